From an optimization exercise on the open Yosys and OpenROAD flow, aimed at small area, a short achievable clock period and few clock cycles per item; shortcuts taken in it are not production practice.
RTL that was checked went through simulation tests only; none was proved equivalent to the original.
The runs stand in the order in which they began. Some may have run side by side, so a run need not build on the results above it, and the first need not be the original design.
The series may have gaps, and a smaller design here may also do less where the tests do not look.
Only the layout flow was run in runs 2 to 5; the RTL was not checked for function there.

<file path="flow/run.sh">
#!/bin/bash
# synth_recipe.tcl (not shown) runs the flow's synth.tcl, then flattens the netlist and writes it again
# the make line also repeats each setting of config.mk as NAME=value (left out here)
make -C /OpenROAD-flow-scripts/flow DESIGN_CONFIG=/design/flow/config.mk WORK_HOME=/design/flow/orfs CLKGATE_MAP_FILE= SYNTH_SCRIPT=/design/flow/synth_recipe.tcl finish
</file>
<file path="flow/config.mk">
export PLATFORM = sky130hd
export DESIGN_NAME = casub_flit_enc
export DESIGN_NICKNAME = casub_flit_enc
export VERILOG_FILES = /design/flow/design.v
export SDC_FILE = /design/flow/constraint.sdc
export NUM_CORES = 4
export LEC_CHECK = 0
export CAP_MARGIN = 20
export CORE_MARGIN = 2
export CORE_UTILIZATION = 40
export PLACE_DENSITY = 0.6
export SLEW_MARGIN = 20
</file>
<file path="flow/constraint.sdc">
create_clock -name core_clock -period 10.0 [get_ports {clk}]
set_input_delay 2.0000 -clock core_clock [delete_from_list [all_inputs] [get_ports {clk}]]
set_output_delay 2.0000 -clock core_clock [all_outputs]
set_load 0.01 [all_outputs]
</file>
<file path="flow/design.v">
module casub_flit_enc (
    input  wire        clk,
    input  wire        rst,         
    input  wire        in_valid,
    output wire        in_ready,
    input  wire [63:0] in_data,
    output wire        out_valid,
    input  wire        out_ready,
    output wire [63:0] out_data,
    output wire        out_last
);
    localparam [63:0] CRC_POLY = 64'h42F0_E1EB_A9EA_3693;
    localparam [4:0]  BEAT_CRC = 5'd29;
    localparam [4:0]  BEAT_P0  = 5'd30;
    localparam [4:0]  BEAT_P1  = 5'd31;
    function [7:0] gf_mul;
        input [7:0] a;
        input [7:0] b;
        integer i;
        reg [7:0] p;
        reg [7:0] x;
        begin
            p = 8'd0;
            x = a;
            for (i = 0; i < 8; i = i + 1) begin
                if (b[i])
                    p = p ^ x;
                x = {x[6:0], 1'b0} ^ (x[7] ? 8'h1D : 8'h00);
            end
            gf_mul = p;
        end
    endfunction
    function [7:0] rs_gen;
        input integer i;
        begin
            case (i)
                0: rs_gen = 8'h18;
                1: rs_gen = 8'hC8;
                2: rs_gen = 8'hAD;
                3: rs_gen = 8'hEF;
                4: rs_gen = 8'h36;
                5: rs_gen = 8'h51;
                6: rs_gen = 8'h0B;
                default: rs_gen = 8'hFF;
            endcase
        end
    endfunction
    function [63:0] rs_step;
        input [63:0] rem;
        input [7:0]  sym;
        integer k;
        reg [7:0] fb;
        begin
            fb = sym ^ rem[63:56];
            rs_step[7:0] = gf_mul(fb, rs_gen(0));
            for (k = 1; k < 8; k = k + 1)
                rs_step[8*k +: 8] = rem[8*(k-1) +: 8] ^ gf_mul(fb, rs_gen(k));
        end
    endfunction
    function [63:0] crc_byte;
        input [63:0] crc;
        input [7:0]  byte_in;
        integer i;
        reg [63:0] c;
        begin
            c = crc;
            for (i = 7; i >= 0; i = i - 1) begin
                if (c[63] ^ byte_in[i])
                    c = {c[62:0], 1'b0} ^ CRC_POLY;
                else
                    c = {c[62:0], 1'b0};
            end
            crc_byte = c;
        end
    endfunction
    reg  [4:0]  beat;         
    reg  [63:0] crc;
    reg  [63:0] rem0;         
    reg  [63:0] rem1;         
    reg         out_valid_q;
    reg  [63:0] out_data_q;
    reg         out_last_q;
    wire        slot_free = !out_valid_q || out_ready;
    wire        data_beat = (beat < BEAT_CRC);
    assign in_ready  = slot_free && data_beat;
    assign out_valid = out_valid_q;
    assign out_data  = out_data_q;
    assign out_last  = out_last_q;
    wire [63:0] crc_out = ~crc;
    wire [63:0] code_in = data_beat ? in_data : crc_out;
    reg  [63:0] crc_next;
    reg  [63:0] rem0_next;
    reg  [63:0] rem1_next;
    integer j;
    always @(*) begin
        crc_next  = crc;
        rem0_next = rem0;
        rem1_next = rem1;
        for (j = 0; j < 8; j = j + 1) begin
            crc_next = crc_byte(crc_next, in_data[63-8*j -: 8]);
            if (j % 2 == 0)
                rem0_next = rs_step(rem0_next, code_in[63-8*j -: 8]);
            else
                rem1_next = rs_step(rem1_next, code_in[63-8*j -: 8]);
        end
    end
    wire [63:0] parity_hi = {rem0[63:56], rem1[63:56], rem0[55:48], rem1[55:48],
                             rem0[47:40], rem1[47:40], rem0[39:32], rem1[39:32]};
    wire [63:0] parity_lo = {rem0[31:24], rem1[31:24], rem0[23:16], rem1[23:16],
                             rem0[15:8],  rem1[15:8],  rem0[7:0],   rem1[7:0]};
    always @(posedge clk) begin
        if (rst) begin
            beat        <= 5'd0;
            crc         <= {64{1'b1}};
            rem0        <= 64'd0;
            rem1        <= 64'd0;
            out_valid_q <= 1'b0;
            out_data_q  <= 64'd0;
            out_last_q  <= 1'b0;
        end else if (slot_free) begin
            out_valid_q <= 1'b0;
            out_last_q  <= 1'b0;
            if (data_beat) begin
                if (in_valid) begin
                    out_valid_q <= 1'b1;
                    out_data_q  <= in_data;
                    crc         <= crc_next;
                    rem0        <= rem0_next;
                    rem1        <= rem1_next;
                    beat        <= beat + 5'd1;
                end
            end else if (beat == BEAT_CRC) begin
                out_valid_q <= 1'b1;
                out_data_q  <= crc_out;
                rem0        <= rem0_next;
                rem1        <= rem1_next;
                beat        <= BEAT_P0;
            end else if (beat == BEAT_P0) begin
                out_valid_q <= 1'b1;
                out_data_q  <= parity_hi;
                beat        <= BEAT_P1;
            end else begin
                out_valid_q <= 1'b1;
                out_data_q  <= parity_lo;
                out_last_q  <= 1'b1;
                crc         <= {64{1'b1}};
                rem0        <= 64'd0;
                rem1        <= 64'd0;
                beat        <= 5'd0;
            end
        end
    end
endmodule
</file>
==> notes.md, run 1 <==
* Outcome: no timing/DRC/antenna violations
* Die H at 308 um
* Routed len/inst at between 20 and 30 um
* Final WL at approximately 160,000 um
* Clock Skew at around 17 ps
* Count of different cell masters after synthesis at 52
* Initial antenna violation count at 2
* Tot GR Track Use at approximately 32%
* Total number of vias at 29,900
* Slew @ Worst Pin at 1180 ps
* Synthesized cell area at roughly 37,000 um2
* Kind of critical path: in2reg
* Worst Hold Class: reg2reg
* Clk root buf: clkbuf_16
* Largest net degree at the start of global routing at 127
* Crit start category: primary input
* CTS tree: built
* Worst Path Required at 10,520 ps
* Commonest non-fill, non-tap cells in the layout: xnor2_1 (1,525), buf_4 (631), xor2_1 (349), nor2_1 (282)
* Final Util at around half
* Port Buffers at around 130
* Remaining Overflow, GRT at 0
* Flops & latches, synth at approximately 260
* Die area at roughly 95,000 um2
* Crit-path max cell delay at approximately 700 ps
* Max Fclk at 101 MHz
* DP Area at 44,200 um2
* Vias in the first global route at just under 30,000
* Clk sinks at around 260
* R2R depth at 19
* Post-synth top area share at between 30% and 40%
* Max-Cap Viols at 0
* Area grow syn2layout at 22.4%
* Post-synth top area cell: xnor2_1
* Arr. time, crit path at roughly 10,000 ps
* CP endpoint kind: register
* Slew Viols, Final at 0
* Core box area at between 90,000 and 100,000 um2
* Slowest stage cell, crit path: clkdlybuf4s50_1
* Crit share post-route at 98.6%
* Hold Path Stages at 2
* Rows at roughly 110
* H-tree depth at 1
* Share of synthesized registers carrying an async set or reset at 0%
* Setup violators final at 0
* Final hold violations at 0
* DP Wirelength at 130,000 um
* I/O pin count at ~140
* Min Hold Slack at between 400 and 500 ps
* Post-DRT Antenna Nets at 0
* Top cells by area, synth: xnor2_1 (36%), xnor3_1 (16%), dfxtp_1 (14%), xor2_1 (8.4%), nor2_1 (2.9%)
* Gpl congestion at 1.05
* Avg Cell Area, Syn at around 10 um2
* Tmin final at ~10000 ps
* YS warnings at 1
* Critical path fanouts, max at 11
* Seq/Total Area, Yosys at ~14%
* Clock transition at path regs at 70 ps
* Most common cell after layout, fill and taps aside: xnor2_1
* Layout cell share with drive strength beyond 1 at between 10% and 20%
* 1st-iter DRT viols at 3,740
* Worst slew margin at a little over a fifth
* Die Wd at between 300 and 400 um
* Main synth FF type: dfxtp_1
* Starting Density at a little over 40%
* Number of iterations in the first detailed-routing pass at 5
* Max clock buf depth at 3
* DRC at 0
* # nets final at 4,391
* Post-synth EDFFs at 0
* Clock latency (worst-skew pair) at about 590 ps
* Via density at 5.41
* Mapped Cells at between 3,000 and 4,000
* Finished Layout Cells at approximately 5,500
* Unrepaired setup endpoints after global routing: false
* CTS Buf Count at 29
* Post-Syn Nets at 3,753
* Post-Place Cells at between 5,000 and 6,000
* Post-route cell area at 45,200 um2
* Global-route wire length before repair at about 220,000 um
[per-layer routing]
metal,GRT usage (%),routed length [um]
met1,45.8,68000
met2,50.5,68700
met3,4.35,13400
met4,12.0,7020
met5,0,13
[worst paths after layout]
| check | from | to | slack (ps) |
|---|---|---|---|
| max reg2reg | beat[0] | rem0[20] | 1120 |
| max | in_data[56] | crc[41] | 140 |
| min | out_data_q[58] | out_data_q[58] | 470 |
| min reg2reg | out_data_q[58] | out_data_q[58] | 470 |
[area by class of cell]
| cell class | count | area (um2) |
|---|---|---|
| clock buffers | 41 | 821 |
| well taps | 1186 | 1480 |
| flip-flops and latches | 263 | 5270 |
| clock inverters | 11 | 128 |
| repair buffers | 779 | 6360 |
| multi-input cells | 3190 | 30900 |
| inverters | 57 | 214 |
| diodes | 1 | 2.50 |
| fillers | 8667 | 46400 |
[what timing repair did]
item / in CTS / in global routing
hold buffers: 0 / 0
setup endpoints to repair: 4 / 40
cloned: 0 / 0
pin swaps: 0 / 1
setup buffers: 0 / 2
resized for setup: 1 / 7
[Yosys cell counts (26+ instances only)]
cell      instances
a22oi_1         139
o22ai_1          26
nand2_1          72
xnor2_2          39
inv_1            57
clkbuf_1        127
nor2_1          287
a221o_1          39
xor2_1          353
dfxtp_1         263
xnor3_1         266
a21oi_1          68
o21ai_0          89
xor3_1           28
mux2i_1          33
xnor2_1        1534
a311oi_1         50
[kinds of logic (layout without fill, tap and decap cells)]
logic type / count (synthesis) / count (layout) / synth area share, %
compound gates: 455 / 455 / 8.58
xor+xnor: 2296 / 2296 / 69.2
fa+ha+maj: 3 / 3 / 0.102
buf+inv: 229 / 888 / 2.59
flops: 263 / 263 / 14.2
mux: 34 / 34 / 0.924
other cells: 0 / 1 / 0
simple gates: 402 / 402 / 4.33
[worst max-delay path, delay by kind of cell]
kind / cells / cell delay, ps
xor gates and xnor gates: 18 / 6000
buffers and inverters: 8 / 2160
AOI/OAI and AO/OA: 1 / 160
[state kept, by name, summed over array words and instances, names as in the netlist]
name and flops:
crc 64, out_data_q 64, out_valid_q 1, rem0 64, out_last_q 1, rem1 64, beat 5
[per-stage QoR]
step	setup TNS, ps	worst slack (ps)
finish	0	139
global route	0	6.13
CTS	0	113
detailed placement	-25410	-602
global placement	-20820	-530
floorplan	0	19.8
Testbench counts, summed over its fixed seeds: cycles 12,296, flits 384.
Power of run 1 is left out: the tool's default activity adds up to more than one toggle a clock period on the data nets, which glitch-free logic cannot reach.
==> inputs of run 2 (changes only) <==
==> flow/design.v (replaced) <==
module casub_flit_enc (
    input  wire        clk,
    input  wire        rst,
    input  wire        in_valid,
    output wire        in_ready,
    input  wire [63:0] in_data,
    output wire        out_valid,
    input  wire        out_ready,
    output wire [63:0] out_data,
    output wire        out_last
);
    localparam [63:0] CRC_POLY = 64'h42F0_E1EB_A9EA_3693;
    function [7:0] gf_mul;
        input [7:0] a;
        input [7:0] b;
        integer i;
        reg [7:0] p;
        reg [7:0] x;
        begin
            p = 8'd0;
            x = a;
            for (i = 0; i < 8; i = i + 1) begin
                if (b[i])
                    p = p ^ x;
                x = {x[6:0], 1'b0} ^ (x[7] ? 8'h1D : 8'h00);
            end
            gf_mul = p;
        end
    endfunction
    function [7:0] rs_gen;
        input integer i;
        begin
            case (i)
                0: rs_gen = 8'h18;
                1: rs_gen = 8'hC8;
                2: rs_gen = 8'hAD;
                3: rs_gen = 8'hEF;
                4: rs_gen = 8'h36;
                5: rs_gen = 8'h51;
                6: rs_gen = 8'h0B;
                default: rs_gen = 8'hFF;
            endcase
        end
    endfunction
    function [63:0] rs_step;
        input [63:0] rem;
        input [7:0]  sym;
        integer k;
        reg [7:0] fb;
        begin
            fb = sym ^ rem[63:56];
            rs_step[7:0] = gf_mul(fb, rs_gen(0));
            for (k = 1; k < 8; k = k + 1)
                rs_step[8*k +: 8] = rem[8*(k-1) +: 8] ^ gf_mul(fb, rs_gen(k));
        end
    endfunction
    function [63:0] crc_byte;
        input [63:0] crc;
        input [7:0]  byte_in;
        integer i;
        reg [63:0] c;
        begin
            c = crc;
            for (i = 7; i >= 0; i = i - 1) begin
                if (c[63] ^ byte_in[i])
                    c = {c[62:0], 1'b0} ^ CRC_POLY;
                else
                    c = {c[62:0], 1'b0};
            end
            crc_byte = c;
        end
    endfunction
    reg  [4:0]  beat;       
    reg         out_v, out_l;
    reg  [63:0] out_q;
    reg         sk_v;
    reg  [63:0] sk_q;
    reg         fr, fd;     
    reg  [63:0] crc, rem0, rem1;
    wire dp = (beat < 5'd29);
    assign in_ready  = !sk_v && dp;
    assign out_valid = out_v;
    assign out_data  = out_q;
    assign out_last  = out_l;
    reg [63:0] crc_n, rem0_n, rem1_n;
    integer j;
    always @(*) begin
        crc_n = crc; rem0_n = rem0; rem1_n = rem1;
        for (j = 0; j < 8; j = j + 1) begin
            crc_n = crc_byte(crc_n, out_q[63-8*j -: 8]);
            if (j % 2 == 0) rem0_n = rs_step(rem0_n, out_q[63-8*j -: 8]);
            else            rem1_n = rs_step(rem1_n, out_q[63-8*j -: 8]);
        end
    end
    wire [63:0] crc_d  = fd ? crc_n : (fr ? {64{1'b1}} : crc);
    wire [63:0] rem0_d = fr ? rem0_n : rem0;
    wire [63:0] rem1_d = fr ? rem1_n : rem1;
    wire [63:0] par = {rem0_d[63:56], rem1_d[63:56], rem0_d[55:48], rem1_d[55:48],
                       rem0_d[47:40], rem1_d[47:40], rem0_d[39:32], rem1_d[39:32]};
    wire [63:0] gen = (beat == 5'd29) ? ~crc_d : par;
    wire ld = !out_v || out_ready;
    wire have = sk_v || !dp || in_valid;
    always @(posedge clk) begin
        crc  <= crc_d;
        rem0 <= rem0_d;
        rem1 <= rem1_d;
        if (!sk_v) sk_q <= in_data;
        if (ld) begin
            fr <= 1'b0; fd <= 1'b0;
            out_v <= have;
            if (have) begin
                out_q <= sk_v ? sk_q : (dp ? in_data : gen);
                out_l <= (beat == 5'd31);
                beat  <= beat + 5'd1;
                fr    <= 1'b1;
                fd    <= dp;
                sk_v  <= 1'b0;
            end
        end else begin
            fr <= 1'b0; fd <= 1'b0;
            if (in_valid && in_ready) sk_v <= 1'b1;
        end
        if (rst) begin
            beat <= 5'd0; out_v <= 1'b0; out_l <= 1'b0; sk_v <= 1'b0;
            fr <= 1'b0; fd <= 1'b0;
            crc <= {64{1'b1}}; rem0 <= 64'd0; rem1 <= 64'd0;
        end
    end
endmodule
==> notes.md, run 2 <==
* Post-DRT Antenna Nets at 0 (unchanged)
* Max Fclk at 102 MHz (+0.26%)
* Slew @ Worst Pin at 1100 ps (-80.2 ps)
* Die Wd at 314 um (+1.8%)
* Max clock buf depth at 3 (unchanged)
* Via density at 5.38 (-0.48%)
* DP Wirelength at 131,000 um (+0.47%)
* YS warnings at 1 (unchanged)
* I/O pin count at 135 (unchanged)
* Commonest non-fill, non-tap cells in the layout: xnor2_1 (1,564), xor2_1 (360), buf_4 (317), xnor3_1 (272), dfxtp_1 (199)
* Seq/Total Area, Yosys at 20.6% (+6.3 points)
* Clk root buf: clkbuf_16
* Avg Cell Area, Syn at 10.8 um2 (+7.6%)
* Final WL at 160,000 um (+1.8%)
* Post-Syn Nets at 3,622 (-3.5%)
* DP Area at 43,200 um2 (-2.2%)
* Slew Viols, Final at 0 (unchanged)
* Setup tns final at 0 ps (unchanged)
* Most common cell after layout, fill and taps aside: xnor2_1
* CP endpoint kind: register
* Fillers at 8,986 (+3.7%)
* Post-synth top area cell: xnor2_1
* Final hold violations at 0 (unchanged)
* Max-Cap Viols at 0 (unchanged)
* Clock latency (worst-skew pair) at 600 ps (about the same)
* Global-route wire length before repair at 222,000 um (+0.51%)
* Most frequent cell after synthesis: xnor2_1
* Flops & latches, synth at 330 (+25%)
* Critical path fanouts, max at 8 (-3)
* Core box area at 95,000 um2 (+3.7%)
* DRC at 0 (unchanged)
* Crit share post-route at 98.3% (-0.26 points)
* Kind of critical path: reg2reg
* Total number of vias at 28,000 (-6.2%)
* Port Buffers at 134 (unchanged)
* Gpl congestion at 1.02 (-2.6%)
* Die area at 98,400 um2 (+3.7%)
* Arr. time, crit path at 10,120 ps (-260 ps)
* Finished Layout Cells at 5,210 (-5.8%)
* Commonest cells in the synthesized netlist: xnor2_1 (1,572), xor2_1 (361), xnor3_1 (274)
* # nets final at 3,985 (-9.2%)
* Mapped Cells at 3,551 (-3.6%)
* Routed len/inst at 30.7 um (+8.0%)
* CTS tree: built
* Vias in the first global route at 27,400 (-5.5%)
* Worst Path Required at 10,290 ps (-230 ps)
* Crit-path max cell delay at 680 ps (about the same)
* Post-synth top area share at 35.9% (-0.45 points)
* Outcome: no timing/DRC/antenna violations
* Layout cell share with drive strength beyond 1 at 12.8% (-6.6 points)
* Synthesized cell area at 38,300 um2 (+3.8%)
* CTS Buf Count at 39 (+34%)
* Tmin final at 9830 ps (-25.7 ps)
* Hold_buf cts at 0 (unchanged)
* Worst Hold Class: reg2reg
* Post-synth EDFFs at 128 (+128)
* Count of different cell masters after synthesis at 51 (-1.9%)
* Unrepaired setup endpoints after global routing: false
* Top cells by area, synth: xnor2_1 (36%), xnor3_1 (16%), dfxtp_1 (11%), edfxtp_1 (10%), xor2_1 (8.2%)
* Tot GR Track Use at 32.0% (-0.44 points)
* Post-Place Cells at 5,137 (-6.1%)
* Largest net degree at the start of global routing at 128 (+0.79%)
* 1st-iter DRT viols at 3,267 (-13%)
* Share of synthesized registers carrying an async set or reset at 0% (unchanged)
* Clk sinks at 330 (+25%)
* Cell mode on critical path: xnor3_2
* Main synth FF type: dfxtp_1
* Setup violators final at 0 (unchanged)
* Remaining Overflow, GRT at 0 (unchanged)
* Post-route cell area at 44,600 um2 (-1.5%)
* Crit start category: register
* Number of iterations in the first detailed-routing pass at 5 (unchanged)
* Die H at 314 um (+1.8%)
* H-tree depth at 2 (+1)
* Clock Skew at 39.6 ps (+22.4 ps)
* Rows at 113 (+1.8%)
* Slowest stage cell, crit path: xnor3_1
* Area grow syn2layout at 16.2%
* Initial antenna violation count at 4 (+2)
* Clock transition at path regs at 60 ps (about the same)
* Worst-path cell chain: xnor2_2, buf_4, xor2_1, xnor3_2, xnor2_1, xnor3_2, xor2_1, xnor3_1, xor3_2, xnor3_1, xnor3_1, xnor3_1, xnor3_2, xnor3_2, xnor3_2, xnor3_2, xor2_2, xor2_1, xnor2_1, a211oi_1, o221ai_1
* Starting Density at 40.4% (+0.044 points)
* Worst slew margin at 26.3% (+5.4 points)
[run 2: changes by cell type in the layout (fill, tap and decap cells not counted), moves of 50 or more]
cell      previous run  this run
inv_1               57         7
dfxtp_1            263       199
a22oi_1            139         0
a311oi_1            50         0
a211oi_1             4        65
buf_4              631       317
nor2_1             282       157
edfxtp_1             0       128
[run 2: critical path: cells and delay by family (launching register included)]
kind	cells	cell delay (ps)
flops	1	620
xor+xnor	18	8230
compound gates	2	440
buf+inv	1	240
[run 2: path summary, 6_finish.rpt]
kind | end | slack (ps) | from | cells past startpoint
worst max-delay path | out_q[55] | 170 | out_q[62] | 21
worst min-delay path | out_l | 460 | out_l | 2
worst max register to register | out_q[55] | 170 | out_q[62] | 21
worst min register to register | out_l | 460 | out_l | 2
[run 2: area by class of cell]
class                           instances  area [um2]  share of cell area, %
Multi-Input combinational cell       3081       30000                   67.4
Antenna cell                            1        2.50                0.00562
Timing Repair Buffer                  453        3770                   8.46
Clock buffer                           56        1120                   2.52
Inverter                                9        37.5                 0.0842
Sequential cell                       330        7900                   17.7
Clock inverter                         15         125                  0.281
Tap cell                             1265        1580                   3.55
[run 2: per-layer routing]
layer  routed length [um]  vias up  GRT usage, %
li1                     -    12500             -
met5                   20        -             0
met4                 6460        2          11.4
met2                70900     1349          49.9
met3                12900      209          3.66
met1                69700    14000          45.8
[run 2: timing repair]
action,in CTS,in global routing
endpoints found under the hold margin,0,0
setup buffers,0,0
resized for setup,0,9
endpoints found under the setup margin,0,33
[run 2: metrics by stage]
step	hold slack [ps]	worst slack, ps	util (%)
after floorplan	453	1170	-
after global placement	449	62.4	45.5
after detailed placement	452	38.5	45.5
after CTS	465	26.0	46.8
after global routing	484	22.0	46.9
final	459	165	46.9
[run 2: cells by family after synthesis]
| family | synth area share, % |
|---|---|
| compound gates | 6.00 |
| xor+xnor | 66.2 |
| fa+ha+maj | 0.0979 |
| buf+inv | 1.47 |
| flops | 20.6 |
| mux | 1.44 |
| simple gates | 4.27 |
Power of run 2 is left out for the same reason.
==> inputs of run 3 (changes only) <==
==> flow/design.v (replaced) <==
module casub_flit_enc (
    input  wire        clk,
    input  wire        rst,         
    input  wire        in_valid,
    output wire        in_ready,
    input  wire [63:0] in_data,
    output wire        out_valid,
    input  wire        out_ready,
    output wire [63:0] out_data,
    output wire        out_last
);
    reg  [4:0]  beat;       
    reg         dp;         
    reg         out_v, out_l;
    reg  [63:0] out_q;
    reg         sk_v;
    reg  [63:0] sk_q;
    reg         fr, fd;     
    reg  [63:0] crc, rem0, rem1;
    assign in_ready  = !sk_v && dp;
    assign out_valid = out_v;
    assign out_data  = out_q;
    assign out_last  = out_l;
    wire [63:0] cu = crc ^ out_q;
    wire [63:0] crc_n;
    wire cx64 = cu[0] ^ cu[63];
    wire cx65 = cu[4] ^ cu[24];
    wire cx66 = cu[5] ^ cu[16];
    wire cx67 = cu[10] ^ cu[17];
    wire cx68 = cu[11] ^ cu[18];
    wire cx69 = cu[19] ^ cu[54];
    wire cx70 = cu[20] ^ cu[55];
    wire cx71 = cu[37] ^ cu[42];
    wire cx72 = cu[41] ^ cu[43];
    wire cx73 = cu[7] ^ cu[12];
    wire cx74 = cu[1] ^ cu[59];
    wire cx75 = cu[2] ^ cu[22];
    wire cx76 = cu[3] ^ cu[23];
    wire cx77 = cu[9] ^ cu[13];
    wire cx78 = cu[30] ^ cu[44];
    wire cx79 = cu[31] ^ cu[45];
    wire cx80 = cu[51] ^ cu[58];
    wire cx81 = cu[8] ^ cu[15];
    wire cx82 = cu[14] ^ cu[50];
    wire cx83 = cu[28] ^ cu[53];
    wire cx84 = cu[36] ^ cu[48];
    wire cx85 = cu[32] ^ cu[57];
    wire cx86 = cu[33] ^ cu[56];
    wire cx87 = cu[35] ^ cu[47];
    wire cx88 = cu[21] ^ cu[46];
    wire cx89 = cu[6] ^ cu[39];
    wire cx90 = cu[34] ^ cu[40];
    wire cx91 = cu[29] ^ cx69;
    wire cx92 = cx67 ^ cx81;
    wire cx93 = cu[38] ^ cx79;
    wire cx94 = cu[52] ^ cx73;
    wire cx95 = cx66 ^ cx77;
    wire cx96 = cu[49] ^ cx74;
    wire cx97 = cu[27] ^ cx72;
    wire cx98 = cu[26] ^ cx64;
    wire cx99 = cx68 ^ cx70;
    wire cx100 = cx65 ^ cx85;
    wire cx101 = cx78 ^ cx80;
    wire cx102 = cx71 ^ cx75;
    wire cx103 = cx82 ^ cx86;
    wire cx104 = cu[61] ^ cx76;
    wire cx105 = cu[60] ^ cu[62];
    wire cx106 = cu[34] ^ cx88;
    wire cx107 = cu[25] ^ cx87;
    wire cx108 = cu[12] ^ cx92;
    wire cx109 = cu[5] ^ cu[18];
    wire cx110 = cu[21] ^ cu[38];
    wire cx111 = cx83 ^ cx90;
    wire cx112 = cx73 ^ cx84;
    wire cx113 = cu[49] ^ cx89;
    wire cx114 = cu[59] ^ cx65;
    wire cx115 = cu[36] ^ cx91;
    wire cx116 = cu[1] ^ cu[53];
    wire cx117 = cu[50] ^ cu[51];
    wire cx118 = cu[6] ^ cu[25];
    wire cx119 = cu[57] ^ cu[58];
    wire cx120 = cu[27] ^ cu[41];
    wire cx121 = cu[8] ^ cu[29];
    wire cx122 = cu[16] ^ cu[24];
    wire cx123 = cu[2] ^ cx83;
    wire cx124 = cx84 ^ cx94;
    wire cx125 = cu[46] ^ cx102;
    wire cx126 = cu[39] ^ cx98;
    wire cx127 = cu[10] ^ cx93;
    wire cx128 = cu[7] ^ cu[17];
    wire cx129 = cu[47] ^ cu[52];
    wire cx130 = cu[35] ^ cu[60];
    wire cx131 = cu[34] ^ cu[53];
    wire cx132 = cu[32] ^ cu[56];
    wire cx133 = cu[26] ^ cu[48];
    wire cx134 = cu[20] ^ cu[37];
    wire cx135 = cx64 ^ cx67;
    wire cx136 = cx66 ^ cx76;
    wire cx137 = cx76 ^ cx80;
    wire cx138 = cu[40] ^ cx68;
    wire cx139 = cu[28] ^ cx71;
    wire cx140 = cu[9] ^ cx90;
    wire cx141 = cx101 ^ cx104;
    wire cx142 = cx87 ^ cx99;
    wire cx143 = cx78 ^ cx96;
    wire cx144 = cu[16] ^ cx97;
    wire cx145 = cu[14] ^ cx95;
    wire cx146 = cu[38] ^ cu[45];
    wire cx147 = cu[42] ^ cu[44];
    wire cx148 = cu[3] ^ cu[61];
    wire cx149 = cu[29] ^ cu[48];
    wire cx150 = cu[4] ^ cu[31];
    wire cx151 = cu[22] ^ cu[47];
    wire cx152 = cu[7] ^ cu[30];
    wire cx153 = cu[21] ^ cu[40];
    wire cx154 = cu[19] ^ cu[23];
    wire cx155 = cx70 ^ cx89;
    wire cx156 = cx70 ^ cx72;
    wire cx157 = cx75 ^ cx85;
    wire cx158 = cx79 ^ cx105;
    wire cx159 = cu[36] ^ cx88;
    wire cx160 = cu[56] ^ cx75;
    wire cx161 = cu[13] ^ cx81;
    wire cx162 = cx67 ^ cx107;
    wire cx163 = cu[0] ^ cx103;
    wire cx164 = cu[37] ^ cx106;
    wire cx165 = cu[58] ^ cx97;
    wire cx166 = cu[15] ^ cx91;
    wire cx167 = cu[33] ^ cu[57];
    wire cx168 = cu[33] ^ cu[44];
    wire cx169 = cu[34] ^ cu[54];
    wire cx170 = cu[35] ^ cu[52];
    wire cx171 = cu[37] ^ cu[50];
    wire cx172 = cu[32] ^ cu[33];
    wire cx173 = cu[39] ^ cu[49];
    wire cx174 = cu[43] ^ cu[46];
    wire cx175 = cu[45] ^ cu[54];
    wire cx176 = cu[25] ^ cu[56];
    wire cx177 = cu[51] ^ cu[63];
    wire cx178 = cu[20] ^ cu[62];
    wire cx179 = cu[17] ^ cu[19];
    wire cx180 = cu[15] ^ cu[28];
    wire cx181 = cu[14] ^ cu[31];
    wire cx182 = cu[5] ^ cu[61];
    wire cx183 = cx65 ^ cx84;
    wire cx184 = cx68 ^ cx90;
    wire cx185 = cx71 ^ cx77;
    wire cx186 = cx74 ^ cx121;
    wire cx187 = cx78 ^ cx119;
    wire cx188 = cx79 ^ cx85;
    wire cx189 = cx80 ^ cx87;
    wire cx190 = cx82 ^ cx149;
    wire cx191 = cu[41] ^ cx68;
    wire cx192 = cu[55] ^ cx88;
    wire cx193 = cu[62] ^ cx86;
    wire cx194 = cu[13] ^ cx64;
    wire cx195 = cu[11] ^ cx70;
    wire cx196 = cu[9] ^ cx122;
    wire cx197 = cu[7] ^ cx82;
    wire cx198 = cx93 ^ cx112;
    wire cx199 = cx94 ^ cx114;
    wire cx200 = cx96 ^ cx136;
    wire cx201 = cx98 ^ cx139;
    wire cx202 = cx75 ^ cx113;
    wire cx203 = cx97 ^ cx118;
    wire cx204 = cx110 ^ cx111;
    wire cx205 = cx119 ^ cx140;
    wire cx206 = cu[44] ^ cx95;
    wire cx207 = cu[59] ^ cx95;
    wire cx208 = cu[6] ^ cx158;
    wire cx209 = cx100 ^ cx126;
    wire cx210 = cx108 ^ cx137;
    wire cx211 = cx66 ^ cx125;
    wire cx212 = cx83 ^ cx143;
    wire cx213 = cx115 ^ cx180;
    wire cx214 = cu[22] ^ cu[48];
    wire cx215 = cu[23] ^ cu[63];
    wire cx216 = cu[21] ^ cu[29];
    wire cx217 = cu[23] ^ cu[30];
    wire cx218 = cu[25] ^ cu[43];
    wire cx219 = cu[0] ^ cu[42];
    wire cx220 = cu[27] ^ cu[51];
    wire cx221 = cu[27] ^ cu[38];
    wire cx222 = cu[35] ^ cu[57];
    wire cx223 = cu[17] ^ cu[33];
    wire cx224 = cu[35] ^ cu[39];
    wire cx225 = cu[36] ^ cu[61];
    wire cx226 = cu[16] ^ cu[19];
    wire cx227 = cu[49] ^ cu[52];
    wire cx228 = cu[50] ^ cu[62];
    wire cx229 = cu[14] ^ cu[17];
    wire cx230 = cu[13] ^ cu[18];
    wire cx231 = cu[60] ^ cu[63];
    wire cx232 = cu[12] ^ cu[52];
    wire cx233 = cu[11] ^ cu[26];
    wire cx234 = cu[9] ^ cu[47];
    wire cx235 = cu[4] ^ cu[62];
    wire cx236 = cu[3] ^ cu[54];
    wire cx237 = cu[2] ^ cu[7];
    wire cx238 = cx65 ^ cx72;
    wire cx239 = cx66 ^ cx148;
    wire cx240 = cx69 ^ cx71;
    wire cx241 = cx68 ^ cx120;
    wire cx242 = cx71 ^ cx218;
    wire cx243 = cx122 ^ cx152;
    wire cx244 = cx120 ^ cx170;
    wire cx245 = cx116 ^ cx168;
    wire cx246 = cx109 ^ cx167;
    wire cx247 = cx109 ^ cx177;
    wire cx248 = cx109 ^ cx130;
    wire cx249 = cx105 ^ cx225;
    wire cx250 = cx89 ^ cx153;
    wire cx251 = cx88 ^ cx178;
    wire cx252 = cx86 ^ cx221;
    wire cx253 = cx86 ^ cx150;
    wire cx254 = cx82 ^ cx132;
    wire cx255 = cx80 ^ cx130;
    wire cx256 = cx74 ^ cx235;
    wire cx257 = cx72 ^ cx237;
    wire cx258 = cu[4] ^ cx116;
    wire cx259 = cu[4] ^ cx117;
    wire cx260 = cu[8] ^ cx83;
    wire cx261 = cu[8] ^ cx131;
    wire cx262 = cu[60] ^ cx76;
    wire cx263 = cu[58] ^ cx71;
    wire cx264 = cu[55] ^ cx133;
    wire cx265 = cu[55] ^ cx74;
    wire cx266 = cu[46] ^ cx64;
    wire cx267 = cu[46] ^ cx69;
    wire cx268 = cu[43] ^ cx129;
    wire cx269 = cu[32] ^ cx169;
    wire cx270 = cu[18] ^ cx151;
    wire cx271 = cu[14] ^ cx175;
    wire cx272 = cx139 ^ cx269;
    wire cx273 = cx138 ^ cx196;
    wire cx274 = cx123 ^ cx185;
    wire cx275 = cx107 ^ cx136;
    wire cx276 = cx104 ^ cx157;
    wire cx277 = cx103 ^ cx266;
    wire cx278 = cx100 ^ cx184;
    wire cx279 = cx100 ^ cx156;
    wire cx280 = cx99 ^ cx256;
    wire cx281 = cx96 ^ cx161;
    wire cx282 = cx94 ^ cx188;
    wire cx283 = cx92 ^ cx194;
    wire cx284 = cx160 ^ cx230;
    wire cx285 = cx146 ^ cx159;
    wire cx286 = cx123 ^ cx128;
    wire cx287 = cx103 ^ cx147;
    wire cx288 = cx102 ^ cx173;
    wire cx289 = cx102 ^ cx128;
    wire cx290 = cx101 ^ cx151;
    wire cx291 = cx99 ^ cx133;
    wire cx292 = cx96 ^ cx147;
    wire cx293 = cx93 ^ cx232;
    wire cx294 = cx85 ^ cx197;
    wire cx295 = cx78 ^ cx190;
    wire cx296 = cx64 ^ cx99;
    wire cx297 = cu[1] ^ cx113;
    wire cx298 = cu[63] ^ cx251;
    wire cx299 = cu[49] ^ cx91;
    wire cx300 = cu[43] ^ cx114;
    wire cx301 = cu[40] ^ cx189;
    wire cx302 = cu[25] ^ cx111;
    wire cx303 = cu[23] ^ cx135;
    wire cx304 = cx162 ^ cx164;
    wire cx305 = cx142 ^ cx144;
    wire cx306 = cx127 ^ cx205;
    wire cx307 = cx200 ^ cx257;
    wire cx308 = cx144 ^ cx195;
    wire cx309 = cx138 ^ cx166;
    wire cx310 = cx127 ^ cx261;
    wire cx311 = cx127 ^ cx159;
    wire cx312 = cx125 ^ cx260;
    wire cx313 = cx124 ^ cx137;
    wire cx314 = cx108 ^ cx263;
    wire cx315 = cx163 ^ cx182;
    wire cx316 = cx141 ^ cx150;
    wire cx317 = cx134 ^ cx202;
    wire cx318 = cx124 ^ cx148;
    wire cx319 = cu[59] ^ cx141;
    wire cx320 = cu[51] ^ cx203;
    wire cx321 = cu[20] ^ cx282;
    wire cx322 = cx165 ^ cx209;
    wire cx323 = cu[8] ^ cu[38];
    wire cx324 = cu[41] ^ cx118;
    wire cx325 = cx226 ^ cx227;
    wire cx326 = cx323 ^ cx98;
    wire cx327 = cx106 ^ cx114;
    wire cx328 = cx197 ^ cx255;
    wire cx329 = cx324 ^ cx325;
    wire cx330 = cx274 ^ cx326;
    wire cx331 = cx327 ^ cx328;
    wire cx332 = cx329 ^ cx330;
    wire cx333 = cx331 ^ cx332;
    wire cx334 = cu[1] ^ cu[13];
    wire cx335 = cu[47] ^ cx65;
    wire cx336 = cx334 ^ cx106;
    wire cx337 = cx135 ^ cx239;
    wire cx338 = cx335 ^ cx165;
    wire cx339 = cx336 ^ cx337;
    wire cx340 = cx213 ^ cx317;
    wire cx341 = cx338 ^ cx339;
    wire cx342 = cx340 ^ cx341;
    wire cx343 = cu[6] ^ cu[28];
    wire cx344 = cu[40] ^ cx110;
    wire cx345 = cx343 ^ cx344;
    wire cx346 = cx275 ^ cx280;
    wire cx347 = cx289 ^ cx295;
    wire cx348 = cx345 ^ cx346;
    wire cx349 = cx347 ^ cx348;
    wire cx350 = cu[26] ^ cu[30];
    wire cx351 = cx81 ^ cx179;
    wire cx352 = cx216 ^ cx350;
    wire cx353 = cx113 ^ cx160;
    wire cx354 = cx238 ^ cx247;
    wire cx355 = cx262 ^ cx351;
    wire cx356 = cx352 ^ cx198;
    wire cx357 = cx353 ^ cx354;
    wire cx358 = cx355 ^ cx356;
    wire cx359 = cx357 ^ cx358;
    wire cx360 = cu[20] ^ cx120;
    wire cx361 = cx181 ^ cx157;
    wire cx362 = cx248 ^ cx360;
    wire cx363 = cx126 ^ cx204;
    wire cx364 = cx361 ^ cx362;
    wire cx365 = cx319 ^ cx363;
    wire cx366 = cx364 ^ cx365;
    wire cx367 = cu[22] ^ cu[42];
    wire cx368 = cu[58] ^ cx65;
    wire cx369 = cx74 ^ cx172;
    wire cx370 = cx367 ^ cx104;
    wire cx371 = cx158 ^ cx244;
    wire cx372 = cx250 ^ cx368;
    wire cx373 = cx369 ^ cx370;
    wire cx374 = cx371 ^ cx372;
    wire cx375 = cx213 ^ cx373;
    wire cx376 = cx374 ^ cx375;
    wire cx377 = cu[29] ^ cx152;
    wire cx378 = cx172 ^ cx215;
    wire cx379 = cx114 ^ cx156;
    wire cx380 = cx249 ^ cx377;
    wire cx381 = cx378 ^ cx302;
    wire cx382 = cx379 ^ cx380;
    wire cx383 = cx211 ^ cx381;
    wire cx384 = cx382 ^ cx383;
    wire cx385 = cu[62] ^ cx129;
    wire cx386 = cx174 ^ cx385;
    wire cx387 = cx163 ^ cx207;
    wire cx388 = cx286 ^ cx299;
    wire cx389 = cx386 ^ cx316;
    wire cx390 = cx387 ^ cx388;
    wire cx391 = cx389 ^ cx390;
    wire cx392 = cx70 ^ cx74;
    wire cx393 = cx129 ^ cx131;
    wire cx394 = cx236 ^ cx92;
    wire cx395 = cx100 ^ cx247;
    wire cx396 = cx392 ^ cx393;
    wire cx397 = cx208 ^ cx295;
    wire cx398 = cx394 ^ cx395;
    wire cx399 = cx396 ^ cx397;
    wire cx400 = cx398 ^ cx399;
    wire cx401 = cu[24] ^ cu[30];
    wire cx402 = cu[59] ^ cx401;
    wire cx403 = cx93 ^ cx161;
    wire cx404 = cx191 ^ cx264;
    wire cx405 = cx402 ^ cx272;
    wire cx406 = cx403 ^ cx404;
    wire cx407 = cx315 ^ cx405;
    wire cx408 = cx406 ^ cx407;
    wire cx409 = cu[31] ^ cx171;
    wire cx410 = cx216 ^ cx94;
    wire cx411 = cx123 ^ cx161;
    wire cx412 = cx193 ^ cx265;
    wire cx413 = cx409 ^ cx410;
    wire cx414 = cx411 ^ cx412;
    wire cx415 = cx413 ^ cx414;
    wire cx416 = cx322 ^ cx415;
    wire cx417 = cu[42] ^ cx231;
    wire cx418 = cx236 ^ cx101;
    wire cx419 = cx157 ^ cx186;
    wire cx420 = cx252 ^ cx417;
    wire cx421 = cx145 ^ cx302;
    wire cx422 = cx418 ^ cx419;
    wire cx423 = cx420 ^ cx421;
    wire cx424 = cx422 ^ cx423;
    wire cx425 = cu[53] ^ cx117;
    wire cx426 = cx167 ^ cx173;
    wire cx427 = cx91 ^ cx93;
    wire cx428 = cx104 ^ cx192;
    wire cx429 = cx242 ^ cx243;
    wire cx430 = cx425 ^ cx426;
    wire cx431 = cx283 ^ cx427;
    wire cx432 = cx428 ^ cx429;
    wire cx433 = cx430 ^ cx431;
    wire cx434 = cx432 ^ cx433;
    wire cx435 = cu[31] ^ cx69;
    wire cx436 = cx72 ^ cx105;
    wire cx437 = cx132 ^ cx194;
    wire cx438 = cx250 ^ cx435;
    wire cx439 = cx436 ^ cx142;
    wire cx440 = cx289 ^ cx437;
    wire cx441 = cx438 ^ cx212;
    wire cx442 = cx439 ^ cx440;
    wire cx443 = cx441 ^ cx442;
    wire cx444 = cu[1] ^ cu[8];
    wire cx445 = cu[18] ^ cx153;
    wire cx446 = cx231 ^ cx444;
    wire cx447 = cx91 ^ cx156;
    wire cx448 = cx445 ^ cx446;
    wire cx449 = cx198 ^ cx276;
    wire cx450 = cx287 ^ cx447;
    wire cx451 = cx448 ^ cx449;
    wire cx452 = cx450 ^ cx451;
    wire cx453 = cu[19] ^ cu[45];
    wire cx454 = cx77 ^ cx81;
    wire cx455 = cx453 ^ cx106;
    wire cx456 = cx193 ^ cx454;
    wire cx457 = cx141 ^ cx279;
    wire cx458 = cx288 ^ cx455;
    wire cx459 = cx456 ^ cx457;
    wire cx460 = cx458 ^ cx459;
    wire cx461 = cu[22] ^ cu[52];
    wire cx462 = cx461 ^ cx275;
    wire cx463 = cx287 ^ cx298;
    wire cx464 = cx300 ^ cx306;
    wire cx465 = cx462 ^ cx463;
    wire cx466 = cx464 ^ cx465;
    wire cx467 = cu[0] ^ cu[11];
    wire cx468 = cu[28] ^ cx84;
    wire cx469 = cx146 ^ cx154;
    wire cx470 = cx467 ^ cx92;
    wire cx471 = cx268 ^ cx468;
    wire cx472 = cx469 ^ cx206;
    wire cx473 = cx288 ^ cx294;
    wire cx474 = cx470 ^ cx471;
    wire cx475 = cx472 ^ cx473;
    wire cx476 = cx474 ^ cx475;
    wire cx477 = cx134 ^ cx146;
    wire cx478 = cx174 ^ cx113;
    wire cx479 = cx190 ^ cx245;
    wire cx480 = cx477 ^ cx273;
    wire cx481 = cx478 ^ cx479;
    wire cx482 = cx210 ^ cx480;
    wire cx483 = cx481 ^ cx482;
    wire cx484 = cu[60] ^ cx78;
    wire cx485 = cx83 ^ cx87;
    wire cx486 = cx89 ^ cx98;
    wire cx487 = cx138 ^ cx271;
    wire cx488 = cx484 ^ cx485;
    wire cx489 = cx486 ^ cx487;
    wire cx490 = cx488 ^ cx314;
    wire cx491 = cx489 ^ cx490;
    wire cx492 = cu[46] ^ cu[61];
    wire cx493 = cx77 ^ cx492;
    wire cx494 = cx265 ^ cx493;
    wire cx495 = cx144 ^ cx198;
    wire cx496 = cx494 ^ cx309;
    wire cx497 = cx495 ^ cx496;
    wire cx498 = cu[9] ^ cx110;
    wire cx499 = cx131 ^ cx132;
    wire cx500 = cx228 ^ cx98;
    wire cx501 = cx101 ^ cx155;
    wire cx502 = cx498 ^ cx499;
    wire cx503 = cx162 ^ cx199;
    wire cx504 = cx500 ^ cx501;
    wire cx505 = cx502 ^ cx503;
    wire cx506 = cx504 ^ cx505;
    wire cx507 = cu[28] ^ cx69;
    wire cx508 = cx183 ^ cx241;
    wire cx509 = cx507 ^ cx163;
    wire cx510 = cx297 ^ cx508;
    wire cx511 = cx211 ^ cx306;
    wire cx512 = cx509 ^ cx510;
    wire cx513 = cx511 ^ cx512;
    wire cx514 = cu[29] ^ cx116;
    wire cx515 = cx153 ^ cx195;
    wire cx516 = cx262 ^ cx268;
    wire cx517 = cx514 ^ cx108;
    wire cx518 = cx145 ^ cx515;
    wire cx519 = cx516 ^ cx209;
    wire cx520 = cx517 ^ cx518;
    wire cx521 = cx519 ^ cx520;
    wire cx522 = cx117 ^ cx130;
    wire cx523 = cx182 ^ cx214;
    wire cx524 = cx92 ^ cx94;
    wire cx525 = cx184 ^ cx252;
    wire cx526 = cx267 ^ cx522;
    wire cx527 = cx523 ^ cx143;
    wire cx528 = cx201 ^ cx524;
    wire cx529 = cx525 ^ cx526;
    wire cx530 = cx527 ^ cx528;
    wire cx531 = cx529 ^ cx530;
    wire cx532 = cu[34] ^ cu[57];
    wire cx533 = cx77 ^ cx117;
    wire cx534 = cx121 ^ cx154;
    wire cx535 = cx532 ^ cx123;
    wire cx536 = cx249 ^ cx533;
    wire cx537 = cx534 ^ cx293;
    wire cx538 = cx297 ^ cx535;
    wire cx539 = cx536 ^ cx305;
    wire cx540 = cx537 ^ cx538;
    wire cx541 = cx539 ^ cx540;
    wire cx542 = cu[24] ^ cu[40];
    wire cx543 = cx67 ^ cx224;
    wire cx544 = cx542 ^ cx91;
    wire cx545 = cx101 ^ cx254;
    wire cx546 = cx543 ^ cx274;
    wire cx547 = cx298 ^ cx544;
    wire cx548 = cx545 ^ cx318;
    wire cx549 = cx546 ^ cx547;
    wire cx550 = cx548 ^ cx549;
    wire cx551 = cu[3] ^ cu[10];
    wire cx552 = cu[26] ^ cu[33];
    wire cx553 = cu[50] ^ cx75;
    wire cx554 = cx174 ^ cx219;
    wire cx555 = cx551 ^ cx552;
    wire cx556 = cx243 ^ cx553;
    wire cx557 = cx554 ^ cx555;
    wire cx558 = cx142 ^ cx205;
    wire cx559 = cx208 ^ cx556;
    wire cx560 = cx557 ^ cx213;
    wire cx561 = cx558 ^ cx559;
    wire cx562 = cx560 ^ cx561;
    wire cx563 = cu[19] ^ cu[63];
    wire cx564 = cx132 ^ cx563;
    wire cx565 = cx112 ^ cx186;
    wire cx566 = cx564 ^ cx565;
    wire cx567 = cx304 ^ cx308;
    wire cx568 = cx316 ^ cx566;
    wire cx569 = cx567 ^ cx568;
    wire cx570 = cx66 ^ cx118;
    wire cx571 = cx131 ^ cx178;
    wire cx572 = cx179 ^ cx112;
    wire cx573 = cx188 ^ cx191;
    wire cx574 = cx570 ^ cx571;
    wire cx575 = cx277 ^ cx290;
    wire cx576 = cx572 ^ cx573;
    wire cx577 = cx574 ^ cx575;
    wire cx578 = cx576 ^ cx577;
    wire cx579 = cu[6] ^ cu[18];
    wire cx580 = cx133 ^ cx215;
    wire cx581 = cx223 ^ cx579;
    wire cx582 = cx106 ^ cx189;
    wire cx583 = cx240 ^ cx580;
    wire cx584 = cx581 ^ cx281;
    wire cx585 = cx582 ^ cx583;
    wire cx586 = cx321 ^ cx584;
    wire cx587 = cx585 ^ cx586;
    wire cx588 = cu[4] ^ cx70;
    wire cx589 = cx84 ^ cx172;
    wire cx590 = cx270 ^ cx588;
    wire cx591 = cx589 ^ cx201;
    wire cx592 = cx590 ^ cx320;
    wire cx593 = cx591 ^ cx592;
    wire cx594 = cu[2] ^ cu[23];
    wire cx595 = cu[48] ^ cu[53];
    wire cx596 = cx65 ^ cx594;
    wire cx597 = cx595 ^ cx186;
    wire cx598 = cx255 ^ cx596;
    wire cx599 = cx203 ^ cx206;
    wire cx600 = cx277 ^ cx597;
    wire cx601 = cx598 ^ cx599;
    wire cx602 = cx600 ^ cx601;
    wire cx603 = cu[41] ^ cx69;
    wire cx604 = cx87 ^ cx171;
    wire cx605 = cx187 ^ cx239;
    wire cx606 = cx258 ^ cx603;
    wire cx607 = cx604 ^ cx283;
    wire cx608 = cx285 ^ cx605;
    wire cx609 = cx606 ^ cx607;
    wire cx610 = cx608 ^ cx609;
    wire cx611 = cu[54] ^ cx80;
    wire cx612 = cx84 ^ cx89;
    wire cx613 = cx229 ^ cx234;
    wire cx614 = cx93 ^ cx611;
    wire cx615 = cx612 ^ cx613;
    wire cx616 = cx280 ^ cx614;
    wire cx617 = cx615 ^ cx211;
    wire cx618 = cx616 ^ cx617;
    wire cx619 = cu[18] ^ cu[39];
    wire cx620 = cx219 ^ cx619;
    wire cx621 = cx95 ^ cx107;
    wire cx622 = cx111 ^ cx238;
    wire cx623 = cx254 ^ cx264;
    wire cx624 = cx620 ^ cx621;
    wire cx625 = cx622 ^ cx623;
    wire cx626 = cx210 ^ cx624;
    wire cx627 = cx625 ^ cx626;
    wire cx628 = cu[26] ^ cu[57];
    wire cx629 = cx67 ^ cx86;
    wire cx630 = cx170 ^ cx628;
    wire cx631 = cx183 ^ cx629;
    wire cx632 = cx630 ^ cx145;
    wire cx633 = cx292 ^ cx631;
    wire cx634 = cx309 ^ cx320;
    wire cx635 = cx632 ^ cx633;
    wire cx636 = cx634 ^ cx635;
    wire cx637 = cu[5] ^ cx77;
    wire cx638 = cx78 ^ cx220;
    wire cx639 = cx222 ^ cx637;
    wire cx640 = cx638 ^ cx108;
    wire cx641 = cx285 ^ cx296;
    wire cx642 = cx300 ^ cx639;
    wire cx643 = cx640 ^ cx641;
    wire cx644 = cx642 ^ cx643;
    wire cx645 = cu[5] ^ cu[36];
    wire cx646 = cx65 ^ cx73;
    wire cx647 = cx87 ^ cx117;
    wire cx648 = cx645 ^ cx160;
    wire cx649 = cx191 ^ cx646;
    wire cx650 = cx647 ^ cx126;
    wire cx651 = cx292 ^ cx648;
    wire cx652 = cx649 ^ cx310;
    wire cx653 = cx650 ^ cx651;
    wire cx654 = cx652 ^ cx653;
    wire cx655 = cu[11] ^ cx112;
    wire cx656 = cx271 ^ cx200;
    wire cx657 = cx204 ^ cx655;
    wire cx658 = cx656 ^ cx657;
    wire cx659 = cx322 ^ cx658;
    wire cx660 = cu[22] ^ cu[55];
    wire cx661 = cx66 ^ cx110;
    wire cx662 = cx220 ^ cx229;
    wire cx663 = cx660 ^ cx94;
    wire cx664 = cx140 ^ cx245;
    wire cx665 = cx661 ^ cx662;
    wire cx666 = cx126 ^ cx166;
    wire cx667 = cx663 ^ cx664;
    wire cx668 = cx665 ^ cx666;
    wire cx669 = cx667 ^ cx668;
    wire cx670 = cu[1] ^ cu[16];
    wire cx671 = cx175 ^ cx217;
    wire cx672 = cx670 ^ cx92;
    wire cx673 = cx111 ^ cx155;
    wire cx674 = cx244 ^ cx671;
    wire cx675 = cx284 ^ cx672;
    wire cx676 = cx673 ^ cx674;
    wire cx677 = cx675 ^ cx676;
    wire cx678 = cu[41] ^ cu[42];
    wire cx679 = cu[56] ^ cx76;
    wire cx680 = cx181 ^ cx222;
    wire cx681 = cx678 ^ cx192;
    wire cx682 = cx679 ^ cx680;
    wire cx683 = cx115 ^ cx273;
    wire cx684 = cx286 ^ cx681;
    wire cx685 = cx682 ^ cx683;
    wire cx686 = cx684 ^ cx685;
    wire cx687 = cu[3] ^ cu[30];
    wire cx688 = cx176 ^ cx687;
    wire cx689 = cx270 ^ cx688;
    wire cx690 = cx115 ^ cx279;
    wire cx691 = cx689 ^ cx314;
    wire cx692 = cx690 ^ cx691;
    wire cx693 = cx110 ^ cx154;
    wire cx694 = cx187 ^ cx242;
    wire cx695 = cx253 ^ cx693;
    wire cx696 = cx207 ^ cx291;
    wire cx697 = cx694 ^ cx695;
    wire cx698 = cx696 ^ cx697;
    wire cx699 = cx176 ^ cx224;
    wire cx700 = cx97 ^ cx135;
    wire cx701 = cx259 ^ cx699;
    wire cx702 = cx206 ^ cx700;
    wire cx703 = cx701 ^ cx312;
    wire cx704 = cx321 ^ cx702;
    wire cx705 = cx703 ^ cx704;
    wire cx706 = cu[45] ^ cu[60];
    wire cx707 = cx168 ^ cx171;
    wire cx708 = cx706 ^ cx107;
    wire cx709 = cx135 ^ cx707;
    wire cx710 = cx115 ^ cx278;
    wire cx711 = cx708 ^ cx709;
    wire cx712 = cx307 ^ cx710;
    wire cx713 = cx711 ^ cx712;
    wire cx714 = cu[21] ^ cu[45];
    wire cx715 = cx223 ^ cx714;
    wire cx716 = cx715 ^ cx145;
    wire cx717 = cx296 ^ cx212;
    wire cx718 = cx318 ^ cx716;
    wire cx719 = cx717 ^ cx718;
    wire cx720 = cx82 ^ cx258;
    wire cx721 = cx108 ^ cx164;
    wire cx722 = cx208 ^ cx284;
    wire cx723 = cx299 ^ cx720;
    wire cx724 = cx721 ^ cx722;
    wire cx725 = cx723 ^ cx724;
    wire cx726 = cu[15] ^ cu[38];
    wire cx727 = cx82 ^ cx152;
    wire cx728 = cx177 ^ cx726;
    wire cx729 = cx95 ^ cx267;
    wire cx730 = cx727 ^ cx728;
    wire cx731 = cx142 ^ cx276;
    wire cx732 = cx729 ^ cx730;
    wire cx733 = cx731 ^ cx732;
    wire cx734 = cu[21] ^ cx129;
    wire cx735 = cx181 ^ cx226;
    wire cx736 = cx155 ^ cx183;
    wire cx737 = cx193 ^ cx734;
    wire cx738 = cx735 ^ cx736;
    wire cx739 = cx737 ^ cx210;
    wire cx740 = cx738 ^ cx739;
    wire cx741 = cu[15] ^ cu[21];
    wire cx742 = cu[53] ^ cu[63];
    wire cx743 = cx128 ^ cx134;
    wire cx744 = cx176 ^ cx214;
    wire cx745 = cx227 ^ cx741;
    wire cx746 = cx742 ^ cx743;
    wire cx747 = cx744 ^ cx745;
    wire cx748 = cx207 ^ cx278;
    wire cx749 = cx746 ^ cx747;
    wire cx750 = cx748 ^ cx749;
    wire cx751 = cu[28] ^ cu[51];
    wire cx752 = cx77 ^ cx169;
    wire cx753 = cx751 ^ cx246;
    wire cx754 = cx752 ^ cx125;
    wire cx755 = cx199 ^ cx303;
    wire cx756 = cx753 ^ cx754;
    wire cx757 = cx755 ^ cx756;
    wire cx758 = cu[10] ^ cu[29];
    wire cx759 = cx68 ^ cx234;
    wire cx760 = cx758 ^ cx192;
    wire cx761 = cx259 ^ cx759;
    wire cx762 = cx201 ^ cx760;
    wire cx763 = cx761 ^ cx307;
    wire cx764 = cx762 ^ cx763;
    wire cx765 = cu[3] ^ cu[11];
    wire cx766 = cu[22] ^ cu[56];
    wire cx767 = cx73 ^ cx149;
    wire cx768 = cx765 ^ cx766;
    wire cx769 = cx98 ^ cx767;
    wire cx770 = cx768 ^ cx145;
    wire cx771 = cx165 ^ cx769;
    wire cx772 = cx212 ^ cx304;
    wire cx773 = cx770 ^ cx771;
    wire cx774 = cx772 ^ cx773;
    wire cx775 = cu[25] ^ cu[57];
    wire cx776 = cx79 ^ cx116;
    wire cx777 = cx775 ^ cx196;
    wire cx778 = cx241 ^ cx776;
    wire cx779 = cx124 ^ cx164;
    wire cx780 = cx166 ^ cx290;
    wire cx781 = cx303 ^ cx777;
    wire cx782 = cx778 ^ cx779;
    wire cx783 = cx780 ^ cx781;
    wire cx784 = cx782 ^ cx783;
    wire cx785 = cu[13] ^ cu[32];
    wire cx786 = cu[58] ^ cx69;
    wire cx787 = cx122 ^ cx217;
    wire cx788 = cx785 ^ cx96;
    wire cx789 = cx786 ^ cx787;
    wire cx790 = cx162 ^ cx291;
    wire cx791 = cx293 ^ cx788;
    wire cx792 = cx789 ^ cx312;
    wire cx793 = cx790 ^ cx791;
    wire cx794 = cx792 ^ cx793;
    wire cx795 = cu[17] ^ cx64;
    wire cx796 = cx89 ^ cx121;
    wire cx797 = cx253 ^ cx795;
    wire cx798 = cx796 ^ cx272;
    wire cx799 = cx797 ^ cx305;
    wire cx800 = cx313 ^ cx798;
    wire cx801 = cx799 ^ cx800;
    wire cx802 = cu[35] ^ cu[43];
    wire cx803 = cu[55] ^ cx86;
    wire cx804 = cx109 ^ cx121;
    wire cx805 = cx179 ^ cx802;
    wire cx806 = cx100 ^ cx185;
    wire cx807 = cx803 ^ cx804;
    wire cx808 = cx805 ^ cx124;
    wire cx809 = cx143 ^ cx204;
    wire cx810 = cx806 ^ cx807;
    wire cx811 = cx808 ^ cx809;
    wire cx812 = cx810 ^ cx811;
    wire cx813 = cu[25] ^ cx72;
    wire cx814 = cx77 ^ cx103;
    wire cx815 = cx187 ^ cx248;
    wire cx816 = cx813 ^ cx115;
    wire cx817 = cx814 ^ cx815;
    wire cx818 = cx310 ^ cx317;
    wire cx819 = cx816 ^ cx817;
    wire cx820 = cx818 ^ cx819;
    wire cx821 = cu[15] ^ cu[35];
    wire cx822 = cx233 ^ cx821;
    wire cx823 = cx140 ^ cx155;
    wire cx824 = cx240 ^ cx822;
    wire cx825 = cx294 ^ cx823;
    wire cx826 = cx824 ^ cx311;
    wire cx827 = cx319 ^ cx825;
    wire cx828 = cx826 ^ cx827;
    wire cx829 = cu[22] ^ cu[32];
    wire cx830 = cu[37] ^ cu[39];
    wire cx831 = cx81 ^ cx86;
    wire cx832 = cx105 ^ cx829;
    wire cx833 = cx830 ^ cx831;
    wire cx834 = cx832 ^ cx199;
    wire cx835 = cx301 ^ cx833;
    wire cx836 = cx308 ^ cx311;
    wire cx837 = cx834 ^ cx835;
    wire cx838 = cx836 ^ cx837;
    wire cx839 = cu[17] ^ cu[44];
    wire cx840 = cx154 ^ cx233;
    wire cx841 = cx839 ^ cx100;
    wire cx842 = cx112 ^ cx840;
    wire cx843 = cx202 ^ cx301;
    wire cx844 = cx841 ^ cx842;
    wire cx845 = cx315 ^ cx843;
    wire cx846 = cx844 ^ cx845;
    wire cx847 = cu[24] ^ cu[45];
    wire cx848 = cx90 ^ cx118;
    wire cx849 = cx120 ^ cx134;
    wire cx850 = cx228 ^ cx847;
    wire cx851 = cx246 ^ cx848;
    wire cx852 = cx849 ^ cx850;
    wire cx853 = cx281 ^ cx851;
    wire cx854 = cx852 ^ cx313;
    wire cx855 = cx853 ^ cx854;
    assign crc_n[0] = cx333;
    assign crc_n[1] = cx342;
    assign crc_n[2] = cx349;
    assign crc_n[3] = cx359;
    assign crc_n[4] = cx366;
    assign crc_n[5] = cx376;
    assign crc_n[6] = cx384;
    assign crc_n[7] = cx391;
    assign crc_n[8] = cx400;
    assign crc_n[9] = cx408;
    assign crc_n[10] = cx416;
    assign crc_n[11] = cx424;
    assign crc_n[12] = cx434;
    assign crc_n[13] = cx443;
    assign crc_n[14] = cx452;
    assign crc_n[15] = cx460;
    assign crc_n[16] = cx466;
    assign crc_n[17] = cx476;
    assign crc_n[18] = cx483;
    assign crc_n[19] = cx491;
    assign crc_n[20] = cx497;
    assign crc_n[21] = cx506;
    assign crc_n[22] = cx513;
    assign crc_n[23] = cx521;
    assign crc_n[24] = cx531;
    assign crc_n[25] = cx541;
    assign crc_n[26] = cx550;
    assign crc_n[27] = cx562;
    assign crc_n[28] = cx569;
    assign crc_n[29] = cx578;
    assign crc_n[30] = cx587;
    assign crc_n[31] = cx593;
    assign crc_n[32] = cx602;
    assign crc_n[33] = cx610;
    assign crc_n[34] = cx618;
    assign crc_n[35] = cx627;
    assign crc_n[36] = cx636;
    assign crc_n[37] = cx644;
    assign crc_n[38] = cx654;
    assign crc_n[39] = cx659;
    assign crc_n[40] = cx669;
    assign crc_n[41] = cx677;
    assign crc_n[42] = cx686;
    assign crc_n[43] = cx692;
    assign crc_n[44] = cx698;
    assign crc_n[45] = cx705;
    assign crc_n[46] = cx713;
    assign crc_n[47] = cx719;
    assign crc_n[48] = cx725;
    assign crc_n[49] = cx733;
    assign crc_n[50] = cx740;
    assign crc_n[51] = cx750;
    assign crc_n[52] = cx757;
    assign crc_n[53] = cx764;
    assign crc_n[54] = cx774;
    assign crc_n[55] = cx784;
    assign crc_n[56] = cx794;
    assign crc_n[57] = cx801;
    assign crc_n[58] = cx812;
    assign crc_n[59] = cx820;
    assign crc_n[60] = cx828;
    assign crc_n[61] = cx838;
    assign crc_n[62] = cx846;
    assign crc_n[63] = cx855;
    wire [31:0] t0;
    assign t0[7:0] = rem0[63:56] ^ out_q[63:56];
    assign t0[15:8] = rem0[55:48] ^ out_q[47:40];
    assign t0[23:16] = rem0[47:40] ^ out_q[31:24];
    assign t0[31:24] = rem0[39:32] ^ out_q[15:8];
    wire [63:0] rem0_n;
    wire r0x64 = t0[18] ^ t0[20];
    wire r0x65 = t0[2] ^ t0[23];
    wire r0x66 = t0[7] ^ t0[17];
    wire r0x67 = t0[5] ^ t0[6];
    wire r0x68 = t0[22] ^ t0[26];
    wire r0x69 = t0[1] ^ t0[13];
    wire r0x70 = t0[0] ^ t0[24];
    wire r0x71 = t0[3] ^ t0[4];
    wire r0x72 = t0[19] ^ t0[21];
    wire r0x73 = t0[25] ^ t0[27];
    wire r0x74 = t0[28] ^ t0[30];
    wire r0x75 = t0[14] ^ t0[15];
    wire r0x76 = t0[16] ^ t0[31];
    wire r0x77 = t0[29] ^ r0x67;
    wire r0x78 = t0[9] ^ r0x65;
    wire r0x79 = t0[8] ^ t0[11];
    wire r0x80 = r0x66 ^ r0x72;
    wire r0x81 = t0[10] ^ r0x64;
    wire r0x82 = t0[12] ^ r0x70;
    wire r0x83 = t0[16] ^ r0x68;
    wire r0x84 = t0[12] ^ t0[22];
    wire r0x85 = r0x69 ^ r0x71;
    wire r0x86 = t0[3] ^ r0x76;
    wire r0x87 = t0[4] ^ t0[14];
    wire r0x88 = t0[5] ^ t0[29];
    wire r0x89 = t0[17] ^ t0[23];
    wire r0x90 = r0x66 ^ r0x71;
    wire r0x91 = t0[1] ^ r0x79;
    wire r0x92 = t0[6] ^ r0x64;
    wire r0x93 = t0[7] ^ r0x73;
    wire r0x94 = r0x74 ^ r0x77;
    wire r0x95 = t0[11] ^ r0x78;
    wire r0x96 = t0[13] ^ t0[28];
    wire r0x97 = t0[8] ^ r0x68;
    wire r0x98 = t0[20] ^ r0x75;
    wire r0x99 = t0[0] ^ r0x81;
    wire r0x100 = t0[2] ^ t0[24];
    wire r0x101 = t0[3] ^ t0[10];
    wire r0x102 = t0[5] ^ t0[15];
    wire r0x103 = t0[6] ^ t0[30];
    wire r0x104 = t0[9] ^ t0[28];
    wire r0x105 = t0[25] ^ t0[26];
    wire r0x106 = t0[19] ^ t0[27];
    wire r0x107 = r0x69 ^ r0x79;
    wire r0x108 = r0x64 ^ r0x75;
    wire r0x109 = t0[0] ^ r0x72;
    wire r0x110 = t0[29] ^ r0x73;
    wire r0x111 = t0[21] ^ r0x66;
    wire r0x112 = t0[18] ^ r0x89;
    wire r0x113 = t0[31] ^ r0x82;
    wire r0x114 = t0[30] ^ r0x77;
    wire r0x115 = t0[1] ^ t0[2];
    wire r0x116 = t0[7] ^ t0[18];
    wire r0x117 = t0[8] ^ t0[22];
    wire r0x118 = t0[10] ^ t0[25];
    wire r0x119 = t0[15] ^ t0[23];
    wire r0x120 = t0[14] ^ t0[17];
    wire r0x121 = r0x74 ^ r0x102;
    wire r0x122 = r0x65 ^ r0x116;
    wire r0x123 = t0[8] ^ r0x74;
    wire r0x124 = t0[24] ^ r0x65;
    wire r0x125 = t0[11] ^ r0x68;
    wire r0x126 = r0x80 ^ r0x124;
    wire r0x127 = r0x75 ^ r0x82;
    wire r0x128 = r0x69 ^ r0x97;
    wire r0x129 = t0[25] ^ r0x83;
    wire r0x130 = t0[21] ^ r0x85;
    wire r0x131 = t0[17] ^ r0x110;
    wire r0x132 = t0[13] ^ r0x81;
    wire r0x133 = r0x83 ^ r0x95;
    wire r0x134 = t0[1] ^ t0[16];
    wire r0x135 = t0[2] ^ t0[19];
    wire r0x136 = t0[4] ^ t0[12];
    wire r0x137 = t0[6] ^ t0[29];
    wire r0x138 = t0[26] ^ t0[31];
    wire r0x139 = t0[16] ^ t0[26];
    wire r0x140 = t0[13] ^ t0[14];
    wire r0x141 = t0[12] ^ t0[24];
    wire r0x142 = t0[12] ^ t0[30];
    wire r0x143 = t0[11] ^ t0[31];
    wire r0x144 = t0[10] ^ t0[18];
    wire r0x145 = t0[0] ^ t0[12];
    wire r0x146 = t0[0] ^ t0[22];
    wire r0x147 = r0x104 ^ r0x118;
    wire r0x148 = r0x84 ^ r0x88;
    wire r0x149 = r0x76 ^ r0x87;
    wire r0x150 = r0x73 ^ r0x101;
    wire r0x151 = r0x70 ^ r0x87;
    wire r0x152 = r0x70 ^ r0x117;
    wire r0x153 = r0x69 ^ r0x84;
    wire r0x154 = r0x65 ^ r0x96;
    wire r0x155 = r0x64 ^ r0x76;
    wire r0x156 = t0[2] ^ r0x71;
    wire r0x157 = t0[28] ^ r0x72;
    wire r0x158 = t0[27] ^ r0x120;
    wire r0x159 = t0[20] ^ r0x66;
    wire r0x160 = t0[20] ^ r0x76;
    wire r0x161 = t0[19] ^ r0x68;
    wire r0x162 = t0[15] ^ r0x105;
    wire r0x163 = r0x98 ^ r0x125;
    wire r0x164 = r0x93 ^ r0x153;
    wire r0x165 = r0x90 ^ r0x92;
    wire r0x166 = r0x78 ^ r0x108;
    wire r0x167 = r0x78 ^ r0x90;
    wire r0x168 = r0x105 ^ r0x109;
    wire r0x169 = r0x86 ^ r0x96;
    wire r0x170 = r0x79 ^ r0x85;
    wire r0x171 = r0x76 ^ r0x92;
    wire r0x172 = r0x70 ^ r0x80;
    wire r0x173 = r0x67 ^ r0x93;
    wire r0x174 = t0[8] ^ r0x82;
    wire r0x175 = r0x113 ^ r0x167;
    wire r0x176 = r0x94 ^ r0x132;
    wire r0x177 = r0x91 ^ r0x129;
    wire r0x178 = r0x80 ^ r0x127;
    wire r0x179 = r0x77 ^ r0x130;
    wire r0x180 = r0x84 ^ r0x99;
    wire r0x181 = t0[29] ^ r0x75;
    wire r0x182 = r0x112 ^ r0x157;
    wire r0x183 = r0x181 ^ r0x170;
    wire r0x184 = r0x182 ^ r0x183;
    wire r0x185 = t0[4] ^ t0[9];
    wire r0x186 = t0[30] ^ r0x135;
    wire r0x187 = r0x185 ^ r0x108;
    wire r0x188 = r0x148 ^ r0x186;
    wire r0x189 = r0x187 ^ r0x188;
    wire r0x190 = t0[17] ^ t0[31];
    wire r0x191 = r0x87 ^ r0x190;
    wire r0x192 = r0x91 ^ r0x191;
    wire r0x193 = r0x94 ^ r0x99;
    wire r0x194 = r0x192 ^ r0x193;
    wire r0x195 = r0x67 ^ r0x140;
    wire r0x196 = r0x123 ^ r0x195;
    wire r0x197 = r0x196 ^ r0x175;
    wire r0x198 = t0[23] ^ r0x67;
    wire r0x199 = r0x143 ^ r0x147;
    wire r0x200 = r0x198 ^ r0x172;
    wire r0x201 = r0x199 ^ r0x200;
    wire r0x202 = t0[7] ^ t0[12];
    wire r0x203 = r0x137 ^ r0x202;
    wire r0x204 = r0x203 ^ r0x99;
    wire r0x205 = r0x177 ^ r0x204;
    wire r0x206 = t0[27] ^ r0x69;
    wire r0x207 = r0x139 ^ r0x142;
    wire r0x208 = r0x80 ^ r0x206;
    wire r0x209 = r0x207 ^ r0x95;
    wire r0x210 = r0x208 ^ r0x209;
    wire r0x211 = t0[2] ^ r0x158;
    wire r0x212 = r0x169 ^ r0x211;
    wire r0x213 = r0x180 ^ r0x212;
    wire r0x214 = t0[5] ^ t0[9];
    wire r0x215 = r0x71 ^ r0x214;
    wire r0x216 = r0x112 ^ r0x215;
    wire r0x217 = r0x168 ^ r0x216;
    wire r0x218 = t0[1] ^ t0[4];
    wire r0x219 = r0x67 ^ r0x106;
    wire r0x220 = r0x218 ^ r0x97;
    wire r0x221 = r0x219 ^ r0x99;
    wire r0x222 = r0x220 ^ r0x221;
    wire r0x223 = t0[2] ^ t0[26];
    wire r0x224 = t0[28] ^ r0x73;
    wire r0x225 = r0x223 ^ r0x91;
    wire r0x226 = r0x224 ^ r0x165;
    wire r0x227 = r0x225 ^ r0x226;
    wire r0x228 = t0[28] ^ r0x65;
    wire r0x229 = r0x66 ^ r0x110;
    wire r0x230 = r0x228 ^ r0x174;
    wire r0x231 = r0x229 ^ r0x230;
    wire r0x232 = t0[4] ^ r0x69;
    wire r0x233 = r0x74 ^ r0x88;
    wire r0x234 = r0x89 ^ r0x109;
    wire r0x235 = r0x232 ^ r0x233;
    wire r0x236 = r0x234 ^ r0x235;
    wire r0x237 = t0[14] ^ r0x115;
    wire r0x238 = r0x146 ^ r0x155;
    wire r0x239 = r0x237 ^ r0x114;
    wire r0x240 = r0x238 ^ r0x239;
    wire r0x241 = t0[1] ^ t0[15];
    wire r0x242 = r0x103 ^ r0x241;
    wire r0x243 = r0x86 ^ r0x242;
    wire r0x244 = r0x126 ^ r0x243;
    wire r0x245 = t0[25] ^ r0x100;
    wire r0x246 = r0x117 ^ r0x90;
    wire r0x247 = r0x155 ^ r0x245;
    wire r0x248 = r0x246 ^ r0x247;
    wire r0x249 = r0x67 ^ r0x84;
    wire r0x250 = r0x134 ^ r0x98;
    wire r0x251 = r0x150 ^ r0x249;
    wire r0x252 = r0x126 ^ r0x250;
    wire r0x253 = r0x251 ^ r0x252;
    wire r0x254 = t0[11] ^ t0[15];
    wire r0x255 = t0[21] ^ r0x254;
    wire r0x256 = r0x154 ^ r0x255;
    wire r0x257 = r0x129 ^ r0x165;
    wire r0x258 = r0x256 ^ r0x257;
    wire r0x259 = t0[4] ^ r0x70;
    wire r0x260 = r0x115 ^ r0x137;
    wire r0x261 = r0x81 ^ r0x162;
    wire r0x262 = r0x259 ^ r0x260;
    wire r0x263 = r0x261 ^ r0x262;
    wire r0x264 = t0[10] ^ r0x89;
    wire r0x265 = r0x103 ^ r0x141;
    wire r0x266 = r0x264 ^ r0x265;
    wire r0x267 = r0x163 ^ r0x266;
    wire r0x268 = t0[22] ^ r0x67;
    wire r0x269 = r0x120 ^ r0x135;
    wire r0x270 = r0x81 ^ r0x86;
    wire r0x271 = r0x107 ^ r0x268;
    wire r0x272 = r0x269 ^ r0x270;
    wire r0x273 = r0x271 ^ r0x272;
    wire r0x274 = t0[16] ^ r0x71;
    wire r0x275 = r0x92 ^ r0x274;
    wire r0x276 = r0x95 ^ r0x275;
    wire r0x277 = r0x178 ^ r0x276;
    wire r0x278 = t0[8] ^ t0[25];
    wire r0x279 = r0x102 ^ r0x278;
    wire r0x280 = r0x80 ^ r0x85;
    wire r0x281 = r0x279 ^ r0x280;
    wire r0x282 = r0x180 ^ r0x281;
    wire r0x283 = r0x64 ^ r0x67;
    wire r0x284 = r0x69 ^ r0x72;
    wire r0x285 = r0x151 ^ r0x283;
    wire r0x286 = r0x284 ^ r0x285;
    wire r0x287 = r0x133 ^ r0x286;
    wire r0x288 = r0x68 ^ r0x87;
    wire r0x289 = r0x100 ^ r0x142;
    wire r0x290 = r0x288 ^ r0x289;
    wire r0x291 = r0x173 ^ r0x290;
    wire r0x292 = t0[3] ^ t0[24];
    wire r0x293 = r0x96 ^ r0x119;
    wire r0x294 = r0x138 ^ r0x292;
    wire r0x295 = r0x293 ^ r0x294;
    wire r0x296 = r0x173 ^ r0x295;
    wire r0x297 = t0[16] ^ r0x100;
    wire r0x298 = r0x123 ^ r0x148;
    wire r0x299 = r0x297 ^ r0x298;
    wire r0x300 = t0[27] ^ r0x68;
    wire r0x301 = r0x88 ^ r0x140;
    wire r0x302 = r0x300 ^ r0x301;
    wire r0x303 = r0x302 ^ r0x175;
    wire r0x304 = t0[15] ^ t0[28];
    wire r0x305 = r0x101 ^ r0x145;
    wire r0x306 = r0x304 ^ r0x122;
    wire r0x307 = r0x305 ^ r0x128;
    wire r0x308 = r0x306 ^ r0x307;
    wire r0x309 = t0[14] ^ t0[24];
    wire r0x310 = t0[29] ^ r0x106;
    wire r0x311 = r0x309 ^ r0x85;
    wire r0x312 = r0x310 ^ r0x95;
    wire r0x313 = r0x311 ^ r0x312;
    wire r0x314 = t0[5] ^ r0x74;
    wire r0x315 = r0x118 ^ r0x82;
    wire r0x316 = r0x98 ^ r0x156;
    wire r0x317 = r0x314 ^ r0x315;
    wire r0x318 = r0x316 ^ r0x317;
    wire r0x319 = t0[24] ^ r0x143;
    wire r0x320 = r0x162 ^ r0x319;
    wire r0x321 = r0x320 ^ r0x179;
    wire r0x322 = rem0[0] ^ t0[21];
    wire r0x323 = t0[27] ^ r0x65;
    wire r0x324 = r0x136 ^ r0x322;
    wire r0x325 = r0x121 ^ r0x323;
    wire r0x326 = r0x324 ^ r0x325;
    wire r0x327 = rem0[1] ^ r0x77;
    wire r0x328 = r0x152 ^ r0x169;
    wire r0x329 = r0x327 ^ r0x328;
    wire r0x330 = rem0[2] ^ r0x73;
    wire r0x331 = r0x104 ^ r0x115;
    wire r0x332 = r0x77 ^ r0x111;
    wire r0x333 = r0x330 ^ r0x331;
    wire r0x334 = r0x127 ^ r0x332;
    wire r0x335 = r0x333 ^ r0x334;
    wire r0x336 = rem0[3] ^ t0[23];
    wire r0x337 = r0x144 ^ r0x145;
    wire r0x338 = r0x336 ^ r0x83;
    wire r0x339 = r0x93 ^ r0x337;
    wire r0x340 = r0x338 ^ r0x339;
    wire r0x341 = r0x179 ^ r0x340;
    wire r0x342 = rem0[4] ^ t0[6];
    wire r0x343 = r0x68 ^ r0x342;
    wire r0x344 = r0x107 ^ r0x343;
    wire r0x345 = r0x344 ^ r0x178;
    wire r0x346 = rem0[5] ^ t0[24];
    wire r0x347 = r0x346 ^ r0x164;
    wire r0x348 = r0x166 ^ r0x347;
    wire r0x349 = rem0[6] ^ r0x75;
    wire r0x350 = r0x101 ^ r0x154;
    wire r0x351 = r0x349 ^ r0x168;
    wire r0x352 = r0x350 ^ r0x351;
    wire r0x353 = rem0[7] ^ t0[1];
    wire r0x354 = t0[27] ^ t0[29];
    wire r0x355 = r0x71 ^ r0x353;
    wire r0x356 = r0x354 ^ r0x355;
    wire r0x357 = r0x163 ^ r0x356;
    wire r0x358 = rem0[8] ^ t0[14];
    wire r0x359 = r0x74 ^ r0x358;
    wire r0x360 = r0x160 ^ r0x359;
    wire r0x361 = r0x126 ^ r0x128;
    wire r0x362 = r0x360 ^ r0x361;
    wire r0x363 = rem0[9] ^ t0[21];
    wire r0x364 = r0x146 ^ r0x363;
    wire r0x365 = r0x86 ^ r0x364;
    wire r0x366 = r0x131 ^ r0x166;
    wire r0x367 = r0x365 ^ r0x366;
    wire r0x368 = rem0[10] ^ t0[7];
    wire r0x369 = t0[8] ^ t0[31];
    wire r0x370 = r0x75 ^ r0x368;
    wire r0x371 = r0x369 ^ r0x156;
    wire r0x372 = r0x370 ^ r0x132;
    wire r0x373 = r0x371 ^ r0x372;
    wire r0x374 = rem0[11] ^ t0[0];
    wire r0x375 = t0[31] ^ r0x68;
    wire r0x376 = r0x374 ^ r0x78;
    wire r0x377 = r0x121 ^ r0x159;
    wire r0x378 = r0x375 ^ r0x170;
    wire r0x379 = r0x376 ^ r0x377;
    wire r0x380 = r0x378 ^ r0x379;
    wire r0x381 = rem0[12] ^ t0[9];
    wire r0x382 = r0x106 ^ r0x141;
    wire r0x383 = r0x381 ^ r0x83;
    wire r0x384 = r0x90 ^ r0x382;
    wire r0x385 = r0x383 ^ r0x384;
    wire r0x386 = r0x176 ^ r0x385;
    wire r0x387 = rem0[13] ^ t0[11];
    wire r0x388 = t0[23] ^ r0x73;
    wire r0x389 = r0x387 ^ r0x80;
    wire r0x390 = r0x149 ^ r0x388;
    wire r0x391 = r0x389 ^ r0x390;
    wire r0x392 = r0x176 ^ r0x391;
    wire r0x393 = rem0[14] ^ r0x80;
    wire r0x394 = r0x108 ^ r0x125;
    wire r0x395 = r0x94 ^ r0x113;
    wire r0x396 = r0x393 ^ r0x394;
    wire r0x397 = r0x395 ^ r0x396;
    wire r0x398 = rem0[15] ^ t0[29];
    wire r0x399 = t0[30] ^ r0x119;
    wire r0x400 = r0x398 ^ r0x109;
    wire r0x401 = r0x399 ^ r0x164;
    wire r0x402 = r0x171 ^ r0x400;
    wire r0x403 = r0x401 ^ r0x402;
    wire r0x404 = rem0[16] ^ t0[9];
    wire r0x405 = t0[18] ^ t0[22];
    wire r0x406 = t0[31] ^ r0x88;
    wire r0x407 = r0x404 ^ r0x405;
    wire r0x408 = r0x406 ^ r0x407;
    wire r0x409 = r0x172 ^ r0x408;
    wire r0x410 = rem0[17] ^ t0[19];
    wire r0x411 = t0[23] ^ t0[25];
    wire r0x412 = r0x103 ^ r0x134;
    wire r0x413 = r0x410 ^ r0x411;
    wire r0x414 = r0x81 ^ r0x152;
    wire r0x415 = r0x412 ^ r0x413;
    wire r0x416 = r0x414 ^ r0x415;
    wire r0x417 = rem0[18] ^ r0x64;
    wire r0x418 = r0x65 ^ r0x88;
    wire r0x419 = r0x417 ^ r0x418;
    wire r0x420 = r0x419 ^ r0x177;
    wire r0x421 = rem0[19] ^ t0[3];
    wire r0x422 = t0[27] ^ r0x421;
    wire r0x423 = r0x97 ^ r0x122;
    wire r0x424 = r0x422 ^ r0x113;
    wire r0x425 = r0x114 ^ r0x423;
    wire r0x426 = r0x424 ^ r0x425;
    wire r0x427 = rem0[20] ^ t0[22];
    wire r0x428 = r0x73 ^ r0x427;
    wire r0x429 = r0x112 ^ r0x428;
    wire r0x430 = r0x94 ^ r0x130;
    wire r0x431 = r0x429 ^ r0x430;
    wire r0x432 = rem0[21] ^ r0x122;
    wire r0x433 = r0x149 ^ r0x161;
    wire r0x434 = r0x94 ^ r0x432;
    wire r0x435 = r0x433 ^ r0x434;
    wire r0x436 = rem0[22] ^ r0x106;
    wire r0x437 = r0x119 ^ r0x86;
    wire r0x438 = r0x159 ^ r0x436;
    wire r0x439 = r0x114 ^ r0x437;
    wire r0x440 = r0x438 ^ r0x439;
    wire r0x441 = rem0[23] ^ t0[4];
    wire r0x442 = r0x441 ^ r0x111;
    wire r0x443 = r0x123 ^ r0x171;
    wire r0x444 = r0x442 ^ r0x443;
    wire r0x445 = rem0[24] ^ t0[19];
    wire r0x446 = r0x139 ^ r0x445;
    wire r0x447 = r0x82 ^ r0x91;
    wire r0x448 = r0x112 ^ r0x121;
    wire r0x449 = r0x150 ^ r0x446;
    wire r0x450 = r0x447 ^ r0x448;
    wire r0x451 = r0x449 ^ r0x450;
    wire r0x452 = rem0[25] ^ t0[19];
    wire r0x453 = r0x100 ^ r0x104;
    wire r0x454 = r0x136 ^ r0x138;
    wire r0x455 = r0x452 ^ r0x92;
    wire r0x456 = r0x107 ^ r0x453;
    wire r0x457 = r0x454 ^ r0x131;
    wire r0x458 = r0x455 ^ r0x456;
    wire r0x459 = r0x457 ^ r0x458;
    wire r0x460 = rem0[26] ^ t0[29];
    wire r0x461 = r0x70 ^ r0x460;
    wire r0x462 = r0x78 ^ r0x98;
    wire r0x463 = r0x107 ^ r0x111;
    wire r0x464 = r0x461 ^ r0x462;
    wire r0x465 = r0x463 ^ r0x464;
    wire r0x466 = rem0[27] ^ t0[5];
    wire r0x467 = t0[24] ^ r0x466;
    wire r0x468 = r0x157 ^ r0x158;
    wire r0x469 = r0x467 ^ r0x468;
    wire r0x470 = r0x133 ^ r0x469;
    wire r0x471 = rem0[28] ^ t0[20];
    wire r0x472 = t0[24] ^ r0x471;
    wire r0x473 = r0x91 ^ r0x161;
    wire r0x474 = r0x472 ^ r0x114;
    wire r0x475 = r0x473 ^ r0x474;
    wire r0x476 = rem0[29] ^ t0[21];
    wire r0x477 = r0x103 ^ r0x476;
    wire r0x478 = r0x78 ^ r0x93;
    wire r0x479 = r0x160 ^ r0x477;
    wire r0x480 = r0x174 ^ r0x478;
    wire r0x481 = r0x479 ^ r0x480;
    wire r0x482 = rem0[30] ^ t0[24];
    wire r0x483 = r0x482 ^ r0x86;
    wire r0x484 = r0x111 ^ r0x147;
    wire r0x485 = r0x128 ^ r0x483;
    wire r0x486 = r0x484 ^ r0x485;
    wire r0x487 = rem0[31] ^ r0x144;
    wire r0x488 = r0x151 ^ r0x487;
    wire r0x489 = r0x131 ^ r0x488;
    wire r0x490 = r0x133 ^ r0x489;
    assign rem0_n[0] = r0x184;
    assign rem0_n[1] = r0x189;
    assign rem0_n[2] = r0x194;
    assign rem0_n[3] = r0x197;
    assign rem0_n[4] = r0x201;
    assign rem0_n[5] = r0x205;
    assign rem0_n[6] = r0x210;
    assign rem0_n[7] = r0x213;
    assign rem0_n[8] = r0x217;
    assign rem0_n[9] = r0x222;
    assign rem0_n[10] = r0x227;
    assign rem0_n[11] = r0x231;
    assign rem0_n[12] = r0x236;
    assign rem0_n[13] = r0x240;
    assign rem0_n[14] = r0x244;
    assign rem0_n[15] = r0x248;
    assign rem0_n[16] = r0x253;
    assign rem0_n[17] = r0x258;
    assign rem0_n[18] = r0x263;
    assign rem0_n[19] = r0x267;
    assign rem0_n[20] = r0x273;
    assign rem0_n[21] = r0x277;
    assign rem0_n[22] = r0x282;
    assign rem0_n[23] = r0x287;
    assign rem0_n[24] = r0x291;
    assign rem0_n[25] = r0x296;
    assign rem0_n[26] = r0x299;
    assign rem0_n[27] = r0x303;
    assign rem0_n[28] = r0x308;
    assign rem0_n[29] = r0x313;
    assign rem0_n[30] = r0x318;
    assign rem0_n[31] = r0x321;
    assign rem0_n[32] = r0x326;
    assign rem0_n[33] = r0x329;
    assign rem0_n[34] = r0x335;
    assign rem0_n[35] = r0x341;
    assign rem0_n[36] = r0x345;
    assign rem0_n[37] = r0x348;
    assign rem0_n[38] = r0x352;
    assign rem0_n[39] = r0x357;
    assign rem0_n[40] = r0x362;
    assign rem0_n[41] = r0x367;
    assign rem0_n[42] = r0x373;
    assign rem0_n[43] = r0x380;
    assign rem0_n[44] = r0x386;
    assign rem0_n[45] = r0x392;
    assign rem0_n[46] = r0x397;
    assign rem0_n[47] = r0x403;
    assign rem0_n[48] = r0x409;
    assign rem0_n[49] = r0x416;
    assign rem0_n[50] = r0x420;
    assign rem0_n[51] = r0x426;
    assign rem0_n[52] = r0x431;
    assign rem0_n[53] = r0x435;
    assign rem0_n[54] = r0x440;
    assign rem0_n[55] = r0x444;
    assign rem0_n[56] = r0x451;
    assign rem0_n[57] = r0x459;
    assign rem0_n[58] = r0x465;
    assign rem0_n[59] = r0x470;
    assign rem0_n[60] = r0x475;
    assign rem0_n[61] = r0x481;
    assign rem0_n[62] = r0x486;
    assign rem0_n[63] = r0x490;
    wire [31:0] t1;
    assign t1[7:0] = rem1[63:56] ^ out_q[55:48];
    assign t1[15:8] = rem1[55:48] ^ out_q[39:32];
    assign t1[23:16] = rem1[47:40] ^ out_q[23:16];
    assign t1[31:24] = rem1[39:32] ^ out_q[7:0];
    wire [63:0] rem1_n;
    wire r1x64 = t1[18] ^ t1[20];
    wire r1x65 = t1[2] ^ t1[23];
    wire r1x66 = t1[7] ^ t1[17];
    wire r1x67 = t1[5] ^ t1[6];
    wire r1x68 = t1[22] ^ t1[26];
    wire r1x69 = t1[1] ^ t1[13];
    wire r1x70 = t1[0] ^ t1[24];
    wire r1x71 = t1[3] ^ t1[4];
    wire r1x72 = t1[19] ^ t1[21];
    wire r1x73 = t1[25] ^ t1[27];
    wire r1x74 = t1[28] ^ t1[30];
    wire r1x75 = t1[14] ^ t1[15];
    wire r1x76 = t1[16] ^ t1[31];
    wire r1x77 = t1[29] ^ r1x67;
    wire r1x78 = t1[9] ^ r1x65;
    wire r1x79 = t1[8] ^ t1[11];
    wire r1x80 = r1x66 ^ r1x72;
    wire r1x81 = t1[10] ^ r1x64;
    wire r1x82 = t1[12] ^ r1x70;
    wire r1x83 = t1[16] ^ r1x68;
    wire r1x84 = t1[12] ^ t1[22];
    wire r1x85 = r1x69 ^ r1x71;
    wire r1x86 = t1[3] ^ r1x76;
    wire r1x87 = t1[4] ^ t1[14];
    wire r1x88 = t1[5] ^ t1[29];
    wire r1x89 = t1[17] ^ t1[23];
    wire r1x90 = r1x66 ^ r1x71;
    wire r1x91 = t1[1] ^ r1x79;
    wire r1x92 = t1[6] ^ r1x64;
    wire r1x93 = t1[7] ^ r1x73;
    wire r1x94 = r1x74 ^ r1x77;
    wire r1x95 = t1[11] ^ r1x78;
    wire r1x96 = t1[13] ^ t1[28];
    wire r1x97 = t1[8] ^ r1x68;
    wire r1x98 = t1[20] ^ r1x75;
    wire r1x99 = t1[0] ^ r1x81;
    wire r1x100 = t1[2] ^ t1[24];
    wire r1x101 = t1[3] ^ t1[10];
    wire r1x102 = t1[5] ^ t1[15];
    wire r1x103 = t1[6] ^ t1[30];
    wire r1x104 = t1[9] ^ t1[28];
    wire r1x105 = t1[25] ^ t1[26];
    wire r1x106 = t1[19] ^ t1[27];
    wire r1x107 = r1x69 ^ r1x79;
    wire r1x108 = r1x64 ^ r1x75;
    wire r1x109 = t1[0] ^ r1x72;
    wire r1x110 = t1[29] ^ r1x73;
    wire r1x111 = t1[21] ^ r1x66;
    wire r1x112 = t1[18] ^ r1x89;
    wire r1x113 = t1[31] ^ r1x82;
    wire r1x114 = t1[30] ^ r1x77;
    wire r1x115 = t1[1] ^ t1[2];
    wire r1x116 = t1[7] ^ t1[18];
    wire r1x117 = t1[8] ^ t1[22];
    wire r1x118 = t1[10] ^ t1[25];
    wire r1x119 = t1[15] ^ t1[23];
    wire r1x120 = t1[14] ^ t1[17];
    wire r1x121 = r1x74 ^ r1x102;
    wire r1x122 = r1x65 ^ r1x116;
    wire r1x123 = t1[8] ^ r1x74;
    wire r1x124 = t1[24] ^ r1x65;
    wire r1x125 = t1[11] ^ r1x68;
    wire r1x126 = r1x80 ^ r1x124;
    wire r1x127 = r1x75 ^ r1x82;
    wire r1x128 = r1x69 ^ r1x97;
    wire r1x129 = t1[25] ^ r1x83;
    wire r1x130 = t1[21] ^ r1x85;
    wire r1x131 = t1[17] ^ r1x110;
    wire r1x132 = t1[13] ^ r1x81;
    wire r1x133 = r1x83 ^ r1x95;
    wire r1x134 = t1[1] ^ t1[16];
    wire r1x135 = t1[2] ^ t1[19];
    wire r1x136 = t1[4] ^ t1[12];
    wire r1x137 = t1[6] ^ t1[29];
    wire r1x138 = t1[26] ^ t1[31];
    wire r1x139 = t1[16] ^ t1[26];
    wire r1x140 = t1[13] ^ t1[14];
    wire r1x141 = t1[12] ^ t1[24];
    wire r1x142 = t1[12] ^ t1[30];
    wire r1x143 = t1[11] ^ t1[31];
    wire r1x144 = t1[10] ^ t1[18];
    wire r1x145 = t1[0] ^ t1[12];
    wire r1x146 = t1[0] ^ t1[22];
    wire r1x147 = r1x104 ^ r1x118;
    wire r1x148 = r1x84 ^ r1x88;
    wire r1x149 = r1x76 ^ r1x87;
    wire r1x150 = r1x73 ^ r1x101;
    wire r1x151 = r1x70 ^ r1x87;
    wire r1x152 = r1x70 ^ r1x117;
    wire r1x153 = r1x69 ^ r1x84;
    wire r1x154 = r1x65 ^ r1x96;
    wire r1x155 = r1x64 ^ r1x76;
    wire r1x156 = t1[2] ^ r1x71;
    wire r1x157 = t1[28] ^ r1x72;
    wire r1x158 = t1[27] ^ r1x120;
    wire r1x159 = t1[20] ^ r1x66;
    wire r1x160 = t1[20] ^ r1x76;
    wire r1x161 = t1[19] ^ r1x68;
    wire r1x162 = t1[15] ^ r1x105;
    wire r1x163 = r1x98 ^ r1x125;
    wire r1x164 = r1x93 ^ r1x153;
    wire r1x165 = r1x90 ^ r1x92;
    wire r1x166 = r1x78 ^ r1x108;
    wire r1x167 = r1x78 ^ r1x90;
    wire r1x168 = r1x105 ^ r1x109;
    wire r1x169 = r1x86 ^ r1x96;
    wire r1x170 = r1x79 ^ r1x85;
    wire r1x171 = r1x76 ^ r1x92;
    wire r1x172 = r1x70 ^ r1x80;
    wire r1x173 = r1x67 ^ r1x93;
    wire r1x174 = t1[8] ^ r1x82;
    wire r1x175 = r1x113 ^ r1x167;
    wire r1x176 = r1x94 ^ r1x132;
    wire r1x177 = r1x91 ^ r1x129;
    wire r1x178 = r1x80 ^ r1x127;
    wire r1x179 = r1x77 ^ r1x130;
    wire r1x180 = r1x84 ^ r1x99;
    wire r1x181 = t1[29] ^ r1x75;
    wire r1x182 = r1x112 ^ r1x157;
    wire r1x183 = r1x181 ^ r1x170;
    wire r1x184 = r1x182 ^ r1x183;
    wire r1x185 = t1[4] ^ t1[9];
    wire r1x186 = t1[30] ^ r1x135;
    wire r1x187 = r1x185 ^ r1x108;
    wire r1x188 = r1x148 ^ r1x186;
    wire r1x189 = r1x187 ^ r1x188;
    wire r1x190 = t1[17] ^ t1[31];
    wire r1x191 = r1x87 ^ r1x190;
    wire r1x192 = r1x91 ^ r1x191;
    wire r1x193 = r1x94 ^ r1x99;
    wire r1x194 = r1x192 ^ r1x193;
    wire r1x195 = r1x67 ^ r1x140;
    wire r1x196 = r1x123 ^ r1x195;
    wire r1x197 = r1x196 ^ r1x175;
    wire r1x198 = t1[23] ^ r1x67;
    wire r1x199 = r1x143 ^ r1x147;
    wire r1x200 = r1x198 ^ r1x172;
    wire r1x201 = r1x199 ^ r1x200;
    wire r1x202 = t1[7] ^ t1[12];
    wire r1x203 = r1x137 ^ r1x202;
    wire r1x204 = r1x203 ^ r1x99;
    wire r1x205 = r1x177 ^ r1x204;
    wire r1x206 = t1[27] ^ r1x69;
    wire r1x207 = r1x139 ^ r1x142;
    wire r1x208 = r1x80 ^ r1x206;
    wire r1x209 = r1x207 ^ r1x95;
    wire r1x210 = r1x208 ^ r1x209;
    wire r1x211 = t1[2] ^ r1x158;
    wire r1x212 = r1x169 ^ r1x211;
    wire r1x213 = r1x180 ^ r1x212;
    wire r1x214 = t1[5] ^ t1[9];
    wire r1x215 = r1x71 ^ r1x214;
    wire r1x216 = r1x112 ^ r1x215;
    wire r1x217 = r1x168 ^ r1x216;
    wire r1x218 = t1[1] ^ t1[4];
    wire r1x219 = r1x67 ^ r1x106;
    wire r1x220 = r1x218 ^ r1x97;
    wire r1x221 = r1x219 ^ r1x99;
    wire r1x222 = r1x220 ^ r1x221;
    wire r1x223 = t1[2] ^ t1[26];
    wire r1x224 = t1[28] ^ r1x73;
    wire r1x225 = r1x223 ^ r1x91;
    wire r1x226 = r1x224 ^ r1x165;
    wire r1x227 = r1x225 ^ r1x226;
    wire r1x228 = t1[28] ^ r1x65;
    wire r1x229 = r1x66 ^ r1x110;
    wire r1x230 = r1x228 ^ r1x174;
    wire r1x231 = r1x229 ^ r1x230;
    wire r1x232 = t1[4] ^ r1x69;
    wire r1x233 = r1x74 ^ r1x88;
    wire r1x234 = r1x89 ^ r1x109;
    wire r1x235 = r1x232 ^ r1x233;
    wire r1x236 = r1x234 ^ r1x235;
    wire r1x237 = t1[14] ^ r1x115;
    wire r1x238 = r1x146 ^ r1x155;
    wire r1x239 = r1x237 ^ r1x114;
    wire r1x240 = r1x238 ^ r1x239;
    wire r1x241 = t1[1] ^ t1[15];
    wire r1x242 = r1x103 ^ r1x241;
    wire r1x243 = r1x86 ^ r1x242;
    wire r1x244 = r1x126 ^ r1x243;
    wire r1x245 = t1[25] ^ r1x100;
    wire r1x246 = r1x117 ^ r1x90;
    wire r1x247 = r1x155 ^ r1x245;
    wire r1x248 = r1x246 ^ r1x247;
    wire r1x249 = r1x67 ^ r1x84;
    wire r1x250 = r1x134 ^ r1x98;
    wire r1x251 = r1x150 ^ r1x249;
    wire r1x252 = r1x126 ^ r1x250;
    wire r1x253 = r1x251 ^ r1x252;
    wire r1x254 = t1[11] ^ t1[15];
    wire r1x255 = t1[21] ^ r1x254;
    wire r1x256 = r1x154 ^ r1x255;
    wire r1x257 = r1x129 ^ r1x165;
    wire r1x258 = r1x256 ^ r1x257;
    wire r1x259 = t1[4] ^ r1x70;
    wire r1x260 = r1x115 ^ r1x137;
    wire r1x261 = r1x81 ^ r1x162;
    wire r1x262 = r1x259 ^ r1x260;
    wire r1x263 = r1x261 ^ r1x262;
    wire r1x264 = t1[10] ^ r1x89;
    wire r1x265 = r1x103 ^ r1x141;
    wire r1x266 = r1x264 ^ r1x265;
    wire r1x267 = r1x163 ^ r1x266;
    wire r1x268 = t1[22] ^ r1x67;
    wire r1x269 = r1x120 ^ r1x135;
    wire r1x270 = r1x81 ^ r1x86;
    wire r1x271 = r1x107 ^ r1x268;
    wire r1x272 = r1x269 ^ r1x270;
    wire r1x273 = r1x271 ^ r1x272;
    wire r1x274 = t1[16] ^ r1x71;
    wire r1x275 = r1x92 ^ r1x274;
    wire r1x276 = r1x95 ^ r1x275;
    wire r1x277 = r1x178 ^ r1x276;
    wire r1x278 = t1[8] ^ t1[25];
    wire r1x279 = r1x102 ^ r1x278;
    wire r1x280 = r1x80 ^ r1x85;
    wire r1x281 = r1x279 ^ r1x280;
    wire r1x282 = r1x180 ^ r1x281;
    wire r1x283 = r1x64 ^ r1x67;
    wire r1x284 = r1x69 ^ r1x72;
    wire r1x285 = r1x151 ^ r1x283;
    wire r1x286 = r1x284 ^ r1x285;
    wire r1x287 = r1x133 ^ r1x286;
    wire r1x288 = r1x68 ^ r1x87;
    wire r1x289 = r1x100 ^ r1x142;
    wire r1x290 = r1x288 ^ r1x289;
    wire r1x291 = r1x173 ^ r1x290;
    wire r1x292 = t1[3] ^ t1[24];
    wire r1x293 = r1x96 ^ r1x119;
    wire r1x294 = r1x138 ^ r1x292;
    wire r1x295 = r1x293 ^ r1x294;
    wire r1x296 = r1x173 ^ r1x295;
    wire r1x297 = t1[16] ^ r1x100;
    wire r1x298 = r1x123 ^ r1x148;
    wire r1x299 = r1x297 ^ r1x298;
    wire r1x300 = t1[27] ^ r1x68;
    wire r1x301 = r1x88 ^ r1x140;
    wire r1x302 = r1x300 ^ r1x301;
    wire r1x303 = r1x302 ^ r1x175;
    wire r1x304 = t1[15] ^ t1[28];
    wire r1x305 = r1x101 ^ r1x145;
    wire r1x306 = r1x304 ^ r1x122;
    wire r1x307 = r1x305 ^ r1x128;
    wire r1x308 = r1x306 ^ r1x307;
    wire r1x309 = t1[14] ^ t1[24];
    wire r1x310 = t1[29] ^ r1x106;
    wire r1x311 = r1x309 ^ r1x85;
    wire r1x312 = r1x310 ^ r1x95;
    wire r1x313 = r1x311 ^ r1x312;
    wire r1x314 = t1[5] ^ r1x74;
    wire r1x315 = r1x118 ^ r1x82;
    wire r1x316 = r1x98 ^ r1x156;
    wire r1x317 = r1x314 ^ r1x315;
    wire r1x318 = r1x316 ^ r1x317;
    wire r1x319 = t1[24] ^ r1x143;
    wire r1x320 = r1x162 ^ r1x319;
    wire r1x321 = r1x320 ^ r1x179;
    wire r1x322 = rem1[0] ^ t1[21];
    wire r1x323 = t1[27] ^ r1x65;
    wire r1x324 = r1x136 ^ r1x322;
    wire r1x325 = r1x121 ^ r1x323;
    wire r1x326 = r1x324 ^ r1x325;
    wire r1x327 = rem1[1] ^ r1x77;
    wire r1x328 = r1x152 ^ r1x169;
    wire r1x329 = r1x327 ^ r1x328;
    wire r1x330 = rem1[2] ^ r1x73;
    wire r1x331 = r1x104 ^ r1x115;
    wire r1x332 = r1x77 ^ r1x111;
    wire r1x333 = r1x330 ^ r1x331;
    wire r1x334 = r1x127 ^ r1x332;
    wire r1x335 = r1x333 ^ r1x334;
    wire r1x336 = rem1[3] ^ t1[23];
    wire r1x337 = r1x144 ^ r1x145;
    wire r1x338 = r1x336 ^ r1x83;
    wire r1x339 = r1x93 ^ r1x337;
    wire r1x340 = r1x338 ^ r1x339;
    wire r1x341 = r1x179 ^ r1x340;
    wire r1x342 = rem1[4] ^ t1[6];
    wire r1x343 = r1x68 ^ r1x342;
    wire r1x344 = r1x107 ^ r1x343;
    wire r1x345 = r1x344 ^ r1x178;
    wire r1x346 = rem1[5] ^ t1[24];
    wire r1x347 = r1x346 ^ r1x164;
    wire r1x348 = r1x166 ^ r1x347;
    wire r1x349 = rem1[6] ^ r1x75;
    wire r1x350 = r1x101 ^ r1x154;
    wire r1x351 = r1x349 ^ r1x168;
    wire r1x352 = r1x350 ^ r1x351;
    wire r1x353 = rem1[7] ^ t1[1];
    wire r1x354 = t1[27] ^ t1[29];
    wire r1x355 = r1x71 ^ r1x353;
    wire r1x356 = r1x354 ^ r1x355;
    wire r1x357 = r1x163 ^ r1x356;
    wire r1x358 = rem1[8] ^ t1[14];
    wire r1x359 = r1x74 ^ r1x358;
    wire r1x360 = r1x160 ^ r1x359;
    wire r1x361 = r1x126 ^ r1x128;
    wire r1x362 = r1x360 ^ r1x361;
    wire r1x363 = rem1[9] ^ t1[21];
    wire r1x364 = r1x146 ^ r1x363;
    wire r1x365 = r1x86 ^ r1x364;
    wire r1x366 = r1x131 ^ r1x166;
    wire r1x367 = r1x365 ^ r1x366;
    wire r1x368 = rem1[10] ^ t1[7];
    wire r1x369 = t1[8] ^ t1[31];
    wire r1x370 = r1x75 ^ r1x368;
    wire r1x371 = r1x369 ^ r1x156;
    wire r1x372 = r1x370 ^ r1x132;
    wire r1x373 = r1x371 ^ r1x372;
    wire r1x374 = rem1[11] ^ t1[0];
    wire r1x375 = t1[31] ^ r1x68;
    wire r1x376 = r1x374 ^ r1x78;
    wire r1x377 = r1x121 ^ r1x159;
    wire r1x378 = r1x375 ^ r1x170;
    wire r1x379 = r1x376 ^ r1x377;
    wire r1x380 = r1x378 ^ r1x379;
    wire r1x381 = rem1[12] ^ t1[9];
    wire r1x382 = r1x106 ^ r1x141;
    wire r1x383 = r1x381 ^ r1x83;
    wire r1x384 = r1x90 ^ r1x382;
    wire r1x385 = r1x383 ^ r1x384;
    wire r1x386 = r1x176 ^ r1x385;
    wire r1x387 = rem1[13] ^ t1[11];
    wire r1x388 = t1[23] ^ r1x73;
    wire r1x389 = r1x387 ^ r1x80;
    wire r1x390 = r1x149 ^ r1x388;
    wire r1x391 = r1x389 ^ r1x390;
    wire r1x392 = r1x176 ^ r1x391;
    wire r1x393 = rem1[14] ^ r1x80;
    wire r1x394 = r1x108 ^ r1x125;
    wire r1x395 = r1x94 ^ r1x113;
    wire r1x396 = r1x393 ^ r1x394;
    wire r1x397 = r1x395 ^ r1x396;
    wire r1x398 = rem1[15] ^ t1[29];
    wire r1x399 = t1[30] ^ r1x119;
    wire r1x400 = r1x398 ^ r1x109;
    wire r1x401 = r1x399 ^ r1x164;
    wire r1x402 = r1x171 ^ r1x400;
    wire r1x403 = r1x401 ^ r1x402;
    wire r1x404 = rem1[16] ^ t1[9];
    wire r1x405 = t1[18] ^ t1[22];
    wire r1x406 = t1[31] ^ r1x88;
    wire r1x407 = r1x404 ^ r1x405;
    wire r1x408 = r1x406 ^ r1x407;
    wire r1x409 = r1x172 ^ r1x408;
    wire r1x410 = rem1[17] ^ t1[19];
    wire r1x411 = t1[23] ^ t1[25];
    wire r1x412 = r1x103 ^ r1x134;
    wire r1x413 = r1x410 ^ r1x411;
    wire r1x414 = r1x81 ^ r1x152;
    wire r1x415 = r1x412 ^ r1x413;
    wire r1x416 = r1x414 ^ r1x415;
    wire r1x417 = rem1[18] ^ r1x64;
    wire r1x418 = r1x65 ^ r1x88;
    wire r1x419 = r1x417 ^ r1x418;
    wire r1x420 = r1x419 ^ r1x177;
    wire r1x421 = rem1[19] ^ t1[3];
    wire r1x422 = t1[27] ^ r1x421;
    wire r1x423 = r1x97 ^ r1x122;
    wire r1x424 = r1x422 ^ r1x113;
    wire r1x425 = r1x114 ^ r1x423;
    wire r1x426 = r1x424 ^ r1x425;
    wire r1x427 = rem1[20] ^ t1[22];
    wire r1x428 = r1x73 ^ r1x427;
    wire r1x429 = r1x112 ^ r1x428;
    wire r1x430 = r1x94 ^ r1x130;
    wire r1x431 = r1x429 ^ r1x430;
    wire r1x432 = rem1[21] ^ r1x122;
    wire r1x433 = r1x149 ^ r1x161;
    wire r1x434 = r1x94 ^ r1x432;
    wire r1x435 = r1x433 ^ r1x434;
    wire r1x436 = rem1[22] ^ r1x106;
    wire r1x437 = r1x119 ^ r1x86;
    wire r1x438 = r1x159 ^ r1x436;
    wire r1x439 = r1x114 ^ r1x437;
    wire r1x440 = r1x438 ^ r1x439;
    wire r1x441 = rem1[23] ^ t1[4];
    wire r1x442 = r1x441 ^ r1x111;
    wire r1x443 = r1x123 ^ r1x171;
    wire r1x444 = r1x442 ^ r1x443;
    wire r1x445 = rem1[24] ^ t1[19];
    wire r1x446 = r1x139 ^ r1x445;
    wire r1x447 = r1x82 ^ r1x91;
    wire r1x448 = r1x112 ^ r1x121;
    wire r1x449 = r1x150 ^ r1x446;
    wire r1x450 = r1x447 ^ r1x448;
    wire r1x451 = r1x449 ^ r1x450;
    wire r1x452 = rem1[25] ^ t1[19];
    wire r1x453 = r1x100 ^ r1x104;
    wire r1x454 = r1x136 ^ r1x138;
    wire r1x455 = r1x452 ^ r1x92;
    wire r1x456 = r1x107 ^ r1x453;
    wire r1x457 = r1x454 ^ r1x131;
    wire r1x458 = r1x455 ^ r1x456;
    wire r1x459 = r1x457 ^ r1x458;
    wire r1x460 = rem1[26] ^ t1[29];
    wire r1x461 = r1x70 ^ r1x460;
    wire r1x462 = r1x78 ^ r1x98;
    wire r1x463 = r1x107 ^ r1x111;
    wire r1x464 = r1x461 ^ r1x462;
    wire r1x465 = r1x463 ^ r1x464;
    wire r1x466 = rem1[27] ^ t1[5];
    wire r1x467 = t1[24] ^ r1x466;
    wire r1x468 = r1x157 ^ r1x158;
    wire r1x469 = r1x467 ^ r1x468;
    wire r1x470 = r1x133 ^ r1x469;
    wire r1x471 = rem1[28] ^ t1[20];
    wire r1x472 = t1[24] ^ r1x471;
    wire r1x473 = r1x91 ^ r1x161;
    wire r1x474 = r1x472 ^ r1x114;
    wire r1x475 = r1x473 ^ r1x474;
    wire r1x476 = rem1[29] ^ t1[21];
    wire r1x477 = r1x103 ^ r1x476;
    wire r1x478 = r1x78 ^ r1x93;
    wire r1x479 = r1x160 ^ r1x477;
    wire r1x480 = r1x174 ^ r1x478;
    wire r1x481 = r1x479 ^ r1x480;
    wire r1x482 = rem1[30] ^ t1[24];
    wire r1x483 = r1x482 ^ r1x86;
    wire r1x484 = r1x111 ^ r1x147;
    wire r1x485 = r1x128 ^ r1x483;
    wire r1x486 = r1x484 ^ r1x485;
    wire r1x487 = rem1[31] ^ r1x144;
    wire r1x488 = r1x151 ^ r1x487;
    wire r1x489 = r1x131 ^ r1x488;
    wire r1x490 = r1x133 ^ r1x489;
    assign rem1_n[0] = r1x184;
    assign rem1_n[1] = r1x189;
    assign rem1_n[2] = r1x194;
    assign rem1_n[3] = r1x197;
    assign rem1_n[4] = r1x201;
    assign rem1_n[5] = r1x205;
    assign rem1_n[6] = r1x210;
    assign rem1_n[7] = r1x213;
    assign rem1_n[8] = r1x217;
    assign rem1_n[9] = r1x222;
    assign rem1_n[10] = r1x227;
    assign rem1_n[11] = r1x231;
    assign rem1_n[12] = r1x236;
    assign rem1_n[13] = r1x240;
    assign rem1_n[14] = r1x244;
    assign rem1_n[15] = r1x248;
    assign rem1_n[16] = r1x253;
    assign rem1_n[17] = r1x258;
    assign rem1_n[18] = r1x263;
    assign rem1_n[19] = r1x267;
    assign rem1_n[20] = r1x273;
    assign rem1_n[21] = r1x277;
    assign rem1_n[22] = r1x282;
    assign rem1_n[23] = r1x287;
    assign rem1_n[24] = r1x291;
    assign rem1_n[25] = r1x296;
    assign rem1_n[26] = r1x299;
    assign rem1_n[27] = r1x303;
    assign rem1_n[28] = r1x308;
    assign rem1_n[29] = r1x313;
    assign rem1_n[30] = r1x318;
    assign rem1_n[31] = r1x321;
    assign rem1_n[32] = r1x326;
    assign rem1_n[33] = r1x329;
    assign rem1_n[34] = r1x335;
    assign rem1_n[35] = r1x341;
    assign rem1_n[36] = r1x345;
    assign rem1_n[37] = r1x348;
    assign rem1_n[38] = r1x352;
    assign rem1_n[39] = r1x357;
    assign rem1_n[40] = r1x362;
    assign rem1_n[41] = r1x367;
    assign rem1_n[42] = r1x373;
    assign rem1_n[43] = r1x380;
    assign rem1_n[44] = r1x386;
    assign rem1_n[45] = r1x392;
    assign rem1_n[46] = r1x397;
    assign rem1_n[47] = r1x403;
    assign rem1_n[48] = r1x409;
    assign rem1_n[49] = r1x416;
    assign rem1_n[50] = r1x420;
    assign rem1_n[51] = r1x426;
    assign rem1_n[52] = r1x431;
    assign rem1_n[53] = r1x435;
    assign rem1_n[54] = r1x440;
    assign rem1_n[55] = r1x444;
    assign rem1_n[56] = r1x451;
    assign rem1_n[57] = r1x459;
    assign rem1_n[58] = r1x465;
    assign rem1_n[59] = r1x470;
    assign rem1_n[60] = r1x475;
    assign rem1_n[61] = r1x481;
    assign rem1_n[62] = r1x486;
    assign rem1_n[63] = r1x490;
    wire [63:0] crc_d  = fd ? crc_n : (fr ? {64{1'b1}} : crc);
    wire [63:0] rem0_d = fr ? rem0_n : rem0;
    wire [63:0] rem1_d = fr ? rem1_n : rem1;
    wire [63:0] par = {rem0_d[63:56], rem1_d[63:56], rem0_d[55:48], rem1_d[55:48],
                       rem0_d[47:40], rem1_d[47:40], rem0_d[39:32], rem1_d[39:32]};
    wire [63:0] gen = (beat == 5'd29) ? ~crc_d : par;
    wire ld   = !out_v || out_ready;
    wire have = sk_v || !dp || in_valid;
    always @(posedge clk) begin
        crc  <= crc_d;
        rem0 <= rem0_d;
        rem1 <= rem1_d;
        if (!sk_v) sk_q <= in_data;
        fr <= 1'b0;
        fd <= 1'b0;
        if (ld) begin
            out_v <= have;
            if (have) begin
                out_q <= sk_v ? sk_q : (dp ? in_data : gen);
                out_l <= (beat == 5'd31);
                beat  <= beat + 5'd1;
                dp    <= (beat < 5'd28) || (beat == 5'd31);
                fr    <= 1'b1;
                fd    <= dp;
                sk_v  <= 1'b0;
            end
        end else if (in_valid && in_ready) begin
            sk_v <= 1'b1;
        end
        if (rst) begin
            beat <= 5'd0; dp <= 1'b1;
            out_v <= 1'b0; out_l <= 1'b0; sk_v <= 1'b0;
            fr <= 1'b0; fd <= 1'b0;
            crc <= {64{1'b1}}; rem0 <= 64'd0; rem1 <= 64'd0;
        end
    end
endmodule
==> notes.md, run 3 <==
* Outcome: no timing/DRC/antenna violations
* Initial antenna violation count at 1 (-3)
* Die Wd at 285 um (-9.2%)
* Vias in the first global route at 22,700 (-17%)
* Synthesized cell area at 31,500 um2 (-18%)
* Tot GR Track Use at 34.1% (+2.1 points)
* Layout cell share with drive strength beyond 1 at 14.0% (+1.2 points)
* Core box area at 77,700 um2 (-18%)
* Post-cts resize count at 0 (unchanged)
* Crit share post-route at 47.0% (-51 points)
* Avg Cell Area, Syn at 11.3 um2 (+4.4%)
* Unrepaired setup endpoints after global routing: false
* Crit-path max cell delay at 670 ps (about the same)
* Worst slew margin at 16.4% (-10 points)
* Mapped Cells at 2,794 (-21%)
* Total number of vias at 22,600 (-19%)
* Worst-path cell chain: buf_4, clkinv_2, nand2_1, inv_2, clkdlybuf4s50_1
* Clk sinks at 331 (+0.30%)
* Setup violators final at 0 (unchanged)
* Most frequent cell after synthesis: xnor2_1
* DRC at 0 (unchanged)
* 1st-iter DRT viols at 2,483 (-24%)
* Slew @ Worst Pin at 1250 ps (+148 ps)
* Max-Cap Viols at 0 (unchanged)
* Worst Path Required at 8000 ps (-2290 ps)
* Delay-heaviest family, CP: buffers and inverters
* Critical path fanouts, max at 67 (+59)
* Post-synth EDFFs at 128 (unchanged)
* Max Fclk at 213 MHz (+110%)
* Largest net degree at the start of global routing at 82 (-36%)
* YS warnings at 1 (unchanged)
* Routed len/inst at 34.4 um (+12%)
* Port Buffers at 134 (unchanged)
* Commonest non-fill, non-tap cells in the layout: xnor2_1 (1,052), xnor3_1 (205), xor2_1 (202), dfxtp_1 (200), nor2_1 (175)
* Clock latency (worst-skew pair) at 600 ps (about the same)
* Slowest stage cell, crit path: buf_4
* CTS tree: built
* # nets final at 3,077 (-23%)
* Die area at 81,000 um2 (-18%)
* Gpl congestion at 1.01 (-1.9%)
* Buffers and inverters on the worst path at 4 (+3)
* Area grow syn2layout at 15.1%
* Post-DRT Antenna Nets at 0 (unchanged)
* CP endpoint kind: output port
* H-tree depth at 2 (unchanged)
* Via density at 5.55 (+3.1%)
* Remaining Overflow, GRT at 0 (unchanged)
* Die H at 285 um (-9.2%)
* I/O pin count at 135 (unchanged)
* Flops & latches, synth at 331 (+0.30%)
* Tmin final at 4700 ps (-5140 ps)
* Starting Density at 40.5% (+0.17 points)
* Clk root buf: clkbuf_16
* Global-route wire length before repair at 191,000 um (-14%)
* Share of synthesized registers carrying an async set or reset at 0% (unchanged)
* Worst Hold Class: reg2reg
* DP Wirelength at 110,000 um (-16%)
* Slew Viols, Final at 0 (unchanged)
* Number of iterations in the first detailed-routing pass at 5 (unchanged)
* Post-synth top area share at 29.8% (-6.1 points)
* Main synth FF type: dfxtp_1
* Final hold violations at 0 (unchanged)
* Seq/Total Area, Yosys at 25.1% (+4.5 points)
* Clock Skew at 22.8 ps (-16.8 ps)
* N_diodes at 0 (-1)
* Max clock buf depth at 3 (unchanged)
* Final WL at 140,000 um (-12%)
* Count of different cell masters after synthesis at 55 (+7.8%)
* CTS Buf Count at 40 (+2.6%)
* Hold_buf cts at 0 (unchanged)
* Commonest cells in the synthesized netlist: xnor2_1 (1,071), xnor3_1 (205), dfxtp_1 (203)
* Top cells by area, synth: xnor2_1 (30%), xnor3_1 (15%), dfxtp_1 (13%), edfxtp_1 (12%), xor2_1 (5.6%)
* Clock transition at path regs at 60 ps (about the same)
* Setup tns final at 0 ps (unchanged)
* Most common cell after layout, fill and taps aside: xnor2_1
* Post-Syn Nets at 2,865 (-21%)
* Rows at 102 (-9.7%)
* Arr. time, crit path at 2700 ps (-7420 ps)
* Setup bufs post-CTS at 0 (unchanged)
* Post-synth top area cell: xnor2_1
* Kind of critical path: reg2out
* Crit start category: register
-- run 3: changes by cell type in the layout (fill, tap and decap cells not counted), moves of 20 or more --
cell      before   now
a221o_1       37     3
a22oi_1        0    34
and3_1        33     2
buf_4        317   128
mux2_2         1    21
nand2_1       93    19
nand2b_1      44     5
nor2b_1        1    26
o211ai_1      36     1
or2_2         13    54
xnor2_1     1564  1052
xnor2_2       46   120
xnor3_1      272   205
xor2_1       360   202
-- run 3: worst reg2reg max path, delay by kind of cell (launching register included) --
kind                      cells  cell delay (ps)
DFF                           1              580
AOI/OAI and AO/OA             1              170
muxes                         1              490
xor gates and xnor gates      5             3140
and+or+nand+nor               1              100
-- run 3: cell type report --
class	instances	area (um2)
timing repair buffer	263	2310
fill	7226	41500
clock inverter	17	200
sequential	331	7910
multi-input combinational	2363	23400
inverter	7	27.5
tap	1040	1300
clock buffer	57	1150
-- run 3: final timing paths --
path	startpoint	endpoint	slack [ps]	cells past startpoint
max	sk_v	in_ready	5300	5
min	out_l	out_l	490	2
max reg2reg	out_q[49]	out_q[3]	5350	8
min reg2reg	out_l	out_l	490	2
-- run 3: per-layer routing --
metal	track usage (%)	routed length (um)	vias to the layer above
met5	0	0	-
met4	9.42	4210	0
met2	54.1	63400	1000
li1	-	-	9848
met3	7.26	11800	174
met1	46.8	60800	11600
-- run 3: stage by stage --
| stage | utilization [%] | instances | area, um2 | hold slack (ps) | setup WS, ps |
|---|---|---|---|---|---|
| final | 46.7 | 4078 | 36300 | 488 | 5300 |
| after global routing | 46.7 | 4078 | 36300 | 512 | 5160 |
| after CTS | 46.6 | 4078 | 36300 | 494 | 5290 |
| after detailed placement | 44.9 | 4004 | 34900 | 482 | 5280 |
| after global placement | 44.8 | 4002 | 34800 | 478 | 5230 |
| after floorplan | - | 2794 | 31500 | 462 | 5560 |
-- run 3: cell families (layout without fill, tap and decap cells) --
kind of cell             count (synthesis)  in the layout  synth area share [%]
XOR/XNOR                              1635           1635                  59.4
AO/OA/AOI/OAI                          331            331                  6.99
flip-flops                             331            331                  25.1
AND/OR/NAND/NOR                        325            325                  4.84
buffers and inverters                  100            344                  1.23
multiplexers                            69             69                  2.28
adder cells (fa/ha/maj)                  3              3                 0.119
Power of run 3 is left out for the same reason.
==> inputs of run 4 (changes only) <==
==> flow/flow/run.sh (new file) <==
#!/bin/bash
set -euo pipefail
bash standard.sh SETUP_SLACK_MARGIN=6 finish > flow_standard.log 2>&1
==> flow/standard.sh (new file) <==
#!/bin/bash
# synth_recipe.tcl (not shown) runs the flow's synth.tcl, then flattens the netlist and writes it again
# the make line also repeats each setting of config.mk as NAME=value (left out here)
make -C /OpenROAD-flow-scripts/flow DESIGN_CONFIG=/design/flow/config.mk WORK_HOME=/design/flow/orfs CLKGATE_MAP_FILE= SYNTH_SCRIPT=/design/flow/synth_recipe.tcl "${@:-finish}"
removed: flow/run.sh
==> notes.md, run 4 <==
* Total number of vias at 22,400 (-0.90%)
* Flops & latches, synth at 331 (unchanged)
* CTS tree: built
* Hold Path Stages at 2 (unchanged)
* Global-route wire length before repair at 187,000 um (-2.3%)
* DP Wirelength at 105,000 um (-4.9%)
* R2R depth at 9 (+1)
* I/O pin count at 135 (unchanged)
* Core box area at 77,700 um2 (unchanged)
* Starting Density at 40.5% (unchanged)
* Worst slew margin at 19.1% (+2.7 points)
* Commonest cells in the synthesized netlist: xnor2_1 (1,071), xnor3_1 (205), dfxtp_1 (203)
* Pre-CTS WS at 5200 ps (-75.7 ps)
* GR Util met2 at 53.4% (-0.74 points)
* Layout cell share with drive strength beyond 1 at 14.6% (+0.69 points)
* Tot GR Track Use at 33.2% (-0.87 points)
* Avg Cell Area, Syn at 11.3 um2 (unchanged)
* Top cells by area, synth: xnor2_1 (30%), xnor3_1 (15%), dfxtp_1 (13%), edfxtp_1 (12%), xor2_1 (5.6%)
* Tmin final at 4090 ps (-607 ps)
* 1st-iter DRT viols at 2,139 (-14%)
* Worst-path cell chain: xnor2_2, buf_4, xnor2_2, xnor2_2, xnor2_1, xnor3_1, xnor2_1, a21oi_1, o21ai_0
* Worst Hold Class: reg2reg
* Count of different cell masters after synthesis at 55 (unchanged)
* Most frequent cell after synthesis: xnor2_1
* Vias in the first global route at 22,400 (-1.4%)
* Commonest non-fill, non-tap cells in the layout: xnor2_1 (1,046), xnor3_1 (204), dfxtp_1 (199), xor2_1 (197), nor2_1 (175)
* Seq/Total Area, Yosys at 25.1% (unchanged)
* Main synth FF type: dfxtp_1
* Die area at 81,000 um2 (unchanged)
* Flop2flop setup slack at 5910 ps (+560 ps)
* Largest net degree at the start of global routing at 110 (+34%)
* Gpl congestion at 1.05 (+4.3%)
* M3 GR Usage at 7.10% (-0.16 points)
* Post-synth top area share at 29.8% (unchanged)
* N_diodes at 0 (unchanged)
* Clock Skew at 34.5 ps (+11.7 ps)
* Die H at 285 um (unchanged)
* Crit start category: register
* Hold Crit Start: rem1[17]
* Post-synth top area cell: xnor2_1
* Routing usage on met1 at 44.3% (-2.5 points)
* Arr. time, crit path at 4370 ps (+1670 ps)
* Slowest stage cell, crit path: xnor2_2
* Slew Viols, Final at 0 (unchanged)
* Post-Syn Nets at 2,865 (unchanged)
* Cell mode on critical path: xnor2_2
* Slew @ Worst Pin at 1200 ps (-40.9 ps)
* Critical R2R Launch: out_q[53]
* Fin worst setup slack at 5910 ps (+607 ps)
* Worst Path Required at 10,280 ps (+2280 ps)
* Die Wd at 285 um (unchanged)
* Remaining Overflow, GRT at 0 (unchanged)
* H-tree depth at 2 (unchanged)
* Clock transition at path regs at 60 ps (about the same)
* Reg2reg end: out_q[4]
* Unrepaired setup endpoints after global routing: true
* Final WL at 137,000 um (-2.6%)
* CTS Buf Count at 42 (+5.0%)
* Max-Cap Viols at 0 (unchanged)
* Crit-path max cell delay at 730 ps (+60 ps)
* Setup violators final at 0 (unchanged)
* Final hold violations at 0 (unchanged)
* Area grow syn2layout at 16.9%
* CP endpoint kind: register
* Share of synthesized registers carrying an async set or reset at 0% (unchanged)
* WHS Endpoint: rem1[17]
* Clock latency (worst-skew pair) at 600 ps (about the same)
* Critical path fanouts, max at 7 (-90%)
* # nets final at 3,077 (unchanged)
* Rows at 102 (unchanged)
* Max clock buf depth at 3 (unchanged)
* Setup tns final at 0 ps (unchanged)
* Clk root buf: clkbuf_16
* GR peak layer: met2
* Outcome: no timing/DRC/antenna violations
* Crit share post-route at 40.9% (-6.1 points)
* DRC at 0 (unchanged)
* Routed len/inst at 33.5 um (-2.6%)
* Synthesized cell area at 31,500 um2 (unchanged)
* Number of iterations in the first detailed-routing pass at 7 (+2)
* YS warnings at 1 (unchanged)
* Mapped Cells at 2,794 (unchanged)
* Kind of critical path: reg2reg
* Max Fclk at 244 MHz (+15%)
* Initial antenna violation count at 2 (+1)
* Most common cell after layout, fill and taps aside: xnor2_1
* Post-DRT Antenna Nets at 0 (unchanged)
* Clk sinks at 331 (unchanged)
* Via density at 5.50 (-0.90%)
* Port Buffers at 134 (unchanged)
* Post-synth EDFFs at 128 (unchanged)
-- run 4: per-layer routing --
layer,part of all wire [%],wire length (um)
met2,46,62400
met1,42,57200
met3,8.4,11500
met4,4.1,5550
met5,0,0
-- run 4: cell type report --
class                   count  area (um2)
well taps                1040        1300
inverters                   7        33.8
clock buffers              56        1200
repair inverters            1        5.00
clock inverters            20         226
flip-flops and latches    331        7920
fillers                  7167       40900
repair buffers            260        2380
multi-input cells        2363       23800
-- run 4: cell families (layout without fill, tap and decap cells) --
kind of cell             Yosys count  in the layout  synth area share, %
AO/OA/AOI/OAI                    331            331                 6.99
XOR/XNOR                        1635           1635                 59.4
adder cells (fa/ha/maj)            3              3                0.119
buffers and inverters            100            344                 1.23
flip-flops                       331            331                 25.1
multiplexers                      69             69                 2.28
AND/OR/NAND/NOR                  325            325                 4.84
-- run 4: timing repair --
action,CTS,global route
cloned,3,0
setup endpoints to repair,38,32
setup buffers,2,7
hold endpoints to repair,0,0
hold buffers,0,0
pin swaps,0,2
gates resized for setup,31,29
-- run 4: critical path, delay by kind of cell, from the launching register on --
family / cells / cell delay [ps]
buffers and inverters: 1 / 240
flip-flops: 1 / 550
AO/OA/AOI/OAI: 2 / 320
XOR/XNOR: 6 / 2650
-- run 4: worst max path at each step --
stage                     slack, ps  cells after the start  startpoint   endpoint
final                          5910                      9   out_q[53]   out_q[4]
after global placement         5160                      7    in_valid    beat[3]
after global routing           5960                      8   out_q[48]  out_q[32]
after floorplan                6030                      4        sk_v   in_ready
after detailed placement       5200                      7    in_valid    beat[3]
after CTS                      5830                      3          dp   in_ready
-- run 4: metrics by stage --
step                      util [%]  hold slack [ps]  std cells  area [um2]
after floorplan                  -              462       2794       31500
after global placement        44.6              475       3989       34700
after detailed placement      44.7              478       3989       34700
after CTS                     46.9              487       4070       36500
after global routing          47.4              509       4078       36800
final                         47.4              497       4078       36800
Power of run 4 is left out for the same reason.
==> inputs of run 5 (changes only) <==
==> flow/flow/run.sh (replaced) <==
#!/bin/bash
set -euo pipefail
bash standard.sh SETUP_SLACK_MARGIN=6.8 finish > flow_standard.log 2>&1
==> notes.md, run 5 <==
* Die area at 81,000 um2 (unchanged)
* Setup violators final at 0 (unchanged)
* Core box area at 77,700 um2 (unchanged)
* Max clock buf depth at 3 (unchanged)
* Buffers and inverters on the worst path at 4 (+3)
* Rows at 102 (unchanged)
* Tot GR Track Use at 33.6% (+0.33 points)
* Unrepaired setup endpoints after global routing: true
* Number of iterations in the first detailed-routing pass at 7 (unchanged)
* Mapped Cells at 2,794 (unchanged)
* Main synth FF type: dfxtp_1
* Post-DRT Antenna Nets at 0 (unchanged)
* Top cells by area, synth: xnor2_1 (30%), xnor3_1 (15%), dfxtp_1 (13%), edfxtp_1 (12%), xor2_1 (5.6%)
* Via density at 5.61 (+2.1%)
* Max-Cap Viols at 0 (unchanged)
* GR Util met2 at 52.8% (-0.57 points)
* DRC at 0 (unchanged)
* Starting Density at 40.5% (unchanged)
* Kind of critical path: reg2reg
* CTS tree: built
* Worst slew margin at 23.4% (+4.3 points)
* Slew Viols, Final at 0 (unchanged)
* Vias in the first global route at 25,500 (+14%)
* Die H at 285 um (unchanged)
* Crit share post-route at 34.3% (-6.7 points)
* Routed len/inst at 30.4 um (-9.2%)
* YS warnings at 1 (unchanged)
* Post-synth EDFFs at 128 (unchanged)
* Critical path fanouts, max at 4 (-3)
* Share of synthesized registers carrying an async set or reset at 0% (unchanged)
* Max Fclk at 292 MHz (+19%)
* Commonest non-fill, non-tap cells in the layout: xnor2_1 (789), buf_4 (566), xnor2_2 (222), dfxtp_1 (198), buf_6 (189)
* Port Buffers at 134 (unchanged)
* Remaining Overflow, GRT at 0 (unchanged)
* Final hold violations at 0 (unchanged)
* Seq/Total Area, Yosys at 25.1% (unchanged)
* Crit-path max cell delay at 440 ps (-290 ps)
* DP Wirelength at 97,900 um (-6.5%)
* Initial antenna violation count at 6 (+4)
* # nets final at 3,757 (+22%)
* Outcome: no timing/DRC/antenna violations
* I/O pin count at 135 (unchanged)
* Slew @ Worst Pin at 1150 ps (-58.1 ps)
* Flop2flop setup slack at 6570 ps (+670 ps)
* Layout cell share with drive strength beyond 1 at 44.5% (+30 points)
* M3 GR Usage at 8.34% (+1.2 points)
* Most common cell after layout, fill and taps aside: xnor2_1
* CTS Buf Count at 40 (-4.8%)
* Final WL at 145,000 um (+6.0%)
* Arr. time, crit path at 3890 ps (-480 ps)
* Worst Hold Class: reg2reg
* Avg Cell Area, Syn at 11.3 um2 (unchanged)
* Delay-heaviest family, CP: XOR/XNOR gates
* GR peak layer: met2
* Cell mode on critical path: xnor2_4
* CP endpoint kind: register
* Crit start category: register
* Largest net degree at the start of global routing at 111 (+0.91%)
* Multi-input gate area at 28,600 um2 (+20%)
* Sequential cell area at 7920 um2 (about the same)
* Worst Path Required at 10,470 ps (+190 ps)
* H-tree depth at 2 (unchanged)
* Clock latency (worst-skew pair) at 590 ps (about the same)
* Commonest cells in the synthesized netlist: xnor2_1 (1,071), xnor3_1 (205), dfxtp_1 (203)
* Global-route wire length before repair at 193,000 um (+3.4%)
* Total number of vias at 26,700 (+19%)
* Die Wd at 285 um (unchanged)
* Post-synth top area share at 29.8% (unchanged)
* Post-synth top area cell: xnor2_1
* Clk root buf: clkbuf_16
* Clk sinks at 331 (unchanged)
* Hold_buf cts at 0 (unchanged)
* Count of different cell masters after synthesis at 55 (unchanged)
* Tmin final at 3430 ps (-666 ps)
* Fillers at 5,824 (-19%)
* Setup tns final at 0 ps (unchanged)
* Most frequent cell after synthesis: xnor2_1
* 1st-iter DRT viols at 2,949 (+38%)
* Flops & latches, synth at 331 (unchanged)
* Clock transition at path regs at 60 ps (about the same)
* Gpl congestion at 1.08 (+2.6%)
* Synthesized cell area at 31,500 um2 (unchanged)
* Slowest stage cell, crit path: edfxtp_1
* Worst-path cell chain: buf_4, xnor2_4, buf_12, xnor2_4, buf_4, buf_6, xnor3_1, xnor2_4, xnor3_4, xnor2_2, a21oi_1, or2_2
* Post-Syn Nets at 2,865 (unchanged)
* Clock Skew at 29.2 ps (-5.26 ps)
* Area grow syn2layout at 53.7%
* Routing usage on met1 at 42.9% (-1.5 points)
## run 5: cell counts after synthesis
No cell type changed its count.
## run 5: area by class of cell
class                      count  area share (%)
sequential                   331            16.4
tap                         1040            2.69
clock inverter                18           0.426
clock buffer                  56            2.29
timing repair inverter         1          0.0155
inverter                       7          0.0749
timing repair buffer         942            19.0
multi-input combinational   2363            59.1
antenna                        2          0.0103
## run 5: worst reg2reg max path, delay by kind of cell (launching register included)
kind / cells / cell delay (ps)
AOI/OAI and AO/OA: 1 / 110
xor gates and xnor gates: 6 / 1830
buffers and inverters: 4 / 660
DFF: 1 / 440
and+or+nand+nor: 1 / 290
## run 5: through the flow
stage | hold WS, ps | worst slack, ps | instances | util, % | instance area [um2]
after CTS | 492 | 6600 | 4463 | 55.8 | 43400
final | 489 | 6570 | 4760 | 62.3 | 48400
after floorplan | 462 | 6240 | 2794 | - | 31600
after global routing | 518 | 6550 | 4758 | 62.3 | 48400
after global placement | 474 | 5300 | 3974 | 44.6 | 34600
after detailed placement | 482 | 5270 | 3974 | 44.6 | 34700
## run 5: logic make-up after synthesis
kind of cell	share of synthesized area, %
buffers and inverters	1.23
AOI/OAI and AO/OA	6.99
muxes	2.28
xor gates and xnor gates	59.4
adders and majority gates	0.119
and+or+nand+nor	4.84
DFF	25.1
## run 5: worst paths after layout
path                  start      end  cells after the start
hold / removal        out_l    out_l                      2
setup / recovery  out_q[48]  crc[36]                     12
hold reg to reg       out_l    out_l                      2
setup reg to reg  out_q[48]  crc[36]                     12
## run 5: per-layer routing
layer / wire [um] / up-vias
li1: - / 11200
met3: 16400 / 485
met2: 64300 / 1789
met4: 10200 / 4
met5: 26 / -
met1: 53900 / 13200
## run 5: timing repair
action / CTS / global route
pin swaps: 178 / 242
setup endpoints to repair: 339 / 186
gates cloned: 3 / 1
resized for setup: 864 / 416
setup buffers: 412 / 294
hold endpoints to repair: 0 / 0
Power of run 5 is left out for the same reason.
--- run 6: outline of the changes from run 5 ---
flow/design.v: 1912 -> 1885 lines; modules unchanged: 0
  casub_flit_enc: edited, 1912 -> 1885 lines, shown in part
==> module casub_flit_enc, changes in run 6, first 55 of 3640 lines <==
@@ -13,2 +13,3 @@
     reg         dp;         
+    reg         rdy;        
     reg         out_v, out_l;
@@ -19,3 +20,3 @@
     reg  [63:0] crc, rem0, rem1;
-    assign in_ready  = !sk_v && dp;
+    assign in_ready  = rdy;
     assign out_valid = out_v;
@@ -27,796 +28,781 @@
     wire cx65 = cu[4] ^ cu[24];
-    wire cx66 = cu[5] ^ cu[16];
-    wire cx67 = cu[10] ^ cu[17];
+    wire cx66 = cu[12] ^ cu[17];
+    wire cx67 = cu[9] ^ cu[16];
     wire cx68 = cu[11] ^ cu[18];
     wire cx69 = cu[19] ^ cu[54];
-    wire cx70 = cu[20] ^ cu[55];
-    wire cx71 = cu[37] ^ cu[42];
-    wire cx72 = cu[41] ^ cu[43];
-    wire cx73 = cu[7] ^ cu[12];
-    wire cx74 = cu[1] ^ cu[59];
+    wire cx70 = cu[37] ^ cu[42];
+    wire cx71 = cu[20] ^ cu[55];
+    wire cx72 = cu[5] ^ cu[59];
+    wire cx73 = cu[36] ^ cu[41];
+    wire cx74 = cu[7] ^ cu[21];
     wire cx75 = cu[2] ^ cu[22];
-    wire cx76 = cu[3] ^ cu[23];
-    wire cx77 = cu[9] ^ cu[13];
-    wire cx78 = cu[30] ^ cu[44];
-    wire cx79 = cu[31] ^ cu[45];
-    wire cx80 = cu[51] ^ cu[58];
-    wire cx81 = cu[8] ^ cu[15];
-    wire cx82 = cu[14] ^ cu[50];
-    wire cx83 = cu[28] ^ cu[53];
-    wire cx84 = cu[36] ^ cu[48];
-    wire cx85 = cu[32] ^ cu[57];
+    wire cx76 = cu[29] ^ cu[43];
+    wire cx77 = cu[3] ^ cu[23];
+    wire cx78 = cu[31] ^ cu[45];
+    wire cx79 = cu[30] ^ cu[44];
+    wire cx80 = cu[8] ^ cu[15];
+    wire cx81 = cu[51] ^ cu[58];
+    wire cx82 = cu[13] ^ cu[53];
+    wire cx83 = cu[10] ^ cu[47];
+    wire cx84 = cu[32] ^ cu[57];
+    wire cx85 = cu[1] ^ cu[48];
     wire cx86 = cu[33] ^ cu[56];
-    wire cx87 = cu[35] ^ cu[47];
-    wire cx88 = cu[21] ^ cu[46];
-    wire cx89 = cu[6] ^ cu[39];
-    wire cx90 = cu[34] ^ cu[40];
-    wire cx91 = cu[29] ^ cx69;
-    wire cx92 = cx67 ^ cx81;
==> flow/flow/run.sh (replaced) <==
#!/bin/bash
set -euo pipefail
bash standard.sh SETUP_SLACK_MARGIN=6 finish > flow_standard.log 2>&1
==> notes.md, run 6 <==
* Outcome: no timing/DRC/antenna violations
* Mapped Cells at 3,010 (+7.7%)
* Clock transition at path regs at 60 ps (about the same)
* Sequential cell area at 7290 um2 (-7.9%)
* Area grow syn2layout at 14.5%
* Kind of critical path: reg2out
* Seq/Total Area, Yosys at 23.7% (-1.4 points)
* Share of synthesized registers carrying an async set or reset at 0% (unchanged)
* Clk sinks at 332 (+0.30%)
* CTS Buf Count at 42 (+5.0%)
* Worst slew margin at 23.7% (+0.29 points)
* Setup bufs post-CTS at 0 (-100%)
* Final WL at 120,000 um (-17%)
* Post-cts resize count at 0 (-100%)
* Tot GR Track Use at 30.0% (-3.5 points)
* Initial antenna violation count at 1 (-5)
* Max Fclk at 255 MHz (-13%)
* Setup tns final at 0 ps (unchanged)
* Tmin final at 3930 ps (+500 ps)
* CTS tree: built
* Main synth FF type: dfxtp_1
* Rows at 101 (-0.98%)
* Number of iterations in the first detailed-routing pass at 7 (unchanged)
* DP Area at 33,700 um2 (-2.7%)
* Global-route wire length before repair at 169,000 um (-13%)
* Slew @ Worst Pin at 1140 ps (-9.73 ps)
* Arr. time, crit path at 1930 ps (-1960 ps)
* Remaining Overflow, GRT at 0 (unchanged)
* Max-Cap Viols at 0 (unchanged)
* Multi-input gate area at 23,200 um2 (-19%)
* Die area at 79,200 um2 (-2.2%)
* Fillers at 7,448 (+28%)
* Die H at 281 um (-1.1%)
* # nets final at 3,242 (-14%)
* Final hold violations at 0 (unchanged)
* Commonest non-fill, non-tap cells in the layout: xnor2_1 (1,169), nor2_1 (314), dfxtp_1 (266), xor2_1 (246), clkdlybuf4s50_1 (133)
* Min Hold Slack at 471 ps (-17.3 ps)
* Worst-path cell chain: clkdlybuf4s50_1
* Crit-path max cell delay at 700 ps (+260 ps)
* Layout cell share with drive strength beyond 1 at 12.7% (-32 points)
* Clock Skew at 23.6 ps (-5.57 ps)
* DP Wirelength at 93,200 um (-4.8%)
* CP endpoint kind: output port
* Setup violators final at 0 (unchanged)
* Buffers and inverters on the worst path at 1 (-3)
* Post-route cell area at 35,300 um2 (-27%)
* Top cells by area, synth: xnor2_1 (33%), dfxtp_1 (17%), xnor3_1 (7.7%), xor2_1 (7.0%), xnor2_2 (6.8%)
* Largest net degree at the start of global routing at 76 (-32%)
* Max clock buf depth at 3 (unchanged)
* I/O pin count at 135 (unchanged)
* Synthesized cell area at 30,800 um2 (-2.2%)
* Total number of vias at 22,600 (-15%)
* Count of different cell masters after synthesis at 46 (-16%)
* Gpl congestion at 1.07 (-0.35%)
* H-tree depth at 2 (unchanged)
* Unrepaired setup endpoints after global routing: false
* Avg Cell Area, Syn at 10.2 um2 (-9.3%)
* Crit start category: register
* Flops & latches, synth at 332 (+0.30%)
* Slowest stage cell, crit path: edfxtp_1
* Most frequent cell after synthesis: xnor2_1
* Hold_buf cts at 0 (unchanged)
* Port Buffers at 134 (unchanged)
* DRC at 0 (unchanged)
* Die Wd at 281 um (-1.1%)
* Delay-heaviest family, CP: flip-flops
* Slew Viols, Final at 0 (unchanged)
* Routed len/inst at 28.3 um (-6.9%)
* Post-DRT Antenna Nets at 0 (unchanged)
* 1st-iter DRT viols at 2,447 (-17%)
* Via density at 5.34 (-4.9%)
* Critical path fanouts, max at 4 (unchanged)
* Clk root buf: clkbuf_16
* N_diodes at 0 (-2)
* Starting Density at 40.5% (-0.049 points)
* Post-Syn Nets at 3,081 (+7.5%)
* Worst Path Required at 8000 ps (-2470 ps)
* Core box area at 76,100 um2 (-2.1%)
* Post-synth EDFFs at 64 (-50%)
* Worst Hold Class: reg2reg
* Crit share post-route at 39.3% (+5.0 points)
* Clock latency (worst-skew pair) at 590 ps (about the same)
* Commonest cells in the synthesized netlist: xnor2_1 (1,173), nor2_1 (318), dfxtp_1 (268)
* Post-synth top area cell: xnor2_1
* Vias in the first global route at 22,200 (-13%)
* Post-synth top area share at 33.4% (+3.6 points)
* Final Util at 46.4% (-16 points)
* YS warnings at 1 (unchanged)
* Most common cell after layout, fill and taps aside: xnor2_1
run 6: area by class of cell:
cell class / count / share of cell area, %
clock buffer: 58 / 3.43
clock inverter: 20 / 0.745
inverter: 10 / 0.106
multi-input combinational: 2566 / 65.8
sequential: 332 / 20.7
tap: 1030 / 3.65
timing repair buffer: 219 / 5.62
run 6: path summary, 6_finish.rpt:
path | end | from | cells past startpoint | slack, ps
max reg2reg | out_q[63] | out_q[45] | 8 | 6080
min | sk_q[12] | sk_q[12] | 1 | 470
max | out_data[23] | out_q[23] | 1 | 6070
min reg2reg | sk_q[12] | sk_q[12] | 1 | 470
run 6: routing by layer:
layer  up-vias  global-route usage, %  share of wire, %
li1      10200                      -                 -
met1     11000                   38.9                41
met2      1083                   48.6                46
met3       287                   4.33               7.6
met4         0                   15.6               6.0
met5         -                      0                 0
run 6: stage by stage:
stage	cells	worst slack, ps
detailed placement	4156	5760
finish	4235	6070
floorplan	3010	6160
global route	4235	6000
global placement	4156	5790
CTS	4234	6000
run 6: cells by family (layout without fill, tap and decap cells):
logic type | after synthesis | after routing | share of synthesized area, %
buf+inv | 112 | 307 | 1.39
compound gates | 297 | 297 | 5.94
xor+xnor | 1704 | 1704 | 58.8
mux | 133 | 133 | 4.58
simple gates | 429 | 429 | 5.52
flops | 332 | 332 | 23.7
fa+ha+maj | 3 | 3 | 0.122
Testbench counts for the RTL of run 6, summed over its fixed seeds: cycles 12,296, flits 384.
Power of run 6 is left out for the same reason.
==> inputs of run 7 (changes only) <==
==> flow/flow/run.sh (replaced) <==
#!/bin/bash
set -euo pipefail
bash standard.sh SETUP_SLACK_MARGIN=6.4 finish > flow_standard.log 2>&1
==> notes.md, run 7 <==
* Outcome: no timing/DRC/antenna violations
* # nets final at 3,325 (+2.6%)
* YS warnings at 1 (unchanged)
* Worst slew margin at 26.0% (+2.4 points)
* Crit start category: register
* Mapped Cells at 3,010 (unchanged)
* Post-synth top area cell: xnor2_1
* Post-synth top area share at 33.4% (unchanged)
* DP Wirelength at 92,600 um (-0.66%)
* Top cells by area, synth: xnor2_1 (33%), dfxtp_1 (17%), xnor3_1 (7.7%), xor2_1 (7.0%), xnor2_2 (6.8%)
* Tot GR Track Use at 30.1% (+0.10 points)
* Count of different cell masters after synthesis at 46 (unchanged)
* Final WL at 121,000 um (+0.99%)
* N_diodes at 0 (unchanged)
* CTS Buf Count at 41 (-2.4%)
* R2R depth at 9 (+1)
* Rows at 101 (unchanged)
* 1st-iter DRT viols at 2,424 (-0.94%)
* Unrepaired setup endpoints after global routing: true
* Multi-input gate area at 23,800 um2 (+2.7%)
* Slew @ Worst Pin at 1100 ps (-32.9 ps)
* Remaining Overflow, GRT at 0 (unchanged)
* Global-route wire length before repair at 169,000 um (+0.47%)
* Worst Path Required at 10,310 ps (+2310 ps)
* Worst-path cell chain: buf_4, xnor2_2, buf_4, xnor2_2, xnor2_1, xnor2_1, xnor3_1, nor2_1, nor3_1
* Most common cell after layout, fill and taps aside: xnor2_1
* Number of iterations in the first detailed-routing pass at 6 (-1)
* Clock latency (worst-skew pair) at 590 ps (about the same)
* Core box area at 76,100 um2 (unchanged)
* Crit-path max cell delay at 630 ps (-70 ps)
* Total number of vias at 23,200 (+2.8%)
* Setup tns final at 0 ps (unchanged)
* Slew Viols, Final at 0 (unchanged)
* Share of synthesized registers carrying an async set or reset at 0% (unchanged)
* CTS tree: built
* Critical path fanouts, max at 7 (+3)
* Via density at 5.38 (+0.86%)
* Arr. time, crit path at 4010 ps (+2080 ps)
* Main synth FF type: dfxtp_1
* Layout cell share with drive strength beyond 1 at 16.0% (+3.4 points)
* Routed len/inst at 28.1 um (-0.93%)
* Slowest stage cell, crit path: xnor3_1
* Port Buffers at 134 (unchanged)
* Max clock buf depth at 3 (unchanged)
* Final hold violations at 0 (unchanged)
* Gpl congestion at 1.05 (-1.9%)
* Worst Hold Class: reg2reg
* CP endpoint kind: register
* Initial antenna violation count at 2 (+1)
* Post-DRT Antenna Nets at 0 (unchanged)
* Hold_buf cts at 0 (unchanged)
* Die H at 281 um (unchanged)
* Delay-heaviest family, CP: XOR/XNOR gates
* Max Fclk at 271 MHz (+6.3%)
* Kind of critical path: reg2reg
* Clk root buf: clkbuf_16
* Hold Path Stages at 1 (unchanged)
* Clock transition at path regs at 80 ps (+20 ps)
* Sequential cell area at 7290 um2 (unchanged)
* Buffers and inverters on the worst path at 2 (+1)
* Commonest non-fill, non-tap cells in the layout: xnor2_1 (1,142), nor2_1 (314), dfxtp_1 (266), xor2_1 (239), buf_4 (161)
* Most frequent cell after synthesis: xnor2_1
* Crit share post-route at 36.9% (-2.3 points)
* Die area at 79,200 um2 (unchanged)
* Instance count on the critical path at 9 (+8)
* Commonest cells in the synthesized netlist: xnor2_1 (1,173), nor2_1 (318), dfxtp_1 (268)
* Max-Cap Viols at 0 (unchanged)
* Area grow syn2layout at 18.8%
* Flops & latches, synth at 332 (unchanged)
* Seq/Total Area, Yosys at 23.7% (unchanged)
* Largest net degree at the start of global routing at 99 (+30%)
* Vias in the first global route at 22,500 (+1.3%)
* Post-Syn Nets at 3,081 (unchanged)
* DRC at 0 (unchanged)
* Synthesized cell area at 30,800 um2 (unchanged)
* Die Wd at 281 um (unchanged)
* H-tree depth at 2 (unchanged)
* Clk sinks at 332 (unchanged)
* Starting Density at 40.5% (unchanged)
* Setup violators final at 0 (unchanged)
* Tmin final at 3690 ps (-232 ps)
* Fillers at 7,254 (-2.6%)
* Post-synth EDFFs at 64 (unchanged)
* Avg Cell Area, Syn at 10.2 um2 (unchanged)
* I/O pin count at 135 (unchanged)
* Clock Skew at 42.3 ps (+18.6 ps)
==> run 7: changes by cell type in the layout (fill, tap and decap cells not counted), sizes merged, moves of 3 or more <==
| cell | change |
|---|---|
| dlygate4sd2 | +35 |
| clkdlybuf4s50 | -38 |
| inv | -5 |
| clkinvlp | +3 |
| clkbuf | -3 |
| dlymetal6s2s | +3 |
| clkinv | +3 |
| buf | +85 |
==> run 7: logic make-up after synthesis <==
logic type | Yosys count | synth area share (%)
compound gates | 297 | 5.94
mux | 133 | 4.58
buf+inv | 112 | 1.39
simple gates | 429 | 5.52
xor+xnor | 1704 | 58.8
fa+ha+maj | 3 | 0.122
flops | 332 | 23.7
==> run 7: layout make-up <==
class                      instances  area share, %
tap                             1030           3.52
timing repair buffer             303           7.31
sequential                       332           19.9
clock buffer                      56           3.41
multi-input combinational       2566           65.1
inverter                          10          0.103
clock inverter                    20          0.592
==> run 7: worst paths after layout <==
path,from,to,slack (ps)
worst max-delay path,out_q[40],out_q[18],6310
worst min-delay path,sk_q[40],sk_q[40],470
worst max register to register,out_q[40],out_q[18],6310
worst min register to register,sk_q[40],sk_q[40],470
==> run 7: what timing repair did <==
action	4_1_cts	5_1_grt
setup endpoints to repair	110	54
setup buffers	69	16
pin swaps	8	3
resized for setup	73	39
==> run 7: routing by layer <==
metal,vias to the layer above,global-route usage [%],wire (um)
met4,0,15.8,7510
met5,-,0,0
met1,11200,39.3,49100
met2,1278,48.2,54500
met3,340,4.71,10100
li1,10400,-,-
==> run 7: through the flow <==
step	hold WS [ps]	worst slack [ps]	utilization (%)	instance area, um2	std cells
after floorplan	449	6360	-	30800	3010
after global placement	455	5700	44.3	33700	4156
after detailed placement	462	5680	44.3	33700	4156
after CTS	475	6310	47.4	36100	4301
after global routing	491	6270	48.1	36600	4317
final	473	6310	48.1	36600	4317
Power of run 7 is left out for the same reason.
==> inputs of run 8 (changes only) <==
==> flow/flow/run.sh (replaced) <==
#!/bin/bash
set -euo pipefail
bash standard.sh SETUP_SLACK_MARGIN=6.8 finish > flow_standard.log 2>&1
==> notes.md, run 8 <==
* Sequential cell area at 7300 um2 (about the same)
* Avg Cell Area, Syn at 10.2 um2 (unchanged)
* Clk sinks at 332 (unchanged)
* Mapped Cells at 3,010 (unchanged)
* Outcome: no timing/DRC/antenna violations
* Initial antenna violation count at 0 (-2)
* Slew Viols, Final at 0 (unchanged)
* Main synth FF type: dfxtp_1
* Flops & latches, synth at 332 (unchanged)
* Most common cell after layout, fill and taps aside: xnor2_1
* Unrepaired setup endpoints after global routing: true
* CTS tree: built
* Worst Hold Class: reg2reg
* Top cells by area, synth: xnor2_1 (33%), dfxtp_1 (17%), xnor3_1 (7.7%), xor2_1 (7.0%), xnor2_2 (6.8%)
* Seq/Total Area, Yosys at 23.7% (unchanged)
* Final hold violations at 0 (unchanged)
* Die H at 281 um (unchanged)
* Routed len/inst at 27.9 um (-0.50%)
* Post-Place Cells at 4,155 (-0.024%)
* Total number of vias at 24,400 (+5.0%)
* Worst slew margin at 35.2% (+9.2 points)
* Fillers at 6,794 (-6.3%)
* Setup violators final at 0 (unchanged)
* Tot GR Track Use at 31.5% (+1.3 points)
* H-tree depth at 2 (unchanged)
* Post-DRT Antenna Nets at 0 (unchanged)
* Arr. time, crit path at 3670 ps (-340 ps)
* Global-route wire length before repair at 176,000 um (+4.1%)
* WHS Endpoint: sk_q[63]
* Vias in the first global route at 23,600 (+4.7%)
* Setup tns final at 0 ps (unchanged)
* DRC at 0 (unchanged)
* Max clock buf depth at 3 (unchanged)
* Crit share post-route at 33.6% (-3.4 points)
* Cell mode on critical path: xnor2_1
* 1st-iter DRT viols at 2,841 (+17%)
* # nets final at 3,558 (+7.0%)
* Slowest stage cell, crit path: xnor2_1
* Final WL at 127,000 um (+4.8%)
* Crit start category: register
* Reg2reg end: out_q[51]
* Clk root buf: clkbuf_16
* Clock latency (worst-skew pair) at 580 ps (about the same)
* YS warnings at 1 (unchanged)
* Synthesized cell area at 30,800 um2 (unchanged)
* Flop2flop setup slack at 6640 ps (+340 ps)
* Most frequent cell after synthesis: xnor2_1
* CTS Buf Count at 40 (-2.4%)
* Via density at 5.37 (-0.29%)
* Worst Path Required at 10,310 ps (about the same)
* Post-synth top area cell: xnor2_1
* Post-Syn Nets at 3,081 (unchanged)
* Critical R2R Launch: out_q[13]
* Area grow syn2layout at 33.7%
* Multi-input gate area at 26,400 um2 (+11%)
* Final Util at 54.1% (+6.0 points)
* Min Hold Slack at 472 ps (-0.777 ps)
* Worst-path cell chain: buf_4, xnor2_2, buf_4, xnor3_2, xnor2_1, xnor2_1, xnor2_1, xnor2_1, a21oi_1, a21oi_1
* Hold Crit Start: sk_q[63]
* Post-synth top area share at 33.4% (unchanged)
* Core box area at 76,100 um2 (unchanged)
* Commonest non-fill, non-tap cells in the layout: xnor2_1 (979), buf_4 (331), nor2_1 (314), dfxtp_1 (264), xnor2_2 (220)
* Gpl congestion at 1.05 (+0.21%)
* Largest net degree at the start of global routing at 71 (-28%)
* Number of iterations in the first detailed-routing pass at 6 (unchanged)
* Crit path launch: out_q[13]
* DP Wirelength at 94,100 um (+1.6%)
* Die Wd at 281 um (unchanged)
* Clock transition at path regs at 60 ps (-20 ps)
* Rows at 101 (unchanged)
* Starting Density at 40.5% (unchanged)
* Slew @ Worst Pin at 965 ps (-139 ps)
* Hold Path Stages at 1 (unchanged)
* Max-Cap Viols at 0 (unchanged)
* Die area at 79,200 um2 (unchanged)
* Commonest cells in the synthesized netlist: xnor2_1 (1,173), nor2_1 (318), dfxtp_1 (268)
* Delay-heaviest family, CP: XOR/XNOR gates
* Clock Skew at 22.8 ps (-19.5 ps)
* Crit-path max cell delay at 620 ps (about the same)
* Kind of critical path: reg2reg
* Post-synth EDFFs at 64 (unchanged)
* Critical path fanouts, max at 7 (unchanged)
* I/O pin count at 135 (unchanged)
* Buffers and inverters on the worst path at 2 (unchanged)
* Finished Layout Cells at 4,546 (+5.3%)
* Layout cell share with drive strength beyond 1 at 30.3% (+14 points)
* Remaining Overflow, GRT at 0 (unchanged)
* Port Buffers at 134 (unchanged)
* Share of synthesized registers carrying an async set or reset at 0% (unchanged)
* Hold_buf cts at 0 (unchanged)
* Count of different cell masters after synthesis at 46 (unchanged)
* R2R depth at 10 (+1)
* CP endpoint kind: register
* Tmin final at 3360 ps (-338 ps)
* N_diodes at 0 (unchanged)
* Max Fclk at 298 MHz (+10%)
## run 8: cell families (layout without fill, tap and decap cells)
family	Yosys count	count (layout)	share of synthesized area, %
XOR/XNOR	1704	1704	58.8
AO/OA/AOI/OAI	297	297	5.94
adder cells (fa/ha/maj)	3	3	0.122
multiplexers	133	133	4.58
AND/OR/NAND/NOR	429	430	5.52
buffers and inverters	112	617	1.39
flip-flops	332	332	23.7
## run 8: repair_timing
| action | 4_1_cts | 5_1_grt |
|---|---|---|
| setup buffers | 219 | 98 |
| gates resized for setup | 544 | 190 |
| hold endpoints to repair | 0 | 0 |
| cloned | 1 | 2 |
| pin swaps | 62 | 59 |
| setup endpoints to repair | 309 | 127 |
## run 8: worst reg2reg max path, stage by stage, from the launching register on
cell and delay [ps]:
edfxtp_1 490, buf_4 190, xnor2_2 110, buf_4 270
xnor3_2 410, xnor2_1 620, xnor2_1 210, xnor2_1 290
xnor2_1 180, a21oi_1 230, a21oi_1 100
## run 8: how the worst max path moves through the flow
stage                              end  cells after the start  slack (ps)
after floorplan                beat[3]                      6        6860
after global placement         beat[3]                      7        5710
after detailed placement       beat[3]                      7        5690
after CTS                 out_data[17]                      1        6640
after global routing         out_q[10]                     12        6630
final                        out_q[51]                     10        6640
## run 8: stage by stage
step                      setup slack, ps  cell area [um2]
after floorplan                      6860            30800
after global placement               5710            33700
after detailed placement             5690            33700
after CTS                            6640            38900
after global routing                 6630            41200
final                                6640            41200
## run 8: area by class of cell
type                    count  share of cell area (%)
clock buffers              56                    2.73
clock inverters            15                   0.489
inverters                  10                  0.0912
multi-input cells        2567                    64.2
flip-flops and latches    332                    17.7
well taps                1030                    3.13
repair buffers            536                    11.6
## run 8: routing by layer
metal  vias to the layer above  track usage [%]  routed length [um]
met5                         -                0                   0
met4                         0             16.7                7660
met3                       323             5.06               10200
met2                      1314             50.7               58300
met1                     11900             40.5               50800
li1                      10800                -                   -
Power of run 8 is left out for the same reason.
==> inputs of run 9 (changes only) <==
==> flow/flow/run.sh (replaced) <==
#!/bin/bash
# The standard layout, except:
#  - synthesis is ORFS's synthesis script unchanged but with the ABC mapping
#    script replaced by flow/abc_map.script (area-oriented mapping that keeps
#    the XOR networks of the RTL); registers are mapped by the same dfflibmap
#    pass, so names and cell types match the standard synthesis;
set -euo pipefail
MARGIN=6.4
cp -r "$FLOW_HOME/scripts" myscripts
cp flow/abc_map.script myscripts/abc_speed.script
cp flow/abc_map.script myscripts/abc_area.script
bash standard.sh SCRIPTS_DIR="$PWD/myscripts" synth > flow_synth.log 2>&1
bash standard.sh SETUP_SLACK_MARGIN=$MARGIN finish > flow_standard.log 2>&1
==> flow/flow/abc_map.script (new file) <==
strash
dch -f
amap
==> notes.md, run 9 <==
* Hold_buf cts at 0 (unchanged)
* Outcome: no timing/DRC/antenna violations
* Via density at 7.24 (+35%)
* Initial antenna violation count at 3 (+3)
* Top cells by area, synth: o22ai_1 (21%), dfxtp_1 (20%), a21oi_1 (12%), nor2_1 (10%), clkinv_1 (7.7%)
* Core box area at 67,400 um2 (-11%)
* Total number of vias at 44,100 (+81%)
* Unrepaired setup endpoints after global routing: true
* Remaining Overflow, GRT at 0 (unchanged)
* Clock transition at path regs at 70 ps (about the same)
* YS warnings at 1 (unchanged)
* Setup tns final at 0 ps (unchanged)
* Flops & latches, synth at 332 (unchanged)
* Die Wd at 265 um (-5.8%)
* Tmin final at 3960 ps (+607 ps)
* Max clock buf depth at 3 (unchanged)
* Kind of critical path: reg2reg
* Post-synth top area cell: o22ai_1
* Synthesized cell area at 27,300 um2 (-11%)
* Largest net degree at the start of global routing at 154 (+120%)
* Max Fclk at 252 MHz (-15%)
* Clk sinks at 332 (unchanged)
* Simple-Gate Fraction of Synth Area at 13.4% (+7.9 points)
* Routed len/inst at 35.4 um (+27%)
* Number of iterations in the first detailed-routing pass at 17 (+11)
* Post-DRT Antenna Nets at 0 (unchanged)
* Worst Hold Class: reg2reg
* DRC at 0 (unchanged)
* Setup violators final at 0 (unchanged)
* Clk root buf: clkbuf_16
* Count of different cell masters after synthesis at 24 (-48%)
* Gpl congestion at 1.19 (+13%)
* Seq/Total Area, Yosys at 26.7% (+3.0 points)
* Max-Cap Viols at 0 (unchanged)
* Arr. time, crit path at 4350 ps (+680 ps)
* CP endpoint kind: register
* Post-synth EDFFs at 64 (unchanged)
* CTS Buf Count at 39 (-2.5%)
* Largest family of logic cells by synthesized area: compound AO/OA/AOI/OAI gates
* H-tree depth at 2 (unchanged)
* I/O pin count at 135 (unchanged)
* Mapped Cells at 4,129 (+37%)
* Area grow syn2layout at 75.0%
* Area share of fa/ha/maj cells after synthesis at 0.138% (+0.016 points)
* Commonest non-fill, non-tap cells in the layout: nor2_1 (678), buf_4 (648), a21oi_1 (466), o22ai_1 (434), o22ai_4 (319)
* Tot GR Track Use at 57.2% (+26 points)
* Post-synth top area share at 20.5% (-13 points)
* Crit start category: register
* DP Area at 31,300 um2 (-7.2%)
* Die H at 265 um (-5.8%)
* Critical path fanouts, max at 4 (-3)
* Port Buffers at 134 (unchanged)
* CTS tree: built
* # nets final at 5,263 (+48%)
* 1st-iter DRT viols at 8,385 (+200%)
* Vias in the first global route at 38,300 (+62%)
* Most frequent cell after synthesis: o22ai_1
* Clock latency (worst-skew pair) at 650 ps (+70 ps)
* Final hold violations at 0 (unchanged)
* Layout cell share with drive strength beyond 1 at 42.4% (+12 points)
* Avg Cell Area, Syn at 6.61 um2 (-35%)
* Post-synthesis compound-gate area fraction at 50.5% (+45 points)
* Mux contribution to synthesized area at 0% (-4.6 points)
* Share of synthesized registers carrying an async set or reset at 0% (unchanged)
* DP Wirelength at 144,000 um (+53%)
* Post-Syn Nets at 4,200 (+36%)
* Slew Viols, Final at 0 (unchanged)
* Post-route cell area at 47,800 um2 (+16%)
* Clock Skew at 60.0 ps (+37.3 ps)
* Slew @ Worst Pin at 1120 ps (+160 ps)
* Commonest cells in the synthesized netlist: o22ai_1 (895), nor2_1 (734), a21oi_1 (676)
* Starting Density at 40.5% (about the same)
* Rows at 95 (-5.9%)
* Global-route wire length before repair at 287,000 um (+63%)
* XOR/XNOR Fraction of Synth Area at 1.48% (-57 points)
* Final WL at 216,000 um (+70%)
* Worst Path Required at 10,390 ps (+80 ps)
* Main synth FF type: dfxtp_1
* Worst slew margin at 25.0% (-10 points)
* Most common cell after layout, fill and taps aside: nor2_1
* Die area at 70,400 um2 (-11%)
* Crit share post-route at 39.6% (+6.1 points)
==> run 9: cell count changes in the layout (fill, tap and decap cells not counted), sizes merged, moves of 125 or more <==
| cell | delta |
|---|---|
| buf | +421 |
| o22ai | +851 |
| o21ai | +250 |
| inv | +125 |
| o221a | +128 |
| xor2 | -229 |
| nor2 | +415 |
| a21oi | +580 |
| nand2 | +175 |
| clkinv | +419 |
| xnor2 | -1316 |
==> run 9: area by class of cell <==
| class | count | area, um2 |
|---|---|---|
| repair inverters | 1 | 8.76 |
| clock buffers | 53 | 1100 |
| repair buffers | 1020 | 9400 |
| multi-input cells | 3236 | 25300 |
| diodes | 1 | 2.50 |
| clock inverters | 18 | 134 |
| well taps | 873 | 1090 |
| inverters | 562 | 3420 |
| flip-flops and latches | 332 | 7310 |
| fillers | 5091 | 19600 |
==> run 9: cells by family (layout without fill, tap and decap cells) <==
family,Yosys count,in the layout
and+or+nand+nor,972,972
xor gates and xnor gates,46,46
AOI/OAI and AO/OA,2214,2215
other,0,1
buffers and inverters,562,1654
adders and majority gates,3,3
DFF,332,332
==> run 9: per-layer routing <==
layer,vias to the layer above,track usage [%],share of wire (%)
li1,18100,-,-
met5,-,2.63,0.18
met4,12,42.9,11
met3,1580,30.8,18
met2,4466,77.9,38
met1,20000,66.7,33
==> run 9: critical path, cell delays in order (launching register included) <==
cell and delay [ps]:
edfxtp_1 480, clkinv_2 120, o22ai_4 70, buf_8 150, buf_12 150, buf_4 190
o22ai_1 870, a21oi_1 290, o21ai_0 340, nor2_1 90, a21oi_1 180, o21ai_1 160
a22oi_1 190, nor2_1 70, o32a_1 360
==> run 9: final timing paths <==
path | from | endpoint | slack (ps) | cells after the start
worst max-delay path | out_q[7] | out_q[20] | 6040 | 14
worst min-delay path | sk_q[5] | sk_q[5] | 470 | 1
worst max register to register | out_q[7] | out_q[20] | 6040 | 14
worst min register to register | sk_q[5] | sk_q[5] | 470 | 1
==> run 9: repair_timing <==
action	in CTS	in global routing
pin swaps	267	239
endpoints found under the hold margin	0	0
setup endpoints to repair	337	122
setup buffers	437	259
gates cloned	2	0
gates resized for setup	1646	661
==> run 9: stage by stage <==
stage | util (%) | instances | setup slack, ps | hold WS [ps]
detailed placement | 46.4 | 5326 | 2870 | 450
CTS | 64.0 | 5836 | 6230 | 464
global placement | 46.4 | 5325 | 2630 | 445
global route | 70.9 | 6095 | 5940 | 489
finish | 70.9 | 6096 | 6040 | 466
floorplan | - | 4129 | 3040 | 435
Power of run 9 is not shown: the default activity estimate is doubtful for this run.
==> inputs of run 10 (changes only) <==
==> flow/flow/abc_map.script (replaced) <==
strash
dch
map -a
topo
stime -c
==> notes.md, run 10 <==
* Outcome: no timing/DRC/antenna violations
* Number of iterations in the first detailed-routing pass at 5 (-12)
* Synthesized cell area at 29,200 um2 (+7.1%)
* CTS tree: built
* Post-Syn Nets at 3,908 (-7.0%)
* Unrepaired setup endpoints after global routing: true
* Post-synth top area cell: xor2_1
* Clock transition at path regs at 60 ps (about the same)
* Crit share post-route at 36.4% (-3.3 points)
* Post-synth EDFFs at 64 (unchanged)
* Worst Path Required at 10,280 ps (-110 ps)
* Most common cell after layout, fill and taps aside: xor2_1
* Post-synth top area share at 29.2% (+8.7 points)
* Flops & latches, synth at 332 (unchanged)
* Max Fclk at 275 MHz (+8.9%)
* H-tree depth at 2 (unchanged)
* Tmin final at 3640 ps (-325 ps)
* Final WL at 137,000 um (-36%)
* Seq/Total Area, Yosys at 24.9% (-1.8 points)
* Hold_buf cts at 0 (unchanged)
* Post-Place Cells at 4,974 (-6.6%)
* DP Area at 32,200 um2 (+2.9%)
* Final hold violations at 0 (unchanged)
* Main synth FF type: dfxtp_1
* Worst slew margin at 32.9% (+7.9 points)
* Setup tns final at 0 ps (unchanged)
* DRC at 0 (unchanged)
* Post-route cell area at 37,400 um2 (-22%)
* Avg Cell Area, Syn at 7.62 um2 (+15%)
* R2R depth at 12 (-2)
* Vias in the first global route at 26,000 (-32%)
* Clk sinks at 332 (unchanged)
* Top cells by area, synth: xor2_1 (29%), dfxtp_1 (18%), xnor2_1 (16%), nand2_1 (12%), edfxtp_1 (6.6%)
* # nets final at 4,217 (-20%)
* CP endpoint kind: register
* Layout cell share with drive strength beyond 1 at 17.3% (-25 points)
* Post-DRT Antenna Nets at 0 (unchanged)
* Initial antenna violation count at 0 (-3)
* Crit start category: register
* Slew @ Worst Pin at 999 ps (-125 ps)
* Global-route wire length before repair at 191,000 um (-33%)
* Area grow syn2layout at 27.8%
* Tot GR Track Use at 35.8% (-21 points)
* Clk root buf: clkbuf_16
* Slew Viols, Final at 0 (unchanged)
* Die area at 75,300 um2 (+7.0%)
* Arr. time, crit path at 3920 ps (-430 ps)
* 1st-iter DRT viols at 2,454 (-71%)
* Kind of critical path: reg2reg
* Clock Skew at 27.3 ps (-32.7 ps)
* Finished Layout Cells at 5,139 (-16%)
* WHS Endpoint: sk_q[24]
* Count of different cell masters after synthesis at 16 (-33%)
* Port Buffers at 134 (unchanged)
* DP Wirelength at 107,000 um (-26%)
* Total number of vias at 27,300 (-38%)
* Final Util at 51.4% (-19 points)
* Max-Cap Viols at 0 (unchanged)
* Commonest non-fill, non-tap cells in the layout: xor2_1 (816), nand2_1 (734), xnor2_1 (451), dfxtp_1 (265), a21oi_1 (256)
* Hold Path Stages at 2 (+1)
* Die Wd at 274 um (+3.4%)
* N_diodes at 0 (-1)
* Routed len/inst at 26.7 um (-24%)
* Core box area at 72,700 um2 (+7.9%)
* Starting Density at 40.2% (-0.29 points)
* Clock latency (worst-skew pair) at 590 ps (-60 ps)
* Critical R2R Launch: out_q[25]
* YS warnings at 1 (unchanged)
* Most frequent cell after synthesis: xor2_1
* Reg2reg end: out_q[28]
* Largest net degree at the start of global routing at 87 (-44%)
* I/O pin count at 135 (unchanged)
* CTS Buf Count at 43 (+10%)
* Die H at 274 um (+3.4%)
* Commonest cells in the synthesized netlist: xor2_1 (974), nand2_1 (905), xnor2_1 (519)
* Share of synthesized registers carrying an async set or reset at 0% (unchanged)
* Gpl congestion at 1.08 (-9.3%)
* Remaining Overflow, GRT at 0 (unchanged)
* Flop2flop setup slack at 6360 ps (+330 ps)
* Setup violators final at 0 (unchanged)
* Max clock buf depth at 3 (unchanged)
* Mapped Cells at 3,837 (-7.1%)
* Via density at 5.32 (-27%)
* Rows at 99 (+4.2%)
* Hold Crit Start: sk_q[24]
* Worst Hold Class: reg2reg
* Critical path fanouts, max at 6 (+2)
## run 10: logic make-up after synthesis
group                    after synthesis  synth area share, %
AO/OA/AOI/OAI                        615                 11.3
XOR/XNOR                            1493                 44.7
adder cells (fa/ha/maj)                3                0.128
buffers and inverters                260                 3.34
flip-flops                           332                 24.9
AND/OR/NAND/NOR                     1134                 15.6
## run 10: critical path: stages (launching register included)
cell and delay, ps:
edfxtp_1 430, clkinv_1 140, nand2_1 80, nand2_1 460
xnor2_4 520, xor2_1 450, xnor2_2 190, xor2_2 270
buf_4 170, xnor2_2 150, xnor2_2 160, o21ai_0 180
a31oi_1 110
## run 10: metrics by stage
stage | setup WS, ps | hold slack [ps]
after global routing | 6290 | 462
final | 6360 | 451
after CTS | 6310 | 450
after floorplan | 5320 | 419
after global placement | 5130 | 435
after detailed placement | 5130 | 434
## run 10: worst max-delay path by stage
stage               from         to  slack (ps)  depth (start not counted)
6_report       out_q[25]  out_q[28]        6360                         12
3_5_place_dp   out_q[50]   out_q[9]        5130                         14
2_1_floorplan        rst     crc[0]        5320                          2
3_3_place_gp   out_q[50]   out_q[9]        5130                         14
4_1_cts        out_q[12]  out_q[56]        6310                         13
5_1_grt        out_q[13]  out_q[44]        6290                         14
## run 10: cell type report
cell class	instances	area, um2
clock inverter	19	140
multi-input combinational	3246	24100
tap	959	1200
inverter	260	1040
sequential	332	7290
clock buffer	60	1250
fill	7123	35300
timing repair buffer	263	2400
## run 10: repair_timing
| action | 4_1_cts | 5_1_grt |
|---|---|---|
| gates cloned | 1 | 0 |
| pin swaps | 17 | 29 |
| gates resized for setup | 374 | 214 |
| setup buffers | 39 | 46 |
| endpoints found under the setup margin | 295 | 187 |
## run 10: routing by layer
metal	track usage (%)	part of all wire [%]
met1	45.2	41
met2	58.7	46
met3	4.35	6.3
met4	20.8	7.1
met5	0	0
Power of run 10 is left out: the tool's default activity adds up to more than one toggle a clock period on the data nets, which glitch-free logic cannot reach.
==> inputs of run 11 (changes only) <==
==> flow/flow/run.sh (replaced) <==
#!/bin/bash
set -euo pipefail
bash standard.sh SETUP_SLACK_MARGIN=6.4 'BUFFER_PORTS_ARGS=-buffer_cell sky130_fd_sc_hd__buf_1' finish > flow_standard.log 2>&1
removed: flow/flow/abc_map.script
==> notes.md, run 11 <==
* Outcome: no timing/DRC/antenna violations
* Worst-path cell chain: xnor2_4, buf_4, xor2_1, xor2_2, xnor2_1, xnor3_1, xnor2_1, a21oi_1, a21oi_1
* Critical path fanouts, max at 5 (-1)
* Final WL at 121,000 um (-12%)
* Count of different cell masters after synthesis at 46 (+30)
* Slew @ Worst Pin at 1040 ps (+43.0 ps)
* Remaining Overflow, GRT at 0 (unchanged)
* Final hold violations at 0 (unchanged)
* Crit share post-route at 37.2% (+0.86 points)
* Post-synth EDFFs at 64 (unchanged)
* Instance count on the critical path at 9 (-3)
* Die area at 79,200 um2 (+5.2%)
* Vias in the first global route at 22,300 (-14%)
* Flops & latches, synth at 332 (unchanged)
* DRC at 0 (unchanged)
* Commonest non-fill, non-tap cells in the layout: xnor2_1 (1,139), nor2_1 (314), dfxtp_1 (266), xor2_1 (237), buf_1 (133)
* Synthesized cell area at 30,800 um2 (+5.3%)
* Kind of critical path: reg2reg
* R2R depth at 9 (-3)
* Global-route wire length before repair at 169,000 um (-11%)
* Hold Path Stages at 1 (-1)
* Mapped Cells at 3,010 (-22%)
* Clk root buf: clkbuf_16
* Post-synth top area cell: xnor2_1
* Port Buffers at 134 (unchanged)
* Gpl congestion at 1.05 (-2.8%)
* Most frequent cell after synthesis: xnor2_1
* Setup tns final at 0 ps (unchanged)
* Worst Path Required at 10,410 ps (+130 ps)
* CTS tree: built
* Post-DRT Antenna Nets at 0 (unchanged)
* Routed len/inst at 28.4 um (+6.1%)
* Layout cell share with drive strength beyond 1 at 14.6% (-2.7 points)
* Rows at 101 (+2.0%)
* CP endpoint kind: register
* YS warnings at 1 (unchanged)
* # nets final at 3,268 (-23%)
* Max Fclk at 269 MHz (-2.3%)
* Worst slew margin at 30.0% (-2.9 points)
* Number of iterations in the first detailed-routing pass at 6 (+1)
* Clock latency (worst-skew pair) at 580 ps (about the same)
* Core box area at 76,100 um2 (+4.6%)
* Total number of vias at 22,700 (-17%)
* I/O pin count at 135 (unchanged)
* Tmin final at 3720 ps (+86.3 ps)
* DP Wirelength at 93,700 um (-12%)
* Top cells by area, synth: xnor2_1 (33%), dfxtp_1 (17%), xnor3_1 (7.7%), xor2_1 (7.0%), xnor2_2 (6.8%)
* Most common cell after layout, fill and taps aside: xnor2_1
* Tot GR Track Use at 30.2% (-5.6 points)
* Commonest cells in the synthesized netlist: xnor2_1 (1,173), nor2_1 (318), dfxtp_1 (268)
* Clock transition at path regs at 60 ps (about the same)
* Area grow syn2layout at 14.6%
* Share of synthesized registers carrying an async set or reset at 0% (unchanged)
* Crit-path max cell delay at 560 ps (+40 ps)
* Largest net degree at the start of global routing at 73 (-16%)
* Slew Viols, Final at 0 (unchanged)
* Die Wd at 281 um (+2.6%)
* Max clock buf depth at 3 (unchanged)
* Avg Cell Area, Syn at 10.2 um2 (+34%)
* Arr. time, crit path at 4140 ps (+220 ps)
* Buffers and inverters on the worst path at 1 (-1)
* Via density at 5.33 (+0.24%)
* Post-synth top area share at 33.4% (+4.2 points)
* Slowest stage cell, crit path: edfxtp_1
* Die H at 281 um (+2.6%)
* Starting Density at 40.5% (+0.26 points)
* 1st-iter DRT viols at 2,437 (-0.69%)
* Setup violators final at 0 (unchanged)
* Crit start category: register
* Clock Skew at 16.2 ps (-11.1 ps)
* Post-Syn Nets at 3,081 (-21%)
* Clk sinks at 332 (unchanged)
* H-tree depth at 2 (unchanged)
* Max-Cap Viols at 0 (unchanged)
* Unrepaired setup endpoints after global routing: true
* Worst Hold Class: reg2reg
* Initial antenna violation count at 0 (unchanged)
* Main synth FF type: dfxtp_1
* Delay-heaviest family, CP: XOR/XNOR gates
* CTS Buf Count at 40 (-7.0%)
* Seq/Total Area, Yosys at 23.7% (-1.3 points)
* N_diodes at 0 (unchanged)
==> run 11: kinds of logic after synthesis <==
family                     share of synthesized area, %
AOI/OAI and AO/OA                                  5.94
DFF                                                23.7
xor gates and xnor gates                           58.8
and+or+nand+nor                                    5.52
muxes                                              4.58
buffers and inverters                              1.39
adders and majority gates                         0.122
==> run 11: final cells by class <==
type | instances | area [um2]
clock buffer | 57 | 1160
sequential | 332 | 7290
timing repair buffer | 247 | 1430
inverter | 10 | 37.5
tap | 1030 | 1290
fill | 7396 | 40800
clock inverter | 14 | 148
multi-input combinational | 2566 | 23900
==> run 11: path summary, 6_finish.rpt <==
kind | end | startpoint | slack, ps
worst max-delay path | out_q[62] | out_q[32] | 6280
worst min-delay path | sk_q[61] | sk_q[61] | 470
worst max register to register | out_q[62] | out_q[32] | 6280
worst min register to register | sk_q[61] | sk_q[61] | 470
==> run 11: timing repair <==
| item | 4_1_cts | 5_1_grt |
|---|---|---|
| pin swaps | 4 | 9 |
| resized for setup | 41 | 50 |
| setup buffers | 8 | 24 |
| setup endpoints to repair | 50 | 44 |
| hold buffers | 0 | 0 |
| endpoints found under the hold margin | 0 | 0 |
==> run 11: worst register-to-register path: stages, from the launching register on <==
cell and delay, ps:
edfxtp_1 560, xnor2_4 470, buf_4 210, xor2_1 480, xor2_2 450, xnor2_1 210
xnor3_1 360, xnor2_1 490, a21oi_1 150, a21oi_1 180
==> run 11: through the flow <==
stage	setup WS, ps	cells	instance area [um2]	utilization [%]	hold WS, ps
2_1_floorplan	6360	3010	30800	-	449
3_3_place_gp	5840	4153	32900	43.2	455
3_5_place_dp	5810	4153	32900	43.2	465
4_1_cts	6260	4232	34600	45.5	478
5_1_grt	6270	4256	35300	46.4	485
6_report	6280	4256	35300	46.4	474
==> run 11: routing by layer <==
layer  track usage [%]  routed length, um
met5                 0                  0
met4              14.0               6700
met3              4.99              10100
met2              48.9              55100
met1              39.3              48800
Power of run 11 is left out for the same reason.
==> inputs of run 12 (changes only) <==
==> flow/flow/run.sh (replaced) <==
#!/bin/bash
set -euo pipefail
bash standard.sh SETUP_SLACK_MARGIN=6.4 'BUFFER_PORTS_ARGS=-buffer_cell sky130_fd_sc_hd__buf_1' 'CTS_BUF_LIST=sky130_fd_sc_hd__clkbuf_8' finish > flow_standard.log 2>&1
==> notes.md, run 12 <==
* 1st-iter DRT viols at 2,451 (+0.57%)
* I/O pin count at 135 (unchanged)
* Main synth FF type: dfxtp_1
* Largest family of logic cells by synthesized area: XOR/XNOR gates
* Clock latency (worst-skew pair) at 690 ps (+110 ps)
* Share of synthesized registers carrying an async set or reset at 0% (unchanged)
* Slew @ Worst Pin at 1140 ps (+93.3 ps)
* Post-synth top area share at 33.4% (unchanged)
* Remaining Overflow, GRT at 0 (unchanged)
* Port Buffers at 134 (unchanged)
* Setup violators final at 0 (unchanged)
* Fillers at 7,417 (+0.28%)
* Post-synth top area cell: xnor2_1
* DP Wirelength at 93,700 um (unchanged)
* Worst Path Required at 10,540 ps (+130 ps)
* Final hold violations at 0 (unchanged)
* Setup tns final at 0 ps (unchanged)
* Kind of critical path: reg2reg
* Total number of vias at 22,800 (+0.45%)
* Die Wd at 281 um (unchanged)
* Most frequent cell after synthesis: xnor2_1
* CTS Buf Count at 66 (+65%)
* Crit share post-route at 37.1% (-0.11 points)
* Area grow syn2layout at 14.5% (about the same)
* Commonest cells in the synthesized netlist: xnor2_1 (1,173), nor2_1 (318), dfxtp_1 (268)
* Max clock buf depth at 3 (unchanged)
* Gpl congestion at 1.05 (unchanged)
* CP endpoint kind: register
* Commonest non-fill, non-tap cells in the layout: xnor2_1 (1,140), nor2_1 (314), dfxtp_1 (266), xor2_1 (237), buf_1 (130)
* Max Fclk at 269 MHz (+0.30%)
* Worst slew margin at 23.7% (-6.3 points)
* Arr. time, crit path at 4250 ps (+110 ps)
* Area share of fa/ha/maj cells after synthesis at 0.122% (unchanged)
* Unrepaired setup endpoints after global routing: true
* Hold Path Stages at 1 (unchanged)
* Post-synthesis compound-gate area fraction at 5.94% (unchanged)
* Sequential cell area at 7290 um2 (unchanged)
* Avg Cell Area, Syn at 10.2 um2 (unchanged)
* Pre-CTS WS at 5810 ps (unchanged)
* Mux contribution to synthesized area at 4.58% (unchanged)
* XOR/XNOR Fraction of Synth Area at 58.8% (unchanged)
* Die H at 281 um (unchanged)
* Layout cell share with drive strength beyond 1 at 15.5% (+0.88 points)
* Flop2flop setup slack at 6290 ps (about the same)
* Multi-input gate area at 23,900 um2 (-0.21%)
* Core box area at 76,100 um2 (unchanged)
* Clock Skew at 30.5 ps (+14.2 ps)
* Synthesized cell area at 30,800 um2 (unchanged)
* Via density at 5.30 (-0.71%)
* Count of different cell masters after synthesis at 46 (unchanged)
* Post-synth EDFFs at 64 (unchanged)
* Tot GR Track Use at 30.3% (+0.13 points)
* Post-Place Cells at 4,153 (unchanged)
* Seq/Total Area, Yosys at 23.7% (unchanged)
* Clk root buf: clkbuf_8
* Routed len/inst at 28.1 um (-0.85%)
* Vias in the first global route at 22,500 (+0.91%)
* Hold_buf cts at 0 (unchanged)
* Tmin final at 3710 ps (-11.3 ps)
* Initial antenna violation count at 0 (unchanged)
* Hold Crit Start: sk_q[16]
* Number of iterations in the first detailed-routing pass at 6 (unchanged)
* Starting Density at 40.5% (unchanged)
* CTS tree: built
* Critical path fanouts, max at 5 (unchanged)
* Die area at 79,200 um2 (unchanged)
* DRC at 0 (unchanged)
* Simple-Gate Fraction of Synth Area at 5.52% (unchanged)
* Fin worst setup slack at 6290 ps (+11.3 ps)
* Post-Syn Nets at 3,081 (unchanged)
* YS warnings at 1 (unchanged)
* Clock transition at path regs at 60 ps (about the same)
* Outcome: no timing/DRC/antenna violations
* WHS Endpoint: sk_q[16]
* Worst Hold Class: reg2reg
* H-tree depth at 3 (+1)
* # nets final at 3,293 (+0.76%)
* Largest net degree at the start of global routing at 73 (unchanged)
* Critical R2R Launch: out_q[32]
* Final WL at 121,000 um (+0.32%)
* Clk sinks at 332 (unchanged)
* Flops & latches, synth at 332 (unchanged)
* Slew Viols, Final at 0 (unchanged)
* N_diodes at 0 (unchanged)
* R2R depth at 9 (unchanged)
* Global-route wire length before repair at 170,000 um (+0.24%)
* Crit start category: register
* Rows at 101 (unchanged)
* Most common cell after layout, fill and taps aside: xnor2_1
* Mapped Cells at 3,010 (unchanged)
* Finished Layout Cells at 4,306 (+1.2%)
* Post-DRT Antenna Nets at 0 (unchanged)
* Reg2reg end: out_q[62]
* Top cells by area, synth: xnor2_1 (33%), dfxtp_1 (17%), xnor3_1 (7.7%), xor2_1 (7.0%), xnor2_2 (6.8%)
* Max-Cap Viols at 0 (unchanged)
run 12: cell counts after synthesis:
No cell type changed its count.
run 12: per-layer routing:
metal,vias up,track usage [%],share of wire (%)
li1,10300,-,-
met1,11000,39.1,41
met2,1169,48.6,45
met3,304,5.22,8.2
met4,0,15.5,6.2
met5,-,0,0
run 12: worst max-delay path by stage:
stage,from,end,cells after the start
after floorplan,out_ready,beat[3],6
after global placement,rst,fd,5
after detailed placement,rst,fd,5
after CTS,out_q[46],out_q[6],7
after global routing,out_q[7],out_q[23],8
final,out_q[32],out_q[62],9
run 12: cells by family after synthesis:
logic type	count (synthesis)
xor+xnor	1704
fa+ha+maj	3
buf+inv	112
mux	133
compound gates	297
simple gates	429
flops	332
run 12: critical path, stage by stage, from the launching register on:
cell and delay [ps]:
edfxtp_1 560, xnor2_4 510, buf_4 210, xor2_1 460, xor2_2 430, xnor2_1 200, xnor3_1 360, xnor2_1 490
a21oi_1 150, a21oi_1 180
run 12: final cells by class:
| cell class | instances | area share (%) |
|---|---|---|
| clock inverters | 43 | 0.777 |
| well taps | 1030 | 3.66 |
| clock buffers | 79 | 3.08 |
| repair buffers | 246 | 3.95 |
| multi-input cells | 2566 | 67.7 |
| flip-flops and latches | 332 | 20.7 |
| inverters | 10 | 0.106 |
run 12: stage by stage:
stage	utilization [%]	cell area (um2)	hold slack (ps)
detailed placement	43.2	32900	465
finish	46.3	35300	475
global placement	43.2	32900	455
floorplan	-	30800	449
global route	46.3	35300	486
CTS	45.5	34600	479
run 12: repair_timing:
action,CTS,global route
endpoints found under the hold margin,0,0
pin swaps,4,7
endpoints found under the setup margin,53,50
setup buffers,10,21
resized for setup,33,56
Power of run 12 is left out for the same reason.
==> inputs of run 13 (changes only) <==
==> flow/flow/run.sh (replaced) <==
#!/bin/bash
# The standard layout, except:
#  - synthesis is ORFS's synthesis script unchanged but with the ABC mapping
#    script replaced by flow/abc_map.script (area-oriented mapping, then
#    buffering and sizing); registers are mapped by the same dfflibmap pass,
#    so their names and cell types match the standard synthesis;
set -euo pipefail
cp -r "$FLOW_HOME/scripts" myscripts
cp flow/abc_map.script myscripts/abc_speed.script
cp flow/abc_map.script myscripts/abc_area.script
bash standard.sh SCRIPTS_DIR="$PWD/myscripts" synth > flow_synth.log 2>&1
bash standard.sh SETUP_SLACK_MARGIN=6.4 'BUFFER_PORTS_ARGS=-buffer_cell sky130_fd_sc_hd__buf_1' finish > flow_standard.log 2>&1
==> flow/flow/abc_map.script (new file) <==
strash
dch -f
amap
buffer -c
topo
upsize -c
dnsize -c
==> notes.md, run 13 <==
* Post-Syn Nets at 4,332 (+41%)
* Core box area at 73,100 um2 (-3.9%)
* Crit start category: register
* Unrepaired setup endpoints after global routing: true
* Gpl congestion at 1.20 (+14%)
* Commonest cells in the synthesized netlist: nor2_1 (732), o22ai_1 (710), a21oi_1 (637)
* 1st-iter DRT viols at 6,568 (+170%)
* Commonest non-fill, non-tap cells in the layout: nor2_1 (685), buf_4 (601), a21oi_1 (479), o22ai_1 (438), o22ai_4 (321)
* Synthesized cell area at 29,600 um2 (-3.8%)
* Mapped Cells at 4,261 (+42%)
* Rows at 99 (-2.0%)
* YS warnings at 1 (unchanged)
* M3 GR Usage at 22.5% (+17 points)
* Worst Hold Class: reg2reg
* R2R depth at 18 (+9)
* Clock Skew at 35.7 ps (+5.24 ps)
* Kind of critical path: reg2reg
* Fillers at 6,630 (-11%)
* Area grow syn2layout at 52.2%
* Total number of vias at 41,100 (+80%)
* Slew @ Worst Pin at 1060 ps (-74.0 ps)
* Main synth FF type: dfxtp_1
* Most common cell after layout, fill and taps aside: nor2_1
* Via density at 6.79 (+28%)
* Tmin final at 3900 ps (+192 ps)
* CP endpoint kind: register
* CTS Buf Count at 40 (-39%)
* Count of different cell masters after synthesis at 39 (-15%)
* Arr. time, crit path at 4270 ps (+20 ps)
* Post-synth EDFFs at 64 (unchanged)
* Crit share post-route at 39.0% (+1.9 points)
* CTS tree: built
* Clock transition at path regs at 60 ps (about the same)
* Top cells by area, synth: dfxtp_1 (18%), o22ai_1 (15%), a21oi_1 (11%), nor2_1 (9.3%), edfxtp_1 (6.5%)
* Most frequent cell after synthesis: nor2_1
* Clk root buf: clkbuf_16
* Flop2flop setup slack at 6100 ps (-190 ps)
* Clock latency (worst-skew pair) at 630 ps (-60 ps)
* Global-route wire length before repair at 270,000 um (+59%)
* Critical path fanouts, max at 5 (unchanged)
* Outcome: no timing/DRC/antenna violations
* Worst Path Required at 10,370 ps (-170 ps)
* Post-synth top area share at 18.1% (-15 points)
* Seq/Total Area, Yosys at 24.6% (+0.94 points)
* Max clock buf depth at 3 (unchanged)
* Initial antenna violation count at 4 (+4)
* Post-synth top area cell: dfxtp_1
* Worst slew margin at 29.2% (+5.5 points)
* Clk sinks at 332 (unchanged)
* Number of iterations in the first detailed-routing pass at 9 (+3)
* Slew Viols, Final at 0 (unchanged)
* Min Hold Slack at 463 ps (-12.6 ps)
* # nets final at 5,129 (+56%)
* Vias in the first global route at 34,500 (+53%)
* Max-Cap Viols at 0 (unchanged)
* DP Wirelength at 140,000 um (+50%)
* Tot GR Track Use at 49.5% (+19 points)
* Final WL at 201,000 um (+66%)
* Final hold violations at 0 (unchanged)
* GR peak layer: met2
* Largest net degree at the start of global routing at 92 (+26%)
* Die Wd at 276 um (-1.9%)
* Routed len/inst at 33.3 um (+18%)
* Layout cell share with drive strength beyond 1 at 42.3% (+27 points)
* Setup violators final at 0 (unchanged)
* Post-DRT Antenna Nets at 0 (unchanged)
* Die H at 276 um (-1.9%)
* Remaining Overflow, GRT at 0 (unchanged)
* Max Fclk at 256 MHz (-4.9%)
* Routing usage on met1 at 62.8% (+24 points)
* Flops & latches, synth at 332 (unchanged)
* DRC at 0 (unchanged)
* I/O pin count at 135 (unchanged)
* Port Buffers at 134 (unchanged)
* Share of synthesized registers carrying an async set or reset at 0% (unchanged)
* Starting Density at 40.5% (+0.050 points)
* Setup tns final at 0 ps (unchanged)
* GR Util met2 at 67.1% (+18 points)
* Hold Path Stages at 1 (unchanged)
* Avg Cell Area, Syn at 6.95 um2 (-32%)
* Hold_buf cts at 0 (unchanged)
* Die area at 76,200 um2 (-3.8%)
* H-tree depth at 2 (-1)
## run 13: cell count changes in the layout (fill, tap and decap cells not counted), sizes merged, moves of 416 or more
| cell | before | now |
|---|---|---|
| a21oi | 97 | 677 |
| nor2 | 318 | 734 |
| inv | 34 | 505 |
| buf | 243 | 886 |
| o22ai | 44 | 895 |
| xnor2 | 1324 | 8 |
## run 13: area by class of cell
cell class	count	area [um2]	area share, %
Multi-Input combinational cell	3236	25400	56.4
Sequential cell	332	7300	16.2
Timing Repair Buffer	886	7260	16.1
Inverter	562	2650	5.88
Tap cell	959	1200	2.66
Clock buffer	59	1150	2.54
Clock inverter	14	123	0.272
Antenna cell	1	2.50	0.00555
## run 13: repair_timing
| action | CTS | global route |
|---|---|---|
| hold endpoints to repair | 0 | 0 |
| resized for setup | 698 | 696 |
| pin swaps | 172 | 254 |
| setup buffers | 322 | 354 |
| endpoints found under the setup margin | 255 | 113 |
| gates cloned | 0 | 1 |
## run 13: stage by stage
stage / cell area, um2 / std cells / setup WS [ps] / util, %
after floorplan: 29600 / 4261 / 5650 / -
after global placement: 31500 / 5298 / 4710 / 43.0
after detailed placement: 31500 / 5298 / 4810 / 43.0
after CTS: 39100 / 5693 / 6290 / 53.5
after global routing: 45100 / 6049 / 6080 / 61.7
final: 45100 / 6049 / 6100 / 61.7
## run 13: routing by layer
metal	vias to the layer above	wire length [um]	share of wire (%)
li1	17700	-	-
met2	3338	76800	38
met3	954	32200	16
met5	-	84	0.042
met4	6	18000	8.9
met1	19000	74300	37
## run 13: logic make-up after synthesis
family	after synthesis	share of synthesized area, %
adder cells (fa/ha/maj)	3	0.127
buffers and inverters	694	8.99
flip-flops	332	24.6
AO/OA/AOI/OAI	2214	52.5
XOR/XNOR	46	1.36
AND/OR/NAND/NOR	972	12.4
## run 13: final timing paths
check,start,to
hold reg to reg,sk_q[56],sk_q[56]
hold / removal,sk_q[56],sk_q[56]
setup reg to reg,out_q[9],out_q[45]
setup / recovery,out_q[9],out_q[45]
## run 13: worst max-delay path, stage by stage (launching register included)
cell      delay, ps
edfxtp_1        450
buf_6           160
o22ai_4         330
inv_4            80
o22ai_4         240
buf_12          190
inv_8            40
buf_6           160
o22ai_4         200
nor2_1           80
a21oi_2         310
nor2_2          100
a21oi_4         340
nor2_1          100
a21oi_2         170
a21oi_1         120
a22oi_1         170
nor2_1           70
o32a_1          320
Power of run 13 is not shown: the default activity estimate is doubtful for this run.
==> inputs of run 14 (changes only) <==
==> flow/flow/run.sh (replaced) <==
#!/bin/bash
set -euo pipefail
bash standard.sh SETUP_SLACK_MARGIN=6.4 'BUFFER_PORTS_ARGS=-buffer_cell sky130_fd_sc_hd__buf_1' TNS_END_PERCENT=0 finish > flow_standard.log 2>&1
removed: flow/flow/abc_map.script
==> notes.md, run 14 <==
* Commonest non-fill, non-tap cells in the layout: xnor2_1 (1,161), nor2_1 (314), dfxtp_1 (266), xor2_1 (245), buf_1 (133)
* Clock Skew at 19.4 ps (-16.3 ps)
* Setup tns final at 0 ps (unchanged)
* Die area at 79,200 um2 (+3.9%)
* Kind of critical path: reg2reg
* Global-route wire length before repair at 168,000 um (-38%)
* Clk sinks at 332 (unchanged)
* Crit path launch: out_q[32]
* DP Wirelength at 93,700 um (-33%)
* Arr. time, crit path at 4220 ps (-50 ps)
* Post-DRT Antenna Nets at 0 (unchanged)
* Remaining Overflow, GRT at 0 (unchanged)
* Buffers and inverters on the worst path at 1 (-4)
* Critical path fanouts, max at 5 (unchanged)
* DRC at 0 (unchanged)
* Number of iterations in the first detailed-routing pass at 6 (-3)
* Area grow syn2layout at 12.2%
* Main synth FF type: dfxtp_1
* Tmin final at 3820 ps (-86.3 ps)
* Most frequent cell after synthesis: xnor2_1
* Gpl congestion at 1.05 (-13%)
* Max-Cap Viols at 0 (unchanged)
* Clk root buf: clkbuf_16
* Delay-heaviest family, CP: XOR/XNOR gates
* Crit-path max cell delay at 760 ps (+310 ps)
* Post-synth top area cell: xnor2_1
* Clock latency (worst-skew pair) at 580 ps (-50 ps)
* Flops & latches, synth at 332 (unchanged)
* Post-Syn Nets at 3,081 (-29%)
* 1st-iter DRT viols at 2,511 (-62%)
* I/O pin count at 135 (unchanged)
* Hold_buf cts at 0 (unchanged)
* Core box area at 76,100 um2 (+4.1%)
* Die Wd at 281 um (+1.9%)
* Top cells by area, synth: xnor2_1 (33%), dfxtp_1 (17%), xnor3_1 (7.7%), xor2_1 (7.0%), xnor2_2 (6.8%)
* Slew @ Worst Pin at 1100 ps (+36.9 ps)
* Worst slew margin at 26.2% (-3.0 points)
* Max Fclk at 262 MHz (+2.3%)
* Setup violators final at 0 (unchanged)
* Min Hold Slack at 474 ps (+11.6 ps)
* CTS tree: built
* Hold Crit Start: sk_q[1]
* Slowest stage cell, crit path: xnor2_1
* Tot GR Track Use at 30.0% (-19 points)
* Slew Viols, Final at 0 (unchanged)
* CTS Buf Count at 40 (unchanged)
* Unrepaired setup endpoints after global routing: true
* Vias in the first global route at 22,200 (-36%)
* Clock transition at path regs at 60 ps (about the same)
* Starting Density at 40.5% (-0.050 points)
* Port Buffers at 134 (unchanged)
* Initial antenna violation count at 0 (-4)
* Post-synth EDFFs at 64 (unchanged)
* Final hold violations at 0 (unchanged)
* Crit start category: register
* H-tree depth at 2 (unchanged)
* Synthesized cell area at 30,800 um2 (+4.0%)
* Die H at 281 um (+1.9%)
* Worst Hold Class: reg2reg
* YS warnings at 1 (unchanged)
* Commonest cells in the synthesized netlist: xnor2_1 (1,173), nor2_1 (318), dfxtp_1 (268)
* Total number of vias at 22,800 (-45%)
* Via density at 5.37 (-21%)
* Crit share post-route at 38.2% (-0.86 points)
* Worst Path Required at 10,400 ps (+30 ps)
* Worst-path cell chain: xnor2_4, buf_4, xnor2_1, xor2_1, xnor3_1, xnor2_1, xnor2_1, nor2_1, nor3_1
* # nets final at 3,251 (-37%)
* N_diodes at 0 (-1)
* Largest net degree at the start of global routing at 73 (-21%)
* Count of different cell masters after synthesis at 46 (+18%)
* Final WL at 120,000 um (-40%)
* Post-synth top area share at 33.4% (+15 points)
* Most common cell after layout, fill and taps aside: xnor2_1
* Mapped Cells at 3,010 (-29%)
* Routed len/inst at 28.3 um (-15%)
* Outcome: no timing/DRC/antenna violations
* Rows at 101 (+2.0%)
* Cell mode on critical path: xnor2_1
* Avg Cell Area, Syn at 10.2 um2 (+47%)
* CP endpoint kind: register
* Layout cell share with drive strength beyond 1 at 13.1% (-29 points)
* Critical R2R Launch: out_q[32]
* Share of synthesized registers carrying an async set or reset at 0% (unchanged)
* Seq/Total Area, Yosys at 23.7% (-0.94 points)
* Max clock buf depth at 3 (unchanged)
[run 14: cell types whose count changed after synthesis, sizes merged, moves of 175 or more]
| cell | delta |
|---|---|
| xor2 | +229 |
| o22ai | -851 |
| nor2 | -416 |
| o21ai | -250 |
| nand2 | -175 |
| inv | -551 |
| a21oi | -579 |
| xnor2 | +1316 |
[run 14: logic make-up (layout without fill, tap and decap cells)]
group                      count (synthesis)  in the layout  share of synthesized area [%]
xor gates and xnor gates                1704           1704                           58.8
and+or+nand+nor                          429            429                           5.52
DFF                                      332            332                           23.7
AOI/OAI and AO/OA                        297            297                           5.94
muxes                                    133            133                           4.58
buffers and inverters                    112            311                           1.39
adders and majority gates                  3              3                          0.122
[run 14: area by class of cell]
class	count	area [um2]
Multi-Input combinational cell	2566	23400
Tap cell	1030	1290
Inverter	10	37.5
Sequential cell	332	7290
Clock buffer	57	1160
Fill cell	7468	41500
Timing Repair Buffer	230	1250
Clock inverter	14	148
[run 14: per-layer routing]
metal  part of all wire (%)  GRT usage, %
met1                     41          39.1
met2                     46          48.9
met3                    8.2          4.71
met4                    5.5          13.6
met5                      0             0
[run 14: worst paths after layout]
check	endpoint	slack, ps	cells past startpoint
max reg2reg	out_q[57]	6180	9
min reg2reg	sk_q[1]	470	1
min	sk_q[1]	470	1
max	out_q[57]	6180	9
[run 14: repair_timing]
| action | CTS | global route |
|---|---|---|
| pin swaps | 1 | 3 |
| resized for setup | 9 | 18 |
| setup buffers | 1 | 14 |
| endpoints found under the setup margin | 50 | 69 |
[run 14: through the flow]
stage               area (um2)  utilization, %  cells  setup slack [ps]
CTS                      34300            45.0   4225              6230
detailed placement       32900            43.2   4153              5810
global placement         32900            43.2   4153              5840
floorplan                30800               -   3010              6360
global route             34600            45.4   4239              6190
finish                   34600            45.4   4239              6180
Power of run 14 is not shown: default switching activity piles up to over one toggle a cycle in this logic, so the estimate is an artifact.
==> inputs of run 15 (changes only) <==
--- a/flow/design.v
+++ b/flow/design.v
@@ -1846,5 +1846,4 @@
     wire [63:0] src_in  = sk_v ? sk_q : in_data;
-    wire [63:0] src_old = b29 ? ~crc   : par(rem0, rem1);
-    wire [63:0] src_new = b29 ? ~crc_n : par(rem0_n, rem1_n);
-    wire [63:0] src = (sk_v || dp) ? src_in : (fr ? src_new : src_old);
+    wire [63:0] src_gen = b29 ? ~crc_n : par(rem0_n, rem1_n);
+    wire [63:0] src = (sk_v || dp) ? src_in : src_gen;
     wire sk_v_nx = !rst && !ld && (sk_v || (in_valid && rdy));
@@ -1852,5 +1851,5 @@
     always @(posedge clk) begin
-        if (rst || (fr && !fd))
+        if (rst || (take && fr && !fd))
             crc <= {64{1'b1}};
-        else if (fd)
+        else if (take && fd)
             crc <= crc_n;
@@ -1859,3 +1858,3 @@
             rem1 <= 64'd0;
-        end else if (fr) begin
+        end else if (take && fr) begin
             rem0 <= rem0_n;
@@ -1875,6 +1874,6 @@
         end else begin
-            fr <= take;
-            fd <= take && dp;
             if (ld) out_v <= have;
             if (take) begin
+                fr    <= 1'b1;
+                fd    <= dp;
                 out_l <= (beat == 5'd31);
==> flow/flow/run.sh (replaced) <==
#!/bin/bash
set -euo pipefail
bash standard.sh SETUP_SLACK_MARGIN=6.4 'BUFFER_PORTS_ARGS=-buffer_cell sky130_fd_sc_hd__buf_1' finish > flow_standard.log 2>&1
==> notes.md, run 15 <==
* Outcome: no timing/DRC/antenna violations
* Clk sinks at 332 (unchanged)
* Buffers and inverters on the worst path at 0 (-1)
* Mapped Cells at 2,762 (-8.2%)
* DRC at 0 (unchanged)
* Routed len/inst at 31.2 um (+10%)
* Post-synthesis compound-gate area fraction at 5.69% (-0.24 points)
* Starting Density at 40.5% (+0.059 points)
* Rows at 102 (+0.99%)
* Area grow syn2layout at 14.4%
* Clock Skew at 20.5 ps (+1.12 ps)
* Mux contribution to synthesized area at 2.35% (-2.2 points)
* Tot GR Track Use at 30.8% (+0.78 points)
* Largest net degree at the start of global routing at 94 (+29%)
* Gpl congestion at 1.04 (-1.0%)
* Post-Syn Nets at 2,833 (-8.0%)
* Total number of vias at 22,000 (-3.3%)
* DP Area at 33,700 um2 (+2.4%)
* Crit start category: register
* Setup violators final at 0 (unchanged)
* Seq/Total Area, Yosys at 23.2% (-0.50 points)
* Worst Hold Class: reg2reg
* Setup tns final at 0 ps (unchanged)
* 1st-iter DRT viols at 2,460 (-2.0%)
* N_diodes at 0 (unchanged)
* CTS Buf Count at 38 (-5.0%)
* Unrepaired setup endpoints after global routing: true
* Avg Cell Area, Syn at 11.4 um2 (+11%)
* Post-synth top area cell: xnor2_1
* Die area at 80,900 um2 (+2.1%)
* Arr. time, crit path at 4000 ps (-220 ps)
* DP Wirelength at 97,700 um (+4.2%)
* Global-route wire length before repair at 175,000 um (+4.0%)
* Vias in the first global route at 21,700 (-2.5%)
* CP endpoint kind: register
* Simple-Gate Fraction of Synth Area at 4.86% (-0.66 points)
* Commonest non-fill, non-tap cells in the layout: xnor2_1 (856), xnor3_1 (297), dfxtp_1 (267), nor2_1 (218), xor2_1 (204)
* Die Wd at 284 um (+1.1%)
* YS warnings at 1 (unchanged)
* Largest family of logic cells by synthesized area: XOR/XNOR gates
* Slew @ Worst Pin at 1140 ps (+40.2 ps)
* Tmin final at 3670 ps (-145 ps)
* H-tree depth at 2 (unchanged)
* Worst slew margin at 24.1% (-2.2 points)
* Delay-heaviest family, CP: XOR/XNOR gates
* Max clock buf depth at 3 (unchanged)
* Max-Cap Viols at 0 (unchanged)
* Final WL at 126,000 um (+5.3%)
* Post-DRT Antenna Nets at 0 (unchanged)
* Count of different cell masters after synthesis at 42 (-8.7%)
* Flop2flop setup slack at 6330 ps (+140 ps)
* Number of iterations in the first detailed-routing pass at 5 (-1)
* Share of synthesized registers carrying an async set or reset at 0% (unchanged)
* Via density at 5.44 (+1.3%)
* Kind of critical path: reg2reg
* Post-synth EDFFs at 64 (unchanged)
* Worst-path cell chain: xnor2_4, xor2_4, xnor3_1, xnor3_1, xor3_1, nand2_1, a21oi_1
* Commonest cells in the synthesized netlist: xnor2_1 (882), xnor3_1 (299), dfxtp_1 (268)
* Slowest stage cell, crit path: edfxtp_1
* Final hold violations at 0 (unchanged)
* Area share of fa/ha/maj cells after synthesis at 0.119% (-0.0026 points)
* XOR/XNOR Fraction of Synth Area at 62.7% (+3.9 points)
* CTS tree: built
* Cell mode on critical path: xnor3_1
* Critical path fanouts, max at 6 (+1)
* Die H at 284 um (+1.1%)
* I/O pin count at 135 (unchanged)
* Max Fclk at 272 MHz (+3.9%)
* Layout cell share with drive strength beyond 1 at 15.6% (+2.5 points)
* Most frequent cell after synthesis: xnor2_1
* Crit share post-route at 36.7% (-1.4 points)
* Slew Viols, Final at 0 (unchanged)
* Worst Path Required at 10,320 ps (-80 ps)
* Clock transition at path regs at 60 ps (about the same)
* Crit-path max cell delay at 660 ps (-100 ps)
* Flops & latches, synth at 332 (unchanged)
* Clk root buf: clkbuf_16
* Synthesized cell area at 31,500 um2 (+2.1%)
* Core box area at 77,600 um2 (+2.0%)
* Most common cell after layout, fill and taps aside: xnor2_1
* Main synth FF type: dfxtp_1
* Post-synth top area share at 24.6% (-8.8 points)
* Initial antenna violation count at 2 (+2)
* Remaining Overflow, GRT at 0 (unchanged)
* Top cells by area, synth: xnor2_1 (25%), xnor3_1 (21%), dfxtp_1 (17%), xnor2_2 (6.3%), edfxtp_1 (6.1%)
* # nets final at 3,050 (-6.2%)
* Clock latency (worst-skew pair) at 580 ps (about the same)
* Port Buffers at 134 (unchanged)
* Post-route cell area at 36,000 um2 (+4.1%)
-- run 15: changes by cell type after synthesis, moves of 18 or more --
cell     delta
a21oi_1    +76
mux2i_1    -68
nand2_1    +99
nor2_1     -96
nor3_1     -34
o21a_1     +18
o21ai_0    -45
o22ai_1    -23
xnor2_1   -291
xnor3_1   +194
xor2_1     -32
-- run 15: final cells by class --
| cell class | count | area (um2) |
|---|---|---|
| Clock buffer | 55 | 1110 |
| Clock inverter | 14 | 143 |
| Fill cell | 7249 | 41600 |
| Inverter | 3 | 11.3 |
| Multi-Input combinational cell | 2338 | 24600 |
| Sequential cell | 332 | 7290 |
| Tap cell | 1040 | 1300 |
| Timing Repair Buffer | 266 | 1560 |
-- run 15: worst paths after layout --
check,startpoint,to,cells past startpoint
setup / recovery,out_q[23],out_q[57],7
hold reg to reg,rem0[48],rem0[48],2
hold / removal,rem0[48],rem0[48],2
setup reg to reg,out_q[23],out_q[57],7
-- run 15: kinds of logic after synthesis --
group / Yosys count
xor+xnor: 1574
buf+inv: 94
flops: 332
fa+ha+maj: 3
compound gates: 297
mux: 66
simple gates: 396
-- run 15: worst reg2reg max path: cells and delay by family (launching register included) --
family,cells,cell delay (ps)
and+or+nand+nor,1,170
xor gates and xnor gates,5,2540
AOI/OAI and AO/OA,1,80
DFF,1,660
-- run 15: through the flow --
stage	hold slack (ps)	worst slack (ps)	instances	utilization, %
5_1_grt	486	6320	4048	46.4
3_3_place_gp	454	5230	3934	43.4
4_1_cts	472	6280	4028	45.8
6_report	474	6330	4048	46.4
3_5_place_dp	461	5050	3934	43.4
2_1_floorplan	449	6500	2762	-
-- run 15: routing by layer --
| metal | track usage (%) | vias to the layer above | wire (um) | part of all wire, % |
|---|---|---|---|---|
| met5 | 0 | - | 27 | 0.021 |
| met4 | 11.3 | 4 | 4950 | 3.9 |
| met3 | 3.96 | 189 | 9760 | 7.7 |
| met2 | 48.3 | 1045 | 57400 | 45 |
| met1 | 43.4 | 11100 | 54400 | 43 |
| li1 | - | 9655 | - | - |
-- run 15: repair_timing --
item	CTS	global route
hold buffers	0	0
pin swaps	12	6
setup buffers	23	20
setup endpoints to repair	181	73
resized for setup	53	32
cloned	2	0
Testbench counts for the RTL of run 15, summed over its fixed seeds: cycles 12,296, flits 384.
Power of run 15 is left out for the same reason.
==> inputs of run 16 (changes only) <==
==> flow/flow/run.sh (replaced) <==
#!/bin/bash
# The standard layout, except:
#  - synthesis is ORFS's synthesis unchanged but with the 3-input XOR/XNOR
#    cells added to DONT_USE_CELLS (ABC maps the XOR networks to 2-input
#    cells); registers are mapped by the same dfflibmap pass, so their names
#    and cell types match the standard synthesis;
set -euo pipefail
DU="sky130_fd_sc_hd__probe_p_8 sky130_fd_sc_hd__probec_p_8 sky130_fd_sc_hd__lpflow_bleeder_1 sky130_fd_sc_hd__lpflow_clkbufkapwr_1 sky130_fd_sc_hd__lpflow_clkbufkapwr_16 sky130_fd_sc_hd__lpflow_clkbufkapwr_2 sky130_fd_sc_hd__lpflow_clkbufkapwr_4 sky130_fd_sc_hd__lpflow_clkbufkapwr_8 sky130_fd_sc_hd__lpflow_clkinvkapwr_1 sky130_fd_sc_hd__lpflow_clkinvkapwr_16 sky130_fd_sc_hd__lpflow_clkinvkapwr_2 sky130_fd_sc_hd__lpflow_clkinvkapwr_4 sky130_fd_sc_hd__lpflow_clkinvkapwr_8 sky130_fd_sc_hd__lpflow_decapkapwr_12 sky130_fd_sc_hd__lpflow_decapkapwr_3 sky130_fd_sc_hd__lpflow_decapkapwr_4 sky130_fd_sc_hd__lpflow_decapkapwr_6 sky130_fd_sc_hd__lpflow_decapkapwr_8 sky130_fd_sc_hd__lpflow_inputiso0n_1 sky130_fd_sc_hd__lpflow_inputiso0p_1 sky130_fd_sc_hd__lpflow_inputiso1n_1 sky130_fd_sc_hd__lpflow_inputiso1p_1 sky130_fd_sc_hd__lpflow_inputisolatch_1 sky130_fd_sc_hd__lpflow_isobufsrc_1 sky130_fd_sc_hd__lpflow_isobufsrc_16 sky130_fd_sc_hd__lpflow_isobufsrc_2 sky130_fd_sc_hd__lpflow_isobufsrc_4 sky130_fd_sc_hd__lpflow_isobufsrc_8 sky130_fd_sc_hd__lpflow_isobufsrckapwr_16 sky130_fd_sc_hd__lpflow_lsbuf_lh_hl_isowell_tap_1 sky130_fd_sc_hd__lpflow_lsbuf_lh_hl_isowell_tap_2 sky130_fd_sc_hd__lpflow_lsbuf_lh_hl_isowell_tap_4 sky130_fd_sc_hd__lpflow_lsbuf_lh_isowell_4 sky130_fd_sc_hd__lpflow_lsbuf_lh_isowell_tap_1 sky130_fd_sc_hd__lpflow_lsbuf_lh_isowell_tap_2 sky130_fd_sc_hd__lpflow_lsbuf_lh_isowell_tap_4 "
DU="$DU sky130_fd_sc_hd__xor3_1 sky130_fd_sc_hd__xor3_2 sky130_fd_sc_hd__xor3_4 sky130_fd_sc_hd__xnor3_1 sky130_fd_sc_hd__xnor3_2 sky130_fd_sc_hd__xnor3_4"
bash standard.sh "DONT_USE_CELLS=$DU" synth > flow_synth.log 2>&1
bash standard.sh SETUP_SLACK_MARGIN=6.4 'BUFFER_PORTS_ARGS=-buffer_cell sky130_fd_sc_hd__buf_1' finish > flow_standard.log 2>&1
==> notes.md, run 16 <==
* Outcome: no timing/DRC/antenna violations
* WL met2 at 51,000 um (-11%)
* DRC at 0 (unchanged)
* DP Wirelength at 89,600 um (-8.2%)
* Via density at 5.25 (-3.5%)
* Most frequent cell after synthesis: xnor2_1
* Initial antenna violation count at 1 (-1)
* Clock Skew at 30.0 ps (+9.56 ps)
* Hold_buf cts at 0 (unchanged)
* Worst-path cell chain: xnor2_4, buf_12, xnor2_4, xor2_1, xnor2_1, xnor2_1, xnor2_1, xnor2_1, nand2_1, a31oi_1
* Main synth FF type: dfxtp_1
* 1st-iter DRT viols at 2,346 (-4.6%)
* Share of synthesized registers carrying an async set or reset at 0% (unchanged)
* Top cells by area, synth: xnor2_1 (39%), dfxtp_1 (18%), xnor2_2 (9.0%), xor2_1 (7.9%), edfxtp_1 (6.6%)
* Routed len/inst at 27.8 um (-11%)
* Commonest non-fill, non-tap cells in the layout: xnor2_1 (1,249), dfxtp_1 (267), xor2_1 (260), nand2_1 (246), nor2_1 (215)
* Flop2flop setup slack at 6350 ps (+20 ps)
* I/O pin count at 135 (unchanged)
* Final hold violations at 0 (unchanged)
* Post-DRT Antenna Nets at 0 (unchanged)
* Clk root buf: clkbuf_16
* Crit start category: register
* Global-route wire length before repair at 164,000 um (-6.0%)
* Tmin final at 3650 ps (-21.6 ps)
* Max Fclk at 274 MHz (+0.59%)
* Mapped Cells at 3,012 (+9.1%)
* WHS Endpoint: rem0[50]
* Post-synth top area cell: xnor2_1
* CP endpoint kind: register
* Crit-path max cell delay at 640 ps (-20 ps)
* Post-Syn Nets at 3,083 (+8.8%)
* Avg Cell Area, Syn at 9.71 um2 (-15%)
* Kind of critical path: reg2reg
* Total number of vias at 22,300 (+1.1%)
* Multi-input gate area at 22,700 um2 (-7.8%)
* Die area at 75,300 um2 (-6.9%)
* # nets final at 3,319 (+8.8%)
* Hold Path Stages at 2 (unchanged)
* Worst Hold Class: reg2reg
* Commonest cells in the synthesized netlist: xnor2_1 (1,301), dfxtp_1 (268), xor2_1 (264)
* Fillers at 7,004 (-3.4%)
* Slew @ Worst Pin at 1070 ps (-71.3 ps)
* Most common cell after layout, fill and taps aside: xnor2_1
* Seq/Total Area, Yosys at 24.9% (+1.8 points)
* Slew Viols, Final at 0 (unchanged)
* WL met1 at 51,300 um (-5.6%)
* Worst Path Required at 10,280 ps (-40 ps)
* Starting Density at 40.2% (-0.32 points)
* Crit share post-route at 36.5% (-0.22 points)
* Vias in the first global route at 21,100 (-2.7%)
* Count of different cell masters after synthesis at 33 (-21%)
* Slowest stage cell, crit path: edfxtp_1
* Cell mode on critical path: xnor2_1
* Final WL at 118,000 um (-6.8%)
* Tot GR Track Use at 31.0% (+0.19 points)
* Critical R2R Launch: out_q[12]
* Max-Cap Viols at 0 (unchanged)
* Setup violators final at 0 (unchanged)
* Critical path fanouts, max at 6 (unchanged)
* Rows at 99 (-2.9%)
* CTS tree: built
* Die Wd at 274 um (-3.5%)
* Clock transition at path regs at 60 ps (about the same)
* Largest net degree at the start of global routing at 101 (+7.4%)
* Met3 wire length at 10,200 um (+4.6%)
* Max clock buf depth at 3 (unchanged)
* Number of iterations in the first detailed-routing pass at 5 (unchanged)
* Flops & latches, synth at 332 (unchanged)
* Reg2reg end: out_q[54]
* Hold Crit Start: rem0[50]
* Layout cell share with drive strength beyond 1 at 16.8% (+1.2 points)
* Post-synth EDFFs at 64 (unchanged)
* Synthesized cell area at 29,200 um2 (-7.0%)
* Arr. time, crit path at 3930 ps (-70 ps)
* Gpl congestion at 1.03 (-0.33%)
* N_diodes at 0 (unchanged)
* Clock latency (worst-skew pair) at 590 ps (about the same)
* Area grow syn2layout at 17.7%
* Clk sinks at 332 (unchanged)
* Core box area at 72,700 um2 (-6.3%)
* Die H at 274 um (-3.5%)
* Setup tns final at 0 ps (unchanged)
* Remaining Overflow, GRT at 0 (unchanged)
* R2R depth at 10 (+3)
* Sequential cell area at 7290 um2 (unchanged)
* CTS Buf Count at 42 (+11%)
* DR top layer: met5
* Worst slew margin at 28.3% (+4.2 points)
* H-tree depth at 2 (unchanged)
* YS warnings at 1 (unchanged)
* Unrepaired setup endpoints after global routing: true
* Port Buffers at 134 (unchanged)
* Post-synth top area share at 39.0% (+14 points)
==> run 16: cell types whose count changed in the layout (fill, tap and decap cells not counted), moves of 41 or more <==
cell     before   now
xnor2_1     856  1249
xor2_1      204   260
nand2_1     154   246
a21oi_1     173   132
xnor3_1     297     0
xnor2_2     111   165
a31oi_1       2    61
==> run 16: final cells by class <==
type | instances | share of cell area (%)
Multi-Input combinational cell | 2586 | 65.9
Inverter | 3 | 0.0327
Clock buffer | 61 | 3.62
Clock inverter | 17 | 0.502
Sequential cell | 332 | 21.2
Tap cell | 959 | 3.49
Timing Repair Buffer | 283 | 5.33
==> run 16: worst max-delay path by stage <==
stage,from,to,slack [ps],cells after the start
2_1_floorplan,out_ready,beat[3],6550,6
3_3_place_gp,in_valid,crc[11],5160,9
3_5_place_dp,in_valid,crc[1],5080,9
4_1_cts,out_q[6],out_q[19],6320,8
5_1_grt,out_q[11],out_data[11],6370,1
6_report,out_q[12],out_q[54],6350,10
==> run 16: repair_timing <==
item | 4_1_cts | 5_1_grt
cloned | 1 | 0
resized for setup | 69 | 46
setup buffers | 18 | 42
setup endpoints to repair | 215 | 126
pin swaps | 12 | 18
endpoints found under the hold margin | 0 | 0
==> run 16: cells by family after synthesis <==
kind of cell,after synthesis,synth area share (%)
adder cells (fa/ha/maj),3,0.128
AO/OA/AOI/OAI,259,5.23
XOR/XNOR,1771,59.6
buffers and inverters,95,1.22
multiplexers,66,2.53
flip-flops,332,24.9
AND/OR/NAND/NOR,486,6.37
==> run 16: routing by layer <==
layer | global-route usage, % | vias to the layer above
met1 | 44.1 | 10900
met4 | 11.2 | 2
met5 | 0 | -
met3 | 4.55 | 234
met2 | 47.2 | 1029
li1 | - | 10100
==> run 16: metrics by stage <==
stage / cells / hold slack, ps / utilization (%) / setup slack [ps] / instance area (um2)
floorplan: 3012 / 449 / - / 6550 / 29200
global placement: 4102 / 454 / 43.1 / 5160 / 31400
detailed placement: 4102 / 459 / 43.1 / 5080 / 31400
CTS: 4199 / 467 / 46.2 / 6320 / 33600
global route: 4241 / 483 / 47.3 / 6370 / 34400
finish: 4241 / 470 / 47.3 / 6350 / 34400
==> run 16: worst max-delay path: cells and delay by family (launching register included) <==
| kind | cells | cell delay (ps) |
|---|---|---|
| AOI/OAI and AO/OA | 1 | 80 |
| xor gates and xnor gates | 7 | 2350 |
| buffers and inverters | 1 | 160 |
| DFF | 1 | 640 |
| and+or+nand+nor | 1 | 110 |
Power of run 16 is left out for the same reason.
==> inputs of run 17 (changes only) <==
--- a/flow/flow/run.sh
+++ b/flow/flow/run.sh
@@ -10,2 +10,2 @@
 bash standard.sh "DONT_USE_CELLS=$DU" synth > flow_synth.log 2>&1
-bash standard.sh SETUP_SLACK_MARGIN=6.4 'BUFFER_PORTS_ARGS=-buffer_cell sky130_fd_sc_hd__buf_1' finish > flow_standard.log 2>&1
+bash standard.sh SETUP_SLACK_MARGIN=6.7 'BUFFER_PORTS_ARGS=-buffer_cell sky130_fd_sc_hd__buf_1' finish > flow_standard.log 2>&1
==> notes.md, run 17 <==
* Count of different cell masters after synthesis at 33 (unchanged)
* 1st-iter DRT viols at 2,832 (+21%)
* # nets final at 3,511 (+5.8%)
* CP endpoint kind: register
* Critical path fanouts, max at 7 (+1)
* DP Wirelength at 87,200 um (-2.7%)
* Remaining Overflow, GRT at 0 (unchanged)
* H-tree depth at 2 (unchanged)
* Synthesized cell area at 29,200 um2 (unchanged)
* DRC at 0 (unchanged)
* Starting Density at 40.2% (unchanged)
* Clock latency (worst-skew pair) at 600 ps (about the same)
* R2R depth at 12 (+2)
* Max-Cap Viols at 0 (unchanged)
* Arr. time, crit path at 3810 ps (-120 ps)
* Routed len/inst at 27.2 um (-2.3%)
* I/O pin count at 135 (unchanged)
* Core box area at 72,700 um2 (unchanged)
* Max clock buf depth at 3 (unchanged)
* YS warnings at 1 (unchanged)
* Commonest cells in the synthesized netlist: xnor2_1 (1,301), dfxtp_1 (268), xor2_1 (264)
* Clk root buf: clkbuf_16
* Clock Skew at 43.8 ps (+13.8 ps)
* Port Buffers at 134 (unchanged)
* Vias in the first global route at 21,800 (+3.4%)
* N_diodes at 0 (unchanged)
* Number of iterations in the first detailed-routing pass at 5 (unchanged)
* Most frequent cell after synthesis: xnor2_1
* Setup tns final at 0 ps (unchanged)
* Gpl congestion at 1.09 (+6.0%)
* Final hold violations at 0 (unchanged)
* Slew @ Worst Pin at 970 ps (-97.9 ps)
* Share of synthesized registers carrying an async set or reset at 0% (unchanged)
* Max Fclk at 295 MHz (+7.6%)
* Tot GR Track Use at 30.7% (-0.28 points)
* Flops & latches, synth at 332 (unchanged)
* Post-synth EDFFs at 64 (unchanged)
* Post-Syn Nets at 3,083 (unchanged)
* Setup violators final at 0 (unchanged)
* Avg Cell Area, Syn at 9.71 um2 (unchanged)
* Worst slew margin at 35.4% (+7.0 points)
* Post-synth top area share at 39.0% (unchanged)
* Die Wd at 274 um (unchanged)
* Worst Hold Class: reg2reg
* Layout cell share with drive strength beyond 1 at 24.0% (+7.2 points)
* Area grow syn2layout at 27.8%
* Clock transition at path regs at 60 ps (about the same)
* CTS tree: built
* Clk sinks at 332 (unchanged)
* Top cells by area, synth: xnor2_1 (39%), dfxtp_1 (18%), xnor2_2 (9.0%), xor2_1 (7.9%), edfxtp_1 (6.6%)
* Seq/Total Area, Yosys at 24.9% (unchanged)
* Main synth FF type: dfxtp_1
* Post-DRT Antenna Nets at 0 (unchanged)
* Mapped Cells at 3,012 (unchanged)
* Initial antenna violation count at 3 (+2)
* Post-synth top area cell: xnor2_1
* CTS Buf Count at 41 (-2.4%)
* Hold Path Stages at 2 (unchanged)
* Total number of vias at 23,400 (+5.0%)
* Commonest non-fill, non-tap cells in the layout: xnor2_1 (1,175), buf_4 (291), dfxtp_1 (267), xor2_1 (250), nand2_1 (246)
* Unrepaired setup endpoints after global routing: true
* Worst Path Required at 10,420 ps (+140 ps)
* Final WL at 120,000 um (+2.1%)
* Most common cell after layout, fill and taps aside: xnor2_1
* Rows at 99 (unchanged)
* Kind of critical path: reg2reg
* Via density at 5.27 (+0.49%)
* Crit start category: register
* Global-route wire length before repair at 164,000 um (-0.52%)
* Die H at 274 um (unchanged)
* Crit share post-route at 33.9% (-2.6 points)
* Largest net degree at the start of global routing at 91 (-9.9%)
* Die area at 75,300 um2 (unchanged)
* Tmin final at 3390 ps (-258 ps)
* Outcome: no timing/DRC/antenna violations
* Slew Viols, Final at 0 (unchanged)
* Hold_buf cts at 0 (unchanged)
## run 17: cell counts after synthesis
No cell type changed its count.
## run 17: final timing paths
kind	from	slack, ps	to
worst max-delay path	out_q[47]	6610	out_q[43]
worst min-delay path	rem0[45]	470	rem0[45]
worst max register to register	out_q[47]	6610	out_q[43]
worst min register to register	rem0[45]	470	rem0[45]
## run 17: cell families after synthesis
| logic type | synth area share (%) |
|---|---|
| AO/OA/AOI/OAI | 5.23 |
| XOR/XNOR | 59.6 |
| adder cells (fa/ha/maj) | 0.128 |
| buffers and inverters | 1.22 |
| flip-flops | 24.9 |
| multiplexers | 2.53 |
| AND/OR/NAND/NOR | 6.37 |
## run 17: final cells by class
type | instances | area [um2]
multi-input combinational | 2588 | 24000
clock buffer | 61 | 1190
sequential | 332 | 7290
tap | 959 | 1200
timing repair buffer | 474 | 3600
inverter | 3 | 11.3
fill | 6698 | 35300
clock inverter | 13 | 108
## run 17: critical path, cell delays in order (launching register included)
cell and delay (ps):
edfxtp_1 500, buf_4 200, xnor2_2 110, buf_4 270, xnor2_4 160, buf_12 160
xor2_1 240, xnor2_1 250, xor2_1 400, xnor2_1 220, xnor2_1 300, nand2_1 110
a31oi_1 260
## run 17: what timing repair did
item	in CTS	in global routing
setup buffers	140	113
gates cloned	1	7
endpoints found under the setup margin	309	223
pin swaps	33	27
resized for setup	181	116
## run 17: routing by layer
metal / GRT usage (%) / vias up / part of all wire (%)
li1: - / 10500 / -
met1: 43.1 / 11400 / 42
met2: 46.8 / 1198 / 44
met3: 4.02 / 302 / 9.1
met4: 13.7 / 2 / 5.5
met5: 0 / - / 0.012
## run 17: stage by stage
stage / hold WS, ps / util, % / setup slack [ps] / cells / cell area (um2)
6_report: 466 / 51.4 / 6610 / 4430 / 37400
5_1_grt: 482 / 51.4 / 6530 / 4430 / 37400
4_1_cts: 467 / 48.6 / 6510 / 4310 / 35300
3_5_place_dp: 459 / 43.0 / 5070 / 4095 / 31300
3_3_place_gp: 454 / 43.0 / 5140 / 4095 / 31300
2_1_floorplan: 449 / - / 6670 / 3012 / 29300
Power of run 17 is left out for the same reason.
==> inputs of run 18 (changes only) <==
==> flow/flow/run.sh (replaced) <==
#!/bin/bash
# The standard layout, except:
#  - synthesis is ORFS's synthesis script unchanged, but ABC maps with
#    flow/abc_map.script (area-oriented mapping with no up-sizing; the timing
#    repair later sizes the critical paths) and the 3-input XOR/XNOR cells are
#    added to DONT_USE_CELLS for this step. Registers are mapped by the same
#    dfflibmap pass, so their names and cell types match the standard synthesis.
set -euo pipefail
DU="sky130_fd_sc_hd__probe_p_8 sky130_fd_sc_hd__probec_p_8 sky130_fd_sc_hd__lpflow_bleeder_1 sky130_fd_sc_hd__lpflow_clkbufkapwr_1 sky130_fd_sc_hd__lpflow_clkbufkapwr_16 sky130_fd_sc_hd__lpflow_clkbufkapwr_2 sky130_fd_sc_hd__lpflow_clkbufkapwr_4 sky130_fd_sc_hd__lpflow_clkbufkapwr_8 sky130_fd_sc_hd__lpflow_clkinvkapwr_1 sky130_fd_sc_hd__lpflow_clkinvkapwr_16 sky130_fd_sc_hd__lpflow_clkinvkapwr_2 sky130_fd_sc_hd__lpflow_clkinvkapwr_4 sky130_fd_sc_hd__lpflow_clkinvkapwr_8 sky130_fd_sc_hd__lpflow_decapkapwr_12 sky130_fd_sc_hd__lpflow_decapkapwr_3 sky130_fd_sc_hd__lpflow_decapkapwr_4 sky130_fd_sc_hd__lpflow_decapkapwr_6 sky130_fd_sc_hd__lpflow_decapkapwr_8 sky130_fd_sc_hd__lpflow_inputiso0n_1 sky130_fd_sc_hd__lpflow_inputiso0p_1 sky130_fd_sc_hd__lpflow_inputiso1n_1 sky130_fd_sc_hd__lpflow_inputiso1p_1 sky130_fd_sc_hd__lpflow_inputisolatch_1 sky130_fd_sc_hd__lpflow_isobufsrc_1 sky130_fd_sc_hd__lpflow_isobufsrc_16 sky130_fd_sc_hd__lpflow_isobufsrc_2 sky130_fd_sc_hd__lpflow_isobufsrc_4 sky130_fd_sc_hd__lpflow_isobufsrc_8 sky130_fd_sc_hd__lpflow_isobufsrckapwr_16 sky130_fd_sc_hd__lpflow_lsbuf_lh_hl_isowell_tap_1 sky130_fd_sc_hd__lpflow_lsbuf_lh_hl_isowell_tap_2 sky130_fd_sc_hd__lpflow_lsbuf_lh_hl_isowell_tap_4 sky130_fd_sc_hd__lpflow_lsbuf_lh_isowell_4 sky130_fd_sc_hd__lpflow_lsbuf_lh_isowell_tap_1 sky130_fd_sc_hd__lpflow_lsbuf_lh_isowell_tap_2 sky130_fd_sc_hd__lpflow_lsbuf_lh_isowell_tap_4  sky130_fd_sc_hd__xor3_1 sky130_fd_sc_hd__xor3_2 sky130_fd_sc_hd__xor3_4 sky130_fd_sc_hd__xnor3_1 sky130_fd_sc_hd__xnor3_2 sky130_fd_sc_hd__xnor3_4"
cp -r "$FLOW_HOME/scripts" myscripts
cp flow/abc_map.script myscripts/abc_speed.script
bash standard.sh SCRIPTS_DIR="$PWD/myscripts" "DONT_USE_CELLS=$DU" synth > flow_synth.log 2>&1
bash standard.sh SETUP_SLACK_MARGIN=6.4 'BUFFER_PORTS_ARGS=-buffer_cell sky130_fd_sc_hd__buf_1' finish > flow_standard.log 2>&1
==> flow/flow/abc_map.script (new file) <==
&get -n
&st
&dch
&nf
&put
==> notes.md, run 18 <==
* CTS tree: built
* Clock Skew at 30.4 ps (-13.5 ps)
* Remaining Overflow, GRT at 0 (unchanged)
* Share of synthesized registers carrying an async set or reset at 0% (unchanged)
* Mapped Cells at 2,824 (-6.2%)
* N_diodes at 0 (unchanged)
* CTS Buf Count at 38 (-7.3%)
* Main synth FF type: dfxtp_1
* Crit share post-route at 37.3% (+3.3 points)
* 1st-iter DRT viols at 2,157 (-24%)
* Worst Path Required at 10,300 ps (-120 ps)
* Most frequent cell after synthesis: xnor2_1
* Max clock buf depth at 3 (unchanged)
* Slew Viols, Final at 0 (unchanged)
* Max-Cap Viols at 0 (unchanged)
* Via density at 5.29 (+0.39%)
* Final WL at 103,000 um (-14%)
* Clk sinks at 332 (unchanged)
* Post-synth EDFFs at 64 (unchanged)
* Commonest cells in the synthesized netlist: xnor2_1 (1,326), xor2_1 (399), dfxtp_1 (268)
* Outcome: no timing/DRC/antenna violations
* # nets final at 3,234 (-7.9%)
* Kind of critical path: reg2reg
* Layout cell share with drive strength beyond 1 at 10.8% (-13 points)
* Die area at 68,700 um2 (-8.8%)
* Area grow syn2layout at 19.9%
* Port Buffers at 134 (unchanged)
* Delay-heaviest family, CP: XOR/XNOR gates
* Post-synth top area cell: xnor2_1
* Global-route wire length before repair at 147,000 um (-10%)
* Starting Density at 40.4% (+0.22 points)
* Flops & latches, synth at 332 (unchanged)
* Slew @ Worst Pin at 1190 ps (+224 ps)
* Crit start category: register
* Unrepaired setup endpoints after global routing: true
* Total number of vias at 21,500 (-8.1%)
* Post-Syn Nets at 2,895 (-6.1%)
* Initial antenna violation count at 0 (-3)
* DRC at 0 (unchanged)
* Commonest non-fill, non-tap cells in the layout: xnor2_1 (1,262), xor2_1 (354), dfxtp_1 (265), buf_4 (157), nor2_1 (145)
* Post-DRT Antenna Nets at 0 (unchanged)
* Clock latency (worst-skew pair) at 570 ps (-30 ps)
* Largest net degree at the start of global routing at 91 (unchanged)
* Gpl congestion at 1.05 (-3.7%)
* Tot GR Track Use at 29.8% (-0.91 points)
* Rows at 94 (-5.1%)
* Setup tns final at 0 ps (unchanged)
* YS warnings at 1 (unchanged)
* Arr. time, crit path at 4020 ps (+210 ps)
* Buffers and inverters on the worst path at 3 (unchanged)
* Clock transition at path regs at 60 ps (about the same)
* Worst-path cell chain: xor2_1, buf_4, xnor2_1, buf_4, xor2_4, buf_4, xnor2_1, xnor2_2, xnor2_1, xnor2_1, o21ai_0, nand2_1
* CP endpoint kind: register
* H-tree depth at 2 (unchanged)
* Final hold violations at 0 (unchanged)
* DP Wirelength at 80,100 um (-8.2%)
* Die Wd at 262 um (-4.5%)
* Post-synth top area share at 43.6% (+4.6 points)
* I/O pin count at 135 (unchanged)
* Final Util at 48.5% (-2.9 points)
* Die H at 262 um (-4.5%)
* Most common cell after layout, fill and taps aside: xnor2_1
* Synthesized cell area at 26,600 um2 (-8.9%)
* Worst slew margin at 19.8% (-16 points)
* Number of iterations in the first detailed-routing pass at 5 (unchanged)
* Critical path fanouts, max at 6 (-1)
* Crit-path max cell delay at 520 ps (+20 ps)
* Setup violators final at 0 (unchanged)
* Avg Cell Area, Syn at 9.43 um2 (-2.9%)
* Count of different cell masters after synthesis at 23 (-30%)
* Max Fclk at 268 MHz (-8.9%)
* Top cells by area, synth: xnor2_1 (44%), dfxtp_1 (20%), xor2_1 (13%), edfxtp_1 (7.2%), a211oi_1 (3.4%)
* Worst Hold Class: reg2reg
* Routed len/inst at 25.5 um (-6.1%)
* Slowest stage cell, crit path: edfxtp_1
* Clk root buf: clkbuf_16
* Core box area at 65,900 um2 (-9.4%)
* Cell mode on critical path: xnor2_1
* Tmin final at 3730 ps (+334 ps)
* Seq/Total Area, Yosys at 27.4% (+2.4 points)
* Vias in the first global route at 20,200 (-7.3%)
* Hold_buf cts at 0 (unchanged)
==> run 18: cell types whose count changed after synthesis, moves of 74 or more <==
cell,previous run,this run
clkbuf_1,84,0
nand2_1,247,130
o21ai_0,3,134
xor2_1,264,399
nor2_1,219,145
xnor2_2,161,0
==> run 18: stage by stage <==
step           hold slack, ps  area [um2]  setup slack, ps  instances
2_1_floorplan             439       26700             5510       2824
3_3_place_gp              447       29500             5260       3982
3_5_place_dp              453       29600             5240       3982
4_1_cts                   467       31500             6200       4055
5_1_grt                   481       31900             6230       4056
6_report                  461       31900             6270       4056
==> run 18: cell type report <==
type / instances / area [um2]
tap: 864 / 1080
timing repair buffer: 296 / 1750
timing repair inverter: 1 / 16.3
inverter: 2 / 33.8
clock inverter: 16 / 213
fill: 6346 / 33900
multi-input combinational: 2492 / 20400
clock buffer: 53 / 1110
sequential: 332 / 7290
==> run 18: final timing paths <==
check,cells past startpoint,from,slack [ps],endpoint
hold / removal,1,sk_q[62],460,sk_q[62]
setup reg to reg,12,out_q[37],6270,out_q[53]
hold reg to reg,1,sk_q[62],460,sk_q[62]
setup / recovery,12,out_q[37],6270,out_q[53]
==> run 18: logic make-up (layout without fill, tap and decap cells) <==
group | after synthesis | after routing | synth area share [%]
AOI/OAI and AO/OA | 397 | 397 | 8.63
DFF | 332 | 332 | 27.4
adders and majority gates | 3 | 3 | 0.141
muxes | 65 | 65 | 2.74
buffers and inverters | 2 | 368 | 0.0282
xor gates and xnor gates | 1725 | 1725 | 56.7
and+or+nand+nor | 300 | 302 | 4.38
==> run 18: per-layer routing <==
metal	global-route usage, %	up-vias	share of wire, %
li1	-	9920	-
met1	43.3	10300	45
met2	44.3	1027	43
met3	3.95	235	8.1
met4	11.6	0	4.4
met5	0	-	0
==> run 18: timing repair <==
action / 4_1_cts / 5_1_grt
setup buffers: 2 / 0
resized for setup: 70 / 57
gates cloned: 2 / 1
endpoints found under the setup margin: 220 / 111
endpoints found under the hold margin: 0 / 0
pin swaps: 2 / 0
Power of run 18 is left out for the same reason.
==> inputs of run 19 (changes only) <==
--- a/flow/flow/run.sh
+++ b/flow/flow/run.sh
@@ -12,2 +12,2 @@
 bash standard.sh SCRIPTS_DIR="$PWD/myscripts" "DONT_USE_CELLS=$DU" synth > flow_synth.log 2>&1
-bash standard.sh SETUP_SLACK_MARGIN=6.4 'BUFFER_PORTS_ARGS=-buffer_cell sky130_fd_sc_hd__buf_1' finish > flow_standard.log 2>&1
+bash standard.sh SETUP_SLACK_MARGIN=6.8 'BUFFER_PORTS_ARGS=-buffer_cell sky130_fd_sc_hd__buf_1' finish > flow_standard.log 2>&1
==> notes.md, run 19 <==
* Multi-input gate area at 22,600 um2 (+11%)
* Routed len/inst at 25.3 um (-0.61%)
* Die H at 262 um (unchanged)
* Initial antenna violation count at 0 (unchanged)
* Vias in the first global route at 20,800 (+3.2%)
* Number of iterations in the first detailed-routing pass at 5 (unchanged)
* I/O pin count at 135 (unchanged)
* Mapped Cells at 2,824 (unchanged)
* Mux contribution to synthesized area at 2.74% (unchanged)
* Largest family of logic cells by synthesized area: XOR/XNOR gates
* Hold_buf cts at 0 (unchanged)
* Tot GR Track Use at 30.3% (+0.50 points)
* Critical path fanouts, max at 6 (unchanged)
* Count of different cell masters after synthesis at 23 (unchanged)
* Hold Path Stages at 1 (unchanged)
* Setup violators final at 0 (unchanged)
* Flop2flop setup slack at 6720 ps (+450 ps)
* Total number of vias at 22,300 (+3.7%)
* CP endpoint kind: register
* Hold Crit Start: sk_q[40]
* Tmin final at 3280 ps (-449 ps)
* Largest net degree at the start of global routing at 91 (unchanged)
* N_diodes at 0 (unchanged)
* Avg Cell Area, Syn at 9.43 um2 (unchanged)
* # nets final at 3,393 (+4.9%)
* Clk sinks at 332 (unchanged)
* Max Fclk at 305 MHz (+14%)
* Crit share post-route at 32.8% (-4.5 points)
* Rows at 94 (unchanged)
* Starting Density at 40.4% (unchanged)
* Final WL at 107,000 um (+3.3%)
* Outcome: no timing/DRC/antenna violations
* Flops & latches, synth at 332 (unchanged)
* Sequential cell area at 7290 um2 (unchanged)
* Delay-heaviest family, CP: XOR/XNOR gates
* Layout cell share with drive strength beyond 1 at 20.7% (+9.9 points)
* Arr. time, crit path at 3600 ps (-420 ps)
* R2R depth at 12 (unchanged)
* Global-route wire length before repair at 149,000 um (+1.9%)
* Final Util at 54.1% (+5.7 points)
* CTS tree: built
* Clock latency (worst-skew pair) at 570 ps (about the same)
* Simple-Gate Fraction of Synth Area at 4.38% (unchanged)
* DRC at 0 (unchanged)
* Post-Syn Nets at 2,895 (unchanged)
* DP Wirelength at 80,100 um (unchanged)
* Crit start category: register
* Max-Cap Viols at 0 (unchanged)
* Clock Skew at 26.0 ps (-4.32 ps)
* CTS Buf Count at 38 (unchanged)
* Kind of critical path: reg2reg
* Buffers and inverters on the worst path at 3 (unchanged)
* 1st-iter DRT viols at 2,324 (+7.7%)
* Post-synthesis compound-gate area fraction at 8.63% (unchanged)
* Core box area at 65,900 um2 (unchanged)
* Worst-path cell chain: buf_4, xnor2_1, buf_4, xor2_2, buf_4, xnor2_2, xor2_1, xnor2_1, xnor2_1, xnor2_1, o21ai_0, nand2_1
* H-tree depth at 2 (unchanged)
* Die area at 68,700 um2 (unchanged)
* Most common cell after layout, fill and taps aside: xnor2_1
* Share of synthesized registers carrying an async set or reset at 0% (unchanged)
* Via density at 5.28 (-0.19%)
* YS warnings at 1 (unchanged)
* Clk root buf: clkbuf_16
* Synthesized cell area at 26,600 um2 (unchanged)
* Final hold violations at 0 (unchanged)
* Post-synth EDFFs at 64 (unchanged)
* Area share of fa/ha/maj cells after synthesis at 0.141% (unchanged)
* Critical R2R Launch: out_q[3]
* Seq/Total Area, Yosys at 27.4% (unchanged)
* Slew Viols, Final at 0 (unchanged)
* Crit-path max cell delay at 450 ps (-70 ps)
* Top cells by area, synth: xnor2_1 (44%), dfxtp_1 (20%), xor2_1 (13%), edfxtp_1 (7.2%), a211oi_1 (3.4%)
* Post-synth top area cell: xnor2_1
* Clock transition at path regs at 60 ps (about the same)
* Area grow syn2layout at 33.9%
* Remaining Overflow, GRT at 0 (unchanged)
* Most frequent cell after synthesis: xnor2_1
* Worst slew margin at 33.7% (+14 points)
* WHS Endpoint: sk_q[40]
* XOR/XNOR Fraction of Synth Area at 56.7% (unchanged)
* Post-DRT Antenna Nets at 0 (unchanged)
* Commonest non-fill, non-tap cells in the layout: xnor2_1 (1,141), xor2_1 (309), buf_4 (286), dfxtp_1 (265), nor2_1 (145)
* Post-synth top area share at 43.6% (unchanged)
* Setup tns final at 0 ps (unchanged)
* Reg2reg end: out_q[57]
* Unrepaired setup endpoints after global routing: true
* Worst Hold Class: reg2reg
* Max clock buf depth at 3 (unchanged)
* Gpl congestion at 1.05 (unchanged)
* Slowest stage cell, crit path: xor2_1
* Main synth FF type: dfxtp_1
* Cell mode on critical path: xnor2_1
* Die Wd at 262 um (unchanged)
* Fillers at 5,892 (-7.2%)
* Port Buffers at 134 (unchanged)
* Commonest cells in the synthesized netlist: xnor2_1 (1,326), xor2_1 (399), dfxtp_1 (268)
* Slew @ Worst Pin at 995 ps (-199 ps)
* Worst Path Required at 10,320 ps (+20 ps)
[run 19: layout make-up]
type                    instances  share of cell area, %
clock buffers                  53                   3.12
clock inverters                16                  0.596
inverters                       2                 0.0947
well taps                     864                   3.03
multi-input cells            2492                   63.5
repair buffers                454                   9.16
repair inverters                2                 0.0772
flip-flops and latches        332                   20.4
[run 19: how the worst max path moves through the flow]
stage                          from   endpoint  slack [ps]  cells after the start
final                      out_q[3]  out_q[57]        6720                     12
after global routing      out_q[28]  out_q[25]        6640                     12
after detailed placement   in_valid    rem0[6]        5240                      9
after global placement     in_valid    rem0[6]        5260                      9
after floorplan           out_ready    rem0[0]        5510                      7
after CTS                 out_q[44]  out_q[56]        6700                     10
[run 19: cell families (layout without fill, tap and decap cells)]
logic type,count (synthesis),after routing
multiplexers,65,65
AO/OA/AOI/OAI,397,397
buffers and inverters,2,527
AND/OR/NAND/NOR,300,302
adder cells (fa/ha/maj),3,3
flip-flops,332,332
XOR/XNOR,1725,1725
[run 19: layer usage]
layer,GRT usage (%),vias to the layer above,wire length [um]
met3,4.15,239,9040
met5,0,-,0
met4,11.9,0,5060
met1,43.7,10800,46800
met2,45.5,1007,45900
li1,-,10200,-
[run 19: worst register-to-register path, stage by stage (launching register included)]
cell and delay, ps:
edfxtp_1 420, buf_4 190, xnor2_1 170, buf_4 220
xor2_2 280, buf_4 280, xnor2_2 260, xor2_1 450
xnor2_1 160, xnor2_1 210, xnor2_1 140, o21ai_0 190
nand2_1 80
[run 19: metrics by stage]
| step | instances | area, um2 | worst slack (ps) | hold WS, ps |
|---|---|---|---|---|
| after floorplan | 2824 | 26700 | 5510 | 439 |
| after global placement | 3982 | 29500 | 5260 | 447 |
| after detailed placement | 3982 | 29600 | 5240 | 453 |
| after CTS | 4148 | 33800 | 6700 | 467 |
| after global routing | 4215 | 35700 | 6640 | 480 |
| final | 4215 | 35700 | 6720 | 461 |
[run 19: timing repair]
item,in CTS,in global routing
setup endpoints to repair,321,209
cloned,3,2
setup buffers,94,65
gates resized for setup,274,177
pin swaps,16,23
Power of run 19 is left out for the same reason.
==> inputs of run 20 (changes only) <==
--- a/flow/flow/run.sh
+++ b/flow/flow/run.sh
@@ -12,2 +12,2 @@
 bash standard.sh SCRIPTS_DIR="$PWD/myscripts" "DONT_USE_CELLS=$DU" synth > flow_synth.log 2>&1
-bash standard.sh SETUP_SLACK_MARGIN=6.8 'BUFFER_PORTS_ARGS=-buffer_cell sky130_fd_sc_hd__buf_1' finish > flow_standard.log 2>&1
+bash standard.sh SETUP_SLACK_MARGIN=6.6 'BUFFER_PORTS_ARGS=-buffer_cell sky130_fd_sc_hd__buf_1' finish > flow_standard.log 2>&1
==> notes.md, run 20 <==
* Post-synth top area share at 43.6% (unchanged)
* Crit start category: register
* Tmin final at 3440 ps (+159 ps)
* Worst Setup EP: out_q[61]
* Clock latency (worst-skew pair) at 570 ps (about the same)
* Commonest cells in the synthesized netlist: xnor2_1 (1,326), xor2_1 (399), dfxtp_1 (268)
* Clock Skew at 29.6 ps (+3.61 ps)
* Multi-input gate area at 21,400 um2 (-5.5%)
* Max clock buf depth at 3 (unchanged)
* DP Wirelength at 80,100 um (unchanged)
* Arr. time, crit path at 3740 ps (+140 ps)
* Initial antenna violation count at 0 (unchanged)
* Final hold violations at 0 (unchanged)
* Setup violators final at 0 (unchanged)
* N_diodes at 0 (unchanged)
* Worst slew margin at 34.4% (+0.69 points)
* Kind of critical path: reg2reg
* Tot GR Track Use at 29.9% (-0.36 points)
* Crit path launch: out_q[47]
* Count of different cell masters after synthesis at 23 (unchanged)
* Clk root buf: clkbuf_16
* Gpl congestion at 1.05 (unchanged)
* Critical R2R Launch: out_q[47]
* Avg Cell Area, Syn at 9.43 um2 (unchanged)
* DP Area at 29,600 um2 (unchanged)
* Post-synth top area cell: xnor2_1
* Die area at 68,700 um2 (unchanged)
* Reg2reg end: out_q[61]
* Finished Layout Cells at 4,083 (-3.1%)
* Commonest non-fill, non-tap cells in the layout: xnor2_1 (1,216), xor2_1 (334), dfxtp_1 (265), buf_4 (179), nor2_1 (145)
* Clk sinks at 332 (unchanged)
* Most common cell after layout, fill and taps aside: xnor2_1
* H-tree depth at 2 (unchanged)
* Critical path fanouts, max at 6 (unchanged)
* Core box area at 65,900 um2 (unchanged)
* Post-synthesis compound-gate area fraction at 8.63% (unchanged)
* Clock transition at path regs at 60 ps (about the same)
* Port Buffers at 134 (unchanged)
* DRC at 0 (unchanged)
* Starting Density at 40.4% (unchanged)
* Post-route cell area at 33,100 um2 (-7.1%)
* R2R depth at 11 (-1)
* Flops & latches, synth at 332 (unchanged)
* Die Wd at 262 um (unchanged)
* Largest net degree at the start of global routing at 91 (unchanged)
* Die H at 262 um (unchanged)
* Total number of vias at 21,500 (-3.6%)
* Max Fclk at 291 MHz (-4.6%)
* Unrepaired setup endpoints after global routing: true
* Fin worst setup slack at 6560 ps (-159 ps)
* Seq/Total Area, Yosys at 27.4% (unchanged)
* Setup tns final at 0 ps (unchanged)
* Max-Cap Viols at 0 (unchanged)
* Mux contribution to synthesized area at 2.74% (unchanged)
* CTS tree: built
* Global-route wire length before repair at 147,000 um (-1.4%)
* Synthesized cell area at 26,600 um2 (unchanged)
* # nets final at 3,261 (-3.9%)
* Outcome: no timing/DRC/antenna violations
* Slew @ Worst Pin at 984 ps (-10.4 ps)
* XOR/XNOR Fraction of Synth Area at 56.7% (unchanged)
* Mapped Cells at 2,824 (unchanged)
* Flop2flop setup slack at 6560 ps (-160 ps)
* Pre-CTS WS at 5240 ps (unchanged)
* Layout cell share with drive strength beyond 1 at 13.7% (-7.0 points)
* Sequential cell area at 7290 um2 (unchanged)
* Post-synth EDFFs at 64 (unchanged)
* CP endpoint kind: register
* Slew Viols, Final at 0 (unchanged)
* 1st-iter DRT viols at 2,302 (-0.95%)
* Crit share post-route at 34.4% (+1.6 points)
* Area grow syn2layout at 24.4%
* Remaining Overflow, GRT at 0 (unchanged)
* Most frequent cell after synthesis: xnor2_1
* Final WL at 104,000 um (-2.8%)
* Simple-Gate Fraction of Synth Area at 4.38% (unchanged)
* Rows at 94 (unchanged)
* Routed len/inst at 25.4 um (+0.32%)
* Area share of fa/ha/maj cells after synthesis at 0.141% (unchanged)
* YS warnings at 1 (unchanged)
* Main synth FF type: dfxtp_1
* Number of iterations in the first detailed-routing pass at 5 (unchanged)
* Vias in the first global route at 20,300 (-2.8%)
* Via density at 5.26 (-0.47%)
* CTS Buf Count at 38 (unchanged)
* I/O pin count at 135 (unchanged)
* Post-DRT Antenna Nets at 0 (unchanged)
* Worst Path Required at 10,300 ps (-20 ps)
* Post-Place Cells at 3,982 (unchanged)
* Post-Syn Nets at 2,895 (unchanged)
* Top cells by area, synth: xnor2_1 (44%), dfxtp_1 (20%), xor2_1 (13%), edfxtp_1 (7.2%), a211oi_1 (3.4%)
* Share of synthesized registers carrying an async set or reset at 0% (unchanged)
* Fillers at 6,221 (+5.6%)
* Worst Hold Class: reg2reg
* Hold_buf cts at 0 (unchanged)
* Largest family of logic cells by synthesized area: XOR/XNOR gates
## run 20: changes by cell type in the layout (fill, tap and decap cells not counted), sizes merged
cell | previous run | this run
clkbuf | 67 | 55
inv | 2 | 1
buf | 440 | 321
## run 20: final cells by class
| cell class | instances | share of cell area, % |
|---|---|---|
| Timing Repair Buffer | 323 | 6.02 |
| Clock inverter | 16 | 0.642 |
| Inverter | 2 | 0.102 |
| Clock buffer | 53 | 3.35 |
| Timing Repair inverter | 1 | 0.0491 |
| Tap cell | 864 | 3.26 |
| Sequential cell | 332 | 22.0 |
| Multi-Input combinational cell | 2492 | 64.6 |
## run 20: worst max-delay path, stage by stage, from the launching register on
cell and delay (ps):
edfxtp_1 540, xor2_4 390, xor2_1 180, buf_4 230, xnor2_1 140, buf_4 230
xor2_2 400, xor2_1 320, xnor2_1 180, xnor2_1 110, o21ai_0 340, nand2_1 100
## run 20: routing by layer
metal / global-route usage, % / vias up / share of wire [%] / wire length [um]
met2: 45.1 / 946 / 43 / 44800
met1: 43.2 / 10300 / 44 / 46100
met4: 10.7 / 0 / 3.8 / 4000
li1: - / 9990 / - / -
met5: 0 / - / 0 / 0
met3: 4.42 / 196 / 8.5 / 8850
## run 20: worst min path at each step
stage                  start        to  cells after the start
floorplan            sk_q[0]   sk_q[0]                      1
global placement    sk_q[27]  sk_q[27]                      1
detailed placement  sk_q[34]  sk_q[34]                      1
CTS                 sk_q[62]  sk_q[62]                      1
global route        sk_q[44]  sk_q[44]                      1
finish              sk_q[40]  sk_q[40]                      1
## run 20: cells by family (layout without fill, tap and decap cells)
family | after synthesis | count (layout)
xor+xnor | 1725 | 1725
compound gates | 397 | 397
flops | 332 | 332
simple gates | 300 | 302
mux | 65 | 65
fa+ha+maj | 3 | 3
buf+inv | 2 | 395
## run 20: metrics by stage
| step | utilization (%) | hold WS (ps) |
|---|---|---|
| CTS | 48.7 | 467 |
| finish | 50.3 | 462 |
| global placement | 44.9 | 447 |
| global route | 50.3 | 481 |
| floorplan | - | 439 |
| detailed placement | 44.9 | 453 |
## run 20: what timing repair did
item	in CTS	in global routing
endpoints found under the hold margin	0	0
setup endpoints to repair	237	96
setup buffers	4	25
pin swaps	4	10
gates resized for setup	144	101
gates cloned	3	0
Power of run 20 is left out for the same reason.
==> inputs of run 21 (changes only) <==
--- a/flow/flow/run.sh
+++ b/flow/flow/run.sh
@@ -12,2 +12,2 @@
 bash standard.sh SCRIPTS_DIR="$PWD/myscripts" "DONT_USE_CELLS=$DU" synth > flow_synth.log 2>&1
-bash standard.sh SETUP_SLACK_MARGIN=6.6 'BUFFER_PORTS_ARGS=-buffer_cell sky130_fd_sc_hd__buf_1' finish > flow_standard.log 2>&1
+bash standard.sh SETUP_SLACK_MARGIN=6.6 'BUFFER_PORTS_ARGS=-buffer_cell sky130_fd_sc_hd__buf_1' CTS_CLUSTER_SIZE=22 CTS_CLUSTER_DIAMETER=100 finish > flow_standard.log 2>&1
==> notes.md, run 21 <==
* Avg Cell Area, Syn at 9.43 um2 (unchanged)
* # nets final at 3,242 (-0.58%)
* Met3 wire length at 8390 um (-5.3%)
* Remaining Overflow, GRT at 0 (unchanged)
* Most frequent cell after synthesis: xnor2_1
* Via density at 5.28 (+0.34%)
* Fillers at 6,296 (+1.2%)
* Count of different cell masters after synthesis at 23 (unchanged)
* I/O pin count at 135 (unchanged)
* Setup tns final at 0 ps (unchanged)
* DR top layer: met4
* Worst slew margin at 33.3% (-1.1 points)
* Die Wd at 262 um (unchanged)
* Worst Path Required at 10,300 ps (about the same)
* Die area at 68,700 um2 (unchanged)
* Slew Viols, Final at 0 (unchanged)
* Rows at 94 (unchanged)
* Commonest non-fill, non-tap cells in the layout: xnor2_1 (1,216), xor2_1 (335), dfxtp_1 (265), buf_4 (176), nor2_1 (145)
* Area grow syn2layout at 21.7%
* Clock latency (worst-skew pair) at 550 ps (-20 ps)
* CP endpoint kind: register
* Main synth FF type: dfxtp_1
* Unrepaired setup endpoints after global routing: true
* Layout cell share with drive strength beyond 1 at 12.7% (-0.95 points)
* Post-Place Cells at 3,982 (unchanged)
* Clk root buf: clkbuf_16
* Seq/Total Area, Yosys at 27.4% (unchanged)
* Critical path fanouts, max at 7 (+1)
* WL met2 at 44,400 um (-0.92%)
* DRC at 0 (unchanged)
* Outcome: no timing/DRC/antenna violations
* Clk sinks at 332 (unchanged)
* Clock Skew at 19.9 ps (-9.70 ps)
* Global-route wire length before repair at 146,000 um (-0.60%)
* CTS Buf Count at 21 (-45%)
* Mapped Cells at 2,824 (unchanged)
* Max clock buf depth at 3 (unchanged)
* Tmin final at 3500 ps (+63.4 ps)
* DP Wirelength at 80,100 um (unchanged)
* WL met1 at 46,600 um (+1.1%)
* Max-Cap Viols at 0 (unchanged)
* Post-Syn Nets at 2,895 (unchanged)
* Post-synth top area cell: xnor2_1
* Pre-CTS WS at 5240 ps (unchanged)
* Clock transition at path regs at 90 ps (+30 ps)
* 1st-iter DRT viols at 2,254 (-2.1%)
* Largest net degree at the start of global routing at 91 (unchanged)
* Crit share post-route at 35.0% (+0.63 points)
* Gpl congestion at 1.05 (unchanged)
* N_diodes at 0 (unchanged)
* Vias in the first global route at 20,100 (-0.78%)
* YS warnings at 1 (unchanged)
* Most common cell after layout, fill and taps aside: xnor2_1
* Final WL at 103,000 um (-0.53%)
* H-tree depth at 1 (-1)
* Post-DRT Antenna Nets at 0 (unchanged)
* Initial antenna violation count at 0 (unchanged)
* Total number of vias at 21,400 (-0.49%)
* Finished Layout Cells at 4,049 (-0.83%)
* Worst Hold Class: reg2reg
* Max Fclk at 286 MHz (-1.8%)
* Crit start category: register
* Fin worst setup slack at 6500 ps (-63.4 ps)
* Tot GR Track Use at 29.6% (-0.29 points)
* Commonest cells in the synthesized netlist: xnor2_1 (1,326), xor2_1 (399), dfxtp_1 (268)
* Setup violators final at 0 (unchanged)
* Post-synth EDFFs at 64 (unchanged)
* Top cells by area, synth: xnor2_1 (44%), dfxtp_1 (20%), xor2_1 (13%), edfxtp_1 (7.2%), a211oi_1 (3.4%)
* Flops & latches, synth at 332 (unchanged)
* Kind of critical path: reg2reg
* Share of synthesized registers carrying an async set or reset at 0% (unchanged)
* Starting Density at 40.4% (unchanged)
* CTS tree: built
* Arr. time, crit path at 3810 ps (+70 ps)
* Post-synth top area share at 43.6% (unchanged)
* Final Util at 49.2% (-1.1 points)
* Final hold violations at 0 (unchanged)
* Synthesized cell area at 26,600 um2 (unchanged)
* Core box area at 65,900 um2 (unchanged)
* Routed len/inst at 25.5 um (+0.30%)
* Port Buffers at 134 (unchanged)
* Slew @ Worst Pin at 1000 ps (+15.9 ps)
* Die H at 262 um (unchanged)
* Number of iterations in the first detailed-routing pass at 5 (unchanged)
==> run 21: worst paths after layout <==
check,start,end,slack [ps],cells past startpoint
min,sk_q[9],sk_q[9],470,1
min reg2reg,sk_q[9],sk_q[9],470,1
max,out_q[7],out_q[46],6500,10
max reg2reg,out_q[7],out_q[46],6500,10
==> run 21: routing by layer <==
layer  vias up  track usage, %
met5         -               0
met2       943            44.9
met4         0            9.92
met3       198            3.74
li1       9926               -
met1     10300            43.2
==> run 21: kinds of logic after synthesis <==
group | share of synthesized area (%)
buffers and inverters | 0.0282
AO/OA/AOI/OAI | 8.63
flip-flops | 27.4
multiplexers | 2.74
AND/OR/NAND/NOR | 4.38
XOR/XNOR | 56.7
adder cells (fa/ha/maj) | 0.141
==> run 21: what timing repair did <==
| item | in CTS | in global routing |
|---|---|---|
| hold buffers | 0 | 0 |
| resized for setup | 141 | 99 |
| cloned | 3 | 0 |
| setup endpoints to repair | 237 | 120 |
| pin swaps | 4 | 10 |
| setup buffers | 4 | 23 |
==> run 21: area by class of cell <==
class / count / area (um2) / area share, %
multi-input cells: 2492 / 21400 / 65.9
flip-flops and latches: 332 / 7290 / 22.5
repair buffers: 321 / 1980 / 6.10
well taps: 864 / 1080 / 3.34
clock buffers: 29 / 556 / 1.71
clock inverters: 8 / 80.1 / 0.247
inverters: 2 / 33.8 / 0.104
repair inverters: 1 / 16.3 / 0.0502
==> run 21: worst max-delay path: stages, from the launching register on <==
cell and delay [ps]:
edfxtp_1 490, xnor2_2 170, buf_4 240, xnor2_2 560, xnor2_1 270, xnor2_1 420, xnor2_1 150, xnor2_1 390
xnor2_1 240, o21ai_0 230, nand2_1 80
==> run 21: stage by stage <==
step | hold WS, ps | area, um2
detailed placement | 453 | 29600
CTS | 475 | 31400
finish | 469 | 32400
floorplan | 439 | 26700
global route | 485 | 32400
global placement | 447 | 29500
Power of run 21 is left out for the same reason.
==> inputs of run 22 (changes only) <==
--- a/flow/flow/run.sh
+++ b/flow/flow/run.sh
@@ -12,2 +12,2 @@
 bash standard.sh SCRIPTS_DIR="$PWD/myscripts" "DONT_USE_CELLS=$DU" synth > flow_synth.log 2>&1
-bash standard.sh SETUP_SLACK_MARGIN=6.6 'BUFFER_PORTS_ARGS=-buffer_cell sky130_fd_sc_hd__buf_1' CTS_CLUSTER_SIZE=22 CTS_CLUSTER_DIAMETER=100 finish > flow_standard.log 2>&1
+bash standard.sh SETUP_SLACK_MARGIN=6.6 'BUFFER_PORTS_ARGS=-buffer_cell sky130_fd_sc_hd__buf_1' CAP_MARGIN=5 SLEW_MARGIN=5 finish > flow_standard.log 2>&1
==> notes.md, run 22 <==
* Clock transition at path regs at 60 ps (-30 ps)
* Seq/Total Area, Yosys at 27.4% (unchanged)
* Max Fclk at 284 MHz (-0.47%)
* Kind of critical path: reg2reg
* Global-route wire length before repair at 147,000 um (+0.29%)
* Commonest non-fill, non-tap cells in the layout: xnor2_1 (1,226), xor2_1 (335), dfxtp_1 (265), buf_4 (178), nor2_1 (145)
* Synthesized cell area at 26,600 um2 (unchanged)
* I/O pin count at 135 (unchanged)
* Mapped Cells at 2,824 (unchanged)
* Clock Skew at 29.1 ps (+9.17 ps)
* CTS Buf Count at 39 (+86%)
* Port Buffers at 134 (unchanged)
* DRC at 0 (unchanged)
* Count of different cell masters after synthesis at 23 (unchanged)
* N_diodes at 0 (unchanged)
* Final hold violations at 0 (unchanged)
* Tot GR Track Use at 29.8% (+0.19 points)
* Main synth FF type: dfxtp_1
* Vias in the first global route at 20,300 (+0.91%)
* Most frequent cell after synthesis: xnor2_1
* YS warnings at 1 (unchanged)
* Met3 wire length at 8460 um (+0.87%)
* Setup violators final at 0 (unchanged)
* Max clock buf depth at 3 (unchanged)
* Pre-CTS WS at 5220 ps (-22.7 ps)
* Remaining Overflow, GRT at 0 (unchanged)
* WL met2 at 44,300 um (-0.18%)
* CTS tree: built
* Clock latency (worst-skew pair) at 580 ps (+30 ps)
* Unrepaired setup endpoints after global routing: true
* Post-synth top area cell: xnor2_1
* Area grow syn2layout at 24.0%
* Avg Cell Area, Syn at 9.43 um2 (unchanged)
* Tmin final at 3520 ps (+16.4 ps)
* Clk root buf: clkbuf_16
* Crit share post-route at 35.2% (+0.16 points)
* WL met1 at 47,000 um (+0.83%)
* Commonest cells in the synthesized netlist: xnor2_1 (1,326), xor2_1 (399), dfxtp_1 (268)
* DP Wirelength at 80,200 um (+0.11%)
* Worst Hold Class: reg2reg
* Flops & latches, synth at 332 (unchanged)
* Outcome: no timing/DRC/antenna violations
* Clk sinks at 332 (unchanged)
* Post-DRT Antenna Nets at 0 (unchanged)
* Largest net degree at the start of global routing at 91 (unchanged)
* Fin worst setup slack at 6480 ps (-16.4 ps)
* Via density at 5.30 (+0.33%)
* Slew Viols, Final at 0 (unchanged)
* Initial antenna violation count at 0 (unchanged)
* Core box area at 65,900 um2 (unchanged)
* CP endpoint kind: register
* Fillers at 6,250 (-0.73%)
* Max-Cap Viols at 0 (unchanged)
* Final WL at 104,000 um (+0.88%)
* Arr. time, crit path at 3840 ps (+30 ps)
* Post-synth EDFFs at 64 (unchanged)
* Slew @ Worst Pin at 1010 ps (+14.1 ps)
* Post-Syn Nets at 2,895 (unchanged)
* H-tree depth at 2 (+1)
* Post-synth top area share at 43.6% (unchanged)
* Worst slew margin at 31.9% (-1.4 points)
* Die Wd at 262 um (unchanged)
* # nets final at 3,265 (+0.71%)
* Min Hold Slack at 462 ps (-7.89 ps)
* Layout cell share with drive strength beyond 1 at 13.4% (+0.65 points)
* Top cells by area, synth: xnor2_1 (44%), dfxtp_1 (20%), xor2_1 (13%), edfxtp_1 (7.2%), a211oi_1 (3.4%)
* 1st-iter DRT viols at 2,236 (-0.80%)
* Most common cell after layout, fill and taps aside: xnor2_1
* Share of synthesized registers carrying an async set or reset at 0% (unchanged)
* Gpl congestion at 1.05 (unchanged)
* DR top layer: met4
* Hold_buf cts at 0 (unchanged)
* Die H at 262 um (unchanged)
* Critical path fanouts, max at 7 (unchanged)
* Die area at 68,700 um2 (unchanged)
* Crit start category: register
* Starting Density at 40.4% (unchanged)
* Setup tns final at 0 ps (unchanged)
* Number of iterations in the first detailed-routing pass at 5 (unchanged)
* Routed len/inst at 25.5 um (about the same)
* Total number of vias at 21,600 (+1.3%)
* Rows at 94 (unchanged)
* Worst Path Required at 10,320 ps (+20 ps)
==> run 22: what timing repair did <==
item                                    in CTS  in global routing
pin swaps                                    3                 11
gates cloned                                 3                  0
setup buffers                                3                 29
endpoints found under the setup margin     236                170
gates resized for setup                    136                 99
==> run 22: path summary, 6_finish.rpt <==
| check | startpoint | endpoint | slack, ps | cells after the start |
|---|---|---|---|---|
| min | sk_q[44] | sk_q[44] | 460 | 1 |
| max | out_q[35] | out_q[60] | 6480 | 11 |
| min reg2reg | sk_q[44] | sk_q[44] | 460 | 1 |
| max reg2reg | out_q[35] | out_q[60] | 6480 | 11 |
==> run 22: cell families after synthesis <==
logic type / after synthesis / share of synthesized area (%)
xor gates and xnor gates: 1725 / 56.7
AOI/OAI and AO/OA: 397 / 8.63
DFF: 332 / 27.4
and+or+nand+nor: 300 / 4.38
muxes: 65 / 2.74
adders and majority gates: 3 / 0.141
buffers and inverters: 2 / 0.0282
==> run 22: worst max-delay path, stage by stage, from the launching register on <==
cell and delay (ps):
edfxtp_1 500, xor2_1 190, buf_4 210, xor2_1 170, buf_4 200, xnor2_4 380, xnor2_1 230, xor2_1 550
xnor2_1 250, xnor2_1 250, o21ai_0 260, nand2_1 80
==> run 22: area by class of cell <==
type                       count  area [um2]  share of cell area (%)
tap                          864        1080                    3.27
sequential                   332        7290                    22.1
clock inverter                15        96.3                   0.292
timing repair inverter         1        16.3                  0.0493
inverter                       2        33.8                   0.102
clock buffer                  56        1140                    3.46
multi-input combinational   2492       21300                    64.5
timing repair buffer         326        2060                    6.24
==> run 22: routing by layer <==
layer,vias to the layer above,global-route usage [%]
met2,957,44.4
met4,0,11.3
li1,10000,-
met5,-,0
met3,231,4.54
met1,10500,43.2
==> run 22: stage by stage <==
step	instances	cell area (um2)	utilization [%]
after global routing	4088	33000	50.1
after CTS	4059	31900	48.5
after floorplan	2824	26700	-
after global placement	3982	29500	44.9
final	4088	33000	50.1
after detailed placement	3982	29500	44.9
Power of run 22 is left out for the same reason.
==> inputs of run 23 (changes only) <==
--- a/flow/flow/run.sh
+++ b/flow/flow/run.sh
@@ -12,2 +12,2 @@
 bash standard.sh SCRIPTS_DIR="$PWD/myscripts" "DONT_USE_CELLS=$DU" synth > flow_synth.log 2>&1
-bash standard.sh SETUP_SLACK_MARGIN=6.6 'BUFFER_PORTS_ARGS=-buffer_cell sky130_fd_sc_hd__buf_1' CAP_MARGIN=5 SLEW_MARGIN=5 finish > flow_standard.log 2>&1
+bash standard.sh SETUP_SLACK_MARGIN=6.6 'BUFFER_PORTS_ARGS=-buffer_cell sky130_fd_sc_hd__buf_1' CTS_CLUSTER_SIZE=22 CTS_CLUSTER_DIAMETER=100 CORE_UTILIZATION=55 PLACE_DENSITY=0.72 finish > flow_standard.log 2>&1
==> notes.md, run 23 <==
* Synthesized cell area at 26,600 um2 (unchanged)
* Mapped Cells at 2,824 (unchanged)
* Setup violators final at 0 (unchanged)
* Worst slew margin at 31.5% (-0.42 points)
* Hold_buf cts at 0 (unchanged)
* Cell mode on critical path: xnor2_1
* Avg Cell Area, Syn at 9.43 um2 (unchanged)
* Post-synthesis compound-gate area fraction at 8.63% (unchanged)
* YS warnings at 1 (unchanged)
* Clock transition at path regs at 90 ps (+30 ps)
* Clock latency (worst-skew pair) at 570 ps (about the same)
* I/O pin count at 135 (unchanged)
* Critical path fanouts, max at 6 (-1)
* Slew @ Worst Pin at 1030 ps (+13.5 ps)
* Initial antenna violation count at 1 (+1)
* Share of synthesized registers carrying an async set or reset at 0% (unchanged)
* Starting Density at 55.8% (+15 points)
* Die area at 50,200 um2 (-27%)
* Top cells by area, synth: xnor2_1 (44%), dfxtp_1 (20%), xor2_1 (13%), edfxtp_1 (7.2%), a211oi_1 (3.4%)
* Crit share post-route at 35.2% (about the same)
* Final hold violations at 0 (unchanged)
* Unrepaired setup endpoints after global routing: true
* N_diodes at 0 (unchanged)
* Simple-Gate Fraction of Synth Area at 4.38% (unchanged)
* Post-Syn Nets at 2,895 (unchanged)
* Flops & latches, synth at 332 (unchanged)
* Max Fclk at 284 MHz (about the same)
* Worst Path Required at 10,310 ps (about the same)
* Post-Place Cells at 3,727 (-6.4%)
* Outcome: no timing/DRC/antenna violations
* Main synth FF type: dfxtp_1
* Largest net degree at the start of global routing at 126 (+38%)
* Tmin final at 3520 ps (+2.83 ps)
* Worst-path cell chain: xor2_1, buf_4, xnor2_2, xnor2_2, xor2_1, xnor2_1, xnor2_1, xnor2_1, o21ai_0, nand2_1
* CTS tree: built
* Fillers at 3,858 (-38%)
* Commonest cells in the synthesized netlist: xnor2_1 (1,326), xor2_1 (399), dfxtp_1 (268)
* DP Wirelength at 82,100 um (+2.4%)
* Max clock buf depth at 3 (unchanged)
* Core box area at 47,700 um2 (-28%)
* Largest family of logic cells by synthesized area: XOR/XNOR gates
* H-tree depth at 1 (-1)
* Seq/Total Area, Yosys at 27.4% (unchanged)
* Post-synth top area cell: xnor2_1
* Arr. time, crit path at 3830 ps (about the same)
* Number of iterations in the first detailed-routing pass at 5 (unchanged)
* Multi-input gate area at 21,400 um2 (+0.26%)
* Post-synth EDFFs at 64 (unchanged)
* Global-route wire length before repair at 154,000 um (+4.5%)
* Crit start category: register
* Kind of critical path: reg2reg
* Worst Hold Class: reg2reg
* Finished Layout Cells at 3,784 (-7.4%)
* Most common cell after layout, fill and taps aside: xnor2_1
* Area grow syn2layout at 20.2%
* Mux contribution to synthesized area at 2.74% (unchanged)
* Final Util at 67.1% (+17 points)
* 1st-iter DRT viols at 3,294 (+47%)
* Post-DRT Antenna Nets at 0 (unchanged)
* Port Buffers at 134 (unchanged)
* Clock Skew at 21.7 ps (-7.41 ps)
* Clk sinks at 332 (unchanged)
* Clk root buf: clkbuf_16
* XOR/XNOR Fraction of Synth Area at 56.7% (unchanged)
* CP endpoint kind: register
* Tot GR Track Use at 42.3% (+12 points)
* Slowest stage cell, crit path: edfxtp_1
* Rows at 80 (-15%)
* Remaining Overflow, GRT at 0 (unchanged)
* # nets final at 3,226 (-1.2%)
* Most frequent cell after synthesis: xnor2_1
* Area share of fa/ha/maj cells after synthesis at 0.141% (unchanged)
* Final WL at 109,000 um (+4.3%)
* Sequential cell area at 7290 um2 (unchanged)
* Crit-path max cell delay at 550 ps (about the same)
* Post-synth top area share at 43.6% (unchanged)
* Max-Cap Viols at 0 (unchanged)
* Slew Viols, Final at 0 (unchanged)
* Hold Path Stages at 1 (unchanged)
* R2R depth at 10 (-1)
* Gpl congestion at 1.16 (+10%)
* Die Wd at 224 um (-14%)
* Total number of vias at 22,700 (+5.1%)
* CTS Buf Count at 20 (-49%)
* Commonest non-fill, non-tap cells in the layout: xnor2_1 (1,201), xor2_1 (342), dfxtp_1 (265), buf_4 (165), nor2_1 (145)
* Count of different cell masters after synthesis at 23 (unchanged)
* Die H at 224 um (-14%)
* Routed len/inst at 28.7 um (+13%)
* Setup tns final at 0 ps (unchanged)
* Vias in the first global route at 22,000 (+8.3%)
* DRC at 0 (unchanged)
* Layout cell share with drive strength beyond 1 at 12.5% (-0.87 points)
* Via density at 6.01 (+14%)
==> run 23: changes by cell type in the layout (fill, tap and decap cells not counted), moves of 3 or more <==
cell        delta
buf_12         -3
buf_4         -13
buf_6          -5
clkbuf_16     -19
clkbuf_8       -6
clkinv_2       -4
clkinvlp_4     -4
xnor2_1       -25
xnor2_2       +27
xor2_1         +7
xor2_2         -3
xor2_4         -4
==> run 23: critical path: cells and delay by family, from the launching register on <==
family                    cells  cell delay [ps]
buffers and inverters         1              300
xor gates and xnor gates      7             1950
and+or+nand+nor               1              110
AOI/OAI and AO/OA             1              340
DFF                           1              550
==> run 23: path summary, 6_finish.rpt <==
| kind | startpoint | endpoint | slack [ps] |
|---|---|---|---|
| min reg2reg | sk_q[19] | sk_q[19] | 470 |
| max | out_q[12] | out_q[28] | 6480 |
| min | sk_q[19] | sk_q[19] | 470 |
| max reg2reg | out_q[12] | out_q[28] | 6480 |
==> run 23: what timing repair did <==
action | CTS | global route
endpoints found under the setup margin | 256 | 140
gates resized for setup | 133 | 102
pin swaps | 5 | 6
cloned | 3 | 1
setup buffers | 9 | 8
==> run 23: logic make-up (layout without fill, tap and decap cells) <==
| group | after synthesis | count (layout) |
|---|---|---|
| XOR/XNOR | 1725 | 1725 |
| AO/OA/AOI/OAI | 397 | 398 |
| flip-flops | 332 | 332 |
| AND/OR/NAND/NOR | 300 | 300 |
| multiplexers | 65 | 65 |
| adder cells (fa/ha/maj) | 3 | 3 |
| buffers and inverters | 2 | 346 |
==> run 23: through the flow <==
step	setup WS (ps)	hold slack, ps	cell area (um2)
5_1_grt	6490	489	32000
2_1_floorplan	5510	439	26700
3_5_place_dp	5250	451	29200
6_report	6480	472	32000
3_3_place_gp	5410	448	29200
4_1_cts	6530	474	31100
==> run 23: per-layer routing <==
layer,routed length (um),GRT usage (%),up-vias
met4,6320,19.6,0
met1,43200,58.5,10900
met2,46200,62.9,1576
met3,12900,8.93,329
met5,0,0,-
li1,-,-,9922
==> run 23: final cells by class <==
| class | instances | share of cell area [%] |
|---|---|---|
| flip-flops and latches | 332 | 22.8 |
| clock buffers | 30 | 1.75 |
| repair buffers | 307 | 5.97 |
| repair inverters | 1 | 0.0508 |
| multi-input cells | 2491 | 66.7 |
| clock inverters | 6 | 0.246 |
| inverters | 2 | 0.106 |
| well taps | 615 | 2.40 |
Power of run 23 is left out for the same reason.
==> inputs of run 24 (changes only) <==
--- a/flow/flow/run.sh
+++ b/flow/flow/run.sh
@@ -12,2 +12,2 @@
 bash standard.sh SCRIPTS_DIR="$PWD/myscripts" "DONT_USE_CELLS=$DU" synth > flow_synth.log 2>&1
-bash standard.sh SETUP_SLACK_MARGIN=6.6 'BUFFER_PORTS_ARGS=-buffer_cell sky130_fd_sc_hd__buf_1' CTS_CLUSTER_SIZE=22 CTS_CLUSTER_DIAMETER=100 CORE_UTILIZATION=55 PLACE_DENSITY=0.72 finish > flow_standard.log 2>&1
+bash standard.sh SETUP_SLACK_MARGIN=6.6 'BUFFER_PORTS_ARGS=-buffer_cell sky130_fd_sc_hd__buf_1' CTS_CLUSTER_SIZE=30 CTS_CLUSTER_DIAMETER=90 finish > flow_standard.log 2>&1
==> notes.md, run 24 <==
* Number of iterations in the first detailed-routing pass at 5 (unchanged)
* Top cells by area, synth: xnor2_1 (44%), dfxtp_1 (20%), xor2_1 (13%), edfxtp_1 (7.2%), a211oi_1 (3.4%)
* Post-Place Cells at 3,982 (+6.8%)
* Outcome: no timing/DRC/antenna violations
* DR top layer: met4
* Fillers at 6,262 (+62%)
* I/O pin count at 135 (unchanged)
* Die H at 262 um (+17%)
* Worst slew margin at 33.9% (+2.4 points)
* Worst Hold Class: reg2reg
* Worst-path cell chain: xor2_4, xor2_1, buf_4, xnor2_1, buf_4, xor2_2, xor2_1, xnor2_1, xnor2_1, o21ai_0, nand2_1
* WL met1 at 46,100 um (+6.6%)
* Final hold violations at 0 (unchanged)
* Die area at 68,700 um2 (+37%)
* Die Wd at 262 um (+17%)
* Core box area at 65,900 um2 (+38%)
* Layout cell share with drive strength beyond 1 at 13.3% (+0.79 points)
* Avg Cell Area, Syn at 9.43 um2 (unchanged)
* Cell mode on critical path: xnor2_1
* N_diodes at 0 (unchanged)
* Clock transition at path regs at 110 ps (+20 ps)
* Total number of vias at 21,400 (-5.8%)
* Setup violators final at 0 (unchanged)
* Clock latency (worst-skew pair) at 570 ps (about the same)
* Tmin final at 3460 ps (-58.5 ps)
* # nets final at 3,249 (+0.71%)
* Post-synth top area cell: xnor2_1
* Slowest stage cell, crit path: edfxtp_1
* Crit-path max cell delay at 570 ps (+20 ps)
* Tot GR Track Use at 29.6% (-13 points)
* Vias in the first global route at 20,100 (-8.4%)
* Crit start category: register
* Gpl congestion at 1.05 (-9.2%)
* Finished Layout Cells at 4,056 (+7.2%)
* CTS Buf Count at 20 (unchanged)
* H-tree depth at 1 (unchanged)
* CP endpoint kind: register
* Setup tns final at 0 ps (unchanged)
* Seq/Total Area, Yosys at 27.4% (unchanged)
* Mapped Cells at 2,824 (unchanged)
* Rows at 94 (+18%)
* R2R depth at 11 (+1)
* Crit share post-route at 34.6% (-0.58 points)
* Pre-CTS WS at 5240 ps (-11.2 ps)
* Most common cell after layout, fill and taps aside: xnor2_1
* Hold Path Stages at 1 (unchanged)
* Slew Viols, Final at 0 (unchanged)
* Main synth FF type: dfxtp_1
* Max-Cap Viols at 0 (unchanged)
* Final WL at 103,000 um (-5.0%)
* 1st-iter DRT viols at 2,420 (-27%)
* Critical path fanouts, max at 6 (unchanged)
* Max Fclk at 289 MHz (+1.7%)
* Post-synth top area share at 43.6% (unchanged)
* Max clock buf depth at 3 (unchanged)
* Post-synth EDFFs at 64 (unchanged)
* Delay-heaviest family, CP: XOR/XNOR gates
* Unrepaired setup endpoints after global routing: true
* DP Wirelength at 80,100 um (-2.5%)
* Worst Path Required at 10,310 ps (about the same)
* Slew @ Worst Pin at 991 ps (-36.6 ps)
* Met3 wire length at 8880 um (-31%)
* Synthesized cell area at 26,600 um2 (unchanged)
* Initial antenna violation count at 0 (-1)
* YS warnings at 1 (unchanged)
* Starting Density at 40.4% (-15 points)
* Flops & latches, synth at 332 (unchanged)
* Commonest cells in the synthesized netlist: xnor2_1 (1,326), xor2_1 (399), dfxtp_1 (268)
* Post-DRT Antenna Nets at 0 (unchanged)
* Instance count on the critical path at 11 (+1)
* Routed len/inst at 25.4 um (-11%)
* Clk sinks at 332 (unchanged)
* Most frequent cell after synthesis: xnor2_1
* Count of different cell masters after synthesis at 23 (unchanged)
* Post-Syn Nets at 2,895 (unchanged)
* Via density at 5.28 (-12%)
* Clk root buf: clkbuf_16
* Largest net degree at the start of global routing at 91 (-28%)
* Buffers and inverters on the worst path at 2 (+1)
* WL met2 at 44,400 um (-3.8%)
* Clock Skew at 43.4 ps (+21.7 ps)
* Kind of critical path: reg2reg
* Area grow syn2layout at 22.5%
* Min Hold Slack at 473 ps (+0.904 ps)
* Arr. time, crit path at 3780 ps (-50 ps)
* Remaining Overflow, GRT at 0 (unchanged)
* Port Buffers at 134 (unchanged)
* Commonest non-fill, non-tap cells in the layout: xnor2_1 (1,211), xor2_1 (336), dfxtp_1 (265), buf_4 (184), nor2_1 (145)
* Share of synthesized registers carrying an async set or reset at 0% (unchanged)
* Fin worst setup slack at 6540 ps (+58.5 ps)
* Global-route wire length before repair at 146,000 um (-4.8%)
* DRC at 0 (unchanged)
* CTS tree: built
==> run 24: what timing repair did <==
action | in CTS | in global routing
setup buffers | 7 | 28
hold buffers | 0 | 0
gates resized for setup | 147 | 105
endpoints found under the hold margin | 0 | 0
endpoints found under the setup margin | 236 | 112
pin swaps | 4 | 9
gates cloned | 3 | 0
==> run 24: kinds of logic after synthesis <==
kind of cell / share of synthesized area (%)
multiplexers: 2.74
AO/OA/AOI/OAI: 8.63
buffers and inverters: 0.0282
adder cells (fa/ha/maj): 0.141
XOR/XNOR: 56.7
AND/OR/NAND/NOR: 4.38
flip-flops: 27.4
==> run 24: cell type report <==
cell class	count	area (um2)	share of cell area, %
multi-input cells	2492	21400	65.6
flip-flops and latches	332	7290	22.3
repair buffers	329	2050	6.28
well taps	864	1080	3.31
clock buffers	23	533	1.63
clock inverters	13	208	0.636
inverters	2	33.8	0.103
repair inverters	1	16.3	0.0498
==> run 24: per-layer routing <==
metal / global-route usage (%) / vias to the layer above
met5: 0 / -
met3: 3.27 / 190
met1: 43.5 / 10300
li1: - / 9945
met2: 44.6 / 947
met4: 10.0 / 0
==> run 24: worst reg2reg max path: stages, from the launching register on <==
cell and delay [ps]:
edfxtp_1 570, xor2_4 400, xor2_1 180, buf_4 230
xnor2_1 140, buf_4 230, xor2_2 400, xor2_1 330
xnor2_1 180, xnor2_1 120, o21ai_0 340, nand2_1 90
==> run 24: final timing paths <==
check	from	end	slack (ps)
worst max-delay path	out_q[47]	out_q[61]	6540
worst min-delay path	sk_q[40]	sk_q[40]	470
worst max register to register	out_q[47]	out_q[61]	6540
worst min register to register	sk_q[40]	sk_q[40]	470
==> run 24: per-stage QoR <==
stage          util (%)  area [um2]
2_1_floorplan         -       26700
3_3_place_gp       44.9       29500
3_5_place_dp       44.9       29600
4_1_cts            48.0       31600
5_1_grt            49.6       32600
6_report           49.6       32600
Power of run 24 is left out for the same reason.
==> inputs of run 25 (changes only) <==
--- a/flow/flow/run.sh
+++ b/flow/flow/run.sh
@@ -12,2 +12,2 @@
 bash standard.sh SCRIPTS_DIR="$PWD/myscripts" "DONT_USE_CELLS=$DU" synth > flow_synth.log 2>&1
-bash standard.sh SETUP_SLACK_MARGIN=6.6 'BUFFER_PORTS_ARGS=-buffer_cell sky130_fd_sc_hd__buf_1' CTS_CLUSTER_SIZE=30 CTS_CLUSTER_DIAMETER=90 finish > flow_standard.log 2>&1
+bash standard.sh SETUP_SLACK_MARGIN=6.6 'BUFFER_PORTS_ARGS=-buffer_cell sky130_fd_sc_hd__buf_1' CTS_CLUSTER_SIZE=22 CTS_CLUSTER_DIAMETER=100 finish > flow_standard.log 2>&1
==> notes.md, run 25 <==
* Post-synth EDFFs at 64 (unchanged)
* Most common cell after layout, fill and taps aside: xnor2_1
* Post-synth top area cell: xnor2_1
* Crit start category: register
* Flops & latches, synth at 332 (unchanged)
* WL met1 at 46,600 um (+1.1%)
* Via density at 5.28 (about the same)
* Routed len/inst at 25.5 um (+0.22%)
* Clock transition at path regs at 90 ps (-20 ps)
* # nets final at 3,242 (-0.22%)
* Commonest non-fill, non-tap cells in the layout: xnor2_1 (1,216), xor2_1 (335), dfxtp_1 (265), buf_4 (176), nor2_1 (145)
* CP endpoint kind: register
* Count of different cell masters after synthesis at 23 (unchanged)
* Unrepaired setup endpoints after global routing: true
* CTS Buf Count at 21 (+5.0%)
* Slew @ Worst Pin at 1000 ps (+8.96 ps)
* Avg Cell Area, Syn at 9.43 um2 (unchanged)
* Mapped Cells at 2,824 (unchanged)
* Slew Viols, Final at 0 (unchanged)
* Critical path fanouts, max at 7 (+1)
* DRC at 0 (unchanged)
* Worst slew margin at 33.3% (-0.60 points)
* Port Buffers at 134 (unchanged)
* Main synth FF type: dfxtp_1
* Die H at 262 um (unchanged)
* Reg2reg end: out_q[46]
* Initial antenna violation count at 0 (unchanged)
* Worst Path Required at 10,300 ps (about the same)
* Outcome: no timing/DRC/antenna violations
* Max Fclk at 286 MHz (-1.1%)
* Top cells by area, synth: xnor2_1 (44%), dfxtp_1 (20%), xor2_1 (13%), edfxtp_1 (7.2%), a211oi_1 (3.4%)
* I/O pin count at 135 (unchanged)
* 1st-iter DRT viols at 2,254 (-6.9%)
* Tmin final at 3500 ps (+39.2 ps)
* Kind of critical path: reg2reg
* Setup tns final at 0 ps (unchanged)
* Area grow syn2layout at 21.7%
* Flop2flop setup slack at 6500 ps (-40 ps)
* Vias in the first global route at 20,100 (-0.17%)
* DR top layer: met4
* Post-Syn Nets at 2,895 (unchanged)
* YS warnings at 1 (unchanged)
* Gpl congestion at 1.05 (unchanged)
* Number of iterations in the first detailed-routing pass at 5 (unchanged)
* Commonest cells in the synthesized netlist: xnor2_1 (1,326), xor2_1 (399), dfxtp_1 (268)
* H-tree depth at 1 (unchanged)
* Synthesized cell area at 26,600 um2 (unchanged)
* Clock Skew at 19.9 ps (-23.4 ps)
* Largest net degree at the start of global routing at 91 (unchanged)
* Crit path launch: out_q[7]
* Critical R2R Launch: out_q[7]
* R2R depth at 10 (-1)
* DP Wirelength at 80,100 um (unchanged)
* Clk sinks at 332 (unchanged)
* Final WL at 103,000 um (about the same)
* Seq/Total Area, Yosys at 27.4% (unchanged)
* Die Wd at 262 um (unchanged)
* Tot GR Track Use at 29.6% (+0.071 points)
* Global-route wire length before repair at 146,000 um (+0.14%)
* Arr. time, crit path at 3810 ps (+30 ps)
* WL met2 at 44,400 um (about the same)
* N_diodes at 0 (unchanged)
* Layout cell share with drive strength beyond 1 at 12.7% (-0.57 points)
* Remaining Overflow, GRT at 0 (unchanged)
* Starting Density at 40.4% (unchanged)
* Crit share post-route at 35.0% (+0.39 points)
* Worst Hold Class: reg2reg
* Post-synth top area share at 43.6% (unchanged)
* Clock latency (worst-skew pair) at 550 ps (-20 ps)
* Setup violators final at 0 (unchanged)
* Core box area at 65,900 um2 (unchanged)
* Share of synthesized registers carrying an async set or reset at 0% (unchanged)
* Post-DRT Antenna Nets at 0 (unchanged)
* Total number of vias at 21,400 (-0.22%)
* CTS tree: built
* Final hold violations at 0 (unchanged)
* Max clock buf depth at 3 (unchanged)
* Die area at 68,700 um2 (unchanged)
* Rows at 94 (unchanged)
* Met3 wire length at 8390 um (-5.6%)
* Worst Setup EP: out_q[46]
* Most frequent cell after synthesis: xnor2_1
* Clk root buf: clkbuf_16
* Max-Cap Viols at 0 (unchanged)
==> run 25: cell counts after synthesis <==
Identical to the previous run, type by type.
==> run 25: what timing repair did <==
item                       4_1_cts  5_1_grt
cloned                           3        0
setup endpoints to repair      237      120
resized for setup              141       99
hold buffers                     0        0
setup buffers                    4       23
pin swaps                        4       10
==> run 25: layout make-up <==
class,count,area [um2]
Timing Repair inverter,1,16.3
Inverter,2,33.8
Fill cell,6296,33500
Clock inverter,8,80.1
Clock buffer,29,556
Multi-Input combinational cell,2492,21400
Timing Repair Buffer,321,1980
Sequential cell,332,7290
Tap cell,864,1080
==> run 25: critical path, stage by stage (launching register included) <==
cell	delay (ps)
edfxtp_1	490
xnor2_2	170
buf_4	240
xnor2_2	560
xnor2_1	270
xnor2_1	420
xnor2_1	150
xnor2_1	390
xnor2_1	240
o21ai_0	230
nand2_1	80
==> run 25: kinds of logic after synthesis <==
family	count (synthesis)	synth area share (%)
flip-flops	332	27.4
AND/OR/NAND/NOR	300	4.38
XOR/XNOR	1725	56.7
AO/OA/AOI/OAI	397	8.63
buffers and inverters	2	0.0282
adder cells (fa/ha/maj)	3	0.141
multiplexers	65	2.74
==> run 25: routing by layer <==
layer	GRT usage [%]	up-vias
met3	3.74	198
li1	-	9926
met2	44.9	943
met5	0	-
met4	9.92	0
met1	43.2	10300
==> run 25: how the worst min path moves through the flow <==
stage	start	endpoint	slack [ps]	cells after the start
3_5_place_dp	sk_q[34]	sk_q[34]	450	1
4_1_cts	sk_q[34]	sk_q[34]	470	1
5_1_grt	sk_q[7]	sk_q[7]	480	1
3_3_place_gp	sk_q[27]	sk_q[27]	450	1
6_report	sk_q[9]	sk_q[9]	470	1
2_1_floorplan	sk_q[0]	sk_q[0]	440	1
==> run 25: per-stage QoR <==
step / area (um2) / worst slack, ps / cells / util (%) / hold WS [ps]
2_1_floorplan: 26700 / 5510 / 2824 / - / 439
3_3_place_gp: 29500 / 5260 / 3982 / 44.9 / 447
3_5_place_dp: 29600 / 5240 / 3982 / 44.9 / 453
4_1_cts: 31400 / 6420 / 4026 / 47.6 / 475
5_1_grt: 32400 / 6460 / 4049 / 49.2 / 485
6_report: 32400 / 6500 / 4049 / 49.2 / 469
Power of run 25 is left out for the same reason.
==> inputs of run 26 (changes only) <==
--- a/flow/flow/run.sh
+++ b/flow/flow/run.sh
@@ -12,2 +12,2 @@
 bash standard.sh SCRIPTS_DIR="$PWD/myscripts" "DONT_USE_CELLS=$DU" synth > flow_synth.log 2>&1
-bash standard.sh SETUP_SLACK_MARGIN=6.6 'BUFFER_PORTS_ARGS=-buffer_cell sky130_fd_sc_hd__buf_1' CTS_CLUSTER_SIZE=22 CTS_CLUSTER_DIAMETER=100 finish > flow_standard.log 2>&1
+bash standard.sh SETUP_SLACK_MARGIN=6.6 'BUFFER_PORTS_ARGS=-buffer_cell sky130_fd_sc_hd__buf_1' CTS_CLUSTER_SIZE=22 CTS_CLUSTER_DIAMETER=100 GPL_TIMING_DRIVEN=0 finish > flow_standard.log 2>&1
==> notes.md, run 26 <==
* Final WL at 110,000 um (+6.4%)
* Hold_buf cts at 0 (unchanged)
* Post-Place Cells at 3,869 (-2.8%)
* Post-Syn Nets at 2,895 (unchanged)
* Die Wd at 262 um (unchanged)
* Clock transition at path regs at 90 ps (about the same)
* Commonest cells in the synthesized netlist: xnor2_1 (1,326), xor2_1 (399), dfxtp_1 (268)
* Avg Cell Area, Syn at 9.43 um2 (unchanged)
* Tot GR Track Use at 31.4% (+1.8 points)
* Sequential cell area at 7290 um2 (unchanged)
* Slew @ Worst Pin at 1030 ps (+27.5 ps)
* Crit-path max cell delay at 570 ps (about the same)
* Rows at 94 (unchanged)
* Die H at 262 um (unchanged)
* CP endpoint kind: register
* Finished Layout Cells at 4,153 (+2.6%)
* Critical path fanouts, max at 5 (-2)
* Kind of critical path: reg2reg
* Initial antenna violation count at 0 (unchanged)
* Unrepaired setup endpoints after global routing: true
* Delay-heaviest family, CP: XOR/XNOR gates
* Vias in the first global route at 20,400 (+1.6%)
* Final hold violations at 0 (unchanged)
* I/O pin count at 135 (unchanged)
* Worst slew margin at 31.2% (-2.2 points)
* Global-route wire length before repair at 153,000 um (+4.5%)
* Most frequent cell after synthesis: xnor2_1
* Fillers at 5,864 (-6.9%)
* Post-synth top area share at 43.6% (unchanged)
* Flops & latches, synth at 332 (unchanged)
* Worst-path cell chain: xor2_4, xnor2_4, xor2_4, xor2_2, xnor2_2, xnor2_2, xnor2_2, o21ai_0, nand2_1
* Crit share post-route at 34.8% (-0.26 points)
* Routed len/inst at 26.4 um (+3.7%)
* Port Buffers at 134 (unchanged)
* Post-synth top area cell: xnor2_1
* R2R depth at 9 (-1)
* Max Fclk at 288 MHz (+0.75%)
* Multi-input gate area at 24,000 um2 (+12%)
* Clock latency (worst-skew pair) at 580 ps (+30 ps)
* Number of iterations in the first detailed-routing pass at 7 (+2)
* Outcome: no timing/DRC/antenna violations
* Seq/Total Area, Yosys at 27.4% (unchanged)
* Worst Hold Class: reg2reg
* Core box area at 65,900 um2 (unchanged)
* Post-DRT Antenna Nets at 0 (unchanged)
* Remaining Overflow, GRT at 0 (unchanged)
* Clk root buf: clkbuf_16
* Tmin final at 3480 ps (-26.0 ps)
* Count of different cell masters after synthesis at 23 (unchanged)
* Clk sinks at 332 (unchanged)
* Commonest non-fill, non-tap cells in the layout: xnor2_1 (1,110), xor2_1 (284), dfxtp_1 (265), buf_4 (206), nor2_1 (145)
* Starting Density at 40.4% (unchanged)
* Max-Cap Viols at 0 (unchanged)
* WHS Endpoint: sk_q[33]
* Main synth FF type: dfxtp_1
* Post-route cell area at 36,600 um2 (+13%)
* Worst Path Required at 10,310 ps (about the same)
* Arr. time, crit path at 3780 ps (-30 ps)
* Via density at 5.30 (+0.49%)
* N_diodes at 0 (unchanged)
* Hold Crit Start: sk_q[33]
* Area grow syn2layout at 37.4%
* # nets final at 3,344 (+3.1%)
* Slowest stage cell, crit path: edfxtp_1
* Max clock buf depth at 3 (unchanged)
* Setup tns final at 0 ps (unchanged)
* Post-synth EDFFs at 64 (unchanged)
* Top cells by area, synth: xnor2_1 (44%), dfxtp_1 (20%), xor2_1 (13%), edfxtp_1 (7.2%), a211oi_1 (3.4%)
* Crit start category: register
* Most common cell after layout, fill and taps aside: xnor2_1
* Largest net degree at the start of global routing at 129 (+42%)
* Clock Skew at 30.4 ps (+10.4 ps)
* Layout cell share with drive strength beyond 1 at 20.2% (+7.5 points)
* Reg2reg end: out_q[54]
* H-tree depth at 1 (unchanged)
* DP Area at 29,600 um2 (+0.30%)
* Synthesized cell area at 26,600 um2 (unchanged)
* CTS Buf Count at 22 (+4.8%)
* Die area at 68,700 um2 (unchanged)
* DP Wirelength at 83,000 um (+3.6%)
* Slew Viols, Final at 0 (unchanged)
* Cell mode on critical path: xnor2_2
* Gpl congestion at 1.04 (-0.94%)
* Hold Path Stages at 1 (unchanged)
* Setup violators final at 0 (unchanged)
* Mapped Cells at 2,824 (unchanged)
* CTS tree: built
* Critical R2R Launch: out_q[21]
* DRC at 0 (unchanged)
* Buffers and inverters on the worst path at 0 (-1)
* Flop2flop setup slack at 6520 ps (+30 ps)
* Total number of vias at 22,000 (+3.1%)
* 1st-iter DRT viols at 2,262 (+0.35%)
* Share of synthesized registers carrying an async set or reset at 0% (unchanged)
* YS warnings at 1 (unchanged)
## run 26: changes by cell type in the layout (fill, tap and decap cells not counted), moves of 5 or more
cell / previous run / this run
xnor2_1: 1216 / 1110
buf_12: 3 / 42
xnor2_4: 30 / 116
xnor2_2: 80 / 100
xor2_1: 335 / 284
buf_16: 0 / 5
buf_6: 8 / 32
xor2_2: 37 / 44
xor2_4: 27 / 71
buf_4: 176 / 206
## run 26: worst max-delay path by stage
| stage | startpoint | endpoint | slack, ps | cells past startpoint |
|---|---|---|---|---|
| detailed placement | out_q[11] | out_q[44] | 4940 | 9 |
| CTS | out_q[10] | out_q[61] | 6540 | 10 |
| global placement | rst | crc[55] | 840 | 4 |
| finish | out_q[21] | out_q[54] | 6520 | 9 |
| global route | out_q[32] | out_q[19] | 6450 | 9 |
| floorplan | out_ready | rem0[0] | 5510 | 7 |
## run 26: layer usage
layer	vias to the layer above	track usage [%]	part of all wire [%]
met3	208	4.66	8.5
met1	10700	45.0	43
li1	10200	-	-
met5	-	0	0
met4	0	12.1	4.3
met2	976	47.6	44
## run 26: timing repair
| action | CTS | global route |
|---|---|---|
| setup buffers | 64 | 177 |
| gates cloned | 3 | 0 |
| pin swaps | 34 | 53 |
| resized for setup | 350 | 87 |
| setup endpoints to repair | 250 | 132 |
## run 26: area by class of cell
class | instances | share of cell area (%)
Multi-Input combinational cell | 2492 | 65.6
Clock inverter | 7 | 0.273
Timing Repair Buffer | 422 | 9.38
Inverter | 2 | 0.0923
Tap cell | 864 | 2.95
Clock buffer | 33 | 1.73
Sequential cell | 332 | 19.9
Timing Repair inverter | 1 | 0.0444
## run 26: through the flow
stage               utilization [%]  worst slack (ps)  hold WS [ps]
global route                   55.6              6450           489
CTS                            51.9              6540           474
global placement               42.9               841           446
detailed placement             45.0              4940           451
finish                         55.6              6520           470
floorplan                         -              5510           439
## run 26: cells by family (layout without fill, tap and decap cells)
logic type	Yosys count	after routing	synth area share (%)
DFF	332	332	27.4
and+or+nand+nor	300	302	4.38
muxes	65	65	2.74
AOI/OAI and AO/OA	397	397	8.63
buffers and inverters	2	465	0.0282
adders and majority gates	3	3	0.141
xor gates and xnor gates	1725	1725	56.7
## run 26: worst reg2reg max path: cells and delay by family, from the launching register on
kind | cells | cell delay, ps
simple gates | 1 | 90
flops | 1 | 570
xor+xnor | 7 | 2200
compound gates | 1 | 360
Power of run 26 is left out for the same reason.
==> inputs of run 27 (changes only) <==
--- a/flow/flow/run.sh
+++ b/flow/flow/run.sh
@@ -12,2 +12,2 @@
 bash standard.sh SCRIPTS_DIR="$PWD/myscripts" "DONT_USE_CELLS=$DU" synth > flow_synth.log 2>&1
-bash standard.sh SETUP_SLACK_MARGIN=6.6 'BUFFER_PORTS_ARGS=-buffer_cell sky130_fd_sc_hd__buf_1' CTS_CLUSTER_SIZE=22 CTS_CLUSTER_DIAMETER=100 GPL_TIMING_DRIVEN=0 finish > flow_standard.log 2>&1
+bash standard.sh SETUP_SLACK_MARGIN=6.5 'BUFFER_PORTS_ARGS=-buffer_cell sky130_fd_sc_hd__buf_1' CTS_CLUSTER_SIZE=22 CTS_CLUSTER_DIAMETER=100 finish > flow_standard.log 2>&1
==> notes.md, run 27 <==
* Most common cell after layout, fill and taps aside: xnor2_1
* Die Wd at 262 um (unchanged)
* Slowest stage cell, crit path: xnor2_1
* Die area at 68,700 um2 (unchanged)
* Crit-path max cell delay at 890 ps (+320 ps)
* Remaining Overflow, GRT at 0 (unchanged)
* Max Fclk at 286 MHz (-0.45%)
* Post-route cell area at 31,800 um2 (-13%)
* Unrepaired setup endpoints after global routing: true
* Routed len/inst at 25.6 um (-3.1%)
* Port Buffers at 134 (unchanged)
* 1st-iter DRT viols at 2,280 (+0.80%)
* Max-Cap Viols at 0 (unchanged)
* Fillers at 6,363 (+8.5%)
* Post-DRT Antenna Nets at 0 (unchanged)
* N_diodes at 0 (unchanged)
* Tmin final at 3490 ps (+15.6 ps)
* Count of different cell masters after synthesis at 23 (unchanged)
* Commonest non-fill, non-tap cells in the layout: xnor2_1 (1,244), xor2_1 (343), dfxtp_1 (265), buf_4 (168), nor2_1 (145)
* Seq/Total Area, Yosys at 27.4% (unchanged)
* Slew @ Worst Pin at 1240 ps (+208 ps)
* Post-synth top area share at 43.6% (unchanged)
* Rows at 94 (unchanged)
* Initial antenna violation count at 0 (unchanged)
* # nets final at 3,229 (-3.4%)
* Worst slew margin at 17.0% (-14 points)
* YS warnings at 1 (unchanged)
* DP Area at 29,600 um2 (-0.30%)
* Worst Path Required at 10,330 ps (+20 ps)
* Slew Viols, Final at 0 (unchanged)
* Crit share post-route at 34.9% (+0.16 points)
* Max clock buf depth at 3 (unchanged)
* Tot GR Track Use at 29.5% (-1.9 points)
* H-tree depth at 1 (unchanged)
* Final WL at 103,000 um (-5.9%)
* Multi-input gate area at 20,900 um2 (-13%)
* M3 GR Usage at 4.13% (-0.53 points)
* GR peak layer: met2
* CP endpoint kind: register
* Clk root buf: clkbuf_16
* Most frequent cell after synthesis: xnor2_1
* Commonest cells in the synthesized netlist: xnor2_1 (1,326), xor2_1 (399), dfxtp_1 (268)
* Clock Skew at 23.5 ps (-6.83 ps)
* Starting Density at 40.4% (unchanged)
* Critical path fanouts, max at 6 (+1)
* Arr. time, crit path at 3820 ps (+40 ps)
* Setup violators final at 0 (unchanged)
* Area grow syn2layout at 19.3%
* Delay-heaviest family, CP: XOR/XNOR gates
* Layout cell share with drive strength beyond 1 at 11.3% (-9.0 points)
* Final hold violations at 0 (unchanged)
* Sequential cell area at 7290 um2 (unchanged)
* Share of synthesized registers carrying an async set or reset at 0% (unchanged)
* Worst-path cell chain: xor2_1, buf_4, xnor2_1, xor2_1, xor2_1, xnor2_1, xnor2_1, o21ai_0, nand2_1
* Buffers and inverters on the worst path at 1 (+1)
* Number of iterations in the first detailed-routing pass at 5 (-2)
* Mapped Cells at 2,824 (unchanged)
* Largest net degree at the start of global routing at 91 (-29%)
* Setup tns final at 0 ps (unchanged)
* Clk sinks at 332 (unchanged)
* CTS tree: built
* Gpl congestion at 1.05 (+0.95%)
* Vias in the first global route at 20,000 (-1.9%)
* I/O pin count at 135 (unchanged)
* Routing usage on met1 at 42.8% (-2.2 points)
* Kind of critical path: reg2reg
* Top cells by area, synth: xnor2_1 (44%), dfxtp_1 (20%), xor2_1 (13%), edfxtp_1 (7.2%), a211oi_1 (3.4%)
* Via density at 5.29 (-0.24%)
* Worst Hold Class: reg2reg
* Clock latency (worst-skew pair) at 560 ps (-20 ps)
* Synthesized cell area at 26,600 um2 (unchanged)
* Crit start category: register
* Core box area at 65,900 um2 (unchanged)
* Post-Syn Nets at 2,895 (unchanged)
* Clock transition at path regs at 100 ps (about the same)
* Avg Cell Area, Syn at 9.43 um2 (unchanged)
* Post-synth EDFFs at 64 (unchanged)
* Total number of vias at 21,400 (-3.0%)
* Global-route wire length before repair at 146,000 um (-4.7%)
* Die H at 262 um (unchanged)
* Flops & latches, synth at 332 (unchanged)
* Post-synth top area cell: xnor2_1
* DP Wirelength at 80,100 um (-3.5%)
* CTS Buf Count at 21 (-4.5%)
* Main synth FF type: dfxtp_1
* Outcome: no timing/DRC/antenna violations
* DRC at 0 (unchanged)
* GR Util met2 at 44.8% (-2.8 points)
run 27: cell types whose count changed in the layout (fill, tap and decap cells not counted), sizes merged:
| cell | previous run | this run |
|---|---|---|
| buf | 422 | 307 |
| clkbuf | 33 | 30 |
| clkinvlp | 1 | 0 |
| inv | 3 | 5 |
run 27: routing by layer:
metal	share of wire, %	wire length [um]
met4	3.5	3630
met2	43	44800
met1	45	46300
met5	0	0
met3	8.3	8580
run 27: path summary, 6_finish.rpt:
| check | from | end | depth (start not counted) | slack, ps |
|---|---|---|---|---|
| max | out_q[60] | out_q[48] | 9 | 6510 |
| min | sk_q[9] | sk_q[9] | 1 | 470 |
| max reg2reg | out_q[60] | out_q[48] | 9 | 6510 |
| min reg2reg | sk_q[9] | sk_q[9] | 1 | 470 |
run 27: final cells by class:
cell class	count	share of cell area, %
Timing Repair inverter	1	0.0512
Clock buffer	29	1.75
Inverter	2	0.106
Timing Repair Buffer	308	5.83
Sequential cell	332	23.0
Clock inverter	8	0.252
Tap cell	864	3.40
Multi-Input combinational cell	2492	65.7
run 27: cells by family after synthesis:
kind of cell,synth area share (%)
and+or+nand+nor,4.38
DFF,27.4
adders and majority gates,0.141
xor gates and xnor gates,56.7
AOI/OAI and AO/OA,8.63
buffers and inverters,0.0282
muxes,2.74
run 27: what timing repair did:
| item | CTS | global route |
|---|---|---|
| pin swaps | 2 | 7 |
| gates cloned | 2 | 1 |
| resized for setup | 103 | 75 |
| endpoints found under the setup margin | 228 | 107 |
| setup buffers | 2 | 12 |
| hold buffers | 0 | 0 |
run 27: worst reg2reg max path: cells and delay by family, from the launching register on:
kind	cells	cell delay [ps]
flip-flops	1	500
buffers and inverters	1	210
AO/OA/AOI/OAI	1	260
AND/OR/NAND/NOR	1	80
XOR/XNOR	6	2210
run 27: per-stage QoR:
stage	setup WS (ps)	cells	hold WS, ps	util (%)
after detailed placement	5240	3982	453	44.9
after floorplan	5510	2824	439	-
after CTS	6400	4023	475	47.1
final	6510	4036	469	48.2
after global placement	5260	3982	447	44.9
after global routing	6440	4036	485	48.2
Power of run 27 is left out for the same reason.
==> inputs of run 28 (changes only) <==
--- a/flow/flow/run.sh
+++ b/flow/flow/run.sh
@@ -12,2 +12,2 @@
 bash standard.sh SCRIPTS_DIR="$PWD/myscripts" "DONT_USE_CELLS=$DU" synth > flow_synth.log 2>&1
-bash standard.sh SETUP_SLACK_MARGIN=6.5 'BUFFER_PORTS_ARGS=-buffer_cell sky130_fd_sc_hd__buf_1' CTS_CLUSTER_SIZE=22 CTS_CLUSTER_DIAMETER=100 finish > flow_standard.log 2>&1
+bash standard.sh SETUP_SLACK_MARGIN=6.75 'BUFFER_PORTS_ARGS=-buffer_cell sky130_fd_sc_hd__buf_1' CTS_CLUSTER_SIZE=22 CTS_CLUSTER_DIAMETER=100 finish > flow_standard.log 2>&1
==> notes.md, run 28 <==
* YS warnings at 1 (unchanged)
* Final WL at 105,000 um (+1.5%)
* Worst Hold Class: reg2reg
* # nets final at 3,326 (+3.0%)
* Setup tns final at 0 ps (unchanged)
* R2R depth at 11 (+2)
* Vias in the first global route at 20,500 (+2.0%)
* Hold Path Stages at 1 (unchanged)
* Tot GR Track Use at 29.8% (+0.28 points)
* 1st-iter DRT viols at 2,343 (+2.8%)
* Initial antenna violation count at 0 (unchanged)
* Area grow syn2layout at 28.2%
* Tmin final at 3410 ps (-79.9 ps)
* N_diodes at 0 (unchanged)
* Clock transition at path regs at 90 ps (about the same)
* Rows at 94 (unchanged)
* Starting Density at 40.4% (unchanged)
* Hold Crit Start: sk_q[9]
* Outcome: no timing/DRC/antenna violations
* Clk root buf: clkbuf_16
* Critical path fanouts, max at 3 (-3)
* Max clock buf depth at 3 (unchanged)
* Clock latency (worst-skew pair) at 560 ps (about the same)
* Post-DRT Antenna Nets at 0 (unchanged)
* Commonest non-fill, non-tap cells in the layout: xnor2_1 (1,160), xor2_1 (315), dfxtp_1 (265), buf_4 (246), nor2_1 (145)
* Max Fclk at 293 MHz (+2.3%)
* Count of different cell masters after synthesis at 23 (unchanged)
* Die area at 68,700 um2 (unchanged)
* Unrepaired setup endpoints after global routing: true
* Crit path launch: out_q[18]
* Critical R2R Launch: out_q[57]
* Clk sinks at 332 (unchanged)
* Via density at 5.27 (-0.32%)
* Remaining Overflow, GRT at 0 (unchanged)
* Layout cell share with drive strength beyond 1 at 18.0% (+6.7 points)
* CTS tree: built
* CTS Buf Count at 21 (unchanged)
* Hold_buf cts at 0 (unchanged)
* CP endpoint kind: output port
* Crit start category: register
* Crit share post-route at 34.1% (-0.80 points)
* Port Buffers at 134 (unchanged)
* DP Wirelength at 80,100 um (unchanged)
* Mapped Cells at 2,824 (unchanged)
* Clock Skew at 20.6 ps (-2.99 ps)
* Flops & latches, synth at 332 (unchanged)
* H-tree depth at 1 (unchanged)
* Final hold violations at 0 (unchanged)
* Flop2flop setup slack at 6640 ps (+130 ps)
* Avg Cell Area, Syn at 9.43 um2 (unchanged)
* Most common cell after layout, fill and taps aside: xnor2_1
* DRC at 0 (unchanged)
* Top cells by area, synth: xnor2_1 (44%), dfxtp_1 (20%), xor2_1 (13%), edfxtp_1 (7.2%), a211oi_1 (3.4%)
* Core box area at 65,900 um2 (unchanged)
* Post-synth EDFFs at 64 (unchanged)
* Slew @ Worst Pin at 992 ps (-244 ps)
* Worst Path Required at 8000 ps (-2330 ps)
* Total number of vias at 21,800 (+2.1%)
* Slew Viols, Final at 0 (unchanged)
* Gpl congestion at 1.05 (unchanged)
* WHS Endpoint: sk_q[9]
* Seq/Total Area, Yosys at 27.4% (unchanged)
* Die H at 262 um (unchanged)
* Largest net degree at the start of global routing at 91 (unchanged)
* Synthesized cell area at 26,600 um2 (unchanged)
* Worst slew margin at 33.9% (+17 points)
* Post-Syn Nets at 2,895 (unchanged)
* Most frequent cell after synthesis: xnor2_1
* I/O pin count at 135 (unchanged)
* Post-synth top area share at 43.6% (unchanged)
* Commonest cells in the synthesized netlist: xnor2_1 (1,326), xor2_1 (399), dfxtp_1 (268)
* Setup violators final at 0 (unchanged)
* Arr. time, crit path at 1410 ps (-2410 ps)
* Die Wd at 262 um (unchanged)
* Max-Cap Viols at 0 (unchanged)
* Share of synthesized registers carrying an async set or reset at 0% (unchanged)
* Routed len/inst at 25.4 um (-0.86%)
* Global-route wire length before repair at 147,000 um (+1.1%)
* Number of iterations in the first detailed-routing pass at 5 (unchanged)
* Main synth FF type: dfxtp_1
* Reg2reg end: out_q[60]
* Kind of critical path: reg2out
* Post-synth top area cell: xnor2_1
## run 28: cell counts after synthesis
No cell type changed its count.
## run 28: worst max-delay path, stage by stage, from the launching register on
cell and delay [ps]:
edfxtp_1 550, buf_6 190, buf_6 110
## run 28: how the worst max path moves through the flow
| stage | slack, ps | end | cells after the start |
|---|---|---|---|
| 6_report | 6590 | out_data[18] | 2 |
| 5_1_grt | 6560 | out_data[18] | 2 |
| 2_1_floorplan | 5510 | rem0[0] | 7 |
| 3_5_place_dp | 5240 | rem0[6] | 9 |
| 3_3_place_gp | 5260 | rem0[6] | 9 |
| 4_1_cts | 6600 | out_q[56] | 9 |
## run 28: area by class of cell
cell class | count | area, um2
Timing Repair Buffer | 405 | 2820
Fill cell | 6072 | 31700
Clock inverter | 8 | 80.1
Timing Repair inverter | 1 | 16.3
Clock buffer | 29 | 556
Sequential cell | 332 | 7290
Tap cell | 864 | 1080
Multi-Input combinational cell | 2492 | 22300
Inverter | 2 | 33.8
## run 28: repair_timing
| action | 4_1_cts | 5_1_grt |
|---|---|---|
| resized for setup | 222 | 183 |
| pin swaps | 12 | 10 |
| setup endpoints to repair | 304 | 205 |
| setup buffers | 59 | 50 |
| gates cloned | 3 | 2 |
## run 28: metal layers
metal  part of all wire [%]  GRT usage [%]  up-vias
met1                     44           43.5    10500
met4                    4.0           10.6        0
li1                       -              -    10100
met5                      0              0        -
met2                     43           44.9      969
met3                    8.3           3.72      209
## run 28: per-stage QoR
stage / worst slack, ps / instances / util, % / hold slack, ps / instance area (um2)
detailed placement: 5240 / 3982 / 44.9 / 453 / 29600
finish: 6590 / 4133 / 51.9 / 469 / 34200
CTS: 6600 / 4081 / 49.2 / 475 / 32400
floorplan: 5510 / 2824 / - / 439 / 26700
global placement: 5260 / 3982 / 44.9 / 447 / 29500
global route: 6560 / 4133 / 51.9 / 485 / 34200
## run 28: cell families after synthesis
logic type	share of synthesized area [%]
AND/OR/NAND/NOR	4.38
AO/OA/AOI/OAI	8.63
multiplexers	2.74
adder cells (fa/ha/maj)	0.141
buffers and inverters	0.0282
flip-flops	27.4
XOR/XNOR	56.7
Power of run 28 is left out for the same reason.
==> inputs of run 29 (changes only) <==
--- a/flow/flow/run.sh
+++ b/flow/flow/run.sh
@@ -12,2 +12,2 @@
 bash standard.sh SCRIPTS_DIR="$PWD/myscripts" "DONT_USE_CELLS=$DU" synth > flow_synth.log 2>&1
-bash standard.sh SETUP_SLACK_MARGIN=6.75 'BUFFER_PORTS_ARGS=-buffer_cell sky130_fd_sc_hd__buf_1' CTS_CLUSTER_SIZE=22 CTS_CLUSTER_DIAMETER=100 finish > flow_standard.log 2>&1
+bash standard.sh SETUP_SLACK_MARGIN=6.6 'BUFFER_PORTS_ARGS=-buffer_cell sky130_fd_sc_hd__buf_1' CTS_CLUSTER_SIZE=22 CTS_CLUSTER_DIAMETER=100 RECOVER_POWER=100 finish > flow_standard.log 2>&1
==> notes.md, run 29 <==
* Initial antenna violation count at 0 (unchanged)
* Tot GR Track Use at 29.6% (-0.16 points)
* I/O pin count at 135 (unchanged)
* Post-Syn Nets at 2,895 (unchanged)
* Fail Reasons: capacitance limit, slew limit
* Die Wd at 262 um (unchanged)
* Via density at 5.26 (-0.22%)
* Crit start category: primary input
* Port Buffers at 134 (unchanged)
* Post-synth EDFFs at 64 (unchanged)
* Avg Cell Area, Syn at 9.43 um2 (unchanged)
* Vias in the first global route at 20,100 (-1.7%)
* Post-DRT Antenna Nets at 0 (unchanged)
* Most frequent cell after synthesis: xnor2_1
* Unrepaired setup endpoints after global routing: true
* Clock transition at path regs at 80 ps (about the same)
* Worst Hold Class: reg2reg
* Final WL at 103,000 um (-1.6%)
* Share of synthesized registers carrying an async set or reset at 0% (unchanged)
* Clock Skew at 21.2 ps (+0.625 ps)
* Post-synth top area share at 43.6% (unchanged)
* Seq/Total Area, Yosys at 27.4% (unchanged)
* N_diodes at 0 (unchanged)
* Slew Viols, Final at 123 (+123)
* YS warnings at 1 (unchanged)
* Max Fclk at 157 MHz (-46%)
* Clock latency (worst-skew pair) at 560 ps (about the same)
* Number of iterations in the first detailed-routing pass at 5 (unchanged)
* Count of different cell masters after synthesis at 23 (unchanged)
* Synthesized cell area at 26,600 um2 (unchanged)
* DP Wirelength at 80,100 um (unchanged)
* Setup tns final at 0 ps (unchanged)
* Largest net degree at the start of global routing at 91 (unchanged)
* Clk root buf: clkbuf_16
* Critical path fanouts, max at 40 (+37)
* Core box area at 65,900 um2 (unchanged)
* Max clock buf depth at 3 (unchanged)
* Fillers at 6,367 (+4.9%)
* H-tree depth at 1 (unchanged)
* Most common cell after layout, fill and taps aside: xnor2_1
* Global-route wire length before repair at 146,000 um (-0.71%)
* Final hold violations at 0 (unchanged)
* Commonest cells in the synthesized netlist: xnor2_1 (1,326), xor2_1 (399), dfxtp_1 (268)
* Remaining Overflow, GRT at 0 (unchanged)
* Slew @ Worst Pin at 2480 ps (+1480 ps)
* DRC at 0 (unchanged)
* Final Util at 48.4% (-3.5 points)
* Pre-CTS WS at 5240 ps (unchanged)
* Mapped Cells at 2,824 (unchanged)
* Post-synth top area cell: xnor2_1
* Gpl congestion at 1.05 (unchanged)
* CP endpoint kind: register
* Routed len/inst at 25.5 um (+0.48%)
* Commonest non-fill, non-tap cells in the layout: xnor2_1 (1,234), xor2_1 (347), dfxtp_1 (265), buf_4 (160), nor2_1 (145)
* Main synth FF type: dfxtp_1
* Crit share post-route at 63.7% (+30 points)
* # nets final at 3,242 (-2.5%)
* Hold_buf cts at 0 (unchanged)
* Worst Path Required at 10,330 ps (+2330 ps)
* Kind of critical path: in2reg
* Area grow syn2layout at 19.7%
* Setup violators final at 0 (unchanged)
* Max-Cap Viols at 3 (+3)
* Die area at 68,700 um2 (unchanged)
* Starting Density at 40.4% (unchanged)
* Top cells by area, synth: xnor2_1 (44%), dfxtp_1 (20%), xor2_1 (13%), edfxtp_1 (7.2%), a211oi_1 (3.4%)
* 1st-iter DRT viols at 2,345 (+0.085%)
* Worst slew margin at -66.0% (-100 points)
* Flops & latches, synth at 332 (unchanged)
* Rows at 94 (unchanged)
* Clk sinks at 332 (unchanged)
* Tmin final at 6370 ps (+2960 ps)
* Fin worst setup slack at 3630 ps (-2960 ps)
* Arr. time, crit path at 6700 ps (+5290 ps)
* CTS Buf Count at 21 (unchanged)
* CTS tree: built
* Outcome: failed layout checks
* Total number of vias at 21,300 (-2.2%)
* Die H at 262 um (unchanged)
* Layout cell share with drive strength beyond 1 at 11.1% (-6.9 points)
==> run 29: worst paths after layout <==
kind                            cells after the start  startpoint  slack, ps  endpoint
worst min-delay path                                1     sk_q[9]        470   sk_q[9]
worst max-delay path                                9    in_valid       3630  rem1[18]
worst min register to register                      1     sk_q[9]        470   sk_q[9]
worst max register to register                      8        sk_v       4340  rem1[18]
==> run 29: cells by family after synthesis <==
family / after synthesis / share of synthesized area, %
XOR/XNOR: 1725 / 56.7
AO/OA/AOI/OAI: 397 / 8.63
flip-flops: 332 / 27.4
AND/OR/NAND/NOR: 300 / 4.38
multiplexers: 65 / 2.74
adder cells (fa/ha/maj): 3 / 0.141
buffers and inverters: 2 / 0.0282
==> run 29: final cells by class <==
type / count / area, um2 / area share [%]
Clock buffer: 29 / 556 / 1.74
Timing Repair Buffer: 321 / 1880 / 5.90
Multi-Input combinational cell: 2492 / 21000 / 65.8
Timing Repair inverter: 1 / 5.00 / 0.0157
Tap cell: 864 / 1080 / 3.39
Sequential cell: 332 / 7290 / 22.9
Clock inverter: 8 / 80.1 / 0.251
Inverter: 2 / 8.76 / 0.0275
==> run 29: what timing repair did <==
item	in CTS	in global routing
pin swaps	4	10
endpoints found under the hold margin	0	0
endpoints found under the setup margin	237	120
gates resized for setup	141	99
cloned	3	0
setup buffers	4	23
==> run 29: metal layers <==
layer | up-vias | GRT usage [%] | wire length [um]
li1 | 9919 | - | -
met1 | 10300 | 43.2 | 46300
met2 | 887 | 44.9 | 44300
met3 | 202 | 3.74 | 8690
met4 | 0 | 9.92 | 3950
met5 | - | 0 | 0
==> run 29: metrics by stage <==
step,hold WS (ps),cells,area (um2)
4_1_cts,475,4026,31400
3_3_place_gp,447,3982,29500
2_1_floorplan,439,2824,26700
5_1_grt,485,4049,31900
6_report,470,4049,31900
3_5_place_dp,453,3982,29600
==> run 29: critical path, stage by stage <==
cell	delay, ps
buf_1	80
nand2b_1	130
o21ai_0	150
dlygate4sd3_1	620
clkinvlp_2	1850
and2_0	1110
clkbuf_1	420
nor2_1	180
a211oi_1	70
Power of run 29 is left out for the same reason.
==> inputs of run 30 (changes only) <==
--- a/flow/flow/run.sh
+++ b/flow/flow/run.sh
@@ -12,2 +12,2 @@
 bash standard.sh SCRIPTS_DIR="$PWD/myscripts" "DONT_USE_CELLS=$DU" synth > flow_synth.log 2>&1
-bash standard.sh SETUP_SLACK_MARGIN=6.6 'BUFFER_PORTS_ARGS=-buffer_cell sky130_fd_sc_hd__buf_1' CTS_CLUSTER_SIZE=22 CTS_CLUSTER_DIAMETER=100 RECOVER_POWER=100 finish > flow_standard.log 2>&1
+bash standard.sh SETUP_SLACK_MARGIN=6.6 'BUFFER_PORTS_ARGS=-buffer_cell sky130_fd_sc_hd__buf_1' CTS_CLUSTER_SIZE=22 CTS_CLUSTER_DIAMETER=100 POST_GLOBAL_ROUTE_TCL=$PWD/flow/recover_area.tcl finish > flow_standard.log 2>&1
==> flow/flow/recover_area.tcl (new file) <==
puts "area recovery: start"
set_propagated_clock [all_clocks]
estimate_parasitics -global_routing
set ws0 [sta::worst_slack_cmd max]
puts "area recovery: worst slack [format %.4f [expr {$ws0 * 1e9}]] ns"
report_design_area
global_route -start_incremental
set db [ord::get_db]
set kept 0
set tried 0
foreach inst [[ord::get_db_block] getInsts] {
  set m [[$inst getMaster] getName]
  if {![regexp {^(sky130_fd_sc_hd__[a-z0-9]+)_([0-9]+)$} $m -> base sz]} continue
  if {$sz <= 1} continue
  if {[regexp {dfxtp|edfxtp|dfrtp|clkbuf|clkinv|tap|fill|decap|conb|dly} $base]} continue
  set name [$inst getName]
  if {[regexp {^(input|output|clkbuf|clkload)} $name]} continue
  set new ""
  foreach s {0 1 2 4 6 8} {
    if {$s >= $sz} break
    if {[$db findMaster "${base}_$s"] ne "NULL"} { set new "${base}_$s"; break }
  }
  if {$new eq ""} continue
  incr tried
  replace_cell $name $new
  if {[sta::worst_slack_cmd max] < $ws0} {
    replace_cell $name $m
  } else {
    incr kept
  }
}
puts "area recovery: down-sized $kept of $tried gates"
repair_design_helper
detailed_placement
global_route -end_incremental
estimate_parasitics -global_routing
puts "area recovery: worst slack [format %.4f [expr {[sta::worst_slack_cmd max] * 1e9}]] ns"
report_design_area
check_placement -verbose
write_guides $::env(RESULTS_DIR)/route.guide
==> notes.md, run 30 <==
* Starting Density at 40.4% (unchanged)
* Last stage: global routing
* Synthesized cell area at 26,600 um2 (unchanged)
* Die Wd at 262 um (unchanged)
* Flops & latches, synth at 332 (unchanged)
* Clk sinks at 332 (unchanged)
* DP Wirelength at 80,100 um (unchanged)
* Post-Syn Nets at 2,895 (unchanged)
* Gpl congestion at 1.05 (unchanged)
* Main synth FF type: dfxtp_1
* Worst ep type: register input
* Max clock buf depth at 3 (unchanged)
* Outcome: did not finish
* YS warnings at 1 (unchanged)
* Critical endpoint after global-route timing repair: out_q[46]$_DFFE_PN_/D
* Top cells by area, synth: xnor2_1 (44%), dfxtp_1 (20%), xor2_1 (13%), edfxtp_1 (7.2%), a211oi_1 (3.4%)
* Most frequent cell after synthesis: xnor2_1
* Post-synth top area share at 43.6% (unchanged)
* H-tree depth at 1 (unchanged)
* Die H at 262 um (unchanged)
* Post-synth top area cell: xnor2_1
* Share of synthesized registers carrying an async set or reset at 0% (unchanged)
* First error: [ERROR EST-0104] inconsistent parasitics state
* CTS Buf Count at 21 (unchanged)
* Seq/Total Area, Yosys at 27.4% (unchanged)
* Largest net degree at the start of global routing at 91
* Clk root buf: clkbuf_16
* I/O pin count at 135 (unchanged)
* Rows at 94 (unchanged)
* Count of different cell masters after synthesis at 23 (unchanged)
* Port Buffers at 134 (unchanged)
* Initial antenna violation count at 0
* Mapped Cells at 2,824 (unchanged)
* Commonest cells in the synthesized netlist: xnor2_1 (1,326), xor2_1 (399), dfxtp_1 (268)
* Post-synth EDFFs at 64 (unchanged)
* Avg Cell Area, Syn at 9.43 um2 (unchanged)
## run 30: cell counts after synthesis
No cell type changed its count.
## run 30: cells by family after synthesis
| family | share of synthesized area, % |
|---|---|
| XOR/XNOR | 56.7 |
| adder cells (fa/ha/maj) | 0.141 |
| buffers and inverters | 0.0282 |
| AO/OA/AOI/OAI | 8.63 |
| flip-flops | 27.4 |
| AND/OR/NAND/NOR | 4.38 |
| multiplexers | 2.74 |
## run 30: how the worst max path moves through the flow
stage	start	end	slack, ps	cells past startpoint
2_1_floorplan	out_ready	rem0[0]	5510	7
3_3_place_gp	in_valid	rem0[6]	5260	9
3_5_place_dp	in_valid	rem0[6]	5240	9
4_1_cts	out_q[42]	out_q[56]	6420	9
## run 30: stage by stage
step	hold WS [ps]	cells	setup slack (ps)	cell area, um2	utilization (%)
after floorplan	439	2824	5510	26700	-
after global placement	447	3982	5260	29500	44.9
after detailed placement	453	3982	5240	29600	44.9
after CTS	475	4026	6420	31400	47.6
## run 30: timing repair
item,4_1_cts
resized for setup,141
setup buffers,4
endpoints found under the setup margin,237
gates cloned,3
hold buffers,0
pin swaps,4
==> inputs of run 31 (changes only) <==
--- a/flow/flow/recover_area.tcl
+++ b/flow/flow/recover_area.tcl
@@ -32,3 +32,6 @@
 puts "area recovery: down-sized $kept of $tried gates"
+global_route -end_incremental
+estimate_parasitics -global_routing
 repair_design_helper
+global_route -start_incremental
 detailed_placement
==> notes.md, run 31 <==
* Count of different cell masters after synthesis at 23 (unchanged)
* Port Buffers at 134 (unchanged)
* Critical endpoint after global-route timing repair: out_q[46]$_DFFE_PN_/D
* Clk root buf: clkbuf_16
* Initial antenna violation count at 0
* YS warnings at 1 (unchanged)
* Area share of fa/ha/maj cells after synthesis at 0.141% (unchanged)
* Simple-Gate Fraction of Synth Area at 4.38% (unchanged)
* Mux contribution to synthesized area at 2.74% (unchanged)
* Main synth FF type: dfxtp_1
* I/O pin count at 135 (unchanged)
* Top cells by area, synth: xnor2_1 (44%), dfxtp_1 (20%), xor2_1 (13%), edfxtp_1 (7.2%), a211oi_1 (3.4%)
* Seq/Total Area, Yosys at 27.4% (unchanged)
* Commonest cells in the synthesized netlist: xnor2_1 (1,326), xor2_1 (399), dfxtp_1 (268)
* DP Wirelength at 80,100 um (unchanged)
* Last stage: global routing
* Post-Syn Nets at 2,895 (unchanged)
* Synthesized cell area at 26,600 um2 (unchanged)
* Gpl congestion at 1.05 (unchanged)
* Mapped Cells at 2,824 (unchanged)
* Clk sinks at 332 (unchanged)
* Die Wd at 262 um (unchanged)
* Post-Place Cells at 3,982 (unchanged)
* Outcome: did not finish
* Post-synth top area cell: xnor2_1
* First error: [ERROR EST-0104] inconsistent parasitics state
* Post-synth top area share at 43.6% (unchanged)
* Starting Density at 40.4% (unchanged)
* H-tree depth at 1 (unchanged)
* Die H at 262 um (unchanged)
* Most frequent cell after synthesis: xnor2_1
* Max clock buf depth at 3 (unchanged)
* CTS Buf Count at 21 (unchanged)
* Worst ep type: register input
* Avg Cell Area, Syn at 9.43 um2 (unchanged)
* Largest net degree at the start of global routing at 91
* Share of synthesized registers carrying an async set or reset at 0% (unchanged)
* Largest family of logic cells by synthesized area: XOR/XNOR gates
* Flops & latches, synth at 332 (unchanged)
* Post-synth EDFFs at 64 (unchanged)
* Post-synthesis compound-gate area fraction at 8.63% (unchanged)
* Rows at 94 (unchanged)
* XOR/XNOR Fraction of Synth Area at 56.7% (unchanged)
* Hold_buf cts at 0 (unchanged)
* Pre-CTS WS at 5240 ps (unchanged)
==> run 31: cell counts after synthesis <==
No cell type changed its count.
==> run 31: what timing repair did <==
action,CTS
gates cloned,3
resized for setup,141
setup buffers,4
setup endpoints to repair,237
pin swaps,4
==> run 31: cell families after synthesis <==
kind of cell,after synthesis
xor+xnor,1725
compound gates,397
flops,332
simple gates,300
mux,65
fa+ha+maj,3
buf+inv,2
==> run 31: worst max path at each step <==
stage / from / endpoint / slack [ps] / cells past startpoint
after CTS: out_q[42] / out_q[56] / 6420 / 9
after detailed placement: in_valid / rem0[6] / 5240 / 9
after global placement: in_valid / rem0[6] / 5260 / 9
after floorplan: out_ready / rem0[0] / 5510 / 7
==> run 31: through the flow <==
stage	util [%]	cell area, um2
floorplan	-	26700
global placement	44.9	29500
detailed placement	44.9	29600
CTS	47.6	31400
==> inputs of run 32 (changes only) <==
--- a/flow/flow/recover_area.tcl
+++ b/flow/flow/recover_area.tcl
@@ -6,3 +6,2 @@
 report_design_area
-global_route -start_incremental
 set db [ord::get_db]
@@ -32,4 +31,2 @@
 puts "area recovery: down-sized $kept of $tried gates"
-global_route -end_incremental
-estimate_parasitics -global_routing
 repair_design_helper
==> notes.md, run 32 <==
* Largest net degree at the start of global routing at 91
* YS warnings at 1 (unchanged)
* DP Wirelength at 80,100 um (unchanged)
* Starting Density at 40.4% (unchanged)
* Count of different cell masters after synthesis at 23 (unchanged)
* Post-synth EDFFs at 64 (unchanged)
* Seq/Total Area, Yosys at 27.4% (unchanged)
* Last stage: global routing
* Mapped Cells at 2,824 (unchanged)
* Avg Cell Area, Syn at 9.43 um2 (unchanged)
* Post-synth top area share at 43.6% (unchanged)
* Critical endpoint after global-route timing repair: out_q[46]$_DFFE_PN_/D
* Clk sinks at 332 (unchanged)
* Post-synth top area cell: xnor2_1
* Hold_buf cts at 0 (unchanged)
* I/O pin count at 135 (unchanged)
* CTS Buf Count at 21 (unchanged)
* Gpl congestion at 1.05 (unchanged)
* Die H at 262 um (unchanged)
* Main synth FF type: dfxtp_1
* Worst ep type: register input
* Port Buffers at 134 (unchanged)
* Rows at 94 (unchanged)
* Share of synthesized registers carrying an async set or reset at 0% (unchanged)
* Most frequent cell after synthesis: xnor2_1
* Synthesized cell area at 26,600 um2 (unchanged)
* Commonest cells in the synthesized netlist: xnor2_1 (1,326), xor2_1 (399), dfxtp_1 (268)
* H-tree depth at 1 (unchanged)
* Outcome: did not finish
* Max clock buf depth at 3 (unchanged)
* Clk root buf: clkbuf_16
* Post-Syn Nets at 2,895 (unchanged)
* First error: [ERROR EST-0104] inconsistent parasitics state
* Die Wd at 262 um (unchanged)
* Initial antenna violation count at 0
* Top cells by area, synth: xnor2_1 (44%), dfxtp_1 (20%), xor2_1 (13%), edfxtp_1 (7.2%), a211oi_1 (3.4%)
* Flops & latches, synth at 332 (unchanged)
## run 32: cell counts after synthesis
Identical to the previous run, type by type.
## run 32: repair_timing
action,4_1_cts
pin swaps,4
gates resized for setup,141
endpoints found under the setup margin,237
hold endpoints to repair,0
setup buffers,4
gates cloned,3
## run 32: metrics by stage
| stage | util (%) | setup WS [ps] | hold WS (ps) | std cells | area, um2 |
|---|---|---|---|---|---|
| after floorplan | - | 5510 | 439 | 2824 | 26700 |
| after CTS | 47.6 | 6420 | 475 | 4026 | 31400 |
| after global placement | 44.9 | 5260 | 447 | 3982 | 29500 |
| after detailed placement | 44.9 | 5240 | 453 | 3982 | 29600 |
## run 32: cell families after synthesis
kind of cell / count (synthesis) / share of synthesized area [%]
AO/OA/AOI/OAI: 397 / 8.63
flip-flops: 332 / 27.4
XOR/XNOR: 1725 / 56.7
AND/OR/NAND/NOR: 300 / 4.38
multiplexers: 65 / 2.74
buffers and inverters: 2 / 0.0282
adder cells (fa/ha/maj): 3 / 0.141
## run 32: worst max-delay path by stage
stage                            to
after floorplan             rem0[0]
after CTS                 out_q[56]
after global placement      rem0[6]
after detailed placement    rem0[6]
==> inputs of run 33 (changes only) <==
--- a/flow/flow/recover_area.tcl
+++ b/flow/flow/recover_area.tcl
@@ -4,2 +4,4 @@
 set ws0 [sta::worst_slack_cmd max]
+set sl0 [expr {min([sta::max_slew_check_slack_limit], 0.1)}]
+set cl0 [expr {min([sta::max_capacitance_check_slack_limit], 0.1)}]
 puts "area recovery: worst slack [format %.4f [expr {$ws0 * 1e9}]] ns"
@@ -24,4 +26,8 @@
   replace_cell $name $new
-  if {[sta::worst_slack_cmd max] < $ws0} {
+  estimate_parasitics -global_routing
+  if {[sta::worst_slack_cmd max] < $ws0
+      || [sta::max_slew_check_slack_limit] < $sl0
+      || [sta::max_capacitance_check_slack_limit] < $cl0} {
     replace_cell $name $m
+    estimate_parasitics -global_routing
   } else {
@@ -31,3 +37,2 @@
 puts "area recovery: down-sized $kept of $tried gates"
-repair_design_helper
 global_route -start_incremental
==> notes.md, run 33 <==
* CP endpoint kind: register
* Largest net degree at the start of global routing at between 90 and 100
* Die Wd at 262 um (unchanged)
* Hold_buf cts at 0 (unchanged)
* 1st-iter DRT viols at 2,209
* Worst Hold Class: reg2reg
* Port Buffers at 134 (unchanged)
* Critical path fanouts, max at 5
* Flop2flop setup slack at ~6400 ps
* Crit share post-route at a little over a third
* Initial antenna violation count at 0
* CTS Buf Count at 21 (unchanged)
* Rows at 94 (unchanged)
* DP Wirelength at 80,100 um (unchanged)
* Most frequent cell after synthesis: xnor2_1
* Post-synth EDFFs at 64 (unchanged)
* Post-synth top area share at 43.6% (unchanged)
* Avg Cell Area, Syn at 9.43 um2 (unchanged)
* Final WL at 103,000 um
* Setup violators final at 0
* Flops & latches, synth at 332 (unchanged)
* Layout cell share with drive strength beyond 1 at 9.51%
* H-tree depth at 1 (unchanged)
* Clock Skew at between 20 and 25 ps
* Post-cts resize count at 141 (unchanged)
* Global-route wire length before repair at approximately 150,000 um
* # nets final at about 3,200
* Die area at 68,700 um2
* Clock latency (worst-skew pair) at 560 ps
* Remaining Overflow, GRT at 0
* Vias in the first global route at 20,100
* Outcome: no timing/DRC/antenna violations
* DRC at 0
* Area grow syn2layout at 19.0%
* Share of synthesized registers carrying an async set or reset at 0% (unchanged)
* CTS tree: built
* Crit start category: register
* I/O pin count at 135 (unchanged)
* Commonest non-fill, non-tap cells in the layout: xnor2_1 (1,261), xor2_1 (357), dfxtp_1 (265), buf_1 (166), nor2_1 (145)
* Tot GR Track Use at roughly 30%
* Gpl congestion at 1.05 (unchanged)
* Slew @ Worst Pin at between 1000 and 1500 ps
* Top cells by area, synth: xnor2_1 (44%), dfxtp_1 (20%), xor2_1 (13%), edfxtp_1 (7.2%), a211oi_1 (3.4%)
* Die H at 262 um (unchanged)
* Tmin final at about 3600 ps
* Arr. time, crit path at roughly 3900 ps
* Starting Density at 40.4% (unchanged)
* Post-DRT Antenna Nets at 0
* Clock transition at path regs at around 90 ps
* Synthesized cell area at 26,600 um2 (unchanged)
* Max Fclk at between 200 and 300 MHz
* Slew Viols, Final at 0
* Setup bufs post-CTS at 4 (unchanged)
* Worst slew margin at approximately a fifth
* Worst Path Required at just over 10,000 ps
* Max-Cap Viols at 0
* Total number of vias at ~21,000
* Count of different cell masters after synthesis at 23 (unchanged)
* Kind of critical path: reg2reg
* Mapped Cells at 2,824 (unchanged)
* N_diodes at 0
* Clk root buf: clkbuf_16
* Routed len/inst at 25.5 um
* Number of iterations in the first detailed-routing pass at 5
* Via density at around 5.3
* YS warnings at 1 (unchanged)
* Seq/Total Area, Yosys at 27.4% (unchanged)
* Post-synth top area cell: xnor2_1
* Main synth FF type: dfxtp_1
* Setup tns final at 0 ps
* Final hold violations at 0
* Post-Syn Nets at 2,895 (unchanged)
* Max clock buf depth at 3 (unchanged)
* Most common cell after layout, fill and taps aside: xnor2_1
* Clk sinks at 332 (unchanged)
* Commonest cells in the synthesized netlist: xnor2_1 (1,326), xor2_1 (399), dfxtp_1 (268)
* Core box area at about 66,000 um2
## run 33: cell counts after synthesis
No cell type changed its count.
## run 33: cells by family after synthesis
family	synth area share, %
XOR/XNOR	56.7
AO/OA/AOI/OAI	8.63
flip-flops	27.4
AND/OR/NAND/NOR	4.38
multiplexers	2.74
adder cells (fa/ha/maj)	0.141
buffers and inverters	0.0282
## run 33: worst paths after layout
path / startpoint / endpoint / cells past startpoint
max: out_q[23] / out_q[4] / 10
min: sk_q[9] / sk_q[9] / 1
max reg2reg: out_q[23] / out_q[4] / 10
min reg2reg: sk_q[9] / sk_q[9] / 1
## run 33: stage by stage
step           cell area (um2)  utilization (%)  setup WS, ps  hold slack (ps)  cells
6_report                 31700             48.1          6440              470   4049
4_1_cts                  31400             47.6          6420              475   4026
3_5_place_dp             29600             44.9          5240              453   3982
3_3_place_gp             29500             44.9          5260              447   3982
2_1_floorplan            26700                -          5510              439   2824
## run 33: area by class of cell
type / instances / area (um2)
clock inverters: 8 / 80.1
well taps: 864 / 1080
fillers: 6414 / 34200
repair buffers: 321 / 1840
multi-input cells: 2492 / 20800
clock buffers: 29 / 556
flip-flops and latches: 332 / 7290
repair inverters: 1 / 16.3
inverters: 2 / 33.8
## run 33: critical path, stage by stage, from the launching register on
cell and delay (ps):
edfxtp_1 530, xor2_1 180, buf_4 280, xor2_1 400, xor2_4 360, xnor2_4 220, xor2_4 180, xnor2_1 530
xnor2_1 200, o21ai_1 310, nand2_1 110
## run 33: metal layers
layer	up-vias	wire length, um	part of all wire, %	track usage, %
met5	-	0	0	0
met3	194	8490	8.2	3.74
met4	0	3860	3.7	9.92
li1	9929	-	-	-
met2	920	44500	43	44.9
met1	10400	46600	45	43.2
Power of run 33 is left out for the same reason.
==> inputs of run 34 (changes only) <==
--- a/flow/flow/run.sh
+++ b/flow/flow/run.sh
@@ -12,2 +12,2 @@
 bash standard.sh SCRIPTS_DIR="$PWD/myscripts" "DONT_USE_CELLS=$DU" synth > flow_synth.log 2>&1
-bash standard.sh SETUP_SLACK_MARGIN=6.6 'BUFFER_PORTS_ARGS=-buffer_cell sky130_fd_sc_hd__buf_1' CTS_CLUSTER_SIZE=22 CTS_CLUSTER_DIAMETER=100 POST_GLOBAL_ROUTE_TCL=$PWD/flow/recover_area.tcl finish > flow_standard.log 2>&1
+bash standard.sh SETUP_SLACK_MARGIN=6.6 'BUFFER_PORTS_ARGS=-buffer_cell sky130_fd_sc_hd__buf_1' CTS_CLUSTER_SIZE=22 CTS_CLUSTER_DIAMETER=100 PLACE_DENSITY=0.7 finish > flow_standard.log 2>&1
removed: flow/flow/recover_area.tcl
==> notes.md, run 34 <==
* DP Wirelength at 83,400 um (+4.1%)
* DR top layer: met4
* Tmin final at 3470 ps (-95.8 ps)
* Die Wd at 262 um (unchanged)
* Hold Path Stages at 1 (unchanged)
* Post-synth top area cell: xnor2_1
* WL met1 at 47,300 um (+1.7%)
* Initial antenna violation count at 0 (unchanged)
* Layout cell share with drive strength beyond 1 at 13.2% (+3.7 points)
* Worst Hold Class: reg2reg
* CTS tree: built
* Crit share post-route at 34.7% (-0.96 points)
* Remaining Overflow, GRT at 0 (unchanged)
* Starting Density at 40.4% (unchanged)
* Die H at 262 um (unchanged)
* Worst slew margin at 31.0% (+12 points)
* Setup tns final at 0 ps (unchanged)
* Arr. time, crit path at 3770 ps (-90 ps)
* # nets final at 3,254 (+0.37%)
* Worst-path cell chain: xor2_1, buf_4, xnor2_1, buf_4, xor2_2, xnor2_1, xor2_2, xnor2_2, xnor2_2, o21ai_0, nand2_1
* Post-synth EDFFs at 64 (unchanged)
* Clock latency (worst-skew pair) at 550 ps (about the same)
* Outcome: no timing/DRC/antenna violations
* I/O pin count at 135 (unchanged)
* Gpl congestion at 1.05 (-0.17%)
* Routed len/inst at 26.8 um (+4.9%)
* Largest net degree at the start of global routing at 102 (+12%)
* R2R depth at 11 (+1)
* Commonest non-fill, non-tap cells in the layout: xnor2_1 (1,199), xor2_1 (342), dfxtp_1 (265), buf_4 (190), nor2_1 (145)
* Tot GR Track Use at 31.2% (+1.6 points)
* Fin worst setup slack at 6530 ps (+95.8 ps)
* Worst Path Required at 10,300 ps (about the same)
* Post-synth top area share at 43.6% (unchanged)
* Post-Syn Nets at 2,895 (unchanged)
* Share of synthesized registers carrying an async set or reset at 0% (unchanged)
* Area grow syn2layout at 22.2%
* WL met2 at 45,900 um (+3.1%)
* Top cells by area, synth: xnor2_1 (44%), dfxtp_1 (20%), xor2_1 (13%), edfxtp_1 (7.2%), a211oi_1 (3.4%)
* N_diodes at 0 (unchanged)
* Global-route wire length before repair at 154,000 um (+4.9%)
* Met3 wire length at 10,700 um (+26%)
* Clk sinks at 332 (unchanged)
* Vias in the first global route at 20,800 (+3.2%)
* Mapped Cells at 2,824 (unchanged)
* Setup violators final at 0 (unchanged)
* Critical path fanouts, max at 6 (+1)
* Die area at 68,700 um2 (unchanged)
* Clock Skew at 17.8 ps (-3.70 ps)
* Total number of vias at 21,900 (+2.3%)
* Port Buffers at 134 (unchanged)
* Max Fclk at 289 MHz (+2.8%)
* Pre-CTS WS at 4900 ps (-337 ps)
* Unrepaired setup endpoints after global routing: true
* Final hold violations at 0 (unchanged)
* YS warnings at 1 (unchanged)
* Crit start category: register
* Max-Cap Viols at 0 (unchanged)
* Commonest cells in the synthesized netlist: xnor2_1 (1,326), xor2_1 (399), dfxtp_1 (268)
* Main synth FF type: dfxtp_1
* Flops & latches, synth at 332 (unchanged)
* Most common cell after layout, fill and taps aside: xnor2_1
* CTS Buf Count at 19 (-9.5%)
* Number of iterations in the first detailed-routing pass at 6 (+1)
* 1st-iter DRT viols at 2,602 (+18%)
* Slew Viols, Final at 0 (unchanged)
* Rows at 94 (unchanged)
* Slew @ Worst Pin at 1040 ps (-168 ps)
* Crit-path max cell delay at 480 ps (-50 ps)
* Seq/Total Area, Yosys at 27.4% (unchanged)
* Kind of critical path: reg2reg
* Synthesized cell area at 26,600 um2 (unchanged)
* Max clock buf depth at 3 (unchanged)
* DRC at 0 (unchanged)
* Clk root buf: clkbuf_16
* Post-DRT Antenna Nets at 0 (unchanged)
* Hold_buf cts at 0 (unchanged)
* Count of different cell masters after synthesis at 23 (unchanged)
* Via density at 5.39 (+2.0%)
* Core box area at 65,900 um2 (unchanged)
* Slowest stage cell, crit path: edfxtp_1
* Most frequent cell after synthesis: xnor2_1
* Final WL at 109,000 um (+5.1%)
* CP endpoint kind: register
* Avg Cell Area, Syn at 9.43 um2 (unchanged)
* H-tree depth at 1 (unchanged)
* Clock transition at path regs at 90 ps (about the same)
-- run 34: cell counts after synthesis --
Identical to the previous run, type by type.
-- run 34: final cells by class --
class	instances	area, um2
multi-input cells	2492	21400
well taps	864	1080
repair inverters	1	16.3
inverters	2	33.8
flip-flops and latches	332	7290
fillers	6286	33300
clock buffers	30	517
repair buffers	335	2180
clock inverters	3	47.5
-- run 34: cells by family (layout without fill, tap and decap cells) --
kind of cell / count (synthesis) / count (layout) / share of synthesized area (%)
flops: 332 / 332 / 27.4
xor+xnor: 1725 / 1725 / 56.7
buf+inv: 2 / 371 / 0.0282
fa+ha+maj: 3 / 3 / 0.141
mux: 65 / 65 / 2.74
simple gates: 300 / 302 / 4.38
compound gates: 397 / 397 / 8.63
-- run 34: final timing paths --
kind | endpoint | slack, ps | startpoint
worst max-delay path | out_q[39] | 6530 | out_q[57]
worst min-delay path | sk_q[51] | 470 | sk_q[51]
worst max register to register | out_q[39] | 6530 | out_q[57]
worst min register to register | sk_q[51] | 470 | sk_q[51]
-- run 34: what timing repair did --
item	in CTS	in global routing
cloned	4	0
resized for setup	160	86
setup buffers	12	20
pin swaps	6	6
setup endpoints to repair	245	131
-- run 34: routing by layer --
layer	track usage, %	vias to the layer above
met5	0	-
met4	11.6	0
met3	5.79	245
met2	46.4	1121
met1	44.8	10600
li1	-	9953
-- run 34: worst max-delay path: cells and delay by family (launching register included) --
family	cells	cell delay, ps
XOR/XNOR	7	1890
buffers and inverters	2	500
flip-flops	1	480
AO/OA/AOI/OAI	1	260
AND/OR/NAND/NOR	1	80
-- run 34: stage by stage --
stage | cells | hold slack, ps | util, % | instance area, um2
2_1_floorplan | 2824 | 439 | - | 26700
3_3_place_gp | 3990 | 446 | 45.0 | 29700
3_5_place_dp | 3990 | 452 | 45.0 | 29700
4_1_cts | 4039 | 474 | 48.1 | 31700
5_1_grt | 4059 | 484 | 49.4 | 32600
6_report | 4059 | 471 | 49.4 | 32600
Power of run 34 is left out for the same reason.
==> inputs of run 35 (changes only) <==
--- a/flow/flow/run.sh
+++ b/flow/flow/run.sh
@@ -12,2 +12,2 @@
 bash standard.sh SCRIPTS_DIR="$PWD/myscripts" "DONT_USE_CELLS=$DU" synth > flow_synth.log 2>&1
-bash standard.sh SETUP_SLACK_MARGIN=6.6 'BUFFER_PORTS_ARGS=-buffer_cell sky130_fd_sc_hd__buf_1' CTS_CLUSTER_SIZE=22 CTS_CLUSTER_DIAMETER=100 PLACE_DENSITY=0.7 finish > flow_standard.log 2>&1
+bash standard.sh SETUP_SLACK_MARGIN=6.6 'BUFFER_PORTS_ARGS=-buffer_cell sky130_fd_sc_hd__buf_1' CTS_CLUSTER_SIZE=22 CTS_CLUSTER_DIAMETER=100 PLACE_DENSITY=0.5 finish > flow_standard.log 2>&1
==> notes.md, run 35 <==
* Vias in the first global route at 21,300 (+2.6%)
* Most common cell after layout, fill and taps aside: xnor2_1
* DP Area at 29,700 um2 (+0.22%)
* Final WL at 117,000 um (+8.0%)
* Worst Path Required at 10,340 ps (+40 ps)
* Global-route wire length before repair at 163,000 um (+6.2%)
* Die H at 262 um (unchanged)
* Tot GR Track Use at 33.6% (+2.4 points)
* CTS tree: built
* DP Wirelength at 90,600 um (+8.6%)
* Max Fclk at 292 MHz (+1.3%)
* Remaining Overflow, GRT at 0 (unchanged)
* Outcome: no timing/DRC/antenna violations
* Die area at 68,700 um2 (unchanged)
* CP endpoint kind: register
* Initial antenna violation count at 1 (+1)
* DRC at 0 (unchanged)
* Share of synthesized registers carrying an async set or reset at 0% (unchanged)
* Kind of critical path: reg2reg
* Synthesized cell area at 26,600 um2 (unchanged)
* Post-Syn Nets at 2,895 (unchanged)
* Critical path fanouts, max at 7 (+1)
* Post-DRT Antenna Nets at 0 (unchanged)
* Clk sinks at 332 (unchanged)
* Multi-input gate area at 21,600 um2 (+1.0%)
* Tmin final at 3420 ps (-43.5 ps)
* Cell mode on critical path: xnor2_1
* Top cells by area, synth: xnor2_1 (44%), dfxtp_1 (20%), xor2_1 (13%), edfxtp_1 (7.2%), a211oi_1 (3.4%)
* Flop2flop setup slack at 6580 ps (+40 ps)
* Die Wd at 262 um (unchanged)
* Max-Cap Viols at 0 (unchanged)
* Clock latency (worst-skew pair) at 600 ps (+50 ps)
* Critical R2R Launch: out_q[11]
* Crit share post-route at 34.2% (-0.43 points)
* Post-synth top area cell: xnor2_1
* Unrepaired setup endpoints after global routing: true
* Most frequent cell after synthesis: xnor2_1
* Post-synth EDFFs at 64 (unchanged)
* YS warnings at 1 (unchanged)
* Worst-path cell chain: xnor2_1, buf_4, xnor2_1, buf_4, xor2_2, xnor2_1, xnor2_1, xnor2_2, a21oi_1, o21ai_0, nand2_1
* Worst Hold Class: reg2reg
* Reg2reg end: out_q[11]
* Fin worst setup slack at 6580 ps (+43.5 ps)
* Total number of vias at 21,800 (-0.47%)
* Final hold violations at 0 (unchanged)
* Worst slew margin at 31.2% (+0.20 points)
* Pre-CTS WS at 5130 ps (+226 ps)
* Buffers and inverters on the worst path at 2 (unchanged)
* Via density at 5.34 (-1.0%)
* Post-synth top area share at 43.6% (unchanged)
* R2R depth at 11 (unchanged)
* Clk root buf: clkbuf_16
* Crit-path max cell delay at 550 ps (+70 ps)
* Post-route cell area at 33,000 um2 (+1.4%)
* Slew @ Worst Pin at 1030 ps (-2.93 ps)
* Commonest cells in the synthesized netlist: xnor2_1 (1,326), xor2_1 (399), dfxtp_1 (268)
* N_diodes at 0 (unchanged)
* Seq/Total Area, Yosys at 27.4% (unchanged)
* H-tree depth at 1 (unchanged)
* Crit path launch: out_q[11]
* Layout cell share with drive strength beyond 1 at 14.9% (+1.7 points)
* Number of iterations in the first detailed-routing pass at 5 (-1)
* Flops & latches, synth at 332 (unchanged)
* Sequential cell area at 7290 um2 (unchanged)
* Largest net degree at the start of global routing at 99 (-2.9%)
* Starting Density at 40.4% (unchanged)
* # nets final at 3,272 (+0.55%)
* Routed len/inst at 28.8 um (+7.4%)
* Avg Cell Area, Syn at 9.43 um2 (unchanged)
* Clock transition at path regs at 90 ps (about the same)
* Instance count on the critical path at 11 (unchanged)
* Worst Setup EP: out_q[11]
* Setup violators final at 0 (unchanged)
* Slew Viols, Final at 0 (unchanged)
* Main synth FF type: dfxtp_1
* Setup tns final at 0 ps (unchanged)
* CTS Buf Count at 23 (+4)
* Clock Skew at 43.8 ps (+26.0 ps)
* Area grow syn2layout at 24.0%
* Arr. time, crit path at 3760 ps (about the same)
* Mapped Cells at 2,824 (unchanged)
* Core box area at 65,900 um2 (unchanged)
* Slowest stage cell, crit path: edfxtp_1
* Fillers at 6,356 (+1.1%)
* Commonest non-fill, non-tap cells in the layout: xnor2_1 (1,181), xor2_1 (333), dfxtp_1 (265), buf_4 (204), nor2_1 (145)
* I/O pin count at 135 (unchanged)
* Crit start category: register
* Rows at 94 (unchanged)
* Count of different cell masters after synthesis at 23 (unchanged)
* Gpl congestion at 1.04 (-0.88%)
* Delay-heaviest family, CP: XOR/XNOR gates
* 1st-iter DRT viols at 2,206 (-15%)
* Hold_buf cts at 0 (unchanged)
* Port Buffers at 134 (unchanged)
* Max clock buf depth at 3 (unchanged)
run 35: cell counts after synthesis:
Identical to the previous run, type by type.
run 35: cells by family after synthesis:
kind of cell / synth area share [%]
xor+xnor: 56.7
compound gates: 8.63
flops: 27.4
simple gates: 4.38
mux: 2.74
fa+ha+maj: 0.141
buf+inv: 0.0282
run 35: timing repair:
| action | CTS | global route |
|---|---|---|
| endpoints found under the hold margin | 0 | 0 |
| pin swaps | 8 | 10 |
| setup buffers | 13 | 27 |
| endpoints found under the setup margin | 245 | 127 |
| gates resized for setup | 165 | 101 |
| gates cloned | 4 | 2 |
run 35: cell type report:
| class | count | share of cell area [%] |
|---|---|---|
| sequential | 332 | 22.1 |
| clock buffer | 30 | 1.82 |
| inverter | 2 | 0.102 |
| clock inverter | 11 | 0.447 |
| tap | 864 | 3.27 |
| multi-input combinational | 2493 | 65.4 |
| timing repair inverter | 1 | 0.0493 |
| timing repair buffer | 348 | 6.77 |
run 35: metrics by stage:
stage / util (%) / hold slack (ps) / std cells
after floorplan: - / 439 / 2824
after global placement: 45.1 / 446 / 3992
after detailed placement: 45.1 / 451 / 3994
after CTS: 48.6 / 474 / 4052
after global routing: 50.1 / 487 / 4081
final: 50.1 / 470 / 4081
run 35: per-layer routing:
| layer | routed length [um] | track usage, % | up-vias | part of all wire, % |
|---|---|---|---|---|
| met5 | 0 | 0 | - | 0 |
| met4 | 5720 | 13.5 | 0 | 4.9 |
| met3 | 8860 | 5.12 | 208 | 7.5 |
| met2 | 49900 | 50.2 | 890 | 42 |
| met1 | 53000 | 48.3 | 10700 | 45 |
| li1 | - | - | 9973 | - |
run 35: how the worst min path moves through the flow:
stage / from / end / slack (ps) / cells after the start
2_1_floorplan: sk_q[0] / sk_q[0] / 440 / 1
4_1_cts: sk_q[51] / sk_q[51] / 470 / 1
5_1_grt: sk_q[13] / sk_q[13] / 490 / 1
3_3_place_gp: sk_q[62] / sk_q[62] / 450 / 1
3_5_place_dp: sk_q[51] / sk_q[51] / 450 / 1
6_report: sk_q[13] / sk_q[13] / 470 / 1
Power of run 35 is left out for the same reason.
==> inputs of run 36 (changes only) <==
==> flow/run.sh (new file) <==
#!/bin/bash
# synth_recipe.tcl (not shown) runs the flow's synth.tcl, then flattens the netlist and writes it again
# the make line also repeats each setting of config.mk as NAME=value (left out here)
make -C /OpenROAD-flow-scripts/flow DESIGN_CONFIG=/design/flow/config.mk WORK_HOME=/design/flow/orfs CLKGATE_MAP_FILE= SYNTH_SCRIPT=/design/flow/synth_recipe.tcl finish
--- a/flow/config.mk
+++ b/flow/config.mk
@@ -10,3 +10,6 @@
 export CORE_UTILIZATION = 40
+export CTS_CLUSTER_DIAMETER = 100
+export CTS_CLUSTER_SIZE = 22
 export PLACE_DENSITY = 0.6
+export SETUP_SLACK_MARGIN = 5
 export SLEW_MARGIN = 20
removed: flow/flow/run.sh
removed: flow/flow/abc_map.script
removed: flow/standard.sh
==> notes.md, run 36 <==
* Most common cell after layout, fill and taps aside: xnor2_1
* Gpl congestion at 1.02 (-2.3%)
* Die area at 80,900 um2 (+18%)
* Die Wd at 284 um (+8.5%)
* Post-Syn Nets at 2,833 (-2.1%)
* Final hold violations at 0 (unchanged)
* Post-synth top area share at 24.6% (-19 points)
* Remaining Overflow, GRT at 0 (unchanged)
* Setup tns final at 0 ps (unchanged)
* CTS tree: built
* Critical path fanouts, max at 93 (+86)
* Hold_buf cts at 0 (unchanged)
* Buffers and inverters on the worst path at 2 (unchanged)
* Rows at 102 (+8.5%)
* Total number of vias at 21,700 (-0.50%)
* Synthesized cell area at 31,500 um2 (+18%)
* Crit start category: primary input
* Vias in the first global route at 21,300 (-0.16%)
* H-tree depth at 1 (unchanged)
* Commonest cells in the synthesized netlist: xnor2_1 (882), xnor3_1 (299), dfxtp_1 (268)
* Largest net degree at the start of global routing at 94 (-5.1%)
* Unrepaired setup endpoints after global routing: false
* Clk root buf: clkbuf_16
* Final WL at 127,000 um (+8.1%)
* Setup bufs post-CTS at 0 (-13)
* Outcome: no timing/DRC/antenna violations
* Worst Path Required at 10,470 ps (+130 ps)
* Tot GR Track Use at 30.9% (-2.7 points)
* Finished Layout Cells at 3,981 (-2.5%)
* Post-DRT Antenna Nets at 0 (unchanged)
* Clock latency (worst-skew pair) at 570 ps (-30 ps)
* Kind of critical path: in2reg
* Area grow syn2layout at 12.0%
* Clock Skew at 24.7 ps (-19.1 ps)
* Flops & latches, synth at 332 (unchanged)
* Max-Cap Viols at 0 (unchanged)
* Tmin final at 4660 ps (+1240 ps)
* CP endpoint kind: register
* Starting Density at 40.5% (+0.097 points)
* Max Fclk at 215 MHz (-27%)
* Slowest stage cell, crit path: nor2_4
* Delay-heaviest family, CP: simple AND/OR/NAND/NOR gates
* DP Wirelength at 99,500 um (+9.8%)
* Share of synthesized registers carrying an async set or reset at 0% (unchanged)
* Setup violators final at 0 (unchanged)
* Worst Hold Class: reg2reg
* YS warnings at 1 (unchanged)
* Post-synth EDFFs at 64 (unchanged)
* CTS Buf Count at 21 (-8.7%)
* Pre-CTS WS at 4270 ps (-863 ps)
* Worst-path cell chain: clkdlybuf4s50_1, nor3b_1, nor2_4, and2_4, buf_6, nor2_1, a211oi_1
* Initial antenna violation count at 2 (+1)
* Mapped Cells at 2,762 (-2.2%)
* Die H at 284 um (+8.5%)
* # nets final at 2,996 (-8.4%)
* Global-route wire length before repair at 176,000 um (+7.8%)
* Worst slew margin at 22.5% (-8.6 points)
* Count of different cell masters after synthesis at 42 (+83%)
* Crit share post-route at 46.6% (+12 points)
* Arr. time, crit path at 5130 ps (+1370 ps)
* Slew Viols, Final at 0 (unchanged)
* Max clock buf depth at 3 (unchanged)
* Avg Cell Area, Syn at 11.4 um2 (+21%)
* Post-synth top area cell: xnor2_1
* Core box area at 77,600 um2 (+18%)
* Main synth FF type: dfxtp_1
* Clk sinks at 332 (unchanged)
* Crit-path max cell delay at 790 ps (+240 ps)
* Slew @ Worst Pin at 1160 ps (+130 ps)
* Top cells by area, synth: xnor2_1 (25%), xnor3_1 (21%), dfxtp_1 (17%), xnor2_2 (6.3%), edfxtp_1 (6.1%)
* DRC at 0 (unchanged)
* I/O pin count at 135 (unchanged)
* Number of iterations in the first detailed-routing pass at 5 (unchanged)
* Fin worst setup slack at 5340 ps (-1240 ps)
* Commonest non-fill, non-tap cells in the layout: xnor2_1 (873), xnor3_1 (299), dfxtp_1 (267), nor2_1 (218), xor2_1 (214)
* Clock transition at path regs at 90 ps (about the same)
* Via density at 5.44 (+2.0%)
* Seq/Total Area, Yosys at 23.2% (-4.2 points)
* 1st-iter DRT viols at 2,280 (+3.4%)
* Layout cell share with drive strength beyond 1 at 12.6% (-2.3 points)
* Routed len/inst at 31.9 um (+11%)
* Min Hold Slack at 478 ps (+7.43 ps)
* Post-Place Cells at 3,941 (-1.3%)
* Port Buffers at 134 (unchanged)
* Most frequent cell after synthesis: xnor2_1
==> run 36: cell count changes in the layout (fill, tap and decap cells not counted), sizes merged, moves of 16 or more <==
cell | previous run | this run
xnor3 | 0 | 303
xnor2 | 1326 | 1026
buf | 344 | 97
xor2 | 399 | 224
clkdlybuf4s50 | 0 | 133
o21ai | 134 | 1
nor2 | 145 | 222
a211oi | 122 | 63
a21oi | 138 | 173
nand2 | 130 | 155
o22ai | 0 | 21
xor3 | 0 | 21
o21a | 1 | 18
o22a | 0 | 16
==> run 36: cells by family after synthesis <==
| kind of cell | synth area share (%) |
|---|---|
| simple gates | 4.86 |
| buf+inv | 1.16 |
| fa+ha+maj | 0.119 |
| mux | 2.35 |
| flops | 23.2 |
| xor+xnor | 62.7 |
| compound gates | 5.69 |
==> run 36: path summary, 6_finish.rpt <==
kind | start | cells after the start | slack, ps | end
worst max-delay path | in_valid | 7 | 5340 | rem0[7]
worst min-delay path | rem0[48] | 2 | 480 | rem0[48]
worst max register to register | out_q[22] | 7 | 5760 | out_q[29]
worst min register to register | rem0[48] | 2 | 480 | rem0[48]
==> run 36: worst register-to-register path, stage by stage (launching register included) <==
cell	delay (ps)
edfxtp_1	620
xor2_1	600
xnor3_1	560
xnor2_1	900
xnor3_1	560
xnor3_1	590
nand2_1	120
a21oi_1	160
==> run 36: repair_timing <==
item | 4_1_cts | 5_1_grt
pin swaps | 1 | 0
gates cloned | 1 | 0
endpoints found under the setup margin | 62 | 49
resized for setup | 0 | 1
==> run 36: final cells by class <==
type / instances / area (um2)
Multi-Input combinational cell: 2337 / 23900
Timing Repair Buffer: 230 / 2060
Tap cell: 1040 / 1300
Clock inverter: 5 / 76.3
Sequential cell: 332 / 7290
Clock buffer: 32 / 577
Fill cell: 7300 / 42400
Inverter: 3 / 11.3
Antenna cell: 2 / 5.00
==> run 36: per-stage QoR <==
stage,utilization (%),instance area [um2]
after floorplan,-,31500
after global placement,44.5,34600
after detailed placement,44.5,34600
after CTS,45.4,35200
after global routing,45.4,35200
final,45.4,35200
==> run 36: layer usage <==
layer	vias to the layer above	track usage, %	routed length (um)
met5	-	0	12
met4	2	11.2	5100
met3	191	3.38	8620
met2	950	48.3	56800
met1	11000	44.2	56400
li1	9492	-	-
Power of run 36 is left out for the same reason.
==> inputs of run 37 (changes only) <==
==> flow/flow/run.sh (new file) <==
#!/bin/bash
# The standard layout, except:
#  - synthesis is ORFS's synthesis script unchanged, but ABC maps with
#    flow/abc_map.script (area-oriented mapping with no up-sizing; the timing
#    repair later sizes the critical paths) and the 3-input XOR/XNOR cells are
#    added to DONT_USE_CELLS for this step. Registers are mapped by the same
#    dfflibmap pass, so their names and cell types match the standard synthesis.
set -euo pipefail
DU="sky130_fd_sc_hd__probe_p_8 sky130_fd_sc_hd__probec_p_8 sky130_fd_sc_hd__lpflow_bleeder_1 sky130_fd_sc_hd__lpflow_clkbufkapwr_1 sky130_fd_sc_hd__lpflow_clkbufkapwr_16 sky130_fd_sc_hd__lpflow_clkbufkapwr_2 sky130_fd_sc_hd__lpflow_clkbufkapwr_4 sky130_fd_sc_hd__lpflow_clkbufkapwr_8 sky130_fd_sc_hd__lpflow_clkinvkapwr_1 sky130_fd_sc_hd__lpflow_clkinvkapwr_16 sky130_fd_sc_hd__lpflow_clkinvkapwr_2 sky130_fd_sc_hd__lpflow_clkinvkapwr_4 sky130_fd_sc_hd__lpflow_clkinvkapwr_8 sky130_fd_sc_hd__lpflow_decapkapwr_12 sky130_fd_sc_hd__lpflow_decapkapwr_3 sky130_fd_sc_hd__lpflow_decapkapwr_4 sky130_fd_sc_hd__lpflow_decapkapwr_6 sky130_fd_sc_hd__lpflow_decapkapwr_8 sky130_fd_sc_hd__lpflow_inputiso0n_1 sky130_fd_sc_hd__lpflow_inputiso0p_1 sky130_fd_sc_hd__lpflow_inputiso1n_1 sky130_fd_sc_hd__lpflow_inputiso1p_1 sky130_fd_sc_hd__lpflow_inputisolatch_1 sky130_fd_sc_hd__lpflow_isobufsrc_1 sky130_fd_sc_hd__lpflow_isobufsrc_16 sky130_fd_sc_hd__lpflow_isobufsrc_2 sky130_fd_sc_hd__lpflow_isobufsrc_4 sky130_fd_sc_hd__lpflow_isobufsrc_8 sky130_fd_sc_hd__lpflow_isobufsrckapwr_16 sky130_fd_sc_hd__lpflow_lsbuf_lh_hl_isowell_tap_1 sky130_fd_sc_hd__lpflow_lsbuf_lh_hl_isowell_tap_2 sky130_fd_sc_hd__lpflow_lsbuf_lh_hl_isowell_tap_4 sky130_fd_sc_hd__lpflow_lsbuf_lh_isowell_4 sky130_fd_sc_hd__lpflow_lsbuf_lh_isowell_tap_1 sky130_fd_sc_hd__lpflow_lsbuf_lh_isowell_tap_2 sky130_fd_sc_hd__lpflow_lsbuf_lh_isowell_tap_4  sky130_fd_sc_hd__xor3_1 sky130_fd_sc_hd__xor3_2 sky130_fd_sc_hd__xor3_4 sky130_fd_sc_hd__xnor3_1 sky130_fd_sc_hd__xnor3_2 sky130_fd_sc_hd__xnor3_4"
cp -r "$FLOW_HOME/scripts" myscripts
cp flow/abc_map.script myscripts/abc_speed.script
bash standard.sh SCRIPTS_DIR="$PWD/myscripts" "DONT_USE_CELLS=$DU" synth > flow_synth.log 2>&1
bash standard.sh SETUP_SLACK_MARGIN=6.6 'BUFFER_PORTS_ARGS=-buffer_cell sky130_fd_sc_hd__buf_1' CTS_CLUSTER_SIZE=22 CTS_CLUSTER_DIAMETER=100 TNS_END_PERCENT=30 finish > flow_standard.log 2>&1
==> flow/flow/abc_map.script (new file) <==
&get -n
&st
&dch
&nf
&put
==> flow/standard.sh (new file) <==
#!/bin/bash
# synth_recipe.tcl (not shown) runs the flow's synth.tcl, then flattens the netlist and writes it again
# the make line also repeats each setting of config.mk as NAME=value (left out here)
make -C /OpenROAD-flow-scripts/flow DESIGN_CONFIG=/design/flow/config.mk WORK_HOME=/design/flow/orfs CLKGATE_MAP_FILE= SYNTH_SCRIPT=/design/flow/synth_recipe.tcl "${@:-finish}"
--- a/flow/config.mk
+++ b/flow/config.mk
@@ -10,6 +10,3 @@
 export CORE_UTILIZATION = 40
-export CTS_CLUSTER_DIAMETER = 100
-export CTS_CLUSTER_SIZE = 22
 export PLACE_DENSITY = 0.6
-export SETUP_SLACK_MARGIN = 5
 export SLEW_MARGIN = 20
removed: flow/run.sh
==> notes.md, run 37 <==
* Remaining Overflow, GRT at 0 (unchanged)
* Tot GR Track Use at 30.2% (-0.73 points)
* Avg Cell Area, Syn at 9.43 um2 (-17%)
* Clock latency (worst-skew pair) at 590 ps (+20 ps)
* Post-Place Cells at 4,002 (+1.5%)
* Count of different cell masters after synthesis at 23 (-45%)
* Post-Syn Nets at 2,895 (+2.2%)
* Instance count on the critical path at 12 (+5)
* 1st-iter DRT viols at 2,507 (+10%)
* Setup tns final at 0 ps (unchanged)
* R2R depth at 12 (+5)
* Arr. time, crit path at 3850 ps (-1280 ps)
* Slew @ Worst Pin at 1010 ps (-151 ps)
* Worst Hold Class: reg2reg
* Tmin final at 3500 ps (-1150 ps)
* Pre-CTS WS at 4990 ps (+720 ps)
* Core box area at 65,900 um2 (-15%)
* YS warnings at 1 (unchanged)
* Clk sinks at 332 (unchanged)
* WL met2 at 44,200 um (-22%)
* DP Area at 29,700 um2 (-14%)
* Fin worst setup slack at 6500 ps (+1150 ps)
* Layout cell share with drive strength beyond 1 at 12.4% (-0.16 points)
* Rows at 94 (-7.8%)
* DR top layer: met4
* Crit start category: register
* Mapped Cells at 2,824 (+2.2%)
* Vias in the first global route at 20,400 (-4.0%)
* Unrepaired setup endpoints after global routing: true
* Most common cell after layout, fill and taps aside: xnor2_1
* WL met1 at 47,800 um (-15%)
* N_diodes at 0 (-2)
* Hold_buf cts at 0 (unchanged)
* Via density at 5.30 (-2.7%)
* Main synth FF type: dfxtp_1
* # nets final at 3,250 (+8.5%)
* Initial antenna violation count at 0 (-2)
* DP Wirelength at 82,600 um (-17%)
* Die Wd at 262 um (-7.9%)
* Seq/Total Area, Yosys at 27.4% (+4.2 points)
* Gpl congestion at 1.04 (+2.6%)
* Commonest non-fill, non-tap cells in the layout: xnor2_1 (1,223), xor2_1 (348), dfxtp_1 (267), buf_4 (184), nor2_1 (145)
* Routed len/inst at 26.0 um (-18%)
* Die area at 68,700 um2 (-15%)
* Max-Cap Viols at 0 (unchanged)
* Max Fclk at 285 MHz (+33%)
* Kind of critical path: reg2reg
* Crit-path max cell delay at 510 ps (-280 ps)
* Slew Viols, Final at 0 (unchanged)
* CTS tree: built
* Area grow syn2layout at 20.6%
* Max clock buf depth at 3 (unchanged)
* Post-DRT Antenna Nets at 0 (unchanged)
* Outcome: no timing/DRC/antenna violations
* Finished Layout Cells at 4,059 (+2.0%)
* CTS Buf Count at 23 (+9.5%)
* Starting Density at 40.4% (-0.097 points)
* Die H at 262 um (-7.9%)
* Worst slew margin at 32.1% (+9.6 points)
* Final WL at 106,000 um (-17%)
* Total number of vias at 21,500 (-0.75%)
* Critical path fanouts, max at 7 (-92%)
* H-tree depth at 1 (unchanged)
* Slowest stage cell, crit path: edfxtp_1
* Commonest cells in the synthesized netlist: xnor2_1 (1,326), xor2_1 (399), dfxtp_1 (268)
* DRC at 0 (unchanged)
* I/O pin count at 135 (unchanged)
* Worst Path Required at 10,350 ps (-120 ps)
* Setup violators final at 0 (unchanged)
* Post-route cell area at 32,100 um2 (-8.8%)
* CP endpoint kind: register
* Post-synth top area cell: xnor2_1
* Crit share post-route at 35.0% (-12 points)
* Clock transition at path regs at 90 ps (about the same)
* Top cells by area, synth: xnor2_1 (44%), dfxtp_1 (20%), xor2_1 (13%), edfxtp_1 (7.2%), a211oi_1 (3.4%)
* Global-route wire length before repair at 149,000 um (-15%)
* Hold Path Stages at 1 (-1)
* Flops & latches, synth at 332 (unchanged)
* Most frequent cell after synthesis: xnor2_1
* Clk root buf: clkbuf_16
* Worst-path cell chain: xnor2_2, buf_4, xnor2_2, buf_4, xnor2_1, buf_4, xnor2_1, xnor2_1, xnor2_1, xnor2_1, o21ai_0, nand2_1
* Share of synthesized registers carrying an async set or reset at 0% (unchanged)
* Port Buffers at 134 (unchanged)
* Number of iterations in the first detailed-routing pass at 6 (+1)
* Met3 wire length at 9610 um (+11%)
* Final hold violations at 0 (unchanged)
* Largest net degree at the start of global routing at 83 (-12%)
* Post-synth EDFFs at 64 (unchanged)
* Synthesized cell area at 26,600 um2 (-15%)
* Cell mode on critical path: xnor2_1
* Buffers and inverters on the worst path at 3 (+1)
* Delay-heaviest family, CP: XOR/XNOR gates
* Post-synth top area share at 43.6% (+19 points)
* Clock Skew at 34.2 ps (+9.55 ps)
## run 37: cell count changes in the layout (fill, tap and decap cells not counted), sizes merged, moves of 16 or more
cell	previous run	this run
xnor3	303	0
xnor2	1026	1326
buf	97	325
xor2	224	399
clkdlybuf4s50	133	0
o21ai	1	134
nor2	222	145
a211oi	63	122
a21oi	173	138
nand2	155	130
o22ai	21	0
xor3	21	0
o21a	18	1
o22a	16	0
## run 37: worst paths after layout
check	from	to	slack [ps]
max	out_q[20]	out_q[50]	6500
min	sk_q[8]	sk_q[8]	470
max reg2reg	out_q[20]	out_q[50]	6500
min reg2reg	sk_q[8]	sk_q[8]	470
## run 37: kinds of logic (layout without fill, tap and decap cells)
kind of cell             count (synthesis)  after routing  synth area share [%]
multiplexers                            65             65                  2.74
AND/OR/NAND/NOR                        300            302                  4.38
AO/OA/AOI/OAI                          397            398                  8.63
adder cells (fa/ha/maj)                  3              3                 0.141
XOR/XNOR                              1725           1725                  56.7
buffers and inverters                    2            370                0.0282
flip-flops                             332            332                  27.4
## run 37: cell type report
cell class	instances	area, um2
flip-flops and latches	332	7290
fillers	6410	33700
multi-input cells	2493	20900
repair buffers	326	2000
inverters	2	20.0
repair inverters	1	8.76
clock inverters	13	190
well taps	864	1080
clock buffers	28	594
## run 37: routing by layer
metal	GRT usage (%)	vias to the layer above
li1	-	9936
met1	44.2	10300
met2	44.5	1076
met3	5.36	230
met4	9.67	0
met5	0	-
## run 37: what timing repair did
item / in CTS / in global routing
gates cloned: 3 / 1
setup buffers: 1 / 11
endpoints found under the setup margin: 230 / 153
pin swaps: 2 / 8
gates resized for setup: 94 / 95
## run 37: per-stage QoR
stage	hold slack [ps]	utilization, %
global route	489	48.8
CTS	470	47.5
finish	468	48.8
global placement	448	45.1
detailed placement	451	45.1
floorplan	439	-
Power of run 37 is left out for the same reason.

-- separate check: timing with driven ports --
How much do the figures lean on ideal ports? The routed layouts below were timed once more, with nothing changed but the port constraints.
Step 1: set_driving_cell puts a clkbuf_16 on clk and a buf_2 on each other input, an assumption about the parent block.
Step 2 times the ports against the registers' clock, not the clock port: input delays grow and output delays shrink by t, the midpoint of the rising clock arrivals with the driver on.
a / b / c = no drivers / after step 1 / after step 2; a / b = the first two.
run	shift t [ns]	setup slack, ns	worst setup path at the end	latest minus earliest clock arrival (ns)	pins driven straight from the clock port
run 1	0.643	0.139 / 0.169 / -0.474	input to register	0.018 / 0.018	1
run 2	0.643	0.165 / 0.165 / 0.165	register to register	0.041 / 0.041	1
run 3	0.657	5.301 / 5.232 / 5.270	input to register	0.025 / 0.025	1
run 4	0.653	5.908 / 5.908 / 5.537	input to register	0.035 / 0.034	1
run 5	0.639	6.574 / 6.566 / 6.253	input to register	0.029 / 0.029	1
run 6	0.638	6.075 / 6.010 / 6.043	input to register	0.025 / 0.024	1
run 7	0.635	6.306 / 6.306 / 5.948	input to register	0.043 / 0.042	1
run 8	0.635	6.644 / 6.578 / 6.238	input to register	0.024 / 0.024	1
run 9	0.696	6.038 / 6.038 / 5.750	input to register	0.061 / 0.060	1
run 10	0.648	6.363 / 6.344 / 5.955	input to register	0.028 / 0.028	1
run 11	0.632	6.276 / 6.276 / 5.983	input to register	0.016 / 0.016	1
run 12	0.734	6.288 / 6.288 / 5.860	input to register	0.030 / 0.030	1
run 13	0.679	6.096 / 6.096 / 5.818	input to register	0.036 / 0.036	1
run 14	0.633	6.182 / 6.182 / 5.843	input to register	0.019 / 0.020	1
run 15	0.623	6.327 / 6.327 / 5.979	input to register	0.021 / 0.022	1
run 16	0.640	6.348 / 6.348 / 5.958	input to register	0.030 / 0.030	1
run 17	0.647	6.606 / 6.553 / 6.079	input to register	0.051 / 0.051	1
run 18	0.615	6.273 / 6.273 / 5.983	input to register	0.031 / 0.031	1
run 19	0.620	6.721 / 6.689 / 6.264	input to register	0.027 / 0.028	1
run 20	0.627	6.562 / 6.551 / 6.181	input to register	0.030 / 0.029	1
run 21	0.610	6.499 / 6.499 / 6.160	input to register	0.028 / 0.028	1
run 22	0.619	6.482 / 6.482 / 6.142	input to register	0.033 / 0.033	1
run 23	0.620	6.479 / 6.479 / 6.024	input to register	0.022 / 0.022	1
run 24	0.617	6.538 / 6.521 / 6.140	input to register	0.044 / 0.044	1
run 25	0.610	6.499 / 6.499 / 6.160	input to register	0.028 / 0.028	1
run 26	0.624	6.525 / 6.525 / 6.093	input to register	0.032 / 0.032	1
run 27	0.617	6.509 / 6.509 / 6.053	input to register	0.028 / 0.028	1
run 28	0.619	6.589 / 6.520 / 6.208	input to register	0.027 / 0.027	1
run 29	0.613	3.628 / 3.669 / 3.057	input to register	0.025 / 0.025	1
run 33	0.613	6.439 / 6.439 / 6.013	input to register	0.028 / 0.027	1
run 34	0.602	6.535 / 6.535 / 6.136	input to register	0.018 / 0.018	1
run 35	0.640	6.578 / 6.525 / 6.085	input to register	0.045 / 0.044	1
run 36	0.615	5.342 / 5.378 / 4.764	input to register	0.025 / 0.025	1
run 37	0.633	6.496 / 6.496 / 6.095	input to register	0.035 / 0.034	1
Met with ideal ports but missed after step 2: setup timing in run 1. The setup slack of run 1, which loses most, moves by +0.030 ns with the drivers and by -0.613 ns with both steps.
